Source: an optimization exercise on an open RTL-to-GDS flow (aim: small area and a short achievable clock period). Production flows keep margins and buffers that such runs may drop. Where RTL was checked, it was by simulation tests only, not by an equivalence proof against the original. Runs are listed by start time; runs that overlapped did not see each other's results, and the first one shown may already differ from the original design. Some runs may be left out. An edit can pass the tests and still lose a function that they never use. Function not checked in runs 3 to 10, 15 to 18, 35 and 36: the RTL went through the layout flow alone.

$ cat design/flow/run.sh
#!/bin/bash
# synth_recipe.tcl (not shown) runs the flow's synth.tcl, then flattens the netlist and writes it again
# the make line also repeats each setting of config.mk as NAME=value (left out here)
make -C /OpenROAD-flow-scripts/flow DESIGN_CONFIG=/design/flow/config.mk WORK_HOME=/design/flow/orfs CLKGATE_MAP_FILE= SYNTH_SCRIPT=/design/flow/synth_recipe.tcl finish
$ cat design/flow/config.mk
export PLATFORM = sky130hd
export DESIGN_NAME = chk_unit
export DESIGN_NICKNAME = chk_unit
export VERILOG_FILES = /design/flow/design.v
export SDC_FILE = /design/flow/constraint.sdc
export NUM_CORES = 4
export LEC_CHECK = 0
export CAP_MARGIN = 20
export CORE_MARGIN = 2
export CORE_UTILIZATION = 40
export SETUP_SLACK_MARGIN = 2
export SLEW_MARGIN = 20
$ cat design/flow/constraint.sdc
create_clock -name core_clock -period 25.0 [get_ports {clk}]
set_input_delay 5.0000 -clock core_clock [delete_from_list [all_inputs] [get_ports {clk}]]
set_output_delay 5.0000 -clock core_clock [all_outputs]
set_load 0.01 [all_outputs]
$ cat design/flow/design.v
module chk_unit (
    input  wire        clk,
    input  wire        rst,           
    input  wire        wr_cfg,        
    input  wire        wr_init,       
    input  wire        wr_value,      
    input  wire [31:0] wdata,
    input  wire        s_valid,
    input  wire [63:0] s_data,        
    input  wire [2:0]  s_nbm1,        
    input  wire        s_last,        
    input  wire        s_check,       
    output wire [1:0]  code,
    output wire [31:0] value,
    output wire [31:0] result,
    output wire        residue_ok,
    output wire [15:0] fail_cnt,
    output wire [15:0] refused_cnt
);
    function [31:0] width_mask(input [1:0] c);
        case (c)
            2'd0, 2'd1: width_mask = 32'hFFFF_FFFF;
            2'd2:       width_mask = 32'h0000_FFFF;
            default:    width_mask = 32'h0000_00FF;
        endcase
    endfunction
    function [31:0] init_value(input [1:0] c);
        case (c)
            2'd0, 2'd1: init_value = 32'hFFFF_FFFF;
            2'd2:       init_value = 32'h0000_FFFF;
            default:    init_value = 32'h0000_0000;
        endcase
    endfunction
    function [31:0] final_xor(input [1:0] c);
        case (c)
            2'd0, 2'd1: final_xor = 32'hFFFF_FFFF;
            2'd2:       final_xor = 32'h0000_FFFF;
            default:    final_xor = 32'h0000_0000;
        endcase
    endfunction
    function [31:0] residue(input [1:0] c);
        case (c)
            2'd0:    residue = 32'hDEBB_20E3;
            2'd1:    residue = 32'hB798_B438;
            2'd2:    residue = 32'h0000_F0B8;
            default: residue = 32'h0000_0000;
        endcase
    endfunction
    function [31:0] crc_byte(input [1:0] c, input [31:0] v_in, input [7:0] b);
        reg [31:0] v;
        integer k;
        begin
            v = v_in;
            case (c)
                2'd0: begin
                    v = v ^ {24'd0, b};
                    for (k = 0; k < 8; k = k + 1)
                        v = (v >> 1) ^ (v[0] ? 32'hEDB8_8320 : 32'd0);
                end
                2'd1: begin
                    v = v ^ {24'd0, b};
                    for (k = 0; k < 8; k = k + 1)
                        v = (v >> 1) ^ (v[0] ? 32'h82F6_3B78 : 32'd0);
                end
                2'd2: begin
                    v = (v & 32'hFFFF) ^ {24'd0, b};
                    for (k = 0; k < 8; k = k + 1)
                        v = (v >> 1) ^ (v[0] ? 32'h0000_8408 : 32'd0);
                end
                default: begin
                    v = (v & 32'hFF) ^ {24'd0, b};
                    for (k = 0; k < 8; k = k + 1)
                        v = ((v << 1) ^ (v[7] ? 32'h07 : 32'd0)) & 32'hFF;
                end
            endcase
            crc_byte = v;
        end
    endfunction
    reg [1:0]  code_q;
    reg [31:0] value_q;
    reg [15:0] fail_q;
    reg [15:0] refused_q;
    reg [31:0] beat_value;
    integer i;
    always @* begin
        beat_value = value_q;
        for (i = 0; i < 8; i = i + 1)
            if (i <= s_nbm1)
                beat_value = crc_byte(code_q, beat_value, s_data[8*i +: 8]);
    end
    reg [1:0]  ctl_code;
    reg [31:0] ctl_value;
    always @* begin
        ctl_code  = code_q;
        ctl_value = value_q;
        if (wr_cfg) begin
            ctl_code  = wdata[1:0];
            ctl_value = value_q & width_mask(wdata[1:0]);
        end
        if (wr_init)
            ctl_value = init_value(ctl_code);
        if (wr_value)
            ctl_value = wdata & width_mask(ctl_code);
    end
    wire [1:0] n_writes = {1'b0, wr_cfg} + {1'b0, wr_init} + {1'b0, wr_value};
    wire       frame_fail = s_valid && s_last && s_check &&
                            (beat_value != residue(code_q));
    always @(posedge clk) begin
        if (rst) begin
            code_q    <= 2'd1;
            value_q   <= 32'd0;
            fail_q    <= 16'd0;
            refused_q <= 16'd0;
        end else if (s_valid) begin
            value_q <= beat_value;
            if (frame_fail && fail_q != 16'hFFFF)
                fail_q <= fail_q + 16'd1;
            if (n_writes != 2'd0)
                refused_q <= (refused_q > 16'hFFFF - {14'd0, n_writes}) ?
                             16'hFFFF : refused_q + {14'd0, n_writes};
        end else begin
            code_q  <= ctl_code;
            value_q <= ctl_value;
        end
    end
    assign code        = code_q;
    assign value       = value_q;
    assign result      = value_q ^ final_xor(code_q);
    assign residue_ok  = (value_q == residue(code_q));
    assign fail_cnt    = fail_q;
    assign refused_cnt = refused_q;
endmodule
==> notes.md, run 1 <==
CP max FO=28; # setup viols final=0; final hold violations=0; area leader, netlist=xnor2_1; CP endpoint kind=flop; FF+latch count, synth=66; final wirelength=111,000 um; syn_nets=3,303; final net count=3,355; initial drt markers=3,392; Tmin final=roughly 22 ns; Seq/Total Area, Yosys=a little under 5%; Worst-Margin Slew=1.18 ns; share of cells above drive strength 1=under 10%; Synth Cell Area=about 27,000 sq um; Buffers on Ports=slightly above 200; final core utilization=45.1%; GRT overflow=0; CTS tree=done; max_slew headroom=21.3%; fin. max-slew vios=0; Ports=206; Syn Inst Count=3,185; die height=263 um; Crit path required time=about 25 ns; clk root buf=clkbuf_16; CTS sink cnt=66; post-DP HPWL=82,200 um; max-cap violation count=0; drt drc=0; largest net degree at the start of global routing=110; unrepaired setup endpoints after global routing=no; Yosys top cell area share=20.8%; vias per cell=approximately 6.4; startpoint type of the worst setup path=input port; post-synth cell types=122; cell mode on critical path=xnor3_1; Avg WL per Cell=26.9 um; RePlAce Congestion=about 1; worst hold margin=0.504 ns; Max Clock Freq=about 45 MHz; Core Area=66,900 sq um; P&R area growth vs syn=12.2%; YS warnings=1; Die W=approximately 260 um; largest stage delay on the critical path=0.76 ns; first-pass GRT wire length=164,000 um; Hold Path Class=flop to flop; Die Area=approximately 70,000 sq um; setup_tns=0 ns; worst slack, placed=approximately 1.4 ns; Clock transition at path regs=roughly 0.060 ns; initial antenna violation count=4; syn_area_per_cell=8.45 sq um; critical path class=input port to flop; number of buffers created by CTS=9; crit share post-route=89.5%; remaining antenna violation count=0; Worst Skew=0.0121 ns; number of flops mapped to enable cells by yosys=0; All-Layer GR Usage=a little under a third; number of global-route vias before repair=24,700; total number of vias=26,300; Clock Tree Buf Depth=2; top post-synthesis cells by area=xnor2_1, xnor3_1, xor2_1; H-tree depth=3; initial core utilization=40.2%; status=finished clean; worst setup margin=between 2 and 3 ns; most frequent cell after synthesis=xnor2_1; Worst Path Arrival=~23 ns; critical path's slowest cell=xnor3_1; Main synth FF type=dfxtp_1; Core Rows=95; drt pass-1 iters=6; share of synthesized flip-flops with an asynchronous set or reset=0%; Clock Latency Late Sink=~0.34 ns; commonest cells in the netlist=xnor2_1, a21oi_1, xor2_1
==> state kept, by name, indices dropped and copies added, names as in the netlist <==
register,flops
value_q,32
refused_q,16
fail_q,16
code_q,2
==> final cells by class <==
cell class	instances	area, sq um
Sequential cell	66	1320
Multi-Input combinational cell	2822	24500
Antenna cell	1	2.50
Clock buffer	11	253
Timing Repair Buffer	298	2770
Tap cell	873	1090
Fill cell	6617	36700
Inverter	40	150
Clock inverter	5	62.6
==> metrics by stage <==
step	instances	instance area (sq um)
6_report	4116	30200
2_1_floorplan	3185	26900
3_3_place_gp	4082	29600
3_5_place_dp	4082	29600
5_1_grt	4115	30200
4_1_cts	4101	30000
==> final timing paths <==
check / end / slack [ns] / startpoint / depth (start not counted)
setup / recovery: fail_q[12] / 2.64 / s_data[0] / 48
hold / removal: fail_q[13] / 0.50 / fail_q[13] / 2
setup reg to reg: fail_q[12] / 6.22 / code_q[0] / 50
hold reg to reg: fail_q[13] / 0.50 / fail_q[13] / 2
==> worst max-delay path, delay by kind of cell <==
| family | cells | cell delay, ns |
|---|---|---|
| simple gates | 11 | 3.61 |
| buf+inv | 4 | 1.40 |
| xor+xnor | 20 | 8.74 |
| compound gates | 13 | 3.79 |
==> per-layer routing <==
layer,global-route usage [%],part of all wire [%],routed length [um]
met1,41.8,42,46200
met2,47.8,44,48900
met3,6.01,11,11900
met4,10.2,3.5,3930
met5,0,0.039,43
==> cell usage in the layout, fill, tap and decap left out, types with 24 or more instances in the layout <==
cell type        netlist  routed
a211oi_1              31      31
a21o_1                27      27
a21oi_1              232     230
a221o_1               24      24
a221oi_1              62      62
a222oi_1              24      24
a22oi_1               88      88
and2_1                44      40
and3_1                29      29
buf_4                 17      90
clkdlybuf4s50_1        0     204
dfxtp_1               66      66
inv_1                 39      36
nand2_1              171     170
nand3_1               46      45
nand4_1               24      24
nor2_1               199     195
nor3_1                58      57
o21ai_0               92      91
o221ai_1              28      27
o22a_1                24      24
o22ai_1               64      64
or3_1                 28      27
xnor2_1              638     632
xnor2_2               36      37
xnor3_1              171     169
xor2_1               226     225
==> repair_timing <==
action / CTS / global route
gates resized for setup: 5 / 22
pin swaps: 1 / 3
setup buffers: 3 / 13
setup endpoints to repair: 16 / 32
hold buffers: 0 / 0
endpoints found under the hold margin: 0 / 0
==> cell families (layout without fill, tap and decap cells) <==
| logic type | count (synthesis) | after routing | synth area share (%) |
|---|---|---|---|
| muxes | 27 | 27 | 1.07 |
| buffers and inverters | 297 | 354 | 4.91 |
| AOI/OAI and AO/OA | 929 | 929 | 25.4 |
| and+or+nand+nor | 726 | 726 | 13.5 |
| DFF | 66 | 66 | 4.91 |
| other | 0 | 1 | 0 |
| xor gates and xnor gates | 1129 | 1129 | 49.6 |
| adders and majority gates | 11 | 11 | 0.567 |
Power of run 1 is not shown: default switching activity piles up to over one toggle a cycle in this logic, so the estimate is an artifact.
==> run 2, diff against run 1 <==
==> design/flow/design.v (replaced) <==
module chk_unit (
    input  wire        clk,
    input  wire        rst,           
    input  wire        wr_cfg,        
    input  wire        wr_init,       
    input  wire        wr_value,      
    input  wire [31:0] wdata,
    input  wire        s_valid,
    input  wire [63:0] s_data,        
    input  wire [2:0]  s_nbm1,        
    input  wire        s_last,        
    input  wire        s_check,       
    output wire [1:0]  code,
    output wire [31:0] value,
    output wire [31:0] result,
    output wire        residue_ok,
    output wire [15:0] fail_cnt,
    output wire [15:0] refused_cnt
);
    function [31:0] width_mask(input [1:0] c);
        case (c)
            2'd0, 2'd1: width_mask = 32'hFFFF_FFFF;
            2'd2:       width_mask = 32'h0000_FFFF;
            default:    width_mask = 32'h0000_00FF;
        endcase
    endfunction
    function [31:0] init_value(input [1:0] c);
        case (c)
            2'd0, 2'd1: init_value = 32'hFFFF_FFFF;
            2'd2:       init_value = 32'h0000_FFFF;
            default:    init_value = 32'h0000_0000;
        endcase
    endfunction
    function [31:0] final_xor(input [1:0] c);
        case (c)
            2'd0, 2'd1: final_xor = 32'hFFFF_FFFF;
            2'd2:       final_xor = 32'h0000_FFFF;
            default:    final_xor = 32'h0000_0000;
        endcase
    endfunction
    function [31:0] residue(input [1:0] c);
        case (c)
            2'd0:    residue = 32'hDEBB_20E3;
            2'd1:    residue = 32'hB798_B438;
            2'd2:    residue = 32'h0000_F0B8;
            default: residue = 32'h0000_0000;
        endcase
    endfunction
    reg [1:0]  code_q;
    reg [31:0] value_q;
    reg [15:0] fail_q;
    reg [15:0] refused_q;
    reg        chk_q;         
    wire [63:0] dm;
    genvar gi;
    generate
        for (gi = 0; gi < 8; gi = gi + 1) begin : g_mask
            assign dm[8*gi +: 8] = s_data[8*gi +: 8] & {8{s_nbm1 >= gi}};
        end
    endgenerate
    wire [63:0] z = dm ^ {32'd0, value_q};
    wire [95:0] y = {32'd0, z} << {~s_nbm1, 3'b000};
    wire t64 = y[11] ^ y[55];
    wire t65 = y[12] ^ y[13];
    wire t66 = y[9] ^ y[38];
    wire t67 = y[10] ^ y[39];
    wire t68 = y[3] ^ y[8];
    wire t69 = y[4] ^ y[32];
    wire t70 = y[15] ^ y[37];
    wire t71 = y[5] ^ y[34];
    wire t72 = y[6] ^ y[35];
    wire t73 = y[7] ^ y[36];
    wire t74 = y[47] ^ y[54];
    wire t75 = y[2] ^ y[40];
    wire t76 = y[0] ^ y[57];
    wire t77 = y[14] ^ y[43];
    wire t78 = y[16] ^ y[63];
    wire t79 = y[21] ^ y[41];
    wire t80 = y[31] ^ y[53];
    wire t81 = y[42] ^ y[58];
    wire t82 = y[18] ^ y[33];
    wire t83 = y[1] ^ y[45];
    wire t84 = y[22] ^ y[52];
    wire t85 = y[23] ^ y[30];
    wire t86 = y[24] ^ y[44];
    wire t87 = y[25] ^ y[62];
    wire t88 = y[26] ^ y[46];
    wire t89 = y[28] ^ y[50];
    wire t90 = y[20] ^ y[49];
    wire t91 = y[51] ^ y[59];
    wire t92 = y[56] ^ y[60];
    wire t93 = y[17] ^ y[29];
    wire t94 = y[19] ^ y[48];
    wire t95 = y[27] ^ t69;
    wire t96 = y[61] ^ t65;
    wire t97 = y[12] ^ t64;
    wire t98 = t66 ^ t72;
    wire t99 = t68 ^ t70;
    wire t100 = t71 ^ t75;
    wire t101 = y[14] ^ t67;
    wire t102 = t74 ^ t78;
    wire t103 = y[1] ^ y[37];
    wire t104 = y[4] ^ t73;
    wire t105 = t79 ^ t83;
    wire t106 = y[11] ^ y[50];
    wire t107 = y[16] ^ y[36];
    wire t108 = y[31] ^ y[61];
    wire t109 = y[13] ^ t86;
    wire t110 = y[38] ^ t76;
    wire t111 = y[48] ^ t93;
    wire t112 = y[52] ^ t77;
    wire t113 = t80 ^ t84;
    wire t114 = y[17] ^ y[33];
    wire t115 = y[22] ^ y[39];
    wire t116 = y[23] ^ y[29];
    wire t117 = y[34] ^ y[59];
    wire t118 = y[35] ^ y[49];
    wire t119 = y[7] ^ t85;
    wire t120 = y[21] ^ t81;
    wire t121 = y[45] ^ t87;
    wire t122 = y[56] ^ t82;
    wire t123 = t65 ^ t92;
    wire t124 = y[62] ^ t96;
    wire t125 = y[3] ^ y[18];
    wire t126 = y[10] ^ y[57];
    wire t127 = y[25] ^ y[32];
    wire t128 = y[27] ^ y[58];
    wire t129 = y[41] ^ y[44];
    wire t130 = y[2] ^ t76;
    wire t131 = y[5] ^ t88;
    wire t132 = y[15] ^ t75;
    wire t133 = y[30] ^ t91;
    wire t134 = y[42] ^ t72;
    wire t135 = y[43] ^ t84;
    wire t136 = t64 ^ t68;
    wire t137 = t67 ^ t89;
    wire t138 = t73 ^ t90;
    wire t139 = y[8] ^ t97;
    wire t140 = t66 ^ t95;
    wire t141 = y[19] ^ y[26];
    wire t142 = y[20] ^ y[40];
    wire t143 = y[34] ^ y[54];
    wire t144 = y[0] ^ t74;
    wire t145 = y[28] ^ t70;
    wire t146 = y[32] ^ t107;
    wire t147 = y[51] ^ t81;
    wire t148 = t64 ^ t80;
    wire t149 = t71 ^ t82;
    wire t150 = y[5] ^ y[60];
    wire t151 = y[9] ^ y[53];
    wire t152 = y[17] ^ y[35];
    wire t153 = y[18] ^ y[63];
    wire t154 = y[22] ^ y[46];
    wire t155 = y[24] ^ y[54];
    wire t156 = y[40] ^ y[42];
    wire t157 = y[41] ^ y[49];
    wire t158 = y[6] ^ t78;
    wire t159 = y[15] ^ t94;
    wire t160 = y[38] ^ t77;
    wire t161 = y[46] ^ t79;
    wire t162 = y[47] ^ t78;
    wire t163 = t91 ^ t114;
    wire t164 = t90 ^ t100;
    wire t165 = y[0] ^ y[31];
    wire t166 = y[1] ^ y[3];
    wire t167 = y[6] ^ y[8];
    wire t168 = y[7] ^ y[24];
    wire t169 = y[10] ^ y[30];
    wire t170 = y[11] ^ y[12];
    wire t171 = y[11] ^ y[36];
    wire t172 = y[14] ^ y[55];
    wire t173 = y[19] ^ y[56];
    wire t174 = y[24] ^ y[33];
    wire t175 = y[27] ^ y[29];
    wire t176 = y[28] ^ y[47];
    wire t177 = y[32] ^ y[53];
    wire t178 = y[39] ^ y[55];
    wire t179 = y[60] ^ y[61];
    wire t180 = y[2] ^ t88;
    wire t181 = y[13] ^ t67;
    wire t182 = y[26] ^ t86;
    wire t183 = y[27] ^ t66;
    wire t184 = y[51] ^ t127;
    wire t185 = y[58] ^ t94;
    wire t186 = t68 ^ t103;
    wire t187 = t71 ^ t89;
    wire t188 = t81 ^ t92;
    wire t189 = t85 ^ t93;
    wire t190 = y[52] ^ t101;
    wire t191 = t77 ^ t104;
    wire t192 = t88 ^ t148;
    wire t193 = t91 ^ t102;
    wire t194 = t98 ^ t99;
    wire t195 = t109 ^ t118;
    wire t196 = t121 ^ t128;
    wire t197 = y[1] ^ y[23];
    wire t198 = y[4] ^ y[34];
    wire t199 = y[6] ^ y[57];
    wire t200 = y[8] ^ y[62];
    wire t201 = y[16] ^ y[61];
    wire t202 = y[20] ^ y[41];
    wire t203 = y[25] ^ y[41];
    wire t204 = y[40] ^ y[54];
    wire t205 = y[43] ^ y[59];
    wire t206 = y[48] ^ y[54];
    wire t207 = y[0] ^ t83;
    wire t208 = y[1] ^ t82;
    wire t209 = y[6] ^ t83;
    wire t210 = y[7] ^ t108;
    wire t211 = y[9] ^ t69;
    wire t212 = y[15] ^ t106;
    wire t213 = y[16] ^ t68;
    wire t214 = y[19] ^ t84;
    wire t215 = y[19] ^ t115;
    wire t216 = y[30] ^ t157;
    wire t217 = y[36] ^ t88;
    wire t218 = y[37] ^ t177;
    wire t219 = y[55] ^ t126;
    wire t220 = y[56] ^ t94;
    wire t221 = y[57] ^ t87;
    wire t222 = y[62] ^ t169;
    wire t223 = y[63] ^ t79;
    wire t224 = t81 ^ t89;
    wire t225 = t87 ^ t116;
    wire t226 = t125 ^ t142;
    wire t227 = y[11] ^ t119;
    wire t228 = y[13] ^ t147;
    wire t229 = y[18] ^ t99;
    wire t230 = y[31] ^ t163;
    wire t231 = y[44] ^ t112;
    wire t232 = y[47] ^ t136;
    wire t233 = y[53] ^ t105;
    wire t234 = y[60] ^ t132;
    wire t235 = y[63] ^ t95;
    wire t236 = t67 ^ t104;
    wire t237 = t69 ^ t110;
    wire t238 = t71 ^ t134;
    wire t239 = t74 ^ t133;
    wire t240 = t77 ^ t130;
    wire t241 = t95 ^ t98;
    wire t242 = t101 ^ t116;
    wire t243 = t110 ^ t161;
    wire t244 = t113 ^ t131;
    wire t245 = t117 ^ t135;
    wire t246 = t122 ^ t145;
    wire t247 = t158 ^ t159;
    wire t248 = t74 ^ t139;
    wire t249 = t85 ^ t140;
    wire t250 = y[3] ^ y[46];
    wire t251 = y[7] ^ y[12];
    wire t252 = y[8] ^ y[25];
    wire t253 = y[9] ^ y[46];
    wire t254 = y[10] ^ y[33];
    wire t255 = y[14] ^ y[39];
    wire t256 = y[17] ^ y[58];
    wire t257 = y[18] ^ y[29];
    wire t258 = y[24] ^ y[26];
    wire t259 = y[26] ^ y[40];
    wire t260 = y[28] ^ y[52];
    wire t261 = y[30] ^ y[51];
    wire t262 = y[33] ^ y[49];
    wire t263 = y[34] ^ y[62];
    wire t264 = y[35] ^ y[39];
    wire t265 = y[35] ^ y[42];
    wire t266 = y[38] ^ y[59];
    wire t267 = y[42] ^ y[51];
    wire t268 = y[44] ^ y[47];
    wire t269 = y[44] ^ y[61];
    wire t270 = y[52] ^ y[55];
    wire t271 = y[57] ^ y[59];
    wire t272 = y[0] ^ t80;
    wire t273 = y[4] ^ t92;
    wire t274 = y[5] ^ t70;
    wire t275 = y[14] ^ t90;
    wire t276 = y[16] ^ t81;
    wire t277 = y[20] ^ t129;
    wire t278 = y[20] ^ t165;
    wire t279 = y[21] ^ t156;
    wire t280 = y[22] ^ t151;
    wire t281 = y[23] ^ t67;
    wire t282 = y[23] ^ t93;
    wire t283 = y[29] ^ t66;
    wire t284 = y[30] ^ t143;
    wire t285 = y[31] ^ t66;
    wire t286 = y[32] ^ t80;
    wire t287 = y[33] ^ t141;
    wire t288 = y[36] ^ t90;
    wire t289 = y[37] ^ t76;
    wire t290 = y[38] ^ t64;
    wire t291 = y[41] ^ t167;
    wire t292 = y[43] ^ t94;
    wire t293 = y[44] ^ t171;
    wire t294 = y[45] ^ t73;
    wire t295 = y[45] ^ t179;
    wire t296 = y[48] ^ t198;
    wire t297 = y[50] ^ t85;
    wire t298 = y[50] ^ t152;
    wire t299 = y[50] ^ t172;
    wire t300 = y[59] ^ t94;
    wire t301 = y[60] ^ t78;
    wire t302 = t64 ^ t91;
    wire t303 = t64 ^ t107;
    wire t304 = t65 ^ t72;
    wire t305 = t65 ^ t89;
    wire t306 = t65 ^ t174;
    wire t307 = t65 ^ t200;
    wire t308 = t69 ^ t75;
    wire t309 = t70 ^ t178;
    wire t310 = t72 ^ t103;
    wire t311 = t73 ^ t89;
    wire t312 = t73 ^ t92;
    wire t313 = t76 ^ t83;
    wire t314 = t76 ^ t93;
    wire t315 = t82 ^ t92;
    wire t316 = t85 ^ t178;
    wire t317 = t87 ^ t108;
    wire t318 = t103 ^ t168;
    wire t319 = t103 ^ t202;
    wire t320 = t106 ^ t154;
    wire t321 = t117 ^ t125;
    wire t322 = y[0] ^ t98;
    wire t323 = y[4] ^ t120;
    wire t324 = y[5] ^ t212;
    wire t325 = y[10] ^ t121;
    wire t326 = y[16] ^ t113;
    wire t327 = y[18] ^ t138;
    wire t328 = y[21] ^ t186;
    wire t329 = y[26] ^ t111;
    wire t330 = y[27] ^ t180;
    wire t331 = y[35] ^ t102;
    wire t332 = y[38] ^ t132;
    wire t333 = y[42] ^ t113;
    wire t334 = y[48] ^ t100;
    wire t335 = y[49] ^ t131;
    wire t336 = y[51] ^ t149;
    wire t337 = y[53] ^ t188;
    wire t338 = y[55] ^ t96;
    wire t339 = y[58] ^ t105;
    wire t340 = y[63] ^ t123;
    wire t341 = t79 ^ t96;
    wire t342 = t79 ^ t97;
    wire t343 = t80 ^ t183;
    wire t344 = t83 ^ t119;
    wire t345 = t86 ^ t208;
    wire t346 = t89 ^ t162;
    wire t347 = t96 ^ t151;
    wire t348 = t97 ^ t203;
    wire t349 = t100 ^ t137;
    wire t350 = t102 ^ t111;
    wire t351 = t102 ^ t184;
    wire t352 = t104 ^ t105;
    wire t353 = t105 ^ t138;
    wire t354 = t108 ^ t121;
    wire t355 = t110 ^ t257;
    wire t356 = t111 ^ t153;
    wire t357 = t112 ^ t122;
    wire t358 = t112 ^ t123;
    wire t359 = t120 ^ t266;
    wire t360 = t123 ^ t146;
    wire t361 = t129 ^ t159;
    wire t362 = t133 ^ t155;
    wire t363 = t135 ^ t149;
    wire t364 = t144 ^ t160;
    wire t365 = t175 ^ t293;
    wire t366 = t185 ^ t225;
    wire t367 = t222 ^ t270;
    wire t368 = y[17] ^ t237;
    wire t369 = t70 ^ t164;
    wire t370 = t80 ^ t195;
    wire t371 = t87 ^ t192;
    wire t372 = t88 ^ t124;
    wire t373 = t90 ^ t124;
    wire t374 = t120 ^ t193;
    wire t375 = t124 ^ t130;
    wire t376 = t128 ^ t243;
    wire t377 = t139 ^ t182;
    wire t378 = t139 ^ t231;
    wire t379 = t140 ^ t152;
    wire t380 = t146 ^ t196;
    wire t381 = t166 ^ t190;
    wire t382 = t191 ^ t228;
    wire t383 = t194 ^ t308;
    wire t384 = t230 ^ t318;
    wire t385 = t236 ^ t279;
    wire t386 = t240 ^ t323;
    wire t387 = t297 ^ t352;
    wire t388 = t86 ^ t249;
    wire t389 = t173 ^ t248;
    wire t390 = t114 ^ t142;
    wire t391 = t185 ^ t284;
    wire t392 = t303 ^ t390;
    wire t393 = t241 ^ t391;
    wire t394 = t392 ^ t381;
    wire t395 = t393 ^ t394;
    wire t396 = y[59] ^ t152;
    wire t397 = t272 ^ t396;
    wire t398 = t164 ^ t236;
    wire t399 = t246 ^ t342;
    wire t400 = t397 ^ t398;
    wire t401 = t399 ^ t400;
    wire t402 = y[19] ^ y[22];
    wire t403 = t79 ^ t106;
    wire t404 = t204 ^ t402;
    wire t405 = t186 ^ t403;
    wire t406 = t404 ^ t238;
    wire t407 = t355 ^ t360;
    wire t408 = t405 ^ t406;
    wire t409 = t407 ^ t408;
    wire t410 = t85 ^ t114;
    wire t411 = t98 ^ t130;
    wire t412 = t147 ^ t215;
    wire t413 = t319 ^ t410;
    wire t414 = t191 ^ t338;
    wire t415 = t411 ^ t412;
    wire t416 = t413 ^ t414;
    wire t417 = t415 ^ t416;
    wire t418 = y[56] ^ y[62];
    wire t419 = t67 ^ t73;
    wire t420 = t197 ^ t418;
    wire t421 = t100 ^ t109;
    wire t422 = t112 ^ t278;
    wire t423 = t419 ^ t420;
    wire t424 = t229 ^ t359;
    wire t425 = t421 ^ t422;
    wire t426 = t423 ^ t424;
    wire t427 = t425 ^ t426;
    wire t428 = y[11] ^ y[25];
    wire t429 = t77 ^ t86;
    wire t430 = t271 ^ t428;
    wire t431 = t215 ^ t301;
    wire t432 = t429 ^ t430;
    wire t433 = t233 ^ t431;
    wire t434 = t432 ^ t383;
    wire t435 = t433 ^ t434;
    wire t436 = y[14] ^ t84;
    wire t437 = t127 ^ t179;
    wire t438 = t97 ^ t436;
    wire t439 = t437 ^ t238;
    wire t440 = t330 ^ t344;
    wire t441 = t361 ^ t438;
    wire t442 = t439 ^ t440;
    wire t443 = t441 ^ t442;
    wire t444 = y[15] ^ y[23];
    wire t445 = y[43] ^ y[45];
    wire t446 = y[56] ^ t174;
    wire t447 = t176 ^ t444;
    wire t448 = t445 ^ t134;
    wire t449 = t138 ^ t213;
    wire t450 = t272 ^ t446;
    wire t451 = t447 ^ t124;
    wire t452 = t330 ^ t448;
    wire t453 = t449 ^ t450;
    wire t454 = t451 ^ t452;
    wire t455 = t453 ^ t454;
    wire t456 = y[34] ^ t77;
    wire t457 = t253 ^ t95;
    wire t458 = t109 ^ t221;
    wire t459 = t311 ^ t456;
    wire t460 = t328 ^ t350;
    wire t461 = t457 ^ t458;
    wire t462 = t459 ^ t460;
    wire t463 = t461 ^ t462;
    wire t464 = y[28] ^ y[39];
    wire t465 = t84 ^ t141;
    wire t466 = t464 ^ t209;
    wire t467 = t465 ^ t164;
    wire t468 = t229 ^ t351;
    wire t469 = t365 ^ t466;
    wire t470 = t467 ^ t468;
    wire t471 = t469 ^ t470;
    wire t472 = t143 ^ t170;
    wire t473 = t180 ^ t218;
    wire t474 = t311 ^ t472;
    wire t475 = t242 ^ t339;
    wire t476 = t473 ^ t474;
    wire t477 = t475 ^ t476;
    wire t478 = t75 ^ t154;
    wire t479 = t175 ^ t265;
    wire t480 = t99 ^ t290;
    wire t481 = t306 ^ t478;
    wire t482 = t479 ^ t239;
    wire t483 = t480 ^ t481;
    wire t484 = t482 ^ t483;
    wire t485 = y[3] ^ t107;
    wire t486 = t176 ^ t203;
    wire t487 = t285 ^ t296;
    wire t488 = t316 ^ t485;
    wire t489 = t486 ^ t358;
    wire t490 = t487 ^ t488;
    wire t491 = t489 ^ t490;
    wire t492 = y[56] ^ y[57];
    wire t493 = y[61] ^ t69;
    wire t494 = t156 ^ t492;
    wire t495 = t101 ^ t274;
    wire t496 = t493 ^ t494;
    wire t497 = t329 ^ t495;
    wire t498 = t496 ^ t370;
    wire t499 = t497 ^ t498;
    wire t500 = t82 ^ t199;
    wire t501 = t204 ^ t160;
    wire t502 = t216 ^ t500;
    wire t503 = t324 ^ t501;
    wire t504 = t502 ^ t380;
    wire t505 = t503 ^ t504;
    wire t506 = y[19] ^ y[34];
    wire t507 = t88 ^ t129;
    wire t508 = t251 ^ t506;
    wire t509 = t158 ^ t224;
    wire t510 = t309 ^ t507;
    wire t511 = t508 ^ t230;
    wire t512 = t509 ^ t510;
    wire t513 = t511 ^ t512;
    wire t514 = y[9] ^ y[29];
    wire t515 = t82 ^ t94;
    wire t516 = t514 ^ t136;
    wire t517 = t181 ^ t188;
    wire t518 = t209 ^ t515;
    wire t519 = t191 ^ t239;
    wire t520 = t516 ^ t517;
    wire t521 = t518 ^ t519;
    wire t522 = t520 ^ t521;
    wire t523 = t76 ^ t169;
    wire t524 = t253 ^ t210;
    wire t525 = t273 ^ t300;
    wire t526 = t523 ^ t524;
    wire t527 = t525 ^ t369;
    wire t528 = t378 ^ t526;
    wire t529 = t527 ^ t528;
    wire t530 = t92 ^ t126;
    wire t531 = t268 ^ t98;
    wire t532 = t213 ^ t286;
    wire t533 = t530 ^ t324;
    wire t534 = t339 ^ t531;
    wire t535 = t532 ^ t373;
    wire t536 = t533 ^ t534;
    wire t537 = t535 ^ t536;
    wire t538 = t206 ^ t101;
    wire t539 = t120 ^ t158;
    wire t540 = t163 ^ t211;
    wire t541 = t294 ^ t320;
    wire t542 = t538 ^ t539;
    wire t543 = t540 ^ t541;
    wire t544 = t375 ^ t542;
    wire t545 = t543 ^ t544;
    wire t546 = y[46] ^ t70;
    wire t547 = t85 ^ t115;
    wire t548 = t150 ^ t292;
    wire t549 = t307 ^ t546;
    wire t550 = t547 ^ t193;
    wire t551 = t241 ^ t327;
    wire t552 = t548 ^ t549;
    wire t553 = t550 ^ t551;
    wire t554 = t552 ^ t553;
    wire t555 = y[58] ^ y[60];
    wire t556 = t108 ^ t555;
    wire t557 = t144 ^ t187;
    wire t558 = t556 ^ t195;
    wire t559 = t227 ^ t235;
    wire t560 = t328 ^ t557;
    wire t561 = t558 ^ t559;
    wire t562 = t560 ^ t561;
    wire t563 = y[20] ^ t93;
    wire t564 = t108 ^ t170;
    wire t565 = t213 ^ t214;
    wire t566 = t563 ^ t564;
    wire t567 = t196 ^ t349;
    wire t568 = t362 ^ t565;
    wire t569 = t566 ^ t567;
    wire t570 = t568 ^ t569;
    wire t571 = y[0] ^ y[60];
    wire t572 = t91 ^ t260;
    wire t573 = t571 ^ t189;
    wire t574 = t211 ^ t223;
    wire t575 = t226 ^ t304;
    wire t576 = t572 ^ t573;
    wire t577 = t574 ^ t575;
    wire t578 = t371 ^ t576;
    wire t579 = t577 ^ t578;
    wire t580 = t71 ^ t115;
    wire t581 = t168 ^ t98;
    wire t582 = t148 ^ t162;
    wire t583 = t188 ^ t226;
    wire t584 = t580 ^ t329;
    wire t585 = t341 ^ t581;
    wire t586 = t582 ^ t583;
    wire t587 = t584 ^ t585;
    wire t588 = t586 ^ t587;
    wire t589 = y[7] ^ t66;
    wire t590 = t90 ^ t197;
    wire t591 = t122 ^ t136;
    wire t592 = t221 ^ t276;
    wire t593 = t589 ^ t590;
    wire t594 = t245 ^ t341;
    wire t595 = t591 ^ t592;
    wire t596 = t593 ^ t594;
    wire t597 = t595 ^ t596;
    wire t598 = t86 ^ t117;
    wire t599 = t141 ^ t200;
    wire t600 = t280 ^ t281;
    wire t601 = t298 ^ t598;
    wire t602 = t599 ^ t340;
    wire t603 = t600 ^ t601;
    wire t604 = t386 ^ t602;
    wire t605 = t603 ^ t604;
    wire t606 = y[25] ^ t91;
    wire t607 = t109 ^ t295;
    wire t608 = t316 ^ t606;
    wire t609 = t247 ^ t363;
    wire t610 = t607 ^ t608;
    wire t611 = t368 ^ t609;
    wire t612 = t610 ^ t611;
    wire t613 = y[61] ^ t125;
    wire t614 = t206 ^ t148;
    wire t615 = t312 ^ t613;
    wire t616 = t325 ^ t335;
    wire t617 = t614 ^ t615;
    wire t618 = t616 ^ t617;
    wire t619 = t388 ^ t618;
    wire t620 = y[37] ^ t174;
    wire t621 = t199 ^ t137;
    wire t622 = t620 ^ t235;
    wire t623 = t335 ^ t354;
    wire t624 = t621 ^ t622;
    wire t625 = t623 ^ t389;
    wire t626 = t624 ^ t625;
    wire t627 = t87 ^ t173;
    wire t628 = t261 ^ t104;
    wire t629 = t131 ^ t305;
    wire t630 = t314 ^ t627;
    wire t631 = t331 ^ t628;
    wire t632 = t629 ^ t630;
    wire t633 = t381 ^ t631;
    wire t634 = t632 ^ t633;
    wire t635 = t141 ^ t99;
    wire t636 = t130 ^ t181;
    wire t637 = t283 ^ t286;
    wire t638 = t331 ^ t336;
    wire t639 = t635 ^ t636;
    wire t640 = t637 ^ t638;
    wire t641 = t639 ^ t640;
    wire t642 = y[2] ^ y[37];
    wire t643 = t92 ^ t93;
    wire t644 = t176 ^ t642;
    wire t645 = t181 ^ t300;
    wire t646 = t303 ^ t643;
    wire t647 = t644 ^ t363;
    wire t648 = t645 ^ t646;
    wire t649 = t376 ^ t647;
    wire t650 = t648 ^ t649;
    wire t651 = y[40] ^ t94;
    wire t652 = t115 ^ t170;
    wire t653 = t176 ^ t269;
    wire t654 = t110 ^ t189;
    wire t655 = t275 ^ t310;
    wire t656 = t321 ^ t651;
    wire t657 = t652 ^ t653;
    wire t658 = t337 ^ t654;
    wire t659 = t655 ^ t656;
    wire t660 = t657 ^ t658;
    wire t661 = t659 ^ t660;
    wire t662 = y[31] ^ t155;
    wire t663 = t205 ^ t264;
    wire t664 = t185 ^ t662;
    wire t665 = t663 ^ t234;
    wire t666 = t355 ^ t664;
    wire t667 = t373 ^ t387;
    wire t668 = t665 ^ t666;
    wire t669 = t667 ^ t668;
    wire t670 = y[32] ^ t75;
    wire t671 = t78 ^ t81;
    wire t672 = t150 ^ t109;
    wire t673 = t133 ^ t161;
    wire t674 = t186 ^ t215;
    wire t675 = t288 ^ t299;
    wire t676 = t317 ^ t670;
    wire t677 = t671 ^ t672;
    wire t678 = t673 ^ t674;
    wire t679 = t675 ^ t676;
    wire t680 = t677 ^ t678;
    wire t681 = t679 ^ t680;
    wire t682 = y[9] ^ y[57];
    wire t683 = t64 ^ t682;
    wire t684 = t95 ^ t187;
    wire t685 = t217 ^ t226;
    wire t686 = t683 ^ t228;
    wire t687 = t242 ^ t247;
    wire t688 = t354 ^ t684;
    wire t689 = t685 ^ t686;
    wire t690 = t687 ^ t688;
    wire t691 = t689 ^ t690;
    wire t692 = y[48] ^ t115;
    wire t693 = t153 ^ t172;
    wire t694 = t258 ^ t261;
    wire t695 = t263 ^ t138;
    wire t696 = t304 ^ t692;
    wire t697 = t693 ^ t694;
    wire t698 = t234 ^ t237;
    wire t699 = t695 ^ t696;
    wire t700 = t697 ^ t698;
    wire t701 = t699 ^ t700;
    wire t702 = y[25] ^ t89;
    wire t703 = t117 ^ t118;
    wire t704 = t126 ^ t154;
    wire t705 = t197 ^ t160;
    wire t706 = t210 ^ t702;
    wire t707 = t703 ^ t704;
    wire t708 = t232 ^ t234;
    wire t709 = t356 ^ t705;
    wire t710 = t706 ^ t707;
    wire t711 = t708 ^ t709;
    wire t712 = t710 ^ t711;
    wire t713 = y[21] ^ t118;
    wire t714 = t99 ^ t135;
    wire t715 = t163 ^ t187;
    wire t716 = t219 ^ t713;
    wire t717 = t714 ^ t715;
    wire t718 = t716 ^ t372;
    wire t719 = t717 ^ t388;
    wire t720 = t718 ^ t719;
    wire t721 = t171 ^ t109;
    wire t722 = t113 ^ t273;
    wire t723 = t196 ^ t242;
    wire t724 = t322 ^ t336;
    wire t725 = t346 ^ t721;
    wire t726 = t722 ^ t723;
    wire t727 = t724 ^ t725;
    wire t728 = t726 ^ t727;
    wire t729 = y[22] ^ t72;
    wire t730 = t128 ^ t258;
    wire t731 = t119 ^ t132;
    wire t732 = t160 ^ t315;
    wire t733 = t729 ^ t730;
    wire t734 = t233 ^ t338;
    wire t735 = t351 ^ t731;
    wire t736 = t732 ^ t733;
    wire t737 = t734 ^ t735;
    wire t738 = t736 ^ t737;
    wire t739 = y[10] ^ y[11];
    wire t740 = t150 ^ t739;
    wire t741 = t120 ^ t182;
    wire t742 = t210 ^ t225;
    wire t743 = t740 ^ t229;
    wire t744 = t364 ^ t741;
    wire t745 = t742 ^ t743;
    wire t746 = t744 ^ t745;
    wire t747 = y[30] ^ y[61];
    wire t748 = t87 ^ t115;
    wire t749 = t205 ^ t747;
    wire t750 = t207 ^ t748;
    wire t751 = t749 ^ t140;
    wire t752 = t247 ^ t750;
    wire t753 = t377 ^ t751;
    wire t754 = t752 ^ t753;
    wire t755 = t153 ^ t259;
    wire t756 = t268 ^ t97;
    wire t757 = t285 ^ t289;
    wire t758 = t755 ^ t245;
    wire t759 = t353 ^ t366;
    wire t760 = t756 ^ t757;
    wire t761 = t758 ^ t759;
    wire t762 = t760 ^ t761;
    wire t763 = y[43] ^ y[52];
    wire t764 = t177 ^ t265;
    wire t765 = t763 ^ t149;
    wire t766 = t189 ^ t288;
    wire t767 = t313 ^ t764;
    wire t768 = t346 ^ t765;
    wire t769 = t766 ^ t767;
    wire t770 = t377 ^ t768;
    wire t771 = t769 ^ t770;
    wire t772 = t86 ^ t150;
    wire t773 = t98 ^ t137;
    wire t774 = t313 ^ t772;
    wire t775 = t239 ^ t326;
    wire t776 = t348 ^ t773;
    wire t777 = t774 ^ t775;
    wire t778 = t776 ^ t777;
    wire t779 = y[52] ^ y[54];
    wire t780 = t75 ^ t127;
    wire t781 = t779 ^ t96;
    wire t782 = t111 ^ t147;
    wire t783 = t209 ^ t281;
    wire t784 = t312 ^ t780;
    wire t785 = t192 ^ t781;
    wire t786 = t782 ^ t783;
    wire t787 = t784 ^ t785;
    wire t788 = t786 ^ t787;
    wire t789 = y[27] ^ t74;
    wire t790 = t75 ^ t168;
    wire t791 = t271 ^ t136;
    wire t792 = t216 ^ t218;
    wire t793 = t789 ^ t790;
    wire t794 = t357 ^ t791;
    wire t795 = t792 ^ t793;
    wire t796 = t372 ^ t794;
    wire t797 = t795 ^ t796;
    wire t798 = y[33] ^ t68;
    wire t799 = t74 ^ t172;
    wire t800 = t198 ^ t221;
    wire t801 = t224 ^ t798;
    wire t802 = t799 ^ t340;
    wire t803 = t343 ^ t361;
    wire t804 = t800 ^ t801;
    wire t805 = t802 ^ t803;
    wire t806 = t804 ^ t805;
    wire t807 = t70 ^ t82;
    wire t808 = t171 ^ t267;
    wire t809 = t144 ^ t180;
    wire t810 = t214 ^ t223;
    wire t811 = t275 ^ t295;
    wire t812 = t807 ^ t808;
    wire t813 = t809 ^ t810;
    wire t814 = t811 ^ t812;
    wire t815 = t379 ^ t813;
    wire t816 = t814 ^ t815;
    wire t817 = y[59] ^ t166;
    wire t818 = t202 ^ t212;
    wire t819 = t282 ^ t817;
    wire t820 = t337 ^ t818;
    wire t821 = t819 ^ t375;
    wire t822 = t820 ^ t821;
    wire t823 = y[1] ^ t125;
    wire t824 = t301 ^ t823;
    wire t825 = t124 ^ t362;
    wire t826 = t824 ^ t386;
    wire t827 = t825 ^ t826;
    wire t828 = t166 ^ t101;
    wire t829 = t162 ^ t296;
    wire t830 = t317 ^ t243;
    wire t831 = t246 ^ t365;
    wire t832 = t828 ^ t829;
    wire t833 = t830 ^ t831;
    wire t834 = t832 ^ t833;
    wire t835 = y[15] ^ t82;
    wire t836 = t118 ^ t156;
    wire t837 = t205 ^ t105;
    wire t838 = t123 ^ t217;
    wire t839 = t835 ^ t836;
    wire t840 = t235 ^ t367;
    wire t841 = t837 ^ t838;
    wire t842 = t839 ^ t840;
    wire t843 = t841 ^ t842;
    wire t844 = y[50] ^ y[55];
    wire t845 = t80 ^ t269;
    wire t846 = t844 ^ t845;
    wire t847 = t190 ^ t356;
    wire t848 = t359 ^ t846;
    wire t849 = t847 ^ t848;
    wire t850 = y[13] ^ y[45];
    wire t851 = y[51] ^ y[53];
    wire t852 = t74 ^ t262;
    wire t853 = t850 ^ t851;
    wire t854 = t100 ^ t111;
    wire t855 = t145 ^ t146;
    wire t856 = t852 ^ t853;
    wire t857 = t367 ^ t854;
    wire t858 = t855 ^ t856;
    wire t859 = t376 ^ t857;
    wire t860 = t858 ^ t859;
    wire t861 = t117 ^ t250;
    wire t862 = t255 ^ t113;
    wire t863 = t122 ^ t216;
    wire t864 = t224 ^ t290;
    wire t865 = t310 ^ t861;
    wire t866 = t350 ^ t862;
    wire t867 = t863 ^ t864;
    wire t868 = t865 ^ t866;
    wire t869 = t867 ^ t868;
    wire t870 = t118 ^ t204;
    wire t871 = t254 ^ t95;
    wire t872 = t147 ^ t161;
    wire t873 = t274 ^ t305;
    wire t874 = t870 ^ t227;
    wire t875 = t326 ^ t871;
    wire t876 = t872 ^ t873;
    wire t877 = t874 ^ t875;
    wire t878 = t876 ^ t877;
    wire t879 = t146 ^ t187;
    wire t880 = t282 ^ t291;
    wire t881 = t302 ^ t306;
    wire t882 = t333 ^ t364;
    wire t883 = t879 ^ t880;
    wire t884 = t881 ^ t882;
    wire t885 = t883 ^ t884;
    wire t886 = t143 ^ t151;
    wire t887 = t111 ^ t119;
    wire t888 = t134 ^ t184;
    wire t889 = t309 ^ t886;
    wire t890 = t345 ^ t358;
    wire t891 = t887 ^ t888;
    wire t892 = t889 ^ t890;
    wire t893 = t891 ^ t892;
    wire t894 = t141 ^ t201;
    wire t895 = t252 ^ t219;
    wire t896 = t284 ^ t294;
    wire t897 = t894 ^ t332;
    wire t898 = t357 ^ t895;
    wire t899 = t896 ^ t370;
    wire t900 = t897 ^ t898;
    wire t901 = t899 ^ t900;
    wire t902 = y[9] ^ t76;
    wire t903 = t143 ^ t173;
    wire t904 = t255 ^ t99;
    wire t905 = t277 ^ t298;
    wire t906 = t902 ^ t903;
    wire t907 = t192 ^ t904;
    wire t908 = t905 ^ t906;
    wire t909 = t380 ^ t907;
    wire t910 = t908 ^ t909;
    wire t911 = y[12] ^ t83;
    wire t912 = t142 ^ t217;
    wire t913 = t219 ^ t911;
    wire t914 = t246 ^ t912;
    wire t915 = t913 ^ t374;
    wire t916 = t379 ^ t914;
    wire t917 = t915 ^ t916;
    wire t918 = y[44] ^ t70;
    wire t919 = t167 ^ t207;
    wire t920 = t283 ^ t918;
    wire t921 = t333 ^ t360;
    wire t922 = t919 ^ t920;
    wire t923 = t921 ^ t922;
    wire t924 = y[46] ^ y[54];
    wire t925 = t66 ^ t114;
    wire t926 = t201 ^ t924;
    wire t927 = t181 ^ t218;
    wire t928 = t925 ^ t926;
    wire t929 = t240 ^ t344;
    wire t930 = t927 ^ t928;
    wire t931 = t929 ^ t930;
    wire t932 = y[31] ^ y[46];
    wire t933 = t256 ^ t263;
    wire t934 = t932 ^ t101;
    wire t935 = t136 ^ t144;
    wire t936 = t933 ^ t332;
    wire t937 = t345 ^ t934;
    wire t938 = t935 ^ t936;
    wire t939 = t937 ^ t938;
    wire t940 = t264 ^ t132;
    wire t941 = t162 ^ t207;
    wire t942 = t211 ^ t220;
    wire t943 = t321 ^ t348;
    wire t944 = t940 ^ t941;
    wire t945 = t942 ^ t943;
    wire t946 = t944 ^ t945;
    wire t947 = y[45] ^ t90;
    wire t948 = t94 ^ t129;
    wire t949 = t254 ^ t314;
    wire t950 = t947 ^ t948;
    wire t951 = t244 ^ t949;
    wire t952 = t950 ^ t383;
    wire t953 = t951 ^ t952;
    wire t954 = y[6] ^ t67;
    wire t955 = t106 ^ t250;
    wire t956 = t138 ^ t144;
    wire t957 = t149 ^ t276;
    wire t958 = t954 ^ t955;
    wire t959 = t233 ^ t956;
    wire t960 = t957 ^ t958;
    wire t961 = t249 ^ t959;
    wire t962 = t960 ^ t961;
    wire t963 = y[4] ^ y[21];
    wire t964 = t154 ^ t963;
    wire t965 = t134 ^ t292;
    wire t966 = t964 ^ t349;
    wire t967 = t965 ^ t248;
    wire t968 = t384 ^ t966;
    wire t969 = t967 ^ t968;
    wire t970 = t116 ^ t129;
    wire t971 = t123 ^ t135;
    wire t972 = t184 ^ t970;
    wire t973 = t232 ^ t322;
    wire t974 = t327 ^ t334;
    wire t975 = t971 ^ t972;
    wire t976 = t973 ^ t974;
    wire t977 = t975 ^ t976;
    wire t978 = t68 ^ t262;
    wire t979 = t134 ^ t182;
    wire t980 = t220 ^ t289;
    wire t981 = t978 ^ t190;
    wire t982 = t347 ^ t979;
    wire t983 = t980 ^ t387;
    wire t984 = t981 ^ t982;
    wire t985 = t983 ^ t984;
    wire t986 = y[8] ^ t83;
    wire t987 = t87 ^ t126;
    wire t988 = t155 ^ t320;
    wire t989 = t986 ^ t987;
    wire t990 = t343 ^ t988;
    wire t991 = t989 ^ t369;
    wire t992 = t382 ^ t990;
    wire t993 = t991 ^ t992;
    wire t994 = y[2] ^ y[23];
    wire t995 = y[58] ^ t127;
    wire t996 = t994 ^ t131;
    wire t997 = t137 ^ t995;
    wire t998 = t193 ^ t194;
    wire t999 = t231 ^ t342;
    wire t1000 = t996 ^ t997;
    wire t1001 = t998 ^ t999;
    wire t1002 = t1000 ^ t1001;
    wire t1003 = y[48] ^ t67;
    wire t1004 = t259 ^ t95;
    wire t1005 = t1003 ^ t232;
    wire t1006 = t1004 ^ t384;
    wire t1007 = t1005 ^ t1006;
    wire t1008 = t157 ^ t170;
    wire t1009 = t252 ^ t260;
    wire t1010 = t315 ^ t1008;
    wire t1011 = t1009 ^ t140;
    wire t1012 = t334 ^ t1010;
    wire t1013 = t1011 ^ t1012;
    wire t1014 = y[3] ^ y[29];
    wire t1015 = y[57] ^ t157;
    wire t1016 = t1014 ^ t137;
    wire t1017 = t287 ^ t1015;
    wire t1018 = t238 ^ t347;
    wire t1019 = t1016 ^ t1017;
    wire t1020 = t1018 ^ t1019;
    wire t1021 = t72 ^ t106;
    wire t1022 = t142 ^ t143;
    wire t1023 = t175 ^ t222;
    wire t1024 = t1021 ^ t1022;
    wire t1025 = t1023 ^ t1024;
    wire t1026 = t382 ^ t1025;
    wire t1027 = y[5] ^ y[35];
    wire t1028 = t73 ^ t165;
    wire t1029 = t1027 ^ t133;
    wire t1030 = t145 ^ t223;
    wire t1031 = t1028 ^ t1029;
    wire t1032 = t1030 ^ t378;
    wire t1033 = t1031 ^ t1032;
    wire t1034 = y[26] ^ y[45];
    wire t1035 = t165 ^ t1034;
    wire t1036 = t102 ^ t112;
    wire t1037 = t183 ^ t220;
    wire t1038 = t307 ^ t1035;
    wire t1039 = t1036 ^ t1037;
    wire t1040 = t1038 ^ t385;
    wire t1041 = t1039 ^ t1040;
    wire t1042 = y[62] ^ t86;
    wire t1043 = t156 ^ t145;
    wire t1044 = t1042 ^ t244;
    wire t1045 = t353 ^ t1043;
    wire t1046 = t368 ^ t1044;
    wire t1047 = t1045 ^ t389;
    wire t1048 = t1046 ^ t1047;
    wire t1049 = y[2] ^ t69;
    wire t1050 = t73 ^ t126;
    wire t1051 = t167 ^ t122;
    wire t1052 = t299 ^ t319;
    wire t1053 = t1049 ^ t1050;
    wire t1054 = t244 ^ t366;
    wire t1055 = t1051 ^ t1052;
    wire t1056 = t1053 ^ t1054;
    wire t1057 = t1055 ^ t1056;
    wire t1058 = y[53] ^ t199;
    wire t1059 = t99 ^ t183;
    wire t1060 = t287 ^ t1058;
    wire t1061 = t164 ^ t227;
    wire t1062 = t1059 ^ t1060;
    wire t1063 = t374 ^ t1061;
    wire t1064 = t1062 ^ t1063;
    wire t1065 = y[55] ^ y[60];
    wire t1066 = t68 ^ t79;
    wire t1067 = t206 ^ t251;
    wire t1068 = t256 ^ t1065;
    wire t1069 = t137 ^ t278;
    wire t1070 = t1066 ^ t1067;
    wire t1071 = t1068 ^ t241;
    wire t1072 = t245 ^ t1069;
    wire t1073 = t1070 ^ t1071;
    wire t1074 = t1072 ^ t1073;
    wire t1075 = y[28] ^ t116;
    wire t1076 = t150 ^ t201;
    wire t1077 = t208 ^ t280;
    wire t1078 = t302 ^ t1075;
    wire t1079 = t1076 ^ t195;
    wire t1080 = t1077 ^ t1078;
    wire t1081 = t385 ^ t1079;
    wire t1082 = t1080 ^ t1081;
    wire t1083 = y[12] ^ y[36];
    wire t1084 = y[37] ^ t77;
    wire t1085 = t106 ^ t155;
    wire t1086 = t179 ^ t1083;
    wire t1087 = t100 ^ t189;
    wire t1088 = t214 ^ t291;
    wire t1089 = t1084 ^ t1085;
    wire t1090 = t1086 ^ t325;
    wire t1091 = t1087 ^ t1088;
    wire t1092 = t1089 ^ t1090;
    wire t1093 = t1091 ^ t1092;
    wire t1094 = t153 ^ t267;
    wire t1095 = t96 ^ t119;
    wire t1096 = t277 ^ t1094;
    wire t1097 = t194 ^ t1095;
    wire t1098 = t1096 ^ t371;
    wire t1099 = t1097 ^ t1098;
    wire [31:0] w0 = {t641, t634, t626, t619, t612, t605, t597, t588, t579, t570, t562, t554, t545, t537, t529, t522, t513, t505, t499, t491, t484, t477, t471, t463, t455, t443, t435, t427, t417, t409, t401, t395};
    wire [31:0] w1 = {t917, t910, t901, t893, t885, t878, t869, t860, t849, t843, t834, t827, t822, t816, t806, t797, t788, t778, t771, t762, t754, t746, t738, t728, t720, t712, t701, t691, t681, t669, t661, t650};
    wire [15:0] w2 = {t1033, t1026, t1020, t1013, t1007, t1002, t993, t985, t977, t969, t962, t953, t946, t939, t931, t923};
    wire [7:0] w3 = {t1099, t1093, t1082, t1074, t1064, t1057, t1048, t1041};
    reg [31:0] crc;
    always @* begin
        case (code_q)
            2'd0:    crc = w0;
            2'd1:    crc = w1;
            2'd2:    crc = {16'd0, w2};
            default: crc = {24'd0, w3};
        endcase
    end
    wire [31:0] beat_value = crc ^ y[95:64];
    reg [1:0]  ctl_code;
    reg [31:0] ctl_value;
    always @* begin
        ctl_code  = code_q;
        ctl_value = value_q;
        if (wr_cfg) begin
            ctl_code  = wdata[1:0];
            ctl_value = value_q & width_mask(wdata[1:0]);
        end
        if (wr_init)
            ctl_value = init_value(ctl_code);
        if (wr_value)
            ctl_value = wdata & width_mask(ctl_code);
    end
    wire [1:0]  n_writes = {1'b0, wr_cfg} + {1'b0, wr_init} + {1'b0, wr_value};
    wire [16:0] ref_sum  = {1'b0, refused_q} + {15'd0, n_writes};
    wire        rok      = (value_q == residue(code_q));
    wire [15:0] fail_now = (chk_q && !rok && fail_q != 16'hFFFF) ? fail_q + 16'd1 : fail_q;
    always @(posedge clk) begin
        if (rst) begin
            code_q    <= 2'd1;
            value_q   <= 32'd0;
            fail_q    <= 16'd0;
            refused_q <= 16'd0;
            chk_q     <= 1'b0;
        end else begin
            fail_q <= fail_now;
            chk_q  <= s_valid & s_last & s_check;
            if (s_valid) begin
                value_q   <= beat_value;
                refused_q <= ref_sum[16] ? 16'hFFFF : ref_sum[15:0];
            end else begin
                code_q  <= ctl_code;
                value_q <= ctl_value;
            end
        end
    end
    assign code        = code_q;
    assign value       = value_q;
    assign result      = value_q ^ final_xor(code_q);
    assign residue_ok  = rok;
    assign fail_cnt    = fail_now;
    assign refused_cnt = refused_q;
endmodule
==> notes.md, run 2 <==
RePlAce Congestion=1.20 (+22%); first-pass GRT wire length=175,000 um (+6.4%); Hold Path Depth=2 (unchanged); number of flops mapped to enable cells by yosys=0 (unchanged); critical path's slowest cell=xor2_1; crit-path cells=buf_4, buf_4, and3b_1, a22oi_1, o211ai_1, buf_4, xnor2_2, xor2_1, xnor3_1, xnor3_1, xnor3_1, a22oi_1, nor2_1, xnor2_1, a21oi_1; Crit path required time=25.21 ns (-0.06 ns); number of global-route vias before repair=20,200 (-18%); Hold Path Class=flop to flop; Die Area=54,200 sq um (-22%); most frequent cell after synthesis=xnor2_1; CTS sink cnt=67 (+1.5%); crit share post-route=45.0% (-44 points); commonest non-fill, non-tap cell in the layout=xnor2_1; largest stage delay on the critical path=1.07 ns (+0.31 ns); drt drc=0 (unchanged); area leader, netlist=xnor2_1; largest registers=value_q x32, fail_q x16, refused_q x16; Seq/Total Area, Yosys=6.40% (+1.5 points); cells on worst reg2reg path=14 (-72%); YS warnings=1 (unchanged); Hold Path Origin=refused_q[15]; FF-to-FF End=value_q[7]; Avg WL per Cell=40.9 um (+52%); commonest cells in the netlist=xnor2_1, xor2_1, nor2_1; Main synth FF type=dfxtp_1; CTS tree=done; Post-CTS Setup Inserts=0 (-3); Yosys top cell area share=27.9% (+7.1 points); CP max FO=81 (+190%); hold buffer count at CTS=0 (unchanged); initial antenna violation count=2 (-2); Die W=233 um (-12%); Reg with most FFs=value_q; top post-synthesis cells by area=xnor2_1, xnor3_1, xor2_1; post-DP HPWL=104,000 um (+26%); status=finished clean; Max Clock Freq=88.9 MHz (+99%); unrepaired setup endpoints after global routing=no; Largest register FFs=32 (unchanged); share of cells above drive strength 1=9.89% (+0.91 points); r2r startpoint=value_q[10]; Clock Tree Buf Depth=2 (unchanged); drt pass-1 iters=9 (+3); Core Rows=83 (-13%); max-cap violation count=0 (unchanged); fin. max-slew vios=0 (unchanged); # setup viols final=0 (unchanged); Worst Skew=0.0136 ns (+0.00149 ns); Clock transition at path regs=0.06 ns (about the same); Clock Latency Late Sink=0.35 ns (about the same); Worst Setup EP=value_q[17]; initial core utilization=40.7% (+0.45 points); Core Area=51,500 sq um (-23%); Ports=206 (unchanged); H-tree depth=3 (unchanged); number of buffers created by CTS=9 (unchanged); largest net degree at the start of global routing=83 (-25%); dpl cells=3,191 (-22%); final wirelength=131,000 um (+18%); P&R area growth vs syn=14.4%; setup_tns=0 ns (unchanged); Syn Inst Count=2,395 (-25%); worst setup margin=13.75 ns (+11.12 ns); commonest cells after routing, fill and taps aside=xnor2_1, xor2_1, clkdlybuf4s50_1; Worst-Margin Slew=1.28 ns (+0.0972 ns); CP endpoint kind=flop; die height=233 um (-12%); worst slack, placed=13.72 ns (+12.31 ns); post-CTS sizing=0 (-5); total number of vias=21,400 (-19%); final net count=2,641 (-21%); FILL cells=5,114 (-23%); FF+latch count, synth=67 (+1.5%); vias per cell=6.68 (+4.4%); clk root buf=clkbuf_16; CP startpoint=s_nbm1[0]; remaining antenna violation count=0 (unchanged); syn_area_per_cell=8.75 sq um (+3.5%); max_slew headroom=14.7% (-6.6 points); share of synthesized flip-flops with an asynchronous set or reset=0% (unchanged); syn_nets=2,512 (-24%); critical path class=input port to flop; startpoint type of the worst setup path=input port; Worst Path Arrival=11.46 ns (-11.18 ns); final hold violations=0 (unchanged); Tmin final=11.25 ns (-11.12 ns); final cell count without fillers=3,210 (-22%); Buffers on Ports=205 (unchanged); post-synth cell types=117 (-4.1%); Synth Cell Area=21,000 sq um (-22%); FF-to-FF setup slack=18.32 ns (+12.10 ns); All-Layer GR Usage=47.7% (+17 points); GRT overflow=0 (unchanged); initial drt markers=3,882 (+14%)
## run 2: cell types whose count changed after synthesis, moves of 46 or more
cell,previous run,this run
a21oi_1,232,129
clkbuf_1,157,62
a22oi_1,88,30
a221oi_1,62,6
xnor3_1,171,122
nor2_1,199,153
## run 2: worst min-delay path by stage
stage,slack [ns],endpoint
after detailed placement,0.54,refused_q[15]
after global placement,0.52,refused_q[15]
final,0.54,refused_q[15]
after CTS,0.54,refused_q[15]
after floorplan,0.54,refused_q[15]
after global routing,0.59,refused_q[15]
## run 2: cell families (layout without fill, tap and decap cells)
logic type                 count (synthesis)  after routing  share of synthesized area, %
adders and majority gates                 10             10                         0.669
other                                      0              1                             0
buffers and inverters                    179            313                          4.32
muxes                                     99             99                          6.31
AOI/OAI and AO/OA                        467            467                          16.2
and+or+nand+nor                          506            506                          12.0
DFF                                       67             67                          6.40
xor gates and xnor gates                1067           1067                          54.1
## run 2: cell type report
class                      count  area, sq um  share of cell area, %
sequential                    67         1340                   5.59
antenna                        1         2.50                 0.0104
timing repair buffer         280         2610                   10.9
tap                          680          851                   3.55
clock inverter                 6         72.6                  0.303
clock buffer                  10          229                  0.955
inverter                      17         63.8                  0.266
multi-input combinational   2149        18800                   78.4
## run 2: metrics by stage
stage	utilization [%]	hold WS, ns	instance area, sq um
6_report	46.6	0.544	24000
5_1_grt	46.5	0.594	24000
4_1_cts	46.4	0.540	23900
3_5_place_dp	45.9	0.536	23600
3_3_place_gp	45.8	0.521	23600
2_1_floorplan	-	0.545	21000
## run 2: metal layers
layer	share of wire, %	vias up	GRT usage (%)
met4	10	2	37.3
met3	14	571	17.8
li1	-	8516	-
met2	40	2016	68.3
met1	36	10300	57.2
met5	0.0099	-	0
## run 2: critical path: cells and delay by family
family          cells  cell delay (ns)
buf+inv             3             1.86
xor+xnor            6             2.76
compound gates      4             1.11
simple gates        2             0.65
Power of run 2 is not shown: the default activity estimate is doubtful for this run.
==> run 3, diff against run 2 <==
--- a/design/flow/design.v
+++ b/design/flow/design.v
@@ -53,11 +53,6 @@
     reg        chk_q;         
-    wire [63:0] dm;
-    genvar gi;
-    generate
-        for (gi = 0; gi < 8; gi = gi + 1) begin : g_mask
-            assign dm[8*gi +: 8] = s_data[8*gi +: 8] & {8{s_nbm1 >= gi}};
-        end
-    endgenerate
-    wire [63:0] z = dm ^ {32'd0, value_q};
-    wire [95:0] y = {32'd0, z} << {~s_nbm1, 3'b000};
+    wire [63:0] z    = s_data ^ {32'd0, value_q};
+    wire [63:0] y    = z << {~s_nbm1, 3'b000};
+    wire [23:0] y_hi = value_q[31:8] >> {s_nbm1[1:0], 3'b000};
+    wire [31:0] y_tail = (s_nbm1[2] || s_nbm1 == 3'd3) ? 32'd0 : {8'd0, y_hi};
     wire t64 = y[11] ^ y[55];
@@ -1111,3 +1106,3 @@
     end
-    wire [31:0] beat_value = crc ^ y[95:64];
+    wire [31:0] beat_value = crc ^ y_tail;
     reg [1:0]  ctl_code;
@@ -1128,3 +1123,7 @@
     wire [16:0] ref_sum  = {1'b0, refused_q} + {15'd0, n_writes};
-    wire        rok      = (value_q == residue(code_q));
+    wire        rok_hi   = code_q[1] |
+                           (value_q[31:16] == (code_q[0] ? 16'hB798 : 16'hDEBB));
+    wire [31:0] res      = residue(code_q);
+    wire        rok_mid  = (code_q == 2'd3) | (value_q[15:8] == res[15:8]);
+    wire        rok      = rok_hi & rok_mid & (value_q[7:0] == res[7:0]);
     wire [15:0] fail_now = (chk_q && !rok && fail_q != 16'hFFFF) ? fail_q + 16'd1 : fail_q;
@@ -1151,3 +1150,5 @@
     assign value       = value_q;
-    assign result      = value_q ^ final_xor(code_q);
+    assign result      = {~(value_q[31:16] | {16{code_q[1]}}),
+                          ~(value_q[15:8] | {8{code_q == 2'd3}}),
+                          value_q[7:0] ^ {8{code_q != 2'd3}}};
     assign residue_ok  = rok;
--- a/design/flow/config.mk
+++ b/design/flow/config.mk
@@ -7,3 +7,3 @@
 export LEC_CHECK = 0
-export CAP_MARGIN = 20
+export CAP_MARGIN = 50
 export CORE_MARGIN = 2
@@ -11,2 +11,2 @@
 export SETUP_SLACK_MARGIN = 2
-export SLEW_MARGIN = 20
+export SLEW_MARGIN = 70
==> notes.md, run 3 <==
commonest cells after routing, fill and taps aside=xnor2_1, clkdlybuf4s50_1, xor2_1; dpl cells=3,147 (-1.4%); status=finished clean; number of flops mapped to enable cells by yosys=0 (unchanged); Clock transition at path regs=0.06 ns (about the same); initial drt markers=3,243 (-16%); Worst-Margin Slew=0.492 ns (-0.787 ns); Worst Path Arrival=10.26 ns (-1.20 ns); Buffers on Ports=205 (unchanged); final cell count without fillers=3,173 (-1.2%); commonest cells in the netlist=xnor2_1, xor2_1, nor2_1; drt drc=0 (unchanged); All-Layer GR Usage=47.7% (about the same); Die W=223 um (-4.4%); largest net degree at the start of global routing=69 (-17%); Reg with most FFs=value_q; share of cells above drive strength 1=26.0% (+16 points); FILL cells=4,341 (-15%); Seq/Total Area, Yosys=7.02% (+0.62 points); total number of vias=20,600 (-3.7%); Worst Skew=0.0118 ns (-0.00185 ns); post-CTS sizing=0 (unchanged); syn_area_per_cell=8.42 sq um (-3.7%); Hold Path Class=flop to flop; Max Clock Freq=100 MHz (+13%); Core Rows=80 (-3.6%); worst slack, placed=14.89 ns (+1.18 ns); H-tree depth=3 (unchanged); Avg WL per Cell=37.8 um (-7.4%); Multi-input gate area=19,800 sq um (+5.0%); Ports=206 (unchanged); crit-path cells=buf_4, buf_8, buf_12, nand2b_1, buf_4, o22ai_2, o21ai_4, mux2i_4, buf_4, xnor3_1, xnor2_2, xnor2_1, xnor3_1, a22o_1, o21ai_1, or3b_1, a211oi_1; Yosys top cell area share=29.7% (+1.8 points); Placed Area=25,100 sq um (+6.3%); largest registers=value_q x32, fail_q x16, refused_q x16; FF+latch count, synth=67 (unchanged); die height=223 um (-4.4%); post-DP HPWL=97,500 um (-5.9%); YS warnings=1 (unchanged); Core Area=47,400 sq um (-7.9%); max_slew headroom=67.0% (+52 points); Clock Latency Late Sink=0.35 ns (about the same); final wirelength=120,000 um (-8.4%); Largest register FFs=32 (unchanged); CP max FO=36 (-56%); syn_nets=2,386 (-5.0%); unrepaired setup endpoints after global routing=no; Synth Cell Area=19,100 sq um (-8.8%); max-cap violation count=0 (unchanged); cell mode on critical path=buf_4; clk root buf=clkbuf_16; most frequent cell after synthesis=xnor2_1; share of synthesized flip-flops with an asynchronous set or reset=0% (unchanged); P&R area growth vs syn=35.4%; Die Area=49,500 sq um (-8.7%); register area=1370 sq um (+2.0%); crit share post-route=40.0% (-5.0 points); fin. max-slew vios=0 (unchanged); initial antenna violation count=2 (unchanged); setup_tns=0 ns (unchanged); drt pass-1 iters=7 (-2); largest stage delay on the critical path=0.52 ns (-0.55 ns); CTS tree=done; number of buffers created by CTS=9 (unchanged); post-synth cell types=102 (-13%); Post-CTS Setup Inserts=0 (unchanged); final net count=2,670 (+1.1%); CP endpoint kind=flop; Main synth FF type=dfxtp_1; # setup viols final=0 (unchanged); vias per cell=6.51 (-2.5%); area leader, netlist=xnor2_1; commonest non-fill, non-tap cell in the layout=xnor2_1; final hold violations=0 (unchanged); RePlAce Congestion=1.16 (-2.8%); initial core utilization=40.3% (-0.41 points); first-pass GRT wire length=163,000 um (-6.7%); worst setup margin=15.00 ns (+1.25 ns); Syn Inst Count=2,268 (-5.3%); hold buffer count at CTS=0 (unchanged); Tmin final=10.0 ns (-1.25 ns); top post-synthesis cells by area=xnor2_1, xor2_1, xnor3_1; remaining antenna violation count=0 (unchanged); critical path class=input port to flop; critical path's slowest cell=xnor3_1; startpoint type of the worst setup path=input port; number of global-route vias before repair=19,800 (-2.4%); Crit path required time=25.26 ns (+0.05 ns); cell area after layout=25,900 sq um (+7.9%); Clock Tree Buf Depth=2 (unchanged); CTS sink cnt=67 (unchanged); GRT overflow=0 (unchanged)
run 3: area by class of cell:
class	count	area share (%)
antenna	1	0.00967
inverter	19	0.285
tap	615	2.97
multi-input combinational	2043	76.4
clock buffer	9	0.871
sequential	67	5.29
clock inverter	7	0.406
timing repair buffer	412	13.8
run 3: worst max-delay path: cells and delay by family:
| kind | cells | cell delay (ns) |
|---|---|---|
| muxes | 1 | 0.47 |
| and+or+nand+nor | 2 | 0.54 |
| buffers and inverters | 5 | 1.42 |
| AOI/OAI and AO/OA | 5 | 1.17 |
| xor gates and xnor gates | 4 | 1.59 |
run 3: cells by family (layout without fill, tap and decap cells):
| family | Yosys count | count (layout) | synth area share, % |
|---|---|---|---|
| XOR/XNOR | 999 | 999 | 52.7 |
| AND/OR/NAND/NOR | 529 | 529 | 12.7 |
| AO/OA/AOI/OAI | 378 | 378 | 14.4 |
| buffers and inverters | 158 | 447 | 3.73 |
| multiplexers | 126 | 126 | 8.64 |
| flip-flops | 67 | 67 | 7.02 |
| adder cells (fa/ha/maj) | 11 | 11 | 0.799 |
| other | 0 | 1 | 0 |
run 3: routing by layer:
metal	up-vias	track usage [%]	part of all wire, %
met5	-	0	0.013
met4	2	34.9	9.4
met3	494	15.7	14
met2	1913	68.7	41
met1	9893	59.4	36
li1	8340	-	-
run 3: final timing paths:
kind / start / end / slack [ns] / depth (start not counted)
setup reg to reg: value_q[7] / value_q[12] / 19.83 / 17
setup / recovery: s_nbm1[0] / value_q[2] / 15.00 / 17
hold reg to reg: refused_q[15] / refused_q[15] / 0.58 / 2
hold / removal: refused_q[15] / refused_q[15] / 0.58 / 2
run 3: stage by stage:
| stage | hold slack, ns | util (%) |
|---|---|---|
| finish | 0.582 | 54.5 |
| global route | 0.609 | 54.5 |
| CTS | 0.576 | 53.6 |
| detailed placement | 0.568 | 52.9 |
| global placement | 0.533 | 46.4 |
| floorplan | 0.552 | - |
Power of run 3 is not shown: the default activity estimate is doubtful for this run.
==> run 4, diff against run 3 <==
--- a/design/flow/config.mk
+++ b/design/flow/config.mk
@@ -7,6 +7,6 @@
 export LEC_CHECK = 0
-export CAP_MARGIN = 50
+export CAP_MARGIN = 20
 export CORE_MARGIN = 2
-export CORE_UTILIZATION = 40
+export CORE_UTILIZATION = 70
 export SETUP_SLACK_MARGIN = 2
-export SLEW_MARGIN = 70
+export SLEW_MARGIN = 20
==> notes.md, run 4 <==
simple-gate share of the synthesized area=12.7% (unchanged); Buffers on Ports=205 (unchanged); xor/xnor cell area share of the yosys netlist=52.7% (unchanged); FF+latch count, synth=67 (unchanged); All-Layer GR Usage=75.0%; YS warnings=1 (unchanged); RePlAce Congestion=1.43 (+23%); Core Rows=60 (-25%); first-pass GRT wire length=approximately 150,000 um; area fraction in compound gates after synthesis=14.4% (unchanged); commonest cells in the netlist=xnor2_1, xor2_1, nor2_1; Ports=206 (unchanged); Clock Tree Buf Depth=2 (unchanged); Syn Inst Count=2,268 (unchanged); Seq/Total Area, Yosys=7.02% (unchanged); status=aborted with a tool error; area leader, netlist=xnor2_1; CTS sink cnt=67 (unchanged); syn_nets=2,386 (unchanged); hold buffer count at CTS=0 (unchanged); number of buffers created by CTS=9 (unchanged); Die W=169 um (-24%); top post-synthesis cells by area=xnor2_1, xor2_1, xnor3_1; syn_area_per_cell=8.42 sq um (unchanged); mux cell area share after synthesis=8.64% (unchanged); Post-CTS Setup Inserts=0 (unchanged); share of synthesized flip-flops with an asynchronous set or reset=0% (unchanged); post-CTS sizing=0 (unchanged); Synth Cell Area=19,100 sq um (unchanged); largest family of logic cells by synthesized area=XOR/XNOR gates; clk root buf=clkbuf_16; Stop Error=[ERROR GRT-0116] Global routing finished with congestion. Check the congestion regions in the DRC Viewer.; die height=169 um (-24%); most frequent cell after synthesis=xnor2_1; post-DP HPWL=73,900 um (-24%); number of global-route vias before repair=21,200; initial core utilization=71.1% (+31 points); Main synth FF type=dfxtp_1; Fail Step=global routing (5_1_grt); H-tree depth=3 (unchanged); Yosys top cell area share=29.7% (unchanged); adder-cell share of the synthesized area=0.799% (unchanged); post-synth cell types=102 (unchanged); GRT overflow=10; number of flops mapped to enable cells by yosys=0 (unchanged); largest net degree at the start of global routing=97
==> run 4: metrics by stage <==
step	worst slack [ns]	util, %	instances	instance area [sq um]	hold WS (ns)
floorplan	16.32	-	2268	19100	0.552
global placement	14.53	79.2	2721	21300	0.533
detailed placement	14.28	79.2	2721	21300	0.540
CTS	14.61	80.3	2737	21600	0.558
==> run 4: worst min-delay path by stage <==
stage	from	to	slack, ns	depth (start not counted)
CTS	refused_q[12]	refused_q[12]	0.56	3
detailed placement	refused_q[12]	refused_q[12]	0.54	3
global placement	refused_q[12]	refused_q[12]	0.53	3
floorplan	refused_q[12]	refused_q[12]	0.55	3
==> run 4: kinds of logic after synthesis <==
family | Yosys count
buf+inv | 158
xor+xnor | 999
simple gates | 529
mux | 126
fa+ha+maj | 11
compound gates | 378
flops | 67
==> run 4: metal layers <==
metal  global-route usage (%)  GRT overflow
met1                     76.3             0
met2                     88.2             5
met3                     66.8             0
met4                     63.6             5
met5                     45.2             0
==> run 5, diff against run 4 <==
--- a/design/flow/config.mk
+++ b/design/flow/config.mk
@@ -9,3 +9,3 @@
 export CORE_MARGIN = 2
-export CORE_UTILIZATION = 70
+export CORE_UTILIZATION = 40
 export SETUP_SLACK_MARGIN = 2
==> notes.md, run 5 <==
commonest cells in the netlist=xnor2_1, xor2_1, nor2_1; RePlAce Congestion=1.16 (-18%); max_slew headroom=16.6%; # diodes=0; drt pass-1 iters=7; area leader, netlist=xnor2_1; number of buffers created by CTS=9 (unchanged); Worst Path Arrival=11.21 ns; initial drt markers=3,690; largest stage delay on the critical path=between 0.9 and 1 ns; hold buffer count at CTS=0 (unchanged); H-tree depth=3 (unchanged); FILL cells=4,685; Synth Cell Area=19,100 sq um (unchanged); YS warnings=1 (unchanged); startpoint type of the worst setup path=input port; share of synthesized flip-flops with an asynchronous set or reset=0% (unchanged); commonest cells after routing, fill and taps aside=xnor2_1, xor2_1, clkdlybuf4s50_1; largest net degree at the start of global routing=71; final hold violations=0; final wirelength=118,000 um; share of cells above drive strength 1=10.3%; syn_nets=2,386 (unchanged); Hold Path Depth=2; cell mode on critical path=xnor2_1; GRT overflow=0; Post-CTS Setup Inserts=0 (unchanged); most frequent cell after synthesis=xnor2_1; cells on worst reg2reg path=13; CTS sink cnt=67 (unchanged); status=finished clean; clk root buf=clkbuf_16; Core Area=47,400 sq um; CP endpoint kind=flop; Largest register FFs=32; top post-synthesis cells by area=xnor2_1, xor2_1, xnor3_1; Clock Tree Buf Depth=2 (unchanged); Ports=206 (unchanged); Crit path required time=25.26 ns; Yosys top cell area share=29.7% (unchanged); post-CTS sizing=0 (unchanged); total number of vias=about 20,000; setup_tns=0 ns; syn_area_per_cell=8.42 sq um (unchanged); Avg WL per Cell=between 30 and 40 um; adder-cell share of the synthesized area=0.799% (unchanged); CP bufs+invs=3; unrepaired setup endpoints after global routing=no; critical path depth in cells=15; Reg with most FFs=value_q; Syn Inst Count=2,268 (unchanged); CTS tree=done; crit-path cells=buf_4, buf_4, nor2b_1, a222oi_1, buf_4, xnor2_1, a21oi_1, xor2_1, xnor2_1, xnor2_1, xnor2_1, xnor2_1, a222oi_1, nand3_1, a311oi_1; Die Area=49,500 sq um; critical path class=input port to flop; remaining antenna violation count=0; # setup viols final=0; vias per cell=6.62; Buffers on Ports=205 (unchanged); commonest non-fill, non-tap cell in the layout=xnor2_1; Main synth FF type=dfxtp_1; Clock Latency Late Sink=0.35 ns; mux cell area share after synthesis=8.64% (unchanged); Seq/Total Area, Yosys=7.02% (unchanged); Tmin final=10.95 ns; initial antenna violation count=2; Worst-Margin Slew=1.25 ns; number of global-route vias before repair=18,700; crit share post-route=43.8%; number of flops mapped to enable cells by yosys=0 (unchanged); fin. max-slew vios=0; FF+latch count, synth=67 (unchanged); Max Clock Freq=91.3 MHz; simple-gate share of the synthesized area=12.7% (unchanged); CP max FO=57; post-synth cell types=102 (unchanged); Core Rows=80 (+33%); final cell count without fillers=about 3,100; final net count=2,558; largest family of logic cells by synthesized area=XOR/XNOR gates; die height=223 um (+32%); drt drc=0; initial core utilization=40.3% (-31 points); max-cap violation count=0; area fraction in compound gates after synthesis=14.4% (unchanged); Worst Skew=0.00830 ns; Die W=223 um (+32%); Hold Path Class=flop to flop; xor/xnor cell area share of the yosys netlist=52.7% (unchanged); critical path's slowest cell=a222oi_1; All-Layer GR Usage=46.6%; P&R area growth vs syn=17.3%; Clock transition at path regs=0.06 ns; largest registers=value_q x32, fail_q x16, refused_q x16; critical path's top delay family=compound AO/OA/AOI/OAI gates; post-DP HPWL=94,600 um (+28%); first-pass GRT wire length=159,000 um; dpl cells=3,044 (+12%)
run 5: cell counts after synthesis:
No cell type changed its count.
run 5: final timing paths:
kind                  from            end  slack (ns)
max              s_nbm1[0]     value_q[8]       14.05
min reg2reg  refused_q[15]  refused_q[15]        0.58
min          refused_q[15]  refused_q[15]        0.58
max reg2reg    value_q[25]    value_q[12]       18.90
run 5: layout make-up:
class	instances	area [sq um]	share of cell area (%)
Clock buffer	9	225	1.01
Tap cell	615	769	3.43
Multi-Input combinational cell	2043	17200	76.6
Timing Repair Buffer	300	2760	12.3
Clock inverter	7	76.3	0.341
Sequential cell	67	1340	5.99
Inverter	19	71.3	0.318
run 5: worst reg2reg max path: cells and delay by family, from the launching register on:
family / cells / cell delay [ns]
buffers and inverters: 2 / 0.61
flip-flops: 1 / 0.67
XOR/XNOR: 5 / 1.73
multiplexers: 3 / 1.49
AO/OA/AOI/OAI: 3 / 1.52
run 5: per-layer routing:
metal / share of wire (%) / GRT usage, % / up-vias
met3: 13 / 13.6 / 489
met1: 37 / 58.5 / 9822
li1: - / - / 8132
met5: 0.18 / 3.03 / -
met2: 41 / 68.0 / 1809
met4: 9.4 / 32.5 / 6
run 5: kinds of logic (layout without fill, tap and decap cells):
logic type | after synthesis | count (layout)
flops | 67 | 67
buf+inv | 158 | 335
fa+ha+maj | 11 | 11
mux | 126 | 126
xor+xnor | 999 | 999
simple gates | 529 | 529
compound gates | 378 | 378
run 5: through the flow:
stage / area, sq um / hold slack (ns) / setup slack [ns] / utilization [%]
after floorplan: 19100 / 0.552 / 16.32 / -
final: 22400 / 0.575 / 14.05 / 47.2
after CTS: 22400 / 0.574 / 14.40 / 47.2
after global routing: 22400 / 0.615 / 14.00 / 47.2
after global placement: 22000 / 0.533 / 13.10 / 46.4
after detailed placement: 22100 / 0.565 / 14.05 / 46.5
Power of run 5 is not shown: the default activity estimate is doubtful for this run.
==> run 6, diff against run 5 <==
==> design/flow/flow/run.sh (new file) <==
#!/bin/bash
# Standard layout, with the three-input XOR cells kept out of synthesis and
# optimisation (two XOR2 are smaller than one XOR3 in this library).
set -euo pipefail
cat >> config.mk <<'EOC'
export DONT_USE_CELLS = sky130_fd_sc_hd__xor3_1 sky130_fd_sc_hd__xor3_2 sky130_fd_sc_hd__xor3_4 sky130_fd_sc_hd__xnor3_1 sky130_fd_sc_hd__xnor3_2 sky130_fd_sc_hd__xnor3_4
EOC
bash standard.sh finish > standard.log 2>&1
==> design/flow/standard.sh (new file) <==
#!/bin/bash
# synth_recipe.tcl (not shown) runs the flow's synth.tcl, then flattens the netlist and writes it again
# the make line also repeats each setting of config.mk as NAME=value (left out here)
make -C /OpenROAD-flow-scripts/flow DESIGN_CONFIG=/design/flow/config.mk WORK_HOME=/design/flow/orfs CLKGATE_MAP_FILE= SYNTH_SCRIPT=/design/flow/synth_recipe.tcl "${@:-finish}"
--- a/design/flow/config.mk
+++ b/design/flow/config.mk
@@ -12 +12,2 @@
 export SLEW_MARGIN = 20
+export DONT_USE_CELLS = sky130_fd_sc_hd__xor3_1 sky130_fd_sc_hd__xor3_2 sky130_fd_sc_hd__xor3_4 sky130_fd_sc_hd__xnor3_1 sky130_fd_sc_hd__xnor3_2 sky130_fd_sc_hd__xnor3_4
removed: design/flow/run.sh
==> notes.md, run 6 <==
drt drc=0 (unchanged); startpoint type of the worst setup path=input port; CTS sink cnt=67 (unchanged); Yosys top cell area share=35.4% (+5.7 points); FF+latch count, synth=67 (unchanged); drt pass-1 iters=8 (+1); # setup viols final=0 (unchanged); setup_tns=0 ns (unchanged); Ports=206 (unchanged); cell area after layout=21,900 sq um (-2.2%); total number of vias=19,900 (-1.6%); Buffers on Ports=205 (unchanged); Max Clock Freq=92.8 MHz (+1.7%); CTS tree=done; crit share post-route=43.1% (-0.72 points); initial core utilization=40.7% (+0.45 points); area leader, netlist=xnor2_1; Largest register FFs=32 (unchanged); post-CTS sizing=0 (unchanged); final wirelength=110,000 um (-6.6%); CP endpoint kind=flop; initial antenna violation count=4 (+2); largest stage delay on the critical path=1.05 ns (+0.10 ns); RePlAce Congestion=1.17 (+0.50%); Worst Path Arrival=11.04 ns (-0.17 ns); Crit path required time=25.26 ns (about the same); Clock Tree Buf Depth=2 (unchanged); Clock Latency Late Sink=0.35 ns (about the same); YS warnings=1 (unchanged); max_slew headroom=17.3% (+0.72 points); remaining antenna violation count=0 (unchanged); first-pass GRT wire length=150,000 um (-5.6%); H-tree depth=3 (unchanged); commonest cells after routing, fill and taps aside=xnor2_1, xor2_1, clkdlybuf4s50_1; Hold Path Class=flop to flop; GRT overflow=0 (unchanged); initial drt markers=3,652 (-1.0%); max-cap violation count=0 (unchanged); clk root buf=clkbuf_16; Main synth FF type=dfxtp_1; post-synth cell types=112 (+9.8%); Worst Skew=0.0135 ns (+0.00515 ns); Die Area=49,400 sq um (-0.35%); final hold violations=0 (unchanged); commonest non-fill, non-tap cell in the layout=xnor2_1; die height=222 um (-0.18%); Avg WL per Cell=35.7 um (-7.6%); fin. max-slew vios=0 (unchanged); largest net degree at the start of global routing=74 (+4.2%); All-Layer GR Usage=43.2% (-3.4 points); top post-synthesis cells by area=xnor2_1, xor2_1, dfxtp_1; Post-CTS Setup Inserts=0 (unchanged); Syn Inst Count=2,344 (+3.4%); number of flops mapped to enable cells by yosys=0 (unchanged); syn_area_per_cell=8.12 sq um (-3.6%); Clock transition at path regs=0.07 ns (about the same); share of cells above drive strength 1=9.66% (-0.60 points); Die W=222 um (-0.18%); most frequent cell after synthesis=xnor2_1; P&R area growth vs syn=15.1%; CP max FO=70 (+23%); number of buffers created by CTS=9 (unchanged); share of synthesized flip-flops with an asynchronous set or reset=0% (unchanged); status=finished clean; cell mode on critical path=xnor2_1; hold buffer count at CTS=0 (unchanged); Tmin final=10.77 ns (-0.179 ns); Synth Cell Area=19,000 sq um (-0.36%); vias per cell=6.44 (-2.7%); commonest cells in the netlist=xnor2_1, xor2_1, nor2_1; unrepaired setup endpoints after global routing=no; Core Rows=79 (-1.3%); Placed Area=21,600 sq um (-2.3%); largest registers=value_q x32, fail_q x16, refused_q x16; critical path class=input port to flop; final net count=2,597 (+1.5%); Seq/Total Area, Yosys=7.05% (+0.025 points); Worst-Margin Slew=1.21 ns (-0.0406 ns); Core Area=46,800 sq um (-1.5%); syn_nets=2,462 (+3.2%); critical path's slowest cell=o21ai_2; post-DP HPWL=89,800 um (-5.1%); number of global-route vias before repair=18,500 (-1.3%); Reg with most FFs=value_q; crit-path cells=buf_2, buf_4, nand2_1, nor2_1, o21ai_1, o21ai_2, xnor2_1, xnor2_1, xor2_1, xnor2_1, xnor2_1, a222oi_1, or3_1, a311oi_2
-- run 6: cell count changes in the layout (fill, tap and decap cells not counted), sizes merged, moves of 4 or more --
| cell | previous run | this run |
|---|---|---|
| a21oi | 122 | 116 |
| buf | 99 | 66 |
| nand2 | 153 | 175 |
| nand2b | 17 | 11 |
| nand3 | 25 | 32 |
| nor2 | 195 | 188 |
| nor4 | 9 | 5 |
| o22a | 5 | 1 |
| xnor2 | 661 | 794 |
| xnor3 | 76 | 0 |
| xor2 | 256 | 274 |
| xor3 | 6 | 0 |
-- run 6: worst max-delay path, delay by kind of cell --
kind	cells	cell delay, ns
AOI/OAI and AO/OA	4	1.78
and+or+nand+nor	3	1.76
xor gates and xnor gates	5	1.72
buffers and inverters	2	0.71
-- run 6: path summary, 6_finish.rpt --
| check | to | cells after the start | from | slack, ns |
|---|---|---|---|---|
| min | refused_q[12] | 3 | refused_q[12] | 0.56 |
| min reg2reg | refused_q[12] | 3 | refused_q[12] | 0.56 |
| max reg2reg | value_q[8] | 12 | value_q[7] | 19.22 |
| max | value_q[8] | 14 | s_nbm1[1] | 14.23 |
-- run 6: cells by family after synthesis --
logic type | Yosys count | share of synthesized area [%]
AOI/OAI and AO/OA | 372 | 14.7
xor gates and xnor gates | 1068 | 51.5
adders and majority gates | 11 | 0.802
buffers and inverters | 161 | 4.25
DFF | 67 | 7.05
muxes | 122 | 8.56
and+or+nand+nor | 543 | 13.2
-- run 6: layout make-up --
class | instances | area (sq um)
sequential | 67 | 1340
clock buffer | 11 | 243
antenna | 2 | 5.00
tap | 607 | 759
clock inverter | 5 | 85.1
fill | 4639 | 24800
multi-input combinational | 2116 | 16900
timing repair buffer | 267 | 2510
inverter | 18 | 70.1
-- run 6: per-layer routing --
layer | vias up | global-route usage (%) | share of wire (%)
met5 | - | 0 | 0
met4 | 0 | 25.7 | 7.4
met3 | 401 | 10.0 | 13
met2 | 1743 | 65.2 | 42
met1 | 9618 | 55.9 | 38
li1 | 8164 | - | -
-- run 6: stage by stage --
step | utilization [%] | worst slack [ns] | instances | hold WS (ns)
6_report | 46.9 | 14.23 | 3093 | 0.558
5_1_grt | 46.9 | 14.10 | 3091 | 0.597
4_1_cts | 46.9 | 14.43 | 3091 | 0.557
3_5_place_dp | 46.2 | 14.08 | 3075 | 0.540
3_3_place_gp | 46.1 | 14.07 | 3074 | 0.532
2_1_floorplan | - | 16.47 | 2344 | 0.552
Power of run 6 is not shown: the default activity estimate is doubtful for this run.
==> run 7, diff against run 6 <==
--- a/design/flow/flow/run.sh
+++ b/design/flow/flow/run.sh
@@ -7,2 +7,2 @@
 EOC
-bash standard.sh finish > standard.log 2>&1
+bash standard.sh SETUP_SLACK_MARGIN=15 finish > standard.log 2>&1
==> notes.md, run 7 <==
status=finished clean; syn_area_per_cell=8.12 sq um (unchanged); top post-synthesis cells by area=xnor2_1, xor2_1, dfxtp_1; startpoint type of the worst setup path=input port; area fraction in compound gates after synthesis=14.7% (unchanged); Reg with most FFs=value_q; Clock transition at path regs=0.07 ns (about the same); P&R area growth vs syn=15.4%; Worst Skew=0.0135 ns (+0.00000640 ns); initial antenna violation count=4 (unchanged); max-cap violation count=0 (unchanged); worst setup margin=14.81 ns (+0.588 ns); Hold Path Class=flop to flop; largest registers=value_q x32, fail_q x16, refused_q x16; initial core utilization=40.7% (unchanged); drt drc=0 (unchanged); FILL cells=4,633 (-0.13%); Core Rows=79 (unchanged); Worst-Margin Slew=1.21 ns (+0.00735 ns); hold buffer count at CTS=0 (unchanged); CTS tree=done; final net count=2,597 (unchanged); Worst Path Arrival=10.44 ns (-0.60 ns); Yosys top cell area share=35.4% (unchanged); Tmin final=10.19 ns (-0.588 ns); max_slew headroom=18.3% (+0.95 points); Largest register FFs=32 (unchanged); number of global-route vias before repair=18,500 (+0.076%); first-pass GRT wire length=150,000 um (+0.12%); final core utilization=47.0% (+0.13 points); Avg WL per Cell=35.8 um (+0.20%); Clock Tree Buf Depth=2 (unchanged); simple-gate share of the synthesized area=13.2% (unchanged); H-tree depth=3 (unchanged); final cell count without fillers=3,092 (-0.032%); commonest non-fill, non-tap cell in the layout=xnor2_1; FF+latch count, synth=67 (unchanged); Die Area=49,400 sq um (unchanged); YS warnings=1 (unchanged); CP max FO=6 (-91%); fin. max-slew vios=0 (unchanged); most frequent cell after synthesis=xnor2_1; number of flops mapped to enable cells by yosys=0 (unchanged); die height=222 um (unchanged); xor/xnor cell area share of the yosys netlist=51.5% (unchanged); Core Area=46,800 sq um (unchanged); Ports=206 (unchanged); Die W=222 um (unchanged); share of cells above drive strength 1=10.0% (+0.36 points); crit-path cells=clkdlybuf4s50_1, xnor2_1, mux2i_1, xnor2_1, o22ai_1, nor2_1, xnor2_1, xor2_1, xnor2_1, xnor2_1, a222oi_1, or3_1, a311oi_2; largest net degree at the start of global routing=74 (unchanged); drt pass-1 iters=8 (unchanged); largest stage delay on the critical path=0.90 ns (-0.15 ns); post-DP HPWL=89,800 um (unchanged); Syn Inst Count=2,344 (unchanged); vias per cell=6.44 (about the same); dpl cells=3,075 (unchanged); remaining antenna violation count=0 (unchanged); commonest cells in the netlist=xnor2_1, xor2_1, nor2_1; setup_tns=0 ns (unchanged); total number of vias=19,900 (-0.050%); crit share post-route=40.7% (-2.4 points); GRT overflow=0 (unchanged); Buffers on Ports=205 (unchanged); share of synthesized flip-flops with an asynchronous set or reset=0% (unchanged); area leader, netlist=xnor2_1; post-synth cell types=112 (unchanged); CP endpoint kind=flop; unrepaired setup endpoints after global routing=yes; initial drt markers=3,653 (+0.027%); largest family of logic cells by synthesized area=XOR/XNOR gates; # setup viols final=0 (unchanged); cell mode on critical path=xnor2_1; Synth Cell Area=19,000 sq um (unchanged); All-Layer GR Usage=43.3% (+0.090 points); Crit path required time=25.26 ns (about the same); adder-cell share of the synthesized area=0.802% (unchanged); critical path class=input port to flop; number of buffers created by CTS=9 (unchanged); Max Clock Freq=98.2 MHz (+5.8%); commonest cells after routing, fill and taps aside=xnor2_1, xor2_1, clkdlybuf4s50_1; worst slack, placed=14.08 ns (unchanged); Clock Latency Late Sink=0.34 ns (about the same); RePlAce Congestion=1.17 (unchanged); mux cell area share after synthesis=8.56% (unchanged); syn_nets=2,462 (unchanged); final wirelength=111,000 um (+0.17%); Seq/Total Area, Yosys=7.05% (unchanged); Main synth FF type=dfxtp_1; final hold violations=0 (unchanged); critical path's slowest cell=xnor2_1; CTS sink cnt=67 (unchanged); clk root buf=clkbuf_16
## run 7: changes by cell type in the layout (fill, tap and decap cells not counted), sizes merged
cell	before	now
diode	2	1
## run 7: metal layers
layer	up-vias	track usage (%)	routed length, um
met1	9537	55.9	42100
met5	-	0	0
met3	438	10.3	14100
met4	0	25.8	8740
li1	8162	-	-
met2	1779	65.3	45700
## run 7: stage by stage
step	instance area, sq um	hold slack [ns]
2_1_floorplan	19000	0.552
6_report	22000	0.561
3_3_place_gp	21600	0.532
3_5_place_dp	21600	0.540
4_1_cts	21900	0.557
5_1_grt	22000	0.597
## run 7: critical path: cells and delay by family
family                 cells  cell delay [ns]
multiplexers               1             0.43
XOR/XNOR                   6             2.48
AND/OR/NAND/NOR            2             1.26
buffers and inverters      1             0.47
AO/OA/AOI/OAI              3             0.80
## run 7: cell type report
class	count	area (sq um)	share of cell area, %
Antenna cell	1	2.50	0.0114
Clock buffer	11	243	1.10
Clock inverter	5	85.1	0.387
Inverter	18	70.1	0.319
Multi-Input combinational cell	2116	16900	77.1
Sequential cell	67	1340	6.10
Tap cell	607	759	3.46
Timing Repair Buffer	267	2530	11.5
## run 7: logic make-up (layout without fill, tap and decap cells)
group,after synthesis,count (layout)
and+or+nand+nor,543,543
other,0,1
muxes,122,122
xor gates and xnor gates,1068,1068
DFF,67,67
buffers and inverters,161,301
AOI/OAI and AO/OA,372,372
adders and majority gates,11,11
## run 7: timing repair
| action | 4_1_cts | 5_1_grt |
|---|---|---|
| resized for setup | 4 | 11 |
| setup buffers | 0 | 0 |
| setup endpoints to repair | 17 | 12 |
## run 7: final timing paths
path	start	slack [ns]	cells after the start	end
min reg2reg	refused_q[12]	0.56	3	refused_q[12]
min	refused_q[12]	0.56	3	refused_q[12]
max	s_data[5]	14.81	13	value_q[8]
max reg2reg	value_q[5]	19.38	12	value_q[8]
Power of run 7 is not shown: the default activity estimate is doubtful for this run.
==> run 8, diff against run 7 <==
--- a/design/flow/flow/run.sh
+++ b/design/flow/flow/run.sh
@@ -7,2 +7,2 @@
 EOC
-bash standard.sh SETUP_SLACK_MARGIN=15 finish > standard.log 2>&1
+bash standard.sh SETUP_SLACK_MARGIN=16 finish > standard.log 2>&1
==> notes.md, run 8 <==
die height=222 um (unchanged); max_slew headroom=30.6% (+12 points); commonest cells after routing, fill and taps aside=xnor2_1, xor2_1, clkdlybuf4s50_1; Syn Inst Count=2,344 (unchanged); All-Layer GR Usage=44.2% (+0.90 points); Max Clock Freq=108 MHz (+9.9%); largest registers=value_q x32, fail_q x16, refused_q x16; unrepaired setup endpoints after global routing=yes; # setup viols final=0 (unchanged); post-DP HPWL=89,800 um (unchanged); area leader, netlist=xnor2_1; YS warnings=1 (unchanged); Largest register FFs=32 (unchanged); hold buffer count at CTS=0 (unchanged); remaining antenna violation count=0 (unchanged); status=finished clean; Clock transition at path regs=0.07 ns (about the same); CP endpoint kind=flop; top post-synthesis cells by area=xnor2_1, xor2_1, dfxtp_1; Worst Skew=0.0121 ns (-0.00136 ns); Die Area=49,400 sq um (unchanged); drt drc=0 (unchanged); final hold violations=0 (unchanged); Yosys top cell area share=35.4% (unchanged); GRT overflow=0 (unchanged); Avg WL per Cell=35.5 um (-0.58%); H-tree depth=3 (unchanged); commonest cells in the netlist=xnor2_1, xor2_1, nor2_1; drt pass-1 iters=7 (-1); Crit path required time=25.26 ns (about the same); critical path class=input port to flop; share of synthesized flip-flops with an asynchronous set or reset=0% (unchanged); fin. max-slew vios=0 (unchanged); FF+latch count, synth=67 (unchanged); startpoint type of the worst setup path=input port; vias per cell=6.44 (about the same); initial core utilization=40.7% (unchanged); share of cells above drive strength 1=19.1% (+9.1 points); final net count=2,684 (+3.4%); final wirelength=113,000 um (+2.2%); first-pass GRT wire length=153,000 um (+2.1%); Main synth FF type=dfxtp_1; most frequent cell after synthesis=xnor2_1; Synth Cell Area=19,000 sq um (unchanged); Worst Path Arrival=9.53 ns (-0.91 ns); CP max FO=4 (-2); FILL cells=4,422 (-4.6%); Clock Tree Buf Depth=2 (unchanged); initial antenna violation count=2 (-2); number of global-route vias before repair=19,200 (+3.6%); final core utilization=52.2% (+5.2 points); post-synth cell types=112 (unchanged); Core Rows=79 (unchanged); clk root buf=clkbuf_16; total number of vias=20,500 (+2.9%); Hold Path Class=flop to flop; CTS sink cnt=67 (unchanged); Core Area=46,800 sq um (unchanged); Clock Latency Late Sink=0.34 ns (about the same); Buffers on Ports=205 (unchanged); Die W=222 um (unchanged); P&R area growth vs syn=28.1%; number of flops mapped to enable cells by yosys=0 (unchanged); number of buffers created by CTS=9 (unchanged); Tmin final=9.27 ns (-0.915 ns); Seq/Total Area, Yosys=7.05% (unchanged); syn_area_per_cell=8.12 sq um (unchanged); max-cap violation count=0 (unchanged); Worst-Margin Slew=1.04 ns (-0.175 ns); largest net degree at the start of global routing=74 (unchanged); initial drt markers=3,564 (-2.4%); RePlAce Congestion=1.17 (unchanged); syn_nets=2,462 (unchanged); CTS tree=done; commonest non-fill, non-tap cell in the layout=xnor2_1; crit share post-route=37.1% (-3.7 points); Ports=206 (unchanged); setup_tns=0 ns (unchanged); Reg with most FFs=value_q
## run 8: cell types whose count changed in the layout (fill, tap and decap cells not counted), sizes merged
cell and change:
inv -1, clkbuf +2, buf +85, dlymetal6s2s +1, clkinvlp +1, clkdlybuf4s50 -1
## run 8: timing repair
action	4_1_cts	5_1_grt
gates cloned	0	1
endpoints found under the setup margin	45	39
setup buffers	64	22
gates resized for setup	148	103
pin swaps	20	7
## run 8: cell type report
cell class / count / area, sq um / area share (%)
Clock buffer: 11 / 243 / 0.995
Antenna cell: 1 / 2.50 / 0.0103
Clock inverter: 5 / 85.1 / 0.349
Multi-Input combinational cell: 2116 / 18400 / 75.5
Tap cell: 607 / 759 / 3.11
Sequential cell: 67 / 1350 / 5.52
Inverter: 18 / 83.8 / 0.344
Timing Repair Buffer: 354 / 3450 / 14.1
## run 8: per-layer routing
layer,up-vias,routed length [um],track usage (%)
li1,8329,-,-
met1,9822,41400,55.4
met2,1824,46100,66.2
met3,509,15200,11.7
met4,0,10300,29.7
met5,-,0,0
## run 8: worst paths after layout
path | startpoint | endpoint | slack (ns) | cells after the start
setup / recovery | s_data[2] | value_q[12] | 15.73 | 14
hold / removal | refused_q[12] | refused_q[12] | 0.56 | 3
setup reg to reg | value_q[10] | value_q[12] | 20.01 | 13
hold reg to reg | refused_q[12] | refused_q[12] | 0.56 | 3
## run 8: logic make-up (layout without fill, tap and decap cells)
family                     Yosys count  count (layout)  share of synthesized area [%]
DFF                                 67              67                           7.05
muxes                              122             122                           8.56
and+or+nand+nor                    543             543                           13.2
adders and majority gates           11              11                          0.802
other                                0               1                              0
AOI/OAI and AO/OA                  372             372                           14.7
xor gates and xnor gates          1068            1068                           51.5
buffers and inverters              161             388                           4.25
## run 8: critical path, cell delays in order
cell             delay, ns
clkdlybuf4s50_1       0.62
xor2_2                0.27
o22ai_1               0.26
nor3_2                0.33
buf_4                 0.33
mux2i_4               0.45
xor2_1                0.22
xnor2_1               0.13
xnor2_2               0.31
xnor2_1               0.20
xnor2_1               0.16
a222oi_1              0.58
mux2_1                0.39
a221oi_2              0.25
## run 8: per-stage QoR
step | hold slack [ns] | area [sq um] | worst slack (ns) | std cells
after global routing | 0.597 | 24400 | 15.83 | 3178
final | 0.558 | 24400 | 15.73 | 3179
after floorplan | 0.552 | 19000 | 16.47 | 2344
after CTS | 0.557 | 23500 | 15.86 | 3155
after global placement | 0.532 | 21600 | 14.07 | 3074
after detailed placement | 0.540 | 21600 | 14.08 | 3075
Power of run 8 is not shown: the default activity estimate is doubtful for this run.
==> run 9, diff against run 8 <==
==> design/flow/flow/run.sh (replaced) <==
#!/bin/bash
# Standard layout (standard.sh) with these changes:
#  - no three-input XOR cells (two XOR2 are smaller than one XOR3 here);
#  - ports buffered with the smallest buffer instead of a delay buffer;
#  - the timing repair aims for more setup slack than the design's margin.
set -euo pipefail
cat >> config.mk <<'EOC'
export DONT_USE_CELLS = sky130_fd_sc_hd__xor3_1 sky130_fd_sc_hd__xor3_2 sky130_fd_sc_hd__xor3_4 sky130_fd_sc_hd__xnor3_1 sky130_fd_sc_hd__xnor3_2 sky130_fd_sc_hd__xnor3_4
export BUFFER_PORTS_ARGS = -buffer_cell sky130_fd_sc_hd__buf_1
EOC
bash standard.sh SETUP_SLACK_MARGIN=${MARGIN:-15} finish > standard.log 2>&1
--- a/design/flow/config.mk
+++ b/design/flow/config.mk
@@ -10,2 +10,3 @@
 export CORE_UTILIZATION = 40
+export CTS_BUF_LIST = sky130_fd_sc_hd__clkbuf_8
 export SETUP_SLACK_MARGIN = 2
@@ -13 +14,2 @@
 export DONT_USE_CELLS = sky130_fd_sc_hd__xor3_1 sky130_fd_sc_hd__xor3_2 sky130_fd_sc_hd__xor3_4 sky130_fd_sc_hd__xnor3_1 sky130_fd_sc_hd__xnor3_2 sky130_fd_sc_hd__xnor3_4
+export BUFFER_PORTS_ARGS = -buffer_cell sky130_fd_sc_hd__buf_1
==> notes.md, run 9 <==
status=finished clean; # setup viols final=0 (unchanged); die height=222 um (unchanged); most frequent cell after synthesis=xnor2_1; post-synth cell types=112 (unchanged); share of cells above drive strength 1=11.5% (-7.6 points); CP max FO=58 (+54); commonest cells in the netlist=xnor2_1, xor2_1, nor2_1; initial drt markers=3,422 (-4.0%); Ports=206 (unchanged); top post-synthesis cells by area=xnor2_1, xor2_1, dfxtp_1; Avg WL per Cell=37.0 um (+4.2%); largest net degree at the start of global routing=71 (-4.1%); Reg with most FFs=value_q; FILL cells=4,806 (+8.7%); H-tree depth=3 (unchanged); commonest non-fill, non-tap cell in the layout=xnor2_1; setup_tns=0 ns (unchanged); FF+latch count, synth=67 (unchanged); initial core utilization=40.7% (unchanged); number of buffers created by CTS=9 (unchanged); CTS tree=done; final hold violations=0 (unchanged); Crit path required time=25.29 ns (+0.03 ns); P&R area growth vs syn=9.99%; Worst Skew=0.0120 ns (-0.000143 ns); Buffers on Ports=205 (unchanged); unrepaired setup endpoints after global routing=no; clk root buf=clkbuf_8; total number of vias=20,000 (-2.2%); number of flops mapped to enable cells by yosys=0 (unchanged); Seq/Total Area, Yosys=7.05% (unchanged); commonest cells after routing, fill and taps aside=xnor2_1, xor2_1, buf_1; first-pass GRT wire length=155,000 um (+0.95%); fin. max-slew vios=0 (unchanged); critical path class=input port to flop; Synth Cell Area=19,000 sq um (unchanged); Main synth FF type=dfxtp_1; All-Layer GR Usage=45.3% (+1.1 points); post-DP HPWL=95,100 um (+5.9%); Max Clock Freq=99.2 MHz (-8.0%); Die W=222 um (unchanged); drt drc=0 (unchanged); remaining antenna violation count=0 (unchanged); startpoint type of the worst setup path=input port; max-cap violation count=0 (unchanged); RePlAce Congestion=1.11 (-5.4%); vias per cell=6.42 (-0.33%); Hold Path Class=flop to flop; Yosys top cell area share=35.4% (unchanged); Worst-Margin Slew=1.19 ns (+0.148 ns); area leader, netlist=xnor2_1; Clock Tree Buf Depth=2 (unchanged); Core Rows=79 (unchanged); CTS sink cnt=67 (unchanged); final net count=2,625 (-2.2%); Clock Latency Late Sink=0.36 ns (+0.02 ns); crit share post-route=40.3% (+3.2 points); share of synthesized flip-flops with an asynchronous set or reset=0% (unchanged); GRT overflow=0 (unchanged); number of global-route vias before repair=18,700 (-2.5%); syn_nets=2,462 (unchanged); Tmin final=10.08 ns (+0.806 ns); final wirelength=115,000 um (+2.2%); largest registers=value_q x32, fail_q x16, refused_q x16; Clock transition at path regs=0.10 ns (+0.03 ns); YS warnings=1 (unchanged); Syn Inst Count=2,344 (unchanged); CP endpoint kind=flop; hold buffer count at CTS=0 (unchanged); Worst Path Arrival=10.36 ns (+0.83 ns); FF-to-FF setup slack=19.05 ns (-0.96 ns); initial antenna violation count=1 (-1); Largest register FFs=32 (unchanged); syn_area_per_cell=8.12 sq um (unchanged); # diodes=0 (-1); drt pass-1 iters=8 (+1); Die Area=49,400 sq um (unchanged); max_slew headroom=20.4% (-10 points); Core Area=46,800 sq um (unchanged)
## run 9: layer usage
layer  part of all wire (%)  GRT usage (%)  vias up
li1                       -              -     8240
met1                     38           58.1     9705
met2                     40           65.2     1657
met3                     12           12.0      430
met4                    9.0           32.7        0
met5                      0              0        -
## run 9: logic make-up after synthesis
| logic type | synth area share [%] |
|---|---|
| xor gates and xnor gates | 51.5 |
| and+or+nand+nor | 13.2 |
| AOI/OAI and AO/OA | 14.7 |
| buffers and inverters | 4.25 |
| muxes | 8.56 |
| DFF | 7.05 |
| adders and majority gates | 0.802 |
## run 9: critical path, cell delays in order
cell      delay [ns]
clkbuf_4        0.33
buf_8           0.45
inv_4           0.30
mux4_2          0.54
and2_1          0.29
mux2i_1         0.95
xnor2_1         0.33
xnor2_1         0.22
xnor2_1         0.54
xnor2_1         0.18
a222oi_1        0.51
mux2_1          0.41
a221oi_2        0.26
## run 9: through the flow
step           instances  util, %  cell area (sq um)  hold WS [ns]  worst slack, ns
4_1_cts             3107     44.4              20700         0.569            15.03
6_report            3119     44.8              20900         0.581            14.92
5_1_grt             3119     44.8              20900         0.604            15.01
3_5_place_dp        3086     43.7              20400         0.555            13.85
2_1_floorplan       2344        -              19000         0.552            16.47
3_3_place_gp        3085     43.6              20400         0.526            13.79
## run 9: layout make-up
type	count	area [sq um]	area share, %
Multi-Input combinational cell	2116	17000	81.3
Timing Repair Buffer	295	1550	7.40
Inverter	18	71.3	0.341
Clock inverter	7	77.6	0.370
Clock buffer	9	124	0.592
Sequential cell	67	1340	6.41
Tap cell	607	759	3.63
## run 9: final timing paths
check / cells past startpoint / startpoint / endpoint
hold reg to reg: 2 / refused_q[14] / refused_q[14]
setup / recovery: 13 / s_nbm1[0] / value_q[12]
setup reg to reg: 11 / value_q[17] / value_q[12]
hold / removal: 2 / refused_q[14] / refused_q[14]
## run 9: repair_timing
item,in CTS,in global routing
setup endpoints to repair,27,13
setup buffers,5,11
resized for setup,16,12
pin swaps,1,2
Power of run 9 is not shown: the default activity estimate is doubtful for this run.
==> run 10, diff against run 9 <==
--- a/design/flow/config.mk
+++ b/design/flow/config.mk
@@ -10,3 +10,2 @@
 export CORE_UTILIZATION = 40
-export CTS_BUF_LIST = sky130_fd_sc_hd__clkbuf_8
 export SETUP_SLACK_MARGIN = 2
==> notes.md, run 10 <==
Worst Setup EP=value_q[24]; FF+latch count, synth=67 (unchanged); Seq/Total Area, Yosys=7.05% (unchanged); most frequent cell after synthesis=xnor2_1; drt pass-1 iters=8 (unchanged); Clock Latency Late Sink=0.34 ns (-0.02 ns); initial drt markers=3,293 (-3.8%); remaining antenna violation count=0 (unchanged); CP endpoint kind=flop; post-DP HPWL=95,100 um (unchanged); total number of vias=20,100 (+0.11%); FILL cells=4,801 (-0.10%); Core Rows=79 (unchanged); GRT overflow=0 (unchanged); number of flops mapped to enable cells by yosys=0 (unchanged); largest stage delay on the critical path=0.76 ns (-0.19 ns); Largest register FFs=32 (unchanged); fin. max-slew vios=0 (unchanged); Syn Inst Count=2,344 (unchanged); CP startpoint=s_nbm1[1]; FF-to-FF End=value_q[12]; hold buffer count at CTS=0 (unchanged); Max Clock Freq=100 MHz (+0.90%); commonest non-fill, non-tap cell in the layout=xnor2_1; Top Layer Used=met4; final wirelength=116,000 um (+0.22%); met2 wire length=46,600 um (about the same); critical path's slowest cell=xnor2_1; initial core utilization=40.7% (unchanged); register area=1340 sq um (unchanged); max-cap violation count=0 (unchanged); largest net degree at the start of global routing=71 (unchanged); All-Layer GR Usage=45.3% (about the same); CTS tree=done; FF-to-FF setup slack=19.13 ns (+0.08 ns); final net count=2,627 (+0.076%); Reg with most FFs=value_q; area leader, netlist=xnor2_1; RePlAce Congestion=1.11 (unchanged); vias per cell=6.42 (about the same); share of cells above drive strength 1=11.6% (+0.11 points); CTS sink cnt=67 (unchanged); Worst-Margin Slew=1.17 ns (-0.0134 ns); setup_tns=0 ns (unchanged); cell mode on critical path=xnor2_1; H-tree depth=3 (unchanged); die height=222 um (unchanged); max_slew headroom=21.0% (+0.64 points); # setup viols final=0 (unchanged); top post-synthesis cells by area=xnor2_1, xor2_1, dfxtp_1; crit share post-route=39.9% (-0.36 points); status=finished clean; Worst Skew=0.00916 ns (-0.00280 ns); Buffers on Ports=205 (unchanged); Worst Path Arrival=10.23 ns (-0.13 ns); final hold violations=0 (unchanged); unrepaired setup endpoints after global routing=no; clk root buf=clkbuf_16; P&R area growth vs syn=10.6%; Core Area=46,800 sq um (unchanged); Die Area=49,400 sq um (unchanged); CP max FO=70 (+21%); crit-path cells=clkbuf_2, buf_6, nand2b_1, o22ai_1, buf_4, o31ai_4, buf_4, xor2_4, xnor2_1, xor2_1, xnor2_1, xnor2_1, xnor2_1, xnor2_1, nand3_1, a311oi_1; first-pass GRT wire length=155,000 um (about the same); largest registers=value_q x32, fail_q x16, refused_q x16; met1 WL=44,700 um (+0.59%); drt drc=0 (unchanged); Avg WL per Cell=37.1 um (+0.12%); syn_area_per_cell=8.12 sq um (unchanged); Clock Tree Buf Depth=2 (unchanged); Ports=206 (unchanged); share of synthesized flip-flops with an asynchronous set or reset=0% (unchanged); Clock transition at path regs=0.07 ns (-0.03 ns); Multi-input gate area=17,000 sq um (about the same); commonest cells after routing, fill and taps aside=xnor2_1, xor2_1, buf_1; initial antenna violation count=1 (unchanged); routed wl met3=14,200 um (+0.92%); Synth Cell Area=19,000 sq um (unchanged); number of buffers created by CTS=9 (unchanged); critical path class=input port to flop; YS warnings=1 (unchanged); Crit path required time=25.25 ns (-0.04 ns); r2r startpoint=value_q[17]; Yosys top cell area share=35.4% (unchanged); number of global-route vias before repair=18,600 (-0.35%); post-synth cell types=112 (unchanged); Tmin final=9.99 ns (-0.0903 ns); startpoint type of the worst setup path=input port; Main synth FF type=dfxtp_1; Die W=222 um (unchanged); Hold Path Class=flop to flop; commonest cells in the netlist=xnor2_1, xor2_1, nor2_1; syn_nets=2,462 (unchanged); cells on worst reg2reg path=11 (unchanged)
run 10: worst min-delay path by stage:
stage	start	end	depth (start not counted)
3_3_place_gp	refused_q[12]	refused_q[12]	3
4_1_cts	refused_q[14]	refused_q[14]	2
2_1_floorplan	refused_q[12]	refused_q[12]	3
6_report	refused_q[14]	refused_q[14]	2
5_1_grt	refused_q[12]	refused_q[12]	2
3_5_place_dp	refused_q[14]	refused_q[14]	2
run 10: repair_timing:
action / 4_1_cts / 5_1_grt
pin swaps: 2 / 2
setup endpoints to repair: 28 / 16
setup buffers: 5 / 13
hold endpoints to repair: 0 / 0
resized for setup: 16 / 13
run 10: routing by layer:
metal	global-route usage, %	up-vias
li1	-	8238
met1	58.5	9710
met2	65.7	1688
met3	11.3	419
met4	31.8	0
met5	0	-
run 10: logic make-up (layout without fill, tap and decap cells):
kind of cell	count (synthesis)	count (layout)	share of synthesized area, %
simple gates	543	543	13.2
buf+inv	161	331	4.25
flops	67	67	7.05
xor+xnor	1068	1068	51.5
other cells	0	1	0
mux	122	122	8.56
fa+ha+maj	11	11	0.802
compound gates	372	372	14.7
run 10: area by class of cell:
cell class	instances	area share (%)
multi-input combinational	2116	80.8
timing repair buffer	297	7.46
sequential	67	6.37
tap	607	3.61
clock buffer	10	1.09
clock inverter	6	0.351
inverter	18	0.339
antenna	1	0.0119
run 10: through the flow:
stage / cells / instance area, sq um / util (%) / setup WS, ns / hold WS (ns)
2_1_floorplan: 2344 / 19000 / - / 16.47 / 0.552
3_3_place_gp: 3085 / 20400 / 43.6 / 13.79 / 0.526
3_5_place_dp: 3086 / 20400 / 43.7 / 13.85 / 0.555
4_1_cts: 3107 / 20800 / 44.6 / 15.03 / 0.565
5_1_grt: 3121 / 21100 / 45.0 / 15.01 / 0.599
6_report: 3122 / 21100 / 45.0 / 15.01 / 0.564
run 10: worst max-delay path: cells and delay by family:
family / cells / cell delay, ns
AO/OA/AOI/OAI: 3 / 0.90
XOR/XNOR: 7 / 2.55
buffers and inverters: 4 / 1.09
AND/OR/NAND/NOR: 2 / 0.67
Power of run 10 is not shown: the default activity estimate is doubtful for this run.
==> run 11, diff against run 10 <==
--- a/design/flow/design.v
+++ b/design/flow/design.v
@@ -54,3 +54,12 @@
     wire [63:0] z    = s_data ^ {32'd0, value_q};
-    wire [63:0] y    = z << {~s_nbm1, 3'b000};
+    wire [2:0]  sh   = ~s_nbm1;
+    reg  [63:0] y;
+    integer k, s;
+    always @* begin
+        y = 64'd0;
+        for (k = 0; k < 8; k = k + 1)
+            for (s = 0; s <= k; s = s + 1)
+                if (sh == s)
+                    y[8*k +: 8] = y[8*k +: 8] | z[8*(k-s) +: 8];
+    end
     wire [23:0] y_hi = value_q[31:8] >> {s_nbm1[1:0], 3'b000};
--- a/design/flow/flow/run.sh
+++ b/design/flow/flow/run.sh
@@ -10,2 +10,2 @@
 EOC
-bash standard.sh SETUP_SLACK_MARGIN=${MARGIN:-15} finish > standard.log 2>&1
+bash standard.sh SETUP_SLACK_MARGIN=${MARGIN:-16} finish > standard.log 2>&1
==> notes.md, run 11 <==
FF+latch count, synth=67 (unchanged); Worst Setup EP=value_q[11]; GRT overflow=0 (unchanged); Syn Inst Count=2,058 (-12%); Buffers on Ports=205 (unchanged); Hold Path Depth=2 (unchanged); vias per cell=6.08 (-5.3%); post-DP HPWL=80,000 um (-16%); most frequent cell after synthesis=xnor2_1; CTS sink cnt=67 (unchanged); unrepaired setup endpoints after global routing=yes; max-cap violation count=0 (unchanged); initial drt markers=2,641 (-20%); drt pass-1 iters=6 (-2); Largest register FFs=32 (unchanged); Hold Path Class=flop to flop; syn_nets=2,176 (-12%); drt drc=0 (unchanged); Worst-Margin Slew=1.01 ns (-0.166 ns); total number of vias=17,900 (-11%); CP startpoint=s_nbm1[0]; critical path class=input port to flop; cells on worst reg2reg path=13 (+2); FF-to-FF setup slack=20.18 ns (+1.05 ns); CP max FO=18 (-74%); Tmin final=9.07 ns (-0.919 ns); share of cells above drive strength 1=20.9% (+9.4 points); Ports=206 (unchanged); Avg WL per Cell=34.6 um (-6.8%); final net count=2,477 (-5.7%); die height=213 um (-4.0%); Placed Area=19,200 sq um (-6.2%); largest net degree at the start of global routing=68 (-4.2%); Crit path required time=25.24 ns (about the same); clk root buf=clkbuf_16; # setup viols final=0 (unchanged); All-Layer GR Usage=43.8% (-1.5 points); first-pass GRT wire length=136,000 um (-12%); r2r startpoint=value_q[6]; post-synth cell types=83 (-26%); CTS tree=done; Worst Path Arrival=9.31 ns (-0.92 ns); number of global-route vias before repair=16,600 (-11%); initial antenna violation count=1 (unchanged); Clock Latency Late Sink=0.35 ns (about the same); YS warnings=1 (unchanged); final hold violations=0 (unchanged); max_slew headroom=32.9% (+12 points); Yosys top cell area share=43.3% (+7.9 points); cell area after layout=22,000 sq um (+4.6%); Die Area=45,500 sq um (-7.8%); syn_area_per_cell=8.51 sq um (+4.8%); Max Clock Freq=110 MHz (+10%); commonest cells in the netlist=xnor2_1, xor2_1, nor2_1; top post-synthesis cells by area=xnor2_1, xor2_1, dfxtp_1; largest registers=value_q x32, fail_q x16, refused_q x16; Die W=213 um (-4.0%); Core Rows=76 (-3.8%); remaining antenna violation count=0 (unchanged); area leader, netlist=xnor2_1; Main synth FF type=dfxtp_1; fin. max-slew vios=0 (unchanged); startpoint type of the worst setup path=input port; RePlAce Congestion=1.15 (+3.7%); Core Area=43,200 sq um (-7.7%); initial core utilization=40.6% (-0.13 points); Worst Skew=0.0159 ns (+0.00673 ns); Synth Cell Area=17,500 sq um (-8.0%); final wirelength=102,000 um (-12%); Reg with most FFs=value_q; H-tree depth=3 (unchanged); FF-to-FF End=value_q[10]; hold buffer count at CTS=0 (unchanged); crit share post-route=36.3% (-3.7 points); share of synthesized flip-flops with an asynchronous set or reset=0% (unchanged); Seq/Total Area, Yosys=7.66% (+0.61 points); commonest non-fill, non-tap cell in the layout=xnor2_1; P&R area growth vs syn=25.7%; FILL cells=4,227 (-12%); number of flops mapped to enable cells by yosys=0 (unchanged); Clock transition at path regs=0.06 ns (about the same); CP endpoint kind=flop; status=finished clean; commonest cells after routing, fill and taps aside=xnor2_1, buf_1, xor2_1; setup_tns=0 ns (unchanged); number of buffers created by CTS=9 (unchanged); Clock Tree Buf Depth=2 (unchanged)
[run 11: worst min-delay path by stage]
stage | slack (ns) | end | startpoint
after global routing | 0.60 | refused_q[14] | refused_q[14]
final | 0.54 | refused_q[15] | refused_q[15]
after floorplan | 0.54 | refused_q[15] | refused_q[15]
after CTS | 0.54 | refused_q[15] | refused_q[15]
after detailed placement | 0.53 | refused_q[15] | refused_q[15]
after global placement | 0.51 | refused_q[15] | refused_q[15]
[run 11: logic make-up after synthesis]
logic type | Yosys count | share of synthesized area, %
buf+inv | 126 | 3.50
simple gates | 364 | 10.8
xor+xnor | 1120 | 61.0
compound gates | 313 | 12.9
mux | 57 | 3.38
flops | 67 | 7.66
fa+ha+maj | 11 | 0.871
[run 11: stage by stage]
step	util, %	hold slack (ns)	std cells	setup WS (ns)
after floorplan	-	0.538	2058	16.65
after detailed placement	44.4	0.534	2816	14.11
final	51.0	0.544	2950	15.93
after global placement	44.3	0.510	2816	14.06
after global routing	51.0	0.597	2949	15.92
after CTS	48.4	0.544	2907	15.86
[run 11: layout make-up]
cell class	instances	area, sq um	share of cell area, %
clock buffer	9	225	1.02
sequential	67	1340	6.10
timing repair buffer	395	2630	11.9
multi-input combinational	1869	16900	76.9
inverter	17	71.3	0.324
antenna	1	2.50	0.0114
tap	585	732	3.32
clock inverter	7	76.3	0.347
[run 11: what timing repair did]
item,4_1_cts,5_1_grt
setup buffers,74,37
gates cloned,1,5
resized for setup,87,98
endpoints found under the setup margin,43,39
pin swaps,32,22
[run 11: routing by layer]
| layer | vias up | GRT usage [%] | part of all wire [%] |
|---|---|---|---|
| li1 | 7471 | - | - |
| met1 | 8728 | 57.7 | 38 |
| met2 | 1409 | 66.3 | 42 |
| met3 | 329 | 9.93 | 12 |
| met4 | 0 | 23.1 | 7.1 |
| met5 | - | 0 | 0 |
[run 11: worst max-delay path, cell delays in order]
cell      delay, ns
buf_2          0.23
buf_16         0.22
or3b_2         0.60
o22ai_1        0.26
a211oi_2       0.07
buf_6          0.20
xor2_4         0.17
buf_4          0.19
buf_4          0.16
xor2_1         0.18
xnor2_2        0.44
xnor2_1        0.16
xnor2_1        0.16
xnor2_1        0.15
a222oi_1       0.39
buf_4          0.21
nor3_1         0.05
a21o_1         0.15
a221oi_1       0.27
Power of run 11 is left out: the tool's default activity adds up to more than one toggle a clock period on the data nets, which glitch-free logic cannot reach.
==> run 12, diff against run 11 <==
--- a/design/flow/flow/run.sh
+++ b/design/flow/flow/run.sh
@@ -10,2 +10,2 @@
 EOC
-bash standard.sh SETUP_SLACK_MARGIN=${MARGIN:-16} finish > standard.log 2>&1
+bash standard.sh SETUP_SLACK_MARGIN=${MARGIN:-15} finish > standard.log 2>&1
==> notes.md, run 12 <==
GRT overflow=0 (unchanged); initial core utilization=40.6% (unchanged); status=finished clean; largest net degree at the start of global routing=68 (unchanged); worst hold margin=0.550 ns (+0.00582 ns); YS warnings=1 (unchanged); top post-synthesis cells by area=xnor2_1, xor2_1, dfxtp_1; Clock Tree Buf Depth=2 (unchanged); critical path's top delay family=XOR/XNOR gates; Core Rows=76 (unchanged); Buffers on Ports=205 (unchanged); dpl cells=2,816 (unchanged); Crit path required time=25.23 ns (about the same); Clock transition at path regs=0.06 ns (about the same); unrepaired setup endpoints after global routing=no; final net count=2,372 (-4.2%); number of flops mapped to enable cells by yosys=0 (unchanged); crit share post-route=40.8% (+4.5 points); All-Layer GR Usage=43.0% (-0.78 points); RePlAce Congestion=1.15 (unchanged); Hold Path Class=flop to flop; initial antenna violation count=2 (+1); CP bufs+invs=3 (-3); final cell count without fillers=2,845 (-3.6%); fin. max-slew vios=0 (unchanged); critical path's slowest cell=a222oi_1; Avg WL per Cell=34.9 um (+0.93%); startpoint type of the worst setup path=input port; final hold violations=0 (unchanged); H-tree depth=3 (unchanged); P&R area growth vs syn=12.2%; FF+latch count, synth=67 (unchanged); Core Area=43,200 sq um (unchanged); Syn Inst Count=2,058 (unchanged); max-cap violation count=0 (unchanged); post-synth cell types=83 (unchanged); commonest cells after routing, fill and taps aside=xnor2_1, buf_1, xor2_1; CTS sink cnt=67 (unchanged); CTS tree=done; cell mode on critical path=xnor2_1; final wirelength=99,200 um (-2.7%); Largest register FFs=32 (unchanged); max_slew headroom=16.1% (-17 points); syn_nets=2,176 (unchanged); Max Clock Freq=98.1 MHz (-11%); area leader, netlist=xnor2_1; Worst-Margin Slew=1.25 ns (+0.244 ns); commonest cells in the netlist=xnor2_1, xor2_1, nor2_1; most frequent cell after synthesis=xnor2_1; first-pass GRT wire length=133,000 um (-2.0%); Ports=206 (unchanged); Main synth FF type=dfxtp_1; # setup viols final=0 (unchanged); syn_area_per_cell=8.51 sq um (unchanged); Die Area=45,500 sq um (unchanged); Reg with most FFs=value_q; crit-path cells=buf_2, buf_6, or3b_1, o22ai_1, a211oi_2, buf_4, xor2_4, xor2_1, xnor2_1, xnor2_1, xnor2_1, xnor2_1, a222oi_1, nor3_1, a21o_1, a221oi_1; drt pass-1 iters=9 (+3); initial drt markers=2,546 (-3.6%); total number of vias=17,300 (-3.6%); largest stage delay on the critical path=0.84 ns (+0.24 ns); Yosys top cell area share=43.3% (unchanged); Synth Cell Area=17,500 sq um (unchanged); Die W=213 um (unchanged); clk root buf=clkbuf_16; Tmin final=10.19 ns (+1.12 ns); die height=213 um (unchanged); CP endpoint kind=flop; critical path class=input port to flop; commonest non-fill, non-tap cell in the layout=xnor2_1; share of synthesized flip-flops with an asynchronous set or reset=0% (unchanged); setup_tns=0 ns (unchanged); largest registers=value_q x32, fail_q x16, refused_q x16; vias per cell=6.08 (about the same); Clock Latency Late Sink=0.34 ns (about the same); FILL cells=4,415 (+4.4%); number of buffers created by CTS=9 (unchanged); Seq/Total Area, Yosys=7.66% (unchanged); drt drc=0 (unchanged); Worst Skew=0.0129 ns (-0.00300 ns); remaining antenna violation count=0 (unchanged); CP max FO=65 (+47); Worst Path Arrival=10.42 ns (+1.11 ns); post-DP HPWL=80,000 um (unchanged); number of global-route vias before repair=16,100 (-2.8%); share of cells above drive strength 1=12.6% (-8.4 points)
==> run 12: worst min-delay path: cells and delay by family (launching register included) <==
kind                   cells  cell delay (ns)
AO/OA/AOI/OAI              1             0.07
flip-flops                 1             0.34
buffers and inverters      1             0.09
==> run 12: kinds of logic (layout without fill, tap and decap cells) <==
family	Yosys count	in the layout	share of synthesized area (%)
compound gates	313	313	12.9
simple gates	364	364	10.8
fa+ha+maj	11	11	0.871
flops	67	67	7.66
other cells	0	1	0
xor+xnor	1120	1120	61.0
buf+inv	126	327	3.50
mux	57	57	3.38
==> run 12: metal layers <==
metal  wire, um  global-route usage [%]  part of all wire, %
met4       6710                    23.1                  6.8
met3      11400                    9.40                   11
met5         13                       0                0.013
met2      41800                    64.9                   42
met1      39300                    57.0                   40
==> run 12: layout make-up <==
| cell class | count | area [sq um] | area share (%) |
|---|---|---|---|
| Multi-Input combinational cell | 1865 | 15700 | 80.0 |
| Timing Repair Buffer | 294 | 1490 | 7.56 |
| Sequential cell | 67 | 1340 | 6.82 |
| Tap cell | 585 | 732 | 3.72 |
| Clock buffer | 9 | 225 | 1.15 |
| Clock inverter | 7 | 76.3 | 0.388 |
| Inverter | 17 | 63.8 | 0.325 |
| Antenna cell | 1 | 2.50 | 0.0127 |
==> run 12: final timing paths <==
kind / from / slack [ns] / cells after the start / endpoint
setup / recovery: s_nbm1[0] / 14.81 / 16 / value_q[11]
setup reg to reg: value_q[15] / 19.43 / 14 / value_q[11]
hold / removal: refused_q[15] / 0.55 / 2 / refused_q[15]
hold reg to reg: refused_q[15] / 0.55 / 2 / refused_q[15]
==> run 12: stage by stage <==
stage          area, sq um  worst slack, ns  utilization [%]
3_5_place_dp         19200            14.11             44.4
3_3_place_gp         19100            14.06             44.3
2_1_floorplan        17500            16.65                -
4_1_cts              19500            14.95             45.2
5_1_grt              19700            15.00             45.5
6_report             19700            14.81             45.5
==> run 12: what timing repair did <==
item,4_1_cts,5_1_grt
hold buffers,0,0
setup buffers,0,12
pin swaps,0,4
endpoints found under the setup margin,18,15
gates resized for setup,7,4
Power of run 12 is left out for the same reason.
==> run 13, diff against run 12 <==
--- a/design/flow/config.mk
+++ b/design/flow/config.mk
@@ -9,3 +9,3 @@
 export CORE_MARGIN = 2
-export CORE_UTILIZATION = 40
+export CORE_UTILIZATION = 55
 export SETUP_SLACK_MARGIN = 2
==> notes.md, run 13 <==
commonest non-fill, non-tap cell in the layout=xnor2_1; share of synthesized flip-flops with an asynchronous set or reset=0% (unchanged); number of buffers created by CTS=9 (unchanged); Synth Cell Area=17,500 sq um (unchanged); Crit path required time=25.22 ns (about the same); CP startpoint=s_nbm1[0]; number of global-route vias before repair=16,200 (+0.91%); FF-to-FF End=value_q[8]; setup_tns=0 ns (unchanged); commonest cells after routing, fill and taps aside=xnor2_1, buf_1, xor2_1; cells on worst reg2reg path=12 (-2); Top Layer Used=met4; Core Area=31,500 sq um (-27%); largest net degree at the start of global routing=68 (unchanged); Clock Tree Buf Depth=2 (unchanged); Die W=182 um (-14%); Yosys top cell area share=43.3% (unchanged); Syn Inst Count=2,058 (unchanged); Worst Setup EP=value_q[8]; initial antenna violation count=0 (-2); met1 WL=30,500 um (-22%); CP endpoint kind=flop; Hold Path Depth=2 (unchanged); Clock Latency Late Sink=0.35 ns (about the same); # diodes=0 (-1); Die Area=33,300 sq um (-27%); worst setup margin=14.94 ns (+0.131 ns); final core utilization=60.9% (+15 points); commonest cells in the netlist=xnor2_1, xor2_1, nor2_1; top post-synthesis cells by area=xnor2_1, xor2_1, dfxtp_1; CP max FO=31 (-52%); crit share post-route=40.2% (-0.53 points); Max Clock Freq=99.4 MHz (+1.3%); Hold Path Class=flop to flop; fin. max-slew vios=0 (unchanged); All-Layer GR Usage=50.5% (+7.4 points); final hold violations=0 (unchanged); startpoint type of the worst setup path=input port; post-synth cell types=83 (unchanged); met2 wire length=34,200 um (-18%); vias per cell=6.63 (+9.1%); Buffers on Ports=205 (unchanged); Reg with most FFs=value_q; post-DP HPWL=68,200 um (-15%); Ports=206 (unchanged); unrepaired setup endpoints after global routing=yes; r2r startpoint=value_q[23]; drt drc=0 (unchanged); Largest register FFs=32 (unchanged); dpl cells=2,610 (-7.3%); # setup viols final=0 (unchanged); die height=182 um (-14%); routed wl met3=13,200 um (+16%); Main synth FF type=dfxtp_1; largest registers=value_q x32, fail_q x16, refused_q x16; initial core utilization=55.7% (+15 points); Clock transition at path regs=0.07 ns (about the same); FF+latch count, synth=67 (unchanged); Core Rows=65 (-14%); Avg WL per Cell=32.7 um (-6.2%); final cell count without fillers=2,630 (-7.6%); syn_area_per_cell=8.51 sq um (unchanged); total number of vias=17,400 (+0.83%); FF-to-FF setup slack=19.56 ns (+0.13 ns); Worst Skew=0.0170 ns (+0.00410 ns); Worst-Margin Slew=1.21 ns (-0.0448 ns); YS warnings=1 (unchanged); RePlAce Congestion=1.21 (+6.0%); CTS sink cnt=67 (unchanged); FILL cells=2,764 (-37%); CTS tree=done; drt pass-1 iters=6 (-3); share of cells above drive strength 1=11.4% (-1.2 points); status=finished clean; Seq/Total Area, Yosys=7.66% (unchanged); syn_nets=2,176 (unchanged); final wirelength=86,000 um (-13%); max_slew headroom=19.7% (+3.6 points); Tmin final=10.06 ns (-0.131 ns); first-pass GRT wire length=120,000 um (-10%); final net count=2,341 (-1.3%); most frequent cell after synthesis=xnor2_1; initial drt markers=3,369 (+32%); clk root buf=clkbuf_16; worst slack, placed=14.57 ns (+0.461 ns); critical path class=input port to flop; Worst Path Arrival=10.28 ns (-0.14 ns); Hold Path Origin=refused_q[15]; remaining antenna violation count=0 (unchanged); area leader, netlist=xnor2_1; P&R area growth vs syn=9.33%; H-tree depth=3 (unchanged); GRT overflow=0 (unchanged); max-cap violation count=0 (unchanged); number of flops mapped to enable cells by yosys=0 (unchanged)
[run 13: cell counts after synthesis]
No cell type changed its count.
[run 13: stage by stage]
step | instance area, sq um | hold slack, ns
6_report | 19200 | 0.553
2_1_floorplan | 17500 | 0.538
4_1_cts | 19100 | 0.553
3_5_place_dp | 18700 | 0.540
3_3_place_gp | 18700 | 0.511
5_1_grt | 19200 | 0.574
[run 13: kinds of logic after synthesis]
logic type / Yosys count / synth area share, %
adder cells (fa/ha/maj): 11 / 0.871
AND/OR/NAND/NOR: 364 / 10.8
XOR/XNOR: 1120 / 61.0
AO/OA/AOI/OAI: 313 / 12.9
multiplexers: 57 / 3.38
buffers and inverters: 126 / 3.50
flip-flops: 67 / 7.66
[run 13: worst min-delay path by stage]
stage                    endpoint  slack [ns]
finish              refused_q[15]        0.55
floorplan           refused_q[15]        0.54
CTS                 refused_q[15]        0.55
global placement    refused_q[15]        0.51
global route        refused_q[15]        0.57
detailed placement  refused_q[15]        0.54
[run 13: what timing repair did]
item	CTS	global route
hold buffers	0	0
setup buffers	2	1
pin swaps	2	1
endpoints found under the setup margin	3	23
cloned	1	0
gates resized for setup	1	13
[run 13: layout make-up]
type	instances	area, sq um	share of cell area (%)
clock buffers	9	225	1.18
clock inverters	7	83.8	0.438
inverters	17	63.8	0.333
multi-input cells	1866	15700	82.1
flip-flops and latches	67	1340	7.01
well taps	402	503	2.63
repair buffers	262	1220	6.37
[run 13: per-layer routing]
metal  vias to the layer above  global-route usage, %
li1                       7189                      -
met1                      8101                   62.1
met2                      1673                   72.9
met3                       479                   17.2
met4                         0                   37.0
met5                         -                      0
[run 13: critical path, cell delays in order]
cell	delay (ns)
buf_2	0.51
nand3_2	0.72
o22ai_2	0.80
xnor2_2	0.31
xnor2_2	0.61
xnor2_1	0.37
xor2_1	0.27
xnor2_1	0.27
xnor2_1	0.20
xnor2_1	0.10
a222oi_1	0.57
nor2_1	0.11
xnor2_1	0.29
o32ai_1	0.11
Power of run 13 is left out for the same reason.
==> run 14, diff against run 13 <==
--- a/design/flow/flow/run.sh
+++ b/design/flow/flow/run.sh
@@ -10,2 +10,2 @@
 EOC
-bash standard.sh SETUP_SLACK_MARGIN=${MARGIN:-15} finish > standard.log 2>&1
+bash standard.sh SETUP_SLACK_MARGIN=${MARGIN:-16.5} SETUP_MOVE_SEQUENCE=sizeup,swap finish > standard.log 2>&1
==> notes.md, run 14 <==
commonest cells after routing, fill and taps aside=xnor2_1, buf_1, xor2_1; number of buffers created by CTS=9 (unchanged); cell mode on critical path=xnor2_2; RePlAce Congestion=1.21 (unchanged); largest net degree at the start of global routing=68 (unchanged); FF-to-FF End=value_q[10]; Largest register FFs=32 (unchanged); initial antenna violation count=0 (unchanged); post-DP HPWL=68,200 um (unchanged); hold buffer count at CTS=0 (unchanged); Worst-Margin Slew=1.29 ns (+0.0842 ns); syn_nets=2,176 (unchanged); Worst Skew=0.0152 ns (-0.00175 ns); Yosys top cell area share=43.3% (unchanged); Core Area=31,500 sq um (unchanged); Max Clock Freq=101 MHz (+1.8%); final hold violations=0 (unchanged); Worst Path Arrival=10.09 ns (-0.19 ns); All-Layer GR Usage=50.6% (+0.10 points); max_slew headroom=13.8% (-5.9 points); FILL cells=2,623 (-5.1%); CTS tree=done; top post-synthesis cells by area=xnor2_1, xor2_1, dfxtp_1; Ports=206 (unchanged); setup_tns=0 ns (unchanged); largest registers=value_q x32, fail_q x16, refused_q x16; crit share post-route=39.5% (-0.71 points); Main synth FF type=dfxtp_1; die height=182 um (unchanged); remaining antenna violation count=0 (unchanged); status=finished clean; Buffers on Ports=205 (unchanged); critical path class=input port to flop; critical path's slowest cell=nand3b_1; CP endpoint kind=flop; Hold Path Class=flop to flop; Post-CTS Setup Inserts=0 (-2); commonest non-fill, non-tap cell in the layout=xnor2_1; CP startpoint=s_nbm1[1]; YS warnings=1 (unchanged); share of synthesized flip-flops with an asynchronous set or reset=0% (unchanged); CP max FO=45 (+45%); Worst Setup EP=value_q[10]; Die Area=33,300 sq um (unchanged); drt pass-1 iters=6 (unchanged); FF+latch count, synth=67 (unchanged); number of global-route vias before repair=16,500 (+1.4%); most frequent cell after synthesis=xnor2_1; Crit path required time=25.21 ns (about the same); Reg with most FFs=value_q; final wirelength=86,600 um (+0.72%); syn_area_per_cell=8.51 sq um (unchanged); CTS sink cnt=67 (unchanged); P&R area growth vs syn=16.6%; critical path depth in cells=16 (+2); Clock Latency Late Sink=0.35 ns (about the same); area leader, netlist=xnor2_1; CP bufs+invs=3 (+2); Seq/Total Area, Yosys=7.66% (unchanged); post-synth cell types=83 (unchanged); first-pass GRT wire length=120,000 um (+0.16%); initial drt markers=2,915 (-13%); GRT overflow=0 (unchanged); share of cells above drive strength 1=17.5% (+6.1 points); commonest cells in the netlist=xnor2_1, xor2_1, nor2_1; startpoint type of the worst setup path=input port; clk root buf=clkbuf_16; FF-to-FF setup slack=19.78 ns (+0.22 ns); Clock transition at path regs=0.07 ns (about the same); Tmin final=9.88 ns (-0.177 ns); Clock Tree Buf Depth=2 (unchanged); crit-path cells=buf_6, buf_12, nand3b_1, o22ai_2, nor3_2, buf_6, xnor2_4, xnor2_2, xnor2_2, xnor2_2, xnor2_1, a222oi_1, nor2_1, xor2_1, a211oi_1, nor3_1; largest stage delay on the critical path=0.96 ns (+0.16 ns); # diodes=0 (unchanged); cells on worst reg2reg path=14 (+2); number of flops mapped to enable cells by yosys=0 (unchanged); # setup viols final=0 (unchanged); fin. max-slew vios=0 (unchanged); unrepaired setup endpoints after global routing=yes; Syn Inst Count=2,058 (unchanged); drt drc=0 (unchanged); Die W=182 um (unchanged); total number of vias=17,600 (+1.0%); final net count=2,337 (-0.17%); initial core utilization=55.7% (unchanged); Avg WL per Cell=33.0 um (+0.87%); Core Rows=65 (unchanged); r2r startpoint=value_q[18]; H-tree depth=3 (unchanged); critical path's top delay family=XOR/XNOR gates; vias per cell=6.71 (+1.2%); max-cap violation count=0 (unchanged); Synth Cell Area=17,500 sq um (unchanged)
## run 14: tightest hold or removal path, stage by stage, from the launching register on
cell	delay (ns)
dfxtp_1	0.34
inv_1	0.09
a211oi_1	0.07
## run 14: layer usage
layer | vias to the layer above | part of all wire, % | global-route usage (%)
met2 | 1716 | 40 | 73.3
met1 | 8226 | 35 | 62.1
met3 | 495 | 15 | 17.0
met4 | 0 | 9.7 | 37.4
met5 | - | 0 | 0
li1 | 7188 | - | -
## run 14: cell families after synthesis
| logic type | count (synthesis) | share of synthesized area [%] |
|---|---|---|
| xor gates and xnor gates | 1120 | 61.0 |
| and+or+nand+nor | 364 | 10.8 |
| AOI/OAI and AO/OA | 313 | 12.9 |
| muxes | 57 | 3.38 |
| buffers and inverters | 126 | 3.50 |
| DFF | 67 | 7.66 |
| adders and majority gates | 11 | 0.871 |
## run 14: worst min-delay path by stage
| stage | from | end | slack (ns) | depth (start not counted) |
|---|---|---|---|---|
| floorplan | refused_q[15] | refused_q[15] | 0.54 | 2 |
| global placement | refused_q[15] | refused_q[15] | 0.51 | 2 |
| detailed placement | refused_q[15] | refused_q[15] | 0.54 | 2 |
| CTS | refused_q[15] | refused_q[15] | 0.55 | 2 |
| global route | refused_q[15] | refused_q[15] | 0.57 | 2 |
| finish | refused_q[15] | refused_q[15] | 0.55 | 2 |
## run 14: final cells by class
| class | instances | area (sq um) | area share, % |
|---|---|---|---|
| multi-input combinational | 1865 | 16900 | 82.8 |
| sequential | 67 | 1350 | 6.59 |
| timing repair buffer | 259 | 1290 | 6.32 |
| tap | 402 | 503 | 2.46 |
| clock buffer | 9 | 225 | 1.10 |
| clock inverter | 7 | 83.8 | 0.410 |
| inverter | 17 | 70.1 | 0.343 |
## run 14: per-stage QoR
step	instance area (sq um)	utilization (%)	std cells	hold slack (ns)	worst slack, ns
CTS	19800	63.0	2626	0.553	15.48
finish	20400	64.9	2626	0.553	15.12
floorplan	17500	-	2058	0.538	16.65
detailed placement	18700	59.5	2610	0.540	14.57
global route	20400	64.9	2626	0.574	15.27
global placement	18700	59.4	2610	0.511	14.52
## run 14: what timing repair did
| item | 4_1_cts | 5_1_grt |
|---|---|---|
| pin swaps | 49 | 60 |
| gates resized for setup | 109 | 120 |
| setup endpoints to repair | 49 | 49 |
Power of run 14 is left out for the same reason.
==> run 15, diff against run 14 <==
--- a/design/flow/design.v
+++ b/design/flow/design.v
@@ -1132,7 +1132,15 @@
     wire [16:0] ref_sum  = {1'b0, refused_q} + {15'd0, n_writes};
-    wire        rok_hi   = code_q[1] |
-                           (value_q[31:16] == (code_q[0] ? 16'hB798 : 16'hDEBB));
-    wire [31:0] res      = residue(code_q);
-    wire        rok_mid  = (code_q == 2'd3) | (value_q[15:8] == res[15:8]);
-    wire        rok      = rok_hi & rok_mid & (value_q[7:0] == res[7:0]);
+    wire        eq0 = (value_q == 32'hDEBB_20E3);
+    wire        eq1 = (value_q == 32'hB798_B438);
+    wire        eq2 = (value_q[15:0] == 16'hF0B8);
+    wire        eq3 = (value_q[7:0] == 8'h00);
+    reg         rok;
+    always @* begin
+        case (code_q)
+            2'd0:    rok = eq0;
+            2'd1:    rok = eq1;
+            2'd2:    rok = eq2;
+            default: rok = eq3;
+        endcase
+    end
     wire [15:0] fail_now = (chk_q && !rok && fail_q != 16'hFFFF) ? fail_q + 16'd1 : fail_q;
--- a/design/flow/flow/run.sh
+++ b/design/flow/flow/run.sh
@@ -10,2 +10,2 @@
 EOC
-bash standard.sh SETUP_SLACK_MARGIN=${MARGIN:-16.5} SETUP_MOVE_SEQUENCE=sizeup,swap finish > standard.log 2>&1
+bash standard.sh SETUP_SLACK_MARGIN=${MARGIN:-15} finish > standard.log 2>&1
==> notes.md, run 15 <==
initial antenna violation count=0 (unchanged); fin. max-slew vios=0 (unchanged); Largest register FFs=32 (unchanged); All-Layer GR Usage=50.7% (+0.10 points); simple-gate share of the synthesized area=10.6% (-0.16 points); Die Area=32,800 sq um (-1.6%); H-tree depth=3 (unchanged); crit share post-route=40.7% (+1.2 points); FF+latch count, synth=67 (unchanged); Hold Path Depth=2 (unchanged); max-cap violation count=0 (unchanged); Reg with most FFs=value_q; # diodes=0 (unchanged); critical path's top delay family=XOR/XNOR gates; Buffers on Ports=205 (unchanged); Clock Tree Buf Depth=2 (unchanged); mux cell area share after synthesis=3.98% (+0.59 points); remaining antenna violation count=0 (unchanged); CP bufs+invs=2 (-1); critical path's slowest cell=nor3_4; initial core utilization=56.1% (+0.41 points); Avg WL per Cell=33.1 um (+0.30%); Yosys top cell area share=41.8% (-1.5 points); largest family of logic cells by synthesized area=XOR/XNOR gates; startpoint type of the worst setup path=input port; cells on worst reg2reg path=12 (-2); Tmin final=10.17 ns (+0.292 ns); final cell count without fillers=2,568 (-2.2%); crit-path cells=clkbuf_2, buf_4, or3b_1, o22ai_1, nor3_4, xnor2_2, xnor2_1, xnor2_1, xnor2_1, xnor2_1, o32a_1, o211ai_1, xor2_1, o22ai_1; RePlAce Congestion=1.15 (-5.4%); final wirelength=85,000 um (-1.9%); drt drc=0 (unchanged); Core Area=30,700 sq um (-2.3%); syn_nets=2,109 (-3.1%); commonest cells in the netlist=xnor2_1, xor2_1, nor2_1; unrepaired setup endpoints after global routing=no; cell mode on critical path=xnor2_1; Worst-Margin Slew=1.30 ns (+0.0138 ns); commonest non-fill, non-tap cell in the layout=xnor2_1; Worst Skew=0.00912 ns (-0.00612 ns); CTS tree=done; Ports=206 (unchanged); CP endpoint kind=flop; number of flops mapped to enable cells by yosys=0 (unchanged); Worst Path Arrival=10.43 ns (+0.34 ns); critical path class=input port to flop; syn_area_per_cell=8.64 sq um (+1.5%); clk root buf=clkbuf_16; initial drt markers=2,680 (-8.1%); Clock Latency Late Sink=0.34 ns (about the same); Seq/Total Area, Yosys=7.78% (+0.12 points); critical path depth in cells=14 (-2); Die W=181 um (-0.78%); Synth Cell Area=17,200 sq um (-1.6%); number of global-route vias before repair=16,000 (-3.1%); FF-to-FF setup slack=19.28 ns (-0.50 ns); Crit path required time=25.26 ns (+0.05 ns); vias per cell=6.55 (-2.4%); post-DP HPWL=67,400 um (-1.2%); FF-to-FF End=value_q[1]; share of cells above drive strength 1=11.7% (-5.8 points); largest registers=value_q x32, fail_q x16, refused_q x16; Syn Inst Count=1,996 (-3.0%); share of synthesized flip-flops with an asynchronous set or reset=0% (unchanged); final hold violations=0 (unchanged); cell area after layout=18,800 sq um (-7.8%); Clock transition at path regs=0.06 ns (about the same); total number of vias=16,800 (-4.6%); Main synth FF type=dfxtp_1; setup_tns=0 ns (unchanged); die height=181 um (-0.78%); GRT overflow=0 (unchanged); # setup viols final=0 (unchanged); top post-synthesis cells by area=xnor2_1, xor2_1, dfxtp_1; CP max FO=40 (-11%); most frequent cell after synthesis=xnor2_1; max_slew headroom=12.5% (-1.3 points); xor/xnor cell area share of the yosys netlist=61.1% (+0.11 points); commonest cells after routing, fill and taps aside=xnor2_1, buf_1, xor2_1; final net count=2,280 (-2.4%); P&R area growth vs syn=9.30%; largest net degree at the start of global routing=68 (unchanged); dpl cells=2,551 (-2.3%); Placed Area=18,500 sq um (-1.3%); YS warnings=1 (unchanged); WHS Endpoint=refused_q[12]; worst hold margin=0.539 ns (-0.0142 ns); drt pass-1 iters=7 (+1); r2r startpoint=value_q[10]; area leader, netlist=xnor2_1; area fraction in compound gates after synthesis=12.8% (-0.090 points); number of buffers created by CTS=9 (unchanged); first-pass GRT wire length=118,000 um (-1.2%); post-synth cell types=79 (-4.8%); largest stage delay on the critical path=0.77 ns (-0.19 ns); CTS sink cnt=67 (unchanged); status=finished clean; adder-cell share of the synthesized area=0.522% (-0.35 points); FILL cells=2,728 (+4.0%); Max Clock Freq=98.3 MHz (-2.9%); Hold Path Class=flop to flop; Core Rows=64 (-1.5%); Hold Path Origin=refused_q[12]
run 15: metal layers:
layer | wire, um | global-route usage, %
met5 | 0 | 0
met1 | 30200 | 61.4
met3 | 12600 | 17.5
met4 | 8250 | 38.9
met2 | 33900 | 73.6
run 15: worst max path at each step:
| stage | start | to | slack [ns] |
|---|---|---|---|
| after floorplan | s_nbm1[0] | value_q[6] | 16.62 |
| after global placement | s_nbm1[2] | value_q[1] | 14.43 |
| after detailed placement | s_nbm1[2] | value_q[1] | 14.48 |
| after CTS | s_nbm1[0] | value_q[1] | 14.95 |
| after global routing | s_nbm1[2] | value_q[1] | 15.00 |
| final | s_nbm1[2] | value_q[1] | 14.83 |
run 15: stage by stage:
stage          util (%)  setup WS (ns)
6_report           61.3          14.83
5_1_grt            61.3          15.00
4_1_cts            61.1          14.95
3_5_place_dp       60.1          14.48
3_3_place_gp       60.0          14.43
2_1_floorplan         -          16.62
run 15: what timing repair did:
| action | CTS | global route |
|---|---|---|
| pin swaps | 0 | 1 |
| endpoints found under the setup margin | 5 | 11 |
| hold endpoints to repair | 0 | 0 |
| gates resized for setup | 2 | 6 |
| setup buffers | 0 | 1 |
| hold buffers | 0 | 0 |
| gates cloned | 0 | 0 |
run 15: final cells by class:
type	count	area, sq um	share of cell area (%)
inverter	9	33.8	0.179
sequential	67	1340	7.12
clock buffer	9	225	1.19
timing repair buffer	266	1240	6.60
tap	396	495	2.63
clock inverter	7	76.3	0.405
multi-input combinational	1814	15400	81.9
run 15: cells by family after synthesis:
kind of cell    count (synthesis)
xor+xnor                     1102
simple gates                  338
compound gates                305
buf+inv                       115
flops                          67
mux                            63
fa+ha+maj                       6
run 15: worst min-delay path, delay by kind of cell, from the launching register on:
kind             cells  cell delay, ns
flip-flops           1            0.34
AND/OR/NAND/NOR      2            0.16
Power of run 15 is left out for the same reason.
==> run 16, diff against run 15 <==
--- a/design/flow/config.mk
+++ b/design/flow/config.mk
@@ -9,3 +9,3 @@
 export CORE_MARGIN = 2
-export CORE_UTILIZATION = 55
+export CORE_UTILIZATION = 62
 export SETUP_SLACK_MARGIN = 2
==> notes.md, run 16 <==
total number of vias=17,100 (+1.8%); final net count=2,273 (-0.31%); Largest register FFs=32 (unchanged); final wirelength=80,300 um (-5.5%); crit-path cells=clkbuf_2, buf_4, or3b_2, o22ai_1, nor3_2, buf_4, xnor2_1, xnor2_1, xnor2_1, xnor2_1, xnor2_1, xnor2_1, mux4_2, xnor2_1, a211oi_1; status=finished clean; commonest cells after routing, fill and taps aside=xnor2_1, buf_1, xor2_1; Die Area=29,200 sq um (-11%); crit share post-route=40.3% (-0.44 points); CP max FO=40 (unchanged); YS warnings=1 (unchanged); syn_area_per_cell=8.64 sq um (unchanged); first-pass GRT wire length=112,000 um (-5.0%); CP bufs+invs=3 (+1); initial drt markers=3,144 (+17%); Synth Cell Area=17,200 sq um (unchanged); max-cap violation count=0 (unchanged); Worst Path Arrival=10.30 ns (-0.13 ns); dpl cells=2,521 (-1.2%); Hold Path Class=flop to flop; Worst Setup EP=value_q[6]; unrepaired setup endpoints after global routing=no; FF-to-FF End=value_q[14]; critical path class=input port to flop; Main synth FF type=dfxtp_1; Avg WL per Cell=31.5 um (-4.7%); fin. max-slew vios=0 (unchanged); drt drc=0 (unchanged); Seq/Total Area, Yosys=7.78% (unchanged); CP startpoint=s_nbm1[2]; FF+latch count, synth=67 (unchanged); number of global-route vias before repair=15,700 (-1.4%); startpoint type of the worst setup path=input port; largest stage delay on the critical path=0.84 ns (+0.07 ns); largest net degree at the start of global routing=68 (unchanged); Worst-Margin Slew=1.28 ns (-0.0275 ns); hold buffer count at CTS=0 (unchanged); Max Clock Freq=99.4 MHz (+1.1%); Core Area=27,600 sq um (-10%); initial antenna violation count=0 (unchanged); P&R area growth vs syn=9.17%; share of synthesized flip-flops with an asynchronous set or reset=0% (unchanged); Clock Tree Buf Depth=2 (unchanged); cells on worst reg2reg path=13 (+1); largest registers=value_q x32, fail_q x16, refused_q x16; CTS tree=done; cell area after layout=18,800 sq um (-0.12%); number of flops mapped to enable cells by yosys=0 (unchanged); CTS sink cnt=67 (unchanged); Placed Area=18,400 sq um (-0.70%); most frequent cell after synthesis=xnor2_1; Crit path required time=25.24 ns (-0.02 ns); max_slew headroom=14.3% (+1.8 points); commonest cells in the netlist=xnor2_1, xor2_1, nor2_1; final cell count without fillers=2,545 (-0.90%); commonest non-fill, non-tap cell in the layout=xnor2_1; cell mode on critical path=xnor2_1; CP endpoint kind=flop; syn_nets=2,109 (unchanged); Clock Latency Late Sink=0.34 ns (about the same); # setup viols final=0 (unchanged); FF-to-FF setup slack=19.57 ns (+0.29 ns); share of cells above drive strength 1=11.4% (-0.29 points); critical path's top delay family=XOR/XNOR gates; critical path's slowest cell=xnor2_1; Clock transition at path regs=0.06 ns (about the same); Die W=171 um (-5.7%); post-synth cell types=79 (unchanged); Buffers on Ports=205 (unchanged); area leader, netlist=xnor2_1; post-DP HPWL=62,900 um (-6.7%); remaining antenna violation count=0 (unchanged); top post-synthesis cells by area=xnor2_1, xor2_1, dfxtp_1; H-tree depth=3 (unchanged); die height=171 um (-5.7%); Yosys top cell area share=41.8% (unchanged); clk root buf=clkbuf_16; r2r startpoint=value_q[10]; RePlAce Congestion=1.29 (+13%); All-Layer GR Usage=54.4% (+3.8 points); Reg with most FFs=value_q; worst hold margin=0.528 ns (-0.0110 ns); setup_tns=0 ns (unchanged); GRT overflow=0 (unchanged); final hold violations=0 (unchanged); vias per cell=6.73 (+2.8%); Syn Inst Count=1,996 (unchanged); critical path depth in cells=15 (+1); Ports=206 (unchanged); Core Rows=61 (-4.7%); number of buffers created by CTS=9 (unchanged); drt pass-1 iters=9 (+2); Worst Skew=0.00789 ns (-0.00123 ns); Tmin final=10.06 ns (-0.110 ns); initial core utilization=62.6% (+6.5 points)
## run 16: cell counts after synthesis
No cell type changed its count.
## run 16: worst min-delay path by stage
| stage | depth (start not counted) | startpoint | to | slack [ns] |
|---|---|---|---|---|
| after CTS | 2 | refused_q[12] | refused_q[12] | 0.54 |
| after global placement | 2 | refused_q[12] | refused_q[12] | 0.50 |
| after detailed placement | 2 | refused_q[12] | refused_q[12] | 0.53 |
| after floorplan | 2 | refused_q[12] | refused_q[12] | 0.53 |
| after global routing | 2 | refused_q[12] | refused_q[12] | 0.57 |
| final | 2 | refused_q[12] | refused_q[12] | 0.53 |
## run 16: repair_timing
item / 4_1_cts / 5_1_grt
endpoints found under the setup margin: 9 / 18
pin swaps: 0 / 2
hold endpoints to repair: 0 / 0
gates resized for setup: 4 / 8
cloned: 0 / 0
setup buffers: 0 / 6
## run 16: logic make-up (layout without fill, tap and decap cells)
group	count (synthesis)	count (layout)	share of synthesized area, %
flops	67	67	7.78
fa+ha+maj	6	6	0.522
simple gates	338	338	10.6
xor+xnor	1102	1102	61.1
mux	63	63	3.98
other cells	0	2	0
buf+inv	115	284	3.27
compound gates	305	305	12.8
## run 16: cell type report
type,count,area (sq um)
antenna,2,5.00
clock buffer,12,236
clock inverter,4,98.8
fill,2317,8730
inverter,9,33.8
multi-input combinational,1814,15400
sequential,67,1340
tap,378,473
timing repair buffer,259,1190
## run 16: worst register-to-register path, cell delays in order, from the launching register on
cell and delay, ns:
dfxtp_1 0.48, xnor2_1 0.96, o22ai_1 0.26, a211oi_4 0.71
xor2_2 0.72, xnor2_1 0.23, xnor2_2 0.33, xnor2_1 0.14
xnor2_1 0.18, xnor2_1 0.46, o22ai_1 0.17, a31oi_1 0.29
xor2_1 0.14, a211oi_1 0.26
## run 16: routing by layer
layer	vias to the layer above	track usage, %	wire length [um]
met5	-	2.78	105
met4	2	39.7	7700
li1	6982	-	-
met1	7856	63.2	27500
met2	1747	77.5	31500
met3	543	26.0	13500
## run 16: stage by stage
stage                     util (%)  setup slack, ns
after floorplan                  -            16.62
after global placement        66.6            14.26
after detailed placement      66.6            14.19
after CTS                     67.9            15.02
after global routing          68.3            15.03
final                         68.3            14.94
Power of run 16 is left out for the same reason.
==> run 17, diff against run 16 <==
--- a/design/flow/design.v
+++ b/design/flow/design.v
@@ -1106,12 +1106,2 @@
     wire [7:0] w3 = {t1099, t1093, t1082, t1074, t1064, t1057, t1048, t1041};
-    reg [31:0] crc;
-    always @* begin
-        case (code_q)
-            2'd0:    crc = w0;
-            2'd1:    crc = w1;
-            2'd2:    crc = {16'd0, w2};
-            default: crc = {24'd0, w3};
-        endcase
-    end
-    wire [31:0] beat_value = crc ^ y_tail;
     reg [1:0]  ctl_code;
@@ -1146,2 +1136,10 @@
     wire [15:0] fail_now = (chk_q && !rok && fail_q != 16'hFFFF) ? fail_q + 16'd1 : fail_q;
+    wire        take  = s_valid & ~rst;
+    wire [3:0]  sel   = {4{take}} & (4'b0001 << code_q);
+    wire [31:0] pick  = ({32{sel[0]}} & w0) | ({32{sel[1]}} & w1) |
+                        {16'd0, {16{sel[2]}} & w2} | {24'd0, {8{sel[3]}} & w3};
+    wire [31:0] early = rst ? 32'd0 : s_valid ? y_tail : ctl_value;
+    wire [31:0] value_d = pick ^ early;
+    always @(posedge clk)
+        value_q <= value_d;
     always @(posedge clk) begin
@@ -1149,3 +1147,2 @@
             code_q    <= 2'd1;
-            value_q   <= 32'd0;
             fail_q    <= 16'd0;
@@ -1157,3 +1154,2 @@
             if (s_valid) begin
-                value_q   <= beat_value;
                 refused_q <= ref_sum[16] ? 16'hFFFF : ref_sum[15:0];
@@ -1161,3 +1157,2 @@
                 code_q  <= ctl_code;
-                value_q <= ctl_value;
             end
--- a/design/flow/config.mk
+++ b/design/flow/config.mk
@@ -9,3 +9,3 @@
 export CORE_MARGIN = 2
-export CORE_UTILIZATION = 62
+export CORE_UTILIZATION = 55
 export SETUP_SLACK_MARGIN = 2
==> notes.md, run 17 <==
status=finished clean; Reg with most FFs=value_q; CP max FO=64 (+60%); final hold violations=0 (unchanged); Worst Path Arrival=10.25 ns (-0.05 ns); RePlAce Congestion=1.18 (-8.5%); critical path class=input port to flop; Worst Skew=0.0106 ns (+0.00272 ns); crit share post-route=40.1% (-0.13 points); Core Area=30,300 sq um (+10%); Synth Cell Area=16,900 sq um (-2.2%); syn_area_per_cell=8.55 sq um (-1.0%); critical path's slowest cell=nor2_1; area leader, netlist=xnor2_1; most frequent cell after synthesis=xnor2_1; Buffers on Ports=205 (unchanged); Main synth FF type=dfxtp_1; crit-path cells=clkbuf_2, buf_4, nand3_4, nor2_1, xnor2_1, xnor2_1, xnor2_1, xnor2_1, xnor2_1, a221oi_2, xor2_1; FILL cells=2,723 (+18%); Largest register FFs=32 (unchanged); largest registers=value_q x32, fail_q x16, refused_q x16; commonest cells in the netlist=xnor2_1, xor2_1, o22ai_1; final core utilization=61.1% (-7.2 points); Yosys top cell area share=45.1% (+3.3 points); number of flops mapped to enable cells by yosys=0 (unchanged); hold buffer count at CTS=0 (unchanged); commonest cells after routing, fill and taps aside=xnor2_1, buf_1, xor2_1; unrepaired setup endpoints after global routing=no; number of global-route vias before repair=15,500 (-1.7%); top post-synthesis cells by area=xnor2_1, xor2_1, dfxtp_1; Clock Latency Late Sink=0.35 ns (about the same); Ports=206 (unchanged); Die Area=32,100 sq um (+10%); Worst-Margin Slew=1.24 ns (-0.0326 ns); Clock Tree Buf Depth=2 (unchanged); # diodes=0 (-2); share of cells above drive strength 1=11.2% (-0.25 points); YS warnings=1 (unchanged); Syn Inst Count=1,972 (-1.2%); Core Rows=64 (+4.9%); drt drc=0 (unchanged); largest net degree at the start of global routing=65 (-4.4%); Die W=179 um (+4.9%); cell mode on critical path=xnor2_1; P&R area growth vs syn=9.99%; FF+latch count, synth=67 (unchanged); syn_nets=2,084 (-1.2%); critical path's top delay family=XOR/XNOR gates; total number of vias=16,800 (-2.2%); register area=1340 sq um (about the same); initial antenna violation count=0 (unchanged); drt pass-1 iters=6 (-3); vias per cell=6.56 (-2.6%); max_slew headroom=16.5% (+2.2 points); largest stage delay on the critical path=1.12 ns (+0.28 ns); clk root buf=clkbuf_16; final net count=2,266 (-0.31%); final wirelength=84,700 um (+5.5%); initial drt markers=2,976 (-5.3%); CTS sink cnt=67 (unchanged); Seq/Total Area, Yosys=7.95% (+0.18 points); share of synthesized flip-flops with an asynchronous set or reset=0% (unchanged); Clock transition at path regs=0.06 ns (about the same); post-synth cell types=73 (-7.6%); GRT overflow=0 (unchanged); post-DP HPWL=67,900 um (+8.0%); Max Clock Freq=99.7 MHz (+0.32%); CP bufs+invs=2 (-1); All-Layer GR Usage=51.8% (-2.6 points); commonest non-fill, non-tap cell in the layout=xnor2_1; first-pass GRT wire length=115,000 um (+2.3%); number of buffers created by CTS=9 (unchanged); Crit path required time=25.22 ns (-0.02 ns); fin. max-slew vios=0 (unchanged); max-cap violation count=0 (unchanged); # setup viols final=0 (unchanged); H-tree depth=3 (unchanged); CP endpoint kind=flop; Tmin final=10.03 ns (-0.0325 ns); startpoint type of the worst setup path=input port; CTS tree=done; remaining antenna violation count=0 (unchanged); die height=179 um (+4.9%); Hold Path Class=flop to flop; setup_tns=0 ns (unchanged); initial core utilization=55.6% (-7.0 points); Multi-input gate area=15,100 sq um (-2.3%); Avg WL per Cell=33.2 um (+5.1%)
-- run 17: cell count changes after synthesis, moves of 12 or more --
cell      delta
xnor2_1     +45
nand2_1     -31
o22ai_1     +20
xor2_1      -20
a21oi_1     +18
xnor2_2     -16
o211ai_1    -12
-- run 17: worst reg2reg max path, delay by kind of cell (launching register included) --
| kind | cells | cell delay (ns) |
|---|---|---|
| and+or+nand+nor | 1 | 0.69 |
| DFF | 1 | 0.53 |
| AOI/OAI and AO/OA | 3 | 0.54 |
| buffers and inverters | 1 | 0.24 |
| xor gates and xnor gates | 7 | 3.37 |
-- run 17: cells by family (layout without fill, tap and decap cells) --
group / Yosys count / count (layout) / synth area share, %
muxes: 59 / 59 / 3.70
DFF: 67 / 67 / 7.95
and+or+nand+nor: 298 / 298 / 9.60
adders and majority gates: 5 / 5 / 0.460
buffers and inverters: 115 / 302 / 3.35
AOI/OAI and AO/OA: 317 / 317 / 13.1
xor gates and xnor gates: 1111 / 1111 / 61.8
-- run 17: routing by layer --
layer  GRT usage [%]  up-vias  share of wire (%)
met1            60.6     7780                 35
li1                -     6902                  -
met4            37.6        2                9.1
met3            22.0      459                 16
met2            75.5     1612                 40
met5               0        -               0.11
-- run 17: worst paths after layout --
path / from / end / slack (ns) / cells past startpoint
worst max register to register: value_q[9] / value_q[11] / 19.54 / 12
worst min-delay path: refused_q[0] / refused_q[0] / 0.55 / 2
worst min register to register: refused_q[0] / refused_q[0] / 0.55 / 2
worst max-delay path: s_nbm1[0] / value_q[6] / 14.97 / 11
-- run 17: final cells by class --
class | count | share of cell area [%]
clock buffer | 11 | 1.31
tap | 396 | 2.67
inverter | 18 | 0.364
sequential | 67 | 7.23
multi-input combinational | 1790 | 81.4
clock inverter | 5 | 0.196
timing repair buffer | 268 | 6.83
-- run 17: metrics by stage --
step	setup WS, ns	instance area, sq um	std cells	hold slack [ns]
finish	14.97	18500	2555	0.546
global route	15.04	18500	2555	0.598
CTS	15.00	18400	2549	0.541
detailed placement	14.66	18200	2533	0.532
global placement	13.88	18100	2532	0.504
floorplan	16.85	16900	1972	0.529
-- run 17: timing repair --
action	4_1_cts	5_1_grt
endpoints found under the hold margin	0	0
resized for setup	0	8
setup buffers	0	6
endpoints found under the setup margin	0	15
Power of run 17 is left out for the same reason.
==> run 18, diff against run 17 <==
--- a/design/flow/flow/run.sh
+++ b/design/flow/flow/run.sh
@@ -10,2 +10,2 @@
 EOC
-bash standard.sh SETUP_SLACK_MARGIN=${MARGIN:-15} finish > standard.log 2>&1
+bash standard.sh SETUP_SLACK_MARGIN=${MARGIN:-15} RECOVER_POWER=100 finish > standard.log 2>&1
==> notes.md, run 18 <==
Avg WL per Cell=33.2 um (+0.23%); CP startpoint=s_nbm1[0]; RePlAce Congestion=1.18 (unchanged); CP max FO=64 (unchanged); largest registers=value_q x32, fail_q x16, refused_q x16; top post-synthesis cells by area=xnor2_1, xor2_1, dfxtp_1; FILL cells=2,755 (+1.2%); clk root buf=clkbuf_16; Clock Latency Late Sink=0.35 ns (about the same); initial core utilization=55.6% (unchanged); post-synth cell types=73 (unchanged); critical path's slowest cell=clkbuf_1; Largest register FFs=32 (unchanged); r2r startpoint=value_q[26]; final net count=2,266 (unchanged); remaining antenna violation count=0 (unchanged); unrepaired setup endpoints after global routing=no; commonest cells in the netlist=xnor2_1, xor2_1, o22ai_1; hold buffer count at CTS=0 (unchanged); commonest cells after routing, fill and taps aside=xnor2_1, buf_1, xor2_1; largest stage delay on the critical path=2.38 ns (+1.26 ns); critical path class=input port to flop; post-DP HPWL=67,900 um (unchanged); CP bufs+invs=3 (+1); GRT overflow=0 (unchanged); Clock transition at path regs=0.06 ns (about the same); drt drc=0 (unchanged); H-tree depth=3 (unchanged); number of buffers created by CTS=9 (unchanged); worst slack, placed=14.66 ns (unchanged); Worst-Margin Slew=3.41 ns (+2.17 ns); Max Clock Freq=70.4 MHz (-29%); Die W=179 um (unchanged); CP endpoint kind=flop; share of synthesized flip-flops with an asynchronous set or reset=0% (unchanged); initial antenna violation count=0 (unchanged); Failed Checks=capacitance limit, slew limit; number of global-route vias before repair=15,500 (unchanged); P&R area growth vs syn=9.02%; status=finished with violations; die height=179 um (unchanged); Clock Tree Buf Depth=2 (unchanged); Synth Cell Area=16,900 sq um (unchanged); # setup viols final=0 (unchanged); initial drt markers=2,844 (-4.4%); crit-path cells=clkbuf_2, clkbuf_1, nand3b_1, o22ai_1, nor3_1, clkbuf_1, xnor2_1, xnor2_1, xnor2_1, xnor2_1, xnor2_1, xnor2_1, o22ai_1, nor2_1, xor2_1; Placed Area=18,200 sq um (unchanged); Main synth FF type=dfxtp_1; Tmin final=14.21 ns (+4.17 ns); Worst Skew=0.0123 ns (+0.00173 ns); final hold violations=0 (unchanged); drt pass-1 iters=8 (+2); All-Layer GR Usage=51.8% (unchanged); cells on worst reg2reg path=12 (unchanged); crit share post-route=56.8% (+17 points); Hold Path Depth=2 (unchanged); cell area after layout=18,400 sq um (-0.88%); max-cap violation count=7 (+7); Crit path required time=25.28 ns (+0.06 ns); vias per cell=6.56 (about the same); Die Area=32,100 sq um (unchanged); largest net degree at the start of global routing=65 (unchanged); Seq/Total Area, Yosys=7.95% (unchanged); share of cells above drive strength 1=10.0% (-1.2 points); most frequent cell after synthesis=xnor2_1; Yosys top cell area share=45.1% (unchanged); CTS tree=done; setup_tns=0 ns (unchanged); max_slew headroom=-128% (-140 points); worst setup margin=10.79 ns (-4.17 ns); Ports=206 (unchanged); # diodes=0 (unchanged); YS warnings=1 (unchanged); FF+latch count, synth=67 (unchanged); critical path depth in cells=15 (+4); total number of vias=16,800 (+0.036%); commonest non-fill, non-tap cell in the layout=xnor2_1; syn_area_per_cell=8.55 sq um (unchanged); Syn Inst Count=1,972 (unchanged); syn_nets=2,084 (unchanged); Core Area=30,300 sq um (unchanged); number of flops mapped to enable cells by yosys=0 (unchanged); critical path's top delay family=XOR/XNOR gates; cell mode on critical path=xnor2_1; Core Rows=64 (unchanged); area leader, netlist=xnor2_1; first-pass GRT wire length=115,000 um (unchanged); startpoint type of the worst setup path=input port; Hold Path Class=flop to flop; CTS sink cnt=67 (unchanged); fin. max-slew vios=145 (+145); final wirelength=84,900 um (+0.23%); Hold Path Origin=refused_q[0]; Reg with most FFs=value_q; Buffers on Ports=205 (unchanged); Worst Path Arrival=14.48 ns (+4.23 ns)
run 18: cells by family (layout without fill, tap and decap cells):
group | count (synthesis) | count (layout) | synth area share [%]
xor+xnor | 1111 | 1111 | 61.8
compound gates | 317 | 317 | 13.1
simple gates | 298 | 298 | 9.60
buf+inv | 115 | 302 | 3.35
flops | 67 | 67 | 7.95
mux | 59 | 59 | 3.70
fa+ha+maj | 5 | 5 | 0.460
run 18: layout make-up:
class	count	area (sq um)	area share, %
Clock buffer	11	243	1.32
Clock inverter	5	36.3	0.197
Inverter	18	67.6	0.368
Multi-Input combinational cell	1790	15000	81.4
Sequential cell	67	1340	7.30
Tap cell	396	495	2.70
Timing Repair Buffer	268	1240	6.73
run 18: final timing paths:
kind	end	slack, ns
worst min-delay path	refused_q[0]	0.54
worst max register to register	value_q[13]	17.99
worst max-delay path	value_q[3]	10.79
worst min register to register	refused_q[0]	0.54
run 18: metal layers:
metal,GRT usage (%),wire length (um),vias to the layer above
met1,60.6,29500,7783
met5,0,118,-
li1,-,-,6901
met4,37.6,7800,4
met2,75.5,34200,1611
met3,22.0,13300,462
run 18: tightest hold or removal path, cell delays in order, from the launching register on:
cell and delay (ns):
dfxtp_1 0.33, nor2_1 0.10, a211oi_1 0.06
run 18: repair_timing:
item                                    4_1_cts  5_1_grt
endpoints found under the setup margin        0       15
setup buffers                                 0        6
gates resized for setup                       0        8
run 18: per-stage QoR:
stage	utilization [%]	hold WS (ns)	instances
2_1_floorplan	-	0.529	1972
3_3_place_gp	59.7	0.504	2532
3_5_place_dp	59.8	0.532	2533
4_1_cts	60.8	0.541	2549
5_1_grt	60.6	0.598	2555
6_report	60.6	0.541	2555
Power of run 18 is left out for the same reason.
==> run 19, diff against run 18 <==
--- a/design/flow/design.v
+++ b/design/flow/design.v
@@ -52,3 +52,3 @@
     reg [15:0] refused_q;
-    reg        chk_q;         
+    reg  [3:0] chk_q;         
     wire [63:0] z    = s_data ^ {32'd0, value_q};
@@ -1135,3 +1135,4 @@
     end
-    wire [15:0] fail_now = (chk_q && !rok && fail_q != 16'hFFFF) ? fail_q + 16'd1 : fail_q;
+    wire        fail = |(chk_q & ~{eq3, eq2, eq1, eq0});
+    wire [15:0] fail_now = (fail && fail_q != 16'hFFFF) ? fail_q + 16'd1 : fail_q;
     wire        take  = s_valid & ~rst;
@@ -1149,6 +1150,6 @@
             refused_q <= 16'd0;
-            chk_q     <= 1'b0;
+            chk_q     <= 4'd0;
         end else begin
             fail_q <= fail_now;
-            chk_q  <= s_valid & s_last & s_check;
+            chk_q  <= {4{s_valid & s_last & s_check}} & (4'b0001 << code_q);
             if (s_valid) begin
==> design/flow/flow/run.sh (replaced) <==
#!/bin/bash
# Standard layout (standard.sh) with these changes:
#  - no three-input XOR cells (two XOR2 are smaller than one XOR3 here), and
#    XOR2 cells only in their smallest size (synthesis upsizes them for a
#    delay target far below the clock period);
#  - ports buffered with the smallest buffer instead of a delay buffer;
#  - the timing repair aims for more setup slack than the design's margin.
set -euo pipefail
cat >> config.mk <<'EOC'
export DONT_USE_CELLS = sky130_fd_sc_hd__xor3_1 sky130_fd_sc_hd__xor3_2 sky130_fd_sc_hd__xor3_4 sky130_fd_sc_hd__xnor3_1 sky130_fd_sc_hd__xnor3_2 sky130_fd_sc_hd__xnor3_4 sky130_fd_sc_hd__xnor2_2 sky130_fd_sc_hd__xnor2_4 sky130_fd_sc_hd__xor2_2 sky130_fd_sc_hd__xor2_4
export BUFFER_PORTS_ARGS = -buffer_cell sky130_fd_sc_hd__buf_1
EOC
bash standard.sh SETUP_SLACK_MARGIN=${MARGIN:-15} finish > standard.log 2>&1
==> design/flow/config.mk (replaced) <==
export PLATFORM = sky130hd
export DESIGN_NAME = chk_unit
export DESIGN_NICKNAME = chk_unit
export VERILOG_FILES = /design/flow/design.v
export SDC_FILE = /design/flow/constraint.sdc
export NUM_CORES = 4
export LEC_CHECK = 0
export CAP_MARGIN = 20
export CORE_MARGIN = 2
export CORE_UTILIZATION = 62
export SETUP_SLACK_MARGIN = 2
export SLEW_MARGIN = 20
export DONT_USE_CELLS = sky130_fd_sc_hd__xor3_1 sky130_fd_sc_hd__xor3_2 sky130_fd_sc_hd__xor3_4 sky130_fd_sc_hd__xnor3_1 sky130_fd_sc_hd__xnor3_2 sky130_fd_sc_hd__xnor3_4 sky130_fd_sc_hd__xnor2_2 sky130_fd_sc_hd__xnor2_4 sky130_fd_sc_hd__xor2_2 sky130_fd_sc_hd__xor2_4
export BUFFER_PORTS_ARGS = -buffer_cell sky130_fd_sc_hd__buf_1
==> notes.md, run 19 <==
Placed Area=17,500 sq um (-3.4%); CP max FO=35 (-45%); fin. max-slew vios=0 (-100%); # diodes=0 (unchanged); GRT overflow=0 (unchanged); CTS sink cnt=70 (+4.5%); commonest non-fill, non-tap cell in the layout=xnor2_1; clk root buf=clkbuf_16; number of buffers created by CTS=9 (unchanged); largest stage delay on the critical path=0.70 ns (-1.68 ns); first-pass GRT wire length=108,000 um (-5.9%); Largest register FFs=32 (unchanged); syn_nets=2,106 (+1.1%); Syn Inst Count=1,994 (+1.1%); share of synthesized flip-flops with an asynchronous set or reset=0% (unchanged); Main synth FF type=dfxtp_1; # setup viols final=0 (unchanged); Core Rows=58 (-9.4%); Hold Path Class=flop to flop; initial drt markers=3,228 (+14%); Worst-Margin Slew=1.27 ns (-2.15 ns); drt drc=0 (unchanged); largest net degree at the start of global routing=73 (+12%); syn_area_per_cell=8.02 sq um (-6.2%); Avg WL per Cell=30.6 um (-8.0%); Worst Skew=0.00771 ns (-0.00463 ns); top post-synthesis cells by area=xnor2_1, xor2_1, dfxtp_1; unrepaired setup endpoints after global routing=no; commonest cells in the netlist=xnor2_1, xor2_1, o22ai_1; Clock Latency Late Sink=0.34 ns (about the same); critical path's top delay family=XOR/XNOR gates; commonest cells after routing, fill and taps aside=xnor2_1, xor2_1, buf_1; drt pass-1 iters=9 (+1); Yosys top cell area share=50.1% (+5.0 points); critical path class=input port to flop; final hold violations=0 (unchanged); most frequent cell after synthesis=xnor2_1; Die Area=27,100 sq um (-16%); cell mode on critical path=xnor2_1; largest registers=value_q x32, fail_q x16, refused_q x16; final core utilization=71.4% (+11 points); Clock transition at path regs=0.06 ns (about the same); number of global-route vias before repair=15,600 (+0.51%); Tmin final=10.09 ns (-4.12 ns); FF+latch count, synth=70 (+4.5%); crit share post-route=40.4% (-16 points); Worst Path Arrival=10.29 ns (-4.19 ns); post-DP HPWL=61,000 um (-10%); P&R area growth vs syn=12.7%; setup_tns=0 ns (unchanged); max_slew headroom=15.3% (+140 points); Die W=165 um (-8.1%); All-Layer GR Usage=56.3% (+4.4 points); H-tree depth=3 (unchanged); total number of vias=17,200 (+2.7%); status=finished clean; hold buffer count at CTS=0 (unchanged); Max Clock Freq=99.1 MHz (+41%); max-cap violation count=0 (-7); vias per cell=6.71 (+2.3%); Synth Cell Area=16,000 sq um (-5.2%); CP bufs+invs=2 (-1); number of flops mapped to enable cells by yosys=0 (unchanged); Seq/Total Area, Yosys=8.77% (+0.81 points); die height=165 um (-8.1%); final net count=2,341 (+3.3%); worst hold margin=0.542 ns (+0.00100 ns); RePlAce Congestion=1.28 (+8.0%); initial antenna violation count=0 (unchanged); Ports=206 (unchanged); final wirelength=78,400 um (-7.7%); area leader, netlist=xnor2_1; Buffers on Ports=205 (unchanged); Crit path required time=25.20 ns (-0.08 ns); remaining antenna violation count=0 (unchanged); startpoint type of the worst setup path=input port; critical path's slowest cell=clkbuf_2; CP endpoint kind=flop; crit-path cells=clkbuf_2, nand3b_1, o22ai_1, a211oi_2, buf_4, xnor2_1, xor2_1, xnor2_1, xnor2_1, xnor2_1, xnor2_1, o221ai_1, xnor2_1; initial core utilization=63.3% (+7.7 points); Reg with most FFs=value_q; YS warnings=1 (unchanged); post-synth cell types=60 (-18%); FILL cells=2,154 (-22%); share of cells above drive strength 1=8.82% (-1.2 points); CTS tree=done; Core Area=25,300 sq um (-17%); cell area after layout=18,000 sq um (-2.0%); Clock Tree Buf Depth=2 (unchanged)
[run 19: cell types whose count changed after synthesis, moves of 8 or more]
cell	delta
xor2_2	-15
xnor2_4	-13
a211oi_4	-9
a211oi_2	+10
nand2_1	+13
nor3_4	-8
nor2_2	-11
clkbuf_1	+12
xnor2_1	+46
xnor2_2	-42
buf_4	-9
nor2_1	+10
xor2_1	+36
[run 19: cells by family after synthesis]
| logic type | share of synthesized area [%] |
|---|---|
| AO/OA/AOI/OAI | 12.8 |
| XOR/XNOR | 61.5 |
| adder cells (fa/ha/maj) | 0.485 |
| buffers and inverters | 3.17 |
| flip-flops | 8.77 |
| multiplexers | 3.66 |
| AND/OR/NAND/NOR | 9.62 |
[run 19: per-stage QoR]
stage / setup WS (ns) / cells
floorplan: 16.41 / 1994
global placement: 14.71 / 2524
detailed placement: 14.71 / 2529
CTS: 15.07 / 2545
global route: 14.99 / 2564
finish: 14.91 / 2564
[run 19: cell type report]
| class | count | area [sq um] | area share (%) |
|---|---|---|---|
| Clock buffer | 10 | 239 | 1.33 |
| Timing Repair Buffer | 327 | 1690 | 9.35 |
| Inverter | 13 | 48.8 | 0.271 |
| Clock inverter | 6 | 71.3 | 0.396 |
| Sequential cell | 70 | 1400 | 7.78 |
| Tap cell | 330 | 413 | 2.29 |
| Multi-Input combinational cell | 1808 | 14200 | 78.6 |
[run 19: worst reg2reg max path, delay by kind of cell, from the launching register on]
kind	cells	cell delay, ns
XOR/XNOR	8	3.03
flip-flops	1	0.47
AO/OA/AOI/OAI	4	1.72
buffers and inverters	1	0.29
[run 19: repair_timing]
| item | CTS | global route |
|---|---|---|
| resized for setup | 0 | 5 |
| setup endpoints to repair | 0 | 24 |
| setup buffers | 0 | 16 |
[run 19: worst paths after layout]
check / from / to / slack [ns] / depth (start not counted)
worst max-delay path: s_nbm1[2] / value_q[10] / 14.91 / 13
worst max register to register: value_q[7] / value_q[8] / 19.35 / 13
worst min register to register: refused_q[10] / refused_q[10] / 0.54 / 1
worst min-delay path: refused_q[10] / refused_q[10] / 0.54 / 1
[run 19: per-layer routing]
metal / global-route usage [%] / up-vias / share of wire, %
met1: 65.2 / 7762 / 34
met3: 27.2 / 592 / 17
li1: - / 7091 / -
met5: 2.65 / - / 0.10
met2: 79.4 / 1762 / 38
met4: 41.7 / 2 / 10
Power of run 19 is left out for the same reason.
==> run 20, diff against run 19 <==
--- a/design/flow/config.mk
+++ b/design/flow/config.mk
@@ -10,2 +10,3 @@
 export CORE_UTILIZATION = 62
+export PLACE_DENSITY = 0.8
 export SETUP_SLACK_MARGIN = 2
==> notes.md, run 20 <==
FF-to-FF setup slack=19.45 ns (+0.10 ns); cell area after layout=18,000 sq um (-0.31%); Avg WL per Cell=31.4 um (+2.8%); FILL cells=2,045 (-5.1%); Core Area=25,300 sq um (unchanged); CTS sink cnt=70 (unchanged); max_slew headroom=16.8% (+1.6 points); commonest non-fill, non-tap cell in the layout=xnor2_1; hold buffer count at CTS=0 (unchanged); CP max FO=35 (unchanged); final wirelength=80,400 um (+2.6%); Synth Cell Area=16,000 sq um (unchanged); Clock transition at path regs=0.06 ns (about the same); YS warnings=1 (unchanged); Die Area=27,100 sq um (unchanged); cells on worst reg2reg path=11 (-2); drt drc=0 (unchanged); top post-synthesis cells by area=xnor2_1, xor2_1, dfxtp_1; die height=165 um (unchanged); Reg with most FFs=value_q; most frequent cell after synthesis=xnor2_1; Clock Tree Buf Depth=2 (unchanged); drt pass-1 iters=10 (+1); Tmin final=10.18 ns (+0.0924 ns); Hold Path Origin=refused_q[12]; total number of vias=17,400 (+1.1%); # setup viols final=0 (unchanged); Seq/Total Area, Yosys=8.77% (unchanged); post-synth cell types=60 (unchanged); All-Layer GR Usage=58.0% (+1.7 points); H-tree depth=3 (unchanged); Largest register FFs=32 (unchanged); final net count=2,334 (-0.30%); GRT overflow=0 (unchanged); Die W=165 um (unchanged); initial core utilization=63.3% (unchanged); Syn Inst Count=1,994 (unchanged); vias per cell=6.80 (+1.4%); Multi-input gate area=14,200 sq um (about the same); final hold violations=0 (unchanged); Clock Latency Late Sink=0.33 ns (about the same); Yosys top cell area share=50.1% (unchanged); Hold Path Class=flop to flop; fin. max-slew vios=0 (unchanged); commonest cells in the netlist=xnor2_1, xor2_1, o22ai_1; Buffers on Ports=205 (unchanged); number of global-route vias before repair=15,700 (+0.84%); first-pass GRT wire length=111,000 um (+2.2%); post-DP HPWL=62,000 um (+1.6%); CTS tree=done; Worst-Margin Slew=1.24 ns (-0.0285 ns); WHS Endpoint=refused_q[12]; clk root buf=clkbuf_16; register area=1400 sq um (unchanged); startpoint type of the worst setup path=input port; Worst Skew=0.00462 ns (-0.00309 ns); initial drt markers=3,642 (+13%); remaining antenna violation count=0 (unchanged); initial antenna violation count=2 (+2); Max Clock Freq=98.2 MHz (-0.91%); largest registers=value_q x32, fail_q x16, refused_q x16; largest net degree at the start of global routing=73 (unchanged); status=finished clean; Core Rows=58 (unchanged); Worst Path Arrival=10.38 ns (+0.09 ns); Crit path required time=25.20 ns (about the same); critical path class=input port to flop; area leader, netlist=xnor2_1; syn_nets=2,106 (unchanged); share of cells above drive strength 1=8.31% (-0.51 points); RePlAce Congestion=1.29 (+0.64%); r2r startpoint=value_q[10]; CP endpoint kind=flop; share of synthesized flip-flops with an asynchronous set or reset=0% (unchanged); Hold Path Depth=2 (+1); Ports=206 (unchanged); max-cap violation count=0 (unchanged); number of flops mapped to enable cells by yosys=0 (unchanged); commonest cells after routing, fill and taps aside=xnor2_1, xor2_1, buf_1; P&R area growth vs syn=12.4%; crit share post-route=40.7% (+0.37 points); Placed Area=17,500 sq um (-0.14%); setup_tns=0 ns (unchanged); number of buffers created by CTS=9 (unchanged); FF-to-FF End=value_q[13]; FF+latch count, synth=70 (unchanged); syn_area_per_cell=8.02 sq um (unchanged); Main synth FF type=dfxtp_1; unrepaired setup endpoints after global routing=yes
-- run 20: cell types whose count changed in the layout (fill, tap and decap cells not counted), sizes merged --
cell	delta
clkinv	-2
clkbuf	+4
diode	+1
buf	-8
clkinvlp	-1
-- run 20: worst max-delay path by stage --
stage / startpoint / endpoint / slack [ns]
after floorplan: s_nbm1[0] / value_q[7] / 16.41
after global placement: s_nbm1[0] / value_q[3] / 14.66
after detailed placement: s_nbm1[0] / value_q[3] / 14.64
after CTS: s_nbm1[0] / value_q[3] / 15.01
after global routing: s_nbm1[2] / value_q[15] / 14.99
final: s_nbm1[2] / value_q[15] / 14.82
-- run 20: logic make-up (layout without fill, tap and decap cells) --
family	count (synthesis)	after routing	share of synthesized area [%]
AO/OA/AOI/OAI	316	316	12.8
buffers and inverters	117	349	3.17
multiplexers	57	57	3.66
XOR/XNOR	1122	1122	61.5
other	0	1	0
flip-flops	70	70	8.77
AND/OR/NAND/NOR	307	308	9.62
adder cells (fa/ha/maj)	5	5	0.485
-- run 20: layout make-up --
| type | count | share of cell area, % |
|---|---|---|
| antenna | 1 | 0.0139 |
| clock buffer | 13 | 1.45 |
| clock inverter | 3 | 0.237 |
| inverter | 13 | 0.272 |
| multi-input combinational | 1808 | 78.8 |
| sequential | 70 | 7.80 |
| tap | 330 | 2.30 |
| timing repair buffer | 320 | 9.12 |
-- run 20: timing repair --
item / 4_1_cts / 5_1_grt
gates cloned: 0 / 1
endpoints found under the setup margin: 1 / 23
resized for setup: 1 / 4
pin swaps: 0 / 5
setup buffers: 0 / 9
-- run 20: per-layer routing --
metal | wire [um] | global-route usage [%] | vias to the layer above
met1 | 26700 | 66.4 | 7843
met4 | 8570 | 44.2 | 0
met2 | 30100 | 80.5 | 1888
met3 | 15100 | 30.8 | 600
li1 | - | - | 7070
met5 | 0 | 0 | -
-- run 20: worst max-delay path, cell delays in order --
cell	delay (ns)
clkbuf_2	0.77
nand3b_1	0.56
buf_4	0.40
o22ai_2	0.86
xnor2_1	0.16
buf_4	0.22
xnor2_1	0.91
xnor2_1	0.19
xnor2_1	0.18
xnor2_1	0.24
o22ai_1	0.15
a21oi_1	0.57
xor2_1	0.13
-- run 20: stage by stage --
step,instances,utilization (%),setup WS [ns],hold WS [ns]
CTS,2542,70.6,15.01,0.563
finish,2558,71.1,14.82,0.570
global placement,2525,69.4,14.66,0.512
detailed placement,2526,69.4,14.64,0.553
floorplan,1994,-,16.41,0.539
global route,2557,71.1,14.99,0.590
Power of run 20 is left out for the same reason.
==> run 21, diff against run 20 <==
==> design/flow/design.v (replaced) <==
module chk_unit (
    input  wire        clk,
    input  wire        rst,           
    input  wire        wr_cfg,        
    input  wire        wr_init,       
    input  wire        wr_value,      
    input  wire [31:0] wdata,
    input  wire        s_valid,
    input  wire [63:0] s_data,        
    input  wire [2:0]  s_nbm1,        
    input  wire        s_last,        
    input  wire        s_check,       
    output wire [1:0]  code,
    output wire [31:0] value,
    output wire [31:0] result,
    output wire        residue_ok,
    output wire [15:0] fail_cnt,
    output wire [15:0] refused_cnt
);
    function [31:0] width_mask(input [1:0] c);
        case (c)
            2'd0, 2'd1: width_mask = 32'hFFFF_FFFF;
            2'd2:       width_mask = 32'h0000_FFFF;
            default:    width_mask = 32'h0000_00FF;
        endcase
    endfunction
    function [31:0] init_value(input [1:0] c);
        case (c)
            2'd0, 2'd1: init_value = 32'hFFFF_FFFF;
            2'd2:       init_value = 32'h0000_FFFF;
            default:    init_value = 32'h0000_0000;
        endcase
    endfunction
    function [31:0] final_xor(input [1:0] c);
        case (c)
            2'd0, 2'd1: final_xor = 32'hFFFF_FFFF;
            2'd2:       final_xor = 32'h0000_FFFF;
            default:    final_xor = 32'h0000_0000;
        endcase
    endfunction
    function [31:0] residue(input [1:0] c);
        case (c)
            2'd0:    residue = 32'hDEBB_20E3;
            2'd1:    residue = 32'hB798_B438;
            2'd2:    residue = 32'h0000_F0B8;
            default: residue = 32'h0000_0000;
        endcase
    endfunction
    reg [1:0]  code_q;
    reg [31:0] value_q;
    reg [15:0] fail_q;
    reg [15:0] refused_q;
    reg  [3:0] chk_q;         
    wire [63:0] z    = s_data ^ {32'd0, value_q};
    wire [2:0]  sh   = ~s_nbm1;
    reg  [63:0] y;
    integer k, s;
    always @* begin
        y = 64'd0;
        for (k = 0; k < 8; k = k + 1)
            for (s = 0; s <= k; s = s + 1)
                if (sh == s)
                    y[8*k +: 8] = y[8*k +: 8] | z[8*(k-s) +: 8];
    end
    wire [23:0] y_hi = value_q[31:8] >> {s_nbm1[1:0], 3'b000};
    wire [31:0] y_tail = (s_nbm1[2] || s_nbm1 == 3'd3) ? 32'd0 : {8'd0, y_hi};
    wire t64 = y[11] ^ y[55];
    wire t65 = y[12] ^ y[35];
    wire t66 = y[9] ^ y[38];
    wire t67 = y[10] ^ y[39];
    wire t68 = y[13] ^ y[42];
    wire t69 = y[3] ^ y[8];
    wire t70 = y[32] ^ y[54];
    wire t71 = y[15] ^ y[37];
    wire t72 = y[36] ^ y[45];
    wire t73 = y[5] ^ y[34];
    wire t74 = y[4] ^ y[48];
    wire t75 = y[7] ^ y[23];
    wire t76 = y[2] ^ y[40];
    wire t77 = y[6] ^ y[22];
    wire t78 = y[31] ^ y[53];
    wire t79 = y[14] ^ y[43];
    wire t80 = y[16] ^ y[63];
    wire t81 = y[21] ^ y[41];
    wire t82 = y[50] ^ y[58];
    wire t83 = y[0] ^ y[57];
    wire t84 = y[18] ^ y[33];
    wire t85 = y[28] ^ y[47];
    wire t86 = y[30] ^ y[51];
    wire t87 = y[46] ^ y[62];
    wire t88 = y[24] ^ y[44];
    wire t89 = y[20] ^ y[49];
    wire t90 = y[52] ^ y[56];
    wire t91 = y[19] ^ y[26];
    wire t92 = y[1] ^ y[59];
    wire t93 = y[60] ^ y[61];
    wire t94 = y[17] ^ y[29];
    wire t95 = y[27] ^ t70;
    wire t96 = y[25] ^ t64;
    wire t97 = t65 ^ t81;
    wire t98 = t66 ^ t69;
    wire t99 = y[11] ^ t82;
    wire t100 = t73 ^ t76;
    wire t101 = y[14] ^ t67;
    wire t102 = y[1] ^ t75;
    wire t103 = t71 ^ t78;
    wire t104 = t68 ^ t72;
    wire t105 = t77 ^ t80;
    wire t106 = y[32] ^ t74;
    wire t107 = t84 ^ t90;
    wire t108 = y[25] ^ t79;
    wire t109 = y[7] ^ t64;
    wire t110 = t65 ^ t86;
    wire t111 = y[18] ^ t75;
    wire t112 = y[12] ^ y[62];
    wire t113 = y[52] ^ y[59];
    wire t114 = t85 ^ t94;
    wire t115 = y[38] ^ t83;
    wire t116 = y[61] ^ t87;
    wire t117 = y[41] ^ t77;
    wire t118 = y[30] ^ y[49];
    wire t119 = y[17] ^ y[33];
    wire t120 = t72 ^ t95;
    wire t121 = y[19] ^ y[39];
    wire t122 = y[31] ^ t69;
    wire t123 = y[13] ^ y[36];
    wire t124 = y[15] ^ t76;
    wire t125 = y[47] ^ y[58];
    wire t126 = y[43] ^ t89;
    wire t127 = y[34] ^ y[55];
    wire t128 = y[4] ^ y[40];
    wire t129 = y[5] ^ t88;
    wire t130 = t83 ^ t91;
    wire t131 = y[42] ^ y[46];
    wire t132 = y[31] ^ t74;
    wire t133 = y[10] ^ y[57];
    wire t134 = y[36] ^ t68;
    wire t135 = t92 ^ t93;
    wire t136 = y[24] ^ y[54];
    wire t137 = y[15] ^ y[27];
    wire t138 = y[8] ^ t66;
    wire t139 = y[37] ^ y[50];
    wire t140 = y[16] ^ t67;
    wire t141 = y[6] ^ y[9];
    wire t142 = y[53] ^ t102;
    wire t143 = y[11] ^ t71;
    wire t144 = y[3] ^ y[56];
    wire t145 = y[23] ^ t73;
    wire t146 = y[24] ^ y[26];
    wire t147 = y[22] ^ t81;
    wire t148 = y[29] ^ y[51];
    wire t149 = y[44] ^ t96;
    wire t150 = y[0] ^ y[47];
    wire t151 = t67 ^ t79;
    wire t152 = y[44] ^ t89;
    wire t153 = y[17] ^ t84;
    wire t154 = y[60] ^ y[63];
    wire t155 = y[2] ^ y[37];
    wire t156 = y[21] ^ t80;
    wire t157 = y[1] ^ t87;
    wire t158 = y[28] ^ t113;
    wire t159 = y[14] ^ t82;
    wire t160 = y[12] ^ t70;
    wire t161 = y[34] ^ y[35];
    wire t162 = y[0] ^ t88;
    wire t163 = y[48] ^ t114;
    wire t164 = y[30] ^ y[52];
    wire t165 = t78 ^ t93;
    wire t166 = y[1] ^ y[16];
    wire t167 = t66 ^ t120;
    wire t168 = y[45] ^ t92;
    wire t169 = y[54] ^ t125;
    wire t170 = y[22] ^ y[27];
    wire t171 = t71 ^ t110;
    wire t172 = y[13] ^ y[55];
    wire t173 = y[62] ^ t99;
    wire t174 = y[8] ^ t72;
    wire t175 = y[25] ^ t85;
    wire t176 = y[60] ^ t107;
    wire t177 = y[5] ^ t97;
    wire t178 = y[54] ^ t78;
    wire t179 = y[12] ^ y[41];
    wire t180 = y[33] ^ y[49];
    wire t181 = y[39] ^ t105;
    wire t182 = y[38] ^ t122;
    wire t183 = y[51] ^ t131;
    wire t184 = y[20] ^ y[58];
    wire t185 = y[53] ^ y[57];
    wire t186 = y[20] ^ t94;
    wire t187 = t88 ^ t108;
    wire t188 = t79 ^ t83;
    wire t189 = y[13] ^ y[35];
    wire t190 = y[18] ^ y[40];
    wire t191 = y[6] ^ t98;
    wire t192 = t90 ^ t104;
    wire t193 = y[4] ^ t89;
    wire t194 = t68 ^ t112;
    wire t195 = t100 ^ t136;
    wire t196 = y[39] ^ t127;
    wire t197 = y[26] ^ y[32];
    wire t198 = t107 ^ t118;
    wire t199 = y[56] ^ t69;
    wire t200 = t111 ^ t126;
    wire t201 = y[46] ^ t76;
    wire t202 = y[7] ^ t91;
    wire t203 = t92 ^ t109;
    wire t204 = y[10] ^ y[52];
    wire t205 = y[10] ^ t93;
    wire t206 = y[60] ^ t77;
    wire t207 = y[7] ^ t157;
    wire t208 = y[58] ^ t115;
    wire t209 = t87 ^ t159;
    wire t210 = y[2] ^ y[23];
    wire t211 = t111 ^ t182;
    wire t212 = y[16] ^ t75;
    wire t213 = y[59] ^ t100;
    wire t214 = y[25] ^ t106;
    wire t215 = y[57] ^ t96;
    wire t216 = t103 ^ t130;
    wire t217 = y[21] ^ y[62];
    wire t218 = t91 ^ t137;
    wire t219 = y[37] ^ t122;
    wire t220 = t86 ^ t128;
    wire t221 = y[45] ^ t93;
    wire t222 = t105 ^ t121;
    wire t223 = y[16] ^ t120;
    wire t224 = y[50] ^ t145;
    wire t225 = y[19] ^ t139;
    wire t226 = t65 ^ t85;
    wire t227 = t86 ^ t172;
    wire t228 = y[46] ^ t155;
    wire t229 = y[29] ^ t72;
    wire t230 = t91 ^ t143;
    wire t231 = y[47] ^ y[59];
    wire t232 = y[34] ^ t101;
    wire t233 = y[60] ^ t123;
    wire t234 = y[21] ^ t119;
    wire t235 = y[53] ^ t65;
    wire t236 = y[30] ^ t132;
    wire t237 = t104 ^ t116;
    wire t238 = y[38] ^ t64;
    wire t239 = y[0] ^ t97;
    wire t240 = t66 ^ t119;
    wire t241 = t102 ^ t117;
    wire t242 = t80 ^ t82;
    wire t243 = y[3] ^ t101;
    wire t244 = t96 ^ t168;
    wire t245 = y[19] ^ t74;
    wire t246 = y[48] ^ t149;
    wire t247 = y[48] ^ t94;
    wire t248 = t163 ^ t208;
    wire t249 = t121 ^ t135;
    wire t250 = y[27] ^ t176;
    wire t251 = y[31] ^ y[63];
    wire t252 = y[26] ^ t129;
    wire t253 = y[51] ^ t160;
    wire t254 = y[9] ^ y[34];
    wire t255 = t68 ^ t103;
    wire t256 = y[61] ^ t101;
    wire t257 = t80 ^ t84;
    wire t258 = t88 ^ t224;
    wire t259 = t135 ^ t194;
    wire t260 = y[61] ^ t112;
    wire t261 = y[28] ^ t67;
    wire t262 = y[40] ^ t112;
    wire t263 = t106 ^ t146;
    wire t264 = t81 ^ t99;
    wire t265 = y[43] ^ t158;
    wire t266 = t97 ^ t115;
    wire t267 = y[3] ^ y[23];
    wire t268 = y[56] ^ t133;
    wire t269 = t153 ^ t183;
    wire t270 = y[7] ^ y[20];
    wire t271 = t98 ^ t117;
    wire t272 = t79 ^ t134;
    wire t273 = y[55] ^ t241;
    wire t274 = t129 ^ t134;
    wire t275 = t179 ^ t196;
    wire t276 = y[32] ^ t76;
    wire t277 = t197 ^ t258;
    wire t278 = y[8] ^ y[12];
    wire t279 = t64 ^ t140;
    wire t280 = t106 ^ t244;
    wire t281 = y[28] ^ y[31];
    wire t282 = t71 ^ t109;
    wire t283 = y[13] ^ y[45];
    wire t284 = y[20] ^ t149;
    wire t285 = t87 ^ t154;
    wire t286 = t155 ^ t273;
    wire t287 = y[6] ^ t67;
    wire t288 = t124 ^ t133;
    wire t289 = t142 ^ t264;
    wire t290 = t85 ^ t129;
    wire t291 = t109 ^ t146;
    wire t292 = t95 ^ t231;
    wire t293 = y[8] ^ y[36];
    wire t294 = t68 ^ t141;
    wire t295 = t84 ^ t108;
    wire t296 = y[4] ^ t95;
    wire t297 = y[41] ^ t159;
    wire t298 = t138 ^ t192;
    wire t299 = t90 ^ t236;
    wire t300 = t65 ^ t246;
    wire t301 = t110 ^ t123;
    wire t302 = y[22] ^ t135;
    wire t303 = y[6] ^ t161;
    wire t304 = t166 ^ t206;
    wire t305 = y[61] ^ t240;
    wire t306 = t71 ^ t242;
    wire t307 = y[2] ^ t237;
    wire t308 = y[47] ^ t67;
    wire t309 = y[33] ^ t78;
    wire t310 = t90 ^ t100;
    wire t311 = t148 ^ t189;
    wire t312 = y[52] ^ t230;
    wire t313 = y[2] ^ t73;
    wire t314 = y[11] ^ t190;
    wire t315 = y[29] ^ t169;
    wire t316 = t150 ^ t167;
    wire t317 = y[34] ^ y[37];
    wire t318 = t170 ^ t171;
    wire t319 = y[30] ^ t140;
    wire t320 = t74 ^ t87;
    wire t321 = y[0] ^ y[44];
    wire t322 = y[29] ^ t91;
    wire t323 = t96 ^ t165;
    wire t324 = t103 ^ t193;
    wire t325 = y[55] ^ t92;
    wire t326 = t197 ^ t285;
    wire t327 = t180 ^ t204;
    wire t328 = t177 ^ t191;
    wire t329 = t195 ^ t225;
    wire t330 = t211 ^ t217;
    wire t331 = y[15] ^ y[41];
    wire t332 = t89 ^ t147;
    wire t333 = t86 ^ t156;
    wire t334 = t74 ^ t139;
    wire t335 = y[42] ^ t174;
    wire t336 = t98 ^ t127;
    wire t337 = y[1] ^ t257;
    wire t338 = y[27] ^ y[54];
    wire t339 = y[21] ^ y[63];
    wire t340 = y[3] ^ t73;
    wire t341 = t221 ^ t227;
    wire t342 = t85 ^ t296;
    wire t343 = y[32] ^ t300;
    wire t344 = t128 ^ t325;
    wire t345 = t158 ^ t186;
    wire t346 = t193 ^ t316;
    wire t347 = y[5] ^ y[45];
    wire t348 = y[62] ^ t124;
    wire t349 = t178 ^ t297;
    wire t350 = y[29] ^ t304;
    wire t351 = y[41] ^ t65;
    wire t352 = y[56] ^ t154;
    wire t353 = t170 ^ t195;
    wire t354 = y[17] ^ t82;
    wire t355 = y[18] ^ t78;
    wire t356 = t161 ^ t163;
    wire t357 = y[28] ^ y[49];
    wire t358 = t83 ^ t99;
    wire t359 = y[25] ^ t86;
    wire t360 = y[40] ^ y[57];
    wire t361 = y[14] ^ t77;
    wire t362 = y[38] ^ t295;
    wire t363 = t70 ^ t142;
    wire t364 = y[37] ^ t198;
    wire t365 = t200 ^ t229;
    wire t366 = t66 ^ t125;
    wire t367 = y[35] ^ t94;
    wire t368 = y[33] ^ t69;
    wire t369 = t106 ^ t367;
    wire t370 = t81 ^ t143;
    wire t371 = t108 ^ t205;
    wire t372 = y[41] ^ t284;
    wire t373 = t144 ^ t186;
    wire t374 = y[0] ^ t309;
    wire t375 = t188 ^ t305;
    wire t376 = y[4] ^ t130;
    wire t377 = t71 ^ t184;
    wire t378 = t151 ^ t210;
    wire t379 = t99 ^ t353;
    wire t380 = t92 ^ t147;
    wire t381 = y[44] ^ t175;
    wire t382 = t114 ^ t207;
    wire t383 = t64 ^ t164;
    wire t384 = y[4] ^ t98;
    wire t385 = t200 ^ t233;
    wire t386 = t97 ^ t142;
    wire t387 = t67 ^ t132;
    wire t388 = t126 ^ t212;
    wire t389 = t101 ^ t105;
    wire t390 = y[36] ^ y[40];
    wire t391 = t166 ^ t184;
    wire t392 = t390 ^ t95;
    wire t393 = t240 ^ t245;
    wire t394 = t303 ^ t383;
    wire t395 = t391 ^ t243;
    wire t396 = t392 ^ t393;
    wire t397 = t394 ^ t395;
    wire t398 = t396 ^ t397;
    wire t399 = y[36] ^ y[56];
    wire t400 = t399 ^ t109;
    wire t401 = t153 ^ t261;
    wire t402 = t213 ^ t239;
    wire t403 = t324 ^ t400;
    wire t404 = t401 ^ t402;
    wire t405 = t403 ^ t404;
    wire t406 = t70 ^ t73;
    wire t407 = t134 ^ t199;
    wire t408 = t225 ^ t314;
    wire t409 = t406 ^ t266;
    wire t410 = t407 ^ t408;
    wire t411 = t350 ^ t409;
    wire t412 = t410 ^ t411;
    wire t413 = y[4] ^ t121;
    wire t414 = t184 ^ t110;
    wire t415 = t134 ^ t413;
    wire t416 = t414 ^ t415;
    wire t417 = t375 ^ t416;
    wire t418 = t286 ^ t417;
    wire t419 = t92 ^ t134;
    wire t420 = t151 ^ t162;
    wire t421 = t377 ^ t310;
    wire t422 = t419 ^ t420;
    wire t423 = t421 ^ t422;
    wire t424 = t330 ^ t423;
    wire t425 = y[35] ^ y[60];
    wire t426 = t185 ^ t425;
    wire t427 = t168 ^ t276;
    wire t428 = t426 ^ t187;
    wire t429 = t222 ^ t370;
    wire t430 = t384 ^ t427;
    wire t431 = t428 ^ t429;
    wire t432 = t430 ^ t431;
    wire t433 = y[14] ^ t131;
    wire t434 = t164 ^ t218;
    wire t435 = t221 ^ t313;
    wire t436 = t433 ^ t241;
    wire t437 = t434 ^ t435;
    wire t438 = t436 ^ t437;
    wire t439 = t438 ^ t343;
    wire t440 = y[6] ^ t137;
    wire t441 = t146 ^ t199;
    wire t442 = t226 ^ t440;
    wire t443 = t374 ^ t388;
    wire t444 = t441 ^ t442;
    wire t445 = t307 ^ t443;
    wire t446 = t444 ^ t445;
    wire t447 = y[57] ^ t69;
    wire t448 = t123 ^ t254;
    wire t449 = t95 ^ t156;
    wire t450 = t334 ^ t447;
    wire t451 = t448 ^ t187;
    wire t452 = t449 ^ t450;
    wire t453 = t382 ^ t451;
    wire t454 = t452 ^ t453;
    wire t455 = y[1] ^ y[18];
    wire t456 = t69 ^ t148;
    wire t457 = t455 ^ t100;
    wire t458 = t152 ^ t175;
    wire t459 = t456 ^ t120;
    wire t460 = t181 ^ t457;
    wire t461 = t458 ^ t312;
    wire t462 = t459 ^ t460;
    wire t463 = t461 ^ t462;
    wire t464 = y[26] ^ y[28];
    wire t465 = t464 ^ t160;
    wire t466 = t228 ^ t229;
    wire t467 = t232 ^ t465;
    wire t468 = t466 ^ t289;
    wire t469 = t467 ^ t468;
    wire t470 = y[29] ^ t68;
    wire t471 = t136 ^ t231;
    wire t472 = t201 ^ t238;
    wire t473 = t368 ^ t470;
    wire t474 = t471 ^ t472;
    wire t475 = t473 ^ t318;
    wire t476 = t474 ^ t475;
    wire t477 = y[16] ^ t66;
    wire t478 = t85 ^ t267;
    wire t479 = t108 ^ t233;
    wire t480 = t477 ^ t478;
    wire t481 = t275 ^ t479;
    wire t482 = t480 ^ t299;
    wire t483 = t481 ^ t482;
    wire t484 = y[49] ^ y[56];
    wire t485 = t360 ^ t484;
    wire t486 = t485 ^ t252;
    wire t487 = t255 ^ t256;
    wire t488 = t369 ^ t486;
    wire t489 = t487 ^ t488;
    wire t490 = y[5] ^ y[6];
    wire t491 = t118 ^ t331;
    wire t492 = t360 ^ t490;
    wire t493 = t491 ^ t492;
    wire t494 = t173 ^ t493;
    wire t495 = t223 ^ t362;
    wire t496 = t494 ^ t495;
    wire t497 = y[6] ^ y[44];
    wire t498 = y[59] ^ t119;
    wire t499 = t281 ^ t497;
    wire t500 = t183 ^ t202;
    wire t501 = t498 ^ t499;
    wire t502 = t275 ^ t306;
    wire t503 = t500 ^ t501;
    wire t504 = t502 ^ t503;
    wire t505 = y[60] ^ t84;
    wire t506 = t86 ^ t141;
    wire t507 = t104 ^ t151;
    wire t508 = t199 ^ t245;
    wire t509 = t505 ^ t506;
    wire t510 = t203 ^ t315;
    wire t511 = t507 ^ t508;
    wire t512 = t509 ^ t510;
    wire t513 = t511 ^ t512;
    wire t514 = y[9] ^ y[19];
    wire t515 = y[46] ^ t278;
    wire t516 = t514 ^ t152;
    wire t517 = t188 ^ t205;
    wire t518 = t515 ^ t213;
    wire t519 = t282 ^ t516;
    wire t520 = t517 ^ t299;
    wire t521 = t518 ^ t519;
    wire t522 = t520 ^ t521;
    wire t523 = y[15] ^ y[32];
    wire t524 = y[47] ^ t166;
    wire t525 = t283 ^ t523;
    wire t526 = t152 ^ t165;
    wire t527 = t268 ^ t524;
    wire t528 = t525 ^ t173;
    wire t529 = t526 ^ t527;
    wire t530 = t328 ^ t528;
    wire t531 = t529 ^ t530;
    wire t532 = y[7] ^ y[9];
    wire t533 = y[59] ^ t74;
    wire t534 = t532 ^ t234;
    wire t535 = t533 ^ t253;
    wire t536 = t358 ^ t389;
    wire t537 = t534 ^ t307;
    wire t538 = t535 ^ t536;
    wire t539 = t537 ^ t538;
    wire t540 = y[5] ^ t138;
    wire t541 = t320 ^ t171;
    wire t542 = t222 ^ t292;
    wire t543 = t540 ^ t385;
    wire t544 = t541 ^ t542;
    wire t545 = t543 ^ t544;
    wire t546 = t73 ^ t93;
    wire t547 = t118 ^ t189;
    wire t548 = t339 ^ t99;
    wire t549 = t102 ^ t162;
    wire t550 = t546 ^ t547;
    wire t551 = t219 ^ t548;
    wire t552 = t549 ^ t550;
    wire t553 = t342 ^ t551;
    wire t554 = t552 ^ t553;
    wire t555 = y[19] ^ y[45];
    wire t556 = t555 ^ t122;
    wire t557 = t140 ^ t260;
    wire t558 = t359 ^ t345;
    wire t559 = t556 ^ t557;
    wire t560 = t558 ^ t559;
    wire t561 = t379 ^ t560;
    wire t562 = y[13] ^ t141;
    wire t563 = t267 ^ t96;
    wire t564 = t220 ^ t355;
    wire t565 = t562 ^ t239;
    wire t566 = t326 ^ t345;
    wire t567 = t563 ^ t564;
    wire t568 = t565 ^ t566;
    wire t569 = t567 ^ t568;
    wire t570 = y[48] ^ t68;
    wire t571 = t73 ^ t190;
    wire t572 = t97 ^ t165;
    wire t573 = t366 ^ t570;
    wire t574 = t571 ^ t181;
    wire t575 = t291 ^ t373;
    wire t576 = t572 ^ t573;
    wire t577 = t574 ^ t575;
    wire t578 = t576 ^ t577;
    wire t579 = y[34] ^ y[58];
    wire t580 = y[61] ^ t579;
    wire t581 = t98 ^ t107;
    wire t582 = t194 ^ t580;
    wire t583 = t215 ^ t380;
    wire t584 = t388 ^ t581;
    wire t585 = t582 ^ t583;
    wire t586 = t584 ^ t585;
    wire t587 = y[8] ^ y[22];
    wire t588 = y[59] ^ t68;
    wire t589 = t88 ^ t217;
    wire t590 = t254 ^ t587;
    wire t591 = t235 ^ t352;
    wire t592 = t354 ^ t588;
    wire t593 = t589 ^ t590;
    wire t594 = t376 ^ t378;
    wire t595 = t591 ^ t592;
    wire t596 = t593 ^ t594;
    wire t597 = t595 ^ t596;
    wire t598 = y[15] ^ y[43];
    wire t599 = t88 ^ t113;
    wire t600 = t598 ^ t115;
    wire t601 = t145 ^ t153;
    wire t602 = t599 ^ t214;
    wire t603 = t222 ^ t341;
    wire t604 = t600 ^ t601;
    wire t605 = t602 ^ t603;
    wire t606 = t604 ^ t605;
    wire t607 = y[10] ^ t118;
    wire t608 = t144 ^ t111;
    wire t609 = t320 ^ t607;
    wire t610 = t252 ^ t323;
    wire t611 = t608 ^ t609;
    wire t612 = t167 ^ t610;
    wire t613 = t611 ^ t612;
    wire t614 = y[24] ^ y[56];
    wire t615 = t91 ^ t139;
    wire t616 = t180 ^ t251;
    wire t617 = t278 ^ t347;
    wire t618 = t614 ^ t116;
    wire t619 = t287 ^ t615;
    wire t620 = t616 ^ t617;
    wire t621 = t215 ^ t618;
    wire t622 = t619 ^ t620;
    wire t623 = t342 ^ t621;
    wire t624 = t622 ^ t623;
    wire t625 = y[5] ^ y[25];
    wire t626 = y[50] ^ y[54];
    wire t627 = t80 ^ t90;
    wire t628 = t625 ^ t626;
    wire t629 = t627 ^ t628;
    wire t630 = t243 ^ t301;
    wire t631 = t376 ^ t629;
    wire t632 = t382 ^ t630;
    wire t633 = t631 ^ t632;
    wire t634 = t70 ^ t98;
    wire t635 = t257 ^ t308;
    wire t636 = t311 ^ t313;
    wire t637 = t216 ^ t634;
    wire t638 = t635 ^ t636;
    wire t639 = t637 ^ t638;
    wire t640 = y[19] ^ y[43];
    wire t641 = y[59] ^ t73;
    wire t642 = t123 ^ t640;
    wire t643 = t147 ^ t228;
    wire t644 = t641 ^ t642;
    wire t645 = t279 ^ t643;
    wire t646 = t644 ^ t248;
    wire t647 = t250 ^ t645;
    wire t648 = t646 ^ t647;
    wire t649 = y[23] ^ y[30];
    wire t650 = y[42] ^ t144;
    wire t651 = t317 ^ t649;
    wire t652 = t152 ^ t235;
    wire t653 = t314 ^ t361;
    wire t654 = t650 ^ t651;
    wire t655 = t249 ^ t652;
    wire t656 = t653 ^ t654;
    wire t657 = t248 ^ t655;
    wire t658 = t656 ^ t657;
    wire t659 = y[13] ^ t82;
    wire t660 = t136 ^ t659;
    wire t661 = t236 ^ t249;
    wire t662 = t266 ^ t348;
    wire t663 = t660 ^ t365;
    wire t664 = t661 ^ t662;
    wire t665 = t663 ^ t664;
    wire t666 = y[55] ^ t80;
    wire t667 = t276 ^ t359;
    wire t668 = t666 ^ t209;
    wire t669 = t219 ^ t249;
    wire t670 = t274 ^ t332;
    wire t671 = t667 ^ t668;
    wire t672 = t669 ^ t670;
    wire t673 = t671 ^ t672;
    wire t674 = y[20] ^ t141;
    wire t675 = t148 ^ t190;
    wire t676 = t281 ^ t106;
    wire t677 = t145 ^ t218;
    wire t678 = t242 ^ t674;
    wire t679 = t675 ^ t215;
    wire t680 = t237 ^ t243;
    wire t681 = t676 ^ t677;
    wire t682 = t678 ^ t679;
    wire t683 = t680 ^ t681;
    wire t684 = t682 ^ t683;
    wire t685 = y[7] ^ y[18];
    wire t686 = t89 ^ t154;
    wire t687 = t685 ^ t115;
    wire t688 = t196 ^ t361;
    wire t689 = t686 ^ t263;
    wire t690 = t301 ^ t348;
    wire t691 = t687 ^ t688;
    wire t692 = t689 ^ t690;
    wire t693 = t691 ^ t692;
    wire t694 = y[46] ^ y[49];
    wire t695 = y[50] ^ y[63];
    wire t696 = t79 ^ t694;
    wire t697 = t695 ^ t96;
    wire t698 = t696 ^ t288;
    wire t699 = t302 ^ t697;
    wire t700 = t211 ^ t356;
    wire t701 = t698 ^ t699;
    wire t702 = t700 ^ t701;
    wire t703 = y[49] ^ t133;
    wire t704 = t172 ^ t116;
    wire t705 = t234 ^ t703;
    wire t706 = t265 ^ t384;
    wire t707 = t704 ^ t705;
    wire t708 = t318 ^ t706;
    wire t709 = t707 ^ t277;
    wire t710 = t708 ^ t709;
    wire t711 = y[4] ^ t66;
    wire t712 = t72 ^ t78;
    wire t713 = t145 ^ t162;
    wire t714 = t175 ^ t311;
    wire t715 = t711 ^ t712;
    wire t716 = t173 ^ t389;
    wire t717 = t713 ^ t714;
    wire t718 = t715 ^ t250;
    wire t719 = t716 ^ t717;
    wire t720 = t718 ^ t719;
    wire t721 = y[56] ^ t125;
    wire t722 = t146 ^ t95;
    wire t723 = t105 ^ t124;
    wire t724 = t721 ^ t341;
    wire t725 = t722 ^ t723;
    wire t726 = t362 ^ t386;
    wire t727 = t724 ^ t725;
    wire t728 = t726 ^ t727;
    wire t729 = y[0] ^ y[42];
    wire t730 = t729 ^ t143;
    wire t731 = t252 ^ t315;
    wire t732 = t371 ^ t730;
    wire t733 = t731 ^ t732;
    wire t734 = t330 ^ t733;
    wire t735 = y[30] ^ y[43];
    wire t736 = t735 ^ t138;
    wire t737 = t162 ^ t218;
    wire t738 = t260 ^ t181;
    wire t739 = t736 ^ t737;
    wire t740 = t280 ^ t738;
    wire t741 = t739 ^ t740;
    wire t742 = y[52] ^ t251;
    wire t743 = t317 ^ t130;
    wire t744 = t262 ^ t366;
    wire t745 = t742 ^ t380;
    wire t746 = t743 ^ t744;
    wire t747 = t246 ^ t365;
    wire t748 = t745 ^ t746;
    wire t749 = t747 ^ t748;
    wire t750 = t83 ^ t114;
    wire t751 = t126 ^ t235;
    wire t752 = t383 ^ t335;
    wire t753 = t337 ^ t750;
    wire t754 = t751 ^ t752;
    wire t755 = t753 ^ t277;
    wire t756 = t754 ^ t755;
    wire t757 = y[50] ^ y[52];
    wire t758 = y[60] ^ t66;
    wire t759 = t83 ^ t757;
    wire t760 = t110 ^ t117;
    wire t761 = t140 ^ t178;
    wire t762 = t758 ^ t759;
    wire t763 = t244 ^ t290;
    wire t764 = t760 ^ t761;
    wire t765 = t762 ^ t763;
    wire t766 = t764 ^ t765;
    wire t767 = y[26] ^ y[58];
    wire t768 = t767 ^ t102;
    wire t769 = t201 ^ t247;
    wire t770 = t287 ^ t192;
    wire t771 = t253 ^ t323;
    wire t772 = t768 ^ t769;
    wire t773 = t770 ^ t771;
    wire t774 = t772 ^ t773;
    wire t775 = y[13] ^ t69;
    wire t776 = t76 ^ t79;
    wire t777 = t179 ^ t185;
    wire t778 = t116 ^ t775;
    wire t779 = t776 ^ t777;
    wire t780 = t291 ^ t292;
    wire t781 = t778 ^ t779;
    wire t782 = t364 ^ t780;
    wire t783 = t781 ^ t782;
    wire t784 = y[33] ^ y[57];
    wire t785 = t137 ^ t784;
    wire t786 = t194 ^ t245;
    wire t787 = t352 ^ t785;
    wire t788 = t336 ^ t381;
    wire t789 = t786 ^ t787;
    wire t790 = t349 ^ t788;
    wire t791 = t789 ^ t790;
    wire t792 = y[2] ^ y[14];
    wire t793 = y[35] ^ y[63];
    wire t794 = t93 ^ t792;
    wire t795 = t793 ^ t147;
    wire t796 = t794 ^ t269;
    wire t797 = t795 ^ t312;
    wire t798 = t796 ^ t797;
    wire t799 = t346 ^ t798;
    wire t800 = y[53] ^ t210;
    wire t801 = t331 ^ t800;
    wire t802 = t259 ^ t358;
    wire t803 = t373 ^ t801;
    wire t804 = t802 ^ t803;
    wire t805 = y[2] ^ y[3];
    wire t806 = y[4] ^ y[18];
    wire t807 = y[58] ^ t136;
    wire t808 = t805 ^ t806;
    wire t809 = t188 ^ t807;
    wire t810 = t808 ^ t259;
    wire t811 = t333 ^ t809;
    wire t812 = t810 ^ t811;
    wire t813 = y[27] ^ y[29];
    wire t814 = y[36] ^ t144;
    wire t815 = t813 ^ t115;
    wire t816 = t116 ^ t132;
    wire t817 = t814 ^ t232;
    wire t818 = t337 ^ t370;
    wire t819 = t381 ^ t815;
    wire t820 = t816 ^ t817;
    wire t821 = t818 ^ t819;
    wire t822 = t820 ^ t821;
    wire t823 = y[10] ^ y[43];
    wire t824 = t137 ^ t823;
    wire t825 = t97 ^ t104;
    wire t826 = t824 ^ t198;
    wire t827 = t326 ^ t344;
    wire t828 = t825 ^ t826;
    wire t829 = t827 ^ t828;
    wire t830 = y[38] ^ y[42];
    wire t831 = y[44] ^ y[55];
    wire t832 = t82 ^ t113;
    wire t833 = t339 ^ t830;
    wire t834 = t831 ^ t247;
    wire t835 = t355 ^ t832;
    wire t836 = t833 ^ t256;
    wire t837 = t834 ^ t835;
    wire t838 = t836 ^ t837;
    wire t839 = y[53] ^ t71;
    wire t840 = t81 ^ t87;
    wire t841 = t100 ^ t227;
    wire t842 = t327 ^ t839;
    wire t843 = t840 ^ t841;
    wire t844 = t842 ^ t223;
    wire t845 = t248 ^ t843;
    wire t846 = t844 ^ t845;
    wire t847 = y[3] ^ t92;
    wire t848 = t131 ^ t238;
    wire t849 = t847 ^ t181;
    wire t850 = t848 ^ t349;
    wire t851 = t356 ^ t364;
    wire t852 = t849 ^ t850;
    wire t853 = t851 ^ t852;
    wire t854 = y[22] ^ y[28];
    wire t855 = y[46] ^ t854;
    wire t856 = t95 ^ t99;
    wire t857 = t212 ^ t220;
    wire t858 = t327 ^ t855;
    wire t859 = t177 ^ t255;
    wire t860 = t856 ^ t857;
    wire t861 = t858 ^ t859;
    wire t862 = t860 ^ t861;
    wire t863 = y[8] ^ y[16];
    wire t864 = y[24] ^ t113;
    wire t865 = t863 ^ t114;
    wire t866 = t117 ^ t238;
    wire t867 = t864 ^ t224;
    wire t868 = t253 ^ t272;
    wire t869 = t374 ^ t865;
    wire t870 = t866 ^ t867;
    wire t871 = t868 ^ t869;
    wire t872 = t870 ^ t871;
    wire t873 = t196 ^ t247;
    wire t874 = t294 ^ t171;
    wire t875 = t176 ^ t187;
    wire t876 = t873 ^ t363;
    wire t877 = t874 ^ t875;
    wire t878 = t876 ^ t877;
    wire t879 = y[16] ^ y[38];
    wire t880 = y[61] ^ t127;
    wire t881 = t189 ^ t879;
    wire t882 = t174 ^ t178;
    wire t883 = t202 ^ t880;
    wire t884 = t881 ^ t187;
    wire t885 = t198 ^ t288;
    wire t886 = t882 ^ t883;
    wire t887 = t884 ^ t885;
    wire t888 = t886 ^ t887;
    wire t889 = y[9] ^ y[17];
    wire t890 = y[39] ^ t161;
    wire t891 = t889 ^ t199;
    wire t892 = t890 ^ t209;
    wire t893 = t216 ^ t891;
    wire t894 = t223 ^ t892;
    wire t895 = t893 ^ t372;
    wire t896 = t894 ^ t895;
    wire t897 = y[26] ^ t156;
    wire t898 = t226 ^ t268;
    wire t899 = t377 ^ t269;
    wire t900 = t344 ^ t897;
    wire t901 = t898 ^ t167;
    wire t902 = t899 ^ t900;
    wire t903 = t901 ^ t902;
    wire t904 = y[12] ^ y[32];
    wire t905 = t321 ^ t904;
    wire t906 = t103 ^ t905;
    wire t907 = t906 ^ t298;
    wire t908 = t350 ^ t907;
    wire t909 = t283 ^ t228;
    wire t910 = t319 ^ t909;
    wire t911 = t363 ^ t375;
    wire t912 = t910 ^ t911;
    wire t913 = t64 ^ t124;
    wire t914 = t153 ^ t157;
    wire t915 = t162 ^ t169;
    wire t916 = t182 ^ t232;
    wire t917 = t913 ^ t914;
    wire t918 = t915 ^ t916;
    wire t919 = t917 ^ t918;
    wire t920 = y[18] ^ t80;
    wire t921 = t121 ^ t144;
    wire t922 = t150 ^ t254;
    wire t923 = t124 ^ t351;
    wire t924 = t920 ^ t921;
    wire t925 = t922 ^ t923;
    wire t926 = t924 ^ t280;
    wire t927 = t925 ^ t926;
    wire t928 = y[33] ^ t204;
    wire t929 = t347 ^ t152;
    wire t930 = t201 ^ t928;
    wire t931 = t216 ^ t271;
    wire t932 = t369 ^ t929;
    wire t933 = t930 ^ t931;
    wire t934 = t932 ^ t933;
    wire t935 = y[6] ^ t84;
    wire t936 = t131 ^ t340;
    wire t937 = t935 ^ t319;
    wire t938 = t936 ^ t289;
    wire t939 = t937 ^ t938;
    wire t940 = t346 ^ t939;
    wire t941 = y[8] ^ y[43];
    wire t942 = t77 ^ t941;
    wire t943 = t183 ^ t226;
    wire t944 = t234 ^ t942;
    wire t945 = t203 ^ t387;
    wire t946 = t943 ^ t944;
    wire t947 = t329 ^ t945;
    wire t948 = t946 ^ t947;
    wire t949 = t148 ^ t150;
    wire t950 = t949 ^ t271;
    wire t951 = t310 ^ t385;
    wire t952 = t950 ^ t951;
    wire t953 = t343 ^ t952;
    wire t954 = t88 ^ t118;
    wire t955 = t141 ^ t130;
    wire t956 = t334 ^ t368;
    wire t957 = t954 ^ t192;
    wire t958 = t256 ^ t955;
    wire t959 = t956 ^ t386;
    wire t960 = t957 ^ t958;
    wire t961 = t959 ^ t960;
    wire t962 = y[51] ^ t133;
    wire t963 = t104 ^ t108;
    wire t964 = t138 ^ t962;
    wire t965 = t207 ^ t324;
    wire t966 = t963 ^ t964;
    wire t967 = t965 ^ t966;
    wire t968 = t379 ^ t967;
    wire t969 = y[26] ^ y[46];
    wire t970 = y[51] ^ t70;
    wire t971 = t85 ^ t113;
    wire t972 = t969 ^ t970;
    wire t973 = t971 ^ t149;
    wire t974 = t306 ^ t378;
    wire t975 = t972 ^ t328;
    wire t976 = t973 ^ t974;
    wire t977 = t975 ^ t976;
    wire t978 = y[27] ^ y[40];
    wire t979 = y[51] ^ t119;
    wire t980 = t978 ^ t308;
    wire t981 = t979 ^ t203;
    wire t982 = t219 ^ t263;
    wire t983 = t980 ^ t981;
    wire t984 = t982 ^ t983;
    wire t985 = y[11] ^ t179;
    wire t986 = t357 ^ t100;
    wire t987 = t138 ^ t985;
    wire t988 = t214 ^ t986;
    wire t989 = t987 ^ t250;
    wire t990 = t988 ^ t989;
    wire t991 = y[50] ^ y[61];
    wire t992 = t180 ^ t185;
    wire t993 = t991 ^ t261;
    wire t994 = t294 ^ t322;
    wire t995 = t340 ^ t351;
    wire t996 = t992 ^ t993;
    wire t997 = t994 ^ t995;
    wire t998 = t996 ^ t997;
    wire t999 = y[10] ^ y[29];
    wire t1000 = t270 ^ t338;
    wire t1001 = t999 ^ t220;
    wire t1002 = t303 ^ t1000;
    wire t1003 = t173 ^ t272;
    wire t1004 = t1001 ^ t1002;
    wire t1005 = t1003 ^ t1004;
    wire t1006 = t79 ^ t86;
    wire t1007 = t251 ^ t293;
    wire t1008 = t321 ^ t158;
    wire t1009 = t1006 ^ t1007;
    wire t1010 = t177 ^ t282;
    wire t1011 = t1008 ^ t1009;
    wire t1012 = t1010 ^ t1011;
    wire t1013 = t150 ^ t338;
    wire t1014 = t132 ^ t151;
    wire t1015 = t156 ^ t202;
    wire t1016 = t262 ^ t1013;
    wire t1017 = t1014 ^ t1015;
    wire t1018 = t1016 ^ t298;
    wire t1019 = t1017 ^ t1018;
    wire t1020 = y[17] ^ t90;
    wire t1021 = t91 ^ t128;
    wire t1022 = t103 ^ t109;
    wire t1023 = t115 ^ t157;
    wire t1024 = t160 ^ t1020;
    wire t1025 = t1021 ^ t290;
    wire t1026 = t332 ^ t335;
    wire t1027 = t1022 ^ t1023;
    wire t1028 = t1024 ^ t1025;
    wire t1029 = t1026 ^ t1027;
    wire t1030 = t1028 ^ t1029;
    wire t1031 = y[5] ^ y[20];
    wire t1032 = t78 ^ t133;
    wire t1033 = t293 ^ t1031;
    wire t1034 = t107 ^ t322;
    wire t1035 = t1032 ^ t1033;
    wire t1036 = t209 ^ t214;
    wire t1037 = t1034 ^ t1035;
    wire t1038 = t1036 ^ t1037;
    wire t1039 = t286 ^ t1038;
    wire t1040 = y[27] ^ y[33];
    wire t1041 = y[42] ^ t75;
    wire t1042 = t89 ^ t185;
    wire t1043 = t1040 ^ t169;
    wire t1044 = t1041 ^ t1042;
    wire t1045 = t191 ^ t213;
    wire t1046 = t230 ^ t333;
    wire t1047 = t1043 ^ t1044;
    wire t1048 = t1045 ^ t1046;
    wire t1049 = t1047 ^ t1048;
    wire t1050 = t270 ^ t95;
    wire t1051 = t206 ^ t354;
    wire t1052 = t239 ^ t265;
    wire t1053 = t336 ^ t387;
    wire t1054 = t1050 ^ t1051;
    wire t1055 = t1052 ^ t1053;
    wire t1056 = t1054 ^ t1055;
    wire t1057 = y[9] ^ y[21];
    wire t1058 = y[35] ^ y[53];
    wire t1059 = t75 ^ t84;
    wire t1060 = t128 ^ t148;
    wire t1061 = t357 ^ t1057;
    wire t1062 = t1058 ^ t1059;
    wire t1063 = t1060 ^ t1061;
    wire t1064 = t274 ^ t279;
    wire t1065 = t302 ^ t1062;
    wire t1066 = t1063 ^ t1064;
    wire t1067 = t1065 ^ t1066;
    wire t1068 = y[11] ^ y[23];
    wire t1069 = t94 ^ t112;
    wire t1070 = t164 ^ t1068;
    wire t1071 = t117 ^ t174;
    wire t1072 = t1069 ^ t1070;
    wire t1073 = t371 ^ t1071;
    wire t1074 = t1072 ^ t329;
    wire t1075 = t1073 ^ t1074;
    wire t1076 = y[26] ^ y[63];
    wire t1077 = t1076 ^ t110;
    wire t1078 = t111 ^ t116;
    wire t1079 = t191 ^ t255;
    wire t1080 = t1077 ^ t1078;
    wire t1081 = t1079 ^ t1080;
    wire t1082 = t372 ^ t1081;
    wire [31:0] w0 = {t639, t633, t624, t613, t606, t597, t586, t578, t569, t561, t554, t545, t539, t531, t522, t513, t504, t496, t489, t483, t476, t469, t463, t454, t446, t439, t432, t424, t418, t412, t405, t398};
    wire [31:0] w1 = {t903, t896, t888, t878, t872, t862, t853, t846, t838, t829, t822, t812, t804, t799, t791, t783, t774, t766, t756, t749, t741, t734, t728, t720, t710, t702, t693, t684, t673, t665, t658, t648};
    wire [15:0] w2 = {t1012, t1005, t998, t990, t984, t977, t968, t961, t953, t948, t940, t934, t927, t919, t912, t908};
    wire [7:0] w3 = {t1082, t1075, t1067, t1056, t1049, t1039, t1030, t1019};
    reg [1:0]  ctl_code;
    reg [31:0] ctl_value;
    always @* begin
        ctl_code  = code_q;
        ctl_value = value_q;
        if (wr_cfg) begin
            ctl_code  = wdata[1:0];
            ctl_value = value_q & width_mask(wdata[1:0]);
        end
        if (wr_init)
            ctl_value = init_value(ctl_code);
        if (wr_value)
            ctl_value = wdata & width_mask(ctl_code);
    end
    wire [1:0]  n_writes = {1'b0, wr_cfg} + {1'b0, wr_init} + {1'b0, wr_value};
    wire [16:0] ref_sum  = {1'b0, refused_q} + {15'd0, n_writes};
    wire        eq0 = (value_q == 32'hDEBB_20E3);
    wire        eq1 = (value_q == 32'hB798_B438);
    wire        eq2 = (value_q[15:0] == 16'hF0B8);
    wire        eq3 = (value_q[7:0] == 8'h00);
    reg         rok;
    always @* begin
        case (code_q)
            2'd0:    rok = eq0;
            2'd1:    rok = eq1;
            2'd2:    rok = eq2;
            default: rok = eq3;
        endcase
    end
    wire        fail = |(chk_q & ~{eq3, eq2, eq1, eq0});
    wire [15:0] fail_now = (fail && fail_q != 16'hFFFF) ? fail_q + 16'd1 : fail_q;
    wire        take  = s_valid & ~rst;
    wire [3:0]  sel   = {4{take}} & (4'b0001 << code_q);
    wire [31:0] pick  = ({32{sel[0]}} & w0) | ({32{sel[1]}} & w1) |
                        {16'd0, {16{sel[2]}} & w2} | {24'd0, {8{sel[3]}} & w3};
    wire [31:0] early = rst ? 32'd0 : s_valid ? y_tail : ctl_value;
    wire [31:0] value_d = pick ^ early;
    always @(posedge clk)
        value_q <= value_d;
    always @(posedge clk) begin
        if (rst) begin
            code_q    <= 2'd1;
            fail_q    <= 16'd0;
            refused_q <= 16'd0;
            chk_q     <= 4'd0;
        end else begin
            fail_q <= fail_now;
            chk_q  <= {4{s_valid & s_last & s_check}} & (4'b0001 << code_q);
            if (s_valid) begin
                refused_q <= ref_sum[16] ? 16'hFFFF : ref_sum[15:0];
            end else begin
                code_q  <= ctl_code;
            end
        end
    end
    assign code        = code_q;
    assign value       = value_q;
    assign result      = {~(value_q[31:16] | {16{code_q[1]}}),
                          ~(value_q[15:8] | {8{code_q == 2'd3}}),
                          value_q[7:0] ^ {8{code_q != 2'd3}}};
    assign residue_ok  = rok;
    assign fail_cnt    = fail_now;
    assign refused_cnt = refused_q;
endmodule
--- a/design/flow/config.mk
+++ b/design/flow/config.mk
@@ -10,3 +10,2 @@
 export CORE_UTILIZATION = 62
-export PLACE_DENSITY = 0.8
 export SETUP_SLACK_MARGIN = 2
==> notes.md, run 21 <==
Clock Latency Late Sink=0.34 ns (about the same); # diodes=0 (-1); Clock Tree Buf Depth=2 (unchanged); # setup viols final=0 (unchanged); unrepaired setup endpoints after global routing=no; Die W=163 um (-1.1%); setup_tns=0 ns (unchanged); critical path's top delay family=XOR/XNOR gates; number of global-route vias before repair=15,700 (-0.051%); P&R area growth vs syn=12.6%; Buffers on Ports=205 (unchanged); CTS sink cnt=70 (unchanged); crit-path cells=clkbuf_2, or3b_2, o22ai_1, nor3_2, buf_4, xnor2_1, xor2_1, xor2_1, xnor2_1, xnor2_1, xnor2_1, o22ai_1, a211oi_1, xor2_1; share of cells above drive strength 1=7.45% (-0.86 points); RePlAce Congestion=1.31 (+1.8%); number of buffers created by CTS=9 (unchanged); Hold Path Origin=refused_q[0]; commonest non-fill, non-tap cell in the layout=xnor2_1; Die Area=26,500 sq um (-2.3%); Worst Path Arrival=10.31 ns (-0.07 ns); drt drc=0 (unchanged); Largest register FFs=32 (unchanged); FF-to-FF setup slack=19.62 ns (+0.17 ns); Clock transition at path regs=0.06 ns (about the same); fin. max-slew vios=0 (unchanged); FF-to-FF End=value_q[14]; Crit path required time=25.26 ns (+0.06 ns); WHS Endpoint=refused_q[0]; CTS tree=done; Seq/Total Area, Yosys=8.97% (+0.21 points); Yosys top cell area share=49.9% (-0.16 points); share of synthesized flip-flops with an asynchronous set or reset=0% (unchanged); YS warnings=1 (unchanged); cells on worst reg2reg path=14 (+3); Core Rows=58 (unchanged); max-cap violation count=0 (unchanged); commonest cells after routing, fill and taps aside=xnor2_1, xor2_1, buf_1; H-tree depth=3 (unchanged); Ports=206 (unchanged); Core Area=25,000 sq um (-1.1%); post-DP HPWL=57,700 um (-6.9%); first-pass GRT wire length=104,000 um (-6.1%); Hold Path Class=flop to flop; max_slew headroom=5.93% (-11 points); initial antenna violation count=0 (-2); die height=163 um (-1.1%); Synth Cell Area=15,600 sq um (-2.3%); Hold Path Depth=2 (unchanged); status=finished clean; CP max FO=37 (+5.7%); largest stage delay on the critical path=0.83 ns (-0.08 ns); largest registers=value_q x32, fail_q x16, refused_q x16; clk root buf=clkbuf_16; r2r startpoint=value_q[23]; cell mode on critical path=xnor2_1; top post-synthesis cells by area=xnor2_1, xor2_1, dfxtp_1; remaining antenna violation count=0 (unchanged); final wirelength=73,600 um (-8.5%); commonest cells in the netlist=xnor2_1, xor2_1, nor2_1; Reg with most FFs=value_q; crit share post-route=40.2% (-0.53 points); drt pass-1 iters=13 (+3); All-Layer GR Usage=53.9% (-4.0 points); post-synth cell types=56 (-6.7%); critical path's slowest cell=xor2_1; startpoint type of the worst setup path=input port; syn_area_per_cell=7.94 sq um (-0.97%); final net count=2,309 (-1.1%); critical path class=input port to flop; Tmin final=10.05 ns (-0.133 ns); FF+latch count, synth=70 (unchanged); initial drt markers=3,195 (-12%); vias per cell=6.70 (-1.5%); Syn Inst Count=1,967 (-1.4%); largest net degree at the start of global routing=63 (-14%); total number of vias=17,000 (-2.6%); area leader, netlist=xnor2_1; most frequent cell after synthesis=xnor2_1; Worst-Margin Slew=1.40 ns (+0.163 ns); Main synth FF type=dfxtp_1; Avg WL per Cell=29.1 um (-7.6%); initial core utilization=62.6% (-0.74 points); GRT overflow=0 (unchanged); CP bufs+invs=2 (-1); CP endpoint kind=flop; syn_nets=2,079 (-1.3%); final hold violations=0 (unchanged); Worst Skew=0.00536 ns (+0.000737 ns); number of flops mapped to enable cells by yosys=0 (unchanged); Max Clock Freq=99.5 MHz (+1.3%)
[run 21: changes by cell type after synthesis, moves of 6 or more]
cell,change
mux2i_1,+7
a22o_1,-6
buf_1,+10
clkbuf_1,+8
o2bb2ai_1,+6
nand3_1,+7
nand2_1,-6
buf_2,-21
xnor2_1,-24
[run 21: cell families after synthesis]
family,after synthesis,synth area share (%)
mux,57,3.69
xor+xnor,1100,61.7
buf+inv,116,2.93
simple gates,313,10.0
fa+ha+maj,5,0.497
compound gates,306,12.2
flops,70,8.97
[run 21: through the flow]
stage	area, sq um	cells	hold WS, ns	setup WS (ns)	util [%]
floorplan	15600	1967	0.519	16.14	-
global placement	17200	2505	0.493	14.85	68.9
detailed placement	17200	2506	0.504	14.62	68.9
CTS	17500	2521	0.520	15.07	70.1
global route	17600	2531	0.539	15.06	70.4
finish	17600	2531	0.526	14.95	70.4
[run 21: routing by layer]
layer	track usage, %	vias up	share of wire, %	wire length (um)
li1	-	6965	-	-
met1	62.7	7723	34	24700
met2	77.2	1711	39	28600
met3	26.0	548	18	13000
met4	37.7	4	9.7	7110
met5	2.27	-	0.17	125
[run 21: cell type report]
type / instances / area [sq um]
multi-input combinational: 1781 / 13800
fill: 2130 / 7390
timing repair buffer: 316 / 1610
sequential: 70 / 1400
tap: 330 / 413
clock buffer: 11 / 243
inverter: 19 / 71.3
clock inverter: 4 / 47.5
[run 21: repair_timing]
action	4_1_cts	5_1_grt
resized for setup	1	1
setup buffers	0	6
pin swaps	0	3
hold buffers	0	0
endpoints found under the setup margin	1	3
[run 21: tightest hold or removal path: stages, from the launching register on]
cell and delay [ns]:
dfxtp_1 0.33, nor2_1 0.10, nor3_1 0.05
[run 21: worst max path at each step]
stage / start / to / slack, ns / cells past startpoint
floorplan: s_nbm1[1] / value_q[5] / 16.14 / 15
global placement: s_nbm1[0] / value_q[8] / 14.85 / 14
detailed placement: s_nbm1[0] / value_q[8] / 14.62 / 14
CTS: s_nbm1[2] / value_q[8] / 15.07 / 14
global route: s_nbm1[0] / value_q[8] / 15.06 / 14
finish: s_nbm1[2] / value_q[6] / 14.95 / 14
Power of run 21 is left out for the same reason.
==> run 22, diff against run 21 <==
--- a/design/flow/config.mk
+++ b/design/flow/config.mk
@@ -11,3 +11,3 @@
 export SETUP_SLACK_MARGIN = 2
-export SLEW_MARGIN = 20
+export SLEW_MARGIN = 60
 export DONT_USE_CELLS = sky130_fd_sc_hd__xor3_1 sky130_fd_sc_hd__xor3_2 sky130_fd_sc_hd__xor3_4 sky130_fd_sc_hd__xnor3_1 sky130_fd_sc_hd__xnor3_2 sky130_fd_sc_hd__xnor3_4 sky130_fd_sc_hd__xnor2_2 sky130_fd_sc_hd__xnor2_4 sky130_fd_sc_hd__xor2_2 sky130_fd_sc_hd__xor2_4
==> notes.md, run 22 <==
max-cap violation count=0 (unchanged); worst setup margin=15.49 ns (+0.536 ns); Ports=206 (unchanged); Core Area=25,000 sq um (unchanged); GRT overflow=0 (unchanged); Max Clock Freq=105 MHz (+5.6%); CP max FO=62 (+68%); Reg with most FFs=value_q; Worst Skew=0.00634 ns (+0.000982 ns); CP endpoint kind=flop; drt pass-1 iters=12 (-1); final core utilization=74.5% (+4.1 points); Die W=163 um (unchanged); post-CTS sizing=0 (-1); total number of vias=17,800 (+4.9%); top post-synthesis cells by area=xnor2_1, xor2_1, dfxtp_1; # setup viols final=0 (unchanged); number of buffers created by CTS=9 (unchanged); post-DP HPWL=59,600 um (+3.4%); Post-CTS Setup Inserts=0 (unchanged); H-tree depth=3 (unchanged); unrepaired setup endpoints after global routing=no; Crit path required time=25.20 ns (-0.06 ns); Avg WL per Cell=28.0 um (-3.5%); clk root buf=clkbuf_16; final hold violations=0 (unchanged); Syn Inst Count=1,967 (unchanged); number of global-route vias before repair=16,400 (+4.8%); Main synth FF type=dfxtp_1; Clock transition at path regs=0.06 ns (about the same); initial antenna violation count=1 (+1); die height=163 um (unchanged); CTS tree=done; setup_tns=0 ns (unchanged); crit share post-route=38.1% (-2.1 points); Clock Tree Buf Depth=2 (unchanged); drt drc=0 (unchanged); Tmin final=9.51 ns (-0.536 ns); vias per cell=6.61 (-1.3%); Core Rows=58 (unchanged); syn_nets=2,079 (unchanged); initial core utilization=62.6% (unchanged); final wirelength=75,500 um (+2.6%); most frequent cell after synthesis=xnor2_1; Worst Path Arrival=9.71 ns (-0.60 ns); Worst-Margin Slew=0.708 ns (-0.693 ns); largest registers=value_q x32, fail_q x16, refused_q x16; P&R area growth vs syn=19.1%; post-synth cell types=56 (unchanged); first-pass GRT wire length=106,000 um (+2.3%); Die Area=26,500 sq um (unchanged); startpoint type of the worst setup path=input port; initial drt markers=3,608 (+13%); critical path class=input port to flop; syn_area_per_cell=7.94 sq um (unchanged); commonest cells in the netlist=xnor2_1, xor2_1, nor2_1; Yosys top cell area share=49.9% (unchanged); Buffers on Ports=205 (unchanged); All-Layer GR Usage=55.1% (+1.1 points); area leader, netlist=xnor2_1; commonest cells after routing, fill and taps aside=xnor2_1, buf_1, xor2_1; commonest non-fill, non-tap cell in the layout=xnor2_1; number of flops mapped to enable cells by yosys=0 (unchanged); FF+latch count, synth=70 (unchanged); Clock Latency Late Sink=0.34 ns (about the same); fin. max-slew vios=0 (unchanged); RePlAce Congestion=1.31 (unchanged); share of synthesized flip-flops with an asynchronous set or reset=0% (unchanged); Largest register FFs=32 (unchanged); Synth Cell Area=15,600 sq um (unchanged); CTS sink cnt=70 (unchanged); max_slew headroom=52.4% (+47 points); final net count=2,469 (+6.9%); Placed Area=18,100 sq um (+5.0%); remaining antenna violation count=0 (unchanged); share of cells above drive strength 1=12.7% (+5.2 points); largest net degree at the start of global routing=63 (unchanged); hold buffer count at CTS=0 (unchanged); # diodes=0 (unchanged); Seq/Total Area, Yosys=8.97% (unchanged); YS warnings=1 (unchanged); worst slack, placed=15.12 ns (+0.502 ns); status=finished clean; FILL cells=2,016 (-5.4%); Hold Path Class=flop to flop; cell area after layout=18,600 sq um (+5.8%)
[run 22: cell types whose count changed in the layout (fill, tap and decap cells not counted), moves of 3 or more]
cell,change
nor2_1,-3
nand2_2,+3
nor2_4,+3
clkdlybuf4s15_2,+12
buf_1,+42
clkdlybuf4s18_2,+15
nand2_1,-3
clkbuf_2,+26
buf_2,+73
buf_4,-10
[run 22: worst paths after layout]
check	start	end	slack [ns]	cells after the start
setup / recovery	s_nbm1[0]	value_q[8]	15.49	16
hold / removal	refused_q[0]	refused_q[0]	0.52	2
setup reg to reg	value_q[4]	value_q[3]	20.19	17
hold reg to reg	refused_q[0]	refused_q[0]	0.52	2
[run 22: metal layers]
layer | part of all wire, % | wire length, um | track usage, %
met4 | 10 | 7560 | 39.7
met3 | 17 | 13200 | 26.6
met2 | 39 | 29100 | 78.8
met1 | 34 | 25700 | 63.8
met5 | 0.016 | 12 | 0
[run 22: layout make-up]
cell class | instances | area (sq um) | area share [%]
inverter | 19 | 71.3 | 0.384
tap | 330 | 413 | 2.22
multi-input combinational | 1781 | 13900 | 74.6
clock buffer | 10 | 239 | 1.29
sequential | 70 | 1410 | 7.56
timing repair buffer | 476 | 2490 | 13.4
clock inverter | 6 | 93.8 | 0.505
[run 22: worst max-delay path: stages]
cell,delay (ns)
clkbuf_2,0.08
buf_6,0.42
or3b_2,0.61
o22ai_1,0.26
nor3_4,0.47
xor2_1,0.23
xnor2_1,0.43
buf_1,0.27
xnor2_1,0.24
buf_1,0.23
xor2_1,0.35
xnor2_1,0.21
xnor2_1,0.15
o22ai_1,0.11
a21oi_1,0.49
xor2_1,0.13
[run 22: logic make-up after synthesis]
| logic type | after synthesis | share of synthesized area [%] |
|---|---|---|
| multiplexers | 57 | 3.69 |
| XOR/XNOR | 1100 | 61.7 |
| buffers and inverters | 116 | 2.93 |
| AO/OA/AOI/OAI | 306 | 12.2 |
| flip-flops | 70 | 8.97 |
| adder cells (fa/ha/maj) | 5 | 0.497 |
| AND/OR/NAND/NOR | 313 | 10.0 |
[run 22: through the flow]
stage	std cells	hold WS (ns)
CTS	2657	0.515
finish	2692	0.521
global placement	2505	0.493
global route	2692	0.535
floorplan	1967	0.519
detailed placement	2641	0.496
Power of run 22 is left out for the same reason.
==> run 23, diff against run 22 <==
--- a/design/flow/config.mk
+++ b/design/flow/config.mk
@@ -10,4 +10,5 @@
 export CORE_UTILIZATION = 62
+export GPL_TIMING_DRIVEN = 0
 export SETUP_SLACK_MARGIN = 2
-export SLEW_MARGIN = 60
+export SLEW_MARGIN = 40
 export DONT_USE_CELLS = sky130_fd_sc_hd__xor3_1 sky130_fd_sc_hd__xor3_2 sky130_fd_sc_hd__xor3_4 sky130_fd_sc_hd__xnor3_1 sky130_fd_sc_hd__xnor3_2 sky130_fd_sc_hd__xnor3_4 sky130_fd_sc_hd__xnor2_2 sky130_fd_sc_hd__xnor2_4 sky130_fd_sc_hd__xor2_2 sky130_fd_sc_hd__xor2_4
==> notes.md, run 23 <==
Max Clock Freq=97.9 MHz (-6.9%); remaining antenna violation count=0 (unchanged); drt drc=0 (unchanged); CP bufs+invs=6 (+2); clk root buf=clkbuf_16; All-Layer GR Usage=57.0% (+2.0 points); share of synthesized flip-flops with an asynchronous set or reset=0% (unchanged); Worst Path Arrival=10.44 ns (+0.73 ns); Ports=206 (unchanged); Worst-Margin Slew=0.986 ns (+0.278 ns); fin. max-slew vios=0 (unchanged); YS warnings=1 (unchanged); final wirelength=78,400 um (+3.9%); unrepaired setup endpoints after global routing=no; startpoint type of the worst setup path=input port; die height=163 um (unchanged); GRT overflow=0 (unchanged); syn_area_per_cell=7.94 sq um (unchanged); Reg with most FFs=value_q; drt pass-1 iters=10 (-2); commonest non-fill, non-tap cell in the layout=xnor2_1; # diodes=0 (unchanged); max-cap violation count=0 (unchanged); first-pass GRT wire length=109,000 um (+2.3%); syn_nets=2,079 (unchanged); final core utilization=73.5% (-0.96 points); critical path's top delay family=XOR/XNOR gates; Worst Skew=0.0119 ns (+0.00560 ns); cell area after layout=18,400 sq um (-1.3%); Die Area=26,500 sq um (unchanged); crit share post-route=40.9% (+2.8 points); number of flops mapped to enable cells by yosys=0 (unchanged); # setup viols final=0 (unchanged); commonest cells in the netlist=xnor2_1, xor2_1, nor2_1; post-DP HPWL=62,800 um (+5.2%); number of global-route vias before repair=16,400 (-0.20%); most frequent cell after synthesis=xnor2_1; vias per cell=6.68 (+1.1%); CP max FO=10 (-84%); largest stage delay on the critical path=0.75 ns (+0.14 ns); Largest register FFs=32 (unchanged); Main synth FF type=dfxtp_1; Placed Area=17,700 sq um (-1.8%); P&R area growth vs syn=17.6%; Core Rows=58 (unchanged); top post-synthesis cells by area=xnor2_1, xor2_1, dfxtp_1; critical path's slowest cell=xnor2_1; status=finished clean; final hold violations=0 (unchanged); Clock transition at path regs=0.06 ns (about the same); cell mode on critical path=xnor2_1; post-synth cell types=56 (unchanged); crit-path cells=buf_1, buf_4, nand3b_1, clkbuf_1, clkbuf_2, o22ai_1, nor3_4, xnor2_1, buf_2, xnor2_1, buf_2, xor2_1, xnor2_1, xnor2_1, xnor2_1, a211oi_2, xor2_1; Buffers on Ports=204 (-0.49%); share of cells above drive strength 1=10.4% (-2.2 points); number of buffers created by CTS=9 (unchanged); total number of vias=17,700 (-0.23%); Clock Tree Buf Depth=2 (unchanged); Synth Cell Area=15,600 sq um (unchanged); Hold Path Class=flop to flop; FF+latch count, synth=70 (unchanged); initial core utilization=62.6% (unchanged); initial antenna violation count=0 (-1); worst setup margin=14.78 ns (-0.707 ns); CP endpoint kind=flop; initial drt markers=3,654 (+1.3%); Crit path required time=25.22 ns (+0.02 ns); Seq/Total Area, Yosys=8.97% (unchanged); worst slack, placed=14.43 ns (-0.691 ns); hold buffer count at CTS=0 (unchanged); Die W=163 um (unchanged); CTS tree=done; largest registers=value_q x32, fail_q x16, refused_q x16; H-tree depth=3 (unchanged); commonest cells after routing, fill and taps aside=xnor2_1, buf_1, xor2_1; area leader, netlist=xnor2_1; Clock Latency Late Sink=0.34 ns (about the same); critical path class=input port to flop; Core Area=25,000 sq um (unchanged); Yosys top cell area share=49.9% (unchanged); setup_tns=0 ns (unchanged); Tmin final=10.22 ns (+0.707 ns); RePlAce Congestion=1.22 (-7.0%); max_slew headroom=33.8% (-19 points); Syn Inst Count=1,967 (unchanged); final net count=2,434 (-1.4%); CTS sink cnt=70 (unchanged); largest net degree at the start of global routing=15 (-76%); Avg WL per Cell=29.5 um (+5.3%)
[run 23: cell counts after synthesis]
Identical to the previous run, type by type.
[run 23: layout make-up]
cell class,count,area (sq um)
clock buffers,9,225
plain buffers,97,399
well taps,330,413
inverters,19,71.3
repair buffers,344,1610
fillers,2000,6610
flip-flops and latches,70,1400
clock inverters,7,80.1
multi-input cells,1781,14200
[run 23: final timing paths]
check               startpoint      endpoint  slack [ns]  cells after the start
hold reg to reg   refused_q[0]  refused_q[0]        0.54                      2
setup reg to reg   value_q[22]    value_q[4]       18.94                     19
hold / removal    refused_q[0]  refused_q[0]        0.54                      2
setup / recovery     s_nbm1[1]    value_q[4]       14.78                     17
[run 23: worst min-delay path, cell delays in order (launching register included)]
cell and delay (ns):
dfxtp_1 0.34, nor2_1 0.09, nor3_1 0.05
[run 23: cells by family after synthesis]
group | Yosys count | synth area share [%]
xor gates and xnor gates | 1100 | 61.7
and+or+nand+nor | 313 | 10.0
AOI/OAI and AO/OA | 306 | 12.2
buffers and inverters | 116 | 2.93
DFF | 70 | 8.97
muxes | 57 | 3.69
adders and majority gates | 5 | 0.497
[run 23: metal layers]
| metal | wire length, um | vias to the layer above | share of wire, % | global-route usage (%) |
|---|---|---|---|---|
| met4 | 8660 | 2 | 11 | 46.5 |
| met1 | 26500 | 8031 | 34 | 65.7 |
| met5 | 36 | - | 0.046 | 0 |
| met2 | 29900 | 1843 | 38 | 79.9 |
| li1 | - | 7230 | - | - |
| met3 | 13400 | 643 | 17 | 27.0 |
[run 23: what timing repair did]
action | 4_1_cts | 5_1_grt
pin swaps | 2 | 12
endpoints found under the setup margin | 7 | 13
setup buffers | 3 | 21
resized for setup | 2 | 11
hold endpoints to repair | 0 | 0
[run 23: per-stage QoR]
stage                     hold slack (ns)  instances
final                               0.539       2657
after global placement              0.489       2501
after floorplan                     0.519       1967
after global routing                0.559       2657
after CTS                           0.532       2621
after detailed placement            0.544       2602
Power of run 23 is left out for the same reason.
==> run 24, diff against run 23 <==
--- a/design/flow/config.mk
+++ b/design/flow/config.mk
@@ -10,3 +10,2 @@
 export CORE_UTILIZATION = 62
-export GPL_TIMING_DRIVEN = 0
 export SETUP_SLACK_MARGIN = 2
==> notes.md, run 24 <==
remaining antenna violation count=0 (unchanged); Ports=206 (unchanged); Avg WL per Cell=28.8 um (-2.5%); Core Rows=58 (unchanged); final net count=2,341 (-3.8%); max_slew headroom=30.1% (-3.6 points); syn_area_per_cell=7.94 sq um (unchanged); GRT overflow=0 (unchanged); CTS sink cnt=70 (unchanged); # setup viols final=0 (unchanged); CP startpoint=s_nbm1[0]; Worst Skew=0.00639 ns (-0.00555 ns); initial drt markers=3,394 (-7.1%); Seq/Total Area, Yosys=8.97% (unchanged); P&R area growth vs syn=13.7%; drt pass-1 iters=13 (+3); Hold Path Class=flop to flop; share of synthesized flip-flops with an asynchronous set or reset=0% (unchanged); Synth Cell Area=15,600 sq um (unchanged); number of global-route vias before repair=15,800 (-3.9%); status=finished clean; post-DP HPWL=58,300 um (-7.1%); vias per cell=6.68 (about the same); most frequent cell after synthesis=xnor2_1; area leader, netlist=xnor2_1; YS warnings=1 (unchanged); Max Clock Freq=101 MHz (+3.7%); total number of vias=17,100 (-3.6%); Die Area=26,500 sq um (unchanged); All-Layer GR Usage=54.4% (-2.6 points); initial core utilization=62.6% (unchanged); Hold Path Origin=refused_q[0]; Crit path required time=25.27 ns (+0.05 ns); number of flops mapped to enable cells by yosys=0 (unchanged); crit-path cells=clkbuf_2, buf_4, or3b_1, o22ai_1, nor3_2, buf_4, xnor2_1, xor2_1, buf_2, xor2_1, xnor2_1, xnor2_1, xnor2_1, o22ai_1, a211oi_1, xor2_1; crit share post-route=39.4% (-1.5 points); Worst Path Arrival=10.12 ns (-0.32 ns); commonest cells in the netlist=xnor2_1, xor2_1, nor2_1; RePlAce Congestion=1.31 (+7.6%); largest stage delay on the critical path=0.77 ns (+0.02 ns); Tmin final=9.85 ns (-0.365 ns); top post-synthesis cells by area=xnor2_1, xor2_1, dfxtp_1; Worst Setup EP=value_q[6]; number of buffers created by CTS=9 (unchanged); Largest register FFs=32 (unchanged); FF+latch count, synth=70 (unchanged); syn_nets=2,079 (unchanged); largest net degree at the start of global routing=63 (+48); max-cap violation count=0 (unchanged); final wirelength=73,700 um (-6.0%); r2r startpoint=value_q[28]; Clock Latency Late Sink=0.34 ns (about the same); setup_tns=0 ns (unchanged); CTS tree=done; critical path class=input port to flop; Clock transition at path regs=0.06 ns (about the same); unrepaired setup endpoints after global routing=no; FF-to-FF setup slack=19.91 ns (+0.97 ns); die height=163 um (unchanged); commonest non-fill, non-tap cell in the layout=xnor2_1; largest registers=value_q x32, fail_q x16, refused_q x16; post-CTS sizing=0 (-2); initial antenna violation count=0 (unchanged); startpoint type of the worst setup path=input port; Reg with most FFs=value_q; cell mode on critical path=xnor2_1; Die W=163 um (unchanged); clk root buf=clkbuf_16; Syn Inst Count=1,967 (unchanged); fin. max-slew vios=0 (unchanged); commonest cells after routing, fill and taps aside=xnor2_1, xor2_1, buf_1; FF-to-FF End=value_q[8]; drt drc=0 (unchanged); H-tree depth=3 (unchanged); CP max FO=62 (+52); Yosys top cell area share=49.9% (unchanged); cells on worst reg2reg path=13 (-6); hold buffer count at CTS=0 (unchanged); Core Area=25,000 sq um (unchanged); critical path's slowest cell=or3b_1; # diodes=0 (unchanged); post-synth cell types=56 (unchanged); Worst-Margin Slew=1.04 ns (+0.0543 ns); CP endpoint kind=flop; CP bufs+invs=4 (-2); critical path's top delay family=XOR/XNOR gates; share of cells above drive strength 1=9.00% (-1.4 points); Post-CTS Setup Inserts=0 (-3); critical path depth in cells=16 (-1); first-pass GRT wire length=105,000 um (-3.9%); Clock Tree Buf Depth=2 (unchanged); Main synth FF type=dfxtp_1; Buffers on Ports=205 (+0.49%); final hold violations=0 (unchanged)
## run 24: cells by family after synthesis
kind of cell	after synthesis	synth area share, %
buffers and inverters	116	2.93
adder cells (fa/ha/maj)	5	0.497
AND/OR/NAND/NOR	313	10.0
multiplexers	57	3.69
flip-flops	70	8.97
XOR/XNOR	1100	61.7
AO/OA/AOI/OAI	306	12.2
## run 24: worst min path at each step
stage | slack [ns] | cells after the start | end
CTS | 0.52 | 2 | refused_q[0]
floorplan | 0.52 | 2 | refused_q[0]
finish | 0.52 | 2 | refused_q[0]
global route | 0.54 | 2 | refused_q[0]
global placement | 0.49 | 2 | refused_q[0]
detailed placement | 0.51 | 2 | refused_q[0]
## run 24: final cells by class
cell class	instances	area (sq um)
flip-flops and latches	70	1400
repair buffers	348	1770
fillers	2123	7220
multi-input cells	1781	13800
inverters	19	71.3
clock inverters	4	22.5
clock buffers	12	246
well taps	330	413
## run 24: stage by stage
step	instances	hold slack (ns)	worst slack, ns	utilization, %	instance area, sq um
2_1_floorplan	1967	0.519	16.14	-	15600
3_3_place_gp	2505	0.493	14.85	68.9	17200
3_5_place_dp	2530	0.505	14.68	69.5	17400
4_1_cts	2546	0.517	15.05	70.6	17600
5_1_grt	2564	0.536	15.12	71.1	17700
6_report	2564	0.518	15.15	71.1	17700
## run 24: worst register-to-register path: cells and delay by family, from the launching register on
kind,cells,cell delay [ns]
compound gates,3,0.91
xor+xnor,8,2.84
buf+inv,1,0.16
flops,1,0.49
simple gates,1,0.57
## run 24: layer usage
layer,vias up,share of wire (%),track usage [%]
met4,2,9.9,38.4
met5,-,0.011,0
met2,1703,38,77.1
li1,7043,-,-
met3,552,17,24.6
met1,7815,34,64.9
Power of run 24 is left out for the same reason.
==> run 25, diff against run 24 <==
==> design/flow/flow/run.sh (replaced) <==
#!/bin/bash
# Standard layout (standard.sh) with these changes:
#  - synthesis uses no three-input XOR cells (two XOR2 are smaller than one
#    XOR3 here) and XOR2 cells only in their smallest size (synthesis upsizes
#    them for a delay target far below the clock period); after synthesis the
#    XOR2 sizes are allowed again, for the timing repair to use where needed;
#  - ports buffered with the smallest buffer instead of a delay buffer;
#  - the timing repair aims for more setup slack than the design's margin.
set -euo pipefail
cp config.mk config_base.mk
XOR3="sky130_fd_sc_hd__xor3_1 sky130_fd_sc_hd__xor3_2 sky130_fd_sc_hd__xor3_4 sky130_fd_sc_hd__xnor3_1 sky130_fd_sc_hd__xnor3_2 sky130_fd_sc_hd__xnor3_4"
XOR2="sky130_fd_sc_hd__xnor2_2 sky130_fd_sc_hd__xnor2_4 sky130_fd_sc_hd__xor2_2 sky130_fd_sc_hd__xor2_4"
{ cat config_base.mk
  echo "export DONT_USE_CELLS = $XOR3 $XOR2"
  echo "export BUFFER_PORTS_ARGS = -buffer_cell sky130_fd_sc_hd__buf_1"; } > config.mk
bash standard.sh SETUP_SLACK_MARGIN=${MARGIN:-15} synth > standard_synth.log 2>&1
{ cat config_base.mk
  echo "export DONT_USE_CELLS = $XOR3"
  echo "export BUFFER_PORTS_ARGS = -buffer_cell sky130_fd_sc_hd__buf_1"; } > config.mk
bash standard.sh SETUP_SLACK_MARGIN=${MARGIN:-15} finish > standard.log 2>&1
==> design/flow/config.mk (replaced) <==
export PLATFORM = sky130hd
export DESIGN_NAME = chk_unit
export DESIGN_NICKNAME = chk_unit
export VERILOG_FILES = /design/flow/design.v
export SDC_FILE = /design/flow/constraint.sdc
export NUM_CORES = 4
export LEC_CHECK = 0
export CAP_MARGIN = 20
export CORE_MARGIN = 2
export CORE_UTILIZATION = 62
export SETUP_SLACK_MARGIN = 2
export SLEW_MARGIN = 40
export DONT_USE_CELLS = sky130_fd_sc_hd__xor3_1 sky130_fd_sc_hd__xor3_2 sky130_fd_sc_hd__xor3_4 sky130_fd_sc_hd__xnor3_1 sky130_fd_sc_hd__xnor3_2 sky130_fd_sc_hd__xnor3_4
export BUFFER_PORTS_ARGS = -buffer_cell sky130_fd_sc_hd__buf_1
==> notes.md, run 25 <==
vias per cell=6.68 (about the same); commonest cells in the netlist=xnor2_1, xor2_1, nor2_1; met1 WL=24,500 um (-3.3%); Clock Tree Buf Depth=2 (unchanged); final hold violations=0 (unchanged); drt drc=0 (unchanged); final wirelength=73,300 um (-0.57%); CTS tree=done; CTS sink cnt=70 (unchanged); Top Layer Used=met5; Die Area=26,500 sq um (unchanged); area leader, netlist=xnor2_1; hold buffer count at CTS=0 (unchanged); Clock transition at path regs=0.06 ns (about the same); FF-to-FF setup slack=19.81 ns (-0.10 ns); Die W=163 um (unchanged); initial antenna violation count=1 (+1); Core Area=25,000 sq um (unchanged); number of buffers created by CTS=9 (unchanged); met2 wire length=28,600 um (+1.1%); die height=163 um (unchanged); share of cells above drive strength 1=8.72% (-0.28 points); Crit path required time=25.26 ns (about the same); P&R area growth vs syn=14.1%; largest registers=value_q x32, fail_q x16, refused_q x16; FILL cells=2,106 (-0.80%); most frequent cell after synthesis=xnor2_1; Syn Inst Count=1,967 (unchanged); syn_area_per_cell=7.94 sq um (unchanged); Yosys top cell area share=49.9% (unchanged); syn_nets=2,079 (unchanged); cell area after layout=17,800 sq um (+0.40%); CP endpoint kind=flop; Reg with most FFs=value_q; drt pass-1 iters=10 (-3); GRT overflow=0 (unchanged); Max Clock Freq=101 MHz (-0.22%); Ports=206 (unchanged); Main synth FF type=dfxtp_1; max-cap violation count=0 (unchanged); critical path class=input port to flop; Buffers on Ports=205 (unchanged); share of synthesized flip-flops with an asynchronous set or reset=0% (unchanged); RePlAce Congestion=1.30 (-1.1%); Clock Latency Late Sink=0.34 ns (about the same); post-DP HPWL=57,900 um (-0.79%); startpoint type of the worst setup path=input port; Hold Path Class=flop to flop; Post-CTS Setup Inserts=0 (unchanged); crit share post-route=39.5% (+0.089 points); post-synth cell types=56 (unchanged); worst setup margin=15.12 ns (-0.0222 ns); Hold Path Depth=2 (unchanged); commonest cells after routing, fill and taps aside=xnor2_1, xor2_1, buf_1; cells on worst reg2reg path=12 (-1); setup_tns=0 ns (unchanged); status=finished clean; Hold Path Origin=refused_q[0]; YS warnings=1 (unchanged); Placed Area=17,400 sq um (+0.46%); Largest register FFs=32 (unchanged); unrepaired setup endpoints after global routing=yes; Worst-Margin Slew=1.07 ns (+0.0319 ns); Avg WL per Cell=29.1 um (+1.1%); FF-to-FF End=value_q[8]; post-CTS sizing=1 (+1); final net count=2,299 (-1.8%); routed wl met3=13,000 um (+2.4%); Core Rows=58 (unchanged); CP max FO=62 (unchanged); Synth Cell Area=15,600 sq um (unchanged); Seq/Total Area, Yosys=8.97% (unchanged); top post-synthesis cells by area=xnor2_1, xor2_1, dfxtp_1; worst slack, placed=14.59 ns (-0.0865 ns); first-pass GRT wire length=103,000 um (-1.6%); initial drt markers=3,229 (-4.9%); FF+latch count, synth=70 (unchanged); total number of vias=16,800 (-1.6%); initial core utilization=62.6% (unchanged); number of flops mapped to enable cells by yosys=0 (unchanged); commonest non-fill, non-tap cell in the layout=xnor2_1; All-Layer GR Usage=53.7% (-0.71 points); largest net degree at the start of global routing=63 (unchanged); final core utilization=71.4% (+0.29 points); Tmin final=9.88 ns (+0.0222 ns); clk root buf=clkbuf_16; fin. max-slew vios=0 (unchanged); H-tree depth=3 (unchanged); # setup viols final=0 (unchanged); WHS Endpoint=refused_q[0]; Worst Skew=0.00805 ns (+0.00166 ns); Worst Path Arrival=10.13 ns (about the same); remaining antenna violation count=0 (unchanged); r2r startpoint=value_q[28]; max_slew headroom=28.3% (-1.9 points); # diodes=0 (unchanged); number of global-route vias before repair=15,600 (-0.91%)
[run 25: critical path: stages]
cell	delay (ns)
clkbuf_2	0.07
buf_4	0.59
or3b_1	0.74
o22ai_1	0.22
a211oi_2	0.24
buf_4	0.26
xnor2_1	0.24
xnor2_1	0.81
xnor2_2	0.35
xnor2_1	0.40
xnor2_1	0.13
xnor2_1	0.25
o22ai_1	0.13
a21oi_1	0.45
xor2_1	0.21
[run 25: cell families (layout without fill, tap and decap cells)]
logic type      Yosys count  after routing  synth area share (%)
xor+xnor               1100           1100                  61.7
simple gates            313            313                  10.0
compound gates          306            306                  12.2
buf+inv                 116            340                  2.93
flops                    70             70                  8.97
mux                      57             57                  3.69
fa+ha+maj                 5              5                 0.497
[run 25: layout make-up]
class	count	area, sq um	share of cell area [%]
tap	330	413	2.32
sequential	70	1400	7.87
multi-input combinational	1781	14100	79.1
clock inverter	4	72.6	0.407
clock buffer	11	233	1.31
inverter	19	71.3	0.400
timing repair buffer	306	1530	8.59
[run 25: worst max path at each step]
stage                     startpoint    endpoint  slack (ns)  cells after the start
final                      s_nbm1[0]  value_q[8]       15.12                     15
after global routing       s_nbm1[0]  value_q[5]       14.99                     14
after CTS                  s_nbm1[2]  value_q[8]       15.17                     14
after detailed placement   s_nbm1[0]  value_q[8]       14.59                     14
after global placement     s_nbm1[0]  value_q[8]       14.83                     14
after floorplan            s_nbm1[1]  value_q[5]       16.14                     15
[run 25: layer usage]
metal / global-route usage, % / up-vias
met5: 0 / -
met4: 37.3 / 2
met3: 26.4 / 560
met2: 76.8 / 1644
met1: 62.4 / 7673
li1: - / 6955
[run 25: through the flow]
stage               hold slack, ns  cells
global route                 0.535   2521
CTS                          0.522   2520
global placement             0.493   2505
floorplan                    0.519   1967
detailed placement           0.511   2505
finish                       0.528   2521
Power of run 25 is left out for the same reason.
==> run 26, diff against run 25 <==
==> design/flow/flow/run.sh (replaced) <==
#!/bin/bash
# Standard layout (standard.sh) with these changes:
#  - no three-input XOR cells (two XOR2 are smaller than one XOR3 here), and
#    XOR2 cells only in their smallest size (synthesis upsizes them for a
#    delay target far below the clock period);
#  - ports buffered with the smallest buffer instead of a delay buffer;
#  - the timing repair aims for more setup slack than the design's margin.
set -euo pipefail
cat >> config.mk <<'EOC'
export DONT_USE_CELLS = sky130_fd_sc_hd__xor3_1 sky130_fd_sc_hd__xor3_2 sky130_fd_sc_hd__xor3_4 sky130_fd_sc_hd__xnor3_1 sky130_fd_sc_hd__xnor3_2 sky130_fd_sc_hd__xnor3_4 sky130_fd_sc_hd__xnor2_2 sky130_fd_sc_hd__xnor2_4 sky130_fd_sc_hd__xor2_2 sky130_fd_sc_hd__xor2_4
export BUFFER_PORTS_ARGS = -buffer_cell sky130_fd_sc_hd__buf_1
export GPL_KEEP_OVERFLOW = 0
EOC
bash standard.sh SETUP_SLACK_MARGIN=${MARGIN:-15} finish > standard.log 2>&1
--- a/design/flow/config.mk
+++ b/design/flow/config.mk
@@ -12,3 +12,4 @@
 export SLEW_MARGIN = 40
-export DONT_USE_CELLS = sky130_fd_sc_hd__xor3_1 sky130_fd_sc_hd__xor3_2 sky130_fd_sc_hd__xor3_4 sky130_fd_sc_hd__xnor3_1 sky130_fd_sc_hd__xnor3_2 sky130_fd_sc_hd__xnor3_4
+export DONT_USE_CELLS = sky130_fd_sc_hd__xor3_1 sky130_fd_sc_hd__xor3_2 sky130_fd_sc_hd__xor3_4 sky130_fd_sc_hd__xnor3_1 sky130_fd_sc_hd__xnor3_2 sky130_fd_sc_hd__xnor3_4 sky130_fd_sc_hd__xnor2_2 sky130_fd_sc_hd__xnor2_4 sky130_fd_sc_hd__xor2_2 sky130_fd_sc_hd__xor2_4
 export BUFFER_PORTS_ARGS = -buffer_cell sky130_fd_sc_hd__buf_1
+export GPL_KEEP_OVERFLOW = 0
==> notes.md, run 26 <==
status=finished clean; Die Area=26,500 sq um (unchanged); total number of vias=17,300 (+2.9%); initial core utilization=62.6% (unchanged); share of cells above drive strength 1=11.0% (+2.3 points); commonest non-fill, non-tap cell in the layout=xnor2_1; largest registers=value_q x32, fail_q x16, refused_q x16; Clock Tree Buf Depth=2 (unchanged); die height=163 um (unchanged); syn_nets=2,079 (unchanged); commonest cells after routing, fill and taps aside=xnor2_1, xor2_1, buf_1; r2r startpoint=value_q[22]; Hold Path Class=flop to flop; Die W=163 um (unchanged); YS warnings=1 (unchanged); H-tree depth=3 (unchanged); Max Clock Freq=100 MHz (-1.0%); Worst Path Arrival=10.25 ns (+0.12 ns); CP max FO=24 (-61%); All-Layer GR Usage=56.3% (+2.6 points); Clock transition at path regs=0.06 ns (about the same); final net count=2,347 (+2.1%); drt pass-1 iters=13 (+3); Yosys top cell area share=49.9% (unchanged); Worst Skew=0.00982 ns (+0.00177 ns); setup_tns=0 ns (unchanged); number of global-route vias before repair=15,700 (+0.45%); Core Area=25,000 sq um (unchanged); critical path class=input port to flop; # diodes=0 (unchanged); top post-synthesis cells by area=xnor2_1, xor2_1, dfxtp_1; Syn Inst Count=1,967 (unchanged); Tmin final=9.98 ns (+0.104 ns); first-pass GRT wire length=107,000 um (+4.4%); fin. max-slew vios=0 (unchanged); Main synth FF type=dfxtp_1; clk root buf=clkbuf_16; CTS sink cnt=70 (unchanged); commonest cells in the netlist=xnor2_1, xor2_1, nor2_1; Reg with most FFs=value_q; CTS tree=done; most frequent cell after synthesis=xnor2_1; area leader, netlist=xnor2_1; Crit path required time=25.27 ns (about the same); max-cap violation count=0 (unchanged); Seq/Total Area, Yosys=8.97% (unchanged); Worst-Margin Slew=1.04 ns (-0.0322 ns); hold buffer count at CTS=0 (unchanged); vias per cell=6.74 (+0.94%); unrepaired setup endpoints after global routing=no; number of flops mapped to enable cells by yosys=0 (unchanged); number of buffers created by CTS=9 (unchanged); Ports=206 (unchanged); Synth Cell Area=15,600 sq um (unchanged); share of synthesized flip-flops with an asynchronous set or reset=0% (unchanged); Core Rows=58 (unchanged); CP endpoint kind=flop; GRT overflow=0 (unchanged); P&R area growth vs syn=16.9%; Hold Path Origin=refused_q[0]; drt drc=0 (unchanged); initial antenna violation count=0 (-1); FF+latch count, synth=70 (unchanged); Largest register FFs=32 (unchanged); final wirelength=77,100 um (+5.2%); startpoint type of the worst setup path=input port; max_slew headroom=30.5% (+2.3 points); Avg WL per Cell=30.0 um (+3.2%); syn_area_per_cell=7.94 sq um (unchanged); remaining antenna violation count=0 (unchanged); post-DP HPWL=62,700 um (+8.3%); CP startpoint=s_nbm1[2]; # setup viols final=0 (unchanged); Clock Latency Late Sink=0.34 ns (about the same); final hold violations=0 (unchanged); RePlAce Congestion=1.25 (-4.0%); post-synth cell types=56 (unchanged); Buffers on Ports=205 (unchanged); crit share post-route=39.9% (+0.42 points); initial drt markers=3,438 (+6.5%); largest net degree at the start of global routing=30 (-52%)
[run 26: critical path, stage by stage]
cell and delay (ns):
buf_2 0.51, buf_16 0.26, or3b_2 0.46, o22ai_1 0.23, a211oi_4 0.73, xnor2_1 0.38
xnor2_1 0.52, xnor2_1 0.24, xor2_1 0.75, xnor2_1 0.40, xnor2_1 0.23, a311oi_1 0.34
xor2_1 0.19
[run 26: worst paths after layout]
kind | to | slack [ns] | cells after the start
worst max-delay path | value_q[5] | 15.02 | 13
worst min-delay path | refused_q[0] | 0.53 | 2
worst max register to register | value_q[5] | 19.59 | 11
worst min register to register | refused_q[0] | 0.53 | 2
[run 26: stage by stage]
stage               util [%]  hold slack (ns)  instances  setup slack, ns  cell area (sq um)
finish                  73.1            0.532       2569            15.02              18300
global route            73.1            0.558       2569            15.13              18300
CTS                     72.1            0.528       2539            15.13              18000
detailed placement      70.7            0.497       2522            14.59              17600
global placement        65.7            0.490       2405            11.14              16400
floorplan                  -            0.519       1967            16.14              15600
[run 26: area by class of cell]
type                    instances  area (sq um)
clock buffers                   9           225
clock inverters                 6           111
fillers                      1994          6710
inverters                      19          71.3
multi-input cells            1781         14200
flip-flops and latches         70          1400
well taps                     330           413
repair buffers                354          1860
[run 26: cells by family (layout without fill, tap and decap cells)]
group	Yosys count	count (layout)	share of synthesized area, %
AO/OA/AOI/OAI	306	306	12.2
flip-flops	70	70	8.97
multiplexers	57	57	3.69
buffers and inverters	116	388	2.93
AND/OR/NAND/NOR	313	313	10.0
adder cells (fa/ha/maj)	5	5	0.497
XOR/XNOR	1100	1100	61.7
[run 26: layer usage]
metal | wire length (um) | GRT usage, %
met4 | 8010 | 39.9
met5 | 0 | 0
met2 | 29700 | 81.2
met3 | 13300 | 24.7
met1 | 26200 | 66.4
[run 26: what timing repair did]
action / in CTS / in global routing
pin swaps: 1 / 7
setup buffers: 2 / 20
gates resized for setup: 0 / 4
cloned: 0 / 0
endpoints found under the setup margin: 1 / 13
Power of run 26 is left out for the same reason.
==> run 27, diff against run 26 <==
--- a/design/flow/flow/run.sh
+++ b/design/flow/flow/run.sh
@@ -11,3 +11,2 @@
 export BUFFER_PORTS_ARGS = -buffer_cell sky130_fd_sc_hd__buf_1
-export GPL_KEEP_OVERFLOW = 0
 EOC
--- a/design/flow/config.mk
+++ b/design/flow/config.mk
@@ -9,3 +9,3 @@
 export CORE_MARGIN = 2
-export CORE_UTILIZATION = 62
+export CORE_UTILIZATION = 65
 export SETUP_SLACK_MARGIN = 2
@@ -14,2 +14 @@
 export BUFFER_PORTS_ARGS = -buffer_cell sky130_fd_sc_hd__buf_1
-export GPL_KEEP_OVERFLOW = 0
==> notes.md, run 27 <==
CP max FO=48 (+100%); setup_tns=0 ns (unchanged); worst slack, placed=14.49 ns (-0.0959 ns); routed wl met3=13,900 um (+4.7%); FF-to-FF setup slack=19.63 ns (+0.04 ns); Avg WL per Cell=29.8 um (-0.82%); largest net degree at the start of global routing=63 (+110%); CTS sink cnt=70 (unchanged); drt drc=0 (unchanged); YS warnings=1 (unchanged); Ports=206 (unchanged); met1 WL=25,000 um (-4.4%); startpoint type of the worst setup path=input port; FF-to-FF End=value_q[8]; cell area after layout=17,800 sq um (-2.6%); remaining antenna violation count=0 (unchanged); # setup viols final=0 (unchanged); Core Rows=56 (-3.4%); worst setup margin=15.16 ns (+0.140 ns); Hold Path Class=flop to flop; max_slew headroom=29.2% (-1.3 points); crit share post-route=39.4% (-0.56 points); cell mode on critical path=xnor2_1; Worst-Margin Slew=1.05 ns (+0.0135 ns); Core Area=23,500 sq um (-5.7%); H-tree depth=3 (unchanged); total number of vias=17,300 (+0.046%); Reg with most FFs=value_q; clk root buf=clkbuf_16; die height=159 um (-2.3%); cells on worst reg2reg path=14 (+3); commonest cells after routing, fill and taps aside=xnor2_1, xor2_1, buf_1; Clock transition at path regs=0.06 ns (about the same); initial drt markers=3,339 (-2.9%); Largest register FFs=32 (unchanged); Crit path required time=25.20 ns (-0.07 ns); share of cells above drive strength 1=8.81% (-2.2 points); final wirelength=75,800 um (-1.7%); RePlAce Congestion=1.27 (+2.4%); critical path's slowest cell=or3b_2; largest stage delay on the critical path=0.76 ns (about the same); Worst Skew=0.00778 ns (-0.00205 ns); fin. max-slew vios=0 (unchanged); WHS Endpoint=refused_q[0]; status=finished clean; Syn Inst Count=1,967 (unchanged); syn_nets=2,079 (unchanged); number of flops mapped to enable cells by yosys=0 (unchanged); post-synth cell types=56 (unchanged); crit-path cells=clkbuf_2, buf_4, or3b_2, o22ai_1, a211oi_2, buf_4, xnor2_1, clkbuf_2, xnor2_1, xnor2_1, xnor2_1, xnor2_1, xnor2_1, a21oi_1, xor2_1; Synth Cell Area=15,600 sq um (unchanged); max-cap violation count=0 (unchanged); syn_area_per_cell=7.94 sq um (unchanged); share of synthesized flip-flops with an asynchronous set or reset=0% (unchanged); Die W=159 um (-2.3%); Clock Tree Buf Depth=2 (unchanged); Hold Path Depth=2 (unchanged); hold buffer count at CTS=0 (unchanged); final hold violations=0 (unchanged); All-Layer GR Usage=56.8% (+0.57 points); Seq/Total Area, Yosys=8.97% (unchanged); vias per cell=6.81 (+0.99%); area leader, netlist=xnor2_1; most frequent cell after synthesis=xnor2_1; final net count=2,334 (-0.55%); CTS tree=done; P&R area growth vs syn=13.9%; initial core utilization=66.3% (+3.8 points); Max Clock Freq=102 MHz (+1.4%); Top Layer Used=met5; CP endpoint kind=flop; Main synth FF type=dfxtp_1; Clock Latency Late Sink=0.34 ns (about the same); commonest cells in the netlist=xnor2_1, xor2_1, nor2_1; Placed Area=17,300 sq um (-1.7%); Buffers on Ports=205 (unchanged); number of global-route vias before repair=16,000 (+1.9%); Yosys top cell area share=49.9% (unchanged); largest registers=value_q x32, fail_q x16, refused_q x16; unrepaired setup endpoints after global routing=no; initial antenna violation count=0 (unchanged); drt pass-1 iters=12 (-1); post-DP HPWL=58,800 um (-6.1%); Worst Path Arrival=10.04 ns (-0.21 ns); critical path class=input port to flop; FF+latch count, synth=70 (unchanged); top post-synthesis cells by area=xnor2_1, xor2_1, dfxtp_1; r2r startpoint=value_q[28]; first-pass GRT wire length=106,000 um (-0.92%); # diodes=0 (unchanged); Hold Path Origin=refused_q[0]; met2 wire length=28,300 um (-4.7%); commonest non-fill, non-tap cell in the layout=xnor2_1; GRT overflow=0 (unchanged); number of buffers created by CTS=9 (unchanged); Tmin final=9.84 ns (-0.140 ns); Die Area=25,300 sq um (-4.5%)
run 27: cell types whose count changed in the layout (fill, tap and decap cells not counted), sizes merged:
cell,delta
buf,-14
bufinv,-1
clkbuf,+2
clkinvlp,-1
inv,+1
run 27: kinds of logic after synthesis:
group	Yosys count	share of synthesized area [%]
XOR/XNOR	1100	61.7
AND/OR/NAND/NOR	313	10.0
AO/OA/AOI/OAI	306	12.2
buffers and inverters	116	2.93
flip-flops	70	8.97
multiplexers	57	3.69
adder cells (fa/ha/maj)	5	0.497
run 27: final cells by class:
cell class              instances  area [sq um]
repair buffers                341          1730
clock inverters                 5          82.6
clock buffers                  10           239
multi-input cells            1781         13900
flip-flops and latches         70          1400
well taps                     319           399
fillers                      1875          5760
inverters                      19          71.3
run 27: worst max-delay path by stage:
stage | start | to | slack (ns) | depth (start not counted)
finish | s_nbm1[1] | value_q[8] | 15.16 | 15
global route | s_nbm1[1] | value_q[8] | 15.13 | 15
CTS | s_nbm1[0] | value_q[8] | 15.05 | 14
detailed placement | s_nbm1[0] | value_q[8] | 14.49 | 14
global placement | s_nbm1[0] | value_q[8] | 14.50 | 14
floorplan | s_nbm1[1] | value_q[5] | 16.14 | 15
run 27: timing repair:
item / in CTS / in global routing
setup buffers: 0 / 5
gates cloned: 0 / 0
gates resized for setup: 1 / 3
setup endpoints to repair: 1 / 2
pin swaps: 0 / 2
run 27: worst max-delay path, delay by kind of cell:
kind	cells	cell delay, ns
AOI/OAI and AO/OA	3	0.95
xor gates and xnor gates	7	2.21
buffers and inverters	4	1.07
and+or+nand+nor	1	0.76
run 27: per-layer routing:
metal | track usage [%] | vias up
met2 | 78.8 | 1833
met3 | 28.2 | 642
li1 | - | 7035
met5 | 2.27 | -
met4 | 45.2 | 4
met1 | 65.8 | 7809
run 27: through the flow:
step                      cells  utilization, %  hold WS [ns]
after global routing       2545            75.5         0.528
after global placement     2497            73.1         0.490
after detailed placement   2513            73.7         0.505
after floorplan            1967               -         0.519
after CTS                  2528            75.0         0.516
final                      2545            75.5         0.524
Power of run 27 is left out for the same reason.
==> run 28, diff against run 27 <==
--- a/design/flow/flow/run.sh
+++ b/design/flow/flow/run.sh
@@ -12,2 +12,2 @@
 EOC
-bash standard.sh SETUP_SLACK_MARGIN=${MARGIN:-15} finish > standard.log 2>&1
+bash standard.sh SETUP_SLACK_MARGIN=${MARGIN:-17} finish > standard.log 2>&1
--- a/design/flow/config.mk
+++ b/design/flow/config.mk
@@ -9,3 +9,3 @@
 export CORE_MARGIN = 2
-export CORE_UTILIZATION = 65
+export CORE_UTILIZATION = 62
 export SETUP_SLACK_MARGIN = 2
==> notes.md, run 28 <==
Ports=206 (unchanged); Synth Cell Area=15,600 sq um (unchanged); GRT overflow=656; Buffers on Ports=205 (unchanged); post-synth cell types=56 (unchanged); Yosys top cell area share=49.9% (unchanged); clk root buf=clkbuf_16; syn_nets=2,079 (unchanged); number of global-route vias before repair=23,900; Main synth FF type=dfxtp_1; number of flops mapped to enable cells by yosys=0 (unchanged); Core Rows=58 (+3.6%); Syn Inst Count=1,967 (unchanged); dpl cells=2,500 (-0.52%); syn_area_per_cell=7.94 sq um (unchanged); first-pass GRT wire length=178,000 um; share of synthesized flip-flops with an asynchronous set or reset=0% (unchanged); Fail Step=global routing (5_1_grt); top post-synthesis cells by area=xnor2_1, xor2_1, dfxtp_1; Clock Tree Buf Depth=2 (unchanged); H-tree depth=3 (unchanged); YS warnings=1 (unchanged); Stop Error=[ERROR GRT-0116] Global routing finished with congestion. Check the congestion regions in the DRC Viewer.; worst slack, placed=14.22 ns (-0.271 ns); hold buffer count at CTS=0 (unchanged); post-DP HPWL=60,800 um (+3.3%); CTS sink cnt=70 (unchanged); initial core utilization=62.6% (-3.8 points); RePlAce Congestion=1.31 (+2.4%); FF+latch count, synth=70 (unchanged); Seq/Total Area, Yosys=8.97% (unchanged); commonest cells in the netlist=xnor2_1, xor2_1, nor2_1; die height=163 um (+2.3%); Die W=163 um (+2.3%); largest net degree at the start of global routing=44; number of buffers created by CTS=9 (unchanged); All-Layer GR Usage=~90%; status=aborted with a tool error; area leader, netlist=xnor2_1; most frequent cell after synthesis=xnor2_1
run 28: cell counts after synthesis:
Identical to the previous run, type by type.
run 28: per-stage QoR:
step	util [%]	instance area, sq um
floorplan	-	16100
global placement	69.6	17400
detailed placement	70.3	17500
CTS	86.9	21700
run 28: layer usage:
metal / track usage [%] / overflow
met3: 78.7 / 48
met2: 103 / 388
met4: 89.2 / 174
met5: 60.8 / 4
met1: 88.9 / 42
run 28: repair_timing:
action | CTS
setup buffers | 354
cloned | 18
pin swaps | 260
endpoints found under the setup margin | 39
gates resized for setup | 139
run 28: logic make-up after synthesis:
| family | count (synthesis) | synth area share, % |
|---|---|---|
| buf+inv | 116 | 2.93 |
| compound gates | 306 | 12.2 |
| xor+xnor | 1100 | 61.7 |
| mux | 57 | 3.69 |
| fa+ha+maj | 5 | 0.497 |
| simple gates | 313 | 10.0 |
| flops | 70 | 8.97 |
run 28: how the worst max path moves through the flow:
stage | end | slack [ns] | start
after CTS | value_q[20] | 16.94 | s_nbm1[1]
after detailed placement | value_q[5] | 14.22 | s_nbm1[0]
after global placement | value_q[5] | 14.00 | s_nbm1[2]
after floorplan | value_q[4] | 16.54 | s_data[4]
==> run 29, diff against run 28 <==
--- a/design/flow/config.mk
+++ b/design/flow/config.mk
@@ -9,3 +9,3 @@
 export CORE_MARGIN = 2
-export CORE_UTILIZATION = 62
+export CORE_UTILIZATION = 52
 export SETUP_SLACK_MARGIN = 2
==> notes.md, run 29 <==
number of buffers created by CTS=9 (unchanged); RePlAce Congestion=1.22 (-6.7%); Clock Tree Buf Depth=2 (unchanged); commonest cells in the netlist=xnor2_1, xor2_1, nor2_1; first-pass GRT wire length=160,000 um; clk root buf=clkbuf_16; Main synth FF type=dfxtp_1; Die W=177 um (+9.0%); most frequent cell after synthesis=xnor2_1; Core Rows=63 (+8.6%); number of flops mapped to enable cells by yosys=0 (unchanged); syn_area_per_cell=7.94 sq um (unchanged); All-Layer GR Usage=70.7%; YS warnings=1 (unchanged); Ports=206 (unchanged); Seq/Total Area, Yosys=8.97% (unchanged); post-synth cell types=56 (unchanged); top post-synthesis cells by area=xnor2_1, xor2_1, dfxtp_1; Buffers on Ports=205 (unchanged); Stop Error=[ERROR GRT-0116] Global routing finished with congestion. Check the congestion regions in the DRC Viewer.; Fail Step=global routing (5_1_grt); post-DP HPWL=66,900 um (+10%); FF+latch count, synth=70 (unchanged); largest net degree at the start of global routing=44; H-tree depth=3 (unchanged); initial core utilization=52.7% (-9.9 points); Syn Inst Count=1,967 (unchanged); Synth Cell Area=15,600 sq um (unchanged); share of synthesized flip-flops with an asynchronous set or reset=0% (unchanged); status=aborted with a tool error; die height=177 um (+9.0%); Yosys top cell area share=49.9% (unchanged); area leader, netlist=xnor2_1; number of global-route vias before repair=between 20,000 and 25,000; CTS sink cnt=70 (unchanged); GRT overflow=54; syn_nets=2,079 (unchanged)
## run 29: cell counts after synthesis
Identical to the previous run, type by type.
## run 29: timing repair
item	CTS
cloned	23
endpoints found under the setup margin	46
gates resized for setup	182
pin swaps	288
hold buffers	0
setup buffers	397
## run 29: worst max path at each step
stage | startpoint | end | slack (ns) | depth (start not counted)
CTS | s_nbm1[0] | value_q[7] | 16.90 | 18
floorplan | s_data[4] | value_q[4] | 16.54 | 12
detailed placement | s_nbm1[0] | value_q[6] | 14.44 | 15
global placement | s_nbm1[0] | value_q[8] | 13.93 | 14
## run 29: metal layers
layer | GRT overflow | global-route usage [%]
met5 | 0 | 22.0
met4 | 27 | 64.1
met3 | 0 | 54.1
met2 | 27 | 88.3
met1 | 0 | 73.3
## run 29: kinds of logic after synthesis
| family | after synthesis | synth area share, % |
|---|---|---|
| XOR/XNOR | 1100 | 61.7 |
| adder cells (fa/ha/maj) | 5 | 0.497 |
| buffers and inverters | 116 | 2.93 |
| multiplexers | 57 | 3.69 |
| AND/OR/NAND/NOR | 313 | 10.0 |
| flip-flops | 70 | 8.97 |
| AO/OA/AOI/OAI | 306 | 12.2 |
## run 29: metrics by stage
stage | cell area [sq um] | utilization [%] | cells | hold slack [ns] | setup slack [ns]
4_1_cts | 22500 | 75.8 | 3021 | 0.515 | 16.90
3_5_place_dp | 17800 | 59.9 | 2585 | 0.497 | 14.44
3_3_place_gp | 17600 | 59.2 | 2550 | 0.495 | 13.93
2_1_floorplan | 16100 | - | 1967 | 0.519 | 16.54
==> run 30, diff against run 29 <==
--- a/design/flow/flow/run.sh
+++ b/design/flow/flow/run.sh
@@ -12,2 +12,2 @@
 EOC
-bash standard.sh SETUP_SLACK_MARGIN=${MARGIN:-17} finish > standard.log 2>&1
+bash standard.sh SETUP_SLACK_MARGIN=${MARGIN:-15.5} finish > standard.log 2>&1
--- a/design/flow/config.mk
+++ b/design/flow/config.mk
@@ -9,3 +9,3 @@
 export CORE_MARGIN = 2
-export CORE_UTILIZATION = 52
+export CORE_UTILIZATION = 62
 export SETUP_SLACK_MARGIN = 2
==> notes.md, run 30 <==
Max Clock Freq=106 MHz; critical path class=input port to flop; YS warnings=1 (unchanged); final net count=between 2,000 and 2,500; met1 Resource Use GR=64.1%; CTS sink cnt=70 (unchanged); Buffers on Ports=205 (unchanged); share of synthesized flip-flops with an asynchronous set or reset=0% (unchanged); worst slack, placed=14.68 ns (+0.242 ns); initial drt markers=3,238; startpoint type of the worst setup path=input port; Syn Inst Count=1,967 (unchanged); Yosys top cell area share=49.9% (unchanged); dpl cells=2,530 (-2.1%); area leader, netlist=xnor2_1; largest registers=value_q x32, fail_q x16, refused_q x16; Hold Path Origin=refused_q[0]; FF+latch count, synth=70 (unchanged); unrepaired setup endpoints after global routing=no; drt pass-1 iters=12; All-Layer GR Usage=54.5%; H-tree depth=3 (unchanged); Clock Latency Late Sink=between 0.3 and 0.4 ns; Hold Path Class=flop to flop; total number of vias=17,100; Clock transition at path regs=around 0.060 ns; CP endpoint kind=flop; crit share post-route=between 30 and 40%; # diodes=0; max_slew headroom=25.5%; commonest cells in the netlist=xnor2_1, xor2_1, nor2_1; remaining antenna violation count=0; share of cells above drive strength 1=8.96%; Die Area=26,500 sq um; CTS tree=done; cells on worst reg2reg path=13; Main synth FF type=dfxtp_1; setup_tns=0 ns; hold buffer count at CTS=0 (unchanged); Core Rows=58 (-7.9%); post-DP HPWL=58,300 um (-13%); number of global-route vias before repair=between 15,000 and 20,000; most frequent cell after synthesis=xnor2_1; Hold Path Depth=2; met2 usage=77.6%; commonest non-fill, non-tap cell in the layout=xnor2_1; Reg with most FFs=value_q; clk root buf=clkbuf_16; final hold violations=0; Crit path required time=25.27 ns; Worst Path Arrival=9.74 ns; GRT overflow=0; WHS Endpoint=refused_q[0]; busiest layer in global routing=met2; worst setup margin=15.53 ns; vias per cell=6.66; r2r startpoint=value_q[22]; Seq/Total Area, Yosys=8.97% (unchanged); FF-to-FF End=value_q[0]; Die W=163 um (-8.2%); commonest cells after routing, fill and taps aside=xnor2_1, xor2_1, buf_1; post-synth cell types=56 (unchanged); RePlAce Congestion=1.31 (+7.6%); initial antenna violation count=0; FF-to-FF setup slack=just over 20 ns; CP max FO=48; Clock Tree Buf Depth=2 (unchanged); final core utilization=71.1%; final wirelength=roughly 74,000 um; number of flops mapped to enable cells by yosys=0 (unchanged); Largest register FFs=32; syn_nets=2,079 (unchanged); Worst-Margin Slew=1.11 ns; initial core utilization=62.6% (+9.9 points); syn_area_per_cell=7.94 sq um (unchanged); fin. max-slew vios=0; P&R area growth vs syn=13.7%; largest net degree at the start of global routing=63; die height=163 um (-8.2%); Core Area=25,000 sq um; first-pass GRT wire length=~100,000 um; Worst Skew=0.00666 ns; drt drc=0; top post-synthesis cells by area=xnor2_1, xor2_1, dfxtp_1; Avg WL per Cell=slightly below 30 um; Tmin final=9.47 ns; Synth Cell Area=15,600 sq um (unchanged); final cell count without fillers=2,561; Ports=206 (unchanged); M3 GR Usage=26.2%; # setup viols final=0; status=finished clean; max-cap violation count=0; number of buffers created by CTS=9 (unchanged)
==> run 30: how the worst max path moves through the flow <==
stage                     startpoint         end  slack [ns]  depth (start not counted)
final                      s_nbm1[1]  value_q[6]       15.53                         16
after global routing       s_nbm1[1]  value_q[6]       15.51                         16
after CTS                  s_nbm1[0]  value_q[6]       15.50                         14
after detailed placement   s_nbm1[0]  value_q[8]       14.68                         14
after global placement     s_nbm1[0]  value_q[8]       14.85                         14
after floorplan            s_nbm1[1]  value_q[5]       16.14                         15
==> run 30: logic make-up (layout without fill, tap and decap cells) <==
family / count (synthesis) / after routing / synth area share (%)
fa+ha+maj: 5 / 5 / 0.497
simple gates: 313 / 313 / 10.0
xor+xnor: 1100 / 1100 / 61.7
mux: 57 / 57 / 3.69
flops: 70 / 70 / 8.97
compound gates: 306 / 306 / 12.2
buf+inv: 116 / 380 / 2.93
==> run 30: cell type report <==
class                      count  area [sq um]
inverter                      19          71.3
clock inverter                 4          22.5
tap                          330           413
timing repair buffer         345          1770
fill                        2120          7210
multi-input combinational   1781         13800
clock buffer                  12           246
sequential                    70          1400
==> run 30: metal layers <==
metal  wire, um  up-vias
li1           -     7049
met5        135        -
met4       7040        4
met3      12700      539
met1      25300     7816
met2      28700     1642
==> run 30: repair_timing <==
action / in CTS / in global routing
setup buffers: 3 / 2
pin swaps: 3 / 1
endpoints found under the setup margin: 9 / 16
resized for setup: 3 / 5
cloned: 0 / 0
==> run 30: critical path, stage by stage <==
cell	delay (ns)
clkbuf_2	0.08
buf_6	0.37
or3b_2	0.74
o22ai_1	0.26
nor3_2	0.07
buf_4	0.21
xnor2_1	0.24
xor2_1	0.45
buf_2	0.29
xor2_1	0.18
xnor2_1	0.67
xnor2_1	0.24
xnor2_1	0.29
o22ai_1	0.11
a211oi_1	0.33
xor2_1	0.18
==> run 30: per-stage QoR <==
stage | area (sq um) | hold slack [ns]
2_1_floorplan | 15600 | 0.519
3_3_place_gp | 17200 | 0.493
3_5_place_dp | 17400 | 0.505
4_1_cts | 17700 | 0.517
5_1_grt | 17800 | 0.536
6_report | 17800 | 0.520
Power of run 30 is left out for the same reason.
==> run 31, diff against run 30 <==
--- a/design/flow/flow/run.sh
+++ b/design/flow/flow/run.sh
@@ -12,2 +12,2 @@
 EOC
-bash standard.sh SETUP_SLACK_MARGIN=${MARGIN:-15.5} finish > standard.log 2>&1
+bash standard.sh SETUP_SLACK_MARGIN=${MARGIN:-16} finish > standard.log 2>&1
==> notes.md, run 31 <==
CP max FO=48 (unchanged); drt drc=0 (unchanged); CP endpoint kind=flop; Clock Latency Late Sink=0.34 ns (about the same); fin. max-slew vios=0 (unchanged); commonest cells after routing, fill and taps aside=xnor2_1, xor2_1, buf_1; share of cells above drive strength 1=11.3% (+2.3 points); Synth Cell Area=15,600 sq um (unchanged); cells on worst reg2reg path=12 (-1); setup_tns=0 ns (unchanged); remaining antenna violation count=0 (unchanged); CTS sink cnt=70 (unchanged); Worst Path Arrival=9.41 ns (-0.33 ns); Max Clock Freq=109 MHz (+3.7%); met2 wire length=28,900 um (+0.79%); critical path's top delay family=XOR/XNOR gates; share of synthesized flip-flops with an asynchronous set or reset=0% (unchanged); Hold Path Depth=2 (unchanged); Clock transition at path regs=0.06 ns (about the same); area leader, netlist=xnor2_1; Largest register FFs=32 (unchanged); total number of vias=17,500 (+2.6%); Top Layer Used=met5; largest stage delay on the critical path=0.87 ns (+0.13 ns); unrepaired setup endpoints after global routing=no; initial drt markers=3,375 (+4.2%); commonest non-fill, non-tap cell in the layout=xnor2_1; top post-synthesis cells by area=xnor2_1, xor2_1, dfxtp_1; commonest cells in the netlist=xnor2_1, xor2_1, nor2_1; Hold Path Origin=refused_q[0]; most frequent cell after synthesis=xnor2_1; clk root buf=clkbuf_16; max_slew headroom=26.7% (+1.2 points); CP bufs+invs=4 (unchanged); number of flops mapped to enable cells by yosys=0 (unchanged); Core Area=25,000 sq um (unchanged); CTS tree=done; met1 WL=25,200 um (about the same); # setup viols final=0 (unchanged); Main synth FF type=dfxtp_1; final cell count without fillers=2,616 (+2.1%); startpoint type of the worst setup path=input port; final net count=2,392 (+2.3%); cell mode on critical path=xnor2_1; status=finished clean; FF-to-FF End=value_q[8]; WHS Endpoint=refused_q[0]; Tmin final=9.14 ns (-0.339 ns); final hold violations=0 (unchanged); Worst Skew=0.00703 ns (+0.000377 ns); Die Area=26,500 sq um (unchanged); die height=163 um (unchanged); first-pass GRT wire length=105,000 um (about the same); syn_area_per_cell=7.94 sq um (unchanged); Worst-Margin Slew=1.09 ns (-0.0173 ns); Seq/Total Area, Yosys=8.97% (unchanged); FF-to-FF setup slack=20.09 ns (-0.02 ns); Core Rows=58 (unchanged); YS warnings=1 (unchanged); P&R area growth vs syn=16.6%; number of buffers created by CTS=9 (unchanged); largest net degree at the start of global routing=63 (unchanged); Syn Inst Count=1,967 (unchanged); Clock Tree Buf Depth=2 (unchanged); dpl cells=2,530 (unchanged); routed wl met3=13,300 um (+4.6%); hold buffer count at CTS=0 (unchanged); RePlAce Congestion=1.31 (unchanged); vias per cell=6.69 (+0.48%); crit-path cells=clkbuf_2, clkbuf_8, nand3b_1, buf_4, o22ai_1, nor3_1, buf_4, xnor2_1, xnor2_1, xnor2_1, xnor2_1, xnor2_1, xnor2_1, o22ai_1, nor2_1, xor2_1; initial core utilization=62.6% (unchanged); Reg with most FFs=value_q; largest registers=value_q x32, fail_q x16, refused_q x16; initial antenna violation count=0 (unchanged); GRT overflow=0 (unchanged); Crit path required time=25.27 ns (about the same); r2r startpoint=value_q[10]; critical path class=input port to flop; drt pass-1 iters=9 (-3); max-cap violation count=0 (unchanged); FF+latch count, synth=70 (unchanged); H-tree depth=3 (unchanged); post-DP HPWL=58,300 um (unchanged); Die W=163 um (unchanged); Hold Path Class=flop to flop; number of global-route vias before repair=16,000 (+0.78%); Avg WL per Cell=28.8 um (-0.28%); crit share post-route=36.5% (-1.4 points); post-synth cell types=56 (unchanged); final wirelength=75,200 um (+1.9%); Ports=206 (unchanged); syn_nets=2,079 (unchanged); Buffers on Ports=205 (unchanged); All-Layer GR Usage=54.5% (about the same); Yosys top cell area share=49.9% (unchanged); critical path's slowest cell=xnor2_1
[run 31: cell counts after synthesis]
Identical to the previous run, type by type.
[run 31: logic make-up after synthesis]
logic type                 after synthesis  share of synthesized area [%]
xor gates and xnor gates              1100                           61.7
buffers and inverters                  116                           2.93
muxes                                   57                           3.69
and+or+nand+nor                        313                           10.0
adders and majority gates                5                          0.497
AOI/OAI and AO/OA                      306                           12.2
DFF                                     70                           8.97
[run 31: through the flow]
| step | hold WS, ns | utilization [%] | instance area [sq um] | setup WS [ns] |
|---|---|---|---|---|
| floorplan | 0.519 | - | 15600 | 16.14 |
| global placement | 0.493 | 68.9 | 17200 | 14.85 |
| detailed placement | 0.505 | 69.5 | 17400 | 14.68 |
| CTS | 0.517 | 71.2 | 17800 | 15.96 |
| global route | 0.536 | 72.9 | 18200 | 15.92 |
| finish | 0.520 | 72.9 | 18200 | 15.86 |
[run 31: repair_timing]
item	in CTS	in global routing
pin swaps	7	18
setup buffers	13	46
resized for setup	12	9
endpoints found under the setup margin	31	19
[run 31: worst reg2reg max path: cells and delay by family (launching register included)]
kind	cells	cell delay, ns
flip-flops	1	0.46
AO/OA/AOI/OAI	3	1.20
XOR/XNOR	8	2.98
buffers and inverters	1	0.20
[run 31: worst max path at each step]
stage               depth (start not counted)          to      start  slack (ns)
floorplan                                  15  value_q[5]  s_nbm1[1]       16.14
global placement                           14  value_q[8]  s_nbm1[0]       14.85
detailed placement                         14  value_q[8]  s_nbm1[0]       14.68
CTS                                        14  value_q[8]  s_nbm1[0]       15.96
global route                               16  value_q[3]  s_nbm1[1]       15.92
finish                                     16  value_q[3]  s_nbm1[1]       15.86
[run 31: layer usage]
layer,global-route usage (%),vias up
met2,77.3,1821
met5,4.92,-
met4,38.8,6
li1,-,7143
met1,64.5,7946
met3,24.6,584
[run 31: area by class of cell]
class | instances | area (sq um)
multi-input combinational | 1781 | 13900
fill | 2032 | 6760
timing repair buffer | 399 | 2180
sequential | 70 | 1400
tap | 330 | 413
clock buffer | 12 | 246
inverter | 19 | 71.3
clock inverter | 4 | 22.5
antenna | 1 | 2.50
Power of run 31 is left out for the same reason.
==> run 32, diff against run 31 <==
==> design/flow/flow/run.sh (replaced) <==
#!/bin/bash
# Standard layout (standard.sh) with these changes:
#  - synthesis uses no three-input XOR cells (two XOR2 are smaller than one
#    XOR3 here) and XOR2 cells only in their smallest size (synthesis upsizes
#    them for a delay target far below the clock period); after synthesis the
#    XOR2 sizes are allowed again, for the timing repair to use where needed;
#  - ports buffered with the smallest buffer instead of a delay buffer;
#  - the timing repair aims for more setup slack than the design's margin.
set -euo pipefail
cp config.mk config_base.mk
XOR3="sky130_fd_sc_hd__xor3_1 sky130_fd_sc_hd__xor3_2 sky130_fd_sc_hd__xor3_4 sky130_fd_sc_hd__xnor3_1 sky130_fd_sc_hd__xnor3_2 sky130_fd_sc_hd__xnor3_4"
XOR2="sky130_fd_sc_hd__xnor2_2 sky130_fd_sc_hd__xnor2_4 sky130_fd_sc_hd__xor2_2 sky130_fd_sc_hd__xor2_4"
{ cat config_base.mk
  echo "export DONT_USE_CELLS = $XOR3 $XOR2"
  echo "export BUFFER_PORTS_ARGS = -buffer_cell sky130_fd_sc_hd__buf_1"; } > config.mk
bash standard.sh SETUP_SLACK_MARGIN=${MARGIN:-16} synth > standard_synth.log 2>&1
{ cat config_base.mk
  echo "export DONT_USE_CELLS = $XOR3"
  echo "export BUFFER_PORTS_ARGS = -buffer_cell sky130_fd_sc_hd__buf_1"; } > config.mk
bash standard.sh SETUP_SLACK_MARGIN=${MARGIN:-16} finish > standard.log 2>&1
==> design/flow/config.mk (replaced) <==
export PLATFORM = sky130hd
export DESIGN_NAME = chk_unit
export DESIGN_NICKNAME = chk_unit
export VERILOG_FILES = /design/flow/design.v
export SDC_FILE = /design/flow/constraint.sdc
export NUM_CORES = 4
export LEC_CHECK = 0
export CAP_MARGIN = 20
export CORE_MARGIN = 2
export CORE_UTILIZATION = 62
export SETUP_SLACK_MARGIN = 2
export SLEW_MARGIN = 40
export DONT_USE_CELLS = sky130_fd_sc_hd__xor3_1 sky130_fd_sc_hd__xor3_2 sky130_fd_sc_hd__xor3_4 sky130_fd_sc_hd__xnor3_1 sky130_fd_sc_hd__xnor3_2 sky130_fd_sc_hd__xnor3_4
export BUFFER_PORTS_ARGS = -buffer_cell sky130_fd_sc_hd__buf_1
==> notes.md, run 32 <==
commonest non-fill, non-tap cell in the layout=xnor2_1; critical path's top delay family=XOR/XNOR gates; syn_nets=2,079 (unchanged); clk root buf=clkbuf_16; remaining antenna violation count=0 (unchanged); area fraction in compound gates after synthesis=12.2% (unchanged); Max Clock Freq=109 MHz (-0.49%); largest stage delay on the critical path=0.58 ns (-0.29 ns); initial drt markers=3,393 (+0.53%); max_slew headroom=28.5% (+1.8 points); CP endpoint kind=flop; Die W=163 um (unchanged); number of buffers created by CTS=9 (unchanged); startpoint type of the worst setup path=input port; crit-path cells=clkbuf_4, nand3b_1, buf_4, o22ai_1, a211oi_1, buf_4, xnor2_2, buf_4, xnor2_2, xnor2_1, xnor2_1, xnor2_1, xnor2_1, o22ai_1, a21oi_1, xor2_1; Buffers on Ports=205 (unchanged); GRT overflow=0 (unchanged); share of synthesized flip-flops with an asynchronous set or reset=0% (unchanged); drt drc=0 (unchanged); commonest cells in the netlist=xnor2_1, xor2_1, nor2_1; top post-synthesis cells by area=xnor2_1, xor2_1, dfxtp_1; Ports=206 (unchanged); Hold Path Class=flop to flop; die height=163 um (unchanged); mux cell area share after synthesis=3.69% (unchanged); Clock Latency Late Sink=0.34 ns (about the same); number of global-route vias before repair=15,700 (-1.5%); Die Area=26,500 sq um (unchanged); final hold violations=0 (unchanged); xor/xnor cell area share of the yosys netlist=61.7% (unchanged); area leader, netlist=xnor2_1; RePlAce Congestion=1.30 (-1.1%); CP max FO=37 (-23%); Tmin final=9.18 ns (+0.0449 ns); vias per cell=6.67 (-0.26%); Clock transition at path regs=0.06 ns (about the same); Worst Skew=0.00904 ns (+0.00201 ns); drt pass-1 iters=11 (+2); largest net degree at the start of global routing=63 (unchanged); crit share post-route=36.7% (+0.18 points); Largest register FFs=32 (unchanged); hold buffer count at CTS=0 (unchanged); Multi-input gate area=14,300 sq um (+3.3%); final net count=2,300 (-3.8%); post-DP HPWL=57,900 um (-0.79%); post-synth cell types=56 (unchanged); CP bufs+invs=4 (unchanged); FF+latch count, synth=70 (unchanged); Avg WL per Cell=29.2 um (+1.4%); largest registers=value_q x32, fail_q x16, refused_q x16; Reg with most FFs=value_q; Main synth FF type=dfxtp_1; Worst-Margin Slew=1.07 ns (-0.0232 ns); initial core utilization=62.6% (unchanged); share of cells above drive strength 1=10.1% (-1.2 points); P&R area growth vs syn=15.8%; number of flops mapped to enable cells by yosys=0 (unchanged); most frequent cell after synthesis=xnor2_1; Crit path required time=25.26 ns (about the same); total number of vias=16,800 (-3.8%); initial antenna violation count=0 (unchanged); commonest cells after routing, fill and taps aside=xnor2_1, buf_1, xor2_1; critical path's slowest cell=xnor2_1; Clock Tree Buf Depth=2 (unchanged); max-cap violation count=0 (unchanged); H-tree depth=3 (unchanged); Syn Inst Count=1,967 (unchanged); # setup viols final=0 (unchanged); All-Layer GR Usage=53.6% (-0.98 points); fin. max-slew vios=0 (unchanged); Worst Path Arrival=9.44 ns (+0.03 ns); Yosys top cell area share=49.9% (unchanged); FILL cells=2,073 (+2.0%); Synth Cell Area=15,600 sq um (unchanged); largest family of logic cells by synthesized area=XOR/XNOR gates; simple-gate share of the synthesized area=10.0% (unchanged); critical path class=input port to flop; first-pass GRT wire length=103,000 um (-2.1%); syn_area_per_cell=7.94 sq um (unchanged); Core Area=25,000 sq um (unchanged); Seq/Total Area, Yosys=8.97% (unchanged); register area=1400 sq um (unchanged); adder-cell share of the synthesized area=0.497% (unchanged); YS warnings=1 (unchanged); CTS tree=done; setup_tns=0 ns (unchanged); status=finished clean; unrepaired setup endpoints after global routing=yes; cell mode on critical path=xnor2_1; final wirelength=73,600 um (-2.2%); CTS sink cnt=70 (unchanged); Core Rows=58 (unchanged)
-- run 32: cell counts after synthesis --
Identical to the previous run, type by type.
-- run 32: final timing paths --
check	cells after the start	from	end	slack, ns
worst max-delay path	16	s_nbm1[2]	value_q[14]	15.82
worst min-delay path	2	refused_q[0]	refused_q[0]	0.53
worst max register to register	13	value_q[10]	value_q[0]	20.23
worst min register to register	2	refused_q[0]	refused_q[0]	0.53
-- run 32: per-layer routing --
metal / GRT usage (%) / vias to the layer above / share of wire (%)
li1: - / 6943 / -
met1: 62.3 / 7705 / 34
met2: 76.6 / 1628 / 39
met3: 25.9 / 558 / 18
met4: 37.9 / 0 / 10
met5: 0 / - / 0
-- run 32: cell families after synthesis --
group                      after synthesis
xor gates and xnor gates              1100
and+or+nand+nor                        313
AOI/OAI and AO/OA                      306
buffers and inverters                  116
DFF                                     70
muxes                                   57
adders and majority gates                5
-- run 32: final cells by class --
class	instances	area share, %
multi-input combinational	1781	79.3
timing repair buffer	307	8.59
sequential	70	7.76
tap	330	2.28
clock buffer	11	1.29
clock inverter	4	0.401
inverter	19	0.395
antenna	1	0.0138
-- run 32: what timing repair did --
action                     4_1_cts  5_1_grt
setup endpoints to repair       31       22
setup buffers                    0        2
pin swaps                        0        1
gates resized for setup         21       22
-- run 32: per-stage QoR --
step	utilization, %	hold WS (ns)	area, sq um	worst slack, ns	instances
after floorplan	-	0.519	15600	16.14	1967
after global placement	68.9	0.493	17200	14.83	2505
after detailed placement	69.8	0.511	17400	14.59	2505
after CTS	71.6	0.522	17900	15.87	2520
after global routing	72.4	0.535	18100	15.89	2522
final	72.4	0.530	18100	15.82	2523
-- run 32: tightest hold or removal path, cell delays in order (launching register included) --
cell and delay, ns:
dfxtp_1 0.33, nor2_1 0.10, nor3_1 0.05
Power of run 32 is left out for the same reason.
==> run 33, diff against run 32 <==
--- a/design/flow/flow/run.sh
+++ b/design/flow/flow/run.sh
@@ -15,3 +15,3 @@
   echo "export BUFFER_PORTS_ARGS = -buffer_cell sky130_fd_sc_hd__buf_1"; } > config.mk
-bash standard.sh SETUP_SLACK_MARGIN=${MARGIN:-16} synth > standard_synth.log 2>&1
+bash standard.sh SETUP_SLACK_MARGIN=${MARGIN:-16.5} synth > standard_synth.log 2>&1
 { cat config_base.mk
@@ -19,2 +19,2 @@
   echo "export BUFFER_PORTS_ARGS = -buffer_cell sky130_fd_sc_hd__buf_1"; } > config.mk
-bash standard.sh SETUP_SLACK_MARGIN=${MARGIN:-16} finish > standard.log 2>&1
+bash standard.sh SETUP_SLACK_MARGIN=${MARGIN:-16.5} finish > standard.log 2>&1
--- a/design/flow/config.mk
+++ b/design/flow/config.mk
@@ -9,5 +9,6 @@
 export CORE_MARGIN = 2
-export CORE_UTILIZATION = 62
+export CORE_UTILIZATION = 55
 export SETUP_SLACK_MARGIN = 2
 export SLEW_MARGIN = 40
+export TNS_END_PERCENT = 10
 export DONT_USE_CELLS = sky130_fd_sc_hd__xor3_1 sky130_fd_sc_hd__xor3_2 sky130_fd_sc_hd__xor3_4 sky130_fd_sc_hd__xnor3_1 sky130_fd_sc_hd__xnor3_2 sky130_fd_sc_hd__xnor3_4
==> notes.md, run 33 <==
drt drc=0 (unchanged); largest net degree at the start of global routing=63 (unchanged); critical path's slowest cell=xnor2_1; crit-path cells=clkbuf_2, buf_12, or3b_1, buf_6, o22ai_1, a211oi_2, buf_4, xnor2_4, xor2_2, xor2_1, xnor2_1, xnor2_1, xnor2_1, o22ai_1, a21oi_1, xor2_1; vias per cell=6.65 (-0.40%); startpoint type of the worst setup path=input port; Core Area=27,900 sq um (+12%); Hold Path Depth=2 (unchanged); largest stage delay on the critical path=0.58 ns (about the same); cell mode on critical path=xnor2_1; first-pass GRT wire length=111,000 um (+8.3%); simple-gate share of the synthesized area=10.0% (unchanged); largest registers=value_q x32, fail_q x16, refused_q x16; final wirelength=80,000 um (+8.8%); number of buffers created by CTS=9 (unchanged); # diodes=0 (-1); dpl cells=2,545 (+1.6%); crit share post-route=35.0% (-1.7 points); final hold violations=0 (unchanged); unrepaired setup endpoints after global routing=yes; max-cap violation count=0 (unchanged); Die W=173 um (+6.0%); RePlAce Congestion=1.22 (-5.9%); H-tree depth=3 (unchanged); CP max FO=31 (-16%); fin. max-slew vios=0 (unchanged); clk root buf=clkbuf_16; final net count=2,318 (+0.78%); critical path class=input port to flop; Hold Path Class=flop to flop; CTS sink cnt=70 (unchanged); xor/xnor cell area share of the yosys netlist=61.7% (unchanged); initial antenna violation count=0 (unchanged); FF-to-FF End=value_q[23]; initial core utilization=56.1% (-6.5 points); area fraction in compound gates after synthesis=12.2% (unchanged); remaining antenna violation count=0 (unchanged); adder-cell share of the synthesized area=0.497% (unchanged); Worst Skew=0.0104 ns (+0.00134 ns); status=finished clean; CP endpoint kind=flop; Reg with most FFs=value_q; Syn Inst Count=1,967 (unchanged); critical path's top delay family=XOR/XNOR gates; Clock transition at path regs=0.06 ns (about the same); Worst Path Arrival=8.95 ns (-0.49 ns); FF+latch count, synth=70 (unchanged); commonest cells in the netlist=xnor2_1, xor2_1, nor2_1; Seq/Total Area, Yosys=8.97% (unchanged); # setup viols final=0 (unchanged); initial drt markers=2,941 (-13%); syn_area_per_cell=7.94 sq um (unchanged); hold buffer count at CTS=0 (unchanged); number of global-route vias before repair=16,000 (+1.8%); Main synth FF type=dfxtp_1; most frequent cell after synthesis=xnor2_1; final cell count without fillers=2,589 (+2.6%); Avg WL per Cell=30.9 um (+6.0%); GRT overflow=0 (unchanged); share of synthesized flip-flops with an asynchronous set or reset=0% (unchanged); cells on worst reg2reg path=11 (-2); largest family of logic cells by synthesized area=XOR/XNOR gates; All-Layer GR Usage=51.0% (-2.5 points); mux cell area share after synthesis=3.69% (unchanged); number of flops mapped to enable cells by yosys=0 (unchanged); Worst-Margin Slew=0.951 ns (-0.117 ns); P&R area growth vs syn=23.6%; WHS Endpoint=refused_q[0]; Buffers on Ports=205 (unchanged); Die Area=29,800 sq um (+12%); Tmin final=8.74 ns (-0.436 ns); Max Clock Freq=114 MHz (+5.0%); worst setup margin=16.26 ns (+0.436 ns); top post-synthesis cells by area=xnor2_1, xor2_1, dfxtp_1; post-synth cell types=56 (unchanged); area leader, netlist=xnor2_1; Ports=206 (unchanged); syn_nets=2,079 (unchanged); YS warnings=1 (unchanged); Crit path required time=25.21 ns (-0.05 ns); share of cells above drive strength 1=14.7% (+4.6 points); FF-to-FF setup slack=20.57 ns (+0.34 ns); commonest cells after routing, fill and taps aside=xnor2_1, buf_1, xor2_1; Clock Tree Buf Depth=2 (unchanged); setup_tns=0 ns (unchanged); die height=173 um (+6.0%); Hold Path Origin=refused_q[0]; Clock Latency Late Sink=0.34 ns (about the same); Largest register FFs=32 (unchanged); max_slew headroom=36.1% (+7.6 points); worst slack, placed=14.75 ns (+0.161 ns); CTS tree=done; r2r startpoint=value_q[9]; Core Rows=61 (+5.2%); drt pass-1 iters=7 (-4); commonest non-fill, non-tap cell in the layout=xnor2_1; CP bufs+invs=4 (unchanged); Synth Cell Area=15,600 sq um (unchanged); Yosys top cell area share=49.9% (unchanged); post-DP HPWL=61,900 um (+7.0%); total number of vias=17,200 (+2.2%)
[run 33: cell counts after synthesis]
No cell type changed its count.
[run 33: logic make-up after synthesis]
family / after synthesis
multiplexers: 57
buffers and inverters: 116
adder cells (fa/ha/maj): 5
flip-flops: 70
AND/OR/NAND/NOR: 313
XOR/XNOR: 1100
AO/OA/AOI/OAI: 306
[run 33: repair_timing]
item | CTS | global route
pin swaps | 8 | 11
gates resized for setup | 93 | 47
endpoints found under the hold margin | 0 | 0
cloned | 0 | 1
setup endpoints to repair | 32 | 29
setup buffers | 11 | 16
[run 33: layer usage]
layer  vias to the layer above  part of all wire [%]  global-route usage [%]
li1                       7007                     -                       -
met1                      8003                    35                    61.0
met2                      1668                    39                    72.6
met3                       527                    16                    21.8
met4                         0                   9.9                    37.4
met5                         -                     0                       0
[run 33: worst max path at each step]
| stage | startpoint | endpoint | slack (ns) | depth (start not counted) |
|---|---|---|---|---|
| 6_report | s_nbm1[0] | value_q[10] | 16.26 | 16 |
| 2_1_floorplan | s_nbm1[2] | value_q[4] | 16.42 | 16 |
| 4_1_cts | s_nbm1[1] | value_q[4] | 16.41 | 15 |
| 3_3_place_gp | s_nbm1[0] | value_q[8] | 14.38 | 14 |
| 5_1_grt | s_nbm1[1] | value_q[9] | 16.33 | 17 |
| 3_5_place_dp | s_nbm1[0] | value_q[8] | 14.75 | 14 |
[run 33: worst register-to-register path: cells and delay by family, from the launching register on]
kind | cells | cell delay (ns)
AOI/OAI and AO/OA | 2 | 0.79
DFF | 1 | 0.50
xor gates and xnor gates | 9 | 3.06
[run 33: area by class of cell]
cell class | instances | area [sq um]
timing repair buffer | 325 | 1790
sequential | 70 | 1400
tap | 378 | 473
clock inverter | 5 | 82.6
clock buffer | 11 | 243
fill | 2351 | 8550
inverter | 19 | 71.3
multi-input combinational | 1781 | 15200
[run 33: stage by stage]
| step | utilization, % | hold slack (ns) | area, sq um |
|---|---|---|---|
| after floorplan | - | 0.519 | 15700 |
| after global placement | 62.2 | 0.488 | 17300 |
| after detailed placement | 63.2 | 0.515 | 17600 |
| after CTS | 67.3 | 0.527 | 18700 |
| after global routing | 69.3 | 0.573 | 19300 |
| final | 69.3 | 0.539 | 19300 |
Power of run 33 is left out for the same reason.
==> run 34, diff against run 33 <==
--- a/design/flow/flow/run.sh
+++ b/design/flow/flow/run.sh
@@ -15,3 +15,3 @@
   echo "export BUFFER_PORTS_ARGS = -buffer_cell sky130_fd_sc_hd__buf_1"; } > config.mk
-bash standard.sh SETUP_SLACK_MARGIN=${MARGIN:-16.5} synth > standard_synth.log 2>&1
+bash standard.sh SETUP_SLACK_MARGIN=${MARGIN:-16} synth > standard_synth.log 2>&1
 { cat config_base.mk
@@ -19,2 +19,2 @@
   echo "export BUFFER_PORTS_ARGS = -buffer_cell sky130_fd_sc_hd__buf_1"; } > config.mk
-bash standard.sh SETUP_SLACK_MARGIN=${MARGIN:-16.5} finish > standard.log 2>&1
+bash standard.sh SETUP_SLACK_MARGIN=${MARGIN:-16} finish > standard.log 2>&1
--- a/design/flow/config.mk
+++ b/design/flow/config.mk
@@ -9,3 +9,3 @@
 export CORE_MARGIN = 2
-export CORE_UTILIZATION = 55
+export CORE_UTILIZATION = 62
 export SETUP_SLACK_MARGIN = 2
==> notes.md, run 34 <==
status=finished clean; most frequent cell after synthesis=xnor2_1; largest net degree at the start of global routing=63 (unchanged); Worst Path Arrival=9.53 ns (+0.58 ns); post-synth cell types=56 (unchanged); number of flops mapped to enable cells by yosys=0 (unchanged); H-tree depth=3 (unchanged); P&R area growth vs syn=15.6%; vias per cell=6.72 (+1.2%); syn_area_per_cell=7.94 sq um (unchanged); drt drc=0 (unchanged); unrepaired setup endpoints after global routing=yes; post-DP HPWL=57,900 um (-6.6%); commonest cells in the netlist=xnor2_1, xor2_1, nor2_1; CP bufs+invs=3 (-1); GRT overflow=0 (unchanged); Die W=163 um (-5.7%); share of cells above drive strength 1=9.90% (-4.8 points); final wirelength=73,300 um (-8.4%); Hold Path Class=flop to flop; All-Layer GR Usage=53.7% (+2.6 points); initial core utilization=62.6% (+6.5 points); critical path's top delay family=XOR/XNOR gates; largest stage delay on the critical path=0.74 ns (+0.16 ns); Crit path required time=25.27 ns (+0.06 ns); # setup viols final=0 (unchanged); top post-synthesis cells by area=xnor2_1, xor2_1, dfxtp_1; remaining antenna violation count=0 (unchanged); final hold violations=0 (unchanged); CTS sink cnt=70 (unchanged); hold buffer count at CTS=0 (unchanged); critical path class=input port to flop; Placed Area=17,400 sq um (-1.0%); total number of vias=17,000 (-1.5%); Reg with most FFs=value_q; Die Area=26,500 sq um (-11%); Max Clock Freq=108 MHz (-5.6%); CP max FO=37 (+19%); Core Area=25,000 sq um (-10%); Seq/Total Area, Yosys=8.97% (unchanged); # diodes=0 (unchanged); syn_nets=2,079 (unchanged); Post-CTS Setup Inserts=0 (-11); Clock transition at path regs=0.06 ns (about the same); Buffers on Ports=205 (unchanged); setup_tns=0 ns (unchanged); first-pass GRT wire length=103,000 um (-7.5%); post-CTS sizing=18 (-81%); initial drt markers=3,300 (+12%); number of buffers created by CTS=9 (unchanged); clk root buf=clkbuf_16; commonest non-fill, non-tap cell in the layout=xnor2_1; max-cap violation count=0 (unchanged); Avg WL per Cell=29.1 um (-5.9%); Clock Tree Buf Depth=2 (unchanged); cell area after layout=18,100 sq um (-6.5%); CTS tree=done; RePlAce Congestion=1.30 (+6.3%); max_slew headroom=33.4% (-2.7 points); Yosys top cell area share=49.9% (unchanged); crit share post-route=37.1% (+2.1 points); drt pass-1 iters=12 (+5); startpoint type of the worst setup path=input port; area leader, netlist=xnor2_1; crit-path cells=clkbuf_4, nand3b_1, buf_4, o22ai_1, a211oi_2, buf_4, xor2_1, xnor2_2, xnor2_1, xnor2_1, xnor2_1, o22ai_1, nor2_1, xor2_1; CP endpoint kind=flop; die height=163 um (-5.7%); initial antenna violation count=0 (unchanged); Ports=206 (unchanged); Tmin final=9.27 ns (+0.520 ns); Syn Inst Count=1,967 (unchanged); Main synth FF type=dfxtp_1; largest registers=value_q x32, fail_q x16, refused_q x16; critical path's slowest cell=xnor2_1; cell mode on critical path=xnor2_1; Worst-Margin Slew=0.991 ns (+0.0401 ns); final net count=2,299 (-0.82%); YS warnings=1 (unchanged); FF+latch count, synth=70 (unchanged); Core Rows=58 (-4.9%); Worst Skew=0.00936 ns (-0.00103 ns); number of global-route vias before repair=15,700 (-1.9%); Largest register FFs=32 (unchanged); Clock Latency Late Sink=0.34 ns (about the same); commonest cells after routing, fill and taps aside=xnor2_1, xor2_1, buf_1; Synth Cell Area=15,600 sq um (unchanged); fin. max-slew vios=0 (unchanged); share of synthesized flip-flops with an asynchronous set or reset=0% (unchanged)
==> run 34: cell counts after synthesis <==
No cell type changed its count.
==> run 34: worst paths after layout <==
kind	end	cells past startpoint	from	slack [ns]
min reg2reg	refused_q[0]	2	refused_q[0]	0.53
max	value_q[3]	14	s_nbm1[2]	15.74
max reg2reg	value_q[8]	12	value_q[28]	20.24
min	refused_q[0]	2	refused_q[0]	0.53
==> run 34: tightest hold or removal path, stage by stage (launching register included) <==
cell and delay, ns:
dfxtp_1 0.33, nor2_1 0.10, nor3_1 0.05
==> run 34: cells by family after synthesis <==
logic type	share of synthesized area, %
flip-flops	8.97
buffers and inverters	2.93
AO/OA/AOI/OAI	12.2
AND/OR/NAND/NOR	10.0
XOR/XNOR	61.7
adder cells (fa/ha/maj)	0.497
multiplexers	3.69
==> run 34: cell type report <==
type / instances / area, sq um
well taps: 330 / 413
inverters: 19 / 71.3
repair buffers: 306 / 1550
clock buffers: 11 / 233
flip-flops and latches: 70 / 1400
fillers: 2061 / 6910
clock inverters: 4 / 72.6
multi-input cells: 1781 / 14300
==> run 34: through the flow <==
step | worst slack (ns) | instances | hold WS [ns] | util [%]
2_1_floorplan | 16.14 | 1967 | 0.519 | -
3_3_place_gp | 14.83 | 2505 | 0.493 | 68.9
3_5_place_dp | 14.59 | 2505 | 0.511 | 69.8
4_1_cts | 15.83 | 2520 | 0.522 | 71.5
5_1_grt | 15.83 | 2521 | 0.535 | 72.3
6_report | 15.74 | 2521 | 0.527 | 72.3
==> run 34: metal layers <==
metal	global-route usage, %	vias up	share of wire [%]
met3	26.1	521	17
li1	-	6967	-
met5	0	-	0
met4	38.3	0	9.9
met1	62.5	7763	34
met2	76.4	1700	39
Power of run 34 is left out for the same reason.
==> run 35: too many edits to list; what changed since run 34 <==
design/flow/design.v: 1153 -> 1195 lines; modules unchanged: 0
  chk_unit: edited, 1153 -> 1195 lines, shown in part
==> module chk_unit, changes in run 35, first 59 of 2052 lines <==
@@ -67,532 +67,532 @@
     wire t64 = y[11] ^ y[55];
-    wire t65 = y[12] ^ y[35];
+    wire t65 = y[12] ^ y[41];
     wire t66 = y[9] ^ y[38];
     wire t67 = y[10] ^ y[39];
-    wire t68 = y[13] ^ y[42];
-    wire t69 = y[3] ^ y[8];
-    wire t70 = y[32] ^ y[54];
-    wire t71 = y[15] ^ y[37];
+    wire t68 = y[3] ^ y[8];
+    wire t69 = y[13] ^ y[42];
+    wire t70 = y[15] ^ y[37];
+    wire t71 = y[32] ^ y[54];
     wire t72 = y[36] ^ y[45];
-    wire t73 = y[5] ^ y[34];
-    wire t74 = y[4] ^ y[48];
-    wire t75 = y[7] ^ y[23];
-    wire t76 = y[2] ^ y[40];
-    wire t77 = y[6] ^ y[22];
-    wire t78 = y[31] ^ y[53];
-    wire t79 = y[14] ^ y[43];
-    wire t80 = y[16] ^ y[63];
-    wire t81 = y[21] ^ y[41];
-    wire t82 = y[50] ^ y[58];
-    wire t83 = y[0] ^ y[57];
-    wire t84 = y[18] ^ y[33];
+    wire t73 = y[6] ^ y[35];
+    wire t74 = y[5] ^ y[34];
+    wire t75 = y[2] ^ y[40];
+    wire t76 = y[7] ^ y[23];
+    wire t77 = y[4] ^ y[48];
+    wire t78 = y[50] ^ y[58];
+    wire t79 = y[16] ^ y[63];
+    wire t80 = y[14] ^ y[43];
+    wire t81 = y[0] ^ y[57];
+    wire t82 = y[31] ^ y[53];
+    wire t83 = y[18] ^ y[33];
+    wire t84 = y[21] ^ y[59];
     wire t85 = y[28] ^ y[47];
     wire t86 = y[30] ^ y[51];
-    wire t87 = y[46] ^ y[62];
+    wire t87 = y[22] ^ y[52];
     wire t88 = y[24] ^ y[44];
-    wire t89 = y[20] ^ y[49];
-    wire t90 = y[52] ^ y[56];
-    wire t91 = y[19] ^ y[26];
-    wire t92 = y[1] ^ y[59];
+    wire t89 = y[25] ^ y[62];
+    wire t90 = y[26] ^ y[46];
+    wire t91 = y[20] ^ y[49];
+    wire t92 = y[1] ^ y[56];
     wire t93 = y[60] ^ y[61];
     wire t94 = y[17] ^ y[29];
-    wire t95 = y[27] ^ t70;
-    wire t96 = y[25] ^ t64;
-    wire t97 = t65 ^ t81;
-    wire t98 = t66 ^ t69;
-    wire t99 = y[11] ^ t82;
--- a/design/flow/config.mk
+++ b/design/flow/config.mk
@@ -12,3 +12,2 @@
 export SLEW_MARGIN = 40
-export TNS_END_PERCENT = 10
 export DONT_USE_CELLS = sky130_fd_sc_hd__xor3_1 sky130_fd_sc_hd__xor3_2 sky130_fd_sc_hd__xor3_4 sky130_fd_sc_hd__xnor3_1 sky130_fd_sc_hd__xnor3_2 sky130_fd_sc_hd__xnor3_4
==> notes.md, run 35 <==
die height=165 um (+1.7%); Clock Tree Buf Depth=2 (unchanged); Worst-Margin Slew=1.04 ns (+0.0441 ns); Crit path required time=25.19 ns (-0.08 ns); routed wl met3=15,100 um (+19%); Max Clock Freq=109 MHz (+0.71%); final net count=2,336 (+1.6%); vias per cell=6.98 (+3.8%); Core Area=25,800 sq um (+3.5%); cells on worst reg2reg path=12 (unchanged); Worst Skew=0.0104 ns (+0.00108 ns); final cell count without fillers=2,564 (+1.7%); Clock transition at path regs=0.06 ns (about the same); Hold Path Depth=1 (-1); Multi-input gate area=15,100 sq um (+5.8%); startpoint type of the worst setup path=input port; Die Area=27,400 sq um (+3.4%); drt drc=0 (unchanged); clk root buf=clkbuf_16; syn_nets=2,119 (+1.9%); number of flops mapped to enable cells by yosys=0 (unchanged); YS warnings=1 (unchanged); commonest non-fill, non-tap cell in the layout=xnor2_1; share of cells above drive strength 1=12.4% (+2.5 points); CTS sink cnt=70 (unchanged); setup_tns=0 ns (unchanged); Core Rows=59 (+1.7%); register area=1400 sq um (unchanged); top post-synthesis cells by area=xnor2_1, xor2_1, dfxtp_1; P&R area growth vs syn=17.0%; H-tree depth=3 (unchanged); Yosys top cell area share=49.2% (-0.67 points); Syn Inst Count=2,007 (+2.0%); share of synthesized flip-flops with an asynchronous set or reset=0% (unchanged); Die W=165 um (+1.7%); largest net degree at the start of global routing=54 (-14%); Buffers on Ports=205 (unchanged); largest registers=value_q x32, fail_q x16, refused_q x16; Avg WL per Cell=31.9 um (+9.6%); post-synth cell types=71 (+27%); initial antenna violation count=0 (unchanged); Main synth FF type=dfxtp_1; fin. max-slew vios=0 (unchanged); initial drt markers=3,898 (+18%); CTS tree=done; most frequent cell after synthesis=xnor2_1; Seq/Total Area, Yosys=8.67% (-0.31 points); Clock Latency Late Sink=0.35 ns (about the same); max-cap violation count=0 (unchanged); critical path class=input port to flop; unrepaired setup endpoints after global routing=yes; first-pass GRT wire length=112,000 um (+9.2%); CP max FO=37 (unchanged); initial core utilization=62.6% (about the same); Synth Cell Area=16,200 sq um (+3.5%); FF-to-FF setup slack=20.00 ns (-0.24 ns); number of buffers created by CTS=9 (unchanged); GRT overflow=0 (unchanged); met1 WL=27,100 um (+8.5%); number of global-route vias before repair=16,100 (+2.7%); hold buffer count at CTS=0 (unchanged); drt pass-1 iters=11 (-1); FILL cells=2,074 (+0.63%); CP endpoint kind=flop; remaining antenna violation count=0 (unchanged); max_slew headroom=30.9% (-2.5 points); total number of vias=17,900 (+5.5%); FF+latch count, synth=70 (unchanged); final hold violations=0 (unchanged); met2 wire length=30,800 um (+8.3%); syn_area_per_cell=8.06 sq um (+1.5%); # diodes=0 (unchanged); Ports=206 (unchanged); All-Layer GR Usage=58.1% (+4.4 points); dpl cells=2,531 (+1.0%); Worst Path Arrival=9.39 ns (-0.14 ns); RePlAce Congestion=1.35 (+4.0%); post-DP HPWL=63,600 um (+9.9%); crit share post-route=36.8% (-0.26 points); # setup viols final=0 (unchanged); Top Layer Used=met5; Hold Path Class=flop to flop; Largest register FFs=32 (unchanged); commonest cells after routing, fill and taps aside=xnor2_1, buf_1, xor2_1; area leader, netlist=xnor2_1; Reg with most FFs=value_q; final wirelength=81,800 um (+12%); Tmin final=9.20 ns (-0.0654 ns); status=finished clean; commonest cells in the netlist=xnor2_1, xor2_1, nor2_1
[run 35: changes by cell type in the layout (fill, tap and decap cells not counted), sizes merged, moves of 5 or more]
cell	change
nand4	+6
o2bb2ai	+5
nand3	-6
xnor2	+19
o31ai	-5
[run 35: stage by stage]
step	setup WS [ns]	utilization, %	hold WS (ns)	instance area (sq um)
finish	15.80	73.2	0.537	18900
global route	15.90	73.2	0.552	18900
CTS	15.97	71.2	0.522	18400
detailed placement	14.77	69.2	0.514	17900
global placement	13.67	68.1	0.462	17600
floorplan	16.52	-	0.493	16200
[run 35: final timing paths]
check	end	startpoint
worst max-delay path	value_q[8]	s_nbm1[2]
worst min-delay path	refused_q[8]	refused_q[8]
worst max register to register	value_q[2]	value_q[29]
worst min register to register	refused_q[8]	refused_q[8]
[run 35: logic make-up (layout without fill, tap and decap cells)]
family / Yosys count / in the layout / synth area share, %
xor gates and xnor gates: 1115 / 1115 / 60.4
and+or+nand+nor: 317 / 317 / 10.2
AOI/OAI and AO/OA: 324 / 324 / 13.6
adders and majority gates: 5 / 5 / 0.480
muxes: 56 / 56 / 3.49
buffers and inverters: 120 / 342 / 3.18
DFF: 70 / 70 / 8.67
[run 35: timing repair]
action                                  CTS  global route
resized for setup                        31            40
endpoints found under the setup margin   32            24
setup buffers                             4            13
pin swaps                                 4             6
[run 35: worst max-delay path, cell delays in order]
cell and delay, ns:
clkbuf_8 0.32, nand3b_1 0.36, buf_4 0.36, o22ai_1 0.17
a211oi_4 0.37, buf_4 0.31, xor2_1 0.63, xnor2_1 0.41
xnor2_2 0.57, xnor2_1 0.16, xnor2_1 0.27, o22ai_1 0.13
a21oi_1 0.22, xor2_1 0.09
[run 35: cell type report]
| cell class | instances | share of cell area [%] |
|---|---|---|
| Tap cell | 335 | 2.22 |
| Timing Repair Buffer | 306 | 8.35 |
| Clock buffer | 10 | 1.21 |
| Clock inverter | 6 | 0.331 |
| Sequential cell | 70 | 7.41 |
| Inverter | 20 | 0.397 |
| Multi-Input combinational cell | 1817 | 80.1 |
[run 35: layer usage]
layer,up-vias,GRT usage (%)
li1,7113,-
met1,8183,66.3
met2,1948,79.1
met3,641,33.3
met4,2,44.2
met5,-,0
Power of run 35 is left out for the same reason.
==> run 36, diff against run 35 <==
==> design/flow/design.v (replaced) <==
module chk_unit (
    input  wire        clk,
    input  wire        rst,           
    input  wire        wr_cfg,        
    input  wire        wr_init,       
    input  wire        wr_value,      
    input  wire [31:0] wdata,
    input  wire        s_valid,
    input  wire [63:0] s_data,        
    input  wire [2:0]  s_nbm1,        
    input  wire        s_last,        
    input  wire        s_check,       
    output wire [1:0]  code,
    output wire [31:0] value,
    output wire [31:0] result,
    output wire        residue_ok,
    output wire [15:0] fail_cnt,
    output wire [15:0] refused_cnt
);
    function [31:0] width_mask(input [1:0] c);
        case (c)
            2'd0, 2'd1: width_mask = 32'hFFFF_FFFF;
            2'd2:       width_mask = 32'h0000_FFFF;
            default:    width_mask = 32'h0000_00FF;
        endcase
    endfunction
    function [31:0] init_value(input [1:0] c);
        case (c)
            2'd0, 2'd1: init_value = 32'hFFFF_FFFF;
            2'd2:       init_value = 32'h0000_FFFF;
            default:    init_value = 32'h0000_0000;
        endcase
    endfunction
    function [31:0] final_xor(input [1:0] c);
        case (c)
            2'd0, 2'd1: final_xor = 32'hFFFF_FFFF;
            2'd2:       final_xor = 32'h0000_FFFF;
            default:    final_xor = 32'h0000_0000;
        endcase
    endfunction
    function [31:0] residue(input [1:0] c);
        case (c)
            2'd0:    residue = 32'hDEBB_20E3;
            2'd1:    residue = 32'hB798_B438;
            2'd2:    residue = 32'h0000_F0B8;
            default: residue = 32'h0000_0000;
        endcase
    endfunction
    reg [1:0]  code_q;
    reg [31:0] value_q;
    reg [15:0] fail_q;
    reg [15:0] refused_q;
    reg        chk_q;         
    wire [63:0] z    = s_data ^ {32'd0, value_q};
    wire [2:0]  sh   = ~s_nbm1;
    reg  [63:0] y;
    integer k, s;
    always @* begin
        y = 64'd0;
        for (k = 0; k < 8; k = k + 1)
            for (s = 0; s <= k; s = s + 1)
                if (sh == s)
                    y[8*k +: 8] = y[8*k +: 8] | z[8*(k-s) +: 8];
    end
    wire [23:0] y_hi = value_q[31:8] >> {s_nbm1[1:0], 3'b000};
    wire [31:0] y_tail = (s_nbm1[2] || s_nbm1 == 3'd3) ? 32'd0 : {8'd0, y_hi};
    wire t64 = y[11] ^ y[55];
    wire t65 = y[12] ^ y[35];
    wire t66 = y[9] ^ y[38];
    wire t67 = y[10] ^ y[39];
    wire t68 = y[13] ^ y[42];
    wire t69 = y[3] ^ y[8];
    wire t70 = y[32] ^ y[54];
    wire t71 = y[15] ^ y[37];
    wire t72 = y[36] ^ y[45];
    wire t73 = y[5] ^ y[34];
    wire t74 = y[4] ^ y[48];
    wire t75 = y[7] ^ y[23];
    wire t76 = y[2] ^ y[40];
    wire t77 = y[6] ^ y[22];
    wire t78 = y[31] ^ y[53];
    wire t79 = y[14] ^ y[43];
    wire t80 = y[16] ^ y[63];
    wire t81 = y[21] ^ y[41];
    wire t82 = y[50] ^ y[58];
    wire t83 = y[0] ^ y[57];
    wire t84 = y[18] ^ y[33];
    wire t85 = y[28] ^ y[47];
    wire t86 = y[30] ^ y[51];
    wire t87 = y[46] ^ y[62];
    wire t88 = y[24] ^ y[44];
    wire t89 = y[20] ^ y[49];
    wire t90 = y[52] ^ y[56];
    wire t91 = y[19] ^ y[26];
    wire t92 = y[1] ^ y[59];
    wire t93 = y[60] ^ y[61];
    wire t94 = y[17] ^ y[29];
    wire t95 = y[27] ^ t70;
    wire t96 = y[25] ^ t64;
    wire t97 = t65 ^ t81;
    wire t98 = t66 ^ t69;
    wire t99 = y[11] ^ t82;
    wire t100 = t73 ^ t76;
    wire t101 = y[14] ^ t67;
    wire t102 = y[1] ^ t75;
    wire t103 = t71 ^ t78;
    wire t104 = t68 ^ t72;
    wire t105 = t77 ^ t80;
    wire t106 = y[32] ^ t74;
    wire t107 = t84 ^ t90;
    wire t108 = y[25] ^ t79;
    wire t109 = y[7] ^ t64;
    wire t110 = t65 ^ t86;
    wire t111 = y[18] ^ t75;
    wire t112 = y[12] ^ y[62];
    wire t113 = y[52] ^ y[59];
    wire t114 = t85 ^ t94;
    wire t115 = y[38] ^ t83;
    wire t116 = y[61] ^ t87;
    wire t117 = y[41] ^ t77;
    wire t118 = y[30] ^ y[49];
    wire t119 = y[17] ^ y[33];
    wire t120 = t72 ^ t95;
    wire t121 = y[19] ^ y[39];
    wire t122 = y[31] ^ t69;
    wire t123 = y[13] ^ y[36];
    wire t124 = y[15] ^ t76;
    wire t125 = y[47] ^ y[58];
    wire t126 = y[43] ^ t89;
    wire t127 = y[34] ^ y[55];
    wire t128 = y[4] ^ y[40];
    wire t129 = y[5] ^ t88;
    wire t130 = t83 ^ t91;
    wire t131 = y[42] ^ y[46];
    wire t132 = y[31] ^ t74;
    wire t133 = y[10] ^ y[57];
    wire t134 = y[36] ^ t68;
    wire t135 = t92 ^ t93;
    wire t136 = y[24] ^ y[54];
    wire t137 = y[15] ^ y[27];
    wire t138 = y[8] ^ t66;
    wire t139 = y[37] ^ y[50];
    wire t140 = y[16] ^ t67;
    wire t141 = y[6] ^ y[9];
    wire t142 = y[53] ^ t102;
    wire t143 = y[11] ^ t71;
    wire t144 = y[3] ^ y[56];
    wire t145 = y[23] ^ t73;
    wire t146 = y[24] ^ y[26];
    wire t147 = y[22] ^ t81;
    wire t148 = y[29] ^ y[51];
    wire t149 = y[44] ^ t96;
    wire t150 = y[0] ^ y[47];
    wire t151 = t67 ^ t79;
    wire t152 = y[44] ^ t89;
    wire t153 = y[17] ^ t84;
    wire t154 = y[60] ^ y[63];
    wire t155 = y[2] ^ y[37];
    wire t156 = y[21] ^ t80;
    wire t157 = y[1] ^ t87;
    wire t158 = y[28] ^ t113;
    wire t159 = y[14] ^ t82;
    wire t160 = y[12] ^ t70;
    wire t161 = y[34] ^ y[35];
    wire t162 = y[0] ^ t88;
    wire t163 = y[48] ^ t114;
    wire t164 = y[30] ^ y[52];
    wire t165 = t78 ^ t93;
    wire t166 = y[1] ^ y[16];
    wire t167 = t66 ^ t120;
    wire t168 = y[45] ^ t92;
    wire t169 = y[54] ^ t125;
    wire t170 = y[22] ^ y[27];
    wire t171 = t71 ^ t110;
    wire t172 = y[13] ^ y[55];
    wire t173 = y[62] ^ t99;
    wire t174 = y[8] ^ t72;
    wire t175 = y[25] ^ t85;
    wire t176 = y[60] ^ t107;
    wire t177 = y[5] ^ t97;
    wire t178 = y[54] ^ t78;
    wire t179 = y[12] ^ y[41];
    wire t180 = y[33] ^ y[49];
    wire t181 = y[39] ^ t105;
    wire t182 = y[38] ^ t122;
    wire t183 = y[51] ^ t131;
    wire t184 = y[20] ^ y[58];
    wire t185 = y[53] ^ y[57];
    wire t186 = y[20] ^ t94;
    wire t187 = t88 ^ t108;
    wire t188 = t79 ^ t83;
    wire t189 = y[13] ^ y[35];
    wire t190 = y[18] ^ y[40];
    wire t191 = y[6] ^ t98;
    wire t192 = t90 ^ t104;
    wire t193 = y[4] ^ t89;
    wire t194 = t68 ^ t112;
    wire t195 = t100 ^ t136;
    wire t196 = y[39] ^ t127;
    wire t197 = y[26] ^ y[32];
    wire t198 = t107 ^ t118;
    wire t199 = y[56] ^ t69;
    wire t200 = t111 ^ t126;
    wire t201 = y[46] ^ t76;
    wire t202 = y[7] ^ t91;
    wire t203 = t92 ^ t109;
    wire t204 = y[10] ^ y[52];
    wire t205 = y[10] ^ t93;
    wire t206 = y[60] ^ t77;
    wire t207 = y[7] ^ t157;
    wire t208 = y[58] ^ t115;
    wire t209 = t87 ^ t159;
    wire t210 = y[2] ^ y[23];
    wire t211 = t111 ^ t182;
    wire t212 = y[16] ^ t75;
    wire t213 = y[59] ^ t100;
    wire t214 = y[25] ^ t106;
    wire t215 = y[57] ^ t96;
    wire t216 = t103 ^ t130;
    wire t217 = y[21] ^ y[62];
    wire t218 = t91 ^ t137;
    wire t219 = y[37] ^ t122;
    wire t220 = t86 ^ t128;
    wire t221 = y[45] ^ t93;
    wire t222 = t105 ^ t121;
    wire t223 = y[16] ^ t120;
    wire t224 = y[50] ^ t145;
    wire t225 = y[19] ^ t139;
    wire t226 = t65 ^ t85;
    wire t227 = t86 ^ t172;
    wire t228 = y[46] ^ t155;
    wire t229 = y[29] ^ t72;
    wire t230 = t91 ^ t143;
    wire t231 = y[47] ^ y[59];
    wire t232 = y[34] ^ t101;
    wire t233 = y[60] ^ t123;
    wire t234 = y[21] ^ t119;
    wire t235 = y[53] ^ t65;
    wire t236 = y[30] ^ t132;
    wire t237 = t104 ^ t116;
    wire t238 = y[38] ^ t64;
    wire t239 = y[0] ^ t97;
    wire t240 = t66 ^ t119;
    wire t241 = t102 ^ t117;
    wire t242 = t80 ^ t82;
    wire t243 = y[3] ^ t101;
    wire t244 = t96 ^ t168;
    wire t245 = y[19] ^ t74;
    wire t246 = y[48] ^ t149;
    wire t247 = y[48] ^ t94;
    wire t248 = t163 ^ t208;
    wire t249 = t121 ^ t135;
    wire t250 = y[27] ^ t176;
    wire t251 = y[31] ^ y[63];
    wire t252 = y[26] ^ t129;
    wire t253 = y[51] ^ t160;
    wire t254 = y[9] ^ y[34];
    wire t255 = t68 ^ t103;
    wire t256 = y[61] ^ t101;
    wire t257 = t80 ^ t84;
    wire t258 = t88 ^ t224;
    wire t259 = t135 ^ t194;
    wire t260 = y[61] ^ t112;
    wire t261 = y[28] ^ t67;
    wire t262 = y[40] ^ t112;
    wire t263 = t106 ^ t146;
    wire t264 = t81 ^ t99;
    wire t265 = y[43] ^ t158;
    wire t266 = t97 ^ t115;
    wire t267 = y[3] ^ y[23];
    wire t268 = y[56] ^ t133;
    wire t269 = t153 ^ t183;
    wire t270 = y[7] ^ y[20];
    wire t271 = t98 ^ t117;
    wire t272 = t79 ^ t134;
    wire t273 = y[55] ^ t241;
    wire t274 = t129 ^ t134;
    wire t275 = t179 ^ t196;
    wire t276 = y[32] ^ t76;
    wire t277 = t197 ^ t258;
    wire t278 = y[8] ^ y[12];
    wire t279 = t64 ^ t140;
    wire t280 = t106 ^ t244;
    wire t281 = y[28] ^ y[31];
    wire t282 = t71 ^ t109;
    wire t283 = y[13] ^ y[45];
    wire t284 = y[20] ^ t149;
    wire t285 = t87 ^ t154;
    wire t286 = t155 ^ t273;
    wire t287 = y[6] ^ t67;
    wire t288 = t124 ^ t133;
    wire t289 = t142 ^ t264;
    wire t290 = t85 ^ t129;
    wire t291 = t109 ^ t146;
    wire t292 = t95 ^ t231;
    wire t293 = y[8] ^ y[36];
    wire t294 = t68 ^ t141;
    wire t295 = t84 ^ t108;
    wire t296 = y[4] ^ t95;
    wire t297 = y[41] ^ t159;
    wire t298 = t138 ^ t192;
    wire t299 = t90 ^ t236;
    wire t300 = t65 ^ t246;
    wire t301 = t110 ^ t123;
    wire t302 = y[22] ^ t135;
    wire t303 = y[6] ^ t161;
    wire t304 = t166 ^ t206;
    wire t305 = y[61] ^ t240;
    wire t306 = t71 ^ t242;
    wire t307 = y[2] ^ t237;
    wire t308 = y[47] ^ t67;
    wire t309 = y[33] ^ t78;
    wire t310 = t90 ^ t100;
    wire t311 = t148 ^ t189;
    wire t312 = y[52] ^ t230;
    wire t313 = y[2] ^ t73;
    wire t314 = y[11] ^ t190;
    wire t315 = y[29] ^ t169;
    wire t316 = t150 ^ t167;
    wire t317 = y[34] ^ y[37];
    wire t318 = t170 ^ t171;
    wire t319 = y[30] ^ t140;
    wire t320 = t74 ^ t87;
    wire t321 = y[0] ^ y[44];
    wire t322 = y[29] ^ t91;
    wire t323 = t96 ^ t165;
    wire t324 = t103 ^ t193;
    wire t325 = y[55] ^ t92;
    wire t326 = t197 ^ t285;
    wire t327 = t180 ^ t204;
    wire t328 = t177 ^ t191;
    wire t329 = t195 ^ t225;
    wire t330 = t211 ^ t217;
    wire t331 = y[15] ^ y[41];
    wire t332 = t89 ^ t147;
    wire t333 = t86 ^ t156;
    wire t334 = t74 ^ t139;
    wire t335 = y[42] ^ t174;
    wire t336 = t98 ^ t127;
    wire t337 = y[1] ^ t257;
    wire t338 = y[27] ^ y[54];
    wire t339 = y[21] ^ y[63];
    wire t340 = y[3] ^ t73;
    wire t341 = t221 ^ t227;
    wire t342 = t85 ^ t296;
    wire t343 = y[32] ^ t300;
    wire t344 = t128 ^ t325;
    wire t345 = t158 ^ t186;
    wire t346 = t193 ^ t316;
    wire t347 = y[5] ^ y[45];
    wire t348 = y[62] ^ t124;
    wire t349 = t178 ^ t297;
    wire t350 = y[29] ^ t304;
    wire t351 = y[41] ^ t65;
    wire t352 = y[56] ^ t154;
    wire t353 = t170 ^ t195;
    wire t354 = y[17] ^ t82;
    wire t355 = y[18] ^ t78;
    wire t356 = t161 ^ t163;
    wire t357 = y[28] ^ y[49];
    wire t358 = t83 ^ t99;
    wire t359 = y[25] ^ t86;
    wire t360 = y[40] ^ y[57];
    wire t361 = y[14] ^ t77;
    wire t362 = y[38] ^ t295;
    wire t363 = t70 ^ t142;
    wire t364 = y[37] ^ t198;
    wire t365 = t200 ^ t229;
    wire t366 = t66 ^ t125;
    wire t367 = y[35] ^ t94;
    wire t368 = y[33] ^ t69;
    wire t369 = t106 ^ t367;
    wire t370 = t81 ^ t143;
    wire t371 = t108 ^ t205;
    wire t372 = y[41] ^ t284;
    wire t373 = t144 ^ t186;
    wire t374 = y[0] ^ t309;
    wire t375 = t188 ^ t305;
    wire t376 = y[4] ^ t130;
    wire t377 = t71 ^ t184;
    wire t378 = t151 ^ t210;
    wire t379 = t99 ^ t353;
    wire t380 = t92 ^ t147;
    wire t381 = y[44] ^ t175;
    wire t382 = t114 ^ t207;
    wire t383 = t64 ^ t164;
    wire t384 = y[4] ^ t98;
    wire t385 = t200 ^ t233;
    wire t386 = t97 ^ t142;
    wire t387 = t67 ^ t132;
    wire t388 = t126 ^ t212;
    wire t389 = t101 ^ t105;
    wire t390 = y[36] ^ y[40];
    wire t391 = t166 ^ t184;
    wire t392 = t390 ^ t95;
    wire t393 = t240 ^ t245;
    wire t394 = t303 ^ t383;
    wire t395 = t391 ^ t243;
    wire t396 = t392 ^ t393;
    wire t397 = t394 ^ t395;
    wire t398 = t396 ^ t397;
    wire t399 = y[36] ^ y[56];
    wire t400 = t399 ^ t109;
    wire t401 = t153 ^ t261;
    wire t402 = t213 ^ t239;
    wire t403 = t324 ^ t400;
    wire t404 = t401 ^ t402;
    wire t405 = t403 ^ t404;
    wire t406 = t70 ^ t73;
    wire t407 = t134 ^ t199;
    wire t408 = t225 ^ t314;
    wire t409 = t406 ^ t266;
    wire t410 = t407 ^ t408;
    wire t411 = t350 ^ t409;
    wire t412 = t410 ^ t411;
    wire t413 = y[4] ^ t121;
    wire t414 = t184 ^ t110;
    wire t415 = t134 ^ t413;
    wire t416 = t414 ^ t415;
    wire t417 = t375 ^ t416;
    wire t418 = t286 ^ t417;
    wire t419 = t92 ^ t134;
    wire t420 = t151 ^ t162;
    wire t421 = t377 ^ t310;
    wire t422 = t419 ^ t420;
    wire t423 = t421 ^ t422;
    wire t424 = t330 ^ t423;
    wire t425 = y[35] ^ y[60];
    wire t426 = t185 ^ t425;
    wire t427 = t168 ^ t276;
    wire t428 = t426 ^ t187;
    wire t429 = t222 ^ t370;
    wire t430 = t384 ^ t427;
    wire t431 = t428 ^ t429;
    wire t432 = t430 ^ t431;
    wire t433 = y[14] ^ t131;
    wire t434 = t164 ^ t218;
    wire t435 = t221 ^ t313;
    wire t436 = t433 ^ t241;
    wire t437 = t434 ^ t435;
    wire t438 = t436 ^ t437;
    wire t439 = t438 ^ t343;
    wire t440 = y[6] ^ t137;
    wire t441 = t146 ^ t199;
    wire t442 = t226 ^ t440;
    wire t443 = t374 ^ t388;
    wire t444 = t441 ^ t442;
    wire t445 = t307 ^ t443;
    wire t446 = t444 ^ t445;
    wire t447 = y[57] ^ t69;
    wire t448 = t123 ^ t254;
    wire t449 = t95 ^ t156;
    wire t450 = t334 ^ t447;
    wire t451 = t448 ^ t187;
    wire t452 = t449 ^ t450;
    wire t453 = t382 ^ t451;
    wire t454 = t452 ^ t453;
    wire t455 = y[1] ^ y[18];
    wire t456 = t69 ^ t148;
    wire t457 = t455 ^ t100;
    wire t458 = t152 ^ t175;
    wire t459 = t456 ^ t120;
    wire t460 = t181 ^ t457;
    wire t461 = t458 ^ t312;
    wire t462 = t459 ^ t460;
    wire t463 = t461 ^ t462;
    wire t464 = y[26] ^ y[28];
    wire t465 = t464 ^ t160;
    wire t466 = t228 ^ t229;
    wire t467 = t232 ^ t465;
    wire t468 = t466 ^ t289;
    wire t469 = t467 ^ t468;
    wire t470 = y[29] ^ t68;
    wire t471 = t136 ^ t231;
    wire t472 = t201 ^ t238;
    wire t473 = t368 ^ t470;
    wire t474 = t471 ^ t472;
    wire t475 = t473 ^ t318;
    wire t476 = t474 ^ t475;
    wire t477 = y[16] ^ t66;
    wire t478 = t85 ^ t267;
    wire t479 = t108 ^ t233;
    wire t480 = t477 ^ t478;
    wire t481 = t275 ^ t479;
    wire t482 = t480 ^ t299;
    wire t483 = t481 ^ t482;
    wire t484 = y[49] ^ y[56];
    wire t485 = t360 ^ t484;
    wire t486 = t485 ^ t252;
    wire t487 = t255 ^ t256;
    wire t488 = t369 ^ t486;
    wire t489 = t487 ^ t488;
    wire t490 = y[5] ^ y[6];
    wire t491 = t118 ^ t331;
    wire t492 = t360 ^ t490;
    wire t493 = t491 ^ t492;
    wire t494 = t173 ^ t493;
    wire t495 = t223 ^ t362;
    wire t496 = t494 ^ t495;
    wire t497 = y[6] ^ y[44];
    wire t498 = y[59] ^ t119;
    wire t499 = t281 ^ t497;
    wire t500 = t183 ^ t202;
    wire t501 = t498 ^ t499;
    wire t502 = t275 ^ t306;
    wire t503 = t500 ^ t501;
    wire t504 = t502 ^ t503;
    wire t505 = y[60] ^ t84;
    wire t506 = t86 ^ t141;
    wire t507 = t104 ^ t151;
    wire t508 = t199 ^ t245;
    wire t509 = t505 ^ t506;
    wire t510 = t203 ^ t315;
    wire t511 = t507 ^ t508;
    wire t512 = t509 ^ t510;
    wire t513 = t511 ^ t512;
    wire t514 = y[9] ^ y[19];
    wire t515 = y[46] ^ t278;
    wire t516 = t514 ^ t152;
    wire t517 = t188 ^ t205;
    wire t518 = t515 ^ t213;
    wire t519 = t282 ^ t516;
    wire t520 = t517 ^ t299;
    wire t521 = t518 ^ t519;
    wire t522 = t520 ^ t521;
    wire t523 = y[15] ^ y[32];
    wire t524 = y[47] ^ t166;
    wire t525 = t283 ^ t523;
    wire t526 = t152 ^ t165;
    wire t527 = t268 ^ t524;
    wire t528 = t525 ^ t173;
    wire t529 = t526 ^ t527;
    wire t530 = t328 ^ t528;
    wire t531 = t529 ^ t530;
    wire t532 = y[7] ^ y[9];
    wire t533 = y[59] ^ t74;
    wire t534 = t532 ^ t234;
    wire t535 = t533 ^ t253;
    wire t536 = t358 ^ t389;
    wire t537 = t534 ^ t307;
    wire t538 = t535 ^ t536;
    wire t539 = t537 ^ t538;
    wire t540 = y[5] ^ t138;
    wire t541 = t320 ^ t171;
    wire t542 = t222 ^ t292;
    wire t543 = t540 ^ t385;
    wire t544 = t541 ^ t542;
    wire t545 = t543 ^ t544;
    wire t546 = t73 ^ t93;
    wire t547 = t118 ^ t189;
    wire t548 = t339 ^ t99;
    wire t549 = t102 ^ t162;
    wire t550 = t546 ^ t547;
    wire t551 = t219 ^ t548;
    wire t552 = t549 ^ t550;
    wire t553 = t342 ^ t551;
    wire t554 = t552 ^ t553;
    wire t555 = y[19] ^ y[45];
    wire t556 = t555 ^ t122;
    wire t557 = t140 ^ t260;
    wire t558 = t359 ^ t345;
    wire t559 = t556 ^ t557;
    wire t560 = t558 ^ t559;
    wire t561 = t379 ^ t560;
    wire t562 = y[13] ^ t141;
    wire t563 = t267 ^ t96;
    wire t564 = t220 ^ t355;
    wire t565 = t562 ^ t239;
    wire t566 = t326 ^ t345;
    wire t567 = t563 ^ t564;
    wire t568 = t565 ^ t566;
    wire t569 = t567 ^ t568;
    wire t570 = y[48] ^ t68;
    wire t571 = t73 ^ t190;
    wire t572 = t97 ^ t165;
    wire t573 = t366 ^ t570;
    wire t574 = t571 ^ t181;
    wire t575 = t291 ^ t373;
    wire t576 = t572 ^ t573;
    wire t577 = t574 ^ t575;
    wire t578 = t576 ^ t577;
    wire t579 = y[34] ^ y[58];
    wire t580 = y[61] ^ t579;
    wire t581 = t98 ^ t107;
    wire t582 = t194 ^ t580;
    wire t583 = t215 ^ t380;
    wire t584 = t388 ^ t581;
    wire t585 = t582 ^ t583;
    wire t586 = t584 ^ t585;
    wire t587 = y[8] ^ y[22];
    wire t588 = y[59] ^ t68;
    wire t589 = t88 ^ t217;
    wire t590 = t254 ^ t587;
    wire t591 = t235 ^ t352;
    wire t592 = t354 ^ t588;
    wire t593 = t589 ^ t590;
    wire t594 = t376 ^ t378;
    wire t595 = t591 ^ t592;
    wire t596 = t593 ^ t594;
    wire t597 = t595 ^ t596;
    wire t598 = y[15] ^ y[43];
    wire t599 = t88 ^ t113;
    wire t600 = t598 ^ t115;
    wire t601 = t145 ^ t153;
    wire t602 = t599 ^ t214;
    wire t603 = t222 ^ t341;
    wire t604 = t600 ^ t601;
    wire t605 = t602 ^ t603;
    wire t606 = t604 ^ t605;
    wire t607 = y[10] ^ t118;
    wire t608 = t144 ^ t111;
    wire t609 = t320 ^ t607;
    wire t610 = t252 ^ t323;
    wire t611 = t608 ^ t609;
    wire t612 = t167 ^ t610;
    wire t613 = t611 ^ t612;
    wire t614 = y[24] ^ y[56];
    wire t615 = t91 ^ t139;
    wire t616 = t180 ^ t251;
    wire t617 = t278 ^ t347;
    wire t618 = t614 ^ t116;
    wire t619 = t287 ^ t615;
    wire t620 = t616 ^ t617;
    wire t621 = t215 ^ t618;
    wire t622 = t619 ^ t620;
    wire t623 = t342 ^ t621;
    wire t624 = t622 ^ t623;
    wire t625 = y[5] ^ y[25];
    wire t626 = y[50] ^ y[54];
    wire t627 = t80 ^ t90;
    wire t628 = t625 ^ t626;
    wire t629 = t627 ^ t628;
    wire t630 = t243 ^ t301;
    wire t631 = t376 ^ t629;
    wire t632 = t382 ^ t630;
    wire t633 = t631 ^ t632;
    wire t634 = t70 ^ t98;
    wire t635 = t257 ^ t308;
    wire t636 = t311 ^ t313;
    wire t637 = t216 ^ t634;
    wire t638 = t635 ^ t636;
    wire t639 = t637 ^ t638;
    wire t640 = y[19] ^ y[43];
    wire t641 = y[59] ^ t73;
    wire t642 = t123 ^ t640;
    wire t643 = t147 ^ t228;
    wire t644 = t641 ^ t642;
    wire t645 = t279 ^ t643;
    wire t646 = t644 ^ t248;
    wire t647 = t250 ^ t645;
    wire t648 = t646 ^ t647;
    wire t649 = y[23] ^ y[30];
    wire t650 = y[42] ^ t144;
    wire t651 = t317 ^ t649;
    wire t652 = t152 ^ t235;
    wire t653 = t314 ^ t361;
    wire t654 = t650 ^ t651;
    wire t655 = t249 ^ t652;
    wire t656 = t653 ^ t654;
    wire t657 = t248 ^ t655;
    wire t658 = t656 ^ t657;
    wire t659 = y[13] ^ t82;
    wire t660 = t136 ^ t659;
    wire t661 = t236 ^ t249;
    wire t662 = t266 ^ t348;
    wire t663 = t660 ^ t365;
    wire t664 = t661 ^ t662;
    wire t665 = t663 ^ t664;
    wire t666 = y[55] ^ t80;
    wire t667 = t276 ^ t359;
    wire t668 = t666 ^ t209;
    wire t669 = t219 ^ t249;
    wire t670 = t274 ^ t332;
    wire t671 = t667 ^ t668;
    wire t672 = t669 ^ t670;
    wire t673 = t671 ^ t672;
    wire t674 = y[20] ^ t141;
    wire t675 = t148 ^ t190;
    wire t676 = t281 ^ t106;
    wire t677 = t145 ^ t218;
    wire t678 = t242 ^ t674;
    wire t679 = t675 ^ t215;
    wire t680 = t237 ^ t243;
    wire t681 = t676 ^ t677;
    wire t682 = t678 ^ t679;
    wire t683 = t680 ^ t681;
    wire t684 = t682 ^ t683;
    wire t685 = y[7] ^ y[18];
    wire t686 = t89 ^ t154;
    wire t687 = t685 ^ t115;
    wire t688 = t196 ^ t361;
    wire t689 = t686 ^ t263;
    wire t690 = t301 ^ t348;
    wire t691 = t687 ^ t688;
    wire t692 = t689 ^ t690;
    wire t693 = t691 ^ t692;
    wire t694 = y[46] ^ y[49];
    wire t695 = y[50] ^ y[63];
    wire t696 = t79 ^ t694;
    wire t697 = t695 ^ t96;
    wire t698 = t696 ^ t288;
    wire t699 = t302 ^ t697;
    wire t700 = t211 ^ t356;
    wire t701 = t698 ^ t699;
    wire t702 = t700 ^ t701;
    wire t703 = y[49] ^ t133;
    wire t704 = t172 ^ t116;
    wire t705 = t234 ^ t703;
    wire t706 = t265 ^ t384;
    wire t707 = t704 ^ t705;
    wire t708 = t318 ^ t706;
    wire t709 = t707 ^ t277;
    wire t710 = t708 ^ t709;
    wire t711 = y[4] ^ t66;
    wire t712 = t72 ^ t78;
    wire t713 = t145 ^ t162;
    wire t714 = t175 ^ t311;
    wire t715 = t711 ^ t712;
    wire t716 = t173 ^ t389;
    wire t717 = t713 ^ t714;
    wire t718 = t715 ^ t250;
    wire t719 = t716 ^ t717;
    wire t720 = t718 ^ t719;
    wire t721 = y[56] ^ t125;
    wire t722 = t146 ^ t95;
    wire t723 = t105 ^ t124;
    wire t724 = t721 ^ t341;
    wire t725 = t722 ^ t723;
    wire t726 = t362 ^ t386;
    wire t727 = t724 ^ t725;
    wire t728 = t726 ^ t727;
    wire t729 = y[0] ^ y[42];
    wire t730 = t729 ^ t143;
    wire t731 = t252 ^ t315;
    wire t732 = t371 ^ t730;
    wire t733 = t731 ^ t732;
    wire t734 = t330 ^ t733;
    wire t735 = y[30] ^ y[43];
    wire t736 = t735 ^ t138;
    wire t737 = t162 ^ t218;
    wire t738 = t260 ^ t181;
    wire t739 = t736 ^ t737;
    wire t740 = t280 ^ t738;
    wire t741 = t739 ^ t740;
    wire t742 = y[52] ^ t251;
    wire t743 = t317 ^ t130;
    wire t744 = t262 ^ t366;
    wire t745 = t742 ^ t380;
    wire t746 = t743 ^ t744;
    wire t747 = t246 ^ t365;
    wire t748 = t745 ^ t746;
    wire t749 = t747 ^ t748;
    wire t750 = t83 ^ t114;
    wire t751 = t126 ^ t235;
    wire t752 = t383 ^ t335;
    wire t753 = t337 ^ t750;
    wire t754 = t751 ^ t752;
    wire t755 = t753 ^ t277;
    wire t756 = t754 ^ t755;
    wire t757 = y[50] ^ y[52];
    wire t758 = y[60] ^ t66;
    wire t759 = t83 ^ t757;
    wire t760 = t110 ^ t117;
    wire t761 = t140 ^ t178;
    wire t762 = t758 ^ t759;
    wire t763 = t244 ^ t290;
    wire t764 = t760 ^ t761;
    wire t765 = t762 ^ t763;
    wire t766 = t764 ^ t765;
    wire t767 = y[26] ^ y[58];
    wire t768 = t767 ^ t102;
    wire t769 = t201 ^ t247;
    wire t770 = t287 ^ t192;
    wire t771 = t253 ^ t323;
    wire t772 = t768 ^ t769;
    wire t773 = t770 ^ t771;
    wire t774 = t772 ^ t773;
    wire t775 = y[13] ^ t69;
    wire t776 = t76 ^ t79;
    wire t777 = t179 ^ t185;
    wire t778 = t116 ^ t775;
    wire t779 = t776 ^ t777;
    wire t780 = t291 ^ t292;
    wire t781 = t778 ^ t779;
    wire t782 = t364 ^ t780;
    wire t783 = t781 ^ t782;
    wire t784 = y[33] ^ y[57];
    wire t785 = t137 ^ t784;
    wire t786 = t194 ^ t245;
    wire t787 = t352 ^ t785;
    wire t788 = t336 ^ t381;
    wire t789 = t786 ^ t787;
    wire t790 = t349 ^ t788;
    wire t791 = t789 ^ t790;
    wire t792 = y[2] ^ y[14];
    wire t793 = y[35] ^ y[63];
    wire t794 = t93 ^ t792;
    wire t795 = t793 ^ t147;
    wire t796 = t794 ^ t269;
    wire t797 = t795 ^ t312;
    wire t798 = t796 ^ t797;
    wire t799 = t346 ^ t798;
    wire t800 = y[53] ^ t210;
    wire t801 = t331 ^ t800;
    wire t802 = t259 ^ t358;
    wire t803 = t373 ^ t801;
    wire t804 = t802 ^ t803;
    wire t805 = y[2] ^ y[3];
    wire t806 = y[4] ^ y[18];
    wire t807 = y[58] ^ t136;
    wire t808 = t805 ^ t806;
    wire t809 = t188 ^ t807;
    wire t810 = t808 ^ t259;
    wire t811 = t333 ^ t809;
    wire t812 = t810 ^ t811;
    wire t813 = y[27] ^ y[29];
    wire t814 = y[36] ^ t144;
    wire t815 = t813 ^ t115;
    wire t816 = t116 ^ t132;
    wire t817 = t814 ^ t232;
    wire t818 = t337 ^ t370;
    wire t819 = t381 ^ t815;
    wire t820 = t816 ^ t817;
    wire t821 = t818 ^ t819;
    wire t822 = t820 ^ t821;
    wire t823 = y[10] ^ y[43];
    wire t824 = t137 ^ t823;
    wire t825 = t97 ^ t104;
    wire t826 = t824 ^ t198;
    wire t827 = t326 ^ t344;
    wire t828 = t825 ^ t826;
    wire t829 = t827 ^ t828;
    wire t830 = y[38] ^ y[42];
    wire t831 = y[44] ^ y[55];
    wire t832 = t82 ^ t113;
    wire t833 = t339 ^ t830;
    wire t834 = t831 ^ t247;
    wire t835 = t355 ^ t832;
    wire t836 = t833 ^ t256;
    wire t837 = t834 ^ t835;
    wire t838 = t836 ^ t837;
    wire t839 = y[53] ^ t71;
    wire t840 = t81 ^ t87;
    wire t841 = t100 ^ t227;
    wire t842 = t327 ^ t839;
    wire t843 = t840 ^ t841;
    wire t844 = t842 ^ t223;
    wire t845 = t248 ^ t843;
    wire t846 = t844 ^ t845;
    wire t847 = y[3] ^ t92;
    wire t848 = t131 ^ t238;
    wire t849 = t847 ^ t181;
    wire t850 = t848 ^ t349;
    wire t851 = t356 ^ t364;
    wire t852 = t849 ^ t850;
    wire t853 = t851 ^ t852;
    wire t854 = y[22] ^ y[28];
    wire t855 = y[46] ^ t854;
    wire t856 = t95 ^ t99;
    wire t857 = t212 ^ t220;
    wire t858 = t327 ^ t855;
    wire t859 = t177 ^ t255;
    wire t860 = t856 ^ t857;
    wire t861 = t858 ^ t859;
    wire t862 = t860 ^ t861;
    wire t863 = y[8] ^ y[16];
    wire t864 = y[24] ^ t113;
    wire t865 = t863 ^ t114;
    wire t866 = t117 ^ t238;
    wire t867 = t864 ^ t224;
    wire t868 = t253 ^ t272;
    wire t869 = t374 ^ t865;
    wire t870 = t866 ^ t867;
    wire t871 = t868 ^ t869;
    wire t872 = t870 ^ t871;
    wire t873 = t196 ^ t247;
    wire t874 = t294 ^ t171;
    wire t875 = t176 ^ t187;
    wire t876 = t873 ^ t363;
    wire t877 = t874 ^ t875;
    wire t878 = t876 ^ t877;
    wire t879 = y[16] ^ y[38];
    wire t880 = y[61] ^ t127;
    wire t881 = t189 ^ t879;
    wire t882 = t174 ^ t178;
    wire t883 = t202 ^ t880;
    wire t884 = t881 ^ t187;
    wire t885 = t198 ^ t288;
    wire t886 = t882 ^ t883;
    wire t887 = t884 ^ t885;
    wire t888 = t886 ^ t887;
    wire t889 = y[9] ^ y[17];
    wire t890 = y[39] ^ t161;
    wire t891 = t889 ^ t199;
    wire t892 = t890 ^ t209;
    wire t893 = t216 ^ t891;
    wire t894 = t223 ^ t892;
    wire t895 = t893 ^ t372;
    wire t896 = t894 ^ t895;
    wire t897 = y[26] ^ t156;
    wire t898 = t226 ^ t268;
    wire t899 = t377 ^ t269;
    wire t900 = t344 ^ t897;
    wire t901 = t898 ^ t167;
    wire t902 = t899 ^ t900;
    wire t903 = t901 ^ t902;
    wire t904 = y[12] ^ y[32];
    wire t905 = t321 ^ t904;
    wire t906 = t103 ^ t905;
    wire t907 = t906 ^ t298;
    wire t908 = t350 ^ t907;
    wire t909 = t283 ^ t228;
    wire t910 = t319 ^ t909;
    wire t911 = t363 ^ t375;
    wire t912 = t910 ^ t911;
    wire t913 = t64 ^ t124;
    wire t914 = t153 ^ t157;
    wire t915 = t162 ^ t169;
    wire t916 = t182 ^ t232;
    wire t917 = t913 ^ t914;
    wire t918 = t915 ^ t916;
    wire t919 = t917 ^ t918;
    wire t920 = y[18] ^ t80;
    wire t921 = t121 ^ t144;
    wire t922 = t150 ^ t254;
    wire t923 = t124 ^ t351;
    wire t924 = t920 ^ t921;
    wire t925 = t922 ^ t923;
    wire t926 = t924 ^ t280;
    wire t927 = t925 ^ t926;
    wire t928 = y[33] ^ t204;
    wire t929 = t347 ^ t152;
    wire t930 = t201 ^ t928;
    wire t931 = t216 ^ t271;
    wire t932 = t369 ^ t929;
    wire t933 = t930 ^ t931;
    wire t934 = t932 ^ t933;
    wire t935 = y[6] ^ t84;
    wire t936 = t131 ^ t340;
    wire t937 = t935 ^ t319;
    wire t938 = t936 ^ t289;
    wire t939 = t937 ^ t938;
    wire t940 = t346 ^ t939;
    wire t941 = y[8] ^ y[43];
    wire t942 = t77 ^ t941;
    wire t943 = t183 ^ t226;
    wire t944 = t234 ^ t942;
    wire t945 = t203 ^ t387;
    wire t946 = t943 ^ t944;
    wire t947 = t329 ^ t945;
    wire t948 = t946 ^ t947;
    wire t949 = t148 ^ t150;
    wire t950 = t949 ^ t271;
    wire t951 = t310 ^ t385;
    wire t952 = t950 ^ t951;
    wire t953 = t343 ^ t952;
    wire t954 = t88 ^ t118;
    wire t955 = t141 ^ t130;
    wire t956 = t334 ^ t368;
    wire t957 = t954 ^ t192;
    wire t958 = t256 ^ t955;
    wire t959 = t956 ^ t386;
    wire t960 = t957 ^ t958;
    wire t961 = t959 ^ t960;
    wire t962 = y[51] ^ t133;
    wire t963 = t104 ^ t108;
    wire t964 = t138 ^ t962;
    wire t965 = t207 ^ t324;
    wire t966 = t963 ^ t964;
    wire t967 = t965 ^ t966;
    wire t968 = t379 ^ t967;
    wire t969 = y[26] ^ y[46];
    wire t970 = y[51] ^ t70;
    wire t971 = t85 ^ t113;
    wire t972 = t969 ^ t970;
    wire t973 = t971 ^ t149;
    wire t974 = t306 ^ t378;
    wire t975 = t972 ^ t328;
    wire t976 = t973 ^ t974;
    wire t977 = t975 ^ t976;
    wire t978 = y[27] ^ y[40];
    wire t979 = y[51] ^ t119;
    wire t980 = t978 ^ t308;
    wire t981 = t979 ^ t203;
    wire t982 = t219 ^ t263;
    wire t983 = t980 ^ t981;
    wire t984 = t982 ^ t983;
    wire t985 = y[11] ^ t179;
    wire t986 = t357 ^ t100;
    wire t987 = t138 ^ t985;
    wire t988 = t214 ^ t986;
    wire t989 = t987 ^ t250;
    wire t990 = t988 ^ t989;
    wire t991 = y[50] ^ y[61];
    wire t992 = t180 ^ t185;
    wire t993 = t991 ^ t261;
    wire t994 = t294 ^ t322;
    wire t995 = t340 ^ t351;
    wire t996 = t992 ^ t993;
    wire t997 = t994 ^ t995;
    wire t998 = t996 ^ t997;
    wire t999 = y[10] ^ y[29];
    wire t1000 = t270 ^ t338;
    wire t1001 = t999 ^ t220;
    wire t1002 = t303 ^ t1000;
    wire t1003 = t173 ^ t272;
    wire t1004 = t1001 ^ t1002;
    wire t1005 = t1003 ^ t1004;
    wire t1006 = t79 ^ t86;
    wire t1007 = t251 ^ t293;
    wire t1008 = t321 ^ t158;
    wire t1009 = t1006 ^ t1007;
    wire t1010 = t177 ^ t282;
    wire t1011 = t1008 ^ t1009;
    wire t1012 = t1010 ^ t1011;
    wire t1013 = t150 ^ t338;
    wire t1014 = t132 ^ t151;
    wire t1015 = t156 ^ t202;
    wire t1016 = t262 ^ t1013;
    wire t1017 = t1014 ^ t1015;
    wire t1018 = t1016 ^ t298;
    wire t1019 = t1017 ^ t1018;
    wire t1020 = y[17] ^ t90;
    wire t1021 = t91 ^ t128;
    wire t1022 = t103 ^ t109;
    wire t1023 = t115 ^ t157;
    wire t1024 = t160 ^ t1020;
    wire t1025 = t1021 ^ t290;
    wire t1026 = t332 ^ t335;
    wire t1027 = t1022 ^ t1023;
    wire t1028 = t1024 ^ t1025;
    wire t1029 = t1026 ^ t1027;
    wire t1030 = t1028 ^ t1029;
    wire t1031 = y[5] ^ y[20];
    wire t1032 = t78 ^ t133;
    wire t1033 = t293 ^ t1031;
    wire t1034 = t107 ^ t322;
    wire t1035 = t1032 ^ t1033;
    wire t1036 = t209 ^ t214;
    wire t1037 = t1034 ^ t1035;
    wire t1038 = t1036 ^ t1037;
    wire t1039 = t286 ^ t1038;
    wire t1040 = y[27] ^ y[33];
    wire t1041 = y[42] ^ t75;
    wire t1042 = t89 ^ t185;
    wire t1043 = t1040 ^ t169;
    wire t1044 = t1041 ^ t1042;
    wire t1045 = t191 ^ t213;
    wire t1046 = t230 ^ t333;
    wire t1047 = t1043 ^ t1044;
    wire t1048 = t1045 ^ t1046;
    wire t1049 = t1047 ^ t1048;
    wire t1050 = t270 ^ t95;
    wire t1051 = t206 ^ t354;
    wire t1052 = t239 ^ t265;
    wire t1053 = t336 ^ t387;
    wire t1054 = t1050 ^ t1051;
    wire t1055 = t1052 ^ t1053;
    wire t1056 = t1054 ^ t1055;
    wire t1057 = y[9] ^ y[21];
    wire t1058 = y[35] ^ y[53];
    wire t1059 = t75 ^ t84;
    wire t1060 = t128 ^ t148;
    wire t1061 = t357 ^ t1057;
    wire t1062 = t1058 ^ t1059;
    wire t1063 = t1060 ^ t1061;
    wire t1064 = t274 ^ t279;
    wire t1065 = t302 ^ t1062;
    wire t1066 = t1063 ^ t1064;
    wire t1067 = t1065 ^ t1066;
    wire t1068 = y[11] ^ y[23];
    wire t1069 = t94 ^ t112;
    wire t1070 = t164 ^ t1068;
    wire t1071 = t117 ^ t174;
    wire t1072 = t1069 ^ t1070;
    wire t1073 = t371 ^ t1071;
    wire t1074 = t1072 ^ t329;
    wire t1075 = t1073 ^ t1074;
    wire t1076 = y[26] ^ y[63];
    wire t1077 = t1076 ^ t110;
    wire t1078 = t111 ^ t116;
    wire t1079 = t191 ^ t255;
    wire t1080 = t1077 ^ t1078;
    wire t1081 = t1079 ^ t1080;
    wire t1082 = t372 ^ t1081;
    wire [31:0] w0 = {t639, t633, t624, t613, t606, t597, t586, t578, t569, t561, t554, t545, t539, t531, t522, t513, t504, t496, t489, t483, t476, t469, t463, t454, t446, t439, t432, t424, t418, t412, t405, t398};
    wire [31:0] w1 = {t903, t896, t888, t878, t872, t862, t853, t846, t838, t829, t822, t812, t804, t799, t791, t783, t774, t766, t756, t749, t741, t734, t728, t720, t710, t702, t693, t684, t673, t665, t658, t648};
    wire [15:0] w2 = {t1012, t1005, t998, t990, t984, t977, t968, t961, t953, t948, t940, t934, t927, t919, t912, t908};
    wire [7:0] w3 = {t1082, t1075, t1067, t1056, t1049, t1039, t1030, t1019};
    reg [1:0]  ctl_code;
    reg [31:0] ctl_value;
    always @* begin
        ctl_code  = code_q;
        ctl_value = value_q;
        if (wr_cfg) begin
            ctl_code  = wdata[1:0];
            ctl_value = value_q & width_mask(wdata[1:0]);
        end
        if (wr_init)
            ctl_value = init_value(ctl_code);
        if (wr_value)
            ctl_value = wdata & width_mask(ctl_code);
    end
    wire [1:0]  n_writes = {1'b0, wr_cfg} + {1'b0, wr_init} + {1'b0, wr_value};
    wire [16:0] ref_sum  = {1'b0, refused_q} + {15'd0, n_writes};
    wire        eq0 = (value_q == 32'hDEBB_20E3);
    wire        eq1 = (value_q == 32'hB798_B438);
    wire        eq2 = (value_q[15:0] == 16'hF0B8);
    wire        eq3 = (value_q[7:0] == 8'h00);
    reg         rok;
    always @* begin
        case (code_q)
            2'd0:    rok = eq0;
            2'd1:    rok = eq1;
            2'd2:    rok = eq2;
            default: rok = eq3;
        endcase
    end
    wire [15:0] fail_now = (chk_q && !rok && fail_q != 16'hFFFF) ? fail_q + 16'd1 : fail_q;
    wire        take  = s_valid & ~rst;
    wire [3:0]  sel   = {4{take}} & (4'b0001 << code_q);
    wire [31:0] pick  = ({32{sel[0]}} & w0) | ({32{sel[1]}} & w1) |
                        {16'd0, {16{sel[2]}} & w2} | {24'd0, {8{sel[3]}} & w3};
    wire [31:0] early = rst ? 32'd0 : s_valid ? y_tail : ctl_value;
    wire [31:0] value_d = pick ^ early;
    always @(posedge clk)
        value_q <= value_d;
    always @(posedge clk) begin
        if (rst) begin
            code_q    <= 2'd1;
            fail_q    <= 16'd0;
            refused_q <= 16'd0;
            chk_q     <= 1'b0;
        end else begin
            fail_q <= fail_now;
            chk_q  <= s_valid & s_last & s_check;
            if (s_valid) begin
                refused_q <= ref_sum[16] ? 16'hFFFF : ref_sum[15:0];
            end else begin
                code_q  <= ctl_code;
            end
        end
    end
    assign code        = code_q;
    assign value       = value_q;
    assign result      = {~(value_q[31:16] | {16{code_q[1]}}),
                          ~(value_q[15:8] | {8{code_q == 2'd3}}),
                          value_q[7:0] ^ {8{code_q != 2'd3}}};
    assign residue_ok  = rok;
    assign fail_cnt    = fail_now;
    assign refused_cnt = refused_q;
endmodule
==> notes.md, run 36 <==
Max Clock Freq=109 MHz (+0.63%); fin. max-slew vios=0 (unchanged); P&R area growth vs syn=17.5%; Synth Cell Area=15,800 sq um (-2.4%); remaining antenna violation count=0 (unchanged); top post-synthesis cells by area=xnor2_1, xor2_1, dfxtp_1; post-DP HPWL=62,000 um (-2.5%); initial antenna violation count=1 (+1); post-synth cell types=63 (-11%); commonest non-fill, non-tap cell in the layout=xnor2_1; drt drc=0 (unchanged); unrepaired setup endpoints after global routing=yes; share of cells above drive strength 1=12.0% (-0.42 points); initial core utilization=62.9% (+0.28 points); # setup viols final=0 (unchanged); Worst Skew=0.0147 ns (+0.00425 ns); largest stage delay on the critical path=0.73 ns (+0.10 ns); area leader, netlist=xnor2_1; WHS Endpoint=refused_q[0]; Hold Path Class=flop to flop; max-cap violation count=0 (unchanged); clk root buf=clkbuf_16; CTS tree=done; Clock Latency Late Sink=0.34 ns (about the same); FF-to-FF End=value_q[4]; syn_nets=2,079 (-1.9%); number of buffers created by CTS=9 (unchanged); syn_area_per_cell=8.02 sq um (-0.41%); die height=164 um (-1.2%); initial drt markers=3,843 (-1.4%); total number of vias=17,700 (-1.1%); cell area after layout=18,600 sq um (-1.9%); CP max FO=66 (+78%); r2r startpoint=value_q[24]; number of flops mapped to enable cells by yosys=0 (unchanged); cell mode on critical path=xnor2_1; Ports=206 (unchanged); CTS sink cnt=67 (-4.3%); All-Layer GR Usage=58.4% (+0.36 points); # diodes=0 (unchanged); Crit path required time=25.19 ns (about the same); most frequent cell after synthesis=xnor2_1; FILL cells=1,968 (-5.1%); Yosys top cell area share=48.9% (-0.29 points); status=finished clean; largest registers=value_q x32, fail_q x16, refused_q x16; Hold Path Depth=2 (+1); Worst-Margin Slew=0.969 ns (-0.0664 ns); largest net degree at the start of global routing=67 (+24%); Largest register FFs=32 (unchanged); Main synth FF type=dfxtp_1; Die Area=26,700 sq um (-2.3%); Die W=164 um (-1.2%); crit share post-route=36.6% (-0.23 points); critical path class=input port to flop; Tmin final=9.14 ns (-0.0574 ns); crit-path cells=clkbuf_2, clkbuf_8, nand3b_1, buf_4, buf_4, o22ai_1, nor2_2, xnor2_1, xnor2_1, xor2_1, xnor2_1, xnor2_1, o22ai_1, a21oi_1, xor2_1; setup_tns=0 ns (unchanged); Clock Tree Buf Depth=2 (unchanged); hold buffer count at CTS=0 (unchanged); commonest cells in the netlist=xnor2_1, xor2_1, o22ai_1; GRT overflow=0 (unchanged); Seq/Total Area, Yosys=8.50% (-0.17 points); YS warnings=1 (unchanged); first-pass GRT wire length=111,000 um (-0.95%); Avg WL per Cell=31.8 um (-0.42%); RePlAce Congestion=1.24 (-8.4%); Hold Path Origin=refused_q[0]; Core Area=25,100 sq um (-2.8%); Syn Inst Count=1,967 (-2.0%); startpoint type of the worst setup path=input port; FF+latch count, synth=67 (-4.3%); final wirelength=81,100 um (-0.84%); FF-to-FF setup slack=20.10 ns (+0.10 ns); vias per cell=6.93 (-0.64%); final hold violations=0 (unchanged); H-tree depth=3 (unchanged); critical path's slowest cell=nor2_2; cells on worst reg2reg path=12 (unchanged); final net count=2,330 (-0.26%); max_slew headroom=34.9% (+4.0 points); number of global-route vias before repair=16,100 (-0.46%); Worst Path Arrival=9.33 ns (-0.06 ns); CP endpoint kind=flop; Buffers on Ports=205 (unchanged); Core Rows=58 (-1.7%); Placed Area=17,600 sq um (-1.5%); commonest cells after routing, fill and taps aside=xnor2_1, xor2_1, buf_1; drt pass-1 iters=11 (unchanged); Reg with most FFs=value_q; Clock transition at path regs=0.06 ns (about the same); share of synthesized flip-flops with an asynchronous set or reset=0% (unchanged)
run 36: changes by cell type after synthesis, moves of 5 or more:
cell / change
xnor2_1: -27
xor2_1: +23
o22ai_1: +13
buf_2: -8
nand3_1: -7
nand2b_1: +5
nand4_1: -5
o2bb2ai_1: -5
run 36: critical path: cells and delay by family:
kind / cells / cell delay, ns
and+or+nand+nor: 2 / 1.04
AOI/OAI and AO/OA: 3 / 0.33
buffers and inverters: 4 / 0.95
xor gates and xnor gates: 6 / 1.97
run 36: cells by family (layout without fill, tap and decap cells):
kind of cell / Yosys count / in the layout / synth area share, %
XOR/XNOR: 1111 / 1111 / 61.7
AO/OA/AOI/OAI: 313 / 313 / 12.7
AND/OR/NAND/NOR: 302 / 303 / 9.82
buffers and inverters: 109 / 364 / 2.89
flip-flops: 67 / 67 / 8.50
multiplexers: 60 / 60 / 3.91
adder cells (fa/ha/maj): 5 / 5 / 0.492
run 36: how the worst max path moves through the flow:
stage | start | to | slack, ns | depth (start not counted)
after floorplan | s_nbm1[0] | value_q[18] | 16.31 | 14
after global placement | s_nbm1[0] | value_q[9] | 14.54 | 13
after detailed placement | s_nbm1[0] | value_q[3] | 14.90 | 14
after CTS | s_nbm1[0] | value_q[3] | 15.92 | 14
after global routing | s_nbm1[0] | value_q[6] | 15.88 | 15
final | s_nbm1[0] | value_q[14] | 15.86 | 15
run 36: metrics by stage:
step	utilization [%]	instances	hold slack (ns)	setup slack, ns
3_5_place_dp	70.1	2501	0.528	14.90
5_1_grt	73.9	2553	0.571	15.88
4_1_cts	72.3	2533	0.534	15.92
3_3_place_gp	69.0	2501	0.500	14.54
6_report	73.9	2553	0.534	15.86
2_1_floorplan	-	1967	0.529	16.31
run 36: per-layer routing:
metal	vias to the layer above	part of all wire, %	GRT usage (%)
li1	7029	-	-
met1	8040	33	67.2
met2	1962	38	81.4
met3	666	18	30.6
met4	0	11	44.0
met5	-	0	0.189
run 36: timing repair:
action	CTS	global route
gates cloned	1	0
pin swaps	7	5
gates resized for setup	20	18
setup buffers	15	20
endpoints found under the setup margin	32	30
hold endpoints to repair	0	0
run 36: final cells by class:
cell class                 instances  area [sq um]  area share (%)
multi-input combinational       1792         14600            79.0
inverter                          15          56.3           0.304
clock buffer                       9           225            1.21
clock inverter                     7          68.8           0.371
timing repair buffer             333          1800            9.69
sequential                        67          1340            7.24
tap                              330           413            2.23
Power of run 36 is left out for the same reason.
==> run 37, diff against run 36 <==
--- a/design/flow/design.v
+++ b/design/flow/design.v
@@ -52,3 +52,3 @@
     reg [15:0] refused_q;
-    reg        chk_q;         
+    reg  [3:0] chk_q;         
     wire [63:0] z    = s_data ^ {32'd0, value_q};
@@ -1118,3 +1118,4 @@
     end
-    wire [15:0] fail_now = (chk_q && !rok && fail_q != 16'hFFFF) ? fail_q + 16'd1 : fail_q;
+    wire        fail = |(chk_q & ~{eq3, eq2, eq1, eq0});
+    wire [15:0] fail_now = (fail && fail_q != 16'hFFFF) ? fail_q + 16'd1 : fail_q;
     wire        take  = s_valid & ~rst;
@@ -1132,6 +1133,6 @@
             refused_q <= 16'd0;
-            chk_q     <= 1'b0;
+            chk_q     <= 4'd0;
         end else begin
             fail_q <= fail_now;
-            chk_q  <= s_valid & s_last & s_check;
+            chk_q  <= {4{s_valid & s_last & s_check}} & (4'b0001 << code_q);
             if (s_valid) begin
--- a/design/flow/config.mk
+++ b/design/flow/config.mk
@@ -9,3 +9,3 @@
 export CORE_MARGIN = 2
-export CORE_UTILIZATION = 62
+export CORE_UTILIZATION = 58
 export SETUP_SLACK_MARGIN = 2
==> notes.md, run 37 <==
commonest cells in the netlist=xnor2_1, xor2_1, nor2_1; drt pass-1 iters=8 (-3); initial core utilization=58.4% (-4.4 points); Tmin final=9.07 ns (-0.0745 ns); cells on worst reg2reg path=11 (-1); first-pass GRT wire length=110,000 um (-1.1%); # diodes=0 (unchanged); RePlAce Congestion=1.21 (-2.1%); CTS tree=done; final wirelength=78,100 um (-3.7%); fin. max-slew vios=0 (unchanged); P&R area growth vs syn=17.3%; Die W=168 um (+2.8%); Clock transition at path regs=0.06 ns (about the same); clk root buf=clkbuf_16; Max Clock Freq=110 MHz (+0.82%); FILL cells=2,280 (+16%); crit share post-route=36.3% (-0.30 points); Die Area=28,300 sq um (+5.6%); CTS sink cnt=70 (+4.5%); status=finished clean; number of flops mapped to enable cells by yosys=0 (unchanged); syn_nets=2,079 (unchanged); largest registers=value_q x32, fail_q x16, refused_q x16; cell mode on critical path=xnor2_1; YS warnings=1 (unchanged); startpoint type of the worst setup path=input port; vias per cell=6.62 (-4.5%); crit-path cells=buf_4, or3b_1, buf_4, o22ai_1, nor3_4, buf_12, buf_4, xnor2_2, xor2_1, xnor2_1, xnor2_1, xnor2_1, xnor2_1, o21ai_0; number of global-route vias before repair=15,700 (-2.0%); Clock Tree Buf Depth=2 (unchanged); number of buffers created by CTS=9 (unchanged); Reg with most FFs=value_q; post-DP HPWL=61,700 um (-0.47%); Worst Skew=0.00458 ns (-0.0101 ns); final net count=2,308 (-0.94%); area leader, netlist=xnor2_1; commonest non-fill, non-tap cell in the layout=xnor2_1; Avg WL per Cell=30.7 um (-3.3%); critical path class=input port to flop; Yosys top cell area share=49.9% (+0.97 points); CP endpoint kind=flop; unrepaired setup endpoints after global routing=yes; Clock Latency Late Sink=0.34 ns (about the same); Hold Path Depth=2 (unchanged); final hold violations=0 (unchanged); max_slew headroom=36.0% (+1.1 points); setup_tns=0 ns (unchanged); max-cap violation count=0 (unchanged); largest stage delay on the critical path=0.78 ns (+0.05 ns); syn_area_per_cell=7.94 sq um (-1.0%); Hold Path Class=flop to flop; largest net degree at the start of global routing=63 (-6.0%); critical path's slowest cell=xor2_1; All-Layer GR Usage=53.8% (-4.7 points); Crit path required time=25.20 ns (about the same); total number of vias=16,800 (-4.9%); Syn Inst Count=1,967 (unchanged); Synth Cell Area=15,600 sq um (-1.0%); commonest cells after routing, fill and taps aside=xnor2_1, buf_1, xor2_1; remaining antenna violation count=0 (unchanged); top post-synthesis cells by area=xnor2_1, xor2_1, dfxtp_1; Core Area=26,700 sq um (+6.4%); hold buffer count at CTS=0 (unchanged); share of cells above drive strength 1=11.0% (-0.97 points); share of synthesized flip-flops with an asynchronous set or reset=0% (unchanged); post-synth cell types=56 (-11%); H-tree depth=3 (unchanged); die height=168 um (+2.8%); Worst-Margin Slew=0.953 ns (-0.0164 ns); Buffers on Ports=205 (unchanged); Main synth FF type=dfxtp_1; # setup viols final=0 (unchanged); most frequent cell after synthesis=xnor2_1; Ports=206 (unchanged); drt drc=0 (unchanged); CP max FO=37 (-44%); GRT overflow=0 (unchanged); Seq/Total Area, Yosys=8.97% (+0.47 points); initial antenna violation count=0 (-1); FF+latch count, synth=70 (+4.5%); Largest register FFs=32 (unchanged); initial drt markers=2,801 (-27%); Core Rows=60 (+3.4%); Worst Path Arrival=9.27 ns (-0.06 ns)
-- run 37: critical path, delay by kind of cell --
kind,cells,cell delay (ns)
xor gates and xnor gates,6,2.39
buffers and inverters,4,0.95
and+or+nand+nor,2,0.48
AOI/OAI and AO/OA,2,0.43
-- run 37: per-stage QoR --
step | hold slack, ns | instance area, sq um | instances | util (%) | setup slack [ns]
2_1_floorplan | 0.519 | 15600 | 1967 | - | 16.14
3_3_place_gp | 0.493 | 17300 | 2516 | 64.5 | 14.09
3_5_place_dp | 0.522 | 17500 | 2517 | 65.3 | 14.97
4_1_cts | 0.534 | 18000 | 2535 | 67.3 | 15.96
5_1_grt | 0.583 | 18300 | 2542 | 68.5 | 15.99
6_report | 0.539 | 18300 | 2542 | 68.5 | 15.93
-- run 37: final timing paths --
path / slack [ns] / start / endpoint
setup / recovery: 15.93 / s_nbm1[2] / value_q[29]
hold / removal: 0.54 / refused_q[0] / refused_q[0]
setup reg to reg: 20.28 / value_q[26] / value_q[6]
hold reg to reg: 0.54 / refused_q[0] / refused_q[0]
-- run 37: layout make-up --
class                           count  area [sq um]  share of cell area, %
Clock buffer                       10           229                   1.25
Clock inverter                      6           109                  0.594
Inverter                           19          71.3                  0.389
Multi-Input combinational cell   1781         14500                   78.9
Sequential cell                    70          1400                   7.66
Tap cell                          341           427                   2.33
Timing Repair Buffer              315          1620                   8.87
-- run 37: kinds of logic (layout without fill, tap and decap cells) --
kind of cell             after synthesis  after routing  share of synthesized area (%)
multiplexers                          57             57                           3.69
flip-flops                            70             70                           8.97
adder cells (fa/ha/maj)                5              5                          0.497
buffers and inverters                116            350                           2.93
XOR/XNOR                            1100           1100                           61.7
AND/OR/NAND/NOR                      313            313                           10.0
AO/OA/AOI/OAI                        306            306                           12.2
-- run 37: routing by layer --
metal / routed length, um / GRT usage, % / vias to the layer above
met4: 7120 / 35.6 / 0
li1: - / - / 6979
met2: 31000 / 78.9 / 1630
met1: 27300 / 64.9 / 7723
met5: 0 / 0 / -
met3: 12600 / 21.4 / 496
-- run 37: what timing repair did --
item                       CTS  global route
resized for setup           26            32
setup endpoints to repair   31            29
pin swaps                    1             3
setup buffers                2             7
Power of run 37 is left out for the same reason.
==> run 38, diff against run 37 <==
==> design/flow/flow/run.sh (replaced) <==
#!/bin/bash
# Standard layout (standard.sh) with these changes:
#  - no three-input XOR cells (two XOR2 are smaller than one XOR3 here), and
#    XOR2 cells only in their smallest size (synthesis upsizes them for a
#    delay target far below the clock period);
#  - ports buffered with the smallest buffer instead of a delay buffer;
#  - the timing repair aims for more setup slack than the design's margin.
set -euo pipefail
cat >> config.mk <<'EOC'
export DONT_USE_CELLS = sky130_fd_sc_hd__xor3_1 sky130_fd_sc_hd__xor3_2 sky130_fd_sc_hd__xor3_4 sky130_fd_sc_hd__xnor3_1 sky130_fd_sc_hd__xnor3_2 sky130_fd_sc_hd__xnor3_4 sky130_fd_sc_hd__xnor2_2 sky130_fd_sc_hd__xnor2_4 sky130_fd_sc_hd__xor2_2 sky130_fd_sc_hd__xor2_4
export BUFFER_PORTS_ARGS = -buffer_cell sky130_fd_sc_hd__buf_1
EOC
bash standard.sh SETUP_SLACK_MARGIN=${MARGIN:-16} finish > standard.log 2>&1
==> design/flow/config.mk (replaced) <==
export PLATFORM = sky130hd
export DESIGN_NAME = chk_unit
export DESIGN_NICKNAME = chk_unit
export VERILOG_FILES = /design/flow/design.v
export SDC_FILE = /design/flow/constraint.sdc
export NUM_CORES = 4
export LEC_CHECK = 0
export CAP_MARGIN = 20
export CORE_MARGIN = 2
export CORE_UTILIZATION = 62
export SETUP_SLACK_MARGIN = 2
export SLEW_MARGIN = 20
export DONT_USE_CELLS = sky130_fd_sc_hd__xor3_1 sky130_fd_sc_hd__xor3_2 sky130_fd_sc_hd__xor3_4 sky130_fd_sc_hd__xnor3_1 sky130_fd_sc_hd__xnor3_2 sky130_fd_sc_hd__xnor3_4 sky130_fd_sc_hd__xnor2_2 sky130_fd_sc_hd__xnor2_4 sky130_fd_sc_hd__xor2_2 sky130_fd_sc_hd__xor2_4
export BUFFER_PORTS_ARGS = -buffer_cell sky130_fd_sc_hd__buf_1
==> notes.md, run 38 <==
final net count=2,404 (+4.2%); syn_nets=2,079 (unchanged); clk root buf=clkbuf_16; Largest register FFs=32 (unchanged); startpoint type of the worst setup path=input port; Clock Latency Late Sink=0.34 ns (about the same); adder-cell share of the synthesized area=0.497% (unchanged); Synth Cell Area=15,600 sq um (unchanged); # setup viols final=0 (unchanged); Clock Tree Buf Depth=2 (unchanged); Core Rows=58 (-3.3%); first-pass GRT wire length=106,000 um (-3.9%); P&R area growth vs syn=17.8%; Syn Inst Count=1,967 (unchanged); total number of vias=17,700 (+5.1%); vias per cell=6.73 (+1.7%); fin. max-slew vios=0 (unchanged); Worst-Margin Slew=1.26 ns (+0.303 ns); critical path class=input port to flop; Worst Path Arrival=9.38 ns (+0.11 ns); die height=163 um (-3.2%); CP endpoint kind=flop; max-cap violation count=0 (unchanged); commonest cells in the netlist=xnor2_1, xor2_1, nor2_1; drt pass-1 iters=10 (+2); All-Layer GR Usage=54.8% (+1.0 points); Tmin final=9.11 ns (+0.0401 ns); final hold violations=0 (unchanged); CP max FO=48 (+30%); commonest cells after routing, fill and taps aside=xnor2_1, xor2_1, buf_1, buf_4, o22ai_1; initial antenna violation count=1 (+1); number of global-route vias before repair=16,100 (+2.6%); H-tree depth=3 (unchanged); initial drt markers=3,421 (+22%); simple-gate share of the synthesized area=10.0% (unchanged); # diodes=0 (unchanged); crit share post-route=36.4% (+0.16 points); RePlAce Congestion=1.31 (+8.4%); Reg with most FFs=value_q; top post-synthesis cells by area=xnor2_1, xor2_1, dfxtp_1; largest net degree at the start of global routing=63 (unchanged); share of synthesized flip-flops with an asynchronous set or reset=0% (unchanged); YS warnings=1 (unchanged); worst slack, placed=14.62 ns (-0.349 ns); post-synth cell types=56 (unchanged); largest registers=value_q x32, fail_q x16, refused_q x16; number of flops mapped to enable cells by yosys=0 (unchanged); initial core utilization=62.6% (+4.1 points); GRT overflow=0 (unchanged); Die W=163 um (-3.2%); Max Clock Freq=110 MHz (-0.44%); drt drc=0 (unchanged); xor/xnor cell area share of the yosys netlist=61.7% (unchanged); mux cell area share after synthesis=3.69% (unchanged); share of cells above drive strength 1=11.6% (+0.59 points); FF+latch count, synth=70 (unchanged); final wirelength=76,000 um (-2.7%); max_slew headroom=16.0% (-20 points); Buffers on Ports=205 (unchanged); Seq/Total Area, Yosys=8.97% (unchanged); area fraction in compound gates after synthesis=12.2% (unchanged); Yosys top cell area share=49.9% (unchanged); worst hold margin=0.523 ns (-0.0159 ns); number of buffers created by CTS=9 (unchanged); worst setup margin=15.89 ns (-0.0401 ns); Ports=206 (unchanged); CTS tree=done; Core Area=25,000 sq um (-6.6%); Main synth FF type=dfxtp_1; largest family of logic cells by synthesized area=XOR/XNOR gates; syn_area_per_cell=7.94 sq um (unchanged); Crit path required time=25.27 ns (+0.07 ns); most frequent cell after synthesis=xnor2_1; status=finished clean; Worst Skew=0.00699 ns (+0.00240 ns); unrepaired setup endpoints after global routing=no; area leader, netlist=xnor2_1; setup_tns=0 ns (unchanged); Hold Path Class=flop to flop; Clock transition at path regs=0.06 ns (about the same); commonest non-fill, non-tap cell in the layout=xnor2_1; FILL cells=1,975 (-13%); hold buffer count at CTS=0 (unchanged); Die Area=26,500 sq um (-6.3%); post-DP HPWL=57,700 um (-6.4%); Avg WL per Cell=28.9 um (-5.8%); CTS sink cnt=70 (unchanged); remaining antenna violation count=0 (unchanged)
-- run 38: cell types whose count changed in the layout (fill, tap and decap cells not counted), sizes merged --
cell,previous run,this run
clkbuf,13,16
clkinvlp,0,1
inv,19,18
buf,312,406
bufinv,3,1
-- run 38: path summary, 6_finish.rpt --
check / slack [ns] / from / to / depth (start not counted)
setup reg to reg: 20.14 / value_q[23] / value_q[11] / 13
hold / removal: 0.52 / refused_q[0] / refused_q[0] / 2
hold reg to reg: 0.52 / refused_q[0] / refused_q[0] / 2
setup / recovery: 15.89 / s_nbm1[1] / value_q[3] / 15
-- run 38: area by class of cell --
type | instances | area [sq um] | area share, %
clock buffer | 11 | 243 | 1.32
clock inverter | 4 | 47.5 | 0.259
inverter | 19 | 71.3 | 0.388
multi-input combinational | 1781 | 13900 | 75.4
sequential | 70 | 1400 | 7.62
tap | 330 | 413 | 2.25
timing repair buffer | 411 | 2360 | 12.8
-- run 38: critical path, cell delays in order --
cell and delay [ns]:
clkbuf_2 0.08, buf_6 0.37, nor2b_1 0.18, buf_4 0.25
nor2b_1 0.23, a21oi_1 0.09, nor2_1 0.97, xnor2_1 0.30
xnor2_1 0.21, xnor2_1 0.46, xnor2_1 0.28, xnor2_1 0.32
o22ai_1 0.14, nor2_1 0.30, xor2_1 0.17
-- run 38: cell families after synthesis --
kind of cell / count (synthesis)
buffers and inverters: 116
muxes: 57
AOI/OAI and AO/OA: 306
DFF: 70
and+or+nand+nor: 313
adders and majority gates: 5
xor gates and xnor gates: 1100
-- run 38: metrics by stage --
step	util [%]	instances	instance area, sq um
after floorplan	-	1967	15600
after global placement	68.9	2505	17200
after detailed placement	68.9	2506	17200
after CTS	71.9	2571	17900
after global routing	73.7	2626	18400
final	73.7	2626	18400
-- run 38: timing repair --
item,in CTS,in global routing
pin swaps,21,25
gates resized for setup,12,10
endpoints found under the setup margin,32,27
setup buffers,50,53
-- run 38: layer usage --
metal | vias to the layer above | track usage [%] | wire (um)
met2 | 1841 | 78.6 | 29300
li1 | 7164 | - | -
met4 | 6 | 40.1 | 7970
met1 | 8012 | 63.0 | 24600
met5 | - | 2.27 | 176
met3 | 658 | 26.4 | 14000
Power of run 38 is left out for the same reason.

==> afterwards: timing with drivers on the ports <==
The results above use ideal ports. As a check the final layouts listed here were re-extracted and re-timed, cells and wires unchanged. Step 1 sets driving cells, clkbuf_16 on the clock port and buf_2 on the other inputs (assumed; they add their load-dependent delay and slew). Step 2, shift: input delay + t, output delay - t, t = (earliest + latest rising clock arrival at the registers) / 2. This alone moves slack from input paths to output paths. a / b / c = no drivers / after step 1 / after step 2; a / b = the first two.
run	t, ns	setup slack, ns	worst hold slack (ns)	latest minus earliest clock arrival (ns)	slew at the worst register clock pin (ns)
run 1	0.384	2.636 / 2.646 / 2.262	0.504 / 0.504 / 0.504	0.013 / 0.012	0.06 / 0.06
run 2	0.390	13.751 / 13.773 / 13.383	0.544 / 0.544 / 0.544	0.013 / 0.014	0.07 / 0.07
run 3	0.391	15.004 / 15.024 / 14.633	0.582 / 0.582 / 0.582	0.012 / 0.012	0.07 / 0.07
run 5	0.391	14.046 / 14.069 / 13.678	0.575 / 0.575 / 0.575	0.008 / 0.008	0.06 / 0.06
run 6	0.385	14.226 / 14.242 / 13.857	0.558 / 0.558 / 0.558	0.014 / 0.013	0.07 / 0.07
run 7	0.382	14.814 / 14.832 / 14.450	0.561 / 0.561 / 0.561	0.013 / 0.014	0.07 / 0.07
run 8	0.381	15.729 / 15.739 / 15.359	0.558 / 0.558 / 0.558	0.014 / 0.013	0.07 / 0.07
run 9	0.399	14.923 / 14.941 / 14.542	0.581 / 0.581 / 0.581	0.015 / 0.016	0.10 / 0.10
run 10	0.376	15.014 / 15.028 / 14.652	0.564 / 0.564 / 0.564	0.009 / 0.009	0.07 / 0.07
run 11	0.385	15.933 / 15.949 / 15.564	0.544 / 0.544 / 0.544	0.016 / 0.016	0.07 / 0.07
run 12	0.381	14.810 / 14.825 / 14.445	0.550 / 0.550 / 0.550	0.013 / 0.013	0.07 / 0.07
run 13	0.385	14.941 / 14.957 / 14.573	0.553 / 0.553 / 0.553	0.017 / 0.017	0.07 / 0.07
run 14	0.384	15.118 / 15.114 / 14.730	0.553 / 0.553 / 0.553	0.015 / 0.015	0.07 / 0.07
run 15	0.378	14.826 / 14.839 / 14.461	0.539 / 0.539 / 0.539	0.009 / 0.009	0.06 / 0.06
run 16	0.376	14.937 / 14.955 / 14.579	0.528 / 0.528 / 0.528	0.008 / 0.008	0.06 / 0.06
run 17	0.384	14.969 / 14.986 / 14.602	0.546 / 0.546 / 0.546	0.010 / 0.010	0.06 / 0.06
run 18	0.385	10.794 / 10.811 / 10.426	0.541 / 0.541 / 0.541	0.012 / 0.012	0.07 / 0.07
run 19	0.382	14.910 / 14.934 / 14.552	0.542 / 0.542 / 0.542	0.008 / 0.008	0.06 / 0.06
run 20	0.374	14.817 / 14.836 / 14.461	0.570 / 0.570 / 0.570	0.005 / 0.005	0.06 / 0.06
run 21	0.376	14.951 / 14.971 / 14.595	0.526 / 0.526 / 0.526	0.006 / 0.006	0.06 / 0.06
run 22	0.379	15.487 / 15.507 / 15.128	0.521 / 0.521 / 0.521	0.006 / 0.006	0.06 / 0.06
run 23	0.385	14.781 / 14.803 / 14.418	0.539 / 0.539 / 0.539	0.012 / 0.012	0.07 / 0.07
run 24	0.379	15.146 / 15.165 / 14.786	0.518 / 0.518 / 0.518	0.006 / 0.006	0.06 / 0.06
run 25	0.375	15.123 / 15.143 / 14.768	0.528 / 0.528 / 0.528	0.008 / 0.008	0.06 / 0.06
run 26	0.381	15.019 / 15.044 / 14.663	0.532 / 0.532 / 0.532	0.010 / 0.010	0.06 / 0.06
run 27	0.381	15.159 / 15.180 / 14.799	0.524 / 0.524 / 0.524	0.008 / 0.008	0.06 / 0.06
run 30	0.377	15.526 / 15.544 / 15.167	0.520 / 0.520 / 0.520	0.007 / 0.006	0.06 / 0.06
run 31	0.378	15.864 / 15.883 / 15.505	0.520 / 0.520 / 0.520	0.007 / 0.007	0.06 / 0.06
run 32	0.377	15.820 / 15.841 / 15.464	0.530 / 0.530 / 0.530	0.009 / 0.009	0.06 / 0.06
run 33	0.374	16.255 / 16.278 / 15.904	0.539 / 0.539 / 0.539	0.011 / 0.010	0.06 / 0.06
run 34	0.376	15.735 / 15.756 / 15.381	0.527 / 0.527 / 0.527	0.009 / 0.009	0.06 / 0.06
run 35	0.384	15.800 / 15.810 / 15.426	0.537 / 0.537 / 0.537	0.011 / 0.010	0.07 / 0.07
run 36	0.381	15.858 / 15.874 / 15.494	0.534 / 0.534 / 0.534	0.015 / 0.015	0.07 / 0.07
run 37	0.385	15.932 / 15.960 / 15.575	0.539 / 0.539 / 0.539	0.005 / 0.005	0.06 / 0.06
run 38	0.373	15.892 / 15.908 / 15.535	0.523 / 0.523 / 0.523	0.008 / 0.007	0.06 / 0.06
The setup slack of run 14, which loses most, moves by -0.004 ns with the drivers and by -0.388 ns with both steps.
